This design comes from an exercise in tuning for small area, a short achievable clock period and few clock cycles per item on the open sky130 flow, not from production work.
At most, simulation tests tie the RTL to the original design; equivalence was not proved.
Runs are listed by start time; runs that overlapped did not see each other's results, and the first one shown may already differ from the original design.
Some runs may be left out. An edit can pass the tests and still lose a function that they never use.
Function not checked in runs 2 to 4, 6, 13, 16 to 18, 20, 21, 27 and 28: the RTL went through the layout flow alone.

<file path="flow/config.mk">
export PLATFORM = sky130hd
export DESIGN_NAME = sht_codegen
export DESIGN_NICKNAME = sht_codegen
export VERILOG_FILES = /design/flow/design.v
export SDC_FILE = /design/flow/constraint.sdc
export NUM_CORES = 4
export LEC_CHECK = 0
export CAP_MARGIN = 20
export CELL_PAD_IN_SITES_DETAIL_PLACEMENT = 2
export CELL_PAD_IN_SITES_GLOBAL_PLACEMENT = 2
export CORE_MARGIN = 2
export CORE_UTILIZATION = 30
export PLACE_DENSITY = 0.5
export SLEW_MARGIN = 20
</file>
<file path="flow/constraint.sdc">
create_clock -name core_clock -period 12.0 [get_ports {clk}]
set_input_delay 2.4000 -clock core_clock [delete_from_list [all_inputs] [get_ports {clk}]]
set_output_delay 2.4000 -clock core_clock [all_outputs]
set_load 0.01 [all_outputs]
</file>
<file path="flow/design.v">
module sht_sbox (
  input  wire [7:0] a,
  output reg  [7:0] y
);
  always @(*) begin
    case (a)
      8'h00: y = 8'h63;
      8'h01: y = 8'h7c;
      8'h02: y = 8'h77;
      8'h03: y = 8'h7b;
      8'h04: y = 8'hf2;
      8'h05: y = 8'h6b;
      8'h06: y = 8'h6f;
      8'h07: y = 8'hc5;
      8'h08: y = 8'h30;
      8'h09: y = 8'h01;
      8'h0a: y = 8'h67;
      8'h0b: y = 8'h2b;
      8'h0c: y = 8'hfe;
      8'h0d: y = 8'hd7;
      8'h0e: y = 8'hab;
      8'h0f: y = 8'h76;
      8'h10: y = 8'hca;
      8'h11: y = 8'h82;
      8'h12: y = 8'hc9;
      8'h13: y = 8'h7d;
      8'h14: y = 8'hfa;
      8'h15: y = 8'h59;
      8'h16: y = 8'h47;
      8'h17: y = 8'hf0;
      8'h18: y = 8'had;
      8'h19: y = 8'hd4;
      8'h1a: y = 8'ha2;
      8'h1b: y = 8'haf;
      8'h1c: y = 8'h9c;
      8'h1d: y = 8'ha4;
      8'h1e: y = 8'h72;
      8'h1f: y = 8'hc0;
      8'h20: y = 8'hb7;
      8'h21: y = 8'hfd;
      8'h22: y = 8'h93;
      8'h23: y = 8'h26;
      8'h24: y = 8'h36;
      8'h25: y = 8'h3f;
      8'h26: y = 8'hf7;
      8'h27: y = 8'hcc;
      8'h28: y = 8'h34;
      8'h29: y = 8'ha5;
      8'h2a: y = 8'he5;
      8'h2b: y = 8'hf1;
      8'h2c: y = 8'h71;
      8'h2d: y = 8'hd8;
      8'h2e: y = 8'h31;
      8'h2f: y = 8'h15;
      8'h30: y = 8'h04;
      8'h31: y = 8'hc7;
      8'h32: y = 8'h23;
      8'h33: y = 8'hc3;
      8'h34: y = 8'h18;
      8'h35: y = 8'h96;
      8'h36: y = 8'h05;
      8'h37: y = 8'h9a;
      8'h38: y = 8'h07;
      8'h39: y = 8'h12;
      8'h3a: y = 8'h80;
      8'h3b: y = 8'he2;
      8'h3c: y = 8'heb;
      8'h3d: y = 8'h27;
      8'h3e: y = 8'hb2;
      8'h3f: y = 8'h75;
      8'h40: y = 8'h09;
      8'h41: y = 8'h83;
      8'h42: y = 8'h2c;
      8'h43: y = 8'h1a;
      8'h44: y = 8'h1b;
      8'h45: y = 8'h6e;
      8'h46: y = 8'h5a;
      8'h47: y = 8'ha0;
      8'h48: y = 8'h52;
      8'h49: y = 8'h3b;
      8'h4a: y = 8'hd6;
      8'h4b: y = 8'hb3;
      8'h4c: y = 8'h29;
      8'h4d: y = 8'he3;
      8'h4e: y = 8'h2f;
      8'h4f: y = 8'h84;
      8'h50: y = 8'h53;
      8'h51: y = 8'hd1;
      8'h52: y = 8'h00;
      8'h53: y = 8'hed;
      8'h54: y = 8'h20;
      8'h55: y = 8'hfc;
      8'h56: y = 8'hb1;
      8'h57: y = 8'h5b;
      8'h58: y = 8'h6a;
      8'h59: y = 8'hcb;
      8'h5a: y = 8'hbe;
      8'h5b: y = 8'h39;
      8'h5c: y = 8'h4a;
      8'h5d: y = 8'h4c;
      8'h5e: y = 8'h58;
      8'h5f: y = 8'hcf;
      8'h60: y = 8'hd0;
      8'h61: y = 8'hef;
      8'h62: y = 8'haa;
      8'h63: y = 8'hfb;
      8'h64: y = 8'h43;
      8'h65: y = 8'h4d;
      8'h66: y = 8'h33;
      8'h67: y = 8'h85;
      8'h68: y = 8'h45;
      8'h69: y = 8'hf9;
      8'h6a: y = 8'h02;
      8'h6b: y = 8'h7f;
      8'h6c: y = 8'h50;
      8'h6d: y = 8'h3c;
      8'h6e: y = 8'h9f;
      8'h6f: y = 8'ha8;
      8'h70: y = 8'h51;
      8'h71: y = 8'ha3;
      8'h72: y = 8'h40;
      8'h73: y = 8'h8f;
      8'h74: y = 8'h92;
      8'h75: y = 8'h9d;
      8'h76: y = 8'h38;
      8'h77: y = 8'hf5;
      8'h78: y = 8'hbc;
      8'h79: y = 8'hb6;
      8'h7a: y = 8'hda;
      8'h7b: y = 8'h21;
      8'h7c: y = 8'h10;
      8'h7d: y = 8'hff;
      8'h7e: y = 8'hf3;
      8'h7f: y = 8'hd2;
      8'h80: y = 8'hcd;
      8'h81: y = 8'h0c;
      8'h82: y = 8'h13;
      8'h83: y = 8'hec;
      8'h84: y = 8'h5f;
      8'h85: y = 8'h97;
      8'h86: y = 8'h44;
      8'h87: y = 8'h17;
      8'h88: y = 8'hc4;
      8'h89: y = 8'ha7;
      8'h8a: y = 8'h7e;
      8'h8b: y = 8'h3d;
      8'h8c: y = 8'h64;
      8'h8d: y = 8'h5d;
      8'h8e: y = 8'h19;
      8'h8f: y = 8'h73;
      8'h90: y = 8'h60;
      8'h91: y = 8'h81;
      8'h92: y = 8'h4f;
      8'h93: y = 8'hdc;
      8'h94: y = 8'h22;
      8'h95: y = 8'h2a;
      8'h96: y = 8'h90;
      8'h97: y = 8'h88;
      8'h98: y = 8'h46;
      8'h99: y = 8'hee;
      8'h9a: y = 8'hb8;
      8'h9b: y = 8'h14;
      8'h9c: y = 8'hde;
      8'h9d: y = 8'h5e;
      8'h9e: y = 8'h0b;
      8'h9f: y = 8'hdb;
      8'ha0: y = 8'he0;
      8'ha1: y = 8'h32;
      8'ha2: y = 8'h3a;
      8'ha3: y = 8'h0a;
      8'ha4: y = 8'h49;
      8'ha5: y = 8'h06;
      8'ha6: y = 8'h24;
      8'ha7: y = 8'h5c;
      8'ha8: y = 8'hc2;
      8'ha9: y = 8'hd3;
      8'haa: y = 8'hac;
      8'hab: y = 8'h62;
      8'hac: y = 8'h91;
      8'had: y = 8'h95;
      8'hae: y = 8'he4;
      8'haf: y = 8'h79;
      8'hb0: y = 8'he7;
      8'hb1: y = 8'hc8;
      8'hb2: y = 8'h37;
      8'hb3: y = 8'h6d;
      8'hb4: y = 8'h8d;
      8'hb5: y = 8'hd5;
      8'hb6: y = 8'h4e;
      8'hb7: y = 8'ha9;
      8'hb8: y = 8'h6c;
      8'hb9: y = 8'h56;
      8'hba: y = 8'hf4;
      8'hbb: y = 8'hea;
      8'hbc: y = 8'h65;
      8'hbd: y = 8'h7a;
      8'hbe: y = 8'hae;
      8'hbf: y = 8'h08;
      8'hc0: y = 8'hba;
      8'hc1: y = 8'h78;
      8'hc2: y = 8'h25;
      8'hc3: y = 8'h2e;
      8'hc4: y = 8'h1c;
      8'hc5: y = 8'ha6;
      8'hc6: y = 8'hb4;
      8'hc7: y = 8'hc6;
      8'hc8: y = 8'he8;
      8'hc9: y = 8'hdd;
      8'hca: y = 8'h74;
      8'hcb: y = 8'h1f;
      8'hcc: y = 8'h4b;
      8'hcd: y = 8'hbd;
      8'hce: y = 8'h8b;
      8'hcf: y = 8'h8a;
      8'hd0: y = 8'h70;
      8'hd1: y = 8'h3e;
      8'hd2: y = 8'hb5;
      8'hd3: y = 8'h66;
      8'hd4: y = 8'h48;
      8'hd5: y = 8'h03;
      8'hd6: y = 8'hf6;
      8'hd7: y = 8'h0e;
      8'hd8: y = 8'h61;
      8'hd9: y = 8'h35;
      8'hda: y = 8'h57;
      8'hdb: y = 8'hb9;
      8'hdc: y = 8'h86;
      8'hdd: y = 8'hc1;
      8'hde: y = 8'h1d;
      8'hdf: y = 8'h9e;
      8'he0: y = 8'he1;
      8'he1: y = 8'hf8;
      8'he2: y = 8'h98;
      8'he3: y = 8'h11;
      8'he4: y = 8'h69;
      8'he5: y = 8'hd9;
      8'he6: y = 8'h8e;
      8'he7: y = 8'h94;
      8'he8: y = 8'h9b;
      8'he9: y = 8'h1e;
      8'hea: y = 8'h87;
      8'heb: y = 8'he9;
      8'hec: y = 8'hce;
      8'hed: y = 8'h55;
      8'hee: y = 8'h28;
      8'hef: y = 8'hdf;
      8'hf0: y = 8'h8c;
      8'hf1: y = 8'ha1;
      8'hf2: y = 8'h89;
      8'hf3: y = 8'h0d;
      8'hf4: y = 8'hbf;
      8'hf5: y = 8'he6;
      8'hf6: y = 8'h42;
      8'hf7: y = 8'h68;
      8'hf8: y = 8'h41;
      8'hf9: y = 8'h99;
      8'hfa: y = 8'h2d;
      8'hfb: y = 8'h0f;
      8'hfc: y = 8'hb0;
      8'hfd: y = 8'h54;
      8'hfe: y = 8'hbb;
      8'hff: y = 8'h16;
      default: y = 8'h00;
    endcase
  end
endmodule
module sht_key_step (
  input  wire [127:0] rk_in,
  input  wire [7:0]   rcon,
  output wire [127:0] rk_out
);
  wire [31:0] w0 = rk_in[127:96];
  wire [31:0] w1 = rk_in[95:64];
  wire [31:0] w2 = rk_in[63:32];
  wire [31:0] w3 = rk_in[31:0];
  wire [31:0] sw;    
  sht_sbox u_s0 (.a(w3[23:16]), .y(sw[31:24]));
  sht_sbox u_s1 (.a(w3[15:8]),  .y(sw[23:16]));
  sht_sbox u_s2 (.a(w3[7:0]),   .y(sw[15:8]));
  sht_sbox u_s3 (.a(w3[31:24]), .y(sw[7:0]));
  wire [31:0] n0 = w0 ^ sw ^ {rcon, 24'h000000};
  wire [31:0] n1 = w1 ^ n0;
  wire [31:0] n2 = w2 ^ n1;
  wire [31:0] n3 = w3 ^ n2;
  assign rk_out = {n0, n1, n2, n3};
endmodule
module sht_aes_round (
  input  wire [127:0] s_in,
  input  wire [127:0] rk,
  input  wire         last,
  output wire [127:0] s_out
);
  wire [127:0] sb;    
  wire [127:0] sr;    
  wire [127:0] mc;    
  genvar i, c;
  generate
    for (i = 0; i < 16; i = i + 1) begin : g_sub
      sht_sbox u_sbox (.a(s_in[127-8*i -: 8]), .y(sb[127-8*i -: 8]));
    end
    for (i = 0; i < 16; i = i + 1) begin : g_shift
      assign sr[127-8*i -: 8] = sb[127-8*((i%4) + 4*(((i/4) + (i%4)) % 4)) -: 8];
    end
    for (c = 0; c < 4; c = c + 1) begin : g_mix
      wire [7:0] a0 = sr[127-32*c -: 8];
      wire [7:0] a1 = sr[119-32*c -: 8];
      wire [7:0] a2 = sr[111-32*c -: 8];
      wire [7:0] a3 = sr[103-32*c -: 8];
      wire [7:0] d0 = {a0[6:0], 1'b0} ^ (a0[7] ? 8'h1b : 8'h00);
      wire [7:0] d1 = {a1[6:0], 1'b0} ^ (a1[7] ? 8'h1b : 8'h00);
      wire [7:0] d2 = {a2[6:0], 1'b0} ^ (a2[7] ? 8'h1b : 8'h00);
      wire [7:0] d3 = {a3[6:0], 1'b0} ^ (a3[7] ? 8'h1b : 8'h00);
      assign mc[127-32*c -: 8] = d0 ^ d1 ^ a1 ^ a2 ^ a3;
      assign mc[119-32*c -: 8] = a0 ^ d1 ^ d2 ^ a2 ^ a3;
      assign mc[111-32*c -: 8] = a0 ^ a1 ^ d2 ^ d3 ^ a3;
      assign mc[103-32*c -: 8] = d0 ^ a0 ^ a1 ^ a2 ^ d3;
    end
  endgenerate
  assign s_out = (last ? sr : mc) ^ rk;
endmodule
module sht_codegen (
  input  wire         clk,
  input  wire         rst,           
  input  wire [127:0] key,           
  input  wire         req_valid,
  output wire         req_ready,
  input  wire         req_fixed,     
  input  wire [31:0]  req_frame,     
  input  wire [31:0]  req_salt,      
  input  wire [5:0]   req_addr,      
  input  wire [23:0]  req_train,     
  input  wire [5:0]   req_pulses,    
  input  wire [4:0]   req_window,    
  output wire         off_valid,
  input  wire         off_ready,
  output wire [9:0]   off_data,      
  output wire         off_last,      
  output reg  [15:0]  keychk,
  output reg          keychk_valid
);
  localparam [1:0] ST_KINIT = 2'd0,    
                   ST_IDLE  = 2'd1,    
                   ST_AES   = 2'd2,    
                   ST_OUT   = 2'd3;    
  reg [1:0]   st;
  reg [127:0] state;         
  reg [127:0] rk;            
  reg [3:0]   round;         
  reg         chk_run;       
  reg [93:0]  base;          
  reg [5:0]   pulses;
  reg [4:0]   window;
  reg         fixed;
  reg [1:0]   blk;           
  reg [2:0]   slot;          
  reg [5:0]   sent;          
  reg  [7:0]   rcon;
  wire [127:0] rk_next;
  wire [127:0] state_next;
  always @(*) begin
    case (round)
      4'd1:    rcon = 8'h01;
      4'd2:    rcon = 8'h02;
      4'd3:    rcon = 8'h04;
      4'd4:    rcon = 8'h08;
      4'd5:    rcon = 8'h10;
      4'd6:    rcon = 8'h20;
      4'd7:    rcon = 8'h40;
      4'd8:    rcon = 8'h80;
      4'd9:    rcon = 8'h1b;
      4'd10:   rcon = 8'h36;
      default: rcon = 8'h00;
    endcase
  end
  sht_key_step u_key (.rk_in(rk), .rcon(rcon), .rk_out(rk_next));
  sht_aes_round u_round (
    .s_in (state),
    .rk   (rk_next),
    .last (round == 4'd10),
    .s_out(state_next)
  );
  wire [15:0] r_k   = state[16*slot +: 16];
  wire [20:0] prod  = r_k * window;
  assign req_ready = (st == ST_IDLE);
  assign off_valid = (st == ST_OUT);
  assign off_data  = fixed ? 10'd0 : prod[20:11];
  assign off_last  = (sent == pulses - 6'd1);
  always @(posedge clk) begin
    if (rst) begin
      st           <= ST_KINIT;
      keychk_valid <= 1'b0;
    end else begin
      case (st)
        ST_KINIT: begin
          state   <= key;                
          rk      <= key;
          round   <= 4'd1;
          chk_run <= 1'b1;
          st      <= ST_AES;
        end
        ST_IDLE: begin
          if (req_valid) begin
            base    <= {req_frame, req_salt, req_addr, req_train};
            pulses  <= req_pulses;
            window  <= req_window;
            fixed   <= req_fixed;
            blk     <= 2'd0;
            slot    <= 3'd0;
            sent    <= 6'd0;
            chk_run <= 1'b0;
            if (req_fixed) begin
              st <= ST_OUT;
            end else begin
              state <= {req_frame, req_salt, req_addr, req_train, 34'd0} ^ key;
              rk    <= key;
              round <= 4'd1;
              st    <= ST_AES;
            end
          end
        end
        ST_AES: begin
          state <= state_next;
          rk    <= rk_next;
          round <= round + 4'd1;
          if (round == 4'd10) begin
            if (chk_run) begin
              keychk       <= state_next[15:0];
              keychk_valid <= 1'b1;
              st           <= ST_IDLE;
            end else begin
              slot <= 3'd0;
              st   <= ST_OUT;
            end
          end
        end
        ST_OUT: begin
          if (off_ready) begin
            sent <= sent + 6'd1;
            slot <= slot + 3'd1;
            if (off_last) begin
              st <= ST_IDLE;
            end else if (slot == 3'd7) begin
              blk <= blk + 2'd1;
              if (!fixed) begin
                state <= {base, 32'd0, blk + 2'd1} ^ key;
                rk    <= key;
                round <= 4'd1;
                st    <= ST_AES;
              end
            end
          end
        end
      endcase
    end
  end
endmodule
</file>
<file path="flow/run.sh">
#!/bin/bash
# synth_recipe.tcl (not shown) runs the flow's synth.tcl, then flattens the netlist and writes it again
# the make line also repeats each setting of config.mk as NAME=value (left out here)
make -C /OpenROAD-flow-scripts/flow DESIGN_CONFIG=/design/flow/config.mk WORK_HOME=/design/flow/orfs CLKGATE_MAP_FILE= SYNTH_SCRIPT=/design/flow/synth_recipe.tcl finish
</file>
==> impl_metrics.ini, run 1 <==
[routing]
avgRoutedWirePerCell_um = 40.9
viasPerCell = 7.16
drc = 0
vias = 131977
postRouteAntennaNets = 0
first_pass_iters = 7
drt_iter0_drc = 17854
wirelength_mm = 755

[clocking]
clock_latency_ns = 0.78
cts_resized = 0
cts_tree = done
htreeDepth = 3
cts_hold_buf = 0
clk_pin_slew_ns = 0.06
cts_sinks = 565
cts_made_buffers = 90
cts_root_buf = clkbuf_16
post_cts_buffers = 0
cts_buffer_depth = 3

[place]
place.gp.congestion = 1.01
io_buffers = 267
place_area_mm2 = 0.109
dpl.cell_count = 18246
dp_hpwl_mm = 550

[worst_setup_path]
path_buf_inv = 4
regToRegStartpoint = slot[0]
reg2reg_depth = 19
crit_chain = buf_4 > mux4_2 > mux2i_1 > nor2b_1 > fa_1 > fa_1 > inv_1 > fa_1 > inv_1 > ha_1 > o21ai_0 > nand2b_1 > a21oi_1 > nor2_1 > nand3_1 > o221ai_1 > o211ai_1 > nand3b_1 > a21oi_1 > xor2_1 > nor2_1 > clkdlybuf4s50_1
cpPeakStageDelay_ns = 0.96
arrival_ns = 7.81
crit_type = register to primary output
critPathCaptureType = primary output
reg2reg_to = u_round.g_mix[0].a1[3]
path_common_cell = fa_1
crit_family = adder cells
rrSetupSlack_ns = 3.96
worstSetupStartpointType = register
crit_fanout = 18
required_ns = 9.60
slowest_stage = edfxtp_1

[sta]
period_share = 0.851
tightest_slew_ns = 1.33
tns_ns = 0
relSlewSlack = 0.110
setup_viol = 0
rsz0062_at_grt = false
slew_violations = 0
clock.fmax_ghz = 0.0979
clock_skew_ns = 0.0612
fin_crit_ns = 10.21
hold_violations = 0

[yosys]
synth_area_leaders = edfxtp_1 11%, o21ai_0 6.1%, a21oi_1 5.9%
synthesis.area_mm2 = 0.103
synth_top_area_cell = edfxtp_1
synth_top_area_share = 0.114
synth_seq_cells = 565
synthFlopType = edfxtp_1
synth_edf_count = 394
syn_inst = 14494
synth_warnings = 2
yosys.cell_types.count = 135
async_flop_share = 0
postSynthAreaPerCell_um2 = 7.13
yosysSeqAreaShare = 0.148
synth_fp_nets = 15090

[finish]
nFillCells = 40042
area_growth_pct = 8.24
layout-drive-gt1-share = 0.0784
instances_no_fill = 18441
nets = 14377
design_area_mm2 = 0.112

[global_route]
first_global_vias = 130482
overflow = 0
grt_pass1_wl_mm = 1060
grt_use_total = 0.413
grt_max_degree = 146
antenna_found_initial = 73

[min_path]
hold_depth = 1
min-delay-start = sent[0]
hold_class = register to register
min_to = sent[0]

[die]
die_x_um = 591
rows = 215
initial_core_util = 0.302
die-area_mm2 = 0.349
coreArea_mm2 = 0.343
die_h_um = 591
io_pins = 268

[run]
maxCapViolCount = 0

[run_status]
run_status = no timing/DRC/antenna violations
worst max-delay path by stage:
stage / startpoint / endpoint / slack, ns / depth (start not counted)
finish: slot[0] / off_data[7] / 1.79 / 22
global route: slot[0] / off_data[7] / 1.30 / 22
CTS: slot[0] / off_data[7] / 1.70 / 22
detailed placement: slot[0] / off_data[7] / 2.51 / 22
global placement: slot[0] / off_data[4] / 2.51 / 21
floorplan: rst / base[0] / 1.52 / 2
cell usage after synthesis (98+ instances only):
library cell,count
a31oi_1,357
clkbuf_1,589
a221oi_1,164
edfxtp_1,394
ha_1,317
nor2_1,1187
xor2_1,136
buf_2,723
and2_1,126
mux2i_1,232
a211o_1,98
nor4_1,101
xnor2_1,334
a311oi_1,235
a21oi_1,1222
o311ai_0,170
o31ai_1,126
nand2_1,1575
inv_1,199
xnor3_1,148
nor3_1,593
dfxtp_1,171
o221ai_1,142
buf_1,114
o211ai_1,354
nand2b_1,131
o21ai_0,1270
a211oi_1,355
nand3_1,577
o22ai_1,178
logic make-up after synthesis:
kind of cell	count (synthesis)	share of synthesized area
compound gates	5816	0.379
simple gates	4918	0.220
buf+inv	1786	0.0791
xor+xnor	662	0.0817
flops	565	0.148
mux	389	0.0456
fa+ha+maj	358	0.0463
sequential cells by signal, indices dropped and copies added, names as in the netlist, 6 cells and up:
name / count
u_round.g_mix.a2: 32
u_round.g_mix.a1: 32
keychk: 16
u_key.u_s3.y: 8
pulses: 6
u_key.u_s1.y: 8
sent: 6
rk: 128
u_round.g_mix.a0: 32
state: 128
u_key.u_s2.y: 8
u_round.g_mix.a3: 32
base: 94
u_key.rcon: 8
u_key.u_s0.y: 8
metal layers:
metal / track usage / vias up / routed length [um]
li1: - / 54218 / -
met1: 0.548 / 68361 / 309000
met2: 0.636 / 7868 / 328000
met3: 0.0845 / 1452 / 74200
met4: 0.202 / 78 / 44000
met5: 0 / - / 475
layout make-up:
type | instances | area, um2 | area share
clock inverter | 50 | 423 | 0.00378
timing repair buffer | 728 | 6240 | 0.0558
antenna | 25 | 62.6 | 0.000559
sequential | 565 | 15300 | 0.136
tap | 4557 | 5700 | 0.0509
clock buffer | 120 | 2510 | 0.0224
inverter | 253 | 980 | 0.00875
multi-input combinational | 12143 | 80800 | 0.721
per-stage QoR:
step,setup slack (ns),hold slack [ns],util
finish,1.79,0.655,0.326
floorplan,1.52,0.500,-
global route,1.30,0.691,0.326
global placement,2.51,0.630,0.317
detailed placement,2.51,0.642,0.318
CTS,1.70,0.650,0.326
placed cells by master (no fill, tap or decap), drive strengths merged, types with 136 or more instances in the layout:
cell and count:
nor2 1216, o211ai 356, nand3 579, nand2 1587, a211oi 361, ha 317, nor3 609, xnor2 340
buf 461, a31oi 361, a21oi 1241, a221oi 167, dfxtp 171, clkdlybuf4s50 267, edfxtp 394, and2 144
o21ai 1366, o311ai 203, a311oi 235, mux2i 267, xnor3 148, inv 249, xor2 136, o22ai 181
o221ai 144
Testbench counts, summed over its fixed seeds: cycles 64,407, items 25,639.
Power of run 1 is not shown: default switching activity piles up to over one toggle a cycle in this logic, so the estimate is an artifact.
==> run 2: changes to the inputs <==
==> flow/design.v (replaced) <==
module sht_sbox (input wire [7:0] a, output wire [7:0] y);
  wire U0=a[7],U1=a[6],U2=a[5],U3=a[4],U4=a[3],U5=a[2],U6=a[1],U7=a[0];
  wire T1=U0^U3, T2=U0^U5, T3=U0^U6, T4=U3^U5, T5=U4^U6, T6=T1^T5, T7=U1^U2;
  wire T8=U7^T6, T9=U7^T7, T10=T6^T7, T11=U1^U5, T12=U2^U5, T13=T3^T4, T14=T6^T11;
  wire T15=T5^T11, T16=T5^T12, T17=T9^T16, T18=U3^U7, T19=T7^T18, T20=T1^T19;
  wire T21=U6^U7, T22=T7^T21, T23=T2^T22, T24=T2^T10, T25=T20^T17, T26=T3^T16, T27=T1^T12;
  wire D=U7;
  wire M1=T13&T6, M2=T23&T8, M3=T14^M1, M4=T19&D, M5=M4^M1, M6=T3&T16, M7=T22&T9;
  wire M8=T26^M6, M9=T20&T17, M10=M9^M6, M11=T1&T15, M12=T4&T27, M13=M12^M11;
  wire M14=T2&T10, M15=M14^M11, M16=M3^M2, M17=M5^T24, M18=M8^M7, M19=M10^M15;
  wire M20=M16^M13, M21=M17^M15, M22=M18^M13, M23=M19^T25, M24=M22^M23, M25=M22&M20;
  wire M26=M21^M25, M27=M20^M21, M28=M23^M25, M29=M28&M27, M30=M26&M24, M31=M20&M23;
  wire M32=M27&M31, M33=M27^M25, M34=M21&M22, M35=M24&M34, M36=M24^M25, M37=M21^M29;
  wire M38=M32^M33, M39=M23^M30, M40=M35^M36, M41=M38^M40, M42=M37^M39, M43=M37^M38;
  wire M44=M39^M40, M45=M42^M41;
  wire M46=M44&T6, M47=M40&T8, M48=M39&D, M49=M43&T16, M50=M38&T9, M51=M37&T17;
  wire M52=M42&T15, M53=M45&T27, M54=M41&T10, M55=M44&T13, M56=M40&T23, M57=M39&T19;
  wire M58=M43&T3, M59=M38&T22, M60=M37&T20, M61=M42&T1, M62=M45&T4, M63=M41&T2;
  wire L0=M61^M62, L1=M50^M56, L2=M46^M48, L3=M47^M55, L4=M54^M58, L5=M49^M61;
  wire L6=M62^L5, L7=M46^L3, L8=M51^M59, L9=M52^M53, L10=M53^L4, L11=M60^L2;
  wire L12=M48^M51, L13=M50^L0, L14=M52^M61, L15=M55^L1, L16=M56^L0, L17=M57^L1;
  wire L18=M58^L8, L19=M63^L4, L20=L0^L1, L21=L1^L7, L22=L3^L12, L23=L18^L2;
  wire L24=L15^L9, L25=L6^L10, L26=L7^L9, L27=L8^L10, L28=L11^L14, L29=L11^L17;
  assign y[7]=L6^L24;
  assign y[6]=~(L16^L26);
  assign y[5]=~(L19^L28);
  assign y[4]=L6^L21;
  assign y[3]=L20^L22;
  assign y[2]=L25^L29;
  assign y[1]=~(L13^L27);
  assign y[0]=~(L6^L23);
endmodule
module sht_key_step (
  input  wire [127:0] rk_in,
  input  wire [7:0]   rcon,
  output wire [127:0] rk_out
);
  wire [31:0] w0 = rk_in[127:96];
  wire [31:0] w1 = rk_in[95:64];
  wire [31:0] w2 = rk_in[63:32];
  wire [31:0] w3 = rk_in[31:0];
  wire [31:0] sw;    
  sht_sbox u_s0 (.a(w3[23:16]), .y(sw[31:24]));
  sht_sbox u_s1 (.a(w3[15:8]),  .y(sw[23:16]));
  sht_sbox u_s2 (.a(w3[7:0]),   .y(sw[15:8]));
  sht_sbox u_s3 (.a(w3[31:24]), .y(sw[7:0]));
  wire [31:0] p0 = w0 ^ {rcon, 24'h000000};
  wire [31:0] p1 = p0 ^ w1;
  wire [31:0] p2 = p1 ^ w2;
  wire [31:0] p3 = p2 ^ w3;
  assign rk_out = {p0 ^ sw, p1 ^ sw, p2 ^ sw, p3 ^ sw};
endmodule
module sht_aes_round (
  input  wire [127:0] s_in,
  output wire [127:0] sr,    
  output wire [127:0] mc     
);
  wire [127:0] sb;    
  genvar i, c;
  generate
    for (i = 0; i < 16; i = i + 1) begin : g_sub
      sht_sbox u_sbox (.a(s_in[127-8*i -: 8]), .y(sb[127-8*i -: 8]));
    end
    for (i = 0; i < 16; i = i + 1) begin : g_shift
      assign sr[127-8*i -: 8] = sb[127-8*((i%4) + 4*(((i/4) + (i%4)) % 4)) -: 8];
    end
    for (c = 0; c < 4; c = c + 1) begin : g_mix
      wire [7:0] a0 = sr[127-32*c -: 8];
      wire [7:0] a1 = sr[119-32*c -: 8];
      wire [7:0] a2 = sr[111-32*c -: 8];
      wire [7:0] a3 = sr[103-32*c -: 8];
      wire [7:0] t  = a0 ^ a1 ^ a2 ^ a3;
      wire [7:0] b0 = a0 ^ a1;
      wire [7:0] b1 = a1 ^ a2;
      wire [7:0] b2 = a2 ^ a3;
      wire [7:0] b3 = a3 ^ a0;
      wire [7:0] d0 = {b0[6:0], 1'b0} ^ (b0[7] ? 8'h1b : 8'h00);
      wire [7:0] d1 = {b1[6:0], 1'b0} ^ (b1[7] ? 8'h1b : 8'h00);
      wire [7:0] d2 = {b2[6:0], 1'b0} ^ (b2[7] ? 8'h1b : 8'h00);
      wire [7:0] d3 = {b3[6:0], 1'b0} ^ (b3[7] ? 8'h1b : 8'h00);
      assign mc[127-32*c -: 8] = a0 ^ t ^ d0;
      assign mc[119-32*c -: 8] = a1 ^ t ^ d1;
      assign mc[111-32*c -: 8] = a2 ^ t ^ d2;
      assign mc[103-32*c -: 8] = a3 ^ t ^ d3;
    end
  endgenerate
endmodule
module sht_codegen (
  input  wire         clk,
  input  wire         rst,           
  input  wire [127:0] key,           
  input  wire         req_valid,
  output wire         req_ready,
  input  wire         req_fixed,     
  input  wire [31:0]  req_frame,     
  input  wire [31:0]  req_salt,      
  input  wire [5:0]   req_addr,      
  input  wire [23:0]  req_train,     
  input  wire [5:0]   req_pulses,    
  input  wire [4:0]   req_window,    
  output wire         off_valid,
  input  wire         off_ready,
  output wire [9:0]   off_data,      
  output wire         off_last,      
  output reg  [15:0]  keychk,
  output reg          keychk_valid
);
  reg         b_valid;
  reg  [93:0] base;          
  reg  [1:0]  b_lastblk;     
  reg  [2:0]  b_lastcnt;     
  reg  [4:0]  b_win;
  reg         b_fixed;
  reg  [1:0]  jblk;          
  reg         run;           
  reg  [3:0]  round;         
  reg  [127:0] state;        
  reg  [127:0] rk;           
  reg         chk_pending;   
  reg         job_chk;       
  reg         job_last;      
  reg  [2:0]  job_cnt;       
  reg  [4:0]  job_win;
  reg         job_fixed;
  reg  [127:0] obuf;
  reg  [3:0]  ob_rem;        
  reg  [2:0]  ob_slot;       
  reg         ob_last;       
  reg  [4:0]  ob_win;
  reg         ob_fixed;
  reg         ov;
  reg  [9:0]  od;
  reg         ol;
  reg  [7:0]   rcon;
  wire [127:0] rk_next;
  wire [127:0] sr, mc;
  always @(*) begin
    case (round)
      4'd1:    rcon = 8'h01;
      4'd2:    rcon = 8'h02;
      4'd3:    rcon = 8'h04;
      4'd4:    rcon = 8'h08;
      4'd5:    rcon = 8'h10;
      4'd6:    rcon = 8'h20;
      4'd7:    rcon = 8'h40;
      4'd8:    rcon = 8'h80;
      4'd9:    rcon = 8'h1b;
      4'd10:   rcon = 8'h36;
      default: rcon = 8'h00;
    endcase
  end
  sht_key_step  u_key   (.rk_in(rk), .rcon(rcon), .rk_out(rk_next));
  sht_aes_round u_round (.s_in(state), .sr(sr), .mc(mc));
  wire [127:0] s_round = mc ^ rk_next;     
  wire [127:0] s_final = sr ^ rk_next;     
  wire at_last   = run && (round == 4'd10);
  wire ob_empty  = (ob_rem == 4'd0);
  wire fin       = at_last && (job_chk || ob_empty);   
  wire stall     = at_last && !job_chk && !ob_empty;   
  wire slot_free = !run || fin;
  wire ld_chk    = slot_free && chk_pending;
  wire ld_req    = slot_free && !chk_pending && b_valid;
  wire ld_lastb  = (jblk == b_lastblk);
  assign req_ready = !b_valid;
  wire [5:0]  pulses_m1 = req_pulses - 6'd1;
  wire [15:0] r_k  = obuf[16*ob_slot +: 16];
  wire [20:0] prod = r_k * ob_win;
  wire [127:0] pt_req = {base, 32'd0, jblk};
  always @(posedge clk) begin
    if (rst) begin
      b_valid      <= 1'b0;
      run          <= 1'b0;
      chk_pending  <= 1'b1;
      keychk_valid <= 1'b0;
      ob_rem       <= 4'd0;
      ov           <= 1'b0;
    end else begin
      if (req_valid && !b_valid) begin
        b_valid   <= 1'b1;
        base      <= {req_frame, req_salt, req_addr, req_train};
        b_lastblk <= pulses_m1[4:3];
        b_lastcnt <= pulses_m1[2:0];
        b_win     <= req_window;
        b_fixed   <= req_fixed;
        jblk      <= 2'd0;
      end
      if (ld_chk || ld_req) begin
        run      <= 1'b1;
        round    <= 4'd1;
        rk       <= key;
        job_chk  <= ld_chk;
        job_last <= ld_lastb;
        job_cnt  <= ld_lastb ? b_lastcnt : 3'd7;
        job_win  <= b_win;
        job_fixed<= b_fixed;
        state    <= (ld_chk ? 128'd0 : pt_req) ^ key;
        if (ld_chk)
          chk_pending <= 1'b0;
        else if (ld_lastb)
          b_valid <= 1'b0;
        else
          jblk <= jblk + 2'd1;
      end else if (fin) begin
        run <= 1'b0;
      end else if (run && !stall) begin
        round <= round + 4'd1;
        rk    <= rk_next;
        state <= s_round;
      end
      if (fin && job_chk) begin
        keychk       <= s_final[15:0];
        keychk_valid <= 1'b1;
      end
      if (!ov || off_ready) begin
        if (!ob_empty) begin
          ov      <= 1'b1;
          od      <= ob_fixed ? 10'd0 : prod[20:11];
          ol      <= ob_last && (ob_rem == 4'd1);
          ob_slot <= ob_slot + 3'd1;
          ob_rem  <= ob_rem - 4'd1;
        end else begin
          ov <= 1'b0;
        end
      end
      if (fin && !job_chk) begin
        obuf     <= s_final;
        ob_rem   <= {1'b0, job_cnt} + 4'd1;
        ob_slot  <= 3'd0;
        ob_last  <= job_last;
        ob_win   <= job_win;
        ob_fixed <= job_fixed;
      end
    end
  end
  assign off_valid = ov;
  assign off_data  = od;
  assign off_last  = ol;
endmodule
==> run 2 against run 1 <==
Against the previous run: fmax is 19% higher; non-clock buffer count decreased by 233; global-route usage is 14 points lower; first-iteration DRC count is 77% lower; critical path depth shrank 3; register-to-register slack worse by 0.51 ns; core utilization up 1.6 points; die area down 32%; sequential share of layout area is 7.5 points higher; area after synthesis shrank 33%; clock-buffer cell count shrank 28; final area fell by 30%; critical path type is now register to register; critical endpoint is now state[72]; highest routed layer unchanged.
==> impl_metrics.ini, run 2 <==
[routing]
postRouteAntennaNets = 0
drc = 0
viasPerCell = 5.54
first_pass_iters = 6
avgRoutedWirePerCell_um = 30.1
drt_iter0_drc = 4194
wirelength_mm = 329
vias = 60514

[yosys]
synth_area_leaders = edfxtp_1 23%, xnor2_1 17%, xor2_1 7.1%
yosys.cell_types.count = 120
async_flop_share = 0
synth_seq_cells = 560
synth_edf_count = 543
synthTopCellsByCount = 1,359 x xnor2_1, 739 x nand2_1, 597 x nor2_1, 565 x xor2_1, 543 x edfxtp_1
synth_warnings = 1
postSynthAreaPerCell_um2 = 9.02
synthFlopType = edfxtp_1
synth.most_common_cell = xnor2_1
synthesis.area_mm2 = 0.0697
syn_inst = 7723
yosysSeqAreaShare = 0.239
synth_top_area_share = 0.234
synth_fp_nets = 8080
synth_top_area_cell = edfxtp_1

[finish]
final_common_cell = xnor2_1
multi_input_area_mm2 = 0.0507
nFillCells = 25464
nets = 8186
final_cell_mix = 1,338 x xnor2_1, 738 x nand2_1, 592 x nor2_1, 553 x xor2_1, 543 x edfxtp_1
instances_no_fill = 10920
final-seq-area_mm2 = 0.0166
area_growth_pct = 13.0
largestRegisters = obuf x128, rk x128, state x128
layout-drive-gt1-share = 0.0959

[worst_setup_path]
crit_type = register to register
cp-endpoint = state[72]
crit_family = XOR/XNOR gates
critPathLaunch = state[15]
regToRegStartpoint = state[15]
reg2reg_to = state[72]
crit_fanout = 18
path_buf_inv = 1
rrSetupSlack_ns = 3.45
worstSetupStartpointType = register
crit_chain = xor2_1 > xnor2_1 > xor2_1 > inv_1 > ha_1 > a21boi_0 > o211ai_1 > o211a_1 > nor2_2 > a21oi_1 > a21oi_1 > a21oi_1 > o311ai_4 > xnor3_1 > xnor2_1 > xor2_1 > xnor2_1 > xnor2_1 > a21oi_1
required_ns = 12.40
critPathCaptureType = register
worst-path-stages = 19
reg2reg_depth = 19
cpPeakStageDelay_ns = 0.77
arrival_ns = 8.95
slowest_stage = xnor3_1

[sta]
fin_crit_ns = 8.55
clock_skew_ns = 0.0457
clock.fmax_ghz = 0.117
hold_violations = 0
rsz0062_at_grt = false
slew_violations = 0
tns_ns = 0
tightest_slew_ns = 1.22
setup_viol = 0
relSlewSlack = 0.188
period_share = 0.712

[die]
die-area_mm2 = 0.236
die_h_um = 486
coreArea_mm2 = 0.230
rows = 176
die_x_um = 486
io_pins = 268
initial_core_util = 0.302

[global_route]
grt_use_total = 0.272
antenna_found_initial = 18
grt_pass1_wl_mm = 475
first_global_vias = 63367
overflow = 0
grt_max_degree = 128

[clocking]
clock_latency_ns = 0.74
cts_buffer_depth = 3
post_cts_buffers = 0
cts_sinks = 560
cts_resized = 0
htreeDepth = 3
cts_hold_buf = 0
cts_made_buffers = 79
cts_root_buf = clkbuf_16
cts_tree = done
clk_pin_slew_ns = 0.07

[place]
dp_hpwl_mm = 262
io_buffers = 266
place.gp.congestion = 0.904
dpl.cell_count = 10774

[min_path]
hold_class = register to register

[run_status]
run_status = no timing/DRC/antenna violations

[run]
maxCapViolCount = 0
[run 2: final cells by class]
class | instances | area share
clock buffers | 92 | 0.0260
well taps | 3026 | 0.0481
clock inverters | 50 | 0.00737
repair buffers | 495 | 0.0560
inverters | 144 | 0.00686
flip-flops and latches | 560 | 0.211
diodes | 4 | 0.000127
multi-input cells | 6549 | 0.644
[run 2: per-layer routing]
| metal | wire length [um] | part of all wire | track usage |
|---|---|---|---|
| met4 | 8790 | 0.027 | 0.0657 |
| met5 | 13 | 0.000040 | 0 |
| met3 | 11900 | 0.036 | 0.0276 |
| met2 | 155000 | 0.47 | 0.452 |
| met1 | 153000 | 0.47 | 0.379 |
[run 2: cell families after synthesis]
group	count (synthesis)	share of synthesized area
AO/OA/AOI/OAI	1793	0.171
XOR/XNOR	2311	0.354
adder cells (fa/ha/maj)	141	0.0290
buffers and inverters	614	0.0375
flip-flops	560	0.239
multiplexers	155	0.0278
AND/OR/NAND/NOR	2149	0.142
[run 2: stage by stage]
| stage | hold slack, ns | cell area [um2] | setup WS [ns] | utilization |
|---|---|---|---|---|
| global route | 0.427 | 78700 | 2.87 | 0.342 |
| detailed placement | 0.410 | 76100 | 3.46 | 0.330 |
| finish | 0.423 | 78700 | 3.45 | 0.342 |
| CTS | 0.427 | 78700 | 3.41 | 0.342 |
| global placement | 0.406 | 76000 | 3.65 | 0.330 |
| floorplan | 0.400 | 69700 | 1.97 | - |
[run 2: worst min-delay path by stage]
| stage | start | to | depth (start not counted) |
|---|---|---|---|
| 4_1_cts | job_last | ob_last | 0 |
| 3_3_place_gp | job_win[3] | ob_win[3] | 0 |
| 5_1_grt | job_fixed | ob_fixed | 0 |
| 2_1_floorplan | b_fixed | job_fixed | 0 |
| 6_report | job_last | ob_last | 0 |
| 3_5_place_dp | b_fixed | job_fixed | 0 |
[run 2: worst register-to-register path, delay by kind of cell (launching register included)]
| family | cells | cell delay (ns) |
|---|---|---|
| AO/OA/AOI/OAI | 8 | 2.63 |
| flip-flops | 1 | 0.73 |
| XOR/XNOR | 8 | 3.79 |
| adder cells (fa/ha/maj) | 1 | 0.31 |
| buffers and inverters | 1 | 0.09 |
| AND/OR/NAND/NOR | 1 | 0.67 |
Power of run 2 is left out for the same reason.
==> run 3: changes to the inputs <==
--- a/flow/config.mk
+++ b/flow/config.mk
@@ -5,6 +5,7 @@
 export SDC_FILE = /design/flow/constraint.sdc
 export NUM_CORES = 4
 export LEC_CHECK = 0
+export ABC_AREA = 1
 export CAP_MARGIN = 20
 export CELL_PAD_IN_SITES_DETAIL_PLACEMENT = 2
 export CELL_PAD_IN_SITES_GLOBAL_PLACEMENT = 2
==> run 3 against run 2 <==
Against the previous run: area after synthesis grew 3.4%; first-iteration DRC count grew 2.3%; wire length grew 17%; highest routed layer unchanged.
==> impl_metrics.ini, run 3 <==
[worst_setup_path]
crit_family = compound AO/OA/AOI/OAI gates
cp-endpoint = od[9]
critPathLaunch = ob_slot[0]
slowest_stage = o221ai_1
required_ns = 12.59
path_buf_inv = 5
crit_fanout = 34
crit_type = register to register
worst-path-stages = 19
critPathCaptureType = register
crit_chain = buf_4 > inv_2 > buf_4 > o21ai_0 > o221ai_1 > o21ai_1 > nor2_1 > fa_1 > fa_1 > inv_1 > fa_1 > inv_1 > ha_1 > nand4_1 > o41ai_1 > nand3_1 > o21ai_0 > o21ai_0 > a21oi_1
rrSetupSlack_ns = 4.82
arrival_ns = 7.76
cpPeakStageDelay_ns = 0.84
reg2reg_to = od[9]
reg2reg_depth = 19
worstSetupStartpointType = register
regToRegStartpoint = ob_slot[0]

[yosys]
synthFlopType = edfxtp_1
postSynthAreaPerCell_um2 = 5.98
synthTopCellsByCount = 5,797 x nand2_1, 1,560 x nand3_1, 1,135 x inv_1, 590 x xor2_1, 543 x edfxtp_1
synth_edf_count = 543
yosys.cell_types.count = 63
synth_warnings = 1
synth_seq_cells = 560
syn_inst = 12051
synth_fp_nets = 12408
synth_top_area_share = 0.302
synthesis.area_mm2 = 0.0720
synth.most_common_cell = nand2_1
yosysSeqAreaShare = 0.231
synth_top_area_cell = nand2_1
async_flop_share = 0
synth_area_leaders = nand2_1 30%, edfxtp_1 23%, nand3_1 11%

[finish]
nets = 12606
largestRegisters = obuf x128, rk x128, state x128
fin_util = 0.339
final_cell_mix = 5,797 x nand2_1, 1,560 x nand3_1, 1,132 x inv_1, 590 x xor2_1, 543 x edfxtp_1
final_common_cell = nand2_1
layout-drive-gt1-share = 0.0582
nFillCells = 29788
area_growth_pct = 12.2

[die]
io_pins = 268
initial_core_util = 0.302
die-area_mm2 = 0.244
rows = 179
die_h_um = 494
coreArea_mm2 = 0.238
die_x_um = 494

[routing]
postRouteAntennaNets = 0
drt_iter0_drc = 4291
viasPerCell = 5.23
first_pass_iters = 5
wirelength_mm = 385
vias = 80950
drc = 0
avgRoutedWirePerCell_um = 24.8

[clocking]
htreeDepth = 3
clk_pin_slew_ns = 0.06
cts_sinks = 560
cts_tree = done
cts_resized = 0
clock_latency_ns = 0.78
cts_root_buf = clkbuf_16
cts_buffer_depth = 3
cts_hold_buf = 0
cts_made_buffers = 81
post_cts_buffers = 0

[global_route]
overflow = 0
first_global_vias = 85985
antenna_found_initial = 34
grt_pass1_wl_mm = 561
grt_use_total = 0.308
grt_max_degree = 119

[sta]
rsz0062_at_grt = false
holdWs_ns = 0.424
relSlewSlack = 0.229
clock_skew_ns = 0.0498
tns_ns = 0
hold_violations = 0
tightest_slew_ns = 1.14
period_share = 0.598
setup_viol = 0
slew_violations = 0
clock.fmax_ghz = 0.139
fin_crit_ns = 7.18

[place]
place.gp.congestion = 0.941
io_buffers = 266
dp_hpwl_mm = 331

[run]
maxCapViolCount = 0

[min_path]
hold_class = register to register

[run_status]
run_status = no timing/DRC/antenna violations
[run 3: changes by cell type after synthesis, sizes merged, moves of 170 or more]
| cell | change |
|---|---|
| nor3 | -176 |
| nand2 | +5281 |
| xnor3 | -170 |
| clkbuf | -170 |
| xnor2 | -1142 |
| a21oi | -324 |
| nand3 | +1409 |
| inv | +1083 |
[run 3: layer usage]
metal  up-vias  share of wire  global-route usage
met1     40743           0.44               0.387
met4        16          0.048               0.128
met2      1229           0.48               0.538
met5         -        0.00031                   0
li1      38493              -                   -
met3       469          0.031              0.0270
[run 3: per-stage QoR]
stage	setup slack (ns)	std cells	instance area, um2
floorplan	0.190	12051	72000
global placement	5.11	15332	78000
detailed placement	4.89	15332	78000
CTS	4.88	15480	80800
global route	4.68	15484	80800
finish	4.82	15490	80800
[run 3: final cells by class]
cell class	count	area (um2)	area share
Multi-Input combinational cell	10067	49700	0.616
Sequential cell	560	16600	0.206
Tap cell	3167	3960	0.0490
Clock buffer	94	2090	0.0258
Antenna cell	9	22.5	0.000279
Inverter	1231	4640	0.0574
Timing Repair Buffer	308	3020	0.0373
Clock inverter	54	688	0.00852
[run 3: kinds of logic after synthesis]
| family | Yosys count | share of synthesized area |
|---|---|---|
| AO/OA/AOI/OAI | 511 | 0.0388 |
| flip-flops | 560 | 0.231 |
| AND/OR/NAND/NOR | 8435 | 0.492 |
| buffers and inverters | 1424 | 0.0790 |
| adder cells (fa/ha/maj) | 119 | 0.0249 |
| XOR/XNOR | 1002 | 0.134 |
[run 3: how the worst min path moves through the flow]
| stage | startpoint | to | slack, ns | depth (start not counted) |
|---|---|---|---|---|
| global placement | b_fixed | job_fixed | 0.40 | 0 |
| CTS | b_win[2] | job_win[2] | 0.43 | 0 |
| detailed placement | job_last | ob_last | 0.41 | 0 |
| global route | job_last | ob_last | 0.44 | 0 |
| finish | b_win[2] | job_win[2] | 0.42 | 0 |
| floorplan | b_fixed | job_fixed | 0.40 | 0 |
Power of run 3 is left out for the same reason.
==> run 4: changes to the inputs <==
--- a/flow/config.mk
+++ b/flow/config.mk
@@ -5,11 +5,11 @@
 export SDC_FILE = /design/flow/constraint.sdc
 export NUM_CORES = 4
 export LEC_CHECK = 0
-export ABC_AREA = 1
 export CAP_MARGIN = 20
 export CELL_PAD_IN_SITES_DETAIL_PLACEMENT = 2
 export CELL_PAD_IN_SITES_GLOBAL_PLACEMENT = 2
 export CORE_MARGIN = 2
 export CORE_UTILIZATION = 30
 export PLACE_DENSITY = 0.5
+export SETUP_SLACK_MARGIN = 5
 export SLEW_MARGIN = 20
==> run 4 against run 3 <==
Against the previous run: still clean on timing, DRC and antenna; clock-buffer cell count rose by 5; clock skew grew 0.0038 ns; die area fell by 3.3%; critical path type unchanged; critical endpoint is now state[22]; largest cell class unchanged.
==> impl_metrics.ini, run 4 <==
[sta]
holdWs_ns = 0.420
period_share = 0.579
tightest_slew_ns = 1.24
setup_viol = 0
rsz0062_at_grt = true
tns_ns = 0
slew_violations = 0
setup_ws_ns = 5.05
fin_crit_ns = 6.95
clock_skew_ns = 0.0537
hold_violations = 0
clock.fmax_ghz = 0.144
relSlewSlack = 0.149

[yosys]
synthesis.area_mm2 = 0.0697
synth_top_area_share = 0.234
synth_seq_cells = 560
synth_fp_nets = 8080
yosysSeqAreaShare = 0.239
synthFlopType = edfxtp_1
synthTopCellsByCount = 1,359 x xnor2_1, 739 x nand2_1, 597 x nor2_1, 565 x xor2_1, 543 x edfxtp_1
synth_top_area_cell = edfxtp_1
syn_inst = 7723
async_flop_share = 0
synth_edf_count = 543
synth.most_common_cell = xnor2_1
postSynthAreaPerCell_um2 = 9.02
synth_area_leaders = edfxtp_1 23%, xnor2_1 17%, xor2_1 7.1%
synth_warnings = 1
yosys.cell_types.count = 120

[finish]
final_common_cell = xnor2_1
final-seq-area_mm2 = 0.0166
layout-drive-gt1-share = 0.153
design_area_mm2 = 0.0833
multi_input_area_mm2 = 0.0538
largestRegisters = obuf x128, rk x128, state x128
nets = 8373
nFillCells = 25078
final_cell_mix = 1,185 x xnor2_1, 737 x nand2_1, 589 x nor2_1, 543 x edfxtp_1, 491 x xor2_1
area_growth_pct = 19.6

[clocking]
clock_latency_ns = 0.74
clk_pin_slew_ns = 0.06
cts_tree = done
cts_made_buffers = 80
cts_buffer_depth = 3
cts_sinks = 560
cts_hold_buf = 0
htreeDepth = 3
cts_root_buf = clkbuf_16

[global_route]
antenna_found_initial = 19
grt_max_degree = 136
overflow = 0
top_usage_layer = met2
grt_pass1_wl_mm = 478
use_met2 = 0.461
first_global_vias = 64099
grt.met3_usage = 0.0194
gr-usage-met1 = 0.381
grt_use_total = 0.275

[die]
rows = 176
io_pins = 268
die_x_um = 486
coreArea_mm2 = 0.230
initial_core_util = 0.302
die-area_mm2 = 0.236
die_h_um = 486

[worst_setup_path]
rrSetupSlack_ns = 5.05
worstSetupStartpointType = register
crit_fanout = 9
critPathCaptureType = register
crit_type = register to register
arrival_ns = 7.31
required_ns = 12.36

[routing]
viasPerCell = 5.56
drc = 0
drt_iter0_drc = 4435
vias = 61742
avgRoutedWirePerCell_um = 30.1
first_pass_iters = 8
postRouteAntennaNets = 0
wirelength_mm = 334

[place]
io_buffers = 266
place_area_mm2 = 0.0761
place.gp.congestion = 0.905
place_ws_ns = 3.51
dp_hpwl_mm = 261

[run]
maxCapViolCount = 0

[min_path]
hold_class = register to register

[run_status]
run_status = no timing/DRC/antenna violations
==> run 4: what timing repair did <==
action                                  in CTS  in global routing
endpoints found under the setup margin     222                136
pin swaps                                   18                 27
setup buffers                               68                122
resized for setup                          238                185
==> run 4: worst max-delay path: stages (launching register included) <==
cell	delay, ns
edfxtp_1	0.34
buf_4	0.27
xor2_4	0.37
xor2_2	0.32
xnor2_1	0.25
inv_1	0.14
ha_1	0.33
xnor2_1	0.24
xnor2_2	0.16
buf_4	0.17
xnor2_2	0.35
nor2_1	0.12
a2111oi_0	0.50
o221ai_2	0.31
xor2_1	0.30
xnor3_1	0.38
xnor2_2	0.14
buf_4	0.21
xnor2_1	0.54
xnor2_1	0.17
xnor2_1	0.17
xnor2_1	0.44
o21ai_0	0.33
==> run 4: layout make-up <==
class | count | area share
Antenna cell | 5 | 0.000150
Clock buffer | 99 | 0.0254
Timing Repair Buffer | 681 | 0.0713
Clock inverter | 45 | 0.00574
Tap cell | 3026 | 0.0454
Sequential cell | 560 | 0.200
Inverter | 144 | 0.00649
Multi-Input combinational cell | 6549 | 0.646
==> run 4: cell families after synthesis <==
family / Yosys count / synth area share
buffers and inverters: 614 / 0.0375
XOR/XNOR: 2311 / 0.354
AO/OA/AOI/OAI: 1793 / 0.171
multiplexers: 155 / 0.0278
flip-flops: 560 / 0.239
adder cells (fa/ha/maj): 141 / 0.0290
AND/OR/NAND/NOR: 2149 / 0.142
==> run 4: metrics by stage <==
stage / utilization / instances
after floorplan: - / 7723
after global placement: 0.330 / 10769
after detailed placement: 0.330 / 10769
after CTS: 0.352 / 10981
after global routing: 0.362 / 11106
final: 0.362 / 11109
==> run 4: path summary, 6_finish.rpt <==
path / from / end / cells after the start
worst max-delay path: rk[11] / state[22] / 22
worst min-delay path: job_win[2] / ob_win[2] / 0
worst max register to register: rk[11] / state[22] / 22
worst min register to register: job_win[2] / ob_win[2] / 0
==> run 4: routing by layer <==
metal / vias to the layer above / wire length, um / part of all wire
li1: 27951 / - / -
met1: 32304 / 154000 / 0.46
met2: 1220 / 159000 / 0.48
met5: - / 27 / 0.000081
met3: 263 / 11500 / 0.034
met4: 4 / 9570 / 0.029
Power of run 4 is left out for the same reason.
==> run 5: changes to the inputs <==
--- a/flow/design.v
+++ b/flow/design.v
@@ -128,6 +128,11 @@
   reg         ob_last;       
   reg  [4:0]  ob_win;
   reg         ob_fixed;
+  reg         ev;
+  reg  [15:0] er;
+  reg  [4:0]  ew;
+  reg         ef;
+  reg         el;
   reg         ov;
   reg  [9:0]  od;
   reg         ol;
@@ -164,7 +169,9 @@
   assign req_ready = !b_valid;
   wire [5:0]  pulses_m1 = req_pulses - 6'd1;
   wire [15:0] r_k  = obuf[16*ob_slot +: 16];
-  wire [20:0] prod = r_k * ob_win;
+  wire [20:0] prod = er * ew;
+  wire        o_adv = !ov || off_ready;
+  wire        e_adv = !ev || o_adv;
   wire [127:0] pt_req = {base, 32'd0, jblk};
   always @(posedge clk) begin
     if (rst) begin
@@ -173,10 +180,11 @@
       chk_pending  <= 1'b1;
       keychk_valid <= 1'b0;
       ob_rem       <= 4'd0;
+      ev           <= 1'b0;
       ov           <= 1'b0;
     end else begin
-      if (req_valid && !b_valid) begin
-        b_valid   <= 1'b1;
+      if (!b_valid) begin
+        b_valid   <= req_valid;
         base      <= {req_frame, req_salt, req_addr, req_train};
         b_lastblk <= pulses_m1[4:3];
         b_lastcnt <= pulses_m1[2:0];
@@ -211,15 +219,22 @@
         keychk       <= s_final[15:0];
         keychk_valid <= 1'b1;
       end
-      if (!ov || off_ready) begin
+      if (o_adv) begin
+        ov <= ev;
+        od <= ef ? 10'd0 : prod[20:11];
+        ol <= el;
+      end
+      if (e_adv) begin
         if (!ob_empty) begin
-          ov      <= 1'b1;
-          od      <= ob_fixed ? 10'd0 : prod[20:11];
-          ol      <= ob_last && (ob_rem == 4'd1);
+          ev      <= 1'b1;
+          er      <= r_k;
+          ew      <= ob_win;
+          ef      <= ob_fixed;
+          el      <= ob_last && (ob_rem == 4'd1);
           ob_slot <= ob_slot + 3'd1;
           ob_rem  <= ob_rem - 4'd1;
         end else begin
-          ov <= 1'b0;
+          ev <= 1'b0;
         end
       end
       if (fin && !job_chk) begin
--- a/flow/config.mk
+++ b/flow/config.mk
@@ -5,6 +5,7 @@
 export SDC_FILE = /design/flow/constraint.sdc
 export NUM_CORES = 4
 export LEC_CHECK = 0
+export ABC_AREA = 1
 export CAP_MARGIN = 20
 export CELL_PAD_IN_SITES_DETAIL_PLACEMENT = 2
 export CELL_PAD_IN_SITES_GLOBAL_PLACEMENT = 2
==> run 5 against run 4 <==
Against the previous run: core utilization shrank 2.4 points; still clean on timing, DRC and antenna; final cell count grew 44%; flip-flop and latch count grew 24; register-to-register slack gained 0.11 ns; clock skew grew 0.022 ns; synthesized cell count grew 60%; highest routed layer unchanged; critical path depth grew 6; worst hold slack lost 0.0021 ns.
==> impl_metrics.ini, run 5 <==
[clocking]
cts_sinks = 584
cts_made_buffers = 81
cts_tree = done
clock_latency_ns = 0.78
htreeDepth = 3
cts_root_buf = clkbuf_16
cts_buffer_depth = 3
cts_hold_buf = 0
clk_pin_slew_ns = 0.06

[yosys]
synth_comb_area_leader = simple AND/OR/NAND/NOR gates
synth_seq_cells = 584
muxShareOfSynthArea = 0
async_flop_share = 0
synth_edf_count = 566
synthesis.area_mm2 = 0.0746
yosys.cell_types.count = 61
syn_inst = 12360
synthTopCellsByCount = 5,860 x nand2_1, 1,602 x nand3_1, 1,100 x inv_1, 566 x edfxtp_1, 526 x xor2_1
synthXorXnorAreaFrac = 0.123
synth_warnings = 1
synth_top_area_share = 0.295
synth_compound_area_frac = 0.0376
synthFlopType = edfxtp_1
synth_top_area_cell = nand2_1
synth_area_leaders = nand2_1 29%, edfxtp_1 23%, nand3_1 11%
postSynthAreaPerCell_um2 = 6.03
yosysSeqAreaShare = 0.233
yosys.area_share.simple = 0.504
synthAdderAreaFrac = 0.0241
synth.most_common_cell = nand2_1
synth_fp_nets = 12717

[min_path]
hold_class = register to register
hold_depth = 0

[global_route]
grt_use_total = 0.310
grt_pass1_wl_mm = 579
grt_max_degree = 129
overflow = 0
first_global_vias = 86805
antenna_found_initial = 30

[finish]
largestRegisters = obuf x128, rk x128, state x128
final_cell_mix = 5,858 x nand2_1, 1,599 x nand3_1, 1,098 x inv_1, 566 x edfxtp_1, 525 x xor2_1
final_common_cell = nand2_1
area_growth_pct = 12.2
layout-drive-gt1-share = 0.0881
nets = 12920

[sta]
tns_ns = 0
relSlewSlack = 0.0786
period_share = 0.570
clock_skew_ns = 0.0759
setup_viol = 0
hold_violations = 0
clock.fmax_ghz = 0.146
slew_violations = 0
tightest_slew_ns = 1.37
rsz0062_at_grt = true
fin_crit_ns = 6.84

[routing]
vias = 83076
wirelength_mm = 401
first_pass_iters = 5
viasPerCell = 5.20
drc = 0
avgRoutedWirePerCell_um = 25.1
drt_iter0_drc = 4600
postRouteAntennaNets = 0

[worst_setup_path]
slowest_stage = edfxtp_1
critPathCaptureType = register
path_buf_inv = 1
cpPeakStageDelay_ns = 0.59
arrival_ns = 7.17
path_common_cell = nand2_1
reg2reg_depth = 28
worstSetupStartpointType = register
crit_family = simple AND/OR/NAND/NOR gates
required_ns = 12.33
crit_type = register to register
crit_fanout = 9
worst-path-stages = 28

[die]
initial_core_util = 0.301
die_h_um = 503
die_x_um = 503
io_pins = 268
die-area_mm2 = 0.253
coreArea_mm2 = 0.248
rows = 183

[place]
io_buffers = 266
place.gp.congestion = 0.971
dp_hpwl_mm = 345

[run_status]
run_status = no timing/DRC/antenna violations

[run]
maxCapViolCount = 0
## run 5: changes by cell type after synthesis, moves of 176 or more
cell | before | now
xnor2_1 | 1359 | 249
nand2_1 | 739 | 5860
nand2_2 | 1 | 402
inv_1 | 144 | 1100
a21oi_1 | 461 | 126
inv_2 | 0 | 176
nand3_1 | 179 | 1602
## run 5: cell families after synthesis
kind of cell    count (synthesis)
compound gates                516
xor+xnor                      911
fa+ha+maj                     119
buf+inv                      1471
flops                         584
simple gates                 8759
## run 5: layer usage
layer / GRT usage / vias up / wire length, um
met2: 0.524 / 1376 / 188000
met4: 0.125 / 12 / 18100
li1: - / 39405 / -
met3: 0.0254 / 385 / 13200
met5: 0 / - / 83
met1: 0.406 / 41898 / 181000
## run 5: area by class of cell
type	count	area, um2
Antenna cell	8	20.0
Tap cell	3330	4170
Clock buffer	94	2110
Multi-Input combinational cell	10305	51400
Clock inverter	54	701
Sequential cell	584	17400
Inverter	1286	4850
Timing Repair Buffer	305	3020
Fill cell	30837	164000
## run 5: final timing paths
kind | endpoint | slack, ns | start
max reg2reg | state[9] | 5.16 | rk[4]
min | ew[0] | 0.42 | ob_win[0]
min reg2reg | ew[0] | 0.42 | ob_win[0]
max | state[9] | 5.16 | rk[4]
## run 5: timing repair
item / in CTS / in global routing
gates resized for setup: 0 / 9
setup endpoints to repair: 0 / 12
setup buffers: 0 / 3
## run 5: stage by stage
step,area (um2),hold slack [ns],cells,setup slack (ns),util
floorplan,74600,0.400,12360,3.66,-
global placement,80700,0.406,15806,5.47,0.326
finish,83700,0.418,15966,5.16,0.337
global route,83600,0.429,15961,5.00,0.337
CTS,83500,0.421,15954,5.24,0.337
detailed placement,80700,0.406,15806,5.29,0.326
Testbench counts for the RTL of run 5, summed over its fixed seeds: cycles 37,546, items 25,639.
Power of run 5 is left out for the same reason.
==> run 6: changes to the inputs <==
==> flow/design.v (replaced) <==
module sht_sbox (input wire [7:0] a, output wire [7:0] y);
  wire U0=a[7],U1=a[6],U2=a[5],U3=a[4],U4=a[3],U5=a[2],U6=a[1],U7=a[0];
  wire T1=U0^U3, T2=U0^U5, T3=U0^U6, T4=U3^U5, T5=U4^U6, T6=T1^T5, T7=U1^U2;
  wire T8=U7^T6, T9=U7^T7, T10=T6^T7, T11=U1^U5, T12=U2^U5, T13=T3^T4, T14=T6^T11;
  wire T15=T5^T11, T16=T5^T12, T17=T9^T16, T18=U3^U7, T19=T7^T18, T20=T1^T19;
  wire T21=U6^U7, T22=T7^T21, T23=T2^T22, T24=T2^T10, T25=T20^T17, T26=T3^T16, T27=T1^T12;
  wire D=U7;
  wire M1=T13&T6, M2=T23&T8, M3=T14^M1, M4=T19&D, M5=M4^M1, M6=T3&T16, M7=T22&T9;
  wire M8=T26^M6, M9=T20&T17, M10=M9^M6, M11=T1&T15, M12=T4&T27, M13=M12^M11;
  wire M14=T2&T10, M15=M14^M11, M16=M3^M2, M17=M5^T24, M18=M8^M7, M19=M10^M15;
  wire M20=M16^M13, M21=M17^M15, M22=M18^M13, M23=M19^T25, M24=M22^M23, M25=M22&M20;
  wire M26=M21^M25, M27=M20^M21, M28=M23^M25, M29=M28&M27, M30=M26&M24, M31=M20&M23;
  wire M32=M27&M31, M33=M27^M25, M34=M21&M22, M35=M24&M34, M36=M24^M25, M37=M21^M29;
  wire M38=M32^M33, M39=M23^M30, M40=M35^M36, M41=M38^M40, M42=M37^M39, M43=M37^M38;
  wire M44=M39^M40, M45=M42^M41;
  wire M46=M44&T6, M47=M40&T8, M48=M39&D, M49=M43&T16, M50=M38&T9, M51=M37&T17;
  wire M52=M42&T15, M53=M45&T27, M54=M41&T10, M55=M44&T13, M56=M40&T23, M57=M39&T19;
  wire M58=M43&T3, M59=M38&T22, M60=M37&T20, M61=M42&T1, M62=M45&T4, M63=M41&T2;
  wire L0=M61^M62, L1=M50^M56, L2=M46^M48, L3=M47^M55, L4=M54^M58, L5=M49^M61;
  wire L6=M62^L5, L7=M46^L3, L8=M51^M59, L9=M52^M53, L10=M53^L4, L11=M60^L2;
  wire L12=M48^M51, L13=M50^L0, L14=M52^M61, L15=M55^L1, L16=M56^L0, L17=M57^L1;
  wire L18=M58^L8, L19=M63^L4, L20=L0^L1, L21=L1^L7, L22=L3^L12, L23=L18^L2;
  wire L24=L15^L9, L25=L6^L10, L26=L7^L9, L27=L8^L10, L28=L11^L14, L29=L11^L17;
  assign y[7]=L6^L24;
  assign y[6]=~(L16^L26);
  assign y[5]=~(L19^L28);
  assign y[4]=L6^L21;
  assign y[3]=L20^L22;
  assign y[2]=L25^L29;
  assign y[1]=~(L13^L27);
  assign y[0]=~(L6^L23);
endmodule
module sht_key_subword (
  input  wire [31:0] w3,
  output wire [31:0] sw
);
  sht_sbox u_s0 (.a(w3[23:16]), .y(sw[31:24]));
  sht_sbox u_s1 (.a(w3[15:8]),  .y(sw[23:16]));
  sht_sbox u_s2 (.a(w3[7:0]),   .y(sw[15:8]));
  sht_sbox u_s3 (.a(w3[31:24]), .y(sw[7:0]));
endmodule
module sht_key_expand (
  input  wire [127:0] rk_in,
  input  wire [31:0]  sw,       
  input  wire [7:0]   rcon,
  output wire [127:0] rk_out
);
  wire [31:0] w0 = rk_in[127:96];
  wire [31:0] w1 = rk_in[95:64];
  wire [31:0] w2 = rk_in[63:32];
  wire [31:0] w3 = rk_in[31:0];
  wire [31:0] t  = sw ^ {rcon, 24'h000000};
  wire [31:0] p0 = w0;
  wire [31:0] p1 = w0 ^ w1;
  wire [31:0] p2 = p1 ^ w2;
  wire [31:0] p3 = p1 ^ (w2 ^ w3);
  assign rk_out = {p0 ^ t, p1 ^ t, p2 ^ t, p3 ^ t};
endmodule
module sht_aes_sub (
  input  wire [127:0] s_in,
  output wire [127:0] sb
);
  genvar i;
  generate
    for (i = 0; i < 16; i = i + 1) begin : g_sub
      sht_sbox u_sbox (.a(s_in[127-8*i -: 8]), .y(sb[127-8*i -: 8]));
    end
  endgenerate
endmodule
module sht_aes_mix (
  input  wire [127:0] sb,
  output wire [127:0] sr,
  output wire [127:0] mc
);
  genvar i, c;
  generate
    for (i = 0; i < 16; i = i + 1) begin : g_shift
      assign sr[127-8*i -: 8] = sb[127-8*((i%4) + 4*(((i/4) + (i%4)) % 4)) -: 8];
    end
    for (c = 0; c < 4; c = c + 1) begin : g_mix
      wire [7:0] a0 = sr[127-32*c -: 8];
      wire [7:0] a1 = sr[119-32*c -: 8];
      wire [7:0] a2 = sr[111-32*c -: 8];
      wire [7:0] a3 = sr[103-32*c -: 8];
      wire [7:0] b0 = a0 ^ a1;
      wire [7:0] b1 = a1 ^ a2;
      wire [7:0] b2 = a2 ^ a3;
      wire [7:0] b3 = a3 ^ a0;
      wire [7:0] t  = b0 ^ b2;
      wire [7:0] d0 = {b0[6:0], 1'b0} ^ (b0[7] ? 8'h1b : 8'h00);
      wire [7:0] d1 = {b1[6:0], 1'b0} ^ (b1[7] ? 8'h1b : 8'h00);
      wire [7:0] d2 = {b2[6:0], 1'b0} ^ (b2[7] ? 8'h1b : 8'h00);
      wire [7:0] d3 = {b3[6:0], 1'b0} ^ (b3[7] ? 8'h1b : 8'h00);
      assign mc[127-32*c -: 8] = a0 ^ t ^ d0;
      assign mc[119-32*c -: 8] = a1 ^ t ^ d1;
      assign mc[111-32*c -: 8] = a2 ^ t ^ d2;
      assign mc[103-32*c -: 8] = a3 ^ t ^ d3;
    end
  endgenerate
endmodule
module sht_codegen (
  input  wire         clk,
  input  wire         rst,           
  input  wire [127:0] key,           
  input  wire         req_valid,
  output wire         req_ready,
  input  wire         req_fixed,     
  input  wire [31:0]  req_frame,     
  input  wire [31:0]  req_salt,      
  input  wire [5:0]   req_addr,      
  input  wire [23:0]  req_train,     
  input  wire [5:0]   req_pulses,    
  input  wire [4:0]   req_window,    
  output wire         off_valid,
  input  wire         off_ready,
  output wire [9:0]   off_data,      
  output wire         off_last,      
  output reg  [15:0]  keychk,
  output reg          keychk_valid
);
  reg         b_valid;
  reg  [93:0] base;          
  reg  [1:0]  b_lastblk;     
  reg  [2:0]  b_lastcnt;     
  reg  [4:0]  b_win;
  reg         b_fixed;
  reg  [1:0]  jblk;          
  reg  [1:0]   ini;          
  reg  [4:0]   c;            
  reg  [127:0] s;            
  reg  [127:0] x;            
  reg  [127:0] rk;           
  reg  [31:0]  w;            
  reg  [31:0]  wk;           
  reg          chk_pending;  
  reg          ja_v, ja_chk, ja_last, ja_fixed;
  reg  [2:0]   ja_cnt;       
  reg  [4:0]   ja_win;
  reg          jb_v, jb_last, jb_fixed;
  reg  [2:0]   jb_cnt;
  reg  [4:0]   jb_win;
  reg  [127:0] oa, ob;
  reg  [3:0]   oa_rem, ob_rem;      
  reg  [2:0]   oa_slot, ob_slot;    
  reg          oa_last, ob_last;    
  reg  [4:0]   oa_win, ob_win;
  reg          oa_fixed, ob_fixed;
  reg          ev;
  reg  [15:0]  er;
  reg  [4:0]   ew;
  reg          ef, el;
  reg          ov;
  reg  [9:0]   od;
  reg          ol;
  wire [127:0] sb, sr, mc;
  wire [31:0]  sw;
  wire [127:0] rk_next;
  reg  [7:0]   rcon;
  sht_aes_sub     u_sub (.s_in(s), .sb(sb));
  sht_aes_mix     u_mix (.sb(x), .sr(sr), .mc(mc));
  sht_key_subword u_ksw (.w3(rk[31:0]), .sw(sw));
  wire first_step = (c == 5'd1);
  sht_key_expand u_kex (
    .rk_in (first_step ? key : rk),
    .sw    (first_step ? wk : w),
    .rcon  (rcon),
    .rk_out(rk_next)
  );
  always @(*) begin
    case (c)
      5'd1:    rcon = 8'h01;
      5'd3:    rcon = 8'h02;
      5'd5:    rcon = 8'h04;
      5'd7:    rcon = 8'h08;
      5'd9:    rcon = 8'h10;
      5'd11:   rcon = 8'h20;
      5'd13:   rcon = 8'h40;
      5'd15:   rcon = 8'h80;
      5'd17:   rcon = 8'h1b;
      5'd19:   rcon = 8'h36;
      default: rcon = 8'h00;
    endcase
  end
  wire [127:0] s_round = mc ^ rk;    
  wire [127:0] s_final = sr ^ rk;    
  wire oa_empty = (oa_rem == 4'd0);
  wire ob_empty = (ob_rem == 4'd0);
  wire at_a     = (c == 5'd0);
  wire at_b     = (c == 5'd1);
  wire hold     = ini[1] || (at_a && !(oa_empty && ob_empty));
  wire adv      = !hold;
  wire ld_a     = at_a && adv;
  wire take     = b_valid && ((ld_a && !chk_pending) || at_b);
  wire ld_lastb = (jblk == b_lastblk);
  wire take_last = take && ld_lastb;
  wire b_load   = !b_valid || take_last;
  assign req_ready = b_load;
  wire [5:0]   pulses_m1 = req_pulses - 6'd1;
  wire [127:0] pt = (at_a && chk_pending) ? 128'd0 : {base, 32'd0, jblk};
  wire         o_adv = !ov || off_ready;
  wire         e_adv = !ev || o_adv;
  wire         sel_a = !oa_empty;
  wire [15:0]  ra    = oa[16*oa_slot +: 16];
  wire [15:0]  rb    = ob[16*ob_slot +: 16];
  wire [20:0]  prod  = er * ew;
  always @(posedge clk) begin
    if (rst) begin
      b_valid      <= 1'b0;
      jblk         <= 2'd0;
      ini          <= 2'd2;
      c            <= 5'd0;
      chk_pending  <= 1'b1;
      ja_v         <= 1'b0;
      jb_v         <= 1'b0;
      keychk_valid <= 1'b0;
      oa_rem       <= 4'd0;
      ob_rem       <= 4'd0;
      ev           <= 1'b0;
      ov           <= 1'b0;
    end else begin
      if (b_load) begin
        b_valid   <= req_valid;
        base      <= {req_frame, req_salt, req_addr, req_train};
        b_lastblk <= pulses_m1[4:3];
        b_lastcnt <= pulses_m1[2:0];
        b_win     <= req_window;
        b_fixed   <= req_fixed;
      end
      if (take)
        jblk <= ld_lastb ? 2'd0 : jblk + 2'd1;
      if (ini == 2'd2) begin
        rk  <= key;
        ini <= 2'd1;
      end else if (ini == 2'd1) begin
        wk  <= sw;
        ini <= 2'd0;
      end
      if (adv) begin
        c <= (c == 5'd19) ? 5'd0 : c + 5'd1;
        x <= sb;
        if (at_a || at_b)
          s <= pt ^ key;
        else
          s <= s_round;
        if (c[0])
          rk <= rk_next;
        else if (c != 5'd0)
          w <= sw;
      end
      if (ld_a) begin
        if (ja_v && ja_chk) begin
          keychk       <= s_final[15:0];
          keychk_valid <= 1'b1;
        end
        if (ja_v && !ja_chk) begin
          oa       <= s_final;
          oa_rem   <= {1'b0, ja_cnt} + 4'd1;
          oa_slot  <= 3'd0;
          oa_last  <= ja_last;
          oa_win   <= ja_win;
          oa_fixed <= ja_fixed;
        end
        ja_v     <= chk_pending || b_valid;
        ja_chk   <= chk_pending;
        ja_last  <= ld_lastb;
        ja_cnt   <= ld_lastb ? b_lastcnt : 3'd7;
        ja_win   <= b_win;
        ja_fixed <= b_fixed;
        chk_pending <= 1'b0;
      end
      if (at_b) begin
        if (jb_v) begin
          ob       <= s_final;
          ob_rem   <= {1'b0, jb_cnt} + 4'd1;
          ob_slot  <= 3'd0;
          ob_last  <= jb_last;
          ob_win   <= jb_win;
          ob_fixed <= jb_fixed;
        end
        jb_v     <= b_valid;
        jb_last  <= ld_lastb;
        jb_cnt   <= ld_lastb ? b_lastcnt : 3'd7;
        jb_win   <= b_win;
        jb_fixed <= b_fixed;
      end
      if (o_adv) begin
        ov <= ev;
        od <= ef ? 10'd0 : prod[20:11];
        ol <= el;
      end
      if (e_adv) begin
        ev <= !oa_empty || !ob_empty;
        if (sel_a) begin
          er      <= ra;
          ew      <= oa_win;
          ef      <= oa_fixed;
          el      <= oa_last && (oa_rem == 4'd1);
          oa_slot <= oa_slot + 3'd1;
          oa_rem  <= oa_rem - 4'd1;
        end else begin
          er      <= rb;
          ew      <= ob_win;
          ef      <= ob_fixed;
          el      <= ob_last && (ob_rem == 4'd1);
          if (!ob_empty) begin
            ob_slot <= ob_slot + 3'd1;
            ob_rem  <= ob_rem - 4'd1;
          end
        end
      end
    end
  end
  assign off_valid = ov;
  assign off_data  = od;
  assign off_last  = ol;
endmodule
==> run 6 against run 5 <==
Against the previous run: wire length shrank 2.8%; register-to-register slack gained 1.7 ns; via count shrank 3.0%; final area grew 11%; highest routed layer unchanged; clock skew grew 0.0092 ns.
==> impl_metrics.ini, run 6 <==
[yosys]
synthFlopType = edfxtp_1
synthesis.area_mm2 = 0.0822
synthTopCellsByCount = 5,118 x nand2_1, 1,082 x nand3_1, 1,022 x inv_1, 900 x edfxtp_1, 719 x xor2_1
syn_inst = 11904
async_flop_share = 0
synth_warnings = 1
postSynthAreaPerCell_um2 = 6.91
synth_area_leaders = edfxtp_1 33%, nand2_1 23%, xor2_1 7.7%
synth.most_common_cell = nand2_1
synth_top_area_cell = edfxtp_1
synth_seq_cells = 932
synth_fp_nets = 12264
yosys.cell_types.count = 60
yosysSeqAreaShare = 0.337
synth_top_area_share = 0.329
synth_edf_count = 900

[die]
coreArea_mm2 = 0.273
die-area_mm2 = 0.278
die_x_um = 527
die_h_um = 527
initial_core_util = 0.301
io_pins = 268
rows = 192

[finish]
multi_input_area_mm2 = 0.0489
instances_no_fill = 15766
layout-drive-gt1-share = 0.0694
final_common_cell = nand2_1
final_cell_mix = 5,118 x nand2_1, 1,082 x nand3_1, 1,018 x inv_1, 900 x edfxtp_1, 718 x xor2_1
design_area_mm2 = 0.0927
nFillCells = 32369
area_growth_pct = 12.7
fin_util = 0.339
nets = 12424
final-seq-area_mm2 = 0.0277

[sta]
period_share = 0.550
slew_violations = 0
tns_ns = 0
fin_crit_ns = 6.60
clock.fmax_ghz = 0.151
tightest_slew_ns = 1.22
hold_violations = 0
clock_skew_ns = 0.0851
rsz0062_at_grt = false
relSlewSlack = 0.182
setup_viol = 0

[global_route]
first_global_vias = 85788
antenna_found_initial = 41
grt_max_degree = 142
grt_pass1_wl_mm = 570
overflow = 0
grt_use_total = 0.275

[routing]
drc = 0
postRouteAntennaNets = 0
wirelength_mm = 390
avgRoutedWirePerCell_um = 24.7
viasPerCell = 5.11
first_pass_iters = 5
vias = 80550
drt_iter0_drc = 4327

[run_status]
run_status = no timing/DRC/antenna violations

[clocking]
htreeDepth = 3
clock_latency_ns = 0.81
cts_made_buffers = 118
cts_root_buf = clkbuf_16
cts_tree = done
cts_buffer_depth = 3
cts_sinks = 932
clk_pin_slew_ns = 0.06
post_cts_buffers = 0

[place]
io_buffers = 266
place.gp.congestion = 0.909
place_area_mm2 = 0.0886
dpl.cell_count = 15531
dp_hpwl_mm = 321

[worst_setup_path]
slowest_stage = nor2_2
critPathCaptureType = primary output
cpPeakStageDelay_ns = 0.54
reg2reg_depth = 13
rrSetupSlack_ns = 6.87
reg2reg_to = rk[26]
crit_chain = nor2_1 > nand3_1 > o21ai_2 > inv_1 > nand2_1 > nor2_1 > o21ai_0 > nor2_1 > nor2_2 > inv_1 > clkdlybuf4s50_1
regToRegStartpoint = c[1]
path_common_cell = nor2_1
worstSetupStartpointType = register
required_ns = 9.60
crit_type = register to primary output
arrival_ns = 4.20
crit_fanout = 6

[run]
maxCapViolCount = 0

[min_path]
min-delay-start = jb_win[2]
hold_class = register to register
hold_depth = 0
min_to = ob_win[2]
-- run 6: cell count changes after synthesis, moves of 184 or more --
cell      delta
xor2_1     +193
edfxtp_1   +334
xnor2_1    +292
nand2_1    -742
nand3_1    -520
o21ai_0    +271
nand2_2    -184
-- run 6: worst max-delay path by stage --
stage | from | end | slack (ns)
after floorplan | rst | oa[0] | 2.64
after global placement | c[3] | req_ready | 5.64
after detailed placement | c[0] | req_ready | 5.48
after CTS | c[0] | req_ready | 5.18
after global routing | c[0] | req_ready | 5.14
final | c[3] | req_ready | 5.40
-- run 6: layer usage --
| layer | wire length (um) | global-route usage |
|---|---|---|
| met5 | 81 | 0 |
| met2 | 188000 | 0.475 |
| met4 | 14900 | 0.0954 |
| met1 | 176000 | 0.358 |
| met3 | 11200 | 0.0206 |
-- run 6: cell type report --
type                            instances  area share
Clock inverter                         78     0.00976
Tap cell                             3589      0.0485
Antenna cell                           13    0.000351
Multi-Input combinational cell       9524       0.528
Inverter                             1159      0.0472
Sequential cell                       932       0.299
Timing Repair Buffer                  329      0.0343
Clock buffer                          142      0.0333
-- run 6: timing repair --
action                     4_1_cts  5_1_grt
setup endpoints to repair        1        1
pin swaps                        0        0
hold buffers                     0        0
gates resized for setup          2        1
cloned                           0        0
-- run 6: stage by stage --
| step | setup slack [ns] | hold WS (ns) |
|---|---|---|
| CTS | 5.18 | 0.420 |
| detailed placement | 5.48 | 0.406 |
| global route | 5.14 | 0.425 |
| finish | 5.40 | 0.421 |
| floorplan | 2.64 | 0.400 |
| global placement | 5.64 | 0.401 |
-- run 6: worst max-delay path: cells and delay by family, from the launching register on --
family          cells  cell delay (ns)
simple gates        6             1.51
flops               1             0.33
compound gates      2             0.74
buf+inv             3             0.82
-- run 6: cell families (layout without fill, tap and decap cells) --
group	count (synthesis)	in the layout	share of synthesized area
other	0	13	0
multiplexers	41	41	0.00499
buffers and inverters	1448	1708	0.0693
flip-flops	932	932	0.337
XOR/XNOR	1290	1290	0.141
adder cells (fa/ha/maj)	122	122	0.0223
AND/OR/NAND/NOR	7187	7187	0.366
AO/OA/AOI/OAI	884	884	0.0597
Power of run 6 is left out for the same reason.
==> run 7: changes to the inputs <==
--- a/flow/design.v
+++ b/flow/design.v
@@ -131,7 +131,11 @@
   reg  [127:0] x;            
   reg  [127:0] rk;           
   reg  [31:0]  w;            
-  reg  [31:0]  wk;           
+  reg  [127:0] rk1;          
+  reg          go_q;         
+  reg          adv_q;        
+  reg          ld_q;         
+  reg          rdy_q;        
   reg          chk_pending;  
   reg          ja_v, ja_chk, ja_last, ja_fixed;
   reg  [2:0]   ja_cnt;       
@@ -159,16 +163,9 @@
   sht_aes_sub     u_sub (.s_in(s), .sb(sb));
   sht_aes_mix     u_mix (.sb(x), .sr(sr), .mc(mc));
   sht_key_subword u_ksw (.w3(rk[31:0]), .sw(sw));
-  wire first_step = (c == 5'd1);
-  sht_key_expand u_kex (
-    .rk_in (first_step ? key : rk),
-    .sw    (first_step ? wk : w),
-    .rcon  (rcon),
-    .rk_out(rk_next)
-  );
+  sht_key_expand u_kex (.rk_in(rk), .sw(w), .rcon(rcon), .rk_out(rk_next));
   always @(*) begin
     case (c)
-      5'd1:    rcon = 8'h01;
       5'd3:    rcon = 8'h02;
       5'd5:    rcon = 8'h04;
       5'd7:    rcon = 8'h08;
@@ -178,7 +175,7 @@
       5'd15:   rcon = 8'h80;
       5'd17:   rcon = 8'h1b;
       5'd19:   rcon = 8'h36;
-      default: rcon = 8'h00;
+      default: rcon = 8'h01;     
     endcase
   end
   wire [127:0] s_round = mc ^ rk;    
@@ -187,16 +184,25 @@
   wire ob_empty = (ob_rem == 4'd0);
   wire at_a     = (c == 5'd0);
   wire at_b     = (c == 5'd1);
-  wire hold     = ini[1] || (at_a && !(oa_empty && ob_empty));
-  wire adv      = !hold;
+  wire adv      = adv_q;
   wire ld_a     = at_a && adv;
   wire take     = b_valid && ((ld_a && !chk_pending) || at_b);
   wire ld_lastb = (jblk == b_lastblk);
   wire take_last = take && ld_lastb;
-  wire b_load   = !b_valid || take_last;
-  assign req_ready = b_load;
+  wire b_load   = rdy_q;      
+  assign req_ready = rdy_q;
   wire [5:0]   pulses_m1 = req_pulses - 6'd1;
-  wire [127:0] pt = (at_a && chk_pending) ? 128'd0 : {base, 32'd0, jblk};
+  wire [1:0]   ini_d  = (ini != 2'd0) ? ini - 2'd1 : 2'd0;
+  wire [4:0]   c_d    = !adv ? c : (c == 5'd19) ? 5'd0 : c + 5'd1;
+  wire         go_d   = oa_empty && ob_empty;
+  wire         chk_d  = chk_pending && !ld_a;
+  wire         bv_d   = b_load ? req_valid : b_valid;
+  wire [1:0]   jblk_d = take ? (ld_lastb ? 2'd0 : jblk + 2'd1) : jblk;
+  wire [1:0]   lb_d   = b_load ? pulses_m1[4:3] : b_lastblk;
+  wire         adv_d  = (ini_d == 2'd0 || ini_d == 2'd1) && (c_d != 5'd0 || go_d);
+  wire         rdy_d  = !bv_d || ((jblk_d == lb_d) &&
+                        ((c_d == 5'd0 && adv_d && !chk_d) || c_d == 5'd1));
+  wire [127:0] pt = chk_pending ? 128'd0 : {base, 32'd0, jblk};
   wire         o_adv = !ov || off_ready;
   wire         e_adv = !ev || o_adv;
   wire         sel_a = !oa_empty;
@@ -207,8 +213,12 @@
     if (rst) begin
       b_valid      <= 1'b0;
       jblk         <= 2'd0;
-      ini          <= 2'd2;
+      ini          <= 2'd3;
       c            <= 5'd0;
+      go_q         <= 1'b0;
+      adv_q        <= 1'b0;
+      ld_q         <= 1'b0;
+      rdy_q        <= 1'b1;
       chk_pending  <= 1'b1;
       ja_v         <= 1'b0;
       jb_v         <= 1'b0;
@@ -218,6 +228,11 @@
       ev           <= 1'b0;
       ov           <= 1'b0;
     end else begin
+      ini   <= ini_d;
+      go_q  <= go_d;
+      adv_q <= adv_d;
+      ld_q  <= (c_d == 5'd0) || (c_d == 5'd1);
+      rdy_q <= rdy_d;
       if (b_load) begin
         b_valid   <= req_valid;
         base      <= {req_frame, req_salt, req_addr, req_train};
@@ -228,21 +243,22 @@
       end
       if (take)
         jblk <= ld_lastb ? 2'd0 : jblk + 2'd1;
-      if (ini == 2'd2) begin
+      if (ini == 2'd3)
         rk  <= key;
-        ini <= 2'd1;
-      end else if (ini == 2'd1) begin
-        wk  <= sw;
-        ini <= 2'd0;
-      end
+      if (ini == 2'd2)
+        w   <= sw;
+      if (ini == 2'd1)
+        rk1 <= rk_next;
+      c <= c_d;
       if (adv) begin
-        c <= (c == 5'd19) ? 5'd0 : c + 5'd1;
         x <= sb;
-        if (at_a || at_b)
+        if (ld_q)
           s <= pt ^ key;
         else
           s <= s_round;
-        if (c[0])
+        if (at_b)
+          rk <= rk1;
+        else if (c[0])
           rk <= rk_next;
         else if (c != 5'd0)
           w <= sw;
--- a/flow/config.mk
+++ b/flow/config.mk
@@ -5,7 +5,6 @@
 export SDC_FILE = /design/flow/constraint.sdc
 export NUM_CORES = 4
 export LEC_CHECK = 0
-export ABC_AREA = 1
 export CAP_MARGIN = 20
 export CELL_PAD_IN_SITES_DETAIL_PLACEMENT = 2
 export CELL_PAD_IN_SITES_GLOBAL_PLACEMENT = 2
==> run 7 against run 6 <==
Against the previous run: clock skew shrank 0.028 ns; register-to-register slack lost 1.4 ns; final cell count shrank 24%; via count shrank 19%; global-route usage shrank 1.8 points; fmax grew 1.5%; worst hold slack lost 0.010 ns; synthesized cell count shrank 30%; clock-buffer cell count grew 27; critical path depth grew 5; die area shrank 0.72%; first-iteration DRC count grew 14%; critical path type is now register to register; largest cell class unchanged.
==> impl_metrics.ini, run 7 <==
[sta]
hold_violations = 0
setup_viol = 0
relSlewSlack = 0.114
slew_violations = 0
rsz0062_at_grt = false
clock.fmax_ghz = 0.154
clock_skew_ns = 0.0568
tns_ns = 0
setup_ws_ns = 5.50
tightest_slew_ns = 1.32
period_share = 0.542
fin_crit_ns = 6.50

[routing]
wl_met1_mm = 169
wl_met3_mm = 12.3
drc = 0
postRouteAntennaNets = 0
dr.max_layer_used = met5
wirelength_mm = 365
avgRoutedWirePerCell_um = 30.4
vias = 65379
wl_met2_mm = 174
viasPerCell = 5.44
first_pass_iters = 5
drt_iter0_drc = 4936

[die]
die_h_um = 526
coreArea_mm2 = 0.271
io_pins = 268
initial_core_util = 0.301
rows = 191
die_x_um = 526
die-area_mm2 = 0.276

[worst_setup_path]
cpPeakStageDelay_ns = 0.80
crit_chain = xor2_2 > xor2_2 > xnor2_1 > ha_1 > xor2_1 > xnor2_1 > xor2_1 > xor2_2 > nor2_1 > a221oi_2 > nand2_1 > a2111oi_4 > xnor2_1 > xor2_1 > xnor2_2 > xnor2_1
crit_fanout = 14
crit_type = register to register
path_common_cell = xnor2_1
slowest_stage = edfxtp_1
worstSetupStartpointType = register
arrival_ns = 6.99
critPathCaptureType = register
crit_family = XOR/XNOR gates
path_buf_inv = 0
required_ns = 12.49

[global_route]
grt_max_degree = 115
grt_use_total = 0.257
grt_pass1_wl_mm = 523
use_met2 = 0.433
overflow = 0
grt.met3_usage = 0.0252
top_usage_layer = met2
gr-usage-met1 = 0.354
antenna_found_initial = 18
first_global_vias = 69101

[yosys]
synthesis.area_mm2 = 0.0816
synth_seq_cells = 1031
synthFlopType = edfxtp_1
synth_top_area_cell = edfxtp_1
syn_inst = 8274
yosysSeqAreaShare = 0.375
synthTopCellsByCount = 1,327 x xnor2_1, 996 x edfxtp_1, 838 x nand2_1, 718 x xor2_1, 572 x a21oi_1
yosys.cell_types.count = 110
synth_area_leaders = edfxtp_1 37%, xnor2_1 14%, xor2_1 7.7%
synth_edf_count = 996
synth_warnings = 1
synth_top_area_share = 0.367
async_flop_share = 0
postSynthAreaPerCell_um2 = 9.86
synth.most_common_cell = xnor2_1
synth_fp_nets = 8632

[clocking]
cts_made_buffers = 141
cts_root_buf = clkbuf_16
clock_latency_ns = 0.83
post_cts_buffers = 0
cts_buffer_depth = 4
clk_pin_slew_ns = 0.06
cts_sinks = 1031
cts_hold_buf = 0
htreeDepth = 4
cts_tree = done

[place]
place.gp.congestion = 0.861
dp_hpwl_mm = 279
place_ws_ns = 5.31
io_buffers = 266

[finish]
final_common_cell = xnor2_1
final_cell_mix = 1,313 x xnor2_1, 996 x edfxtp_1, 835 x nand2_1, 711 x xor2_1, 572 x a21oi_1
nFillCells = 29342
area_growth_pct = 13.4
layout-drive-gt1-share = 0.0847
nets = 8689
fin_util = 0.342

[min_path]
hold_class = register to register

[run]
maxCapViolCount = 0

[run_status]
run_status = no timing/DRC/antenna violations
==> run 7: cell count changes after synthesis, moves of 140 or more <==
cell	before	now
nand2_1	5118	838
nand3_1	1082	135
inv_1	1022	146
xnor2_1	541	1327
a21oi_1	147	572
o22ai_1	9	241
nand2_2	218	0
o21ai_0	524	347
clkbuf_1	183	346
a32oi_1	0	147
nor2_1	431	571
==> run 7: logic make-up (layout without fill, tap and decap cells) <==
family          after synthesis  after routing  share of synthesized area
xor+xnor                   2231           2231                      0.264
simple gates               2076           2076                      0.113
compound gates             1927           1927                      0.155
flops                      1031           1031                      0.375
buf+inv                     677            840                     0.0339
mux                         197            197                     0.0347
fa+ha+maj                   135            135                     0.0240
other cells                   0              8                          0
==> run 7: repair_timing <==
item	4_1_cts	5_1_grt
endpoints found under the hold margin	0	0
gates resized for setup	0	1
endpoints found under the setup margin	0	1
==> run 7: per-stage QoR <==
| stage | cell area [um2] | instances | hold WS, ns |
|---|---|---|---|
| 3_5_place_dp | 88000 | 11757 | 0.406 |
| 5_1_grt | 92500 | 12008 | 0.421 |
| 6_report | 92600 | 12015 | 0.411 |
| 3_3_place_gp | 88000 | 11757 | 0.401 |
| 4_1_cts | 92400 | 12006 | 0.410 |
| 2_1_floorplan | 81600 | 8274 | 0.400 |
==> run 7: final timing paths <==
kind | start | end | slack (ns) | cells after the start
setup reg to reg | s[23] | x[20] | 5.50 | 16
hold reg to reg | ja_win[0] | oa_win[0] | 0.41 | 0
setup / recovery | s[23] | x[20] | 5.50 | 16
hold / removal | ja_win[0] | oa_win[0] | 0.41 | 0
==> run 7: area by class of cell <==
class / count / area (um2) / share of cell area
Sequential cell: 1031 / 30600 / 0.331
Multi-Input combinational cell: 6566 / 48500 / 0.524
Clock inverter: 80 / 756 / 0.00816
Antenna cell: 8 / 20.0 / 0.000216
Inverter: 147 / 556 / 0.00600
Timing Repair Buffer: 444 / 4020 / 0.0434
Tap cell: 3570 / 4470 / 0.0483
Clock buffer: 169 / 3650 / 0.0395
Testbench counts for the RTL of run 7, summed over its fixed seeds: cycles 37,634, items 25,639.
Power of run 7 is left out for the same reason.
==> run 8: changes to the inputs <==
--- a/flow/config.mk
+++ b/flow/config.mk
@@ -5,6 +5,7 @@
 export SDC_FILE = /design/flow/constraint.sdc
 export NUM_CORES = 4
 export LEC_CHECK = 0
+export ABC_AREA = 1
 export CAP_MARGIN = 20
 export CELL_PAD_IN_SITES_DETAIL_PLACEMENT = 2
 export CELL_PAD_IN_SITES_GLOBAL_PLACEMENT = 2
==> run 8 against run 7 <==
Against the previous run: fmax up 23%; worst setup slack improved by 1.2 ns; synthesized cell count rose by 28%; flip-flop and latch count stayed put; still clean; clock skew shrank 0.022 ns; area after synthesis fell by 0.80%; via count grew 12%; wire length grew 2.8%.
==> impl_metrics.ini, run 8 <==
[yosys]
synth_seq_cells = 1031
synth_fp_nets = 10921
synth_edf_count = 996
synthFlopType = edfxtp_1
yosysSeqAreaShare = 0.378
postSynthAreaPerCell_um2 = 7.66
synthesis.area_mm2 = 0.0810
synth_area_leaders = edfxtp_1 37%, nand2_1 17%, xor2_1 10%
synth_warnings = 1
async_flop_share = 0
syn_inst = 10563
synthTopCellsByCount = 3,696 x nand2_1, 1,023 x inv_1, 996 x edfxtp_1, 953 x xor2_1, 816 x nand3_1
synth.most_common_cell = nand2_1
synth_top_area_cell = edfxtp_1
synth_top_area_share = 0.369
yosys.cell_types.count = 60

[global_route]
first_global_vias = 77726
antenna_found_initial = 28
overflow = 0
grt_pass1_wl_mm = 540
grt_use_total = 0.269
grt_max_degree = 130

[clocking]
cts_root_buf = clkbuf_16
cts_buffer_depth = 3
cts_hold_buf = 0
cts_tree = done
clock_latency_ns = 0.83
cts_made_buffers = 135
cts_resized = 0
post_cts_buffers = 0
clk_pin_slew_ns = 0.06
cts_sinks = 1031
htreeDepth = 4

[min_path]
hold_class = register to register

[worst_setup_path]
slowest_stage = edfxtp_1
arrival_ns = 5.84
crit_type = register to register
critPathCaptureType = register
path_common_cell = nand2_1
required_ns = 12.58
cpPeakStageDelay_ns = 0.73
worstSetupStartpointType = register
crit_fanout = 11

[place]
place_ws_ns = 6.19
io_buffers = 266
place.gp.congestion = 0.885
dpl.cell_count = 14145
dp_hpwl_mm = 304

[sta]
hold_violations = 0
tns_ns = 0
clock_skew_ns = 0.0348
period_share = 0.439
slew_violations = 0
rsz0062_at_grt = false
fin_crit_ns = 5.27
tightest_slew_ns = 1.40
clock.fmax_ghz = 0.190
relSlewSlack = 0.0699
setup_ws_ns = 6.73
setup_viol = 0

[finish]
instances_no_fill = 14400
final_cell_mix = 3,695 x nand2_1, 1,017 x inv_1, 996 x edfxtp_1, 950 x xor2_1, 816 x nand3_1
nets = 11090
nFillCells = 30919
final_common_cell = nand2_1
layout-drive-gt1-share = 0.0531
area_growth_pct = 13.2

[die]
die_h_um = 523
rows = 190
coreArea_mm2 = 0.268
die-area_mm2 = 0.274
die_x_um = 523
io_pins = 268
initial_core_util = 0.302

[routing]
vias = 72952
drt_iter0_drc = 4283
avgRoutedWirePerCell_um = 26.0
wirelength_mm = 375
viasPerCell = 5.07
first_pass_iters = 5
postRouteAntennaNets = 0
drc = 0

[run]
maxCapViolCount = 0

[run_status]
run_status = no timing/DRC/antenna violations
[run 8: cell count changes in the layout (fill, tap and decap cells not counted), moves of 147 or more]
cell | previous run | this run
nand2_1 | 835 | 3695
inv_1 | 145 | 1017
nand3_1 | 135 | 816
xnor2_1 | 1313 | 632
a21oi_1 | 572 | 172
xor2_1 | 711 | 950
o22ai_1 | 241 | 24
a32oi_1 | 147 | 0
[run 8: cell families after synthesis]
kind of cell,share of synthesized area
AO/OA/AOI/OAI,0.0665
XOR/XNOR,0.185
adder cells (fa/ha/maj),0.0223
buffers and inverters,0.0666
flip-flops,0.378
multiplexers,0.00730
AND/OR/NAND/NOR,0.274
[run 8: area by class of cell]
class	count	area (um2)	area share
sequential	1031	30600	0.334
inverter	1070	4040	0.0440
tap	3552	4440	0.0485
multi-input combinational	8155	45100	0.491
timing repair buffer	339	3290	0.0359
antenna	10	25.0	0.000273
clock inverter	71	672	0.00733
clock buffer	172	3540	0.0386
[run 8: critical path, delay by kind of cell (launching register included)]
kind | cells | cell delay [ns]
AO/OA/AOI/OAI | 1 | 0.14
XOR/XNOR | 2 | 0.47
adder cells (fa/ha/maj) | 1 | 0.29
buffers and inverters | 6 | 0.87
flip-flops | 1 | 0.73
AND/OR/NAND/NOR | 16 | 2.50
[run 8: final timing paths]
check            start         to  slack [ns]  cells after the start
max             rk[24]       w[5]        6.73                     26
min          jb_win[2]  ob_win[2]        0.41                      0
max reg2reg     rk[24]       w[5]        6.73                     26
min reg2reg  jb_win[2]  ob_win[2]        0.41                      0
[run 8: metrics by stage]
stage	util	hold slack, ns	cell area (um2)
4_1_cts	0.342	0.415	91600
2_1_floorplan	-	0.400	81000
6_report	0.342	0.414	91700
3_5_place_dp	0.326	0.406	87400
3_3_place_gp	0.326	0.402	87400
5_1_grt	0.342	0.423	91700
[run 8: metal layers]
metal	vias to the layer above	track usage	part of all wire
met4	6	0.0899	0.035
met1	37213	0.353	0.45
li1	34299	-	-
met3	361	0.0222	0.031
met2	1073	0.466	0.49
met5	-	0	0.00011
Power of run 8 is left out for the same reason.
==> run 9: changes to the inputs <==
==> flow/flow/run.sh (new file) <==
#!/bin/bash
# Own layout flow: the standard flow (standard.sh), except that the
# synthesis maps the combinational logic with an area-oriented ABC script
# (flow/abc.script) that keeps the XOR gates of the AES datapath as XOR
# cells. Registers are mapped before ABC runs, so they are the standard
# synthesis's. Each step's output goes to a log file in this folder.
set -euo pipefail
W=$(pwd)
export FLOW_ABC_SCRIPT="$W/flow/abc.script"
export FLOW_REF_SYNTH="$W/synth_recipe.tcl"
bash standard.sh SYNTH_SCRIPT="$W/flow/synth_abc.tcl" synth > "$W/synth.log" 2>&1
bash standard.sh ${FLOW_EXTRA_VARS:-} > "$W/layout.log" 2>&1
==> flow/flow/abc.script (new file) <==
strash
dch
map -a
topo
==> flow/flow/synth_abc.tcl (new file) <==
# The standard flow's synthesis script (synth_recipe.tcl), with ABC's mapping script
# replaced by flow/abc.script. Everything else, flip-flop mapping included,
# is unchanged.
proc abc {args} {
  set i [lsearch -exact $args -script]
  if { $i >= 0 } {
    lset args [expr { $i + 1 }] $::env(FLOW_ABC_SCRIPT)
  }
  yosys abc {*}$args
}
source $::env(FLOW_REF_SYNTH)
==> flow/standard.sh (new file) <==
#!/bin/bash
# synth_recipe.tcl (not shown) runs the flow's synth.tcl, then flattens the netlist and writes it again
# the make line also repeats each setting of config.mk as NAME=value (left out here)
make -C /OpenROAD-flow-scripts/flow DESIGN_CONFIG=/design/flow/config.mk WORK_HOME=/design/flow/orfs CLKGATE_MAP_FILE= SYNTH_SCRIPT=/design/flow/synth_recipe.tcl "${@:-finish}"
removed: flow/run.sh
==> run 9 against run 8 <==
Against the previous run: flip-flop and latch count unchanged; sequential share of layout area up 4.5 points; die area down 14%; highest routed layer unchanged; non-clock buffer count down 4; global-route usage down 1.4 points; register-to-register slack worse by 1.0 ns; still clean; fmax down 16%; first-iteration DRC count down 18%; critical path depth up 1; final cell count down 25%; core utilization up 1.0 points; largest cell class unchanged.
==> impl_metrics.ini, run 9 <==
[clocking]
clock_latency_ns = 0.81
cts_made_buffers = 137
cts_tree = done
cts_hold_buf = 0
post_cts_buffers = 0
cts_buffer_depth = 3
cts_root_buf = clkbuf_16
cts_resized = 0
htreeDepth = 4
clk_pin_slew_ns = 0.06
cts_sinks = 1031

[worst_setup_path]
crit_family = compound AO/OA/AOI/OAI gates
path_buf_inv = 7
cpPeakStageDelay_ns = 0.63
path_common_cell = clkinv_1
slowest_stage = a2111oi_0
critPathCaptureType = register
crit_fanout = 14
worstSetupStartpointType = register
arrival_ns = 6.86
crit_type = register to register
required_ns = 12.55

[place]
dp_hpwl_mm = 238
io_buffers = 266
place.gp.congestion = 0.837
dpl.cell_count = 10591

[die]
initial_core_util = 0.302
die_h_um = 484
coreArea_mm2 = 0.230
rows = 176
io_pins = 268
die_x_um = 484
die-area_mm2 = 0.235

[yosys]
synth_seq_cells = 1031
synth_warnings = 1
synthesis.area_mm2 = 0.0693
synthFlopType = edfxtp_1
yosys.area_share.simple = 0.126
synthXorXnorAreaFrac = 0.263
postSynthAreaPerCell_um2 = 9.58
syn_inst = 7230
yosysSeqAreaShare = 0.442
synthTopCellsByCount = 1,324 x xor2_1, 1,076 x nand2_1, 996 x edfxtp_1, 757 x xnor2_1, 726 x nor2_1
synth_compound_area_frac = 0.103
synth.most_common_cell = xor2_1
yosys.cell_types.count = 40
synth_top_area_cell = edfxtp_1
synth_area_leaders = edfxtp_1 43%, xor2_1 17%, xnor2_1 9.6%
synth_edf_count = 996
synth_fp_nets = 7588
synth_top_area_share = 0.432
synth_comb_area_leader = XOR/XNOR gates
async_flop_share = 0
synthAdderAreaFrac = 0.0261
muxShareOfSynthArea = 0.00708

[finish]
area_growth_pct = 16.8
final_cell_mix = 1,322 x xor2_1, 1,074 x nand2_1, 996 x edfxtp_1, 757 x xnor2_1, 719 x nor2_1
layout-drive-gt1-share = 0.0635
instances_no_fill = 10850
nets = 8062
final_common_cell = xor2_1

[sta]
clock.fmax_ghz = 0.159
period_share = 0.526
slew_violations = 0
tightest_slew_ns = 1.13
rsz0062_at_grt = false
fin_crit_ns = 6.31
tns_ns = 0
setup_viol = 0
relSlewSlack = 0.246
clock_skew_ns = 0.0370
hold_violations = 0

[global_route]
overflow = 0
antenna_found_initial = 41
grt_use_total = 0.255
grt_max_degree = 136
grt_pass1_wl_mm = 432
first_global_vias = 57466

[run]
maxCapViolCount = 0

[routing]
viasPerCell = 5.05
drt_iter0_drc = 3524
vias = 54795
drc = 0
wirelength_mm = 304
first_pass_iters = 7
postRouteAntennaNets = 0
avgRoutedWirePerCell_um = 28.0

[run_status]
run_status = no timing/DRC/antenna violations

[min_path]
hold_class = register to register
## run 9: changes by cell type after synthesis, sizes merged, moves of 72 or more
cell	delta
a21oi	+173
a22oi	+101
buf	-88
clkbuf	-219
clkinv	+594
inv	-1060
nand2	-2708
nand3	-729
nor2	+129
o21ai	-72
o22ai	+91
or2	+100
xnor2	+93
xor2	+337
## run 9: worst reg2reg max path: cells and delay by family, from the launching register on
kind	cells	cell delay, ns
AOI/OAI and AO/OA	9	1.98
adders and majority gates	4	1.76
buffers and inverters	7	0.97
DFF	1	0.40
and+or+nand+nor	7	0.95
## run 9: logic make-up (layout without fill, tap and decap cells)
family | Yosys count | in the layout
adder cells (fa/ha/maj) | 120 | 120
AO/OA/AOI/OAI | 1217 | 1217
flip-flops | 1031 | 1031
buffers and inverters | 604 | 1188
XOR/XNOR | 2081 | 2081
other | 0 | 10
AND/OR/NAND/NOR | 2128 | 2128
multiplexers | 49 | 49
## run 9: per-stage QoR
step	setup slack [ns]	instance area [um2]	util	hold slack (ns)
2_1_floorplan	5.21	69300	-	0.400
4_1_cts	5.47	80900	0.352	0.414
3_5_place_dp	5.58	76400	0.332	0.405
3_3_place_gp	5.65	76300	0.332	0.401
6_report	5.69	80900	0.352	0.411
5_1_grt	5.00	80900	0.352	0.420
## run 9: area by class of cell
type / instances / area [um2]
fillers: 25060 / 149000
multi-input cells: 5595 / 36500
flip-flops and latches: 1031 / 30600
well taps: 3026 / 3790
clock buffers: 167 / 3600
repair buffers: 335 / 3190
inverters: 604 / 2300
clock inverters: 82 / 888
diodes: 10 / 25.0
## run 9: worst paths after layout
check	from	endpoint	slack, ns	cells after the start
hold / removal	ja_fixed	oa_fixed	0.41	0
setup reg to reg	ew[3]	od[7]	5.69	27
hold reg to reg	ja_fixed	oa_fixed	0.41	0
setup / recovery	ew[3]	od[7]	5.69	27
## run 9: routing by layer
layer	vias to the layer above	routed length, um	global-route usage
met2	1057	145000	0.430
met1	28119	141000	0.351
met5	-	13	0
met3	238	10900	0.0263
li1	25379	-	-
met4	2	6910	0.0577
Power of run 9 is left out for the same reason.
==> run 10: changes to the inputs <==
--- a/flow/flow/run.sh
+++ b/flow/flow/run.sh
@@ -9,4 +9,4 @@
 export FLOW_ABC_SCRIPT="$W/flow/abc.script"
 export FLOW_REF_SYNTH="$W/synth_recipe.tcl"
 bash standard.sh SYNTH_SCRIPT="$W/flow/synth_abc.tcl" synth > "$W/synth.log" 2>&1
-bash standard.sh ${FLOW_EXTRA_VARS:-} > "$W/layout.log" 2>&1
+bash standard.sh SETUP_SLACK_MARGIN=8 finish > "$W/layout.log" 2>&1
==> run 10 against run 9 <==
Against the previous run: area after synthesis stayed put; global-route usage is 2.2 points higher; final cell count is 11% higher; first-iteration DRC count is 8.2% higher; core utilization is 11 points higher; worst setup slack better by 1.4 ns; still clean on timing, DRC and antenna; die area stayed put.
==> impl_metrics.ini, run 10 <==
[run_status]
run_status = no timing/DRC/antenna violations

[worst_setup_path]
crit_fanout = 5
cpPeakStageDelay_ns = 0.52
arrival_ns = 5.42
slowest_stage = fa_1
regToRegStartpoint = ew[2]
reg2reg_depth = 26
worstSetupStartpointType = register
required_ns = 12.54
critPathCaptureType = register
crit_type = register to register
critPathLaunch = ew[2]

[global_route]
grt_pass1_wl_mm = 472
overflow = 0
grt_max_degree = 129
antenna_found_initial = 33
grt_use_total = 0.277
first_global_vias = 64454

[die]
die_h_um = 484
io_pins = 268
coreArea_mm2 = 0.230
initial_core_util = 0.302
die-area_mm2 = 0.235
die_x_um = 484
rows = 176

[clocking]
clk_pin_slew_ns = 0.06
htreeDepth = 4
clock_latency_ns = 0.81
cts_sinks = 1031
cts_made_buffers = 138
cts_root_buf = clkbuf_16
cts_buffer_depth = 3
cts_tree = done
cts_hold_buf = 0

[routing]
postRouteAntennaNets = 0
drt_iter0_drc = 3812
drc = 0
vias = 60955
wirelength_mm = 357
viasPerCell = 5.08
first_pass_iters = 5
avgRoutedWirePerCell_um = 29.7

[run]
maxCapViolCount = 0

[place]
place.gp.congestion = 0.852
dp_hpwl_mm = 236
io_buffers = 266
dpl.cell_count = 10584

[sta]
clock.fmax_ghz = 0.205
hold_violations = 0
period_share = 0.406
tightest_slew_ns = 1.26
rsz0062_at_grt = true
relSlewSlack = 0.159
slew_violations = 0
fin_crit_ns = 4.88
tns_ns = 0
setup_viol = 0
clock_skew_ns = 0.0412

[yosys]
synth_edf_count = 996
async_flop_share = 0
synth_seq_cells = 1031
synth_top_area_share = 0.432
yosysSeqAreaShare = 0.442
synth_area_leaders = edfxtp_1 43%, xor2_1 17%, xnor2_1 9.6%
synthesis.area_mm2 = 0.0693
synth.most_common_cell = xor2_1
synth_top_area_cell = edfxtp_1
synthTopCellsByCount = 1,324 x xor2_1, 1,076 x nand2_1, 996 x edfxtp_1, 757 x xnor2_1, 726 x nor2_1
synth_fp_nets = 7588
synth_warnings = 1
synthFlopType = edfxtp_1
yosys.cell_types.count = 40
syn_inst = 7230
postSynthAreaPerCell_um2 = 9.58

[finish]
final-seq-area_mm2 = 0.0306
layout-drive-gt1-share = 0.386
final_cell_mix = 996 x edfxtp_1, 968 x buf_4, 847 x xor2_1, 727 x nand2_1, 508 x nor2_1
nets = 9215
area_growth_pct = 52.5
final_common_cell = edfxtp_1
multi_input_area_mm2 = 0.0511
instances_no_fill = 12001
nFillCells = 23125

[min_path]
hold_depth = 0
hold_class = register to register
min-delay-start = jb_win[0]
-- run 10: cell counts after synthesis --
No cell type changed its count.
-- run 10: timing repair --
item                        CTS  global route
resized for setup          1951          1009
setup buffers               795           364
setup endpoints to repair   465           352
pin swaps                   698           738
hold endpoints to repair      0             0
-- run 10: per-layer routing --
layer,up-vias,part of all wire,GRT usage
li1,27270,-,-
met1,32052,0.43,0.372
met2,1237,0.50,0.473
met3,394,0.036,0.0261
met4,2,0.036,0.0806
met5,-,0.000053,0
-- run 10: critical path, delay by kind of cell, from the launching register on --
family                     cells  cell delay, ns
DFF                            1            0.44
AOI/OAI and AO/OA              9            1.36
adders and majority gates      4            1.69
and+or+nand+nor                7            0.54
buffers and inverters          6            0.58
-- run 10: metrics by stage --
step | setup slack (ns) | cell area (um2) | utilization | hold WS [ns]
2_1_floorplan | 5.42 | 69600 | - | 0.400
3_3_place_gp | 5.66 | 76500 | 0.333 | 0.401
3_5_place_dp | 5.67 | 76600 | 0.333 | 0.406
4_1_cts | 6.80 | 96800 | 0.421 | 0.419
5_1_grt | 6.88 | 106000 | 0.460 | 0.427
6_report | 7.12 | 106000 | 0.460 | 0.417
-- run 10: path summary, 6_finish.rpt --
| check | to | slack [ns] |
|---|---|---|
| worst max-delay path | od[8] | 7.12 |
| worst min-delay path | ob_win[0] | 0.42 |
| worst max register to register | od[8] | 7.12 |
| worst min register to register | ob_win[0] | 0.42 |
-- run 10: logic make-up (layout without fill, tap and decap cells) --
group,count (synthesis),in the layout,share of synthesized area
compound gates,1217,1217,0.103
xor+xnor,2081,2081,0.263
fa+ha+maj,120,120,0.0261
buf+inv,604,2340,0.0327
flops,1031,1031,0.442
mux,49,49,0.00708
other cells,0,9,0
simple gates,2128,2128,0.126
-- run 10: cell type report --
cell class              instances  share of cell area
diodes                          9            0.000213
clock buffers                 176              0.0351
clock inverters                73             0.00636
inverters                     604              0.0263
multi-input cells            5595               0.483
flip-flops and latches       1031               0.290
well taps                    3026              0.0358
repair buffers               1487               0.123
Power of run 10 is left out for the same reason.
==> run 11: changes to the inputs <==
--- a/flow/flow/run.sh
+++ b/flow/flow/run.sh
@@ -9,4 +9,4 @@
 export FLOW_ABC_SCRIPT="$W/flow/abc.script"
 export FLOW_REF_SYNTH="$W/synth_recipe.tcl"
 bash standard.sh SYNTH_SCRIPT="$W/flow/synth_abc.tcl" synth > "$W/synth.log" 2>&1
-bash standard.sh SETUP_SLACK_MARGIN=8 finish > "$W/layout.log" 2>&1
+bash standard.sh finish > "$W/layout.log" 2>&1
==> flow/flow/abc.script (replaced) <==
strash
&get -n
&dch -f
&nf
&put
==> run 11 against run 10 <==
Against the previous run: still clean; worst hold slack hardly changed; die area decreased by 0.18%; fmax fell by 17%; area after synthesis decreased by 0.18%; register-to-register slack worse by 1.0 ns; synthesized cell count down 15%; non-clock buffer count shrank 1129; worst setup slack got worse by 1.0 ns; flip-flop and latch count stayed put; clock skew is 0.0023 ns lower; critical endpoint is now x[34]; highest routed layer is now met4.
==> impl_metrics.ini, run 11 <==
[run_status]
run_status = no timing/DRC/antenna violations

[routing]
vias = 47915
first_pass_iters = 5
viasPerCell = 4.91
drt_iter0_drc = 2815
postRouteAntennaNets = 0
wirelength_mm = 292
avgRoutedWirePerCell_um = 29.9
drc = 0

[die]
die-area_mm2 = 0.234
io_pins = 268
die_h_um = 484
initial_core_util = 0.301
rows = 176
die_x_um = 484
coreArea_mm2 = 0.229

[sta]
hold_violations = 0
period_share = 0.490
rsz0062_at_grt = false
clock.fmax_ghz = 0.170
fin_crit_ns = 5.88
tns_ns = 0
relSlewSlack = 0.127
clock_skew_ns = 0.0389
tightest_slew_ns = 1.31
setup_viol = 0
slew_violations = 0
setup_ws_ns = 6.12

[yosys]
synth_area_leaders = edfxtp_1 43%, xnor2_1 19%, xor2_1 11%
async_flop_share = 0
synth_seq_cells = 1031
synth_warnings = 1
synth_top_area_cell = edfxtp_1
synthTopCellsByCount = 1,494 x xnor2_1, 996 x edfxtp_1, 897 x xor2_1, 647 x nand2_1, 464 x nor2_1
yosysSeqAreaShare = 0.443
postSynthAreaPerCell_um2 = 11.3
synth_fp_nets = 6481
synth.most_common_cell = xnor2_1
synth_edf_count = 996
synthFlopType = edfxtp_1
syn_inst = 6123
yosys.cell_types.count = 52
synth_top_area_share = 0.433
synthesis.area_mm2 = 0.0691

[place]
place_ws_ns = 6.13
place.gp.congestion = 0.841
dp_hpwl_mm = 230
dpl.cell_count = 9507
io_buffers = 266
place_area_mm2 = 0.0765

[worst_setup_path]
critPathCaptureType = register
regToRegStartpoint = s[33]
reg2reg_depth = 15
crit_fanout = 8
crit_type = register to register
required_ns = 12.51
reg2reg_to = x[34]
arrival_ns = 6.39
worstSetupStartpointType = register
rrSetupSlack_ns = 6.12

[finish]
instances_no_fill = 9766
final_cell_mix = 1,492 x xnor2_1, 996 x edfxtp_1, 895 x xor2_1, 646 x nand2_1, 459 x nor2_1
layout-drive-gt1-share = 0.0556
nFillCells = 24363
nets = 6979
final_common_cell = xnor2_1
area_growth_pct = 17.0
design_area_mm2 = 0.0809

[global_route]
antenna_found_initial = 23
first_global_vias = 52110
grt_max_degree = 130
grt_use_total = 0.246
grt_pass1_wl_mm = 410
overflow = 0

[clocking]
post_cts_buffers = 0
cts_resized = 0
cts_buffer_depth = 3
clock_latency_ns = 0.80
cts_sinks = 1031
cts_tree = done
htreeDepth = 4
cts_hold_buf = 0
clk_pin_slew_ns = 0.05
cts_made_buffers = 138
cts_root_buf = clkbuf_16

[min_path]
hold_class = register to register
hold_depth = 0
min-delay-start = ja_win[3]
min_to = oa_win[3]

[run]
maxCapViolCount = 0
run 11: changes by cell type after synthesis, sizes merged, moves of 137 or more:
cell	delta
xnor2	+737
a21oi	-205
xor2	-427
nand2	-429
a22oi	-137
nor2	-262
clkinv	-475
run 11: layout make-up:
class                   instances  area, um2  share of cell area
diodes                          9       22.5            0.000278
multi-input cells            4963      38200               0.472
well taps                    3026       3790              0.0468
inverters                     129        492             0.00608
repair buffers                358       3410              0.0421
clock buffers                 170       3680              0.0455
clock inverters                80        716             0.00885
flip-flops and latches       1031      30600               0.379
run 11: worst max-delay path, stage by stage, from the launching register on:
cell	delay [ns]
edfxtp_1	0.51
xnor2_1	0.60
xor2_1	0.54
xnor2_1	0.17
ha_1	0.33
xnor2_1	0.14
xnor2_1	0.14
xnor2_1	0.52
xnor2_1	0.15
a21oi_1	0.36
xor2_1	0.42
xor2_1	0.23
nor2_1	0.07
xnor2_1	0.51
xor2_1	0.51
xnor3_1	0.41
run 11: per-stage QoR:
step / hold slack, ns / util
finish: 0.417 / 0.352
global route: 0.430 / 0.352
CTS: 0.419 / 0.352
detailed placement: 0.405 / 0.333
global placement: 0.401 / 0.333
floorplan: 0.400 / -
run 11: worst max path at each step:
stage	startpoint	to	slack (ns)	cells past startpoint
after global placement	ew[3]	od[8]	6.18	20
final	s[33]	x[34]	6.12	15
after detailed placement	s[33]	x[34]	6.13	15
after global routing	s[33]	x[34]	5.71	15
after floorplan	rst	s[0]	2.52	1
after CTS	s[33]	x[34]	6.10	15
run 11: metal layers:
metal / wire length, um / GRT usage / vias up
li1: - / - / 21956
met1: 137000 / 0.339 / 24969
met2: 140000 / 0.415 / 759
met3: 7560 / 0.0217 / 231
met4: 7960 / 0.0647 / 0
met5: 0 / 0 / -
run 11: logic make-up (layout without fill, tap and decap cells):
family,count (synthesis),in the layout,share of synthesized area
adder cells (fa/ha/maj),120,120,0.0262
XOR/XNOR,2476,2476,0.331
AO/OA/AOI/OAI,688,688,0.0580
other,0,9,0
flip-flops,1031,1031,0.443
buffers and inverters,129,737,0.00700
AND/OR/NAND/NOR,1464,1464,0.0917
multiplexers,215,215,0.0435
Power of run 11 is left out for the same reason.
==> run 12: changes to the inputs <==
--- a/flow/flow/run.sh
+++ b/flow/flow/run.sh
@@ -9,4 +9,4 @@
 export FLOW_ABC_SCRIPT="$W/flow/abc.script"
 export FLOW_REF_SYNTH="$W/synth_recipe.tcl"
 bash standard.sh SYNTH_SCRIPT="$W/flow/synth_abc.tcl" synth > "$W/synth.log" 2>&1
-bash standard.sh finish > "$W/layout.log" 2>&1
+bash standard.sh SETUP_SLACK_MARGIN=6.5 finish > "$W/layout.log" 2>&1
==> run 12 against run 11 <==
Against the previous run: final cell count up 0.40%; critical path depth down 2; synthesized cell count unchanged; clock-buffer cell count up 3; critical endpoint is now x[108].
==> impl_metrics.ini, run 12 <==
[run]
maxCapViolCount = 0

[yosys]
postSynthAreaPerCell_um2 = 11.3
synth_warnings = 1
async_flop_share = 0
synthTopCellsByCount = 1,494 x xnor2_1, 996 x edfxtp_1, 897 x xor2_1, 647 x nand2_1, 464 x nor2_1
yosysSeqAreaShare = 0.443
synthFlopType = edfxtp_1
synth_edf_count = 996
synth_top_area_cell = edfxtp_1
synth_seq_cells = 1031
synthesis.area_mm2 = 0.0691
synth_fp_nets = 6481
synth.most_common_cell = xnor2_1
synth_area_leaders = edfxtp_1 43%, xnor2_1 19%, xor2_1 11%
syn_inst = 6123
synth_top_area_share = 0.433
yosys.cell_types.count = 52

[routing]
vias = 48099
viasPerCell = 4.91
avgRoutedWirePerCell_um = 29.9
drc = 0
first_pass_iters = 5
drt_iter0_drc = 3109
wirelength_mm = 293
postRouteAntennaNets = 0

[clocking]
cts_tree = done
clock_latency_ns = 0.80
post_cts_buffers = 14
clk_pin_slew_ns = 0.06
cts_root_buf = clkbuf_16
cts_resized = 28
cts_sinks = 1031
htreeDepth = 4
cts_hold_buf = 0
cts_buffer_depth = 3
cts_made_buffers = 139

[global_route]
grt_pass1_wl_mm = 408
grt_max_degree = 125
overflow = 0
first_global_vias = 51544
antenna_found_initial = 23
use_met2 = 0.421
top_usage_layer = met2
grt.met3_usage = 0.0242
gr-usage-met1 = 0.336
grt_use_total = 0.246

[sta]
tightest_slew_ns = 1.27
hold_violations = 0
slew_violations = 0
rsz0062_at_grt = true
clock_skew_ns = 0.0437
setup_viol = 0
fin_crit_ns = 5.26
clock.fmax_ghz = 0.190
period_share = 0.439
tns_ns = 0
relSlewSlack = 0.147

[worst_setup_path]
arrival_ns = 5.77
critPathLaunch = s[105]
crit_type = register to register
crit_fanout = 6
critPathCaptureType = register
worstSetupStartpointType = register
regToRegStartpoint = s[105]
required_ns = 12.51

[finish]
layout-drive-gt1-share = 0.0772
final_common_cell = xnor2_1
final_cell_mix = 1,432 x xnor2_1, 996 x edfxtp_1, 862 x xor2_1, 644 x nand2_1, 459 x nor2_1
nets = 7020
area_growth_pct = 18.7
design_area_mm2 = 0.0821

[die]
initial_core_util = 0.301
die_x_um = 484
rows = 176
io_pins = 268
die_h_um = 484
die-area_mm2 = 0.234
coreArea_mm2 = 0.229

[run_status]
run_status = no timing/DRC/antenna violations

[place]
dp_hpwl_mm = 228
place.gp.congestion = 0.840
io_buffers = 266
place_area_mm2 = 0.0765

[min_path]
hold_class = register to register
min-delay-start = jb_win[3]
[run 12: critical path, stage by stage (launching register included)]
cell	delay (ns)
edfxtp_1	0.63
xnor2_2	0.32
xnor2_1	0.47
xnor2_1	0.22
ha_1	0.20
xor2_1	0.44
xnor2_1	0.27
nand2b_1	0.25
a31oi_1	0.33
xor2_1	0.37
nand2_1	0.12
xor2_1	0.44
xnor2_1	0.32
xnor2_2	0.57
[run 12: path summary, 6_finish.rpt]
| path | endpoint | slack (ns) | cells after the start |
|---|---|---|---|
| worst max-delay path | x[108] | 6.74 | 13 |
| worst max register to register | x[108] | 6.74 | 13 |
| worst min-delay path | ob_win[3] | 0.42 | 0 |
| worst min register to register | ob_win[3] | 0.42 | 0 |
[run 12: kinds of logic (layout without fill, tap and decap cells)]
logic type	Yosys count	after routing	synth area share
XOR/XNOR	2476	2476	0.331
flip-flops	1031	1031	0.443
AO/OA/AOI/OAI	688	688	0.0580
multiplexers	215	215	0.0435
other	0	8	0
buffers and inverters	129	777	0.00700
adder cells (fa/ha/maj)	120	120	0.0262
AND/OR/NAND/NOR	1464	1464	0.0917
[run 12: per-stage QoR]
| stage | cells | worst slack (ns) | util | hold WS (ns) |
|---|---|---|---|---|
| floorplan | 6123 | 2.52 | - | 0.400 |
| global placement | 9509 | 6.21 | 0.333 | 0.401 |
| detailed placement | 9509 | 6.14 | 0.333 | 0.406 |
| CTS | 9773 | 6.46 | 0.354 | 0.419 |
| global route | 9799 | 6.41 | 0.358 | 0.418 |
| finish | 9805 | 6.74 | 0.358 | 0.416 |
[run 12: layer usage]
| metal | routed length (um) | part of all wire | vias to the layer above |
|---|---|---|---|
| met5 | 0 | 0 | - |
| met4 | 6600 | 0.023 | 0 |
| met3 | 8960 | 0.031 | 220 |
| met2 | 143000 | 0.49 | 820 |
| met1 | 135000 | 0.46 | 25036 |
| li1 | - | - | 22023 |
[run 12: final cells by class]
type / count / area, um2
clock inverters: 77 / 811
flip-flops and latches: 1031 / 30600
clock buffers: 173 / 3660
fillers: 24260 / 147000
repair buffers: 398 / 3770
multi-input cells: 4963 / 38900
inverters: 129 / 492
diodes: 8 / 20.0
well taps: 3026 / 3790
Power of run 12 is left out for the same reason.
==> run 13: changes to the inputs <==
--- a/flow/design.v
+++ b/flow/design.v
@@ -1,4 +1,4 @@
-module sht_sbox (input wire [7:0] a, output wire [7:0] y);
+module sht_sbox_hi (input wire [7:0] a, output wire [21:0] m);
   wire U0=a[7],U1=a[6],U2=a[5],U3=a[4],U4=a[3],U5=a[2],U6=a[1],U7=a[0];
   wire T1=U0^U3, T2=U0^U5, T3=U0^U6, T4=U3^U5, T5=U4^U6, T6=T1^T5, T7=U1^U2;
   wire T8=U7^T6, T9=U7^T7, T10=T6^T7, T11=U1^U5, T12=U2^U5, T13=T3^T4, T14=T6^T11;
@@ -11,7 +11,16 @@
   wire M20=M16^M13, M21=M17^M15, M22=M18^M13, M23=M19^T25, M24=M22^M23, M25=M22&M20;
   wire M26=M21^M25, M27=M20^M21, M28=M23^M25, M29=M28&M27, M30=M26&M24, M31=M20&M23;
   wire M32=M27&M31, M33=M27^M25, M34=M21&M22, M35=M24&M34, M36=M24^M25, M37=M21^M29;
-  wire M38=M32^M33, M39=M23^M30, M40=M35^M36, M41=M38^M40, M42=M37^M39, M43=M37^M38;
+  wire M38=M32^M33, M39=M23^M30, M40=M35^M36;
+  assign m = {M37, M38, M39, M40, T1, T2, T3, T4, T6, T8, T9, T10, T13, T15, T16, T17,
+              T19, T20, T22, T23, T27, D};
+endmodule
+module sht_sbox_lo (input wire [21:0] m, output wire [7:0] y);
+  wire M37, M38, M39, M40, T1, T2, T3, T4, T6, T8, T9, T10, T13, T15, T16, T17;
+  wire T19, T20, T22, T23, T27, D;
+  assign {M37, M38, M39, M40, T1, T2, T3, T4, T6, T8, T9, T10, T13, T15, T16, T17,
+          T19, T20, T22, T23, T27, D} = m;
+  wire M41=M38^M40, M42=M37^M39, M43=M37^M38;
   wire M44=M39^M40, M45=M42^M41;
   wire M46=M44&T6, M47=M40&T8, M48=M39&D, M49=M43&T16, M50=M38&T9, M51=M37&T17;
   wire M52=M42&T15, M53=M45&T27, M54=M41&T10, M55=M44&T13, M56=M40&T23, M57=M39&T19;
@@ -32,19 +41,24 @@
 endmodule
 module sht_key_subword (
   input  wire [31:0] w3,
-  output wire [31:0] sw
+  output wire [87:0] swm
 );
-  sht_sbox u_s0 (.a(w3[23:16]), .y(sw[31:24]));
-  sht_sbox u_s1 (.a(w3[15:8]),  .y(sw[23:16]));
-  sht_sbox u_s2 (.a(w3[7:0]),   .y(sw[15:8]));
-  sht_sbox u_s3 (.a(w3[31:24]), .y(sw[7:0]));
+  sht_sbox_hi u_s0 (.a(w3[23:16]), .m(swm[87:66]));
+  sht_sbox_hi u_s1 (.a(w3[15:8]),  .m(swm[65:44]));
+  sht_sbox_hi u_s2 (.a(w3[7:0]),   .m(swm[43:22]));
+  sht_sbox_hi u_s3 (.a(w3[31:24]), .m(swm[21:0]));
 endmodule
 module sht_key_expand (
   input  wire [127:0] rk_in,
-  input  wire [31:0]  sw,       
+  input  wire [87:0]  swm,      
   input  wire [7:0]   rcon,
   output wire [127:0] rk_out
 );
+  wire [31:0] sw;                
+  sht_sbox_lo u_s0 (.m(swm[87:66]), .y(sw[31:24]));
+  sht_sbox_lo u_s1 (.m(swm[65:44]), .y(sw[23:16]));
+  sht_sbox_lo u_s2 (.m(swm[43:22]), .y(sw[15:8]));
+  sht_sbox_lo u_s3 (.m(swm[21:0]),  .y(sw[7:0]));
   wire [31:0] w0 = rk_in[127:96];
   wire [31:0] w1 = rk_in[95:64];
   wire [31:0] w2 = rk_in[63:32];
@@ -58,22 +72,26 @@
 endmodule
 module sht_aes_sub (
   input  wire [127:0] s_in,
-  output wire [127:0] sb
+  output wire [351:0] sm
 );
   genvar i;
   generate
     for (i = 0; i < 16; i = i + 1) begin : g_sub
-      sht_sbox u_sbox (.a(s_in[127-8*i -: 8]), .y(sb[127-8*i -: 8]));
+      sht_sbox_hi u_sbox (.a(s_in[127-8*i -: 8]), .m(sm[351-22*i -: 22]));
     end
   endgenerate
 endmodule
 module sht_aes_mix (
-  input  wire [127:0] sb,
+  input  wire [351:0] sm,
   output wire [127:0] sr,
   output wire [127:0] mc
 );
+  wire [127:0] sb;    
   genvar i, c;
   generate
+    for (i = 0; i < 16; i = i + 1) begin : g_sub
+      sht_sbox_lo u_sbox (.m(sm[351-22*i -: 22]), .y(sb[127-8*i -: 8]));
+    end
     for (i = 0; i < 16; i = i + 1) begin : g_shift
       assign sr[127-8*i -: 8] = sb[127-8*((i%4) + 4*(((i/4) + (i%4)) % 4)) -: 8];
     end
@@ -128,9 +146,9 @@
   reg  [1:0]   ini;          
   reg  [4:0]   c;            
   reg  [127:0] s;            
-  reg  [127:0] x;            
+  reg  [351:0] x;            
   reg  [127:0] rk;           
-  reg  [31:0]  w;            
+  reg  [87:0]  w;            
   reg  [127:0] rk1;          
   reg          go_q;         
   reg          adv_q;        
@@ -150,20 +168,20 @@
   reg  [4:0]   oa_win, ob_win;
   reg          oa_fixed, ob_fixed;
   reg          ev;
-  reg  [15:0]  er;
-  reg  [4:0]   ew;
+  reg  [20:0]  es, ec;       
   reg          ef, el;
   reg          ov;
   reg  [9:0]   od;
   reg          ol;
-  wire [127:0] sb, sr, mc;
-  wire [31:0]  sw;
+  wire [351:0] sm;
+  wire [127:0] sr, mc;
+  wire [87:0]  swm;
   wire [127:0] rk_next;
   reg  [7:0]   rcon;
-  sht_aes_sub     u_sub (.s_in(s), .sb(sb));
-  sht_aes_mix     u_mix (.sb(x), .sr(sr), .mc(mc));
-  sht_key_subword u_ksw (.w3(rk[31:0]), .sw(sw));
-  sht_key_expand u_kex (.rk_in(rk), .sw(w), .rcon(rcon), .rk_out(rk_next));
+  sht_aes_sub     u_sub (.s_in(s), .sm(sm));
+  sht_aes_mix     u_mix (.sm(x), .sr(sr), .mc(mc));
+  sht_key_subword u_ksw (.w3(rk[31:0]), .swm(swm));
+  sht_key_expand u_kex (.rk_in(rk), .swm(w), .rcon(rcon), .rk_out(rk_next));
   always @(*) begin
     case (c)
       5'd3:    rcon = 8'h02;
@@ -208,7 +226,20 @@
   wire         sel_a = !oa_empty;
   wire [15:0]  ra    = oa[16*oa_slot +: 16];
   wire [15:0]  rb    = ob[16*ob_slot +: 16];
-  wire [20:0]  prod  = er * ew;
+  wire [15:0]  rsel  = sel_a ? ra : rb;
+  wire [4:0]   wsel  = sel_a ? oa_win : ob_win;
+  wire [20:0]  pp0   = wsel[0] ? {5'd0, rsel}        : 21'd0;
+  wire [20:0]  pp1   = wsel[1] ? {4'd0, rsel, 1'b0}  : 21'd0;
+  wire [20:0]  pp2   = wsel[2] ? {3'd0, rsel, 2'b0}  : 21'd0;
+  wire [20:0]  pp3   = wsel[3] ? {2'd0, rsel, 3'b0}  : 21'd0;
+  wire [20:0]  pp4   = wsel[4] ? {1'd0, rsel, 4'b0}  : 21'd0;
+  wire [20:0]  s1    = pp0 ^ pp1 ^ pp2;
+  wire [20:0]  c1    = {(pp0[19:0] & pp1[19:0]) | (pp0[19:0] & pp2[19:0]) | (pp1[19:0] & pp2[19:0]), 1'b0};
+  wire [20:0]  s2    = s1 ^ c1 ^ pp3;
+  wire [20:0]  c2    = {(s1[19:0] & c1[19:0]) | (s1[19:0] & pp3[19:0]) | (c1[19:0] & pp3[19:0]), 1'b0};
+  wire [20:0]  s3    = s2 ^ c2 ^ pp4;
+  wire [20:0]  c3    = {(s2[19:0] & c2[19:0]) | (s2[19:0] & pp4[19:0]) | (c2[19:0] & pp4[19:0]), 1'b0};
+  wire [20:0]  prod  = es + ec;
   always @(posedge clk) begin
     if (rst) begin
       b_valid      <= 1'b0;
@@ -246,12 +277,12 @@
       if (ini == 2'd3)
         rk  <= key;
       if (ini == 2'd2)
-        w   <= sw;
+        w   <= swm;
       if (ini == 2'd1)
         rk1 <= rk_next;
       c <= c_d;
       if (adv) begin
-        x <= sb;
+        x <= sm;
         if (ld_q)
           s <= pt ^ key;
         else
@@ -261,7 +292,7 @@
         else if (c[0])
           rk <= rk_next;
         else if (c != 5'd0)
-          w <= sw;
+          w <= swm;
       end
       if (ld_a) begin
         if (ja_v && ja_chk) begin
@@ -307,15 +338,15 @@
       if (e_adv) begin
         ev <= !oa_empty || !ob_empty;
         if (sel_a) begin
-          er      <= ra;
-          ew      <= oa_win;
+          es      <= s3;
+          ec      <= c3;
           ef      <= oa_fixed;
           el      <= oa_last && (oa_rem == 4'd1);
           oa_slot <= oa_slot + 3'd1;
           oa_rem  <= oa_rem - 4'd1;
         end else begin
-          er      <= rb;
-          ew      <= ob_win;
+          es      <= s3;
+          ec      <= c3;
           ef      <= ob_fixed;
           el      <= ob_last && (ob_rem == 4'd1);
           if (!ob_empty) begin
--- a/flow/flow/run.sh
+++ b/flow/flow/run.sh
@@ -9,4 +9,4 @@
 export FLOW_ABC_SCRIPT="$W/flow/abc.script"
 export FLOW_REF_SYNTH="$W/synth_recipe.tcl"
 bash standard.sh SYNTH_SCRIPT="$W/flow/synth_abc.tcl" synth > "$W/synth.log" 2>&1
-bash standard.sh SETUP_SLACK_MARGIN=6.5 finish > "$W/layout.log" 2>&1
+bash standard.sh finish > "$W/layout.log" 2>&1
==> run 13 against run 12 <==
Against the previous run: wire length is 15% higher; global-route usage shrank 0.44 points; fmax is 1.8% higher; worst hold slack gained 0.0032 ns; via count is 12% higher; critical endpoint is now s[43]; highest routed layer is now met5.
==> impl_metrics.ini, run 13 <==
[sta]
fin_crit_ns = 5.17
slew_violations = 0
setup_viol = 0
clock_skew_ns = 0.0296
rsz0062_at_grt = false
relSlewSlack = 0.134
clock.fmax_ghz = 0.193
tns_ns = 0
tightest_slew_ns = 1.29
hold_violations = 0
period_share = 0.431

[clocking]
cts_resized = 0
cts_tree = done
cts_made_buffers = 177
cts_root_buf = clkbuf_16
clock_latency_ns = 0.86
cts_sinks = 1322
cts_buffer_depth = 4
clk_pin_slew_ns = 0.06
post_cts_buffers = 0
htreeDepth = 4
cts_hold_buf = 0

[finish]
final_cell_mix = 1,342 x xnor2_1, 1,287 x edfxtp_1, 856 x nand2_1, 769 x xor2_1, 346 x nor2_1
fin_util = 0.354
top_register = x
layout-drive-gt1-share = 0.0687
nets = 7485
largest_reg_flops = 352
final_common_cell = xnor2_1
design_area_mm2 = 0.0955
area_growth_pct = 17.4

[yosys]
synth_top_area_cell = edfxtp_1
synthFlopType = edfxtp_1
synth.most_common_cell = xnor2_1
yosysSeqAreaShare = 0.484
synth_edf_count = 1287
synthTopCellsByCount = 1,358 x xnor2_1, 1,287 x edfxtp_1, 857 x nand2_1, 771 x xor2_1, 355 x nor2_1
synth_fp_nets = 6897
synth_top_area_share = 0.475
async_flop_share = 0
yosys.cell_types.count = 57
synth_warnings = 1
synth_area_leaders = edfxtp_1 48%, xnor2_1 15%, xor2_1 8.3%
synth_seq_cells = 1322
synthesis.area_mm2 = 0.0814
syn_inst = 6547
postSynthAreaPerCell_um2 = 12.4

[worst_setup_path]
critPathCaptureType = register
worst-path-stages = 9
crit_family = XOR/XNOR gates
reg2reg_depth = 9
path_buf_inv = 0
cpPeakStageDelay_ns = 0.95
arrival_ns = 5.66
crit_fanout = 5
crit_chain = xor2_1 > xor2_1 > nand2_1 > xnor2_1 > xnor3_1 > xnor2_1 > xor2_1 > xnor2_1 > o21ai_0
slowest_stage = o21ai_0
worstSetupStartpointType = register
crit_type = register to register
required_ns = 12.49

[place]
place.gp.congestion = 0.851
io_buffers = 266
dp_hpwl_mm = 263
place_area_mm2 = 0.0899

[die]
io_pins = 268
die_h_um = 525
rows = 191
die_x_um = 525
initial_core_util = 0.301
coreArea_mm2 = 0.270
die-area_mm2 = 0.275

[global_route]
grt_use_total = 0.242
antenna_found_initial = 33
grt_pass1_wl_mm = 467
grt_max_degree = 155
overflow = 0
first_global_vias = 57724

[routing]
drt_iter0_drc = 4132
vias = 53634
drc = 0
first_pass_iters = 7
viasPerCell = 4.94
postRouteAntennaNets = 0
wirelength_mm = 338
avgRoutedWirePerCell_um = 31.1

[min_path]
hold_class = register to register
hold_depth = 0

[run]
maxCapViolCount = 0

[run_status]
run_status = no timing/DRC/antenna violations
==> run 13: cell count changes after synthesis, moves of 37 or more <==
cell	previous run	this run
a21oi_1	140	231
nor2_1	464	355
edfxtp_1	996	1287
o21ai_0	327	276
mux2_1	44	81
xnor3_1	77	263
clkinv_1	129	166
xor2_1	897	771
a22o_1	47	4
xnor2_1	1494	1358
nor2b_1	76	33
nand2_1	647	857
==> run 13: metal layers <==
metal  vias up  wire, um  part of all wire  track usage
met1     28094    157000              0.46        0.340
li1      24063         -                 -            -
met3       308     14100             0.042       0.0260
met4         2      9210             0.027       0.0638
met2      1167    157000              0.47        0.394
met5         -       253           0.00075            0
==> run 13: metrics by stage <==
stage | setup WS (ns) | instances | hold slack [ns]
2_1_floorplan | 2.11 | 6547 | 0.400
3_3_place_gp | 6.68 | 10524 | 0.400
3_5_place_dp | 6.67 | 10524 | 0.406
4_1_cts | 6.92 | 10842 | 0.420
5_1_grt | 6.82 | 10850 | 0.428
6_report | 6.83 | 10857 | 0.420
==> run 13: worst paths after layout <==
kind | from | endpoint | slack, ns
worst min register to register | ja_win[2] | oa_win[2] | 0.42
worst max register to register | x[307] | s[43] | 6.83
worst max-delay path | x[307] | s[43] | 6.83
worst min-delay path | ja_win[2] | oa_win[2] | 0.42
==> run 13: kinds of logic (layout without fill, tap and decap cells) <==
| group | count (synthesis) | count (layout) | synth area share |
|---|---|---|---|
| simple gates | 1506 | 1506 | 0.0782 |
| fa+ha+maj | 112 | 112 | 0.0213 |
| flops | 1322 | 1322 | 0.484 |
| mux | 234 | 234 | 0.0399 |
| compound gates | 784 | 784 | 0.0583 |
| buf+inv | 166 | 893 | 0.00766 |
| other cells | 0 | 13 | 0 |
| xor+xnor | 2423 | 2423 | 0.311 |
==> run 13: cell type report <==
| cell class | count | area (um2) |
|---|---|---|
| Fill cell | 27867 | 175000 |
| Multi-Input combinational cell | 5059 | 41600 |
| Sequential cell | 1322 | 39400 |
| Clock buffer | 224 | 4790 |
| Tap cell | 3570 | 4470 |
| Timing Repair Buffer | 409 | 3800 |
| Clock inverter | 94 | 798 |
| Inverter | 166 | 642 |
| Antenna cell | 13 | 32.5 |
Power of run 13 is left out for the same reason.
==> run 14: changes to the inputs <==
==> flow/design.v: back to that of run 7 <==
--- a/flow/flow/run.sh
+++ b/flow/flow/run.sh
@@ -9,4 +9,4 @@
 export FLOW_ABC_SCRIPT="$W/flow/abc.script"
 export FLOW_REF_SYNTH="$W/synth_recipe.tcl"
 bash standard.sh SYNTH_SCRIPT="$W/flow/synth_abc.tcl" synth > "$W/synth.log" 2>&1
-bash standard.sh finish > "$W/layout.log" 2>&1
+bash standard.sh SETUP_SLACK_MARGIN=7.5 finish > "$W/layout.log" 2>&1
==> run 14 against run 13 <==
Against the previous run: die area is 15% lower; fmax grew 10%; core utilization up 5.2 points; worst setup slack better by 0.49 ns; still clean on timing, DRC and antenna; synthesized cell count is 6.5% lower; non-clock buffer count grew 495; clock-buffer cell count decreased by 51; area after synthesis fell by 15%; register-to-register slack improved by 0.49 ns; highest routed layer is now met4; critical path type unchanged.
==> impl_metrics.ini, run 14 <==
[sta]
hold_violations = 0
clock_skew_ns = 0.0329
tightest_slew_ns = 1.25
period_share = 0.390
clock.fmax_ghz = 0.213
fin_crit_ns = 4.69
relSlewSlack = 0.165
slew_violations = 0
rsz0062_at_grt = true
setup_viol = 0
tns_ns = 0

[routing]
vias = 50534
first_pass_iters = 5
drt_iter0_drc = 2930
drc = 0
viasPerCell = 4.91
postRouteAntennaNets = 0
avgRoutedWirePerCell_um = 29.6
wirelength_mm = 305

[yosys]
synthesis.area_mm2 = 0.0691
syn_inst = 6123
synth_top_area_cell = edfxtp_1
synth_fp_nets = 6481
synth_edf_count = 996
yosys.cell_types.count = 52
synthFlopType = edfxtp_1
yosysSeqAreaShare = 0.443
synth_top_area_share = 0.433
synth_warnings = 1
synth_area_leaders = edfxtp_1 43%, xnor2_1 19%, xor2_1 11%
synthTopCellsByCount = 1,494 x xnor2_1, 996 x edfxtp_1, 897 x xor2_1, 647 x nand2_1, 464 x nor2_1
synth.most_common_cell = xnor2_1
synth_seq_cells = 1031
async_flop_share = 0
postSynthAreaPerCell_um2 = 11.3

[global_route]
first_global_vias = 53121
use_met2 = 0.430
grt_use_total = 0.251
grt_pass1_wl_mm = 418
overflow = 0
gr-usage-met1 = 0.341
top_usage_layer = met2
grt.met3_usage = 0.0222
antenna_found_initial = 32
grt_max_degree = 128

[worst_setup_path]
reg2reg_to = od[8]
crit_type = register to register
slowest_stage = edfxtp_1
crit_fanout = 11
required_ns = 12.55
rrSetupSlack_ns = 7.31
crit_family = adder cells
path_buf_inv = 4
cpPeakStageDelay_ns = 0.52
path_common_cell = a21oi_2
reg2reg_depth = 19
arrival_ns = 5.24
regToRegStartpoint = ew[3]
worstSetupStartpointType = register
critPathCaptureType = register
crit_chain = buf_6 > and2_0 > fa_1 > fa_1 > clkinv_1 > fa_1 > clkinv_1 > ha_1 > a21oi_2 > o21ai_2 > a21oi_2 > inv_2 > a21oi_2 > o21ai_2 > a31o_1 > a21o_1 > a21oi_2 > xor2_2 > nor2_1

[min_path]
hold_depth = 0
hold_class = register to register
min-delay-start = jb_win[1]
min_to = ob_win[1]

[run_status]
run_status = no timing/DRC/antenna violations

[finish]
layout-drive-gt1-share = 0.242
final_cell_mix = 1,118 x xnor2_1, 996 x edfxtp_1, 671 x xor2_1, 626 x nand2_1, 572 x buf_4
nets = 7527
area_growth_pct = 34.6
final_common_cell = xnor2_1

[clocking]
cts_made_buffers = 140
cts_root_buf = clkbuf_16
cts_tree = done
cts_buffer_depth = 3
clock_latency_ns = 0.82
htreeDepth = 4
clk_pin_slew_ns = 0.05
cts_sinks = 1031

[run]
maxCapViolCount = 0

[die]
initial_core_util = 0.301
die_h_um = 484
rows = 176
die-area_mm2 = 0.234
io_pins = 268
die_x_um = 484
coreArea_mm2 = 0.229

[place]
io_buffers = 266
place.gp.congestion = 0.839
dp_hpwl_mm = 227
==> run 14: how the worst max path moves through the flow <==
| stage | startpoint | end | slack [ns] | cells after the start |
|---|---|---|---|---|
| final | ew[3] | od[8] | 7.31 | 19 |
| after detailed placement | ew[3] | od[8] | 6.19 | 20 |
| after global placement | ew[3] | od[8] | 6.17 | 20 |
| after global routing | ew[2] | od[8] | 7.10 | 20 |
| after floorplan | rst | s[0] | 2.52 | 1 |
| after CTS | ew[2] | od[8] | 7.29 | 20 |
==> run 14: final cells by class <==
class                   count  area, um2
fillers                 23416     136000
multi-input cells        4963      45700
flip-flops and latches   1031      30600
repair buffers            904       7950
well taps                3026       3790
clock buffers             173       3730
clock inverters            66        684
inverters                 129        495
diodes                     10       25.0
==> run 14: logic make-up after synthesis <==
logic type                 synth area share
AOI/OAI and AO/OA                    0.0580
xor gates and xnor gates              0.331
adders and majority gates            0.0262
buffers and inverters               0.00700
DFF                                   0.443
muxes                                0.0435
and+or+nand+nor                      0.0917
==> run 14: metrics by stage <==
step,utilization,setup WS (ns),hold slack [ns],std cells,instance area (um2)
floorplan,-,2.52,0.400,6123,69200
CTS,0.378,7.29,0.418,9975,86700
global route,0.405,7.10,0.423,10296,93000
finish,0.405,7.31,0.417,10302,93000
global placement,0.333,6.17,0.401,9504,76400
detailed placement,0.333,6.19,0.406,9505,76500
==> run 14: timing repair <==
item	CTS	global route
pin swaps	165	354
hold buffers	0	0
resized for setup	545	600
setup endpoints to repair	231	160
setup buffers	231	317
==> run 14: per-layer routing <==
layer,routed length (um),vias to the layer above
met5,0,-
met4,8160,0
met3,8350,268
met2,151000,840
met1,137000,26527
li1,-,22899
Testbench counts for the RTL of run 14, summed over its fixed seeds: cycles 37,634, items 25,639.
Power of run 14 is left out for the same reason.
==> run 15: changes to the inputs <==
--- a/flow/flow/run.sh
+++ b/flow/flow/run.sh
@@ -9,4 +9,4 @@
 export FLOW_ABC_SCRIPT="$W/flow/abc.script"
 export FLOW_REF_SYNTH="$W/synth_recipe.tcl"
 bash standard.sh SYNTH_SCRIPT="$W/flow/synth_abc.tcl" synth > "$W/synth.log" 2>&1
-bash standard.sh SETUP_SLACK_MARGIN=7.5 finish > "$W/layout.log" 2>&1
+bash standard.sh SETUP_SLACK_MARGIN=8 finish > "$W/layout.log" 2>&1
==> run 15 against run 14 <==
Against the previous run: area after synthesis unchanged; final cell count increased by 5.4%; still clean on timing, DRC and antenna; wire length grew 11%; clock skew up 0.0013 ns; highest routed layer is now met5; flip-flop and latch count unchanged; fmax shrank 0.46%; critical endpoint unchanged; first-iteration DRC count grew 6.2%; core utilization up 5.3 points; global-route usage up 1.8 points; worst setup slack worse by 0.022 ns; die area unchanged; non-clock buffer count rose by 537.
==> impl_metrics.ini, run 15 <==
[run_status]
run_status = no timing/DRC/antenna violations

[die]
die_x_um = 484
initial_core_util = 0.301
die-area_mm2 = 0.234
die_h_um = 484
rows = 176
io_pins = 268
coreArea_mm2 = 0.229

[yosys]
synth_warnings = 1
synthesis.area_mm2 = 0.0691
synth_seq_cells = 1031
muxShareOfSynthArea = 0.0435
yosysSeqAreaShare = 0.443
synth_top_area_share = 0.433
synth_compound_area_frac = 0.0580
synth_top_area_cell = edfxtp_1
async_flop_share = 0
synth_area_leaders = edfxtp_1 43%, xnor2_1 19%, xor2_1 11%
synth_edf_count = 996
postSynthAreaPerCell_um2 = 11.3
yosys.cell_types.count = 52
synth.most_common_cell = xnor2_1
synth_comb_area_leader = XOR/XNOR gates
synthFlopType = edfxtp_1
synthTopCellsByCount = 1,494 x xnor2_1, 996 x edfxtp_1, 897 x xor2_1, 647 x nand2_1, 464 x nor2_1
yosys.area_share.simple = 0.0917
syn_inst = 6123
synthAdderAreaFrac = 0.0262
synth_fp_nets = 6481
synthXorXnorAreaFrac = 0.331

[sta]
clock.fmax_ghz = 0.212
clock_skew_ns = 0.0342
relSlewSlack = 0.182
tightest_slew_ns = 1.22
holdWs_ns = 0.417
rsz0062_at_grt = true
setup_viol = 0
tns_ns = 0
hold_violations = 0
period_share = 0.392
slew_violations = 0
fin_crit_ns = 4.71

[routing]
wl_met1_mm = 145
viasPerCell = 4.94
drt_iter0_drc = 3112
first_pass_iters = 7
avgRoutedWirePerCell_um = 31.0
dr.max_layer_used = met5
drc = 0
postRouteAntennaNets = 0
wl_met2_mm = 170
wl_met3_mm = 11.1
wirelength_mm = 337
vias = 53595

[clocking]
cts_tree = done
cts_made_buffers = 140
cts_buffer_depth = 3
cts_sinks = 1031
clock_latency_ns = 0.81
cts_hold_buf = 0
cts_root_buf = clkbuf_16
clk_pin_slew_ns = 0.06
htreeDepth = 4

[place]
dp_hpwl_mm = 229
dpl.cell_count = 9508
io_buffers = 266
place.gp.congestion = 0.853

[worst_setup_path]
critPathCaptureType = register
required_ns = 12.53
crit_fanout = 11
crit_type = register to register
worstSetupStartpointType = register
rrSetupSlack_ns = 7.29
critPathLaunch = ew[3]
regToRegStartpoint = ew[3]
arrival_ns = 5.24

[run]
maxCapViolCount = 0

[finish]
instances_no_fill = 10859
final_common_cell = edfxtp_1
final_cell_mix = 996 x edfxtp_1, 941 x buf_4, 841 x xnor2_1, 559 x nand2_1, 496 x xor2_1
area_growth_pct = 52.0
layout-drive-gt1-share = 0.386
nets = 8064

[min_path]
min-delay-start = ja_win[1]
hold_class = register to register

[global_route]
overflow = 0
first_global_vias = 56989
antenna_found_initial = 30
grt_use_total = 0.269
grt_pass1_wl_mm = 446
grt_max_degree = 129
run 15: cell counts after synthesis:
Identical to the previous run, type by type.
run 15: layout make-up:
cell class	instances	area, um2
fill	22456	124000
sequential	1031	30600
clock buffer	164	3680
clock inverter	88	837
timing repair buffer	1441	12800
inverter	129	512
multi-input combinational	4963	52800
antenna	17	42.5
tap	3026	3790
run 15: through the flow:
stage                     setup WS [ns]  utilization  area (um2)
after floorplan                    2.52            -       69200
after global placement             6.17        0.333       76500
after detailed placement           6.12        0.334       76500
after CTS                          7.24        0.420       96300
after global routing               7.06        0.458      105000
final                              7.29        0.458      105000
run 15: layer usage:
metal / track usage / up-vias
met5: 0 / -
met4: 0.0768 / 6
met2: 0.464 / 1055
met1: 0.357 / 28368
li1: - / 23844
met3: 0.0261 / 322
run 15: critical path: stages (launching register included):
cell	delay, ns
edfxtp_1	0.50
buf_4	0.23
and2_0	0.17
fa_1	0.47
fa_1	0.50
clkinv_1	0.08
fa_1	0.48
clkinv_1	0.06
ha_1	0.30
a21oi_2	0.16
o21ai_2	0.08
a21oi_2	0.18
inv_2	0.06
a21oi_2	0.18
o21ai_2	0.10
a31o_1	0.20
a21o_1	0.19
a21oi_2	0.20
xor2_2	0.22
nor2_1	0.08
run 15: repair_timing:
item / 4_1_cts / 5_1_grt
pin swaps: 692 / 631
resized for setup: 1507 / 889
setup buffers: 720 / 362
endpoints found under the hold margin: 0 / 0
endpoints found under the setup margin: 314 / 262
run 15: path summary, 6_finish.rpt:
kind,end,cells past startpoint
setup / recovery,od[8],19
setup reg to reg,od[8],19
hold / removal,oa_win[1],0
hold reg to reg,oa_win[1],0
run 15: cells by family (layout without fill, tap and decap cells):
kind of cell               Yosys count  after routing
AOI/OAI and AO/OA                  688            688
xor gates and xnor gates          2476           2476
adders and majority gates          120            120
buffers and inverters              129           1822
DFF                               1031           1031
muxes                              215            215
other                                0             17
and+or+nand+nor                   1464           1464
Power of run 15 is left out for the same reason.
==> run 16: changes to the inputs <==
--- a/flow/design.v
+++ b/flow/design.v
@@ -1,4 +1,4 @@
-module sht_sbox (input wire [7:0] a, output wire [7:0] y);
+module sht_sbox_hi (input wire [7:0] a, output wire [17:0] m);
   wire U0=a[7],U1=a[6],U2=a[5],U3=a[4],U4=a[3],U5=a[2],U6=a[1],U7=a[0];
   wire T1=U0^U3, T2=U0^U5, T3=U0^U6, T4=U3^U5, T5=U4^U6, T6=T1^T5, T7=U1^U2;
   wire T8=U7^T6, T9=U7^T7, T10=T6^T7, T11=U1^U5, T12=U2^U5, T13=T3^T4, T14=T6^T11;
@@ -16,6 +16,11 @@
   wire M46=M44&T6, M47=M40&T8, M48=M39&D, M49=M43&T16, M50=M38&T9, M51=M37&T17;
   wire M52=M42&T15, M53=M45&T27, M54=M41&T10, M55=M44&T13, M56=M40&T23, M57=M39&T19;
   wire M58=M43&T3, M59=M38&T22, M60=M37&T20, M61=M42&T1, M62=M45&T4, M63=M41&T2;
+  assign m = {M46, M47, M48, M49, M50, M51, M52, M53, M54, M55, M56, M57, M58, M59, M60, M61, M62, M63};
+endmodule
+module sht_sbox_lo (input wire [17:0] m, output wire [7:0] y);
+  wire M46, M47, M48, M49, M50, M51, M52, M53, M54, M55, M56, M57, M58, M59, M60, M61, M62, M63;
+  assign {M46, M47, M48, M49, M50, M51, M52, M53, M54, M55, M56, M57, M58, M59, M60, M61, M62, M63} = m;
   wire L0=M61^M62, L1=M50^M56, L2=M46^M48, L3=M47^M55, L4=M54^M58, L5=M49^M61;
   wire L6=M62^L5, L7=M46^L3, L8=M51^M59, L9=M52^M53, L10=M53^L4, L11=M60^L2;
   wire L12=M48^M51, L13=M50^L0, L14=M52^M61, L15=M55^L1, L16=M56^L0, L17=M57^L1;
@@ -32,19 +37,24 @@
 endmodule
 module sht_key_subword (
   input  wire [31:0] w3,
-  output wire [31:0] sw
+  output wire [71:0] swm
 );
-  sht_sbox u_s0 (.a(w3[23:16]), .y(sw[31:24]));
-  sht_sbox u_s1 (.a(w3[15:8]),  .y(sw[23:16]));
-  sht_sbox u_s2 (.a(w3[7:0]),   .y(sw[15:8]));
-  sht_sbox u_s3 (.a(w3[31:24]), .y(sw[7:0]));
+  sht_sbox_hi u_s0 (.a(w3[23:16]), .m(swm[71:54]));
+  sht_sbox_hi u_s1 (.a(w3[15:8]),  .m(swm[53:36]));
+  sht_sbox_hi u_s2 (.a(w3[7:0]),   .m(swm[35:18]));
+  sht_sbox_hi u_s3 (.a(w3[31:24]), .m(swm[17:0]));
 endmodule
 module sht_key_expand (
   input  wire [127:0] rk_in,
-  input  wire [31:0]  sw,       
+  input  wire [71:0]  swm,      
   input  wire [7:0]   rcon,
   output wire [127:0] rk_out
 );
+  wire [31:0] sw;                
+  sht_sbox_lo u_s0 (.m(swm[71:54]), .y(sw[31:24]));
+  sht_sbox_lo u_s1 (.m(swm[53:36]), .y(sw[23:16]));
+  sht_sbox_lo u_s2 (.m(swm[35:18]), .y(sw[15:8]));
+  sht_sbox_lo u_s3 (.m(swm[17:0]),  .y(sw[7:0]));
   wire [31:0] w0 = rk_in[127:96];
   wire [31:0] w1 = rk_in[95:64];
   wire [31:0] w2 = rk_in[63:32];
@@ -58,22 +68,26 @@
 endmodule
 module sht_aes_sub (
   input  wire [127:0] s_in,
-  output wire [127:0] sb
+  output wire [287:0] sm
 );
   genvar i;
   generate
     for (i = 0; i < 16; i = i + 1) begin : g_sub
-      sht_sbox u_sbox (.a(s_in[127-8*i -: 8]), .y(sb[127-8*i -: 8]));
+      sht_sbox_hi u_sbox (.a(s_in[127-8*i -: 8]), .m(sm[287-18*i -: 18]));
     end
   endgenerate
 endmodule
 module sht_aes_mix (
-  input  wire [127:0] sb,
+  input  wire [287:0] sm,
   output wire [127:0] sr,
   output wire [127:0] mc
 );
+  wire [127:0] sb;    
   genvar i, c;
   generate
+    for (i = 0; i < 16; i = i + 1) begin : g_sub
+      sht_sbox_lo u_sbox (.m(sm[287-18*i -: 18]), .y(sb[127-8*i -: 8]));
+    end
     for (i = 0; i < 16; i = i + 1) begin : g_shift
       assign sr[127-8*i -: 8] = sb[127-8*((i%4) + 4*(((i/4) + (i%4)) % 4)) -: 8];
     end
@@ -128,9 +142,9 @@
   reg  [1:0]   ini;          
   reg  [4:0]   c;            
   reg  [127:0] s;            
-  reg  [127:0] x;            
+  reg  [287:0] x;            
   reg  [127:0] rk;           
-  reg  [31:0]  w;            
+  reg  [71:0]  w;            
   reg  [127:0] rk1;          
   reg          go_q;         
   reg          adv_q;        
@@ -150,20 +164,20 @@
   reg  [4:0]   oa_win, ob_win;
   reg          oa_fixed, ob_fixed;
   reg          ev;
-  reg  [15:0]  er;
-  reg  [4:0]   ew;
+  reg  [20:0]  es, ec;       
   reg          ef, el;
   reg          ov;
   reg  [9:0]   od;
   reg          ol;
-  wire [127:0] sb, sr, mc;
-  wire [31:0]  sw;
+  wire [287:0] sm;
+  wire [127:0] sr, mc;
+  wire [71:0]  swm;
   wire [127:0] rk_next;
   reg  [7:0]   rcon;
-  sht_aes_sub     u_sub (.s_in(s), .sb(sb));
-  sht_aes_mix     u_mix (.sb(x), .sr(sr), .mc(mc));
-  sht_key_subword u_ksw (.w3(rk[31:0]), .sw(sw));
-  sht_key_expand u_kex (.rk_in(rk), .sw(w), .rcon(rcon), .rk_out(rk_next));
+  sht_aes_sub     u_sub (.s_in(s), .sm(sm));
+  sht_aes_mix     u_mix (.sm(x), .sr(sr), .mc(mc));
+  sht_key_subword u_ksw (.w3(rk[31:0]), .swm(swm));
+  sht_key_expand u_kex (.rk_in(rk), .swm(w), .rcon(rcon), .rk_out(rk_next));
   always @(*) begin
     case (c)
       5'd3:    rcon = 8'h02;
@@ -208,7 +222,20 @@
   wire         sel_a = !oa_empty;
   wire [15:0]  ra    = oa[16*oa_slot +: 16];
   wire [15:0]  rb    = ob[16*ob_slot +: 16];
-  wire [20:0]  prod  = er * ew;
+  wire [15:0]  rsel  = sel_a ? ra : rb;
+  wire [4:0]   wsel  = sel_a ? oa_win : ob_win;
+  wire [20:0]  pp0   = wsel[0] ? {5'd0, rsel}        : 21'd0;
+  wire [20:0]  pp1   = wsel[1] ? {4'd0, rsel, 1'b0}  : 21'd0;
+  wire [20:0]  pp2   = wsel[2] ? {3'd0, rsel, 2'b0}  : 21'd0;
+  wire [20:0]  pp3   = wsel[3] ? {2'd0, rsel, 3'b0}  : 21'd0;
+  wire [20:0]  pp4   = wsel[4] ? {1'd0, rsel, 4'b0}  : 21'd0;
+  wire [20:0]  s1    = pp0 ^ pp1 ^ pp2;
+  wire [20:0]  c1    = {(pp0[19:0] & pp1[19:0]) | (pp0[19:0] & pp2[19:0]) | (pp1[19:0] & pp2[19:0]), 1'b0};
+  wire [20:0]  s2    = s1 ^ c1 ^ pp3;
+  wire [20:0]  c2    = {(s1[19:0] & c1[19:0]) | (s1[19:0] & pp3[19:0]) | (c1[19:0] & pp3[19:0]), 1'b0};
+  wire [20:0]  s3    = s2 ^ c2 ^ pp4;
+  wire [20:0]  c3    = {(s2[19:0] & c2[19:0]) | (s2[19:0] & pp4[19:0]) | (c2[19:0] & pp4[19:0]), 1'b0};
+  wire [20:0]  prod  = es + ec;
   always @(posedge clk) begin
     if (rst) begin
       b_valid      <= 1'b0;
@@ -246,12 +273,12 @@
       if (ini == 2'd3)
         rk  <= key;
       if (ini == 2'd2)
-        w   <= sw;
+        w   <= swm;
       if (ini == 2'd1)
         rk1 <= rk_next;
       c <= c_d;
       if (adv) begin
-        x <= sb;
+        x <= sm;
         if (ld_q)
           s <= pt ^ key;
         else
@@ -261,7 +288,7 @@
         else if (c[0])
           rk <= rk_next;
         else if (c != 5'd0)
-          w <= sw;
+          w <= swm;
       end
       if (ld_a) begin
         if (ja_v && ja_chk) begin
@@ -307,15 +334,15 @@
       if (e_adv) begin
         ev <= !oa_empty || !ob_empty;
         if (sel_a) begin
-          er      <= ra;
-          ew      <= oa_win;
+          es      <= s3;
+          ec      <= c3;
           ef      <= oa_fixed;
           el      <= oa_last && (oa_rem == 4'd1);
           oa_slot <= oa_slot + 3'd1;
           oa_rem  <= oa_rem - 4'd1;
         end else begin
-          er      <= rb;
-          ew      <= ob_win;
+          es      <= s3;
+          ec      <= c3;
           ef      <= ob_fixed;
           el      <= ob_last && (ob_rem == 4'd1);
           if (!ob_empty) begin
--- a/flow/flow/run.sh
+++ b/flow/flow/run.sh
@@ -9,4 +9,4 @@
 export FLOW_ABC_SCRIPT="$W/flow/abc.script"
 export FLOW_REF_SYNTH="$W/synth_recipe.tcl"
 bash standard.sh SYNTH_SCRIPT="$W/flow/synth_abc.tcl" synth > "$W/synth.log" 2>&1
-bash standard.sh SETUP_SLACK_MARGIN=8 finish > "$W/layout.log" 2>&1
+bash standard.sh finish > "$W/layout.log" 2>&1
==> run 16 against run 15 <==
Against the previous run: still clean; clock skew decreased by 0.00056 ns; non-clock buffer count decreased by 1014; sequential share of layout area increased by 12 points; clock-buffer cell count increased by 26; global-route usage decreased by 3.0 points; flip-flop and latch count increased by 211; critical endpoint is now es[4]; highest routed layer is now met4.
==> impl_metrics.ini, run 16 <==
[finish]
largest_reg_flops = 288
area_growth_pct = 18.1
final_cell_mix = 1,696 x xnor2_1, 1,207 x edfxtp_1, 699 x nor2_1, 692 x xor2_1, 498 x nand2_1
layout-drive-gt1-share = 0.0732
nets = 7348
nFillCells = 26327
design_area_mm2 = 0.0898
fin_util = 0.357
final_common_cell = xnor2_1
top_register = x
instances_no_fill = 10489

[sta]
rsz0062_at_grt = false
fin_crit_ns = 5.11
clock_skew_ns = 0.0337
slew_violations = 0
setup_ws_ns = 6.89
clock.fmax_ghz = 0.196
hold_violations = 0
setup_viol = 0
period_share = 0.426
relSlewSlack = 0.125
tightest_slew_ns = 1.30
tns_ns = 0
holdWs_ns = 0.417

[worst_setup_path]
crit_chain = buf_4 > mux4_2 > mux2i_1 > nand2_1 > o21ai_1 > nor2_1 > fa_1 > fa_1 > fa_1
required_ns = 12.53
path_buf_inv = 1
cpPeakStageDelay_ns = 0.77
crit_family = adder cells
arrival_ns = 5.64
critPathCaptureType = register
crit_fanout = 30
path_common_cell = fa_1
slowest_stage = buf_4
crit_type = register to register
worstSetupStartpointType = register

[yosys]
postSynthAreaPerCell_um2 = 11.9
synth_top_area_cell = edfxtp_1
synth_fp_nets = 6757
synthFlopType = edfxtp_1
synth.most_common_cell = xnor2_1
synth_top_area_share = 0.477
yosys.cell_types.count = 48
synthesis.area_mm2 = 0.0760
synth_edf_count = 1207
async_flop_share = 0
yosysSeqAreaShare = 0.486
synthTopCellsByCount = 1,727 x xnor2_1, 1,207 x edfxtp_1, 705 x nor2_1, 693 x xor2_1, 499 x nand2_1
synth_area_leaders = edfxtp_1 48%, xnor2_1 20%, xor2_1 8.0%
synth_warnings = 1
syn_inst = 6407
synth_seq_cells = 1242

[die]
coreArea_mm2 = 0.252
rows = 184
die_x_um = 507
initial_core_util = 0.302
io_pins = 268
die-area_mm2 = 0.257
die_h_um = 507

[global_route]
use_met2 = 0.407
grt_pass1_wl_mm = 433
overflow = 0
grt.met3_usage = 0.0247
top_usage_layer = met2
grt_use_total = 0.238
antenna_found_initial = 24
grt_max_degree = 138
first_global_vias = 55187
gr-usage-met1 = 0.321

[routing]
postRouteAntennaNets = 0
avgRoutedWirePerCell_um = 29.6
viasPerCell = 4.88
drc = 0
wirelength_mm = 310
drt_iter0_drc = 3175
vias = 51142
first_pass_iters = 5

[place]
place_area_mm2 = 0.0845
place.gp.congestion = 0.832
io_buffers = 266
dpl.cell_count = 10181
dp_hpwl_mm = 243
place_ws_ns = 6.53

[run_status]
run_status = no timing/DRC/antenna violations

[clocking]
cts_buffer_depth = 3
cts_tree = done
cts_resized = 0
clk_pin_slew_ns = 0.06
htreeDepth = 4
cts_root_buf = clkbuf_16
post_cts_buffers = 0
cts_hold_buf = 0
cts_sinks = 1242
cts_made_buffers = 162
clock_latency_ns = 0.82

[run]
maxCapViolCount = 0

[min_path]
hold_class = register to register
run 16: cell types whose count changed after synthesis, sizes merged, moves of 21 or more:
| cell | previous run | this run |
|---|---|---|
| o21ai | 327 | 306 |
| o31ai | 4 | 25 |
| mux2i | 107 | 86 |
| xor2 | 897 | 693 |
| xnor2 | 1494 | 1727 |
| nor2 | 464 | 705 |
| nand2 | 647 | 499 |
| a21oi | 140 | 106 |
| a31oi | 59 | 85 |
| edfxtp | 996 | 1207 |
| o22ai | 2 | 28 |
| mux2 | 44 | 110 |
| o211ai | 28 | 58 |
| and2 | 81 | 30 |
run 16: cells by family (layout without fill, tap and decap cells):
| group | Yosys count | after routing | synth area share |
|---|---|---|---|
| simple gates | 1457 | 1457 | 0.0800 |
| xor+xnor | 2499 | 2499 | 0.303 |
| mux | 260 | 260 | 0.0466 |
| other cells | 0 | 8 | 0 |
| fa+ha+maj | 112 | 112 | 0.0228 |
| buf+inv | 128 | 854 | 0.00632 |
| compound gates | 709 | 709 | 0.0556 |
| flops | 1242 | 1242 | 0.486 |
run 16: final timing paths:
| path | slack [ns] | endpoint | cells past startpoint | from |
|---|---|---|---|---|
| setup / recovery | 6.89 | es[4] | 9 | oa_slot[0] |
| hold / removal | 0.42 | oa_win[2] | 0 | ja_win[2] |
| setup reg to reg | 6.89 | es[4] | 9 | oa_slot[0] |
| hold reg to reg | 0.42 | oa_win[2] | 0 | ja_win[2] |
run 16: area by class of cell:
type / instances / area (um2) / area share
multi-input combinational: 5037 / 38900 / 0.433
sequential: 1242 / 37000 / 0.412
clock buffer: 190 / 4190 / 0.0467
tap: 3348 / 4190 / 0.0467
timing repair buffer: 427 / 3960 / 0.0441
clock inverter: 109 / 1040 / 0.0116
inverter: 128 / 494 / 0.00551
antenna: 8 / 20.0 / 0.000223
run 16: per-layer routing:
metal | share of wire | vias up
li1 | - | 23354
met1 | 0.46 | 26660
met2 | 0.49 | 838
met3 | 0.031 | 290
met4 | 0.027 | 0
met5 | 0 | -
Power of run 16 is left out for the same reason.
==> run 17: changes to the inputs <==
--- a/flow/design.v
+++ b/flow/design.v
@@ -1,4 +1,4 @@
-module sht_sbox_hi (input wire [7:0] a, output wire [17:0] m);
+module sht_sbox (input wire [7:0] a, output wire [7:0] y);
   wire U0=a[7],U1=a[6],U2=a[5],U3=a[4],U4=a[3],U5=a[2],U6=a[1],U7=a[0];
   wire T1=U0^U3, T2=U0^U5, T3=U0^U6, T4=U3^U5, T5=U4^U6, T6=T1^T5, T7=U1^U2;
   wire T8=U7^T6, T9=U7^T7, T10=T6^T7, T11=U1^U5, T12=U2^U5, T13=T3^T4, T14=T6^T11;
@@ -16,11 +16,6 @@
   wire M46=M44&T6, M47=M40&T8, M48=M39&D, M49=M43&T16, M50=M38&T9, M51=M37&T17;
   wire M52=M42&T15, M53=M45&T27, M54=M41&T10, M55=M44&T13, M56=M40&T23, M57=M39&T19;
   wire M58=M43&T3, M59=M38&T22, M60=M37&T20, M61=M42&T1, M62=M45&T4, M63=M41&T2;
-  assign m = {M46, M47, M48, M49, M50, M51, M52, M53, M54, M55, M56, M57, M58, M59, M60, M61, M62, M63};
-endmodule
-module sht_sbox_lo (input wire [17:0] m, output wire [7:0] y);
-  wire M46, M47, M48, M49, M50, M51, M52, M53, M54, M55, M56, M57, M58, M59, M60, M61, M62, M63;
-  assign {M46, M47, M48, M49, M50, M51, M52, M53, M54, M55, M56, M57, M58, M59, M60, M61, M62, M63} = m;
   wire L0=M61^M62, L1=M50^M56, L2=M46^M48, L3=M47^M55, L4=M54^M58, L5=M49^M61;
   wire L6=M62^L5, L7=M46^L3, L8=M51^M59, L9=M52^M53, L10=M53^L4, L11=M60^L2;
   wire L12=M48^M51, L13=M50^L0, L14=M52^M61, L15=M55^L1, L16=M56^L0, L17=M57^L1;
@@ -37,24 +32,19 @@
 endmodule
 module sht_key_subword (
   input  wire [31:0] w3,
-  output wire [71:0] swm
+  output wire [31:0] sw
 );
-  sht_sbox_hi u_s0 (.a(w3[23:16]), .m(swm[71:54]));
-  sht_sbox_hi u_s1 (.a(w3[15:8]),  .m(swm[53:36]));
-  sht_sbox_hi u_s2 (.a(w3[7:0]),   .m(swm[35:18]));
-  sht_sbox_hi u_s3 (.a(w3[31:24]), .m(swm[17:0]));
+  sht_sbox u_s0 (.a(w3[23:16]), .y(sw[31:24]));
+  sht_sbox u_s1 (.a(w3[15:8]),  .y(sw[23:16]));
+  sht_sbox u_s2 (.a(w3[7:0]),   .y(sw[15:8]));
+  sht_sbox u_s3 (.a(w3[31:24]), .y(sw[7:0]));
 endmodule
 module sht_key_expand (
   input  wire [127:0] rk_in,
-  input  wire [71:0]  swm,      
+  input  wire [31:0]  sw,       
   input  wire [7:0]   rcon,
   output wire [127:0] rk_out
 );
-  wire [31:0] sw;                
-  sht_sbox_lo u_s0 (.m(swm[71:54]), .y(sw[31:24]));
-  sht_sbox_lo u_s1 (.m(swm[53:36]), .y(sw[23:16]));
-  sht_sbox_lo u_s2 (.m(swm[35:18]), .y(sw[15:8]));
-  sht_sbox_lo u_s3 (.m(swm[17:0]),  .y(sw[7:0]));
   wire [31:0] w0 = rk_in[127:96];
   wire [31:0] w1 = rk_in[95:64];
   wire [31:0] w2 = rk_in[63:32];
@@ -68,26 +58,22 @@
 endmodule
 module sht_aes_sub (
   input  wire [127:0] s_in,
-  output wire [287:0] sm
+  output wire [127:0] sb
 );
   genvar i;
   generate
     for (i = 0; i < 16; i = i + 1) begin : g_sub
-      sht_sbox_hi u_sbox (.a(s_in[127-8*i -: 8]), .m(sm[287-18*i -: 18]));
+      sht_sbox u_sbox (.a(s_in[127-8*i -: 8]), .y(sb[127-8*i -: 8]));
     end
   endgenerate
 endmodule
 module sht_aes_mix (
-  input  wire [287:0] sm,
+  input  wire [127:0] sb,
   output wire [127:0] sr,
   output wire [127:0] mc
 );
-  wire [127:0] sb;    
   genvar i, c;
   generate
-    for (i = 0; i < 16; i = i + 1) begin : g_sub
-      sht_sbox_lo u_sbox (.m(sm[287-18*i -: 18]), .y(sb[127-8*i -: 8]));
-    end
     for (i = 0; i < 16; i = i + 1) begin : g_shift
       assign sr[127-8*i -: 8] = sb[127-8*((i%4) + 4*(((i/4) + (i%4)) % 4)) -: 8];
     end
@@ -142,9 +128,9 @@
   reg  [1:0]   ini;          
   reg  [4:0]   c;            
   reg  [127:0] s;            
-  reg  [287:0] x;            
+  reg  [127:0] x;            
   reg  [127:0] rk;           
-  reg  [71:0]  w;            
+  reg  [31:0]  w;            
   reg  [127:0] rk1;          
   reg          go_q;         
   reg          adv_q;        
@@ -169,15 +155,14 @@
   reg          ov;
   reg  [9:0]   od;
   reg          ol;
-  wire [287:0] sm;
-  wire [127:0] sr, mc;
-  wire [71:0]  swm;
+  wire [127:0] sb, sr, mc;
+  wire [31:0]  sw;
   wire [127:0] rk_next;
   reg  [7:0]   rcon;
-  sht_aes_sub     u_sub (.s_in(s), .sm(sm));
-  sht_aes_mix     u_mix (.sm(x), .sr(sr), .mc(mc));
-  sht_key_subword u_ksw (.w3(rk[31:0]), .swm(swm));
-  sht_key_expand u_kex (.rk_in(rk), .swm(w), .rcon(rcon), .rk_out(rk_next));
+  sht_aes_sub     u_sub (.s_in(s), .sb(sb));
+  sht_aes_mix     u_mix (.sb(x), .sr(sr), .mc(mc));
+  sht_key_subword u_ksw (.w3(rk[31:0]), .sw(sw));
+  sht_key_expand u_kex (.rk_in(rk), .sw(w), .rcon(rcon), .rk_out(rk_next));
   always @(*) begin
     case (c)
       5'd3:    rcon = 8'h02;
@@ -273,12 +258,12 @@
       if (ini == 2'd3)
         rk  <= key;
       if (ini == 2'd2)
-        w   <= swm;
+        w   <= sw;
       if (ini == 2'd1)
         rk1 <= rk_next;
       c <= c_d;
       if (adv) begin
-        x <= sm;
+        x <= sb;
         if (ld_q)
           s <= pt ^ key;
         else
@@ -288,7 +273,7 @@
         else if (c[0])
           rk <= rk_next;
         else if (c != 5'd0)
-          w <= swm;
+          w <= sw;
       end
       if (ld_a) begin
         if (ja_v && ja_chk) begin
--- a/flow/flow/run.sh
+++ b/flow/flow/run.sh
@@ -9,4 +9,4 @@
 export FLOW_ABC_SCRIPT="$W/flow/abc.script"
 export FLOW_REF_SYNTH="$W/synth_recipe.tcl"
 bash standard.sh SYNTH_SCRIPT="$W/flow/synth_abc.tcl" synth > "$W/synth.log" 2>&1
-bash standard.sh finish > "$W/layout.log" 2>&1
+bash standard.sh SETUP_SLACK_MARGIN=7 finish > "$W/layout.log" 2>&1
==> run 17 against run 16 <==
Against the previous run: fmax is 4.2% higher; worst setup slack better by 0.20 ns; final area is 5.5% lower; via count is 6.2% lower; largest cell class unchanged; flip-flop and latch count is 200 lower; synthesized cell count is 5.8% lower; highest routed layer unchanged; worst hold slack better by 0.0013 ns; critical path type unchanged; register-to-register slack better by 0.20 ns.
==> impl_metrics.ini, run 17 <==
[run_status]
run_status = no timing/DRC/antenna violations

[yosys]
synthTopCellsByCount = 1,498 x xnor2_1, 1,007 x edfxtp_1, 880 x xor2_1, 659 x nand2_1, 478 x nor2_1
synth_top_area_cell = edfxtp_1
async_flop_share = 0
yosys.cell_types.count = 48
yosysSeqAreaShare = 0.449
syn_inst = 6033
postSynthAreaPerCell_um2 = 11.4
synth.most_common_cell = xnor2_1
synth_area_leaders = edfxtp_1 44%, xnor2_1 19%, xor2_1 11%
synth_warnings = 1
synth_fp_nets = 6383
synthFlopType = edfxtp_1
synthesis.area_mm2 = 0.0689
synth_seq_cells = 1042
synth_edf_count = 1007
synth_top_area_share = 0.439

[clocking]
cts_buffer_depth = 3
cts_root_buf = clkbuf_16
clock_latency_ns = 0.83
cts_made_buffers = 140
cts_sinks = 1042
cts_tree = done
clk_pin_slew_ns = 0.06
htreeDepth = 4

[sta]
hold_violations = 0
rsz0062_at_grt = true
tns_ns = 0
relSlewSlack = 0.158
fin_crit_ns = 4.90
setup_ws_ns = 7.10
period_share = 0.409
slew_violations = 0
tightest_slew_ns = 1.25
setup_viol = 0
clock.fmax_ghz = 0.204
holdWs_ns = 0.419
clock_skew_ns = 0.0504

[finish]
final_cell_mix = 1,324 x xnor2_1, 1,007 x edfxtp_1, 779 x xor2_1, 655 x nand2_1, 471 x nor2_1
nFillCells = 23782
fin_util = 0.372
layout-drive-gt1-share = 0.122
area_growth_pct = 23.1
multi_input_area_mm2 = 0.0406
final_common_cell = xnor2_1
nets = 7011
final-seq-area_mm2 = 0.0310

[global_route]
antenna_found_initial = 18
grt_pass1_wl_mm = 410
overflow = 0
first_global_vias = 51644
grt_max_degree = 128
grt_use_total = 0.247

[place]
dp_hpwl_mm = 228
io_buffers = 266
place.gp.congestion = 0.845
place_ws_ns = 5.94

[routing]
drc = 0
first_pass_iters = 7
drt_iter0_drc = 2983
vias = 47992
avgRoutedWirePerCell_um = 29.9
viasPerCell = 4.90
wirelength_mm = 293
postRouteAntennaNets = 0

[worst_setup_path]
crit_fanout = 5
slowest_stage = edfxtp_1
worstSetupStartpointType = register
critPathCaptureType = register
cpPeakStageDelay_ns = 0.55
crit_chain = xnor2_4 > xor2_4 > xnor2_1 > ha_1 > xnor2_2 > xnor3_1 > o21ai_0 > xor2_1 > buf_4 > xor2_1 > xnor2_1 > nand2_1 > xor2_2 > xor2_1 > xnor2_2 > o21ai_0
crit_family = XOR/XNOR gates
arrival_ns = 5.46
required_ns = 12.56
crit_type = register to register
path_buf_inv = 1
path_common_cell = xor2_1

[min_path]
hold_class = register to register

[die]
rows = 175
coreArea_mm2 = 0.228
die-area_mm2 = 0.233
die_h_um = 483
die_x_um = 483
initial_core_util = 0.302
io_pins = 268

[run]
maxCapViolCount = 0
## run 17: metrics by stage
step                area, um2  std cells
floorplan               69000       6033
global placement        76200       9400
detailed placement      76200       9400
CTS                     82700       9691
global route            84800       9787
finish                  84800       9792
## run 17: worst paths after layout
check	from	slack, ns	depth (start not counted)	endpoint
max	rk[31]	7.10	16	w[1]
min	jb_win[1]	0.42	0	ob_win[1]
max reg2reg	rk[31]	7.10	16	w[1]
min reg2reg	jb_win[1]	0.42	0	ob_win[1]
## run 17: routing by layer
layer,routed length (um),global-route usage
met5,0,0
met4,7800,0.0653
met3,8660,0.0221
met2,141000,0.417
met1,135000,0.340
## run 17: cells by family after synthesis
group | synth area share
compound gates | 0.0557
xor+xnor | 0.330
fa+ha+maj | 0.0251
buf+inv | 0.00512
flops | 0.449
mux | 0.0471
simple gates | 0.0875
## run 17: repair_timing
action,in CTS,in global routing
setup buffers,36,91
hold buffers,0,0
hold endpoints to repair,0,0
pin swaps,15,46
resized for setup,199,175
setup endpoints to repair,149,115
## run 17: cell type report
| cell class | count | area share |
|---|---|---|
| Multi-Input combinational cell | 4897 | 0.479 |
| Sequential cell | 1042 | 0.365 |
| Timing Repair Buffer | 486 | 0.0519 |
| Tap cell | 3009 | 0.0444 |
| Clock buffer | 180 | 0.0441 |
| Clock inverter | 75 | 0.0114 |
| Inverter | 94 | 0.00425 |
| Antenna cell | 9 | 0.000266 |
Power of run 17 is left out for the same reason.
==> run 18: changes to the inputs <==
--- a/flow/flow/run.sh
+++ b/flow/flow/run.sh
@@ -9,4 +9,4 @@
 export FLOW_ABC_SCRIPT="$W/flow/abc.script"
 export FLOW_REF_SYNTH="$W/synth_recipe.tcl"
 bash standard.sh SYNTH_SCRIPT="$W/flow/synth_abc.tcl" synth > "$W/synth.log" 2>&1
-bash standard.sh SETUP_SLACK_MARGIN=7 finish > "$W/layout.log" 2>&1
+bash standard.sh SETUP_SLACK_MARGIN=7.5 finish > "$W/layout.log" 2>&1
==> run 18 against run 17 <==
Against the previous run: clock-buffer cell count decreased by 14; global-route usage grew 0.47 points; final cell count grew 4.1%; worst setup slack better by 0.27 ns; flip-flop and latch count unchanged; synthesized cell count stayed put; critical path type unchanged; still clean; non-clock buffer count is 404 higher.
==> impl_metrics.ini, run 18 <==
[worst_setup_path]
required_ns = 12.58
crit_type = register to register
worstSetupStartpointType = register
cpPeakStageDelay_ns = 0.56
crit_chain = xnor2_4 > buf_6 > buf_12 > xor2_4 > xnor2_2 > ha_2 > xor2_2 > xnor3_2 > o211ai_1 > buf_4 > o21ai_4 > xnor2_2 > nand2_2 > xnor2_2 > xor2_2 > buf_4 > xnor3_2 > mux2i_1 > o21ai_1
reg2reg_to = w[25]
arrival_ns = 5.21
reg2reg_depth = 19
regToRegStartpoint = rk[17]
slowest_stage = xnor3_2
rrSetupSlack_ns = 7.37
critPathCaptureType = register
crit_fanout = 7
path_common_cell = xnor2_2

[yosys]
synth_warnings = 1
synthFlopType = edfxtp_1
synthAdderAreaFrac = 0.0251
async_flop_share = 0
yosysSeqAreaShare = 0.449
synth_edf_count = 1007
synth_seq_cells = 1042
syn_inst = 6033
synth.most_common_cell = xnor2_1
synth_comb_area_leader = XOR/XNOR gates
yosys.cell_types.count = 48
yosys.area_share.simple = 0.0875
synthXorXnorAreaFrac = 0.330
synth_area_leaders = edfxtp_1 44%, xnor2_1 19%, xor2_1 11%
synth_compound_area_frac = 0.0557
postSynthAreaPerCell_um2 = 11.4
synthesis.area_mm2 = 0.0689
synthTopCellsByCount = 1,498 x xnor2_1, 1,007 x edfxtp_1, 880 x xor2_1, 659 x nand2_1, 478 x nor2_1
muxShareOfSynthArea = 0.0471
synth_top_area_share = 0.439
synth_fp_nets = 6383
synth_top_area_cell = edfxtp_1

[place]
dp_hpwl_mm = 229
place.gp.congestion = 0.845
dpl.cell_count = 9409
io_buffers = 266

[routing]
viasPerCell = 4.91
avgRoutedWirePerCell_um = 29.9
wirelength_mm = 305
first_pass_iters = 7
drt_iter0_drc = 2927
vias = 50115
drc = 0
postRouteAntennaNets = 0

[finish]
fin_util = 0.405
area_growth_pct = 33.8
nets = 7415
final_cell_mix = 1,125 x xnor2_1, 1,007 x edfxtp_1, 680 x xor2_1, 640 x nand2_1, 576 x buf_4
layout-drive-gt1-share = 0.233
instances_no_fill = 10197
final_common_cell = xnor2_1

[die]
rows = 175
coreArea_mm2 = 0.228
initial_core_util = 0.302
io_pins = 268
die_x_um = 483
die_h_um = 483
die-area_mm2 = 0.233

[sta]
clock.fmax_ghz = 0.216
setup_viol = 0
relSlewSlack = 0.154
fin_crit_ns = 4.63
clock_skew_ns = 0.0440
period_share = 0.386
tns_ns = 0
rsz0062_at_grt = true
tightest_slew_ns = 1.27
slew_violations = 0
hold_violations = 0

[run]
maxCapViolCount = 0

[min_path]
min-delay-start = ja_last
hold_class = register to register
hold_depth = 0
min_to = oa_last

[clocking]
cts_made_buffers = 140
cts_sinks = 1042
clock_latency_ns = 0.84
clk_pin_slew_ns = 0.06
cts_hold_buf = 0
htreeDepth = 4
cts_root_buf = clkbuf_16
cts_tree = done
cts_buffer_depth = 3

[run_status]
run_status = no timing/DRC/antenna violations

[global_route]
antenna_found_initial = 26
overflow = 0
first_global_vias = 52600
grt_pass1_wl_mm = 417
grt_use_total = 0.252
grt_max_degree = 127
run 18: cell counts after synthesis:
Identical to the previous run, type by type.
run 18: final cells by class:
type	instances	area, um2
Antenna cell	10	25.0
Clock inverter	89	1010
Inverter	94	364
Multi-Input combinational cell	4897	44700
Fill cell	23224	136000
Clock buffer	166	3620
Tap cell	3009	3760
Timing Repair Buffer	890	7710
Sequential cell	1042	31000
run 18: how the worst max path moves through the flow:
stage	from	to	depth (start not counted)
floorplan	rst	s[0]	1
global placement	rk[19]	w[26]	16
global route	rk[17]	w[25]	19
finish	rk[17]	w[25]	19
CTS	rk[12]	w[18]	16
detailed placement	rk[19]	w[26]	16
run 18: kinds of logic (layout without fill, tap and decap cells):
group | Yosys count | after routing
other | 0 | 10
xor gates and xnor gates | 2463 | 2463
muxes | 237 | 237
DFF | 1042 | 1042
AOI/OAI and AO/OA | 659 | 659
buffers and inverters | 94 | 1239
adders and majority gates | 112 | 112
and+or+nand+nor | 1426 | 1426
run 18: timing repair:
action,in CTS,in global routing
setup buffers,231,292
pin swaps,156,323
endpoints found under the setup margin,191,167
resized for setup,534,493
gates cloned,0,0
run 18: through the flow:
step                setup WS [ns]  hold WS (ns)  instance area [um2]
detailed placement           5.99         0.405                76300
global route                 7.19         0.428                92200
finish                       7.37         0.420                92200
global placement             6.09         0.400                76300
floorplan                    2.52         0.400                69000
CTS                          7.49         0.419                86600
run 18: worst max-delay path: cells and delay by family, from the launching register on:
| family | cells | cell delay, ns |
|---|---|---|
| XOR/XNOR | 9 | 2.49 |
| multiplexers | 1 | 0.17 |
| AO/OA/AOI/OAI | 3 | 0.31 |
| AND/OR/NAND/NOR | 1 | 0.11 |
| buffers and inverters | 4 | 0.55 |
| flip-flops | 1 | 0.51 |
| adder cells (fa/ha/maj) | 1 | 0.23 |
run 18: per-layer routing:
layer | part of all wire | GRT usage
met4 | 0.028 | 0.0663
met3 | 0.027 | 0.0257
met5 | 0.000029 | 0
met2 | 0.49 | 0.431
met1 | 0.45 | 0.340
Power of run 18 is left out for the same reason.
==> run 19: changes to the inputs <==
--- a/flow/design.v
+++ b/flow/design.v
@@ -150,7 +150,8 @@
   reg  [4:0]   oa_win, ob_win;
   reg          oa_fixed, ob_fixed;
   reg          ev;
-  reg  [20:0]  es, ec;       
+  reg  [15:0]  er;
+  reg  [4:0]   ew;
   reg          ef, el;
   reg          ov;
   reg  [9:0]   od;
@@ -207,20 +208,7 @@
   wire         sel_a = !oa_empty;
   wire [15:0]  ra    = oa[16*oa_slot +: 16];
   wire [15:0]  rb    = ob[16*ob_slot +: 16];
-  wire [15:0]  rsel  = sel_a ? ra : rb;
-  wire [4:0]   wsel  = sel_a ? oa_win : ob_win;
-  wire [20:0]  pp0   = wsel[0] ? {5'd0, rsel}        : 21'd0;
-  wire [20:0]  pp1   = wsel[1] ? {4'd0, rsel, 1'b0}  : 21'd0;
-  wire [20:0]  pp2   = wsel[2] ? {3'd0, rsel, 2'b0}  : 21'd0;
-  wire [20:0]  pp3   = wsel[3] ? {2'd0, rsel, 3'b0}  : 21'd0;
-  wire [20:0]  pp4   = wsel[4] ? {1'd0, rsel, 4'b0}  : 21'd0;
-  wire [20:0]  s1    = pp0 ^ pp1 ^ pp2;
-  wire [20:0]  c1    = {(pp0[19:0] & pp1[19:0]) | (pp0[19:0] & pp2[19:0]) | (pp1[19:0] & pp2[19:0]), 1'b0};
-  wire [20:0]  s2    = s1 ^ c1 ^ pp3;
-  wire [20:0]  c2    = {(s1[19:0] & c1[19:0]) | (s1[19:0] & pp3[19:0]) | (c1[19:0] & pp3[19:0]), 1'b0};
-  wire [20:0]  s3    = s2 ^ c2 ^ pp4;
-  wire [20:0]  c3    = {(s2[19:0] & c2[19:0]) | (s2[19:0] & pp4[19:0]) | (c2[19:0] & pp4[19:0]), 1'b0};
-  wire [20:0]  prod  = es + ec;
+  wire [20:0]  prod  = er * ew;
   always @(posedge clk) begin
     if (rst) begin
       b_valid      <= 1'b0;
@@ -319,15 +307,15 @@
       if (e_adv) begin
         ev <= !oa_empty || !ob_empty;
         if (sel_a) begin
-          es      <= s3;
-          ec      <= c3;
+          er      <= ra;
+          ew      <= oa_win;
           ef      <= oa_fixed;
           el      <= oa_last && (oa_rem == 4'd1);
           oa_slot <= oa_slot + 3'd1;
           oa_rem  <= oa_rem - 4'd1;
         end else begin
-          es      <= s3;
-          ec      <= c3;
+          er      <= rb;
+          ew      <= ob_win;
           ef      <= ob_fixed;
           el      <= ob_last && (ob_rem == 4'd1);
           if (!ob_empty) begin
--- a/flow/flow/run.sh
+++ b/flow/flow/run.sh
@@ -9,4 +9,4 @@
 export FLOW_ABC_SCRIPT="$W/flow/abc.script"
 export FLOW_REF_SYNTH="$W/synth_recipe.tcl"
 bash standard.sh SYNTH_SCRIPT="$W/flow/synth_abc.tcl" synth > "$W/synth.log" 2>&1
-bash standard.sh SETUP_SLACK_MARGIN=7.5 finish > "$W/layout.log" 2>&1
+bash standard.sh SETUP_SLACK_MARGIN=7 finish > "$W/layout.log" 2>&1
==> run 19 against run 18 <==
Against the previous run: synthesized cell count grew 1.5%; flip-flop and latch count fell by 11; clock skew shrank 0.017 ns; global-route usage down 0.37 points; area after synthesis rose by 0.35%; core utilization shrank 3.4 points; fmax shrank 4.5%; worst hold slack worse by 0.0073 ns; wire length decreased by 3.1%.
==> impl_metrics.ini, run 19 <==
[sta]
period_share = 0.404
fin_crit_ns = 4.85
relSlewSlack = 0.185
slew_violations = 0
setup_viol = 0
setup_ws_ns = 7.15
clock_skew_ns = 0.0268
tns_ns = 0
hold_violations = 0
clock.fmax_ghz = 0.206
holdWs_ns = 0.412
tightest_slew_ns = 1.22
rsz0062_at_grt = true

[global_route]
grt_use_total = 0.248
grt_pass1_wl_mm = 412
grt_max_degree = 120
use_met2 = 0.417
first_global_vias = 51910
gr-usage-met1 = 0.342
overflow = 0
grt.met3_usage = 0.0236
antenna_found_initial = 20
top_usage_layer = met2

[routing]
wl_met2_mm = 142
viasPerCell = 4.92
wl_met1_mm = 137
wirelength_mm = 296
drt_iter0_drc = 3077
wl_met3_mm = 8.50
first_pass_iters = 5
dr.max_layer_used = met4
postRouteAntennaNets = 0
drc = 0
avgRoutedWirePerCell_um = 29.8
vias = 48868

[worst_setup_path]
rrSetupSlack_ns = 7.15
regToRegStartpoint = rk[12]
required_ns = 12.50
reg2reg_to = w[18]
crit_type = register to register
worstSetupStartpointType = register
crit_fanout = 5
arrival_ns = 5.35
critPathCaptureType = register
reg2reg_depth = 17

[min_path]
hold_depth = 0
min-delay-start = jb_last
hold_class = register to register
min_to = ob_last

[yosys]
synth_warnings = 1
synthesis.area_mm2 = 0.0691
synth_comb_area_leader = XOR/XNOR gates
yosys.area_share.simple = 0.0917
synthTopCellsByCount = 1,494 x xnor2_1, 996 x edfxtp_1, 897 x xor2_1, 647 x nand2_1, 464 x nor2_1
yosysSeqAreaShare = 0.443
muxShareOfSynthArea = 0.0435
synth_fp_nets = 6481
syn_inst = 6123
synth_compound_area_frac = 0.0580
synth_seq_cells = 1031
synth.most_common_cell = xnor2_1
synth_top_area_cell = edfxtp_1
yosys.cell_types.count = 52
synthXorXnorAreaFrac = 0.331
async_flop_share = 0
postSynthAreaPerCell_um2 = 11.3
synth_edf_count = 996
synth_area_leaders = edfxtp_1 43%, xnor2_1 19%, xor2_1 11%
synthAdderAreaFrac = 0.0262
synth_top_area_share = 0.433
synthFlopType = edfxtp_1

[finish]
final_cell_mix = 1,333 x xnor2_1, 996 x edfxtp_1, 798 x xor2_1, 645 x nand2_1, 458 x nor2_1
nets = 7136
fin_util = 0.370
area_growth_pct = 22.9
final-seq-area_mm2 = 0.0306
nFillCells = 23932
final_common_cell = xnor2_1
multi_input_area_mm2 = 0.0410
layout-drive-gt1-share = 0.122

[die]
die_h_um = 484
die_x_um = 484
coreArea_mm2 = 0.229
rows = 176
die-area_mm2 = 0.234
io_pins = 268
initial_core_util = 0.301

[run_status]
run_status = no timing/DRC/antenna violations

[clocking]
cts_made_buffers = 140
htreeDepth = 4
clk_pin_slew_ns = 0.06
clock_latency_ns = 0.79
cts_root_buf = clkbuf_16
cts_tree = done
cts_sinks = 1031
cts_buffer_depth = 3

[place]
place_ws_ns = 6.04
io_buffers = 266
dp_hpwl_mm = 227
place.gp.congestion = 0.840

[run]
maxCapViolCount = 0
-- run 19: cell count changes after synthesis, sizes merged, moves of 12 or more --
cell,before,now
nand2,659,647
nand2b,139,120
o21ai,349,327
xor2,880,897
a21oi,104,140
clkinv,94,129
nor2b,54,76
and2,23,81
nor2,478,464
a211oi,6,27
mux2,59,44
-- run 19: through the flow --
stage | std cells | instance area, um2
floorplan | 6123 | 69200
global placement | 9518 | 76500
CTS | 9821 | 82800
detailed placement | 9518 | 76500
global route | 9922 | 85000
finish | 9925 | 85000
-- run 19: cell families after synthesis --
kind of cell / Yosys count
fa+ha+maj: 120
buf+inv: 129
flops: 1031
simple gates: 1464
mux: 215
compound gates: 688
xor+xnor: 2476
-- run 19: worst max path at each step --
| stage | from | end | slack [ns] | cells after the start |
|---|---|---|---|---|
| after floorplan | rst | s[0] | 2.52 | 1 |
| after CTS | s[31] | x[25] | 7.00 | 14 |
| after detailed placement | s[33] | x[34] | 6.04 | 16 |
| final | rk[12] | w[18] | 7.15 | 17 |
| after global placement | s[33] | x[34] | 6.12 | 16 |
| after global routing | rk[15] | w[18] | 6.89 | 16 |
-- run 19: what timing repair did --
action,in CTS,in global routing
resized for setup,189,194
setup buffers,47,97
hold endpoints to repair,0,0
endpoints found under the setup margin,122,111
hold buffers,0,0
pin swaps,14,51
-- run 19: final cells by class --
class,instances,share of cell area
multi-input combinational,4963,0.483
sequential,1031,0.360
timing repair buffer,513,0.0545
tap,3026,0.0445
clock buffer,180,0.0434
clock inverter,76,0.00876
inverter,129,0.00579
antenna,7,0.000206
-- run 19: critical path: stages (launching register included) --
cell	delay (ns)
edfxtp_1	0.55
xor2_4	0.25
xnor2_4	0.29
xnor2_1	0.13
ha_1	0.32
xnor3_1	0.43
xnor2_2	0.31
o21ai_1	0.17
xnor2_2	0.16
buf_4	0.16
xnor2_1	0.30
xor2_1	0.15
nor2_1	0.26
xnor2_2	0.14
buf_4	0.16
xnor3_2	0.52
mux2i_1	0.16
o21ai_0	0.08
Testbench counts for the RTL of run 19, summed over its fixed seeds: cycles 37,634, items 25,639.
Power of run 19 is left out for the same reason.
==> run 20: changes to the inputs <==
==> flow/design.v: back to that of run 16 <==
==> run 20 against run 19 <==
Against the previous run: still clean on timing, DRC and antenna; core utilization down 1.3 points; non-clock buffer count down 85; critical path depth fell by 6; clock skew rose by 0.0074 ns; first-iteration DRC count rose by 12%.
==> impl_metrics.ini, run 20 <==
[worst_setup_path]
required_ns = 12.53
regToRegStartpoint = w[38]
arrival_ns = 5.37
path_common_cell = xnor2_1
crit_type = register to register
crit_family = XOR/XNOR gates
reg2reg_to = rk[18]
crit_fanout = 4
rrSetupSlack_ns = 7.16
slowest_stage = xnor2_1
path_buf_inv = 1
worst-path-stages = 11
reg2reg_depth = 11
cpPeakStageDelay_ns = 0.91
worstSetupStartpointType = register
crit_chain = xor2_1 > xnor2_1 > xnor2_1 > xnor2_1 > xnor2_1 > xnor2_1 > buf_4 > xnor2_1 > xnor2_1 > o21ai_0 > a31oi_1
critPathCaptureType = register

[min_path]
min-delay-start = jb_win[2]
hold_class = register to register
min_to = ob_win[2]
hold_depth = 0

[routing]
wirelength_mm = 310
postRouteAntennaNets = 0
drt_iter0_drc = 3444
drc = 0
viasPerCell = 4.88
first_pass_iters = 5
avgRoutedWirePerCell_um = 29.6
vias = 51235

[clocking]
cts_root_buf = clkbuf_16
clock_latency_ns = 0.83
cts_tree = done
cts_buffer_depth = 3
htreeDepth = 4
cts_made_buffers = 163
clk_pin_slew_ns = 0.06
cts_sinks = 1242
cts_hold_buf = 0

[finish]
design_area_mm2 = 0.0898
final_cell_mix = 1,702 x xnor2_1, 1,207 x edfxtp_1, 698 x nor2_1, 691 x xor2_1, 497 x nand2_1
fin_util = 0.357
largest_reg_flops = 288
final_common_cell = xnor2_1
layout-drive-gt1-share = 0.0744
nets = 7350
top_register = x
final-seq-area_mm2 = 0.0370
multi_input_area_mm2 = 0.0389
area_growth_pct = 18.2
nFillCells = 26251

[yosys]
synthesis.area_mm2 = 0.0760
synth_top_area_share = 0.477
yosys.cell_types.count = 48
synth_warnings = 1
async_flop_share = 0
synthFlopType = edfxtp_1
synth.most_common_cell = xnor2_1
synth_top_area_cell = edfxtp_1
synth_edf_count = 1207
postSynthAreaPerCell_um2 = 11.9
synthTopCellsByCount = 1,727 x xnor2_1, 1,207 x edfxtp_1, 705 x nor2_1, 693 x xor2_1, 499 x nand2_1
synth_fp_nets = 6757
syn_inst = 6407
synth_area_leaders = edfxtp_1 48%, xnor2_1 20%, xor2_1 8.0%
synth_seq_cells = 1242
yosysSeqAreaShare = 0.486

[sta]
rsz0062_at_grt = false
clock_skew_ns = 0.0343
hold_violations = 0
fin_crit_ns = 4.84
period_share = 0.403
tightest_slew_ns = 1.33
setup_viol = 0
slew_violations = 0
clock.fmax_ghz = 0.207
tns_ns = 0
relSlewSlack = 0.101

[die]
die-area_mm2 = 0.257
die_h_um = 507
die_x_um = 507
io_pins = 268
rows = 184
coreArea_mm2 = 0.252
initial_core_util = 0.302

[global_route]
antenna_found_initial = 26
overflow = 0
grt_pass1_wl_mm = 435
first_global_vias = 55012
grt_max_degree = 146
grt_use_total = 0.239

[run]
maxCapViolCount = 0

[run_status]
run_status = no timing/DRC/antenna violations

[place]
place.gp.congestion = 0.841
dp_hpwl_mm = 242
place_area_mm2 = 0.0844
io_buffers = 266
run 20: cell types whose count changed in the layout (fill, tap and decap cells not counted), moves of 66 or more:
cell / delta
buf_4: -83
edfxtp_1: +211
mux2_1: +66
nand2_1: -148
nor2_1: +240
xnor2_1: +369
xnor2_2: -102
xor2_1: -107
xor2_2: -71
run 20: layer usage:
metal,track usage,wire [um],up-vias
met1,0.324,141000,26665
met2,0.411,152000,897
li1,-,-,23376
met5,0,13,-
met4,0.0558,7540,2
met3,0.0224,9030,295
run 20: worst max-delay path by stage:
stage	from	slack (ns)	endpoint
2_1_floorplan	rst	3.06	s[0]
3_3_place_gp	rst	6.27	rk[35]
3_5_place_dp	rst	6.31	rk[35]
4_1_cts	ob_slot[0]	7.05	es[8]
5_1_grt	rst	7.02	s[60]
6_report	w[38]	7.16	rk[18]
run 20: logic make-up (layout without fill, tap and decap cells):
group,Yosys count,after routing,share of synthesized area
other,0,8,0
muxes,260,260,0.0466
DFF,1242,1242,0.486
and+or+nand+nor,1457,1457,0.0800
adders and majority gates,112,112,0.0228
buffers and inverters,128,859,0.00632
xor gates and xnor gates,2499,2499,0.303
AOI/OAI and AO/OA,709,709,0.0556
run 20: stage by stage:
step	hold WS (ns)	instances	worst slack, ns
after global placement	0.400	10177	6.27
after detailed placement	0.407	10178	6.31
after global routing	0.425	10489	7.02
final	0.419	10494	7.16
after CTS	0.421	10481	7.05
after floorplan	0.400	6407	3.06
run 20: final cells by class:
class                      instances  share of cell area
multi-input combinational       5037               0.433
sequential                      1242               0.411
clock buffer                     190              0.0469
tap                             3348              0.0466
timing repair buffer             428              0.0442
clock inverter                   113              0.0118
inverter                         128             0.00550
antenna                            8            0.000223
run 20: what timing repair did:
item,4_1_cts,5_1_grt
resized for setup,11,1
setup endpoints to repair,27,8
setup buffers,0,4
run 20: worst reg2reg max path: stages (launching register included):
cell and delay [ns]:
edfxtp_1 0.45, xor2_1 0.27, xnor2_1 0.72, xnor2_1 0.19, xnor2_1 0.91, xnor2_1 0.63, xnor2_1 0.27, buf_4 0.25
xnor2_1 0.42, xnor2_1 0.16, o21ai_0 0.20, a31oi_1 0.11
Power of run 20 is left out for the same reason.
==> run 21: changes to the inputs <==
==> flow/design.v: back to that of run 17 <==
==> flow/config.mk (replaced) <==
export PLATFORM = sky130hd
export DESIGN_NAME = sht_codegen
export DESIGN_NICKNAME = sht_codegen
export VERILOG_FILES = /design/flow/design.v
export SDC_FILE = /design/flow/constraint.sdc
export NUM_CORES = 4
export LEC_CHECK = 0
export CAP_MARGIN = 20
export CELL_PAD_IN_SITES_DETAIL_PLACEMENT = 1
export CELL_PAD_IN_SITES_GLOBAL_PLACEMENT = 1
export CORE_MARGIN = 2
export CORE_UTILIZATION = 55
export PLACE_DENSITY = 0.7
export SETUP_SLACK_MARGIN = 5
export SLEW_MARGIN = 20
==> run 21 against run 20 <==
Against the previous run: fmax is 2.4% lower; non-clock buffer count increased by 15; first-iteration DRC count up 57%; critical path type unchanged; sequential share of layout area down 3.2 points; still clean on timing, DRC and antenna; die area is 50% lower; register-to-register slack worse by 0.12 ns; area after synthesis decreased by 9.3%; worst setup slack worse by 0.12 ns; clock skew increased by 0.013 ns.
==> impl_metrics.ini, run 21 <==
[yosys]
synth_area_leaders = edfxtp_1 44%, xnor2_1 19%, xor2_1 11%
synthesis.area_mm2 = 0.0689
synth_seq_cells = 1042
synthFlopType = edfxtp_1
synth_warnings = 1
yosys.cell_types.count = 48
async_flop_share = 0
yosysSeqAreaShare = 0.449
synth.most_common_cell = xnor2_1
postSynthAreaPerCell_um2 = 11.4
synthTopCellsByCount = 1,498 x xnor2_1, 1,007 x edfxtp_1, 880 x xor2_1, 659 x nand2_1, 478 x nor2_1
syn_inst = 6033
synth_edf_count = 1007
synth_top_area_share = 0.439
synth_fp_nets = 6383
synth_top_area_cell = edfxtp_1

[routing]
wirelength_mm = 255
drt_iter0_drc = 5400
vias = 50875
drc = 0
avgRoutedWirePerCell_um = 30.6
viasPerCell = 6.10
first_pass_iters = 5
postRouteAntennaNets = 0

[finish]
design_area_mm2 = 0.0815
multi_input_area_mm2 = 0.0400
nFillCells = 12513
final_common_cell = xnor2_1
nets = 6943
final_cell_mix = 1,354 x xnor2_1, 1,007 x edfxtp_1, 793 x xor2_1, 655 x nand2_1, 471 x nor2_1
layout-drive-gt1-share = 0.105
final-seq-area_mm2 = 0.0310
area_growth_pct = 18.3

[sta]
clock_skew_ns = 0.0469
fin_crit_ns = 4.96
setup_viol = 0
relSlewSlack = 0.128
clock.fmax_ghz = 0.202
rsz0062_at_grt = false
tightest_slew_ns = 1.29
slew_violations = 0
period_share = 0.413
holdWs_ns = 0.424
tns_ns = 0
hold_violations = 0

[worst_setup_path]
arrival_ns = 5.43
crit_fanout = 6
slowest_stage = xnor3_2
critPathCaptureType = register
worstSetupStartpointType = register
required_ns = 12.47
crit_chain = xnor3_2 > xnor3_1 > nand2b_1 > xnor3_1 > xnor2_2 > o211ai_1 > o21ai_1 > xnor2_1 > nand2_1 > xnor2_2 > xor2_1 > xnor3_2 > mux2i_1 > o21ai_0
cpPeakStageDelay_ns = 0.59
crit_type = register to register

[global_route]
grt_max_degree = 156
grt_use_total = 0.388
grt_pass1_wl_mm = 359
antenna_found_initial = 18
overflow = 0
first_global_vias = 52102

[place]
io_buffers = 266
place_area_mm2 = 0.0743
dp_hpwl_mm = 185
place.gp.congestion = 0.974

[die]
rows = 129
die_x_um = 358
coreArea_mm2 = 0.124
io_pins = 268
die_h_um = 358
initial_core_util = 0.556
die-area_mm2 = 0.128

[clocking]
clk_pin_slew_ns = 0.07
cts_sinks = 1042
cts_tree = done
cts_hold_buf = 0
htreeDepth = 3
cts_made_buffers = 115
clock_latency_ns = 0.77
cts_buffer_depth = 3
cts_root_buf = clkbuf_16

[min_path]
hold_class = register to register

[run]
maxCapViolCount = 0

[run_status]
run_status = no timing/DRC/antenna violations
==> run 21: cell count changes in the layout (fill, tap and decap cells not counted), sizes merged, moves of 43 or more <==
cell / delta
clkbuf: -53
clkinv: -68
nand2: +160
nor2: -227
o21ai: +43
xnor2: -229
xor2: +187
edfxtp: -200
mux2: -51
==> run 21: logic make-up after synthesis <==
family | after synthesis | share of synthesized area
buffers and inverters | 94 | 0.00512
adders and majority gates | 112 | 0.0251
xor gates and xnor gates | 2463 | 0.330
and+or+nand+nor | 1426 | 0.0875
AOI/OAI and AO/OA | 659 | 0.0557
DFF | 1042 | 0.449
muxes | 237 | 0.0471
==> run 21: stage by stage <==
stage | cells | util | setup WS, ns
after detailed placement | 8002 | 0.599 | 6.34
after floorplan | 6033 | - | 2.52
final | 8334 | 0.657 | 7.04
after global routing | 8330 | 0.657 | 6.88
after global placement | 8001 | 0.599 | 6.46
after CTS | 8245 | 0.641 | 6.86
==> run 21: path summary, 6_finish.rpt <==
kind           start       to  slack (ns)  depth (start not counted)
max           rk[22]    w[25]        7.04                         14
min          ja_last  oa_last        0.42                          0
max reg2reg   rk[22]    w[25]        7.04                         14
min reg2reg  ja_last  oa_last        0.42                          0
==> run 21: routing by layer <==
layer / track usage / routed length [um] / vias up
met3: 0.0704 / 22900 / 668
met5: 0 / 81 / -
met4: 0.231 / 19100 / 12
met1: 0.503 / 96600 / 25884
li1: - / - / 21721
met2: 0.609 / 116000 / 2590
==> run 21: layout make-up <==
cell class	instances	area share
repair buffers	443	0.0500
inverters	94	0.00442
multi-input cells	4897	0.491
flip-flops and latches	1042	0.380
diodes	4	0.000123
clock buffers	136	0.0370
clock inverters	81	0.0128
well taps	1637	0.0251
==> run 21: timing repair <==
| action | CTS | global route |
|---|---|---|
| endpoints found under the hold margin | 0 | 0 |
| gates resized for setup | 124 | 179 |
| setup buffers | 26 | 83 |
| endpoints found under the setup margin | 106 | 125 |
| pin swaps | 4 | 30 |
==> run 21: critical path: cells and delay by family (launching register included) <==
family / cells / cell delay (ns)
xor+xnor: 8 / 2.98
compound gates: 3 / 0.64
flops: 1 / 0.57
simple gates: 2 / 0.30
mux: 1 / 0.16
Power of run 21 is left out for the same reason.
==> run 22: changes to the inputs <==
--- a/flow/design.v
+++ b/flow/design.v
@@ -1,4 +1,4 @@
-module sht_sbox (input wire [7:0] a, output wire [7:0] y);
+module sht_sbox_hi (input wire [7:0] a, output wire [17:0] m);
   wire U0=a[7],U1=a[6],U2=a[5],U3=a[4],U4=a[3],U5=a[2],U6=a[1],U7=a[0];
   wire T1=U0^U3, T2=U0^U5, T3=U0^U6, T4=U3^U5, T5=U4^U6, T6=T1^T5, T7=U1^U2;
   wire T8=U7^T6, T9=U7^T7, T10=T6^T7, T11=U1^U5, T12=U2^U5, T13=T3^T4, T14=T6^T11;
@@ -16,6 +16,11 @@
   wire M46=M44&T6, M47=M40&T8, M48=M39&D, M49=M43&T16, M50=M38&T9, M51=M37&T17;
   wire M52=M42&T15, M53=M45&T27, M54=M41&T10, M55=M44&T13, M56=M40&T23, M57=M39&T19;
   wire M58=M43&T3, M59=M38&T22, M60=M37&T20, M61=M42&T1, M62=M45&T4, M63=M41&T2;
+  assign m = {M46, M47, M48, M49, M50, M51, M52, M53, M54, M55, M56, M57, M58, M59, M60, M61, M62, M63};
+endmodule
+module sht_sbox_lo (input wire [17:0] m, output wire [7:0] y);
+  wire M46, M47, M48, M49, M50, M51, M52, M53, M54, M55, M56, M57, M58, M59, M60, M61, M62, M63;
+  assign {M46, M47, M48, M49, M50, M51, M52, M53, M54, M55, M56, M57, M58, M59, M60, M61, M62, M63} = m;
   wire L0=M61^M62, L1=M50^M56, L2=M46^M48, L3=M47^M55, L4=M54^M58, L5=M49^M61;
   wire L6=M62^L5, L7=M46^L3, L8=M51^M59, L9=M52^M53, L10=M53^L4, L11=M60^L2;
   wire L12=M48^M51, L13=M50^L0, L14=M52^M61, L15=M55^L1, L16=M56^L0, L17=M57^L1;
@@ -32,12 +37,21 @@
 endmodule
 module sht_key_subword (
   input  wire [31:0] w3,
+  output wire [71:0] swm
+);
+  sht_sbox_hi u_s0 (.a(w3[23:16]), .m(swm[71:54]));
+  sht_sbox_hi u_s1 (.a(w3[15:8]),  .m(swm[53:36]));
+  sht_sbox_hi u_s2 (.a(w3[7:0]),   .m(swm[35:18]));
+  sht_sbox_hi u_s3 (.a(w3[31:24]), .m(swm[17:0]));
+endmodule
+module sht_key_lo (
+  input  wire [71:0] swm,
   output wire [31:0] sw
 );
-  sht_sbox u_s0 (.a(w3[23:16]), .y(sw[31:24]));
-  sht_sbox u_s1 (.a(w3[15:8]),  .y(sw[23:16]));
-  sht_sbox u_s2 (.a(w3[7:0]),   .y(sw[15:8]));
-  sht_sbox u_s3 (.a(w3[31:24]), .y(sw[7:0]));
+  sht_sbox_lo u_s0 (.m(swm[71:54]), .y(sw[31:24]));
+  sht_sbox_lo u_s1 (.m(swm[53:36]), .y(sw[23:16]));
+  sht_sbox_lo u_s2 (.m(swm[35:18]), .y(sw[15:8]));
+  sht_sbox_lo u_s3 (.m(swm[17:0]),  .y(sw[7:0]));
 endmodule
 module sht_key_expand (
   input  wire [127:0] rk_in,
@@ -58,22 +72,26 @@
 endmodule
 module sht_aes_sub (
   input  wire [127:0] s_in,
-  output wire [127:0] sb
+  output wire [287:0] sm
 );
   genvar i;
   generate
     for (i = 0; i < 16; i = i + 1) begin : g_sub
-      sht_sbox u_sbox (.a(s_in[127-8*i -: 8]), .y(sb[127-8*i -: 8]));
+      sht_sbox_hi u_sbox (.a(s_in[127-8*i -: 8]), .m(sm[287-18*i -: 18]));
     end
   endgenerate
 endmodule
 module sht_aes_mix (
-  input  wire [127:0] sb,
+  input  wire [287:0] sm,
   output wire [127:0] sr,
   output wire [127:0] mc
 );
+  wire [127:0] sb;    
   genvar i, c;
   generate
+    for (i = 0; i < 16; i = i + 1) begin : g_sub
+      sht_sbox_lo u_sbox (.m(sm[287-18*i -: 18]), .y(sb[127-8*i -: 8]));
+    end
     for (i = 0; i < 16; i = i + 1) begin : g_shift
       assign sr[127-8*i -: 8] = sb[127-8*((i%4) + 4*(((i/4) + (i%4)) % 4)) -: 8];
     end
@@ -128,10 +146,11 @@
   reg  [1:0]   ini;          
   reg  [4:0]   c;            
   reg  [127:0] s;            
-  reg  [127:0] x;            
+  reg  [287:0] x;            
   reg  [127:0] rk;           
-  reg  [31:0]  w;            
-  reg  [127:0] rk1;          
+  reg  [71:0]  w;            
+  reg  [31:0]  wk;           
+  reg          k1_q;         
   reg          go_q;         
   reg          adv_q;        
   reg          ld_q;         
@@ -155,16 +174,25 @@
   reg          ov;
   reg  [9:0]   od;
   reg          ol;
-  wire [127:0] sb, sr, mc;
-  wire [31:0]  sw;
+  wire [287:0] sm;
+  wire [127:0] sr, mc;
+  wire [71:0]  swm;
   wire [127:0] rk_next;
   reg  [7:0]   rcon;
-  sht_aes_sub     u_sub (.s_in(s), .sb(sb));
-  sht_aes_mix     u_mix (.sb(x), .sr(sr), .mc(mc));
-  sht_key_subword u_ksw (.w3(rk[31:0]), .sw(sw));
-  sht_key_expand u_kex (.rk_in(rk), .sw(w), .rcon(rcon), .rk_out(rk_next));
+  sht_aes_sub     u_sub (.s_in(s), .sm(sm));
+  sht_aes_mix     u_mix (.sm(x), .sr(sr), .mc(mc));
+  sht_key_subword u_ksw (.w3(rk[31:0]), .swm(swm));
+  wire [31:0] sw;
+  sht_key_lo     u_klo (.swm(w), .sw(sw));
+  sht_key_expand u_kex (
+    .rk_in (k1_q ? key : rk),
+    .sw    (k1_q ? wk : sw),
+    .rcon  (rcon),
+    .rk_out(rk_next)
+  );
   always @(*) begin
     case (c)
+      5'd1:    rcon = 8'h01;
       5'd3:    rcon = 8'h02;
       5'd5:    rcon = 8'h04;
       5'd7:    rcon = 8'h08;
@@ -174,7 +202,7 @@
       5'd15:   rcon = 8'h80;
       5'd17:   rcon = 8'h1b;
       5'd19:   rcon = 8'h36;
-      default: rcon = 8'h01;     
+      default: rcon = 8'h00;
     endcase
   end
   wire [127:0] s_round = mc ^ rk;    
@@ -230,6 +258,7 @@
       go_q         <= 1'b0;
       adv_q        <= 1'b0;
       ld_q         <= 1'b0;
+      k1_q         <= 1'b0;
       rdy_q        <= 1'b1;
       chk_pending  <= 1'b1;
       ja_v         <= 1'b0;
@@ -244,6 +273,7 @@
       go_q  <= go_d;
       adv_q <= adv_d;
       ld_q  <= (c_d == 5'd0) || (c_d == 5'd1);
+      k1_q  <= (c_d == 5'd1);
       rdy_q <= rdy_d;
       if (b_load) begin
         b_valid   <= req_valid;
@@ -258,22 +288,20 @@
       if (ini == 2'd3)
         rk  <= key;
       if (ini == 2'd2)
-        w   <= sw;
+        w   <= swm;
       if (ini == 2'd1)
-        rk1 <= rk_next;
+        wk  <= sw;
       c <= c_d;
       if (adv) begin
-        x <= sb;
+        x <= sm;
         if (ld_q)
           s <= pt ^ key;
         else
           s <= s_round;
-        if (at_b)
-          rk <= rk1;
-        else if (c[0])
+        if (c[0])
           rk <= rk_next;
         else if (c != 5'd0)
-          w <= sw;
+          w <= swm;
       end
       if (ld_a) begin
         if (ja_v && ja_chk) begin
--- a/flow/flow/run.sh
+++ b/flow/flow/run.sh
@@ -9,4 +9,4 @@
 export FLOW_ABC_SCRIPT="$W/flow/abc.script"
 export FLOW_REF_SYNTH="$W/synth_recipe.tcl"
 bash standard.sh SYNTH_SCRIPT="$W/flow/synth_abc.tcl" synth > "$W/synth.log" 2>&1
-bash standard.sh SETUP_SLACK_MARGIN=7 finish > "$W/layout.log" 2>&1
+bash standard.sh SETUP_SLACK_MARGIN=7.5 finish > "$W/layout.log" 2>&1
==> flow/config.mk (replaced) <==
export PLATFORM = sky130hd
export DESIGN_NAME = sht_codegen
export DESIGN_NICKNAME = sht_codegen
export VERILOG_FILES = /design/flow/design.v
export SDC_FILE = /design/flow/constraint.sdc
export NUM_CORES = 4
export LEC_CHECK = 0
export ABC_AREA = 1
export CAP_MARGIN = 20
export CELL_PAD_IN_SITES_DETAIL_PLACEMENT = 2
export CELL_PAD_IN_SITES_GLOBAL_PLACEMENT = 2
export CORE_MARGIN = 2
export CORE_UTILIZATION = 30
export PLACE_DENSITY = 0.5
export SETUP_SLACK_MARGIN = 5
export SLEW_MARGIN = 20
==> run 22 against run 21 <==
Against the previous run: still clean; via count decreased by 3.8%; synthesized cell count is 2.0% higher; worst setup slack improved by 0.43 ns; die area grew 91%; final area increased by 5.5%; core utilization shrank 30 points; register-to-register slack better by 0.55 ns; wire length increased by 14%; critical path type is now input port to register.
==> impl_metrics.ini, run 22 <==
[run_status]
run_status = no timing/DRC/antenna violations

[yosys]
async_flop_share = 0
postSynthAreaPerCell_um2 = 11.8
synthTopCellsByCount = 1,661 x xnor2_1, 1,111 x edfxtp_1, 734 x xor2_1, 529 x nand2_1, 520 x nor2_1
synth_fp_nets = 6505
synthFlopType = edfxtp_1
yosys.cell_types.count = 49
synth_top_area_share = 0.461
synth_edf_count = 1111
synth_seq_cells = 1147
synth_area_leaders = edfxtp_1 46%, xnor2_1 20%, xor2_1 8.9%
syn_inst = 6155
synth_top_area_cell = edfxtp_1
synthesis.area_mm2 = 0.0724
synth.most_common_cell = xnor2_1
synth_warnings = 1
yosysSeqAreaShare = 0.471

[clocking]
cts_made_buffers = 153
clock_latency_ns = 0.82
cts_root_buf = clkbuf_16
htreeDepth = 4
cts_hold_buf = 0
cts_buffer_depth = 3
cts_tree = done
clk_pin_slew_ns = 0.06
cts_sinks = 1147

[finish]
clockBufferCount = 181
diodes = 4
seq_share = 0.397
inverters = 90
instances_no_fill = 10038
clk_share = 0.0577
final-nonclk-buf-share = 0.0446
final-seq-area_mm2 = 0.0341
dominant_cells = multi-input combinational cells
multi_input_area_mm2 = 0.0387
nFlopsAndLatches = 1147
multi_input_area_share = 0.450
fin_util = 0.358
final_common_cell = xnor2_1
buffers = 413
area_growth_pct = 18.8
largest_reg_flops = 288
nFillCells = 25128
nets = 7073
nMultiInputCombCells = 4918
top_register = x
layout-drive-gt1-share = 0.0806
final_cell_mix = 1,592 x xnor2_1, 1,111 x edfxtp_1, 722 x xor2_1, 526 x nand2_1, 516 x nor2_1

[routing]
drt_iter0_drc = 2971
viasPerCell = 4.87
avgRoutedWirePerCell_um = 29.1
vias = 48920
postRouteAntennaNets = 0
wirelength_mm = 292
drc = 0
first_pass_iters = 7

[sta]
period_share = 0.377
setup_viol = 0
relSlewSlack = 0.110
tns_ns = 0
tightest_slew_ns = 1.30
fin_crit_ns = 4.53
rsz0062_at_grt = false
clock_skew_ns = 0.0242
clock.fmax_ghz = 0.221
setup_ws_ns = 7.47
slew_violations = 0
hold_violations = 0

[worst_setup_path]
crit_type = input port to register
required_ns = 12.52
reg2reg_depth = 8
reg2reg_to = s[36]
worstSetupStartpointType = input port
crit_fanout = 3
rrSetupSlack_ns = 7.59
arrival_ns = 5.05
regToRegStartpoint = x[151]
critPathCaptureType = register

[run]
maxCapViolCount = 0

[global_route]
grt_use_total = 0.236
grt_max_degree = 152
grt_pass1_wl_mm = 409
overflow = 0
antenna_found_initial = 19
first_global_vias = 52494

[place]
place_ws_ns = 6.25
dpl.cell_count = 9752
place.gp.congestion = 0.819
dp_hpwl_mm = 230
io_buffers = 266

[die]
io_pins = 268
die-area_mm2 = 0.245
die_h_um = 495
die_x_um = 495
initial_core_util = 0.301
nWellTaps = 3185
coreArea_mm2 = 0.240
rows = 180

[min_path]
hold_class = register to register
min-delay-start = ja_last
min_to = oa_last
hold_depth = 0
## run 22: cell types whose count changed in the layout (fill, tap and decap cells not counted), sizes merged, moves of 38 or more
cell | before | now
a21oi | 104 | 193
clkbuf | 137 | 181
edfxtp | 1007 | 1111
mux2i | 114 | 189
nand2 | 659 | 529
nand2b | 139 | 101
nor2 | 478 | 520
nor2b | 54 | 125
o21ai | 349 | 288
xnor2 | 1498 | 1661
xor2 | 880 | 734
## run 22: stage by stage
step / instance area (um2) / hold slack (ns)
CTS: 85600 / 0.420
detailed placement: 80400 / 0.407
global route: 85900 / 0.428
floorplan: 72400 / 0.400
global placement: 80400 / 0.401
finish: 85900 / 0.418
## run 22: cell families after synthesis
group / Yosys count / synth area share
AO/OA/AOI/OAI: 683 / 0.0540
XOR/XNOR: 2473 / 0.314
adder cells (fa/ha/maj): 112 / 0.0239
buffers and inverters: 90 / 0.00467
flip-flops: 1147 / 0.471
multiplexers: 281 / 0.0504
AND/OR/NAND/NOR: 1369 / 0.0817
## run 22: how the worst max path moves through the flow
stage | start | end | slack, ns
after CTS | x[20] | s[76] | 7.46
after global placement | key[120] | rk[24] | 6.22
after detailed placement | key[120] | rk[24] | 6.25
final | key[120] | rk[24] | 7.47
after global routing | s[39] | x[82] | 7.50
after floorplan | rst | s[0] | 3.07
## run 22: per-layer routing
layer | global-route usage | up-vias | routed length (um)
met1 | 0.329 | 25535 | 136000
met3 | 0.0213 | 241 | 9000
met5 | 0 | - | 0
met4 | 0.0561 | 0 | 6740
met2 | 0.394 | 783 | 140000
li1 | - | 22361 | -
## run 22: critical path: stages
cell and delay [ns]:
clkdlybuf4s50_1 0.65, mux2i_2 0.49, xnor2_1 0.18, xnor2_2 0.51
xor2_1 0.52, xor2_1 0.19, a22oi_1 0.08
## run 22: what timing repair did
item	4_1_cts	5_1_grt
resized for setup	26	50
setup buffers	1	0
pin swaps	0	0
hold endpoints to repair	0	0
setup endpoints to repair	115	72
Testbench counts for the RTL of run 22, summed over its fixed seeds: cycles 37,634, items 25,639.
Power of run 22 is left out for the same reason.
==> run 23: changes to the inputs <==
--- a/flow/design.v
+++ b/flow/design.v
@@ -1,4 +1,4 @@
-module sht_sbox_hi (input wire [7:0] a, output wire [17:0] m);
+module sht_sbox (input wire [7:0] a, output wire [7:0] y);
   wire U0=a[7],U1=a[6],U2=a[5],U3=a[4],U4=a[3],U5=a[2],U6=a[1],U7=a[0];
   wire T1=U0^U3, T2=U0^U5, T3=U0^U6, T4=U3^U5, T5=U4^U6, T6=T1^T5, T7=U1^U2;
   wire T8=U7^T6, T9=U7^T7, T10=T6^T7, T11=U1^U5, T12=U2^U5, T13=T3^T4, T14=T6^T11;
@@ -16,11 +16,6 @@
   wire M46=M44&T6, M47=M40&T8, M48=M39&D, M49=M43&T16, M50=M38&T9, M51=M37&T17;
   wire M52=M42&T15, M53=M45&T27, M54=M41&T10, M55=M44&T13, M56=M40&T23, M57=M39&T19;
   wire M58=M43&T3, M59=M38&T22, M60=M37&T20, M61=M42&T1, M62=M45&T4, M63=M41&T2;
-  assign m = {M46, M47, M48, M49, M50, M51, M52, M53, M54, M55, M56, M57, M58, M59, M60, M61, M62, M63};
-endmodule
-module sht_sbox_lo (input wire [17:0] m, output wire [7:0] y);
-  wire M46, M47, M48, M49, M50, M51, M52, M53, M54, M55, M56, M57, M58, M59, M60, M61, M62, M63;
-  assign {M46, M47, M48, M49, M50, M51, M52, M53, M54, M55, M56, M57, M58, M59, M60, M61, M62, M63} = m;
   wire L0=M61^M62, L1=M50^M56, L2=M46^M48, L3=M47^M55, L4=M54^M58, L5=M49^M61;
   wire L6=M62^L5, L7=M46^L3, L8=M51^M59, L9=M52^M53, L10=M53^L4, L11=M60^L2;
   wire L12=M48^M51, L13=M50^L0, L14=M52^M61, L15=M55^L1, L16=M56^L0, L17=M57^L1;
@@ -37,21 +32,12 @@
 endmodule
 module sht_key_subword (
   input  wire [31:0] w3,
-  output wire [71:0] swm
-);
-  sht_sbox_hi u_s0 (.a(w3[23:16]), .m(swm[71:54]));
-  sht_sbox_hi u_s1 (.a(w3[15:8]),  .m(swm[53:36]));
-  sht_sbox_hi u_s2 (.a(w3[7:0]),   .m(swm[35:18]));
-  sht_sbox_hi u_s3 (.a(w3[31:24]), .m(swm[17:0]));
-endmodule
-module sht_key_lo (
-  input  wire [71:0] swm,
   output wire [31:0] sw
 );
-  sht_sbox_lo u_s0 (.m(swm[71:54]), .y(sw[31:24]));
-  sht_sbox_lo u_s1 (.m(swm[53:36]), .y(sw[23:16]));
-  sht_sbox_lo u_s2 (.m(swm[35:18]), .y(sw[15:8]));
-  sht_sbox_lo u_s3 (.m(swm[17:0]),  .y(sw[7:0]));
+  sht_sbox u_s0 (.a(w3[23:16]), .y(sw[31:24]));
+  sht_sbox u_s1 (.a(w3[15:8]),  .y(sw[23:16]));
+  sht_sbox u_s2 (.a(w3[7:0]),   .y(sw[15:8]));
+  sht_sbox u_s3 (.a(w3[31:24]), .y(sw[7:0]));
 endmodule
 module sht_key_expand (
   input  wire [127:0] rk_in,
@@ -72,26 +58,22 @@
 endmodule
 module sht_aes_sub (
   input  wire [127:0] s_in,
-  output wire [287:0] sm
+  output wire [127:0] sb
 );
   genvar i;
   generate
     for (i = 0; i < 16; i = i + 1) begin : g_sub
-      sht_sbox_hi u_sbox (.a(s_in[127-8*i -: 8]), .m(sm[287-18*i -: 18]));
+      sht_sbox u_sbox (.a(s_in[127-8*i -: 8]), .y(sb[127-8*i -: 8]));
     end
   endgenerate
 endmodule
 module sht_aes_mix (
-  input  wire [287:0] sm,
+  input  wire [127:0] sb,
   output wire [127:0] sr,
   output wire [127:0] mc
 );
-  wire [127:0] sb;    
   genvar i, c;
   generate
-    for (i = 0; i < 16; i = i + 1) begin : g_sub
-      sht_sbox_lo u_sbox (.m(sm[287-18*i -: 18]), .y(sb[127-8*i -: 8]));
-    end
     for (i = 0; i < 16; i = i + 1) begin : g_shift
       assign sr[127-8*i -: 8] = sb[127-8*((i%4) + 4*(((i/4) + (i%4)) % 4)) -: 8];
     end
@@ -146,9 +128,9 @@
   reg  [1:0]   ini;          
   reg  [4:0]   c;            
   reg  [127:0] s;            
-  reg  [287:0] x;            
+  reg  [127:0] x;            
   reg  [127:0] rk;           
-  reg  [71:0]  w;            
+  reg  [31:0]  w;            
   reg  [31:0]  wk;           
   reg          k1_q;         
   reg          go_q;         
@@ -174,19 +156,16 @@
   reg          ov;
   reg  [9:0]   od;
   reg          ol;
-  wire [287:0] sm;
-  wire [127:0] sr, mc;
-  wire [71:0]  swm;
+  wire [127:0] sb, sr, mc;
+  wire [31:0]  sw;
   wire [127:0] rk_next;
   reg  [7:0]   rcon;
-  sht_aes_sub     u_sub (.s_in(s), .sm(sm));
-  sht_aes_mix     u_mix (.sm(x), .sr(sr), .mc(mc));
-  sht_key_subword u_ksw (.w3(rk[31:0]), .swm(swm));
-  wire [31:0] sw;
-  sht_key_lo     u_klo (.swm(w), .sw(sw));
+  sht_aes_sub     u_sub (.s_in(s), .sb(sb));
+  sht_aes_mix     u_mix (.sb(x), .sr(sr), .mc(mc));
+  sht_key_subword u_ksw (.w3(rk[31:0]), .sw(sw));
   sht_key_expand u_kex (
     .rk_in (k1_q ? key : rk),
-    .sw    (k1_q ? wk : sw),
+    .sw    (k1_q ? wk : w),
     .rcon  (rcon),
     .rk_out(rk_next)
   );
@@ -253,7 +232,7 @@
     if (rst) begin
       b_valid      <= 1'b0;
       jblk         <= 2'd0;
-      ini          <= 2'd3;
+      ini          <= 2'd2;
       c            <= 5'd0;
       go_q         <= 1'b0;
       adv_q        <= 1'b0;
@@ -285,15 +264,13 @@
       end
       if (take)
         jblk <= ld_lastb ? 2'd0 : jblk + 2'd1;
-      if (ini == 2'd3)
-        rk  <= key;
       if (ini == 2'd2)
-        w   <= swm;
+        rk <= key;
       if (ini == 2'd1)
-        wk  <= sw;
+        wk <= sw;
       c <= c_d;
       if (adv) begin
-        x <= sm;
+        x <= sb;
         if (ld_q)
           s <= pt ^ key;
         else
@@ -301,7 +278,7 @@
         if (c[0])
           rk <= rk_next;
         else if (c != 5'd0)
-          w <= swm;
+          w <= sw;
       end
       if (ld_a) begin
         if (ja_v && ja_chk) begin
--- a/flow/flow/run.sh
+++ b/flow/flow/run.sh
@@ -9,4 +9,4 @@
 export FLOW_ABC_SCRIPT="$W/flow/abc.script"
 export FLOW_REF_SYNTH="$W/synth_recipe.tcl"
 bash standard.sh SYNTH_SCRIPT="$W/flow/synth_abc.tcl" synth > "$W/synth.log" 2>&1
-bash standard.sh SETUP_SLACK_MARGIN=7.5 finish > "$W/layout.log" 2>&1
+bash standard.sh SETUP_SLACK_MARGIN=7 finish > "$W/layout.log" 2>&1
==> run 23 against run 22 <==
Against the previous run: still clean on timing, DRC and antenna; non-clock buffer count shrank 18; core utilization is 0.40 points higher; area after synthesis shrank 7.7%; via count is 6.0% lower; wire length shrank 5.5%; final cell count decreased by 6.0%; register-to-register slack worse by 0.40 ns; sequential share of layout area decreased by 4.7 points; worst setup slack got worse by 0.28 ns; worst hold slack better by 0.0014 ns; final area down 6.6%; global-route usage up 0.45 points; critical path type is now register to register.
==> impl_metrics.ini, run 23 <==
[place]
io_buffers = 266
place_area_mm2 = 0.0741
place.gp.congestion = 0.850
dpl.cell_count = 9153
dp_hpwl_mm = 216

[finish]
final_cell_mix = 1,441 x xnor2_1, 911 x edfxtp_1, 774 x xor2_1, 617 x nand2_1, 319 x nor2_1
layout-drive-gt1-share = 0.0938
nets = 6707
fin_util = 0.362
instances_no_fill = 9439
nFillCells = 23290
design_area_mm2 = 0.0802
final_common_cell = xnor2_1
area_growth_pct = 20.1

[global_route]
antenna_found_initial = 24
grt_pass1_wl_mm = 381
first_global_vias = 49132
gr-usage-met1 = 0.326
grt_max_degree = 140
use_met2 = 0.411
grt.met3_usage = 0.0251
grt_use_total = 0.240
top_usage_layer = met2
overflow = 0

[yosys]
synthTopCellsByCount = 1,561 x xnor2_1, 911 x edfxtp_1, 827 x xor2_1, 617 x nand2_1, 323 x nor2_1
synthXorXnorAreaFrac = 0.355
synth_edf_count = 911
muxShareOfSynthArea = 0.0587
synth_fp_nets = 6179
synth_top_area_cell = edfxtp_1
synth_warnings = 1
synth_comb_area_leader = XOR/XNOR gates
synth_compound_area_frac = 0.0570
synth.most_common_cell = xnor2_1
async_flop_share = 0
synthAdderAreaFrac = 0.0259
yosysSeqAreaShare = 0.420
postSynthAreaPerCell_um2 = 11.5
synth_seq_cells = 947
yosys.cell_types.count = 53
synth_area_leaders = edfxtp_1 41%, xnor2_1 20%, xor2_1 11%
yosys.area_share.simple = 0.0793
synth_top_area_share = 0.409
syn_inst = 5829
synthFlopType = edfxtp_1
synthesis.area_mm2 = 0.0668

[routing]
drt_iter0_drc = 2618
avgRoutedWirePerCell_um = 29.2
wl_met3_mm = 9.03
vias = 46006
wirelength_mm = 276
wl_met2_mm = 134
wl_met1_mm = 126
first_pass_iters = 5
dr.max_layer_used = met5
viasPerCell = 4.87
drc = 0
postRouteAntennaNets = 0

[die]
die_x_um = 476
io_pins = 268
die_h_um = 476
coreArea_mm2 = 0.222
initial_core_util = 0.301
rows = 173
die-area_mm2 = 0.226

[worst_setup_path]
worstSetupStartpointType = register
rrSetupSlack_ns = 7.19
required_ns = 12.51
arrival_ns = 5.32
crit_type = register to register
critPathCaptureType = register
crit_fanout = 6

[sta]
clock.fmax_ghz = 0.208
period_share = 0.401
hold_violations = 0
relSlewSlack = 0.184
slew_violations = 0
tightest_slew_ns = 1.22
fin_crit_ns = 4.81
setup_viol = 0
clock_skew_ns = 0.0317
tns_ns = 0
rsz0062_at_grt = true

[clocking]
cts_buffer_depth = 3
cts_tree = done
clk_pin_slew_ns = 0.06
clock_latency_ns = 0.79
cts_made_buffers = 131
cts_sinks = 947
htreeDepth = 4
cts_root_buf = clkbuf_16

[min_path]
hold_class = register to register

[run_status]
run_status = no timing/DRC/antenna violations

[run]
maxCapViolCount = 0
[run 23: cell count changes in the layout (fill, tap and decap cells not counted), moves of 28 or more]
cell      previous run  this run
a31oi_1             47        14
nor2_1             516       319
xnor2_2             65       100
nor2b_1            123        75
xor2_1             722       774
xnor2_1           1592      1441
o31ai_1             31         3
xor2_2              12        48
xnor3_1             74       112
clkinv_1           118        90
edfxtp_1          1111       911
nand2_1            526       617
mux2i_1            187       228
[run 23: layout make-up]
class / count / area [um2] / area share
Multi-Input combinational cell: 4812 / 40300 / 0.502
Sequential cell: 947 / 28100 / 0.350
Timing Repair Buffer: 395 / 3740 / 0.0466
Tap cell: 2975 / 3720 / 0.0464
Clock buffer: 153 / 3420 / 0.0427
Clock inverter: 82 / 729 / 0.00909
Inverter: 70 / 268 / 0.00334
Antenna cell: 5 / 12.5 / 0.000156
[run 23: path summary, 6_finish.rpt]
path,startpoint,endpoint,cells after the start
worst max-delay path,s[105],x[105],13
worst min-delay path,jb_fixed,ob_fixed,0
worst max register to register,s[105],x[105],13
worst min register to register,jb_fixed,ob_fixed,0
[run 23: cell families (layout without fill, tap and decap cells)]
| group | Yosys count | in the layout |
|---|---|---|
| compound gates | 650 | 650 |
| xor+xnor | 2512 | 2512 |
| fa+ha+maj | 112 | 112 |
| buf+inv | 70 | 700 |
| flops | 947 | 947 |
| mux | 311 | 311 |
| other cells | 0 | 5 |
| simple gates | 1227 | 1227 |
[run 23: what timing repair did]
item,4_1_cts,5_1_grt
setup buffers,19,26
pin swaps,1,4
hold endpoints to repair,0,0
resized for setup,89,125
endpoints found under the setup margin,117,111
hold buffers,0,0
[run 23: critical path: stages, from the launching register on]
cell and delay (ns):
edfxtp_1 0.51, xnor2_2 0.37, xnor2_2 0.21, xnor2_1 0.32
ha_1 0.22, xor2_1 0.32, xnor3_1 0.57, a21oi_1 0.29
o21ai_0 0.20, xnor2_1 0.40, nand2_1 0.15, xnor2_2 0.36
xnor2_1 0.18, xnor3_1 0.44
[run 23: per-stage QoR]
step,setup WS (ns),hold slack (ns)
after floorplan,3.75,0.400
after global placement,6.22,0.403
after detailed placement,6.21,0.408
after CTS,7.00,0.421
after global routing,6.89,0.422
final,7.19,0.419
Testbench counts for the RTL of run 23, summed over its fixed seeds: cycles 37,626, items 25,639.
Power of run 23 is left out for the same reason.
==> run 24: changes to the inputs <==
==> flow/design.v: back to that of run 22 <==
--- a/flow/flow/run.sh
+++ b/flow/flow/run.sh
@@ -9,4 +9,4 @@
 export FLOW_ABC_SCRIPT="$W/flow/abc.script"
 export FLOW_REF_SYNTH="$W/synth_recipe.tcl"
 bash standard.sh SYNTH_SCRIPT="$W/flow/synth_abc.tcl" synth > "$W/synth.log" 2>&1
-bash standard.sh SETUP_SLACK_MARGIN=7 finish > "$W/layout.log" 2>&1
+bash standard.sh SETUP_SLACK_MARGIN=8.5 finish > "$W/layout.log" 2>&1
==> run 24 against run 23 <==
Against the previous run: clock-buffer cell count grew 35; non-clock buffer count increased by 766; worst hold slack worse by 0.0020 ns; critical path type unchanged; critical endpoint is now es[7].
==> impl_metrics.ini, run 24 <==
[run_status]
run_status = no timing/DRC/antenna violations

[finish]
design_area_mm2 = 0.101
multi_input_area_mm2 = 0.0470
layout-drive-gt1-share = 0.308
nFillCells = 24035
area_growth_pct = 39.3
final_common_cell = xnor2_1
largest_reg_flops = 288
nets = 7820
fin_util = 0.419
final-seq-area_mm2 = 0.0341
top_register = x
final_cell_mix = 1,158 x xnor2_1, 1,111 x edfxtp_1, 766 x buf_4, 547 x xor2_1, 505 x nand2_1

[sta]
setup_ws_ns = 8.03
setup_viol = 0
tightest_slew_ns = 1.01
tns_ns = 0
hold_violations = 0
period_share = 0.331
relSlewSlack = 0.324
rsz0062_at_grt = true
fin_crit_ns = 3.97
clock_skew_ns = 0.0354
clock.fmax_ghz = 0.252
slew_violations = 0

[min_path]
hold_depth = 0
min_to = oa_fixed
hold_class = register to register
min-delay-start = ja_fixed

[die]
coreArea_mm2 = 0.240
die_x_um = 495
die-area_mm2 = 0.245
die_h_um = 495
initial_core_util = 0.301
rows = 180
io_pins = 268

[yosys]
synth_edf_count = 1111
yosys.cell_types.count = 49
yosys.area_share.simple = 0.0817
muxShareOfSynthArea = 0.0504
synthFlopType = edfxtp_1
yosysSeqAreaShare = 0.471
synth_top_area_share = 0.461
synth_compound_area_frac = 0.0540
postSynthAreaPerCell_um2 = 11.8
synth_fp_nets = 6505
synth_warnings = 1
synthTopCellsByCount = 1,661 x xnor2_1, 1,111 x edfxtp_1, 734 x xor2_1, 529 x nand2_1, 520 x nor2_1
synthesis.area_mm2 = 0.0724
syn_inst = 6155
synth.most_common_cell = xnor2_1
synth_seq_cells = 1147
synth_comb_area_leader = XOR/XNOR gates
async_flop_share = 0
synthXorXnorAreaFrac = 0.314
synth_top_area_cell = edfxtp_1
synthAdderAreaFrac = 0.0239
synth_area_leaders = edfxtp_1 46%, xnor2_1 20%, xor2_1 8.9%

[worst_setup_path]
reg2reg_to = es[7]
required_ns = 12.59
critPathLaunch = oa_slot[0]
crit_fanout = 5
arrival_ns = 4.56
rrSetupSlack_ns = 8.03
worstSetupStartpointType = register
reg2reg_depth = 12
regToRegStartpoint = oa_slot[0]
crit_type = register to register
critPathCaptureType = register

[routing]
drc = 0
first_pass_iters = 5
avgRoutedWirePerCell_um = 29.1
viasPerCell = 4.86
postRouteAntennaNets = 0
vias = 52440
drt_iter0_drc = 2920
wirelength_mm = 314

[global_route]
grt_pass1_wl_mm = 428
grt_use_total = 0.247
grt_max_degree = 86
antenna_found_initial = 25
first_global_vias = 55519
overflow = 0

[place]
place_area_mm2 = 0.0805
dp_hpwl_mm = 231
place_ws_ns = 6.59
place.gp.congestion = 0.819
io_buffers = 266

[clocking]
cts_tree = done
htreeDepth = 4
cts_made_buffers = 150
cts_sinks = 1147
clock_latency_ns = 0.83
clk_pin_slew_ns = 0.06
cts_root_buf = clkbuf_16
cts_buffer_depth = 3

[run]
maxCapViolCount = 0
## run 24: layout make-up
type,instances,area share
timing repair inverter,1,0.000161
inverter,90,0.00365
multi-input combinational,4919,0.467
sequential,1147,0.338
clock buffer,188,0.0402
timing repair buffer,1161,0.102
clock inverter,86,0.00973
antenna,5,0.000124
tap,3185,0.0395
## run 24: logic make-up (layout without fill, tap and decap cells)
logic type	after synthesis	after routing
muxes	281	281
and+or+nand+nor	1369	1370
xor gates and xnor gates	2473	2473
DFF	1147	1147
adders and majority gates	112	112
other	0	5
buffers and inverters	90	1526
AOI/OAI and AO/OA	683	683
## run 24: worst max-delay path, cell delays in order, from the launching register on
cell and delay, ns:
edfxtp_1 0.49, buf_12 0.18, clkbuf_16 0.16, mux4_2 0.64
nor2b_4 0.18, a211oi_2 0.26, a21oi_4 0.06, buf_12 0.16
nand2_4 0.06, fa_2 0.44, fa_2 0.45, fa_2 0.58
clkinv_1 0.06
## run 24: worst max-delay path by stage
stage	slack, ns	end	cells after the start
6_report	8.03	es[7]	12
5_1_grt	7.94	es[7]	12
4_1_cts	7.96	es[4]	10
3_5_place_dp	6.59	rk[29]	7
3_3_place_gp	6.59	rk[29]	7
2_1_floorplan	3.07	s[0]	1
## run 24: stage by stage
stage	std cells	hold WS, ns
2_1_floorplan	6155	0.400
3_3_place_gp	9760	0.404
3_5_place_dp	9761	0.406
4_1_cts	10429	0.419
5_1_grt	10778	0.423
6_report	10782	0.417
## run 24: what timing repair did
| action | in CTS | in global routing |
|---|---|---|
| cloned | 2 | 5 |
| hold buffers | 0 | 0 |
| endpoints found under the setup margin | 1288 | 769 |
| pin swaps | 252 | 384 |
| gates resized for setup | 1091 | 714 |
| setup buffers | 392 | 343 |
## run 24: per-layer routing
metal  vias up  wire (um)  track usage  part of all wire
li1      23749          -            -                 -
met1     27508     140000        0.330              0.44
met2       904     157000        0.426              0.50
met3       279      10300       0.0284             0.033
met4         0       7470       0.0577             0.024
met5         -          0            0                 0
Testbench counts for the RTL of run 24, summed over its fixed seeds: cycles 37,634, items 25,639.
Power of run 24 is left out for the same reason.
==> run 25: changes to the inputs <==
--- a/flow/flow/run.sh
+++ b/flow/flow/run.sh
@@ -9,4 +9,4 @@
 export FLOW_ABC_SCRIPT="$W/flow/abc.script"
 export FLOW_REF_SYNTH="$W/synth_recipe.tcl"
 bash standard.sh SYNTH_SCRIPT="$W/flow/synth_abc.tcl" synth > "$W/synth.log" 2>&1
-bash standard.sh SETUP_SLACK_MARGIN=8.5 finish > "$W/layout.log" 2>&1
+bash standard.sh SETUP_SLACK_MARGIN=9 finish > "$W/layout.log" 2>&1
==> run 25 against run 24 <==
Against the previous run: clock skew is 0.0059 ns lower; first-iteration DRC count rose by 33%; flip-flop and latch count unchanged; die area unchanged; final cell count grew 8.2%; global-route usage is 2.9 points higher; still clean; via count grew 12%; clock-buffer cell count decreased by 4; critical path type unchanged.
==> impl_metrics.ini, run 25 <==
[sta]
relSlewSlack = 0.303
clock.fmax_ghz = 0.249
tns_ns = 0
clock_skew_ns = 0.0295
hold_violations = 0
tightest_slew_ns = 1.04
period_share = 0.335
setup_viol = 0
fin_crit_ns = 4.02
slew_violations = 0
rsz0062_at_grt = true

[yosys]
synth.most_common_cell = xnor2_1
synthesis.area_mm2 = 0.0724
synthFlopType = edfxtp_1
synth_seq_cells = 1147
async_flop_share = 0
synth_edf_count = 1111
yosys.cell_types.count = 49
synth_area_leaders = edfxtp_1 46%, xnor2_1 20%, xor2_1 8.9%
synth_warnings = 1
postSynthAreaPerCell_um2 = 11.8
synth_fp_nets = 6505
syn_inst = 6155
synth_top_area_share = 0.461
synthTopCellsByCount = 1,661 x xnor2_1, 1,111 x edfxtp_1, 734 x xor2_1, 529 x nand2_1, 520 x nor2_1
yosysSeqAreaShare = 0.471
synth_top_area_cell = edfxtp_1

[finish]
final-seq-area_mm2 = 0.0341
layout-drive-gt1-share = 0.485
multi_input_area_mm2 = 0.0557
largest_reg_flops = 288
area_growth_pct = 68.0
final_common_cell = edfxtp_1
final_cell_mix = 1,111 x edfxtp_1, 1,095 x buf_4, 913 x xnor2_1, 492 x nand2_1, 479 x xnor2_2
top_register = x
nets = 8704
instances_no_fill = 11668
design_area_mm2 = 0.122
nFillCells = 22420

[die]
die-area_mm2 = 0.245
initial_core_util = 0.301
coreArea_mm2 = 0.240
rows = 180
die_x_um = 495
die_h_um = 495
io_pins = 268

[worst_setup_path]
slowest_stage = mux4_2
reg2reg_to = es[4]
cpPeakStageDelay_ns = 0.63
crit_chain = buf_12 > buf_16 > mux4_2 > nor2b_4 > a211oi_2 > a21oi_4 > nand2_2 > fa_1 > fa_1 > clkinv_1 > fa_1
rrSetupSlack_ns = 7.98
worst-path-stages = 11
reg2reg_depth = 11
critPathCaptureType = register
required_ns = 12.54
worstSetupStartpointType = register
crit_type = register to register
crit_fanout = 6
regToRegStartpoint = oa_slot[0]
path_common_cell = fa_1
arrival_ns = 4.55
path_buf_inv = 3
critPathLaunch = oa_slot[0]
crit_family = adder cells
cp-endpoint = es[4]

[routing]
wirelength_mm = 381
viasPerCell = 5.02
wl_met1_mm = 158
dr.max_layer_used = met5
avgRoutedWirePerCell_um = 32.7
postRouteAntennaNets = 0
drc = 0
vias = 58555
wl_met2_mm = 192
drt_iter0_drc = 3897
first_pass_iters = 5
wl_met3_mm = 13.6

[min_path]
hold_class = register to register
hold_depth = 0
min_to = oa_last
min-delay-start = ja_last

[global_route]
grt_use_total = 0.276
first_global_vias = 60612
grt_max_degree = 106
antenna_found_initial = 25
grt_pass1_wl_mm = 476
overflow = 0

[clocking]
cts_made_buffers = 151
cts_root_buf = clkbuf_16
htreeDepth = 4
clock_latency_ns = 0.82
cts_tree = done
cts_buffer_depth = 3
clk_pin_slew_ns = 0.06
cts_hold_buf = 0
cts_sinks = 1147

[run_status]
run_status = no timing/DRC/antenna violations

[place]
io_buffers = 266
place.gp.congestion = 0.832
dp_hpwl_mm = 231
place_area_mm2 = 0.0804
dpl.cell_count = 9755

[run]
maxCapViolCount = 0
[run 25: changes by cell type in the layout (fill, tap and decap cells not counted), sizes merged]
cell           previous run  this run
inv                      26        17
bufinv                   19        13
clkbuf                  212       236
clkinv                  124       159
nor2                    521       520
clkdlybuf4s18             1         0
clkdlybuf4s15             9         2
clkinvlp                  8         3
bufbuf                    0         8
dlymetal6s2s              4         2
clkdlybuf4s50           171       140
diode                     5         8
buf                     925      1803
[run 25: repair_timing]
item / CTS / global route
cloned: 55 / 73
resized for setup: 2910 / 1226
pin swaps: 738 / 674
setup buffers: 947 / 556
endpoints found under the setup margin: 1746 / 1457
[run 25: through the flow]
stage               hold slack, ns   util  setup slack, ns
finish                       0.417  0.506             7.98
detailed placement           0.406  0.335             6.48
global placement             0.402  0.334             6.50
floorplan                    0.400      -             3.07
CTS                          0.419  0.452             8.04
global route                 0.424  0.506             7.90
[run 25: per-layer routing]
layer,GRT usage,vias to the layer above
li1,-,25516
met1,0.360,31307
met2,0.479,1245
met3,0.0273,485
met4,0.0922,2
met5,0,-
[run 25: logic make-up (layout without fill, tap and decap cells)]
| kind of cell | Yosys count | after routing | share of synthesized area |
|---|---|---|---|
| adders and majority gates | 112 | 112 | 0.0239 |
| and+or+nand+nor | 1369 | 1369 | 0.0817 |
| AOI/OAI and AO/OA | 683 | 683 | 0.0540 |
| DFF | 1147 | 1147 | 0.471 |
| muxes | 281 | 281 | 0.0504 |
| buffers and inverters | 90 | 2410 | 0.00467 |
| xor gates and xnor gates | 2473 | 2473 | 0.314 |
| other | 0 | 8 | 0 |
[run 25: worst register-to-register path: stages, from the launching register on]
cell      delay [ns]
edfxtp_1        0.42
buf_12          0.21
buf_16          0.20
mux4_2          0.64
nor2b_4         0.18
a211oi_2        0.26
a21oi_4         0.13
nand2_2         0.14
fa_1            0.45
fa_1            0.56
clkinv_1        0.08
fa_1            0.46
[run 25: cell type report]
cell class	count	area share
inverter	90	0.00328
timing repair buffer	2034	0.182
multi-input combinational	4918	0.458
tap	3185	0.0328
sequential	1147	0.280
antenna	8	0.000165
timing repair inverter	12	0.00198
clock buffer	184	0.0339
clock inverter	90	0.00660
Power of run 25 is left out for the same reason.
==> run 26: changes to the inputs <==
--- a/flow/flow/run.sh
+++ b/flow/flow/run.sh
@@ -9,4 +9,4 @@
 export FLOW_ABC_SCRIPT="$W/flow/abc.script"
 export FLOW_REF_SYNTH="$W/synth_recipe.tcl"
 bash standard.sh SYNTH_SCRIPT="$W/flow/synth_abc.tcl" synth > "$W/synth.log" 2>&1
-bash standard.sh SETUP_SLACK_MARGIN=9 finish > "$W/layout.log" 2>&1
+bash standard.sh SETUP_SLACK_MARGIN=8 finish > "$W/layout.log" 2>&1
==> run 26 against run 25 <==
Against the previous run: still clean on timing, DRC and antenna; die area did not move; global-route usage fell by 4.0 points; clock-buffer cell count rose by 6; fmax rose by 0.24%; core utilization fell by 13 points; first-iteration DRC count fell by 23%; critical path type is now input port to register; critical endpoint is now rk[19]; highest routed layer is now met4.
==> impl_metrics.ini, run 26 <==
[run_status]
run_status = no timing/DRC/antenna violations

[die]
die_h_um = 495
die_x_um = 495
die-area_mm2 = 0.245
io_pins = 268
initial_core_util = 0.301
rows = 180
coreArea_mm2 = 0.240

[sta]
relSlewSlack = 0.241
setup_viol = 0
clock.fmax_ghz = 0.250
period_share = 0.334
rsz0062_at_grt = true
fin_crit_ns = 4.01
tns_ns = 0
clock_skew_ns = 0.0316
tightest_slew_ns = 1.13
hold_violations = 0
slew_violations = 0

[routing]
viasPerCell = 4.86
wirelength_mm = 293
postRouteAntennaNets = 0
first_pass_iters = 6
drc = 0
vias = 49160
avgRoutedWirePerCell_um = 29.0
drt_iter0_drc = 3009

[clocking]
cts_hold_buf = 0
cts_made_buffers = 152
htreeDepth = 4
cts_tree = done
cts_sinks = 1147
cts_root_buf = clkbuf_16
cts_buffer_depth = 3
clk_pin_slew_ns = 0.06
cts_resized = 313
clock_latency_ns = 0.81
post_cts_buffers = 36

[yosys]
synthesis.area_mm2 = 0.0724
synth_edf_count = 1111
postSynthAreaPerCell_um2 = 11.8
synth_top_area_share = 0.461
yosysSeqAreaShare = 0.471
synthFlopType = edfxtp_1
synth_fp_nets = 6505
syn_inst = 6155
synth_top_area_cell = edfxtp_1
yosys.cell_types.count = 49
synthTopCellsByCount = 1,661 x xnor2_1, 1,111 x edfxtp_1, 734 x xor2_1, 529 x nand2_1, 520 x nor2_1
async_flop_share = 0
synth.most_common_cell = xnor2_1
synth_warnings = 1
synth_seq_cells = 1147
synth_area_leaders = edfxtp_1 46%, xnor2_1 20%, xor2_1 8.9%

[global_route]
first_global_vias = 52582
antenna_found_initial = 30
overflow = 0
grt_use_total = 0.236
grt_pass1_wl_mm = 408
grt_max_degree = 134

[worst_setup_path]
worstSetupStartpointType = input port
crit_fanout = 3
arrival_ns = 4.54
required_ns = 12.54
critPathCaptureType = register
reg2reg_depth = 8
crit_type = input port to register

[min_path]
hold_class = register to register
hold_depth = 0

[run]
maxCapViolCount = 0

[place]
io_buffers = 266
dp_hpwl_mm = 226
place.gp.congestion = 0.824

[finish]
area_growth_pct = 23.4
final_cell_mix = 1,431 x xnor2_1, 1,111 x edfxtp_1, 671 x xor2_1, 527 x nand2_1, 513 x nor2_1
largest_reg_flops = 288
top_register = x
layout-drive-gt1-share = 0.129
nets = 7144
nFillCells = 24845
final_common_cell = xnor2_1
==> run 26: changes by cell type in the layout (fill, tap and decap cells not counted), moves of 89 or more <==
cell	previous run	this run
buf_12	189	25
buf_4	1095	174
buf_6	378	5
mux2i_1	65	154
nor2_1	316	513
nor2_2	131	5
o21ai_0	106	275
xnor2_1	913	1431
xnor2_2	479	183
xnor2_4	269	47
xor2_1	390	671
xor2_2	201	54
xor2_4	143	9
==> run 26: worst max-delay path: stages <==
cell and delay [ns]:
clkdlybuf4s50_1 0.57, mux2i_2 0.32, xor2_1 0.31, xnor2_2 0.18, buf_12 0.16, xor2_4 0.23
o21ai_0 0.13, a21oi_1 0.18, a21oi_1 0.06
==> run 26: per-stage QoR <==
step            util  cells  area (um2)  hold WS (ns)  worst slack (ns)
5_1_grt        0.372  10101       89300         0.423              7.95
3_3_place_gp   0.334   9735       80300         0.401              6.25
3_5_place_dp   0.334   9736       80300         0.406              6.26
4_1_cts        0.364  10051       87500         0.417              7.96
2_1_floorplan      -   6155       72400         0.400              3.07
6_report       0.372  10108       89300         0.416              7.99
==> run 26: final cells by class <==
cell class              instances  area (um2)  share of cell area
flip-flops and latches       1147       34100               0.382
diodes                          8        20.0            0.000224
inverters                      90         364             0.00408
repair buffers                485        4840              0.0542
clock inverters                85         707             0.00792
well taps                    3185        3990              0.0446
multi-input cells            4918       41300               0.462
clock buffers                 190        4030              0.0451
==> run 26: layer usage <==
layer / up-vias / share of wire / GRT usage
li1: 22495 / - / -
met5: - / 0 / 0
met1: 25485 / 0.46 / 0.324
met3: 302 / 0.032 / 0.0238
met4: 0 / 0.029 / 0.0548
met2: 878 / 0.48 / 0.399
==> run 26: path summary, 6_finish.rpt <==
kind / slack, ns / to / start
min: 0.42 / oa_last / ja_last
min reg2reg: 0.42 / oa_last / ja_last
max: 7.99 / rk[19] / key[115]
max reg2reg: 8.01 / s[93] / x[215]
==> run 26: logic make-up after synthesis <==
group	synth area share
simple gates	0.0817
compound gates	0.0540
xor+xnor	0.314
mux	0.0504
buf+inv	0.00467
fa+ha+maj	0.0239
flops	0.471
Power of run 26 is left out for the same reason.
==> run 27: changes to the inputs <==
--- a/flow/design.v
+++ b/flow/design.v
@@ -170,6 +170,7 @@
   reg          oa_fixed, ob_fixed;
   reg          ev;
   reg  [20:0]  es, ec;       
+  reg  [15:0]  ep;
   reg          ef, el;
   reg          ov;
   reg  [9:0]   od;
@@ -241,14 +242,14 @@
   wire [20:0]  pp1   = wsel[1] ? {4'd0, rsel, 1'b0}  : 21'd0;
   wire [20:0]  pp2   = wsel[2] ? {3'd0, rsel, 2'b0}  : 21'd0;
   wire [20:0]  pp3   = wsel[3] ? {2'd0, rsel, 3'b0}  : 21'd0;
-  wire [20:0]  pp4   = wsel[4] ? {1'd0, rsel, 4'b0}  : 21'd0;
   wire [20:0]  s1    = pp0 ^ pp1 ^ pp2;
   wire [20:0]  c1    = {(pp0[19:0] & pp1[19:0]) | (pp0[19:0] & pp2[19:0]) | (pp1[19:0] & pp2[19:0]), 1'b0};
   wire [20:0]  s2    = s1 ^ c1 ^ pp3;
   wire [20:0]  c2    = {(s1[19:0] & c1[19:0]) | (s1[19:0] & pp3[19:0]) | (c1[19:0] & pp3[19:0]), 1'b0};
-  wire [20:0]  s3    = s2 ^ c2 ^ pp4;
-  wire [20:0]  c3    = {(s2[19:0] & c2[19:0]) | (s2[19:0] & pp4[19:0]) | (c2[19:0] & pp4[19:0]), 1'b0};
-  wire [20:0]  prod  = es + ec;
+  wire [20:0]  ep4   = {1'b0, ep, 4'b0};
+  wire [20:0]  s3    = es ^ ec ^ ep4;
+  wire [20:0]  c3    = {(es[19:0] & ec[19:0]) | (es[19:0] & ep4[19:0]) | (ec[19:0] & ep4[19:0]), 1'b0};
+  wire [20:0]  prod  = s3 + c3;
   always @(posedge clk) begin
     if (rst) begin
       b_valid      <= 1'b0;
@@ -347,15 +348,17 @@
       if (e_adv) begin
         ev <= !oa_empty || !ob_empty;
         if (sel_a) begin
-          es      <= s3;
-          ec      <= c3;
+          es      <= s2;
+          ec      <= c2;
+          ep      <= wsel[4] ? rsel : 16'd0;
           ef      <= oa_fixed;
           el      <= oa_last && (oa_rem == 4'd1);
           oa_slot <= oa_slot + 3'd1;
           oa_rem  <= oa_rem - 4'd1;
         end else begin
-          es      <= s3;
-          ec      <= c3;
+          es      <= s2;
+          ec      <= c2;
+          ep      <= wsel[4] ? rsel : 16'd0;
           ef      <= ob_fixed;
           el      <= ob_last && (ob_rem == 4'd1);
           if (!ob_empty) begin
==> run 27 against run 26 <==
Against the previous run: synthesized cell count up 0.65%; via count is 0.21% higher; still clean; final cell count up 0.71%; clock-buffer cell count is 4 lower; first-iteration DRC count down 6.7%; fmax grew 0.36%; critical endpoint is now rk[22]; wire length rose by 1.6%; clock skew up 0.018 ns; final area is 0.62% higher; critical path depth down 1; non-clock buffer count rose by 3.
==> impl_metrics.ini, run 27 <==
[clocking]
cts_hold_buf = 0
cts_made_buffers = 157
cts_tree = done
cts_resized = 254
clk_pin_slew_ns = 0.05
htreeDepth = 4
cts_root_buf = clkbuf_16
clock_latency_ns = 0.83
cts_sinks = 1163
post_cts_buffers = 23
cts_buffer_depth = 3

[global_route]
first_global_vias = 53313
antenna_found_initial = 24
grt_use_total = 0.237
grt_pass1_wl_mm = 416
overflow = 0
grt_max_degree = 136

[sta]
tns_ns = 0
relSlewSlack = 0.223
hold_violations = 0
clock_skew_ns = 0.0500
slew_violations = 0
setup_viol = 0
tightest_slew_ns = 1.13
period_share = 0.333
rsz0062_at_grt = true
fin_crit_ns = 3.99
clock.fmax_ghz = 0.251

[die]
initial_core_util = 0.301
die-area_mm2 = 0.247
io_pins = 268
die_x_um = 497
die_h_um = 497
coreArea_mm2 = 0.243
rows = 181

[routing]
viasPerCell = 4.84
postRouteAntennaNets = 0
wirelength_mm = 298
first_pass_iters = 5
drc = 0
drt_iter0_drc = 2806
avgRoutedWirePerCell_um = 29.2
vias = 49261

[yosys]
syn_inst = 6195
synthesis.area_mm2 = 0.0731
synth_area_leaders = edfxtp_1 46%, xnor2_1 20%, xor2_1 8.8%
synth_top_area_cell = edfxtp_1
synth_seq_cells = 1163
postSynthAreaPerCell_um2 = 11.8
yosysSeqAreaShare = 0.473
async_flop_share = 0
synthFlopType = edfxtp_1
synth_compound_area_frac = 0.0522
synthTopCellsByCount = 1,675 x xnor2_1, 1,127 x edfxtp_1, 730 x xor2_1, 544 x nor2_1, 471 x nand2_1
synth_fp_nets = 6545
synthAdderAreaFrac = 0.0237
synth_edf_count = 1127
muxShareOfSynthArea = 0.0524
synth_comb_area_leader = XOR/XNOR gates
synth_top_area_share = 0.463
synth_warnings = 1
synthXorXnorAreaFrac = 0.312
yosys.area_share.simple = 0.0804
yosys.cell_types.count = 44
synth.most_common_cell = xnor2_1

[worst_setup_path]
regToRegStartpoint = x[113]
crit_type = input port to register
required_ns = 12.53
critPathLaunch = key[86]
crit_fanout = 3
arrival_ns = 4.52
critPathCaptureType = register
worstSetupStartpointType = input port

[finish]
top_register = x
area_growth_pct = 23.0
nFillCells = 25046
largest_reg_flops = 288
layout-drive-gt1-share = 0.126
nets = 7192
fin_util = 0.370
final_common_cell = xnor2_1
final_cell_mix = 1,449 x xnor2_1, 1,127 x edfxtp_1, 675 x xor2_1, 539 x nor2_1, 469 x nand2_1

[min_path]
hold_class = register to register
min-delay-start = jb_win[1]

[place]
dp_hpwl_mm = 232
io_buffers = 266
place.gp.congestion = 0.840

[run_status]
run_status = no timing/DRC/antenna violations

[run]
maxCapViolCount = 0
==> run 27: cell types whose count changed in the layout (fill, tap and decap cells not counted), sizes merged, moves of 10 or more <==
cell | before | now
edfxtp | 1111 | 1127
or2 | 8 | 24
clkdlybuf4s50 | 222 | 232
a211oi | 25 | 12
clkinv | 155 | 188
nor2 | 520 | 544
nand2 | 529 | 471
xnor2 | 1661 | 1675
==> run 27: metrics by stage <==
step | setup WS, ns | instance area, um2 | hold slack, ns | cells
6_report | 8.01 | 89800 | 0.418 | 10180
5_1_grt | 7.95 | 89800 | 0.430 | 10174
4_1_cts | 7.97 | 88100 | 0.421 | 10134
3_5_place_dp | 6.14 | 81300 | 0.408 | 9822
3_3_place_gp | 6.18 | 81300 | 0.404 | 9822
2_1_floorplan | 3.07 | 73100 | 0.400 | 6195
==> run 27: kinds of logic after synthesis <==
| kind of cell | after synthesis |
|---|---|
| xor gates and xnor gates | 2482 |
| and+or+nand+nor | 1350 |
| DFF | 1163 |
| AOI/OAI and AO/OA | 672 |
| muxes | 298 |
| buffers and inverters | 118 |
| adders and majority gates | 112 |
==> run 27: final cells by class <==
class	count	area, um2	area share
multi-input cells	4914	41000	0.457
diodes	7	17.5	0.000195
flip-flops and latches	1163	34600	0.385
repair buffers	488	4640	0.0516
well taps	3202	4010	0.0446
inverters	118	459	0.00511
clock inverters	102	1020	0.0114
clock buffers	186	4080	0.0454
==> run 27: layer usage <==
layer / global-route usage / up-vias / part of all wire
met5: 0 / - / 0.000071
met4: 0.0582 / 4 / 0.027
met3: 0.0251 / 264 / 0.028
met2: 0.402 / 742 / 0.48
met1: 0.322 / 25629 / 0.46
li1: - / 22622 / -
==> run 27: worst paths after layout <==
path               endpoint  slack, ns  cells after the start
setup / recovery     rk[22]       8.01                      8
hold / removal    ob_win[1]       0.42                      0
setup reg to reg      s[73]       8.07                      9
hold reg to reg   ob_win[1]       0.42                      0
==> run 27: critical path: stages <==
cell	delay, ns
clkdlybuf4s50_1	0.59
mux2i_1	0.35
xor2_2	0.26
xnor2_4	0.17
xnor2_2	0.34
o21ai_0	0.14
a21oi_1	0.18
a21oi_1	0.07
Power of run 27 is left out for the same reason.
==> run 28: changes to the inputs <==
--- a/flow/flow/run.sh
+++ b/flow/flow/run.sh
@@ -9,4 +9,4 @@
 export FLOW_ABC_SCRIPT="$W/flow/abc.script"
 export FLOW_REF_SYNTH="$W/synth_recipe.tcl"
 bash standard.sh SYNTH_SCRIPT="$W/flow/synth_abc.tcl" synth > "$W/synth.log" 2>&1
-bash standard.sh SETUP_SLACK_MARGIN=8 finish > "$W/layout.log" 2>&1
+bash standard.sh SETUP_SLACK_MARGIN=8.5 finish > "$W/layout.log" 2>&1
==> run 28 against run 27 <==
Against the previous run: still clean; register-to-register slack improved by 0.14 ns; wire length is 7.1% higher; sequential share of layout area down 4.7 points; via count grew 7.0%; global-route usage increased by 0.95 points; final area up 14%; flip-flop and latch count unchanged; critical path depth shrank 7; non-clock buffer count grew 682.
==> impl_metrics.ini, run 28 <==
[run_status]
run_status = no timing/DRC/antenna violations

[yosys]
synthTopCellsByCount = 1,675 x xnor2_1, 1,127 x edfxtp_1, 730 x xor2_1, 544 x nor2_1, 471 x nand2_1
synth_area_leaders = edfxtp_1 46%, xnor2_1 20%, xor2_1 8.8%
synth.most_common_cell = xnor2_1
synth_warnings = 1
syn_inst = 6195
synthFlopType = edfxtp_1
synth_edf_count = 1127
synthesis.area_mm2 = 0.0731
yosysSeqAreaShare = 0.473
synth_top_area_share = 0.463
synth_top_area_cell = edfxtp_1
postSynthAreaPerCell_um2 = 11.8
synth_seq_cells = 1163
synth_fp_nets = 6545
async_flop_share = 0
yosys.cell_types.count = 44

[clocking]
clk_pin_slew_ns = 0.06
cts_tree = done
cts_sinks = 1163
cts_root_buf = clkbuf_16
cts_buffer_depth = 3
clock_latency_ns = 0.83
cts_made_buffers = 153
htreeDepth = 4

[finish]
nFillCells = 24281
top_register = x
clk_share = 0.0495
clockBufferCount = 182
dominant_cells = multi-input combinational cells
largest_reg_flops = 288
final-nonclk-buf-share = 0.103
nFlopsAndLatches = 1163
final-seq-area_mm2 = 0.0346
nets = 7871
nMultiInputCombCells = 4914
multi_input_area_mm2 = 0.0476
seq_share = 0.338
diodes = 6
final_cell_mix = 1,160 x xnor2_1, 1,127 x edfxtp_1, 737 x buf_4, 550 x xor2_1, 468 x nand2_1
layout-drive-gt1-share = 0.311
area_growth_pct = 40.1
buffers = 1170
final_common_cell = xnor2_1
multi_input_area_share = 0.465
inverters = 119

[worst_setup_path]
crit_type = register to primary output
required_ns = 9.60
crit_family = flip-flops
cpPeakStageDelay_ns = 0.46
arrival_ns = 1.44
path_buf_inv = 1
slowest_stage = edfxtp_1
crit_fanout = 1
crit_chain = buf_6
worstSetupStartpointType = register
critPathCaptureType = primary output
rrSetupSlack_ns = 8.21

[global_route]
grt_max_degree = 125
first_global_vias = 56107
grt_use_total = 0.246
grt_pass1_wl_mm = 433
antenna_found_initial = 28
overflow = 0

[place]
dp_hpwl_mm = 233
io_buffers = 266
place.gp.congestion = 0.828

[sta]
hold_violations = 0
setup_viol = 0
clock.fmax_ghz = 0.261
slew_violations = 0
clock_skew_ns = 0.0446
period_share = 0.320
relSlewSlack = 0.274
rsz0062_at_grt = true
tns_ns = 0
tightest_slew_ns = 1.09
fin_crit_ns = 3.84

[die]
io_pins = 268
rows = 181
die-area_mm2 = 0.247
die_x_um = 497
initial_core_util = 0.301
nWellTaps = 3202
coreArea_mm2 = 0.243
die_h_um = 497

[routing]
postRouteAntennaNets = 0
drt_iter0_drc = 2887
viasPerCell = 4.86
avgRoutedWirePerCell_um = 29.4
drc = 0
vias = 52715
wirelength_mm = 319
first_pass_iters = 5

[min_path]
hold_class = register to register

[run]
maxCapViolCount = 0
==> run 28: cell types whose count changed in the layout (fill, tap and decap cells not counted), sizes merged <==
cell and delta:
clkdlybuf4s50 -61, clkdlybuf4s15 +5, diode -1, clkbuf +15, dlymetal6s2s +3, buf +713, clkdlybuf4s18 +1, bufbuf +3
clkinvlp -2, inv +17, clkinv -24, dlygate4sd2 -1, bufinv +4
==> run 28: path summary, 6_finish.rpt <==
check,startpoint,end,cells after the start
worst max-delay path,keychk[5],keychk[5],1
worst min-delay path,el,ol,0
worst max register to register,ob_slot[0],es[5],13
worst min register to register,el,ol,0
==> run 28: logic make-up (layout without fill, tap and decap cells) <==
kind of cell | count (synthesis) | in the layout | synth area share
xor gates and xnor gates | 2482 | 2482 | 0.312
AOI/OAI and AO/OA | 672 | 672 | 0.0522
other | 0 | 6 | 0
buffers and inverters | 118 | 1567 | 0.00606
adders and majority gates | 112 | 112 | 0.0237
and+or+nand+nor | 1350 | 1350 | 0.0804
DFF | 1163 | 1163 | 0.473
muxes | 298 | 298 | 0.0524
==> run 28: routing by layer <==
| metal | track usage | wire [um] | part of all wire | vias up |
|---|---|---|---|---|
| li1 | - | - | - | 23886 |
| met1 | 0.329 | 140000 | 0.44 | 27675 |
| met2 | 0.424 | 160000 | 0.50 | 843 |
| met3 | 0.0230 | 9250 | 0.029 | 309 |
| met4 | 0.0685 | 9580 | 0.030 | 2 |
| met5 | 0 | 13 | 0.000041 | - |
==> run 28: per-stage QoR <==
step,instances,util,hold WS (ns),cell area [um2],worst slack [ns]
after floorplan,6195,-,0.400,73100,3.07
after global placement,9836,0.335,0.403,81300,6.26
after detailed placement,9837,0.335,0.406,81300,6.22
after CTS,10512,0.393,0.420,95300,8.05
after global routing,10847,0.421,0.433,102000,8.10
final,10852,0.422,0.420,102000,8.16
==> run 28: what timing repair did <==
| action | CTS | global route |
|---|---|---|
| setup buffers | 390 | 333 |
| hold buffers | 0 | 0 |
| pin swaps | 269 | 402 |
| setup endpoints to repair | 1232 | 614 |
| resized for setup | 1158 | 753 |
| cloned | 7 | 1 |
Power of run 28 is left out for the same reason.
==> run 29: changes to the inputs <==
--- a/flow/design.v
+++ b/flow/design.v
@@ -271,101 +271,111 @@
       ov           <= 1'b0;
     end else begin
       ini   <= ini_d;
+      c     <= c_d;
       go_q  <= go_d;
       adv_q <= adv_d;
       ld_q  <= (c_d == 5'd0) || (c_d == 5'd1);
       k1_q  <= (c_d == 5'd1);
       rdy_q <= rdy_d;
-      if (b_load) begin
-        b_valid   <= req_valid;
-        base      <= {req_frame, req_salt, req_addr, req_train};
-        b_lastblk <= pulses_m1[4:3];
-        b_lastcnt <= pulses_m1[2:0];
-        b_win     <= req_window;
-        b_fixed   <= req_fixed;
-      end
+      if (b_load)
+        b_valid <= req_valid;
       if (take)
         jblk <= ld_lastb ? 2'd0 : jblk + 2'd1;
-      if (ini == 2'd3)
-        rk  <= key;
-      if (ini == 2'd2)
-        w   <= swm;
-      if (ini == 2'd1)
-        wk  <= sw;
-      c <= c_d;
-      if (adv) begin
-        x <= sm;
-        if (ld_q)
-          s <= pt ^ key;
-        else
-          s <= s_round;
-        if (c[0])
-          rk <= rk_next;
-        else if (c != 5'd0)
-          w <= swm;
-      end
       if (ld_a) begin
-        if (ja_v && ja_chk) begin
-          keychk       <= s_final[15:0];
+        if (ja_v && ja_chk)
           keychk_valid <= 1'b1;
-        end
-        if (ja_v && !ja_chk) begin
-          oa       <= s_final;
-          oa_rem   <= {1'b0, ja_cnt} + 4'd1;
-          oa_slot  <= 3'd0;
-          oa_last  <= ja_last;
-          oa_win   <= ja_win;
-          oa_fixed <= ja_fixed;
-        end
-        ja_v     <= chk_pending || b_valid;
-        ja_chk   <= chk_pending;
-        ja_last  <= ld_lastb;
-        ja_cnt   <= ld_lastb ? b_lastcnt : 3'd7;
-        ja_win   <= b_win;
-        ja_fixed <= b_fixed;
+        if (ja_v && !ja_chk)
+          oa_rem <= {1'b0, ja_cnt} + 4'd1;
+        ja_v        <= chk_pending || b_valid;
         chk_pending <= 1'b0;
       end
       if (at_b) begin
-        if (jb_v) begin
-          ob       <= s_final;
-          ob_rem   <= {1'b0, jb_cnt} + 4'd1;
-          ob_slot  <= 3'd0;
-          ob_last  <= jb_last;
-          ob_win   <= jb_win;
-          ob_fixed <= jb_fixed;
-        end
-        jb_v     <= b_valid;
-        jb_last  <= ld_lastb;
-        jb_cnt   <= ld_lastb ? b_lastcnt : 3'd7;
-        jb_win   <= b_win;
-        jb_fixed <= b_fixed;
+        if (jb_v)
+          ob_rem <= {1'b0, jb_cnt} + 4'd1;
+        jb_v <= b_valid;
       end
-      if (o_adv) begin
+      if (o_adv)
         ov <= ev;
-        od <= ef ? 10'd0 : prod[20:11];
-        ol <= el;
-      end
       if (e_adv) begin
         ev <= !oa_empty || !ob_empty;
-        if (sel_a) begin
-          es      <= s2;
-          ec      <= c2;
-          ep      <= wsel[4] ? rsel : 16'd0;
-          ef      <= oa_fixed;
-          el      <= oa_last && (oa_rem == 4'd1);
-          oa_slot <= oa_slot + 3'd1;
-          oa_rem  <= oa_rem - 4'd1;
-        end else begin
-          es      <= s2;
-          ec      <= c2;
-          ep      <= wsel[4] ? rsel : 16'd0;
-          ef      <= ob_fixed;
-          el      <= ob_last && (ob_rem == 4'd1);
-          if (!ob_empty) begin
-            ob_slot <= ob_slot + 3'd1;
-            ob_rem  <= ob_rem - 4'd1;
-          end
-        end
+        if (sel_a)
+          oa_rem <= oa_rem - 4'd1;
+        else if (!ob_empty)
+          ob_rem <= ob_rem - 4'd1;
+      end
+    end
+  end
+  always @(posedge clk) begin
+    if (b_load) begin
+      base      <= {req_frame, req_salt, req_addr, req_train};
+      b_lastblk <= pulses_m1[4:3];
+      b_lastcnt <= pulses_m1[2:0];
+      b_win     <= req_window;
+      b_fixed   <= req_fixed;
+    end
+    if (ini == 2'd3)
+      rk <= key;
+    if (ini == 2'd2)
+      w  <= swm;
+    if (ini == 2'd1)
+      wk <= sw;
+    if (adv) begin
+      x <= sm;
+      if (ld_q)
+        s <= pt ^ key;
+      else
+        s <= s_round;
+      if (c[0])
+        rk <= rk_next;
+      else if (c != 5'd0)
+        w <= swm;
+    end
+    if (ld_a) begin
+      if (ja_v && ja_chk)
+        keychk <= s_final[15:0];
+      if (ja_v && !ja_chk) begin
+        oa       <= s_final;
+        oa_slot  <= 3'd0;
+        oa_last  <= ja_last;
+        oa_win   <= ja_win;
+        oa_fixed <= ja_fixed;
+      end
+      ja_chk   <= chk_pending;
+      ja_last  <= ld_lastb;
+      ja_cnt   <= ld_lastb ? b_lastcnt : 3'd7;
+      ja_win   <= b_win;
+      ja_fixed <= b_fixed;
+    end
+    if (at_b) begin
+      if (jb_v) begin
+        ob       <= s_final;
+        ob_slot  <= 3'd0;
+        ob_last  <= jb_last;
+        ob_win   <= jb_win;
+        ob_fixed <= jb_fixed;
+      end
+      jb_last  <= ld_lastb;
+      jb_cnt   <= ld_lastb ? b_lastcnt : 3'd7;
+      jb_win   <= b_win;
+      jb_fixed <= b_fixed;
+    end
+    if (o_adv) begin
+      od <= ef ? 10'd0 : prod[20:11];
+      ol <= el;
+    end
+    if (e_adv) begin
+      es <= s2;
+      ec <= c2;
+      ep <= wsel[4] ? rsel : 16'd0;
+      if (sel_a) begin
+        ef      <= oa_fixed;
+        el      <= oa_last && (oa_rem == 4'd1);
+        oa_slot <= oa_slot + 3'd1;
+      end else begin
+        ef      <= ob_fixed;
+        el      <= ob_last && (ob_rem == 4'd1);
+        if (!ob_empty)
+          ob_slot <= ob_slot + 3'd1;
       end
     end
   end
--- a/flow/flow/run.sh
+++ b/flow/flow/run.sh
@@ -9,4 +9,4 @@
 export FLOW_ABC_SCRIPT="$W/flow/abc.script"
 export FLOW_REF_SYNTH="$W/synth_recipe.tcl"
 bash standard.sh SYNTH_SCRIPT="$W/flow/synth_abc.tcl" synth > "$W/synth.log" 2>&1
-bash standard.sh SETUP_SLACK_MARGIN=8.5 finish > "$W/layout.log" 2>&1
+bash standard.sh SETUP_SLACK_MARGIN=8 finish > "$W/layout.log" 2>&1
==> run 29 against run 28 <==
Against the previous run: still clean; critical path depth up 6; global-route usage down 0.72 points; non-clock buffer count down 740; critical path type is now input port to register; critical endpoint is now rk[14].
==> impl_metrics.ini, run 29 <==
[clocking]
htreeDepth = 4
clock_latency_ns = 0.81
clk_pin_slew_ns = 0.06
cts_made_buffers = 156
cts_hold_buf = 0
cts_root_buf = clkbuf_16
cts_buffer_depth = 3
cts_sinks = 1163
cts_tree = done

[yosys]
synthAdderAreaFrac = 0.0244
synth_fp_nets = 6533
synth_compound_area_frac = 0.0542
yosysSeqAreaShare = 0.457
synthXorXnorAreaFrac = 0.323
yosys.area_share.simple = 0.0807
muxShareOfSynthArea = 0.0541
async_flop_share = 0
synthFlopType = edfxtp_1
postSynthAreaPerCell_um2 = 11.5
synthTopCellsByCount = 1,669 x xnor2_1, 919 x edfxtp_1, 724 x xor2_1, 560 x nor2_1, 487 x nand2_1
synth_edf_count = 919
synth_warnings = 1
synth_top_area_share = 0.388
synth_top_area_cell = edfxtp_1
synth_comb_area_leader = XOR/XNOR gates
syn_inst = 6183
synth_seq_cells = 1163
synthesis.area_mm2 = 0.0710
yosys.cell_types.count = 44
synth_area_leaders = edfxtp_1 39%, xnor2_1 21%, xor2_1 8.9%
synth.most_common_cell = xnor2_1

[routing]
vias = 48394
viasPerCell = 4.81
first_pass_iters = 5
drt_iter0_drc = 2820
drc = 0
avgRoutedWirePerCell_um = 29.0
wirelength_mm = 292
postRouteAntennaNets = 0

[place]
place.gp.congestion = 0.837
io_buffers = 266
dpl.cell_count = 9734
dp_hpwl_mm = 231

[sta]
setup_viol = 0
relSlewSlack = 0.232
clock_skew_ns = 0.0323
clock.fmax_ghz = 0.248
hold_violations = 0
tightest_slew_ns = 1.15
rsz0062_at_grt = true
tns_ns = 0
fin_crit_ns = 4.03
slew_violations = 0
period_share = 0.336

[finish]
instances_no_fill = 10053
largest_reg_flops = 288
top_register = x
final_common_cell = xnor2_1
area_growth_pct = 22.2
layout-drive-gt1-share = 0.119
final_cell_mix = 1,470 x xnor2_1, 919 x edfxtp_1, 674 x xor2_1, 549 x nor2_1, 476 x nand2_1
nets = 7121

[worst_setup_path]
crit_chain = clkdlybuf4s50_1 > mux2i_1 > xor2_1 > xnor2_1 > xnor2_2 > xor2_1 > a22oi_1
critPathCaptureType = register
path_common_cell = xor2_1
worstSetupStartpointType = input port
crit_type = input port to register
required_ns = 12.72
crit_fanout = 3
arrival_ns = 4.74
slowest_stage = clkdlybuf4s50_1
cpPeakStageDelay_ns = 0.74

[global_route]
grt_use_total = 0.239
grt_pass1_wl_mm = 408
antenna_found_initial = 29
first_global_vias = 52292
overflow = 0
grt_max_degree = 123

[run]
maxCapViolCount = 0

[die]
die-area_mm2 = 0.241
initial_core_util = 0.302
io_pins = 268
rows = 178
coreArea_mm2 = 0.235
die_h_um = 491
die_x_um = 491

[min_path]
hold_class = register to register

[run_status]
run_status = no timing/DRC/antenna violations
==> run 29: cell count changes after synthesis, moves of 16 or more <==
cell / delta
dfxtp_1: +208
edfxtp_1: -208
nor2b_1: -37
nand2_1: +16
nor2_1: +16
==> run 29: final timing paths <==
check / start / end / slack, ns / cells past startpoint
worst max-delay path: key[110] / rk[14] / 7.97 / 7
worst min-delay path: ja_fixed / oa_fixed / 0.42 / 0
worst max register to register: x[254] / s[14] / 7.98 / 7
worst min register to register: ja_fixed / oa_fixed / 0.42 / 0
==> run 29: per-stage QoR <==
| stage | util | hold slack [ns] | setup slack [ns] | cell area (um2) |
|---|---|---|---|---|
| after global routing | 0.369 | 0.426 | 7.94 | 86800 |
| after CTS | 0.363 | 0.423 | 7.94 | 85500 |
| final | 0.369 | 0.420 | 7.97 | 86800 |
| after floorplan | - | 0.400 | 5.21 | 71200 |
| after global placement | 0.336 | 0.401 | 6.54 | 79100 |
| after detailed placement | 0.336 | 0.407 | 6.59 | 79100 |
==> run 29: cell type report <==
cell class | instances | area, um2
tap | 3150 | 3940
fill | 24564 | 149000
timing repair buffer | 430 | 4090
clock inverter | 87 | 842
sequential | 1163 | 32500
clock buffer | 197 | 4220
antenna | 6 | 15.0
inverter | 120 | 488
multi-input combinational | 4900 | 40700
==> run 29: metal layers <==
layer | up-vias | global-route usage | part of all wire
li1 | 22294 | - | -
met1 | 25084 | 0.315 | 0.45
met2 | 704 | 0.415 | 0.49
met3 | 306 | 0.0260 | 0.027
met4 | 6 | 0.0629 | 0.030
met5 | - | 0 | 0.00014
==> run 29: kinds of logic (layout without fill, tap and decap cells) <==
logic type / after synthesis / count (layout)
compound gates: 670 / 670
xor+xnor: 2481 / 2481
fa+ha+maj: 112 / 112
other cells: 0 / 6
buf+inv: 120 / 834
mux: 298 / 298
flops: 1163 / 1163
simple gates: 1339 / 1339
==> run 29: what timing repair did <==
action,4_1_cts,5_1_grt
pin swaps,5,12
resized for setup,218,170
cloned,0,0
setup endpoints to repair,329,282
setup buffers,14,15
==> run 29: critical path, delay by kind of cell <==
family          cells  cell delay, ns
xor+xnor            4            1.20
buf+inv             1            0.74
mux                 1            0.22
compound gates      1            0.16
Testbench counts for the RTL of run 29, summed over its fixed seeds: cycles 37,634, items 25,639.
Power of run 29 is left out for the same reason.
==> run 30: changes to the inputs <==
--- a/flow/config.mk
+++ b/flow/config.mk
@@ -5,12 +5,12 @@
 export SDC_FILE = /design/flow/constraint.sdc
 export NUM_CORES = 4
 export LEC_CHECK = 0
-export ABC_AREA = 1
 export CAP_MARGIN = 20
 export CELL_PAD_IN_SITES_DETAIL_PLACEMENT = 2
 export CELL_PAD_IN_SITES_GLOBAL_PLACEMENT = 2
 export CORE_MARGIN = 2
 export CORE_UTILIZATION = 30
+export CTS_CLUSTER_SIZE = 36
 export PLACE_DENSITY = 0.5
 export SETUP_SLACK_MARGIN = 5
 export SLEW_MARGIN = 20
==> run 30 against run 29 <==
Against the previous run: core utilization unchanged; via count unchanged; global-route usage unchanged; wire length unchanged; first-iteration DRC count unchanged; clock skew unchanged; critical path type unchanged.
==> impl_metrics.ini, run 30 <==
[run_status]
run_status = no timing/DRC/antenna violations

[yosys]
synth_area_leaders = edfxtp_1 39%, xnor2_1 21%, xor2_1 8.9%
synth.most_common_cell = xnor2_1
synthFlopType = edfxtp_1
synth_fp_nets = 6533
syn_inst = 6183
synth_edf_count = 919
synthesis.area_mm2 = 0.0710
postSynthAreaPerCell_um2 = 11.5
async_flop_share = 0
yosysSeqAreaShare = 0.457
synth_top_area_cell = edfxtp_1
synth_warnings = 1
yosys.cell_types.count = 44
synth_top_area_share = 0.388
synth_seq_cells = 1163
synthTopCellsByCount = 1,669 x xnor2_1, 919 x edfxtp_1, 724 x xor2_1, 560 x nor2_1, 487 x nand2_1

[worst_setup_path]
crit_fanout = 3
worstSetupStartpointType = input port
regToRegStartpoint = x[254]
path_common_cell = xor2_1
crit_type = input port to register
critPathLaunch = key[110]
critPathCaptureType = register
cpPeakStageDelay_ns = 0.74
slowest_stage = clkdlybuf4s50_1
crit_chain = clkdlybuf4s50_1 > mux2i_1 > xor2_1 > xnor2_1 > xnor2_2 > xor2_1 > a22oi_1
required_ns = 12.72
arrival_ns = 4.74

[global_route]
top_usage_layer = met2
grt_max_degree = 123
first_global_vias = 52292
grt.met3_usage = 0.0260
grt_use_total = 0.239
grt_pass1_wl_mm = 408
gr-usage-met1 = 0.315
overflow = 0
antenna_found_initial = 29
use_met2 = 0.415

[routing]
first_pass_iters = 5
drc = 0
vias = 48394
postRouteAntennaNets = 0
drt_iter0_drc = 2820
viasPerCell = 4.81
wirelength_mm = 292
avgRoutedWirePerCell_um = 29.0

[sta]
tns_ns = 0
hold_violations = 0
clock_skew_ns = 0.0323
period_share = 0.336
setup_viol = 0
tightest_slew_ns = 1.15
slew_violations = 0
relSlewSlack = 0.232
clock.fmax_ghz = 0.248
fin_crit_ns = 4.03
rsz0062_at_grt = true

[clocking]
cts_tree = done
htreeDepth = 4
cts_hold_buf = 0
cts_root_buf = clkbuf_16
cts_buffer_depth = 3
cts_sinks = 1163
clk_pin_slew_ns = 0.06
clock_latency_ns = 0.81
cts_made_buffers = 156

[place]
io_buffers = 266
place_area_mm2 = 0.0791
place.gp.congestion = 0.837
dp_hpwl_mm = 231
dpl.cell_count = 9734

[finish]
design_area_mm2 = 0.0868
nets = 7121
largest_reg_flops = 288
instances_no_fill = 10053
nFillCells = 24564
layout-drive-gt1-share = 0.119
final_cell_mix = 1,470 x xnor2_1, 919 x edfxtp_1, 674 x xor2_1, 549 x nor2_1, 476 x nand2_1
area_growth_pct = 22.2
fin_util = 0.369
top_register = x
final_common_cell = xnor2_1

[die]
rows = 178
die_x_um = 491
coreArea_mm2 = 0.235
io_pins = 268
die_h_um = 491
die-area_mm2 = 0.241
initial_core_util = 0.302

[min_path]
min-delay-start = ja_fixed
hold_class = register to register

[run]
maxCapViolCount = 0
[run 30: cell counts in the layout (fill, tap and decap cells not counted)]
Identical to the previous run, type by type.
[run 30: worst max-delay path, delay by kind of cell]
kind | cells | cell delay, ns
AOI/OAI and AO/OA | 1 | 0.16
xor gates and xnor gates | 4 | 1.20
muxes | 1 | 0.22
buffers and inverters | 1 | 0.74
[run 30: final timing paths]
path	to	slack [ns]	depth (start not counted)
worst min register to register	oa_fixed	0.42	0
worst max register to register	s[14]	7.98	7
worst min-delay path	oa_fixed	0.42	0
worst max-delay path	rk[14]	7.97	7
[run 30: area by class of cell]
type / count / area (um2) / area share
clock buffers: 197 / 4220 / 0.0486
repair buffers: 430 / 4090 / 0.0471
inverters: 120 / 488 / 0.00562
clock inverters: 87 / 842 / 0.00970
multi-input cells: 4900 / 40700 / 0.468
well taps: 3150 / 3940 / 0.0454
diodes: 6 / 15.0 / 0.000173
flip-flops and latches: 1163 / 32500 / 0.375
[run 30: timing repair]
| item | 4_1_cts | 5_1_grt |
|---|---|---|
| gates resized for setup | 218 | 170 |
| setup buffers | 14 | 15 |
| pin swaps | 5 | 12 |
| setup endpoints to repair | 329 | 282 |
[run 30: logic make-up after synthesis]
group | count (synthesis) | share of synthesized area
compound gates | 670 | 0.0542
buf+inv | 120 | 0.00634
mux | 298 | 0.0541
fa+ha+maj | 112 | 0.0244
simple gates | 1339 | 0.0807
xor+xnor | 2481 | 0.323
flops | 1163 | 0.457
[run 30: layer usage]
metal,vias to the layer above,share of wire
li1,22294,-
met1,25084,0.45
met2,704,0.49
met3,306,0.027
met4,6,0.030
met5,-,0.00014
[run 30: through the flow]
step | setup WS, ns | hold slack (ns)
2_1_floorplan | 5.21 | 0.400
3_3_place_gp | 6.54 | 0.401
3_5_place_dp | 6.59 | 0.407
4_1_cts | 7.94 | 0.423
5_1_grt | 7.94 | 0.426
6_report | 7.97 | 0.420
Power of run 30 is left out for the same reason.
==> run 31: changes to the inputs <==
--- a/flow/config.mk
+++ b/flow/config.mk
@@ -10,7 +10,7 @@
 export CELL_PAD_IN_SITES_GLOBAL_PLACEMENT = 2
 export CORE_MARGIN = 2
 export CORE_UTILIZATION = 30
-export CTS_CLUSTER_SIZE = 36
+export CTS_CLUSTER_SIZE = 24
 export PLACE_DENSITY = 0.5
 export SETUP_SLACK_MARGIN = 5
 export SLEW_MARGIN = 20
==> run 31 against run 30 <==
Against the previous run: sequential share of layout area did not move; clock-buffer cell count did not move; clock skew did not move; critical path type unchanged; critical endpoint unchanged; highest routed layer unchanged.
==> impl_metrics.ini, run 31 <==
[routing]
postRouteAntennaNets = 0
wirelength_mm = 292
first_pass_iters = 5
viasPerCell = 4.81
drc = 0
avgRoutedWirePerCell_um = 29.0
drt_iter0_drc = 2820
vias = 48394

[sta]
setup_viol = 0
period_share = 0.336
hold_violations = 0
fin_crit_ns = 4.03
relSlewSlack = 0.232
rsz0062_at_grt = true
tightest_slew_ns = 1.15
clock_skew_ns = 0.0323
clock.fmax_ghz = 0.248
slew_violations = 0
tns_ns = 0
holdWs_ns = 0.420

[worst_setup_path]
rrSetupSlack_ns = 7.98
regToRegStartpoint = x[254]
arrival_ns = 4.74
crit_chain = clkdlybuf4s50_1 > mux2i_1 > xor2_1 > xnor2_1 > xnor2_2 > xor2_1 > a22oi_1
slowest_stage = clkdlybuf4s50_1
crit_family = XOR/XNOR gates
reg2reg_depth = 7
path_common_cell = xor2_1
path_buf_inv = 1
reg2reg_to = s[14]
cpPeakStageDelay_ns = 0.74
crit_fanout = 3
crit_type = input port to register
required_ns = 12.72
critPathCaptureType = register
worstSetupStartpointType = input port

[global_route]
first_global_vias = 52292
grt_max_degree = 123
overflow = 0
antenna_found_initial = 29
grt_use_total = 0.239
grt_pass1_wl_mm = 408

[yosys]
synth_top_area_share = 0.388
synthesis.area_mm2 = 0.0710
synth_seq_cells = 1163
synth_warnings = 1
syn_inst = 6183
synth_area_leaders = edfxtp_1 39%, xnor2_1 21%, xor2_1 8.9%
postSynthAreaPerCell_um2 = 11.5
yosys.cell_types.count = 44
synthTopCellsByCount = 1,669 x xnor2_1, 919 x edfxtp_1, 724 x xor2_1, 560 x nor2_1, 487 x nand2_1
async_flop_share = 0
synthFlopType = edfxtp_1
synth_top_area_cell = edfxtp_1
synth_fp_nets = 6533
synth.most_common_cell = xnor2_1
synth_edf_count = 919
yosysSeqAreaShare = 0.457

[clocking]
htreeDepth = 4
cts_tree = done
cts_made_buffers = 156
cts_buffer_depth = 3
clock_latency_ns = 0.81
clk_pin_slew_ns = 0.06
cts_hold_buf = 0
cts_root_buf = clkbuf_16
cts_sinks = 1163

[die]
die-area_mm2 = 0.241
die_x_um = 491
die_h_um = 491
coreArea_mm2 = 0.235
rows = 178
io_pins = 268
initial_core_util = 0.302

[run_status]
run_status = no timing/DRC/antenna violations

[place]
place.gp.congestion = 0.837
dp_hpwl_mm = 231
io_buffers = 266

[min_path]
hold_class = register to register
min-delay-start = ja_fixed
min_to = oa_fixed
hold_depth = 0

[finish]
top_register = x
area_growth_pct = 22.2
nets = 7121
final_common_cell = xnor2_1
layout-drive-gt1-share = 0.119
largest_reg_flops = 288
final_cell_mix = 1,470 x xnor2_1, 919 x edfxtp_1, 674 x xor2_1, 549 x nor2_1, 476 x nand2_1

[run]
maxCapViolCount = 0
[run 31: worst max path at each step]
stage / start / endpoint / slack [ns] / cells past startpoint
after floorplan: adv_q / rk[121] / 5.21 / 4
after global placement: key[106] / rk[10] / 6.54 / 8
after detailed placement: key[106] / rk[10] / 6.59 / 8
after CTS: x[20] / s[73] / 7.94 / 10
after global routing: x[254] / s[10] / 7.94 / 8
final: key[110] / rk[14] / 7.97 / 7
[run 31: metal layers]
layer | GRT usage | share of wire
met5 | 0 | 0.00014
met4 | 0.0629 | 0.030
met3 | 0.0260 | 0.027
met2 | 0.415 | 0.49
met1 | 0.315 | 0.45
[run 31: cells by family after synthesis]
| logic type | Yosys count | synth area share |
|---|---|---|
| and+or+nand+nor | 1339 | 0.0807 |
| muxes | 298 | 0.0541 |
| AOI/OAI and AO/OA | 670 | 0.0542 |
| DFF | 1163 | 0.457 |
| adders and majority gates | 112 | 0.0244 |
| buffers and inverters | 120 | 0.00634 |
| xor gates and xnor gates | 2481 | 0.323 |
[run 31: through the flow]
stage | setup slack [ns] | area [um2] | cells | utilization
finish | 7.97 | 86800 | 10053 | 0.369
CTS | 7.94 | 85500 | 10032 | 0.363
global route | 7.94 | 86800 | 10048 | 0.369
global placement | 6.54 | 79100 | 9734 | 0.336
detailed placement | 6.59 | 79100 | 9734 | 0.336
floorplan | 5.21 | 71200 | 6183 | -
[run 31: repair_timing]
action | CTS | global route
resized for setup | 218 | 170
pin swaps | 5 | 12
setup buffers | 14 | 15
setup endpoints to repair | 329 | 282
[run 31: cell type report]
type	instances	area (um2)
Tap cell	3150	3940
Multi-Input combinational cell	4900	40700
Clock buffer	197	4220
Fill cell	24564	149000
Timing Repair Buffer	430	4090
Sequential cell	1163	32500
Clock inverter	87	842
Inverter	120	488
Antenna cell	6	15.0
Power of run 31 is left out for the same reason.
==> run 32: changes to the inputs <==
--- a/flow/flow/run.sh
+++ b/flow/flow/run.sh
@@ -9,4 +9,4 @@
 export FLOW_ABC_SCRIPT="$W/flow/abc.script"
 export FLOW_REF_SYNTH="$W/synth_recipe.tcl"
 bash standard.sh SYNTH_SCRIPT="$W/flow/synth_abc.tcl" synth > "$W/synth.log" 2>&1
-bash standard.sh SETUP_SLACK_MARGIN=8 finish > "$W/layout.log" 2>&1
+bash standard.sh SETUP_SLACK_MARGIN=8.25 finish > "$W/layout.log" 2>&1
--- a/flow/config.mk
+++ b/flow/config.mk
@@ -5,12 +5,12 @@
 export SDC_FILE = /design/flow/constraint.sdc
 export NUM_CORES = 4
 export LEC_CHECK = 0
+export ABC_AREA = 1
 export CAP_MARGIN = 20
 export CELL_PAD_IN_SITES_DETAIL_PLACEMENT = 2
 export CELL_PAD_IN_SITES_GLOBAL_PLACEMENT = 2
 export CORE_MARGIN = 2
 export CORE_UTILIZATION = 30
-export CTS_CLUSTER_SIZE = 24
 export PLACE_DENSITY = 0.5
 export SETUP_SLACK_MARGIN = 5
 export SLEW_MARGIN = 20
==> run 32 against run 31 <==
Against the previous run: final area rose by 4.9%; critical path type is now register to primary output; wire length grew 1.6%; still clean on timing, DRC and antenna; worst setup slack gained 0.20 ns.
==> impl_metrics.ini, run 32 <==
[place]
dp_hpwl_mm = 231
io_buffers = 266
place.gp.congestion = 0.845
dpl.cell_count = 9729

[run]
maxCapViolCount = 0

[clocking]
cts_buffer_depth = 3
clk_pin_slew_ns = 0.06
cts_made_buffers = 154
cts_hold_buf = 0
clock_latency_ns = 0.80
cts_sinks = 1163
cts_tree = done
cts_root_buf = clkbuf_16
htreeDepth = 4

[worst_setup_path]
crit_type = register to primary output
rrSetupSlack_ns = 8.30
crit_family = flip-flops
path_buf_inv = 1
cpPeakStageDelay_ns = 0.45
crit_fanout = 1
worstSetupStartpointType = register
critPathCaptureType = primary output
required_ns = 9.60
slowest_stage = edfxtp_1
arrival_ns = 1.43
crit_chain = buf_2

[routing]
avgRoutedWirePerCell_um = 28.8
drt_iter0_drc = 2773
vias = 49372
first_pass_iters = 5
viasPerCell = 4.80
drc = 0
wirelength_mm = 296
postRouteAntennaNets = 0

[finish]
instances_no_fill = 10278
top_register = x
final_cell_mix = 1,359 x xnor2_1, 919 x edfxtp_1, 634 x xor2_1, 533 x nor2_1, 475 x nand2_1
final_common_cell = xnor2_1
nets = 7336
layout-drive-gt1-share = 0.190
largest_reg_flops = 288
area_growth_pct = 28.2

[sta]
hold_violations = 0
clock_skew_ns = 0.0245
clock.fmax_ghz = 0.261
period_share = 0.319
rsz0062_at_grt = true
tightest_slew_ns = 1.12
relSlewSlack = 0.249
tns_ns = 0
fin_crit_ns = 3.83
slew_violations = 0
setup_viol = 0

[global_route]
first_global_vias = 52989
grt_max_degree = 155
grt_use_total = 0.241
antenna_found_initial = 32
grt_pass1_wl_mm = 413
overflow = 0

[run_status]
run_status = no timing/DRC/antenna violations

[yosys]
synth_area_leaders = edfxtp_1 39%, xnor2_1 21%, xor2_1 8.9%
async_flop_share = 0
synth.most_common_cell = xnor2_1
synthTopCellsByCount = 1,669 x xnor2_1, 919 x edfxtp_1, 724 x xor2_1, 560 x nor2_1, 487 x nand2_1
synth_top_area_cell = edfxtp_1
syn_inst = 6183
synth_warnings = 1
synthFlopType = edfxtp_1
synth_top_area_share = 0.388
postSynthAreaPerCell_um2 = 11.5
synth_seq_cells = 1163
yosysSeqAreaShare = 0.457
synthesis.area_mm2 = 0.0710
synth_fp_nets = 6533
synth_edf_count = 919
yosys.cell_types.count = 44

[die]
die_h_um = 491
coreArea_mm2 = 0.235
die-area_mm2 = 0.241
rows = 178
initial_core_util = 0.302
die_x_um = 491
io_pins = 268

[min_path]
hold_class = register to register
[run 32: what timing repair did]
item,CTS,global route
gates cloned,2,2
setup buffers,56,191
hold endpoints to repair,0,0
resized for setup,585,342
pin swaps,31,96
endpoints found under the setup margin,425,358
[run 32: stage by stage]
stage / setup WS [ns] / util / instance area (um2) / hold slack (ns)
CTS: 8.12 / 0.372 / 87500 / 0.420
finish: 8.17 / 0.387 / 91000 / 0.418
global route: 8.13 / 0.387 / 91000 / 0.430
detailed placement: 6.54 / 0.336 / 79100 / 0.406
global placement: 6.48 / 0.336 / 79100 / 0.401
floorplan: 5.21 / - / 71300 / 0.400
[run 32: worst paths after layout]
path         startpoint    endpoint  cells past startpoint
max          keychk[15]  keychk[15]                      1
min           jb_win[3]   ob_win[3]                      0
max reg2reg      x[128]       s[48]                      8
min reg2reg   jb_win[3]   ob_win[3]                      0
[run 32: area by class of cell]
type / instances / area, um2
well taps: 3150 / 3940
fillers: 24256 / 144000
clock inverters: 107 / 1070
diodes: 8 / 20.0
flip-flops and latches: 1163 / 32600
inverters: 120 / 488
repair buffers: 646 / 5890
multi-input cells: 4901 / 43000
clock buffers: 183 / 4060
[run 32: layer usage]
metal | GRT usage | wire length (um) | part of all wire
met5 | 0 | 9 | 0.000030
met4 | 0.0653 | 8950 | 0.030
met3 | 0.0242 | 8110 | 0.027
met2 | 0.418 | 147000 | 0.50
met1 | 0.318 | 132000 | 0.45
[run 32: cells by family (layout without fill, tap and decap cells)]
group | count (synthesis) | count (layout) | synth area share
xor gates and xnor gates | 2481 | 2481 | 0.323
and+or+nand+nor | 1339 | 1340 | 0.0807
DFF | 1163 | 1163 | 0.457
AOI/OAI and AO/OA | 670 | 670 | 0.0542
muxes | 298 | 298 | 0.0541
buffers and inverters | 120 | 1056 | 0.00634
adders and majority gates | 112 | 112 | 0.0244
other | 0 | 8 | 0
Power of run 32 is left out for the same reason.
==> run 33: changes to the inputs <==
--- a/flow/flow/run.sh
+++ b/flow/flow/run.sh
@@ -9,4 +9,4 @@
 export FLOW_ABC_SCRIPT="$W/flow/abc.script"
 export FLOW_REF_SYNTH="$W/synth_recipe.tcl"
 bash standard.sh SYNTH_SCRIPT="$W/flow/synth_abc.tcl" synth > "$W/synth.log" 2>&1
-bash standard.sh SETUP_SLACK_MARGIN=8.25 finish > "$W/layout.log" 2>&1
+bash standard.sh SETUP_SLACK_MARGIN=7.75 finish > "$W/layout.log" 2>&1
==> run 33 against run 32 <==
Against the previous run: clock-buffer cell count up 27; sequential share of layout area grew 2.4 points; flip-flop and latch count unchanged; highest routed layer unchanged; non-clock buffer count decreased by 236; register-to-register slack worse by 0.46 ns; first-iteration DRC count shrank 3.4%; final area shrank 6.4%; via count shrank 2.5%; die area did not move; critical endpoint is now rk[7].
==> impl_metrics.ini, run 33 <==
[run_status]
run_status = no timing/DRC/antenna violations

[finish]
largest_reg_flops = 288
layout-drive-gt1-share = 0.0929
nets = 7101
final_common_cell = xnor2_1
top_register = x
final_cell_mix = 1,564 x xnor2_1, 919 x edfxtp_1, 701 x xor2_1, 549 x nor2_1, 477 x nand2_1
area_growth_pct = 20.0
nFillCells = 24712
multi_input_area_mm2 = 0.0394
final-seq-area_mm2 = 0.0325
fin_util = 0.362
design_area_mm2 = 0.0853

[routing]
wirelength_mm = 289
first_pass_iters = 5
drc = 0
viasPerCell = 4.80
vias = 48147
avgRoutedWirePerCell_um = 28.8
postRouteAntennaNets = 0
drt_iter0_drc = 2680

[yosys]
postSynthAreaPerCell_um2 = 11.5
yosys.cell_types.count = 44
synthFlopType = edfxtp_1
synth_seq_cells = 1163
synth_top_area_share = 0.388
synth_compound_area_frac = 0.0542
yosys.area_share.simple = 0.0807
synth_top_area_cell = edfxtp_1
synth_edf_count = 919
muxShareOfSynthArea = 0.0541
synth_warnings = 1
synthTopCellsByCount = 1,669 x xnor2_1, 919 x edfxtp_1, 724 x xor2_1, 560 x nor2_1, 487 x nand2_1
async_flop_share = 0
synth.most_common_cell = xnor2_1
syn_inst = 6183
synthAdderAreaFrac = 0.0244
yosysSeqAreaShare = 0.457
synthesis.area_mm2 = 0.0710
synthXorXnorAreaFrac = 0.323
synth_fp_nets = 6533
synth_comb_area_leader = XOR/XNOR gates
synth_area_leaders = edfxtp_1 39%, xnor2_1 21%, xor2_1 8.9%

[worst_setup_path]
crit_family = XOR/XNOR gates
regToRegStartpoint = ob_slot[0]
crit_fanout = 3
arrival_ns = 4.92
worstSetupStartpointType = input port
crit_type = input port to register
slowest_stage = clkdlybuf4s50_1
path_buf_inv = 1
critPathCaptureType = register
critPathLaunch = key[103]
cpPeakStageDelay_ns = 0.74
required_ns = 12.70
crit_chain = clkdlybuf4s50_1 > mux2i_1 > xor2_1 > xnor2_1 > xnor2_1 > o21ai_0 > a21oi_1 > a21oi_1
rrSetupSlack_ns = 7.84

[sta]
rsz0062_at_grt = true
hold_violations = 0
tns_ns = 0
slew_violations = 0
clock_skew_ns = 0.0294
setup_viol = 0
relSlewSlack = 0.211
clock.fmax_ghz = 0.237
fin_crit_ns = 4.22
tightest_slew_ns = 1.18
period_share = 0.352
setup_ws_ns = 7.78

[global_route]
first_global_vias = 52226
grt_pass1_wl_mm = 407
overflow = 0
grt_use_total = 0.238
grt_max_degree = 128
antenna_found_initial = 38

[die]
initial_core_util = 0.302
coreArea_mm2 = 0.235
die_h_um = 491
die-area_mm2 = 0.241
io_pins = 268
rows = 178
die_x_um = 491

[place]
place_ws_ns = 6.60
place.gp.congestion = 0.822
dp_hpwl_mm = 231
io_buffers = 266
place_area_mm2 = 0.0791

[clocking]
cts_buffer_depth = 3
cts_tree = done
htreeDepth = 4
clock_latency_ns = 0.82
clk_pin_slew_ns = 0.06
cts_root_buf = clkbuf_16
cts_sinks = 1163
cts_made_buffers = 156

[min_path]
min-delay-start = ja_fixed
hold_class = register to register

[run]
maxCapViolCount = 0
## run 33: routing by layer
metal	up-vias	global-route usage	part of all wire
met5	-	0	0.000031
met4	2	0.0549	0.023
met3	250	0.0217	0.024
met2	669	0.415	0.50
met1	24945	0.317	0.46
li1	22281	-	-
## run 33: final timing paths
path / end / depth (start not counted)
setup / recovery: rk[7] / 8
hold / removal: oa_fixed / 0
setup reg to reg: es[3] / 7
hold reg to reg: oa_fixed / 0
## run 33: cell type report
type,count,share of cell area
inverter,120,0.00572
multi-input combinational,4900,0.462
sequential,1163,0.382
clock inverter,79,0.00913
timing repair buffer,410,0.0447
tap,3150,0.0462
antenna,8,0.000235
clock buffer,210,0.0505
## run 33: worst register-to-register path: stages, from the launching register on
cell and delay [ns]:
dfxtp_4 0.59, buf_12 0.32, mux4_2 0.77, mux2_1 0.33, o21ai_0 0.77, nor2_1 0.15
fa_1 0.44, fa_1 0.50
## run 33: through the flow
stage,hold WS (ns),cells
2_1_floorplan,0.400,6183
6_report,0.417,10040
3_5_place_dp,0.405,9740
5_1_grt,0.416,10034
3_3_place_gp,0.401,9740
4_1_cts,0.416,10031
## run 33: logic make-up (layout without fill, tap and decap cells)
group / after synthesis / count (layout)
flip-flops: 1163 / 1163
AND/OR/NAND/NOR: 1339 / 1339
adder cells (fa/ha/maj): 112 / 112
other: 0 / 8
multiplexers: 298 / 298
buffers and inverters: 120 / 819
XOR/XNOR: 2481 / 2481
AO/OA/AOI/OAI: 670 / 670
## run 33: repair_timing
action | in CTS | in global routing
gates cloned | 0 | 0
resized for setup | 52 | 108
pin swaps | 0 | 0
endpoints found under the setup margin | 98 | 110
hold buffers | 0 | 0
setup buffers | 2 | 1
Power of run 33 is left out for the same reason.
==> run 34: changes to the inputs <==
--- a/flow/flow/run.sh
+++ b/flow/flow/run.sh
@@ -9,4 +9,4 @@
 export FLOW_ABC_SCRIPT="$W/flow/abc.script"
 export FLOW_REF_SYNTH="$W/synth_recipe.tcl"
 bash standard.sh SYNTH_SCRIPT="$W/flow/synth_abc.tcl" synth > "$W/synth.log" 2>&1
-bash standard.sh SETUP_SLACK_MARGIN=7.75 finish > "$W/layout.log" 2>&1
+bash standard.sh SETUP_SLACK_MARGIN=8 finish > "$W/layout.log" 2>&1
--- a/flow/config.mk
+++ b/flow/config.mk
@@ -5,12 +5,13 @@
 export SDC_FILE = /design/flow/constraint.sdc
 export NUM_CORES = 4
 export LEC_CHECK = 0
-export ABC_AREA = 1
 export CAP_MARGIN = 20
 export CELL_PAD_IN_SITES_DETAIL_PLACEMENT = 2
 export CELL_PAD_IN_SITES_GLOBAL_PLACEMENT = 2
 export CORE_MARGIN = 2
 export CORE_UTILIZATION = 30
+export CTS_CLUSTER_DIAMETER = 200
+export CTS_CLUSTER_SIZE = 20
 export PLACE_DENSITY = 0.5
 export SETUP_SLACK_MARGIN = 5
 export SLEW_MARGIN = 20
==> run 34 against run 33 <==
Against the previous run: still clean; final area shrank 1.5%; synthesized cell count is the same; final cell count shrank 1.4%; flip-flop and latch count is the same; largest cell class unchanged; highest routed layer unchanged.
==> impl_metrics.ini, run 34 <==
[worst_setup_path]
cpPeakStageDelay_ns = 0.54
required_ns = 12.59
critPathCaptureType = register
worstSetupStartpointType = input port
arrival_ns = 4.63
crit_chain = clkdlybuf4s50_1 > mux2i_1 > xor2_2 > xnor2_4 > xor2_1 > o21ai_0 > a21oi_1 > a31oi_1
crit_fanout = 3
crit_type = input port to register
slowest_stage = clkdlybuf4s50_1

[yosys]
synth_top_area_cell = edfxtp_1
synthesis.area_mm2 = 0.0710
synth_top_area_share = 0.388
synth_seq_cells = 1163
synth.most_common_cell = xnor2_1
synthTopCellsByCount = 1,669 x xnor2_1, 919 x edfxtp_1, 724 x xor2_1, 560 x nor2_1, 487 x nand2_1
yosysSeqAreaShare = 0.457
async_flop_share = 0
synth_fp_nets = 6533
synth_warnings = 1
postSynthAreaPerCell_um2 = 11.5
synth_edf_count = 919
syn_inst = 6183
synthFlopType = edfxtp_1
yosys.cell_types.count = 44
synth_area_leaders = edfxtp_1 39%, xnor2_1 21%, xor2_1 8.9%

[clocking]
cts_buffer_depth = 3
cts_hold_buf = 0
cts_sinks = 1163
cts_made_buffers = 68
clk_pin_slew_ns = 0.10
htreeDepth = 3
cts_tree = done
clock_latency_ns = 0.74
cts_root_buf = clkbuf_16

[sta]
period_share = 0.337
hold_violations = 0
setup_viol = 0
rsz0062_at_grt = true
tns_ns = 0
slew_violations = 0
fin_crit_ns = 4.05
clock_skew_ns = 0.0380
tightest_slew_ns = 1.12
relSlewSlack = 0.246
clock.fmax_ghz = 0.247

[global_route]
use_met2 = 0.413
top_usage_layer = met2
grt_pass1_wl_mm = 404
overflow = 0
grt_use_total = 0.237
grt_max_degree = 123
first_global_vias = 51303
grt.met3_usage = 0.0171
antenna_found_initial = 29
gr-usage-met1 = 0.317

[die]
die_h_um = 491
coreArea_mm2 = 0.235
die-area_mm2 = 0.241
die_x_um = 491
initial_core_util = 0.302
io_pins = 268
rows = 178

[routing]
postRouteAntennaNets = 0
drt_iter0_drc = 2726
drc = 0
wirelength_mm = 289
viasPerCell = 4.83
first_pass_iters = 5
avgRoutedWirePerCell_um = 29.2
vias = 47776

[finish]
fin_util = 0.357
final_cell_mix = 1,459 x xnor2_1, 919 x edfxtp_1, 673 x xor2_1, 549 x nor2_1, 476 x nand2_1
largest_reg_flops = 288
instances_no_fill = 9896
area_growth_pct = 18.2
top_register = x
final_common_cell = xnor2_1
nets = 7033
layout-drive-gt1-share = 0.102
design_area_mm2 = 0.0839

[place]
dpl.cell_count = 9734
dp_hpwl_mm = 231
io_buffers = 266
place_area_mm2 = 0.0791
place.gp.congestion = 0.837

[run_status]
run_status = no timing/DRC/antenna violations

[min_path]
hold_class = register to register

[run]
maxCapViolCount = 0
[run 34: layout make-up]
class	instances	area, um2
Multi-Input combinational cell	4900	40800
Clock inverter	5	70.1
Sequential cell	1163	32500
Antenna cell	7	17.5
Timing Repair Buffer	430	4130
Fill cell	24740	151000
Clock buffer	121	1960
Tap cell	3150	3940
Inverter	120	488
[run 34: per-layer routing]
layer / part of all wire / vias up
li1: - / 22018
met1: 0.45 / 24888
met2: 0.50 / 666
met3: 0.025 / 200
met4: 0.027 / 4
met5: 0.000093 / -
[run 34: worst max-delay path: cells and delay by family]
| family | cells | cell delay (ns) |
|---|---|---|
| buffers and inverters | 1 | 0.54 |
| multiplexers | 1 | 0.42 |
| AO/OA/AOI/OAI | 3 | 0.34 |
| XOR/XNOR | 3 | 0.91 |
[run 34: path summary, 6_finish.rpt]
check        slack (ns)   endpoint       from  cells past startpoint
min reg2reg        0.42  ob_win[1]  jb_win[1]                      0
max reg2reg        8.01      s[14]     x[260]                      8
max                7.95     rk[21]   key[117]                      8
min                0.42  ob_win[1]  jb_win[1]                      0
[run 34: per-stage QoR]
stage | worst slack [ns] | hold WS, ns
floorplan | 5.21 | 0.400
global placement | 6.54 | 0.401
detailed placement | 6.59 | 0.407
finish | 7.95 | 0.424
CTS | 7.96 | 0.428
global route | 7.92 | 0.430
[run 34: kinds of logic (layout without fill, tap and decap cells)]
group,count (synthesis),in the layout,synth area share
AOI/OAI and AO/OA,670,670,0.0542
xor gates and xnor gates,2481,2481,0.323
adders and majority gates,112,112,0.0244
buffers and inverters,120,676,0.00634
DFF,1163,1163,0.457
muxes,298,298,0.0541
other,0,7,0
and+or+nand+nor,1339,1339,0.0807
[run 34: repair_timing]
item                                    CTS  global route
endpoints found under the setup margin  338           262
setup buffers                            13            16
resized for setup                       243           175
pin swaps                                 6            13
endpoints found under the hold margin     0             0
Power of run 34 is left out for the same reason.
==> run 35: changes to the inputs <==
--- a/flow/flow/run.sh
+++ b/flow/flow/run.sh
@@ -9,4 +9,4 @@
 export FLOW_ABC_SCRIPT="$W/flow/abc.script"
 export FLOW_REF_SYNTH="$W/synth_recipe.tcl"
 bash standard.sh SYNTH_SCRIPT="$W/flow/synth_abc.tcl" synth > "$W/synth.log" 2>&1
-bash standard.sh SETUP_SLACK_MARGIN=8 finish > "$W/layout.log" 2>&1
+bash standard.sh SETUP_SLACK_MARGIN=8.5 finish > "$W/layout.log" 2>&1
==> run 35 against run 34 <==
Against the previous run: still clean on timing, DRC and antenna; core utilization up 4.7 points; fmax up 8.4%; global-route usage up 0.75 points; highest routed layer unchanged.
==> impl_metrics.ini, run 35 <==
[sta]
tns_ns = 0
clock_skew_ns = 0.0309
rsz0062_at_grt = true
setup_viol = 0
tightest_slew_ns = 1.17
period_share = 0.311
clock.fmax_ghz = 0.268
relSlewSlack = 0.220
fin_crit_ns = 3.73
setup_ws_ns = 8.27
hold_violations = 0
slew_violations = 0

[yosys]
async_flop_share = 0
synth_compound_area_frac = 0.0542
synth_top_area_share = 0.388
synthAdderAreaFrac = 0.0244
synth_seq_cells = 1163
synthXorXnorAreaFrac = 0.323
synth.most_common_cell = xnor2_1
synth_edf_count = 919
synth_area_leaders = edfxtp_1 39%, xnor2_1 21%, xor2_1 8.9%
yosysSeqAreaShare = 0.457
synth_fp_nets = 6533
synth_comb_area_leader = XOR/XNOR gates
postSynthAreaPerCell_um2 = 11.5
yosys.area_share.simple = 0.0807
synthTopCellsByCount = 1,669 x xnor2_1, 919 x edfxtp_1, 724 x xor2_1, 560 x nor2_1, 487 x nand2_1
muxShareOfSynthArea = 0.0541
syn_inst = 6183
synthesis.area_mm2 = 0.0710
yosys.cell_types.count = 44
synth_top_area_cell = edfxtp_1
synth_warnings = 1
synthFlopType = edfxtp_1

[finish]
final_common_cell = xnor2_1
layout-drive-gt1-share = 0.281
nets = 7685
largest_reg_flops = 288
fin_util = 0.404
design_area_mm2 = 0.0950
area_growth_pct = 33.7
final_cell_mix = 1,186 x xnor2_1, 919 x edfxtp_1, 712 x buf_4, 558 x xor2_1, 483 x nor2_1
top_register = x

[routing]
avgRoutedWirePerCell_um = 29.0
wl_met3_mm = 7.70
first_pass_iters = 7
viasPerCell = 4.80
drt_iter0_drc = 2734
wl_met1_mm = 134
wl_met2_mm = 155
dr.max_layer_used = met5
drc = 0
vias = 50639
postRouteAntennaNets = 0
wirelength_mm = 306

[clocking]
cts_resized = 1052
htreeDepth = 3
cts_buffer_depth = 3
clk_pin_slew_ns = 0.10
cts_sinks = 1163
cts_hold_buf = 0
cts_made_buffers = 68
post_cts_buffers = 319
cts_root_buf = clkbuf_16
clock_latency_ns = 0.76
cts_tree = done

[worst_setup_path]
arrival_ns = 1.33
crit_chain = buf_2
slowest_stage = edfxtp_1
path_buf_inv = 1
cpPeakStageDelay_ns = 0.41
critPathCaptureType = primary output
crit_fanout = 1
required_ns = 9.60
crit_type = register to primary output
worstSetupStartpointType = register
crit_family = flip-flops

[run]
maxCapViolCount = 0

[global_route]
overflow = 0
grt_pass1_wl_mm = 417
grt_max_degree = 144
grt_use_total = 0.244
first_global_vias = 53736
antenna_found_initial = 33

[die]
die-area_mm2 = 0.241
rows = 178
initial_core_util = 0.302
die_x_um = 491
io_pins = 268
die_h_um = 491
coreArea_mm2 = 0.235

[place]
place_ws_ns = 6.63
io_buffers = 266
dp_hpwl_mm = 231
place_area_mm2 = 0.0793
place.gp.congestion = 0.835

[min_path]
hold_class = register to register

[run_status]
run_status = no timing/DRC/antenna violations
==> run 35: cell count changes in the layout (fill, tap and decap cells not counted), sizes merged <==
cell           delta
buf             +683
clkdlybuf4s50    -54
clkbuf           +21
clkinv           -14
inv              +14
clkdlybuf4s15    +11
dlymetal6s2s      -7
dlygate4sd2       -5
diode             +3
nand2             +1
==> run 35: area by class of cell <==
| cell class | instances | area (um2) |
|---|---|---|
| fillers | 24002 | 140000 |
| multi-input cells | 4901 | 46500 |
| flip-flops and latches | 1163 | 32600 |
| repair buffers | 1081 | 9380 |
| well taps | 3150 | 3940 |
| clock buffers | 119 | 1960 |
| inverters | 120 | 500 |
| clock inverters | 5 | 70.1 |
| diodes | 10 | 25.0 |
==> run 35: through the flow <==
| step | hold slack (ns) | std cells |
|---|---|---|
| after floorplan | 0.400 | 6183 |
| after global placement | 0.400 | 9748 |
| after detailed placement | 0.406 | 9749 |
| after CTS | 0.429 | 10195 |
| after global routing | 0.434 | 10540 |
| final | 0.427 | 10549 |
==> run 35: worst register-to-register path: stages (launching register included) <==
cell and delay [ns]:
dfxtp_2 0.35, buf_12 0.14, buf_12 0.15, buf_16 0.15, buf_6 0.11, mux4_2 0.62
mux2_4 0.33, o21ai_4 0.22, buf_6 0.14, buf_6 0.08, buf_4 0.09, or2_4 0.10
fa_1 0.42, clkinv_2 0.07, fa_2 0.40
==> run 35: worst paths after layout <==
path / from / to / slack (ns) / cells after the start
worst min register to register: jb_win[2] / ob_win[2] / 0.43 / 0
worst min-delay path: jb_win[2] / ob_win[2] / 0.43 / 0
worst max register to register: ob_slot[0] / es[3] / 8.37 / 14
worst max-delay path: keychk[11] / keychk[11] / 8.27 / 1
==> run 35: layer usage <==
metal  global-route usage  up-vias
li1                     -    23269
met1                0.322    26414
met2                0.429      706
met3               0.0204      248
met4               0.0646        2
met5                    0        -
==> run 35: logic make-up (layout without fill, tap and decap cells) <==
group | after synthesis | in the layout
xor+xnor | 2481 | 2481
other cells | 0 | 10
simple gates | 1339 | 1340
compound gates | 670 | 670
buf+inv | 120 | 1325
fa+ha+maj | 112 | 112
mux | 298 | 298
flops | 1163 | 1163
Power of run 35 is left out for the same reason.
==> run 36: changes to the inputs <==
--- a/flow/flow/run.sh
+++ b/flow/flow/run.sh
@@ -9,4 +9,4 @@
 export FLOW_ABC_SCRIPT="$W/flow/abc.script"
 export FLOW_REF_SYNTH="$W/synth_recipe.tcl"
 bash standard.sh SYNTH_SCRIPT="$W/flow/synth_abc.tcl" synth > "$W/synth.log" 2>&1
-bash standard.sh SETUP_SLACK_MARGIN=8.5 finish > "$W/layout.log" 2>&1
+bash standard.sh SETUP_SLACK_MARGIN=8.25 finish > "$W/layout.log" 2>&1
==> run 36 against run 35 <==
Against the previous run: first-iteration DRC count is 6.3% lower; register-to-register slack worse by 0.03 ns; critical path type unchanged; final area is 7.2% lower; synthesized cell count stayed put; largest cell class unchanged; clock-buffer cell count stayed put; critical path depth stayed put.
==> impl_metrics.ini, run 36 <==
[yosys]
synthFlopType = edfxtp_1
async_flop_share = 0
synth_area_leaders = edfxtp_1 39%, xnor2_1 21%, xor2_1 8.9%
postSynthAreaPerCell_um2 = 11.5
synthTopCellsByCount = 1,669 x xnor2_1, 919 x edfxtp_1, 724 x xor2_1, 560 x nor2_1, 487 x nand2_1
syn_inst = 6183
synth_seq_cells = 1163
synth_edf_count = 919
yosysSeqAreaShare = 0.457
synth_fp_nets = 6533
synth_top_area_share = 0.388
synthesis.area_mm2 = 0.0710
synth.most_common_cell = xnor2_1
synth_top_area_cell = edfxtp_1
synth_warnings = 1
yosys.cell_types.count = 44

[global_route]
antenna_found_initial = 36
grt_use_total = 0.239
grt_max_degree = 155
overflow = 0
first_global_vias = 51911
grt_pass1_wl_mm = 409

[worst_setup_path]
slowest_stage = edfxtp_1
worst-path-stages = 1
rrSetupSlack_ns = 8.34
required_ns = 9.60
critPathCaptureType = primary output
crit_chain = buf_2
crit_type = register to primary output
worstSetupStartpointType = register
crit_fanout = 1
path_buf_inv = 1
regToRegStartpoint = x[282]
cpPeakStageDelay_ns = 0.46
arrival_ns = 1.37
reg2reg_to = s[104]
reg2reg_depth = 8
crit_family = flip-flops

[finish]
nets = 7255
final_cell_mix = 1,350 x xnor2_1, 919 x edfxtp_1, 630 x xor2_1, 533 x nor2_1, 475 x nand2_1
top_register = x
area_growth_pct = 24.0
final_common_cell = xnor2_1
layout-drive-gt1-share = 0.173
largest_reg_flops = 288
fin_util = 0.374

[sta]
slew_violations = 0
clock.fmax_ghz = 0.265
hold_violations = 0
fin_crit_ns = 3.77
setup_ws_ns = 8.23
relSlewSlack = 0.253
rsz0062_at_grt = true
tightest_slew_ns = 1.12
tns_ns = 0
clock_skew_ns = 0.0310
setup_viol = 0
period_share = 0.314

[routing]
drc = 0
first_pass_iters = 5
postRouteAntennaNets = 0
vias = 48794
avgRoutedWirePerCell_um = 29.2
drt_iter0_drc = 2562
viasPerCell = 4.82
wirelength_mm = 295

[die]
coreArea_mm2 = 0.235
die-area_mm2 = 0.241
rows = 178
io_pins = 268
initial_core_util = 0.302
die_x_um = 491
die_h_um = 491

[clocking]
clk_pin_slew_ns = 0.10
clock_latency_ns = 0.74
cts_hold_buf = 0
htreeDepth = 3
cts_sinks = 1163
cts_root_buf = clkbuf_16
cts_buffer_depth = 3
cts_tree = done
cts_made_buffers = 68

[min_path]
min-delay-start = jb_win[3]
hold_class = register to register
hold_depth = 0
min_to = ob_win[3]

[place]
place.gp.congestion = 0.845
place_ws_ns = 6.54
io_buffers = 266
dp_hpwl_mm = 231

[run]
maxCapViolCount = 0

[run_status]
run_status = no timing/DRC/antenna violations
-- run 36: cell count changes in the layout (fill, tap and decap cells not counted), moves of 42 or more --
cell,change
xnor2_4,-62
xor2_1,+72
buf_6,-42
xnor2_1,+164
xor2_2,-54
nor2_1,+50
buf_4,-374
xnor2_2,-102
-- run 36: cell type report --
type	instances	area (um2)
sequential	1163	32600
clock inverter	6	71.3
antenna	7	17.5
clock buffer	119	1940
tap	3150	3940
timing repair buffer	651	5940
inverter	120	488
multi-input combinational	4901	43200
fill	24470	147000
-- run 36: cells by family after synthesis --
| family | count (synthesis) | synth area share |
|---|---|---|
| xor gates and xnor gates | 2481 | 0.323 |
| and+or+nand+nor | 1339 | 0.0807 |
| DFF | 1163 | 0.457 |
| AOI/OAI and AO/OA | 670 | 0.0542 |
| muxes | 298 | 0.0541 |
| buffers and inverters | 120 | 0.00634 |
| adders and majority gates | 112 | 0.0244 |
-- run 36: repair_timing --
| item | CTS | global route |
|---|---|---|
| cloned | 2 | 2 |
| endpoints found under the setup margin | 433 | 345 |
| setup buffers | 63 | 189 |
| resized for setup | 613 | 348 |
| pin swaps | 39 | 94 |
| endpoints found under the hold margin | 0 | 0 |
-- run 36: how the worst max path moves through the flow --
stage                           from    endpoint
after floorplan                adv_q     rk[121]
after detailed placement     key[74]      rk[10]
after CTS                 keychk[15]  keychk[15]
after global routing           s[94]      x[203]
final                     keychk[15]  keychk[15]
after global placement       key[74]      rk[10]
-- run 36: metal layers --
layer	vias up	part of all wire	global-route usage
met4	4	0.028	0.0591
met5	-	0.000071	0
li1	22450	-	-
met3	217	0.029	0.0181
met1	25453	0.44	0.321
met2	670	0.50	0.415
-- run 36: through the flow --
stage	instances	hold WS (ns)	cell area (um2)
floorplan	6183	0.400	71300
finish	10117	0.424	88100
global placement	9728	0.401	79100
CTS	9919	0.426	84500
detailed placement	9729	0.406	79100
global route	10112	0.441	88100
Power of run 36 is left out for the same reason.
==> run 37: changes to the inputs <==
==> flow/flow/abc.script (replaced) <==
strash
&get -n
&dch -f
&nf -R 1000
&put
==> run 37 against run 36 <==
Against the previous run: die area fell by 1.5%; final cell count barely moved; clock skew rose by 0.017 ns; wire length rose by 0.64%; synthesized cell count rose by 1.1%; via count rose by 0.67%; flip-flop and latch count did not move; fmax fell by 0.15%; core utilization rose by 0.44 points; largest cell class unchanged; critical endpoint is now keychk[5]; final area fell by 0.14%.
==> impl_metrics.ini, run 37 <==
[yosys]
synthFlopType = edfxtp_1
synth_top_area_share = 0.394
async_flop_share = 0
synth_fp_nets = 6603
yosys.cell_types.count = 43
synthesis.area_mm2 = 0.0700
synth_seq_cells = 1163
synth_area_leaders = edfxtp_1 39%, xnor2_1 23%, xor2_1 7.9%
syn_inst = 6253
postSynthAreaPerCell_um2 = 11.2
synth.most_common_cell = xnor2_1
synth_edf_count = 919
synthTopCellsByCount = 1,861 x xnor2_1, 919 x edfxtp_1, 631 x xor2_1, 574 x nor2_1, 520 x nand2_1
synth_top_area_cell = edfxtp_1
synth_warnings = 1
yosysSeqAreaShare = 0.464

[finish]
largest_reg_flops = 288
final_common_cell = xnor2_1
area_growth_pct = 25.7
top_register = x
nFillCells = 24185
final_cell_mix = 1,442 x xnor2_1, 919 x edfxtp_1, 557 x nor2_1, 530 x xor2_1, 514 x nand2_1
layout-drive-gt1-share = 0.182
nets = 7366
fin_util = 0.379

[min_path]
hold_depth = 0
hold_class = register to register
min_to = oa_win[0]
min-delay-start = ja_win[0]

[die]
die_h_um = 487
initial_core_util = 0.301
die_x_um = 487
rows = 177
io_pins = 268
die-area_mm2 = 0.237
coreArea_mm2 = 0.232

[sta]
hold_violations = 0
period_share = 0.314
rsz0062_at_grt = true
fin_crit_ns = 3.77
tns_ns = 0
slew_violations = 0
tightest_slew_ns = 1.15
clock_skew_ns = 0.0479
setup_viol = 0
clock.fmax_ghz = 0.265
relSlewSlack = 0.222

[place]
dp_hpwl_mm = 232
place.gp.congestion = 0.827
io_buffers = 266

[worst_setup_path]
worstSetupStartpointType = register
slowest_stage = edfxtp_1
critPathCaptureType = primary output
arrival_ns = 1.37
rrSetupSlack_ns = 8.33
reg2reg_depth = 7
required_ns = 9.60
crit_chain = buf_6
path_buf_inv = 1
crit_fanout = 1
regToRegStartpoint = x[128]
crit_family = flip-flops
cpPeakStageDelay_ns = 0.47
critPathLaunch = keychk[5]
crit_type = register to primary output
reg2reg_to = s[55]

[global_route]
grt_max_degree = 143
antenna_found_initial = 27
grt_pass1_wl_mm = 409
grt_use_total = 0.244
first_global_vias = 51853
overflow = 0

[routing]
drc = 0
first_pass_iters = 5
viasPerCell = 4.85
drt_iter0_drc = 2797
wirelength_mm = 297
vias = 49123
postRouteAntennaNets = 0
avgRoutedWirePerCell_um = 29.4

[run_status]
run_status = no timing/DRC/antenna violations

[clocking]
clk_pin_slew_ns = 0.09
htreeDepth = 3
cts_tree = done
cts_root_buf = clkbuf_16
clock_latency_ns = 0.75
cts_buffer_depth = 3
cts_sinks = 1163
cts_made_buffers = 68

[run]
maxCapViolCount = 0
-- run 37: how the worst max path moves through the flow --
stage	slack, ns	endpoint	cells past startpoint
4_1_cts	8.03	s[46]	8
2_1_floorplan	5.47	rk[124]	4
5_1_grt	8.14	x[154]	13
3_3_place_gp	6.48	rk[3]	8
6_report	8.23	keychk[5]	1
3_5_place_dp	6.51	rk[3]	8
-- run 37: cell families (layout without fill, tap and decap cells) --
kind of cell | after synthesis | count (layout) | share of synthesized area
fa+ha+maj | 112 | 112 | 0.0247
xor+xnor | 2495 | 2495 | 0.313
mux | 276 | 276 | 0.0516
compound gates | 683 | 683 | 0.0560
flops | 1163 | 1163 | 0.464
simple gates | 1357 | 1358 | 0.0819
other cells | 0 | 12 | 0
buf+inv | 167 | 983 | 0.00896
-- run 37: cell type report --
class / instances / area, um2 / share of cell area
clock buffer: 123 / 2010 / 0.0229
inverter: 167 / 669 / 0.00761
multi-input combinational: 4924 / 42600 / 0.485
timing repair buffer: 692 / 6250 / 0.0711
sequential: 1163 / 32600 / 0.370
antenna: 12 / 30.0 / 0.000341
tap: 3043 / 3810 / 0.0433
clock inverter: 1 / 16.3 / 0.000185
-- run 37: repair_timing --
action / CTS / global route
endpoints found under the setup margin: 447 / 273
resized for setup: 606 / 397
pin swaps: 83 / 122
setup buffers: 109 / 172
hold buffers: 0 / 0
cloned: 0 / 5
-- run 37: per-stage QoR --
step / instances / hold WS [ns] / cell area, um2 / setup slack [ns]
2_1_floorplan: 6253 / 0.400 / 70200 / 5.47
4_1_cts: 9936 / 0.425 / 84000 / 8.03
3_5_place_dp: 9703 / 0.405 / 78000 / 6.51
5_1_grt: 10114 / 0.432 / 88000 / 8.14
3_3_place_gp: 9701 / 0.401 / 77900 / 6.48
6_report: 10125 / 0.424 / 88000 / 8.23
-- run 37: per-layer routing --
layer | global-route usage | share of wire | up-vias
li1 | - | - | 22607
met1 | 0.340 | 0.46 | 25585
met2 | 0.413 | 0.48 | 733
met3 | 0.0231 | 0.034 | 194
met4 | 0.0468 | 0.025 | 4
met5 | 0 | 0.000071 | -
Power of run 37 is left out for the same reason.
==> run 38: changes to the inputs <==
==> flow/flow/run.sh (replaced) <==
#!/bin/bash
set -euo pipefail
W=$(pwd)
export FLOW_ABC_SCRIPT="$W/flow/abc.script"
export FLOW_REF_SYNTH="$W/synth_recipe.tcl"
bash standard.sh SYNTH_SCRIPT="$W/flow/synth_abc.tcl" synth > "$W/synth.log" 2>&1
bash standard.sh SETUP_SLACK_MARGIN=8.25 finish > "$W/layout.log" 2>&1
==> flow/flow/abc.script (replaced) <==
strash
&get -n
&dch -f
&nf
&put
==> run 38 against run 37 <==
Against the previous run: still clean; first-iteration DRC count fell by 8.4%; final area is 0.14% higher; final cell count about the same; synthesized cell count down 1.1%; worst hold slack barely moved; non-clock buffer count is 41 lower; critical path depth unchanged; fmax increased by 0.15%; register-to-register slack about the same; global-route usage fell by 0.55 points.
==> impl_metrics.ini, run 38 <==
[sta]
holdWs_ns = 0.424
tns_ns = 0
setup_viol = 0
rsz0062_at_grt = true
clock_skew_ns = 0.0310
fin_crit_ns = 3.77
slew_violations = 0
hold_violations = 0
relSlewSlack = 0.253
tightest_slew_ns = 1.12
setup_ws_ns = 8.23
period_share = 0.314
clock.fmax_ghz = 0.265

[finish]
layout-drive-gt1-share = 0.173
nFillCells = 24470
area_growth_pct = 24.0
final_cell_mix = 1,350 x xnor2_1, 919 x edfxtp_1, 630 x xor2_1, 533 x nor2_1, 475 x nand2_1
final_common_cell = xnor2_1
nets = 7255
top_register = x
largest_reg_flops = 288
design_area_mm2 = 0.0881
fin_util = 0.374
instances_no_fill = 10117

[global_route]
antenna_found_initial = 36
overflow = 0
grt_use_total = 0.239
first_global_vias = 51911
grt_max_degree = 155
grt_pass1_wl_mm = 409

[routing]
vias = 48794
avgRoutedWirePerCell_um = 29.2
postRouteAntennaNets = 0
wirelength_mm = 295
first_pass_iters = 5
viasPerCell = 4.82
drc = 0
drt_iter0_drc = 2562

[yosys]
yosysSeqAreaShare = 0.457
synth_warnings = 1
syn_inst = 6183
synth_top_area_share = 0.388
synthTopCellsByCount = 1,669 x xnor2_1, 919 x edfxtp_1, 724 x xor2_1, 560 x nor2_1, 487 x nand2_1
yosys.cell_types.count = 44
async_flop_share = 0
synth_top_area_cell = edfxtp_1
synth_edf_count = 919
synth_seq_cells = 1163
synth_fp_nets = 6533
synthFlopType = edfxtp_1
synth_area_leaders = edfxtp_1 39%, xnor2_1 21%, xor2_1 8.9%
synth.most_common_cell = xnor2_1
postSynthAreaPerCell_um2 = 11.5
synthesis.area_mm2 = 0.0710

[place]
place.gp.congestion = 0.845
io_buffers = 266
dp_hpwl_mm = 231
place_area_mm2 = 0.0791
place_ws_ns = 6.54
dpl.cell_count = 9729

[worst_setup_path]
crit_chain = buf_2
crit_type = register to primary output
worstSetupStartpointType = register
path_buf_inv = 1
crit_fanout = 1
slowest_stage = edfxtp_1
regToRegStartpoint = x[282]
critPathCaptureType = primary output
crit_family = flip-flops
critPathLaunch = keychk[15]
cpPeakStageDelay_ns = 0.46
required_ns = 9.60
arrival_ns = 1.37

[run]
maxCapViolCount = 0

[die]
coreArea_mm2 = 0.235
die_h_um = 491
die_x_um = 491
initial_core_util = 0.302
io_pins = 268
die-area_mm2 = 0.241
rows = 178

[clocking]
clk_pin_slew_ns = 0.10
cts_buffer_depth = 3
cts_made_buffers = 68
cts_root_buf = clkbuf_16
htreeDepth = 3
cts_sinks = 1163
cts_tree = done
clock_latency_ns = 0.74
cts_hold_buf = 0

[run_status]
run_status = no timing/DRC/antenna violations

[min_path]
hold_class = register to register
min-delay-start = jb_win[3]
==> run 38: cell types whose count changed in the layout (fill, tap and decap cells not counted), sizes merged, moves of 28 or more <==
cell,change
xnor2,-192
xor2,+93
xnor3,+75
clkinv,-42
buf,-37
nor2b,+35
nand2,-33
nand2b,-28
==> run 38: kinds of logic (layout without fill, tap and decap cells) <==
| family | Yosys count | count (layout) | share of synthesized area |
|---|---|---|---|
| AOI/OAI and AO/OA | 670 | 670 | 0.0542 |
| xor gates and xnor gates | 2481 | 2481 | 0.323 |
| and+or+nand+nor | 1339 | 1340 | 0.0807 |
| muxes | 298 | 298 | 0.0541 |
| DFF | 1163 | 1163 | 0.457 |
| other | 0 | 7 | 0 |
| adders and majority gates | 112 | 112 | 0.0244 |
| buffers and inverters | 120 | 896 | 0.00634 |
==> run 38: area by class of cell <==
cell class	count	area [um2]	area share
multi-input combinational	4901	43200	0.490
sequential	1163	32600	0.370
timing repair buffer	651	5940	0.0674
tap	3150	3940	0.0447
clock buffer	119	1940	0.0220
inverter	120	488	0.00554
clock inverter	6	71.3	0.000809
antenna	7	17.5	0.000199
==> run 38: final timing paths <==
path                              endpoint  slack [ns]  cells after the start
worst min-delay path             ob_win[3]        0.42                      0
worst max register to register      s[104]        8.34                      8
worst min register to register   ob_win[3]        0.42                      0
worst max-delay path            keychk[15]        8.23                      1
==> run 38: metal layers <==
metal,vias up,global-route usage,wire (um)
met5,-,0,21
li1,22450,-,-
met1,25453,0.321,131000
met3,217,0.0181,8480
met2,670,0.415,147000
met4,4,0.0591,8340
==> run 38: repair_timing <==
item                                    4_1_cts  5_1_grt
pin swaps                                    39       94
setup buffers                                63      189
endpoints found under the hold margin         0        0
endpoints found under the setup margin      433      345
resized for setup                           613      348
cloned                                        2        2
==> run 38: worst reg2reg max path: stages, from the launching register on <==
cell	delay, ns
edfxtp_1	0.46
xor2_1	0.29
xnor2_1	0.17
xnor2_1	0.11
xnor2_1	0.68
xnor2_1	0.32
xnor2_2	0.46
xnor2_1	0.30
o21ai_1	0.60
Power of run 38 is left out for the same reason.
==> run 39: changes to the inputs <==
==> flow/flow/run.sh (replaced) <==
#!/bin/bash
set -euo pipefail
W=$(pwd)
export FLOW_ABC_SCRIPT="$W/flow/abc.script"
export FLOW_REF_SYNTH="$W/synth_recipe.tcl"
bash standard.sh SYNTH_SCRIPT="$W/flow/synth_abc.tcl" synth > "$W/synth.log" 2>&1
bash standard.sh SETUP_SLACK_MARGIN=8.1 finish > "$W/layout.log" 2>&1
==> run 39 against run 38 <==
Against the previous run: still clean on timing, DRC and antenna; wire length shrank 1.4%; sequential share of layout area grew 1.1 points; critical path depth grew 6; non-clock buffer count shrank 135; first-iteration DRC count grew 2.1%; worst hold slack is essentially flat; via count shrank 1.6%; worst setup slack lost 0.17 ns; final area shrank 2.9%; synthesized cell count is the same; clock-buffer cell count shrank 4; largest cell class unchanged.
==> impl_metrics.ini, run 39 <==
[run_status]
run_status = no timing/DRC/antenna violations

[yosys]
postSynthAreaPerCell_um2 = 11.5
synth_top_area_share = 0.388
yosys.cell_types.count = 44
yosysSeqAreaShare = 0.457
synth_seq_cells = 1163
synth.most_common_cell = xnor2_1
async_flop_share = 0
synth_area_leaders = edfxtp_1 39%, xnor2_1 21%, xor2_1 8.9%
synth_edf_count = 919
synthesis.area_mm2 = 0.0710
syn_inst = 6183
synth_warnings = 1
synthTopCellsByCount = 1,669 x xnor2_1, 919 x edfxtp_1, 724 x xor2_1, 560 x nor2_1, 487 x nand2_1
synth_top_area_cell = edfxtp_1
synth_fp_nets = 6533
synthFlopType = edfxtp_1

[die]
rows = 178
die_h_um = 491
coreArea_mm2 = 0.235
die-area_mm2 = 0.241
io_pins = 268
die_x_um = 491
initial_core_util = 0.302

[clocking]
clk_pin_slew_ns = 0.09
htreeDepth = 3
cts_hold_buf = 0
cts_tree = done
cts_root_buf = clkbuf_16
cts_sinks = 1163
cts_made_buffers = 68
clock_latency_ns = 0.73
cts_buffer_depth = 3

[sta]
rsz0062_at_grt = true
tightest_slew_ns = 1.22
setup_viol = 0
setup_ws_ns = 8.06
hold_violations = 0
tns_ns = 0
clock_skew_ns = 0.0414
fin_crit_ns = 3.94
clock.fmax_ghz = 0.254
relSlewSlack = 0.183
slew_violations = 0
period_share = 0.328

[global_route]
overflow = 0
grt_pass1_wl_mm = 404
antenna_found_initial = 27
grt_max_degree = 146
first_global_vias = 51473
grt_use_total = 0.237

[worst_setup_path]
rrSetupSlack_ns = 8.17
reg2reg_depth = 8
arrival_ns = 4.58
critPathCaptureType = register
crit_fanout = 3
crit_type = input port to register
worstSetupStartpointType = input port
required_ns = 12.65

[finish]
area_growth_pct = 20.4
design_area_mm2 = 0.0855
nets = 7119
largest_reg_flops = 288
final_cell_mix = 1,423 x xnor2_1, 919 x edfxtp_1, 658 x xor2_1, 543 x nor2_1, 474 x nand2_1
top_register = x
final_common_cell = xnor2_1
layout-drive-gt1-share = 0.126
nFillCells = 24675

[run]
maxCapViolCount = 0

[routing]
wirelength_mm = 291
first_pass_iters = 5
vias = 48016
drt_iter0_drc = 2617
postRouteAntennaNets = 0
avgRoutedWirePerCell_um = 29.2
viasPerCell = 4.81
drc = 0

[place]
dp_hpwl_mm = 231
io_buffers = 266
place_area_mm2 = 0.0793
place_ws_ns = 6.53
place.gp.congestion = 0.833

[min_path]
hold_class = register to register
hold_depth = 0
run 39: cell types whose count changed in the layout (fill, tap and decap cells not counted), moves of 28 or more:
cell	previous run	this run
o21ai_0	193	229
xnor2_1	1350	1423
xnor2_2	235	197
xnor2_4	84	49
buf_2	30	0
buf_4	338	222
xor2_1	630	658
run 39: area by class of cell:
class,count,area [um2],share of cell area
Timing Repair Buffer,516,4880,0.0571
Clock inverter,2,28.8,0.000336
Inverter,120,488,0.00570
Antenna cell,8,20.0,0.000234
Multi-Input combinational cell,4900,41700,0.487
Tap cell,3150,3940,0.0461
Clock buffer,115,1940,0.0227
Sequential cell,1163,32500,0.381
run 39: logic make-up after synthesis:
| kind of cell | Yosys count | synth area share |
|---|---|---|
| adders and majority gates | 112 | 0.0244 |
| DFF | 1163 | 0.457 |
| and+or+nand+nor | 1339 | 0.0807 |
| xor gates and xnor gates | 2481 | 0.323 |
| AOI/OAI and AO/OA | 670 | 0.0542 |
| muxes | 298 | 0.0541 |
| buffers and inverters | 120 | 0.00634 |
run 39: final timing paths:
path / start / to
max: key[126] / rk[30]
min: ja_win[4] / oa_win[4]
max reg2reg: x[2] / s[104]
min reg2reg: ja_win[4] / oa_win[4]
run 39: critical path: stages:
cell,delay (ns)
clkdlybuf4s50_1,0.60
mux2i_2,0.36
xor2_2,0.17
xnor2_4,0.42
xnor2_2,0.21
or2_0,0.25
a21oi_1,0.15
run 39: metal layers:
layer | part of all wire | vias up | GRT usage | wire (um)
met3 | 0.027 | 212 | 0.0196 | 7820
met4 | 0.031 | 4 | 0.0613 | 8980
met2 | 0.50 | 652 | 0.415 | 145000
met5 | 0.000093 | - | 0 | 27
met1 | 0.44 | 24966 | 0.314 | 130000
li1 | - | 22182 | - | -
run 39: through the flow:
stage,std cells,util,hold WS [ns]
floorplan,6183,-,0.400
global placement,9749,0.337,0.401
detailed placement,9750,0.337,0.405
CTS,9897,0.354,0.427
global route,9967,0.363,0.431
finish,9974,0.363,0.424
run 39: repair_timing:
item                                    4_1_cts  5_1_grt
pin swaps                                    18       45
resized for setup                           310      250
endpoints found under the setup margin      331      192
setup buffers                                30       69
Power of run 39 is left out for the same reason.
==> run 40: changes to the inputs <==
==> flow/flow/run.sh (replaced) <==
#!/bin/bash
set -euo pipefail
W=$(pwd)
export FLOW_ABC_SCRIPT="$W/flow/abc.script"
export FLOW_REF_SYNTH="$W/synth_recipe.tcl"
bash standard.sh SYNTH_SCRIPT="$W/flow/synth_abc.tcl" synth > "$W/synth.log" 2>&1
bash standard.sh SETUP_SLACK_MARGIN=8.4 finish > "$W/layout.log" 2>&1
==> run 40 against run 39 <==
Against the previous run: still clean on timing, DRC and antenna; sequential share of layout area decreased by 2.7 points; final area increased by 7.8%; fmax increased by 5.3%; first-iteration DRC count increased by 0.73%; critical path depth decreased by 6; wire length increased by 3.2%; clock-buffer cell count increased by 4.
==> impl_metrics.ini, run 40 <==
[die]
die-area_mm2 = 0.241
coreArea_mm2 = 0.235
die_h_um = 491
initial_core_util = 0.302
rows = 178
die_x_um = 491
io_pins = 268

[routing]
viasPerCell = 4.79
postRouteAntennaNets = 0
vias = 49690
first_pass_iters = 5
drc = 0
drt_iter0_drc = 2636
wirelength_mm = 300
avgRoutedWirePerCell_um = 28.9

[place]
place_area_mm2 = 0.0793
place_ws_ns = 6.63
place.gp.congestion = 0.835
io_buffers = 266
dp_hpwl_mm = 231

[clocking]
cts_root_buf = clkbuf_16
clk_pin_slew_ns = 0.10
clock_latency_ns = 0.76
cts_made_buffers = 68
cts_buffer_depth = 3
htreeDepth = 3
cts_sinks = 1163
cts_tree = done

[worst_setup_path]
cpPeakStageDelay_ns = 0.42
crit_type = register to primary output
cp-endpoint = keychk[11]
worst-path-stages = 1
regToRegStartpoint = s[5]
worstSetupStartpointType = register
crit_fanout = 1
crit_family = flip-flops
critPathLaunch = keychk[11]
reg2reg_depth = 14
reg2reg_to = x[1]
rrSetupSlack_ns = 8.36
path_buf_inv = 1
critPathCaptureType = primary output
crit_chain = buf_2
arrival_ns = 1.34
required_ns = 9.60
slowest_stage = edfxtp_1

[sta]
tightest_slew_ns = 1.15
period_share = 0.312
slew_violations = 0
fin_crit_ns = 3.74
setup_viol = 0
hold_violations = 0
clock_skew_ns = 0.0280
clock.fmax_ghz = 0.267
setup_ws_ns = 8.26
relSlewSlack = 0.230
rsz0062_at_grt = true
tns_ns = 0

[yosys]
yosys.cell_types.count = 44
synth_fp_nets = 6533
synth_top_area_cell = edfxtp_1
synth_top_area_share = 0.388
synth_area_leaders = edfxtp_1 39%, xnor2_1 21%, xor2_1 8.9%
synthesis.area_mm2 = 0.0710
yosysSeqAreaShare = 0.457
synthAdderAreaFrac = 0.0244
synth.most_common_cell = xnor2_1
postSynthAreaPerCell_um2 = 11.5
yosys.area_share.simple = 0.0807
syn_inst = 6183
synthXorXnorAreaFrac = 0.323
synthTopCellsByCount = 1,669 x xnor2_1, 919 x edfxtp_1, 724 x xor2_1, 560 x nor2_1, 487 x nand2_1
synthFlopType = edfxtp_1
async_flop_share = 0
synth_warnings = 1
synth_compound_area_frac = 0.0542
muxShareOfSynthArea = 0.0541
synth_edf_count = 919
synth_comb_area_leader = XOR/XNOR gates
synth_seq_cells = 1163

[finish]
top_register = x
nFillCells = 24206
largest_reg_flops = 288
area_growth_pct = 29.8
final_cell_mix = 1,245 x xnor2_1, 919 x edfxtp_1, 583 x buf_4, 579 x xor2_1, 500 x nor2_1
layout-drive-gt1-share = 0.239
design_area_mm2 = 0.0922
nets = 7517
final_common_cell = xnor2_1

[global_route]
first_global_vias = 52733
grt_max_degree = 144
overflow = 0
antenna_found_initial = 34
grt_pass1_wl_mm = 411
grt_use_total = 0.241

[run]
maxCapViolCount = 0

[min_path]
hold_depth = 0
hold_class = register to register

[run_status]
run_status = no timing/DRC/antenna violations
==> run 40: cell counts after synthesis <==
No cell type changed its count.
==> run 40: worst min path at each step <==
stage | startpoint | to | slack (ns)
global route | jb_fixed | ob_fixed | 0.43
global placement | jb_fixed | ob_fixed | 0.40
finish | jb_win[2] | ob_win[2] | 0.43
CTS | jb_win[0] | ob_win[0] | 0.43
detailed placement | ja_win[0] | oa_win[0] | 0.41
floorplan | ja_fixed | oa_fixed | 0.40
==> run 40: kinds of logic after synthesis <==
logic type / after synthesis
simple gates: 1339
flops: 1163
mux: 298
fa+ha+maj: 112
buf+inv: 120
compound gates: 670
xor+xnor: 2481
==> run 40: layout make-up <==
| cell class | instances | area (um2) | share of cell area |
|---|---|---|---|
| multi-input cells | 4901 | 45200 | 0.491 |
| flip-flops and latches | 1163 | 32600 | 0.353 |
| repair buffers | 913 | 7910 | 0.0858 |
| inverters | 120 | 489 | 0.00531 |
| clock inverters | 5 | 70.1 | 0.000760 |
| clock buffers | 119 | 1960 | 0.0212 |
| well taps | 3150 | 3940 | 0.0427 |
| diodes | 10 | 25.0 | 0.000271 |
==> run 40: metal layers <==
| metal | global-route usage | vias to the layer above | wire length [um] |
|---|---|---|---|
| met5 | 0 | - | 61 |
| met4 | 0.0656 | 8 | 9370 |
| met3 | 0.0187 | 248 | 7030 |
| met2 | 0.419 | 657 | 151000 |
| met1 | 0.320 | 25847 | 133000 |
| li1 | - | 22930 | - |
==> run 40: per-stage QoR <==
stage / hold WS, ns / util / instances
floorplan: 0.400 / - / 6183
global placement: 0.400 / 0.337 / 9748
detailed placement: 0.406 / 0.337 / 9749
CTS: 0.429 / 0.367 / 10062
global route: 0.434 / 0.392 / 10372
finish: 0.428 / 0.392 / 10381
==> run 40: timing repair <==
item                       4_1_cts  5_1_grt
pin swaps                      110      231
setup buffers                  187      307
gates resized for setup        791      566
hold buffers                     0        0
hold endpoints to repair         0        0
setup endpoints to repair      506      398
gates cloned                     2        2
Power of run 40 is left out for the same reason.
==> run 41: changes to the inputs <==
==> flow/flow/run.sh (replaced) <==
#!/bin/bash
set -euo pipefail
W=$(pwd)
export FLOW_ABC_SCRIPT="$W/flow/abc.script"
export FLOW_REF_SYNTH="$W/synth_recipe.tcl"
bash standard.sh SYNTH_SCRIPT="$W/flow/synth_abc.tcl" synth > "$W/synth.log" 2>&1
bash standard.sh SETUP_SLACK_MARGIN=8.25 finish > "$W/layout.log" 2>&1
--- a/flow/config.mk
+++ b/flow/config.mk
@@ -9,9 +9,9 @@
 export CELL_PAD_IN_SITES_DETAIL_PLACEMENT = 2
 export CELL_PAD_IN_SITES_GLOBAL_PLACEMENT = 2
 export CORE_MARGIN = 2
-export CORE_UTILIZATION = 30
+export CORE_UTILIZATION = 60
 export CTS_CLUSTER_DIAMETER = 200
 export CTS_CLUSTER_SIZE = 20
-export PLACE_DENSITY = 0.5
+export PLACE_DENSITY = 0.75
 export SETUP_SLACK_MARGIN = 5
 export SLEW_MARGIN = 20
==> run 41 against run 40 <==
Against the previous run: synthesized cell count did not move; the run now fails in detailed placement (3_5_place_dp); area after synthesis is the same.
==> impl_metrics.ini, run 41 <==
[run_status]
run_status = aborted with a tool error
stop_stage = detailed placement (3_5_place_dp)
error = [ERROR DPL-0033] detailed placement checks failed during check placement.

[die]
rows = 126
io_pins = 268
initial_core_util = 0.603
die_x_um = 348
die_h_um = 348

[yosys]
synthTopCellsByCount = 1,669 x xnor2_1, 919 x edfxtp_1, 724 x xor2_1, 560 x nor2_1, 487 x nand2_1
synth_top_area_share = 0.388
synth_top_area_cell = edfxtp_1
postSynthAreaPerCell_um2 = 11.5
synth.most_common_cell = xnor2_1
async_flop_share = 0
synth_area_leaders = edfxtp_1 39%, xnor2_1 21%, xor2_1 8.9%
synth_seq_cells = 1163
yosys.cell_types.count = 44
synthFlopType = edfxtp_1
yosysSeqAreaShare = 0.457
synth_fp_nets = 6533
synth_edf_count = 919
synthesis.area_mm2 = 0.0710
synth_warnings = 1
syn_inst = 6183

[place]
io_buffers = 266
dp_hpwl_mm = 252
place.gp.congestion = 0.972
==> run 41: cell counts after synthesis <==
No cell type changed its count.
==> run 41: through the flow <==
step | setup WS, ns | cells | instance area [um2] | hold slack [ns]
global placement | 6.79 | 8064 | 76500 | 0.400
floorplan | 5.21 | 6183 | 71300 | 0.400
==> run 41: how the worst min path moves through the flow <==
stage	startpoint	end	cells past startpoint
2_1_floorplan	ja_fixed	oa_fixed	0
3_3_place_gp	jb_win[1]	ob_win[1]	0
==> run 41: cells by family after synthesis <==
family,synth area share
xor+xnor,0.323
simple gates,0.0807
flops,0.457
compound gates,0.0542
mux,0.0541
buf+inv,0.00634
fa+ha+maj,0.0244
==> run 42: changes to the inputs <==
--- a/flow/config.mk
+++ b/flow/config.mk
@@ -9,9 +9,9 @@
 export CELL_PAD_IN_SITES_DETAIL_PLACEMENT = 2
 export CELL_PAD_IN_SITES_GLOBAL_PLACEMENT = 2
 export CORE_MARGIN = 2
-export CORE_UTILIZATION = 60
+export CORE_UTILIZATION = 45
 export CTS_CLUSTER_DIAMETER = 200
 export CTS_CLUSTER_SIZE = 20
-export PLACE_DENSITY = 0.75
+export PLACE_DENSITY = 0.6
 export SETUP_SLACK_MARGIN = 5
 export SLEW_MARGIN = 20
==> run 42 against run 41 <==
Against the previous run: now clean on timing, DRC and antenna; synthesized cell count unchanged; area after synthesis unchanged.
==> impl_metrics.ini, run 42 <==
[run_status]
run_status = no timing/DRC/antenna violations

[worst_setup_path]
reg2reg_to = x[91]
critPathCaptureType = register
crit_fanout = 5
required_ns = 12.57
regToRegStartpoint = s[46]
critPathLaunch = s[46]
arrival_ns = 4.58
worstSetupStartpointType = register
crit_type = register to register
rrSetupSlack_ns = 7.99
reg2reg_depth = 12

[yosys]
synth_top_area_share = 0.388
synthFlopType = edfxtp_1
synth.most_common_cell = xnor2_1
synth_edf_count = 919
synth_area_leaders = edfxtp_1 39%, xnor2_1 21%, xor2_1 8.9%
synth_fp_nets = 6533
syn_inst = 6183
synth_top_area_cell = edfxtp_1
synthesis.area_mm2 = 0.0710
async_flop_share = 0
synthTopCellsByCount = 1,669 x xnor2_1, 919 x edfxtp_1, 724 x xor2_1, 560 x nor2_1, 487 x nand2_1
postSynthAreaPerCell_um2 = 11.5
synth_seq_cells = 1163
synth_warnings = 1
yosys.cell_types.count = 44
yosysSeqAreaShare = 0.457

[finish]
final_common_cell = xnor2_1
area_growth_pct = 21.7
fin_util = 0.552
top_register = x
layout-drive-gt1-share = 0.171
final_cell_mix = 1,373 x xnor2_1, 919 x edfxtp_1, 619 x xor2_1, 531 x nor2_1, 475 x nand2_1
largest_reg_flops = 288
instances_no_fill = 9036
nets = 7270

[global_route]
grt_max_degree = 168
first_global_vias = 54483
overflow = 0
grt_pass1_wl_mm = 391
grt_use_total = 0.334
antenna_found_initial = 26

[die]
initial_core_util = 0.454
io_pins = 268
rows = 145
coreArea_mm2 = 0.157
die_h_um = 401
die_x_um = 401
die-area_mm2 = 0.161

[sta]
rsz0062_at_grt = true
tightest_slew_ns = 1.26
slew_violations = 0
setup_ws_ns = 7.99
setup_viol = 0
tns_ns = 0
fin_crit_ns = 4.01
clock_skew_ns = 0.0351
clock.fmax_ghz = 0.249
relSlewSlack = 0.156
period_share = 0.334
hold_violations = 0

[place]
io_buffers = 266
place_ws_ns = 6.57
dp_hpwl_mm = 210
dpl.cell_count = 8616
place.gp.congestion = 0.921

[clocking]
clock_latency_ns = 0.73
cts_buffer_depth = 3
cts_sinks = 1163
cts_root_buf = clkbuf_16
clk_pin_slew_ns = 0.09
cts_made_buffers = 68
htreeDepth = 3
cts_tree = done

[routing]
first_pass_iters = 6
drc = 0
drt_iter0_drc = 4417
postRouteAntennaNets = 0
vias = 52382
avgRoutedWirePerCell_um = 32.9
viasPerCell = 5.80
wirelength_mm = 297

[min_path]
min_to = ob_win[2]
hold_class = register to register
min-delay-start = jb_win[2]
hold_depth = 0

[run]
maxCapViolCount = 0
[run 42: worst max path at each step]
stage	cells after the start	slack, ns	end
floorplan	4	5.21	rk[121]
global placement	8	6.58	rk[10]
detailed placement	8	6.57	rk[10]
CTS	10	8.21	es[11]
global route	13	7.90	x[73]
finish	12	7.99	x[91]
[run 42: through the flow]
step                      cell area [um2]  hold WS, ns
after detailed placement            77500        0.406
after global placement              77500        0.401
after CTS                           82400        0.426
final                               86500        0.424
after floorplan                     71300        0.400
after global routing                86500        0.431
[run 42: worst max-delay path: stages, from the launching register on]
cell,delay (ns)
edfxtp_1,0.55
xnor3_2,0.51
buf_4,0.18
xor2_1,0.27
ha_1,0.31
xor2_1,0.16
xnor2_1,0.17
xnor2_2,0.37
o21ai_0,0.25
xnor2_2,0.37
xnor2_1,0.23
xnor3_1,0.32
nor2_1,0.16
[run 42: logic make-up after synthesis]
group,count (synthesis),synth area share
compound gates,670,0.0542
xor+xnor,2481,0.323
fa+ha+maj,112,0.0244
buf+inv,120,0.00634
flops,1163,0.457
mux,298,0.0541
simple gates,1339,0.0807
[run 42: what timing repair did]
item	CTS	global route
pin swaps	44	121
gates resized for setup	550	359
hold endpoints to repair	0	0
hold buffers	0	0
endpoints found under the setup margin	406	230
setup buffers	49	239
gates cloned	0	4
[run 42: area by class of cell]
class	instances	area, um2
well taps	2058	2570
diodes	4	10.0
inverters	120	488
multi-input cells	4902	42900
clock buffers	117	1910
clock inverters	7	72.6
flip-flops and latches	1163	32600
fillers	14963	70100
repair buffers	665	5900
[run 42: metal layers]
metal | wire length [um] | GRT usage | part of all wire | vias up
li1 | - | - | - | 22442
met1 | 116000 | 0.423 | 0.39 | 27459
met3 | 17900 | 0.0498 | 0.060 | 577
met5 | 120 | 0 | 0.00040 | -
met2 | 145000 | 0.560 | 0.49 | 1890
met4 | 17900 | 0.160 | 0.060 | 14
Power of run 42 is left out for the same reason.
==> run 43: changes to the inputs <==
--- a/flow/config.mk
+++ b/flow/config.mk
@@ -9,9 +9,10 @@
 export CELL_PAD_IN_SITES_DETAIL_PLACEMENT = 2
 export CELL_PAD_IN_SITES_GLOBAL_PLACEMENT = 2
 export CORE_MARGIN = 2
-export CORE_UTILIZATION = 45
+export CORE_UTILIZATION = 30
 export CTS_CLUSTER_DIAMETER = 200
 export CTS_CLUSTER_SIZE = 20
-export PLACE_DENSITY = 0.6
+export PLACE_DENSITY = 0.5
 export SETUP_SLACK_MARGIN = 5
 export SLEW_MARGIN = 20
+export TNS_END_PERCENT = 0
==> run 43 against run 42 <==
Against the previous run: highest routed layer is now met4; clock-buffer cell count up 3; register-to-register slack better by 0.03 ns; worst setup slack worse by 0.0080 ns; largest cell class unchanged; wire length down 1.9%; via count down 9.4%.
==> impl_metrics.ini, run 43 <==
[run_status]
run_status = no timing/DRC/antenna violations

[finish]
top_register = x
instances_no_fill = 9880
final_cell_mix = 1,492 x xnor2_1, 919 x edfxtp_1, 680 x xor2_1, 560 x nor2_1, 484 x nand2_1
largest_reg_flops = 288
nFillCells = 24733
design_area_mm2 = 0.0832
final-seq-area_mm2 = 0.0325
multi_input_area_mm2 = 0.0403
fin_util = 0.354
area_growth_pct = 17.2
layout-drive-gt1-share = 0.0880
final_common_cell = xnor2_1
nets = 7025

[global_route]
overflow = 0
grt_pass1_wl_mm = 409
grt_max_degree = 142
grt_use_total = 0.239
first_global_vias = 51556
gr-usage-met1 = 0.325
top_usage_layer = met2
antenna_found_initial = 22
grt.met3_usage = 0.0156
use_met2 = 0.416

[worst_setup_path]
required_ns = 12.61
crit_type = input port to register
crit_fanout = 3
worstSetupStartpointType = input port
reg2reg_to = es[10]
arrival_ns = 4.63
regToRegStartpoint = ob_slot[1]
rrSetupSlack_ns = 8.02
critPathCaptureType = register
reg2reg_depth = 9

[sta]
fin_crit_ns = 4.02
period_share = 0.335
clock_skew_ns = 0.0584
setup_viol = 0
tightest_slew_ns = 1.07
rsz0062_at_grt = true
slew_violations = 0
hold_violations = 0
tns_ns = 0
relSlewSlack = 0.273
clock.fmax_ghz = 0.249

[yosys]
synthesis.area_mm2 = 0.0710
synth_top_area_cell = edfxtp_1
synth_fp_nets = 6533
yosys.cell_types.count = 44
synth_area_leaders = edfxtp_1 39%, xnor2_1 21%, xor2_1 8.9%
syn_inst = 6183
synth_top_area_share = 0.388
synth_edf_count = 919
yosysSeqAreaShare = 0.457
synthTopCellsByCount = 1,669 x xnor2_1, 919 x edfxtp_1, 724 x xor2_1, 560 x nor2_1, 487 x nand2_1
postSynthAreaPerCell_um2 = 11.5
synth.most_common_cell = xnor2_1
synthFlopType = edfxtp_1
async_flop_share = 0
synth_warnings = 1
synth_seq_cells = 1163

[die]
coreArea_mm2 = 0.235
die-area_mm2 = 0.241
die_x_um = 491
die_h_um = 491
initial_core_util = 0.302
io_pins = 268
rows = 178

[clocking]
clock_latency_ns = 0.76
cts_made_buffers = 68
cts_buffer_depth = 3
htreeDepth = 3
cts_resized = 188
post_cts_buffers = 6
cts_tree = done
cts_hold_buf = 0
cts_sinks = 1163
clk_pin_slew_ns = 0.09
cts_root_buf = clkbuf_16

[min_path]
hold_class = register to register
hold_depth = 0
min-delay-start = jb_win[2]
min_to = ob_win[2]

[routing]
drt_iter0_drc = 2722
first_pass_iters = 5
vias = 47454
drc = 0
viasPerCell = 4.80
avgRoutedWirePerCell_um = 29.5
postRouteAntennaNets = 0
wirelength_mm = 291

[place]
dp_hpwl_mm = 232
dpl.cell_count = 9738
place.gp.congestion = 0.835
io_buffers = 266
place_area_mm2 = 0.0790

[run]
maxCapViolCount = 0
[run 43: changes by cell type in the layout (fill, tap and decap cells not counted), moves of 53 or more]
cell / delta
xor2_1: +61
xnor2_1: +119
xnor2_2: -61
xnor2_4: -58
clkdlybuf4s50_1: +53
buf_4: -230
[run 43: how the worst max path moves through the flow]
stage	from	end	slack (ns)	depth (start not counted)
CTS	s[13]	x[28]	7.94	12
finish	key[97]	rk[1]	7.98	8
floorplan	adv_q	rk[121]	5.18	4
global route	s[117]	x[262]	7.89	12
detailed placement	off_ready	ob_slot[0]	6.62	8
global placement	key[115]	rk[19]	6.60	8
[run 43: area by class of cell]
cell class / count / area share
Tap cell: 3150 / 0.0474
Multi-Input combinational cell: 4900 / 0.484
Timing Repair Buffer: 422 / 0.0478
Antenna cell: 4 / 0.000120
Clock buffer: 120 / 0.0241
Clock inverter: 1 / 0.000241
Sequential cell: 1163 / 0.391
Inverter: 120 / 0.00553
[run 43: kinds of logic (layout without fill, tap and decap cells)]
kind of cell	Yosys count	count (layout)	synth area share
XOR/XNOR	2481	2481	0.323
AND/OR/NAND/NOR	1339	1339	0.0807
flip-flops	1163	1163	0.457
AO/OA/AOI/OAI	670	670	0.0542
multiplexers	298	298	0.0541
buffers and inverters	120	663	0.00634
adder cells (fa/ha/maj)	112	112	0.0244
other	0	4	0
[run 43: critical path, stage by stage]
cell and delay [ns]:
clkdlybuf4s50_1 0.62, mux2i_2 0.37, xor2_1 0.16, xnor2_2 0.50, xnor2_2 0.22, o21ai_0 0.12, a21oi_1 0.17, a21oi_1 0.05
[run 43: metal layers]
| layer | share of wire | vias to the layer above | routed length [um] |
|---|---|---|---|
| met4 | 0.023 | 0 | 6730 |
| met1 | 0.46 | 24774 | 135000 |
| met3 | 0.023 | 186 | 6820 |
| met2 | 0.49 | 540 | 143000 |
| li1 | - | 21954 | - |
| met5 | 0 | - | 0 |
[run 43: metrics by stage]
stage | hold WS [ns] | setup slack (ns)
after detailed placement | 0.406 | 6.62
after global placement | 0.405 | 6.60
after global routing | 0.439 | 7.89
after floorplan | 0.400 | 5.18
after CTS | 0.427 | 7.94
final | 0.425 | 7.98
Power of run 43 is left out for the same reason.
==> run 44: changes to the inputs <==
--- a/flow/config.mk
+++ b/flow/config.mk
@@ -15,4 +15,4 @@
 export PLACE_DENSITY = 0.5
 export SETUP_SLACK_MARGIN = 5
 export SLEW_MARGIN = 20
-export TNS_END_PERCENT = 0
+export TNS_END_PERCENT = 30
==> run 44 against run 43 <==
Against the previous run: still clean; fmax increased by 4.2%; non-clock buffer count rose by 280; final area is 5.8% higher; clock-buffer cell count shrank 2; wire length increased by 0.44%; sequential share of layout area down 2.1 points; area after synthesis unchanged; first-iteration DRC count decreased by 4.2%; core utilization grew 2.0 points; clock skew fell by 0.024 ns; register-to-register slack improved by 0.15 ns; critical endpoint is now rk[5]; highest routed layer is now met5.
==> impl_metrics.ini, run 44 <==
[run_status]
run_status = no timing/DRC/antenna violations

[finish]
area_growth_pct = 23.9
largest_reg_flops = 288
top_register = x
final_common_cell = xnor2_1
fin_util = 0.374
final_cell_mix = 1,386 x xnor2_1, 919 x edfxtp_1, 635 x xor2_1, 530 x nor2_1, 477 x nand2_1
nets = 7305
layout-drive-gt1-share = 0.166

[routing]
dr.max_layer_used = met5
wl_met3_mm = 6.03
avgRoutedWirePerCell_um = 28.8
wl_met1_mm = 134
wirelength_mm = 293
viasPerCell = 4.79
first_pass_iters = 5
drt_iter0_drc = 2609
postRouteAntennaNets = 0
vias = 48658
wl_met2_mm = 144
drc = 0

[run]
maxCapViolCount = 0

[yosys]
syn_inst = 6183
synthTopCellsByCount = 1,669 x xnor2_1, 919 x edfxtp_1, 724 x xor2_1, 560 x nor2_1, 487 x nand2_1
yosys.cell_types.count = 44
postSynthAreaPerCell_um2 = 11.5
synth_edf_count = 919
synth.most_common_cell = xnor2_1
synthesis.area_mm2 = 0.0710
async_flop_share = 0
synth_seq_cells = 1163
synth_fp_nets = 6533
synthFlopType = edfxtp_1
synth_top_area_share = 0.388
synth_warnings = 1
synth_top_area_cell = edfxtp_1
yosysSeqAreaShare = 0.457
synth_area_leaders = edfxtp_1 39%, xnor2_1 21%, xor2_1 8.9%

[sta]
setup_viol = 0
fin_crit_ns = 3.86
relSlewSlack = 0.276
period_share = 0.321
tns_ns = 0
slew_violations = 0
clock.fmax_ghz = 0.259
holdWs_ns = 0.423
rsz0062_at_grt = true
hold_violations = 0
tightest_slew_ns = 1.08
clock_skew_ns = 0.0345

[worst_setup_path]
arrival_ns = 4.50
critPathCaptureType = register
required_ns = 12.64
worstSetupStartpointType = input port
crit_type = input port to register
crit_fanout = 3

[clocking]
cts_made_buffers = 68
cts_root_buf = clkbuf_16
cts_sinks = 1163
cts_tree = done
cts_buffer_depth = 3
clk_pin_slew_ns = 0.11
clock_latency_ns = 0.74
htreeDepth = 3
cts_hold_buf = 0

[global_route]
use_met2 = 0.408
grt_max_degree = 100
grt.met3_usage = 0.0177
antenna_found_initial = 37
first_global_vias = 51481
grt_use_total = 0.237
top_usage_layer = met2
grt_pass1_wl_mm = 405
gr-usage-met1 = 0.321
overflow = 0

[die]
rows = 178
io_pins = 268
die-area_mm2 = 0.241
coreArea_mm2 = 0.235
die_x_um = 491
initial_core_util = 0.302
die_h_um = 491

[min_path]
hold_class = register to register

[place]
place.gp.congestion = 0.836
dp_hpwl_mm = 231
io_buffers = 266
-- run 44: cell count changes in the layout (fill, tap and decap cells not counted), sizes merged --
cell,delta
inv,+5
diode,+2
clkinv,+1
dlymetal6s2s,+17
dlygate4sd2,+21
clkbuf,-2
buf,+286
clkdlybuf4s50,-44
-- run 44: path summary, 6_finish.rpt --
check / depth (start not counted) / slack (ns) / from / end
worst max-delay path: 8 / 8.14 / key[101] / rk[5]
worst min-delay path: 0 / 0.42 / ja_win[3] / oa_win[3]
worst max register to register: 8 / 8.17 / x[17] / s[110]
worst min register to register: 0 / 0.42 / ja_win[3] / oa_win[3]
-- run 44: critical path: stages --
cell and delay, ns:
clkdlybuf4s50_1 0.54, mux2i_1 0.34, xor2_1 0.16, xnor2_2 0.46, xnor2_1 0.24, o21ai_0 0.14, a21oi_1 0.15, a21oi_1 0.05
-- run 44: logic make-up (layout without fill, tap and decap cells) --
kind of cell | Yosys count | after routing | synth area share
AO/OA/AOI/OAI | 670 | 670 | 0.0542
XOR/XNOR | 2481 | 2481 | 0.323
adder cells (fa/ha/maj) | 112 | 112 | 0.0244
buffers and inverters | 120 | 947 | 0.00634
flip-flops | 1163 | 1163 | 0.457
multiplexers | 298 | 298 | 0.0541
other | 0 | 6 | 0
AND/OR/NAND/NOR | 1339 | 1339 | 0.0807
-- run 44: repair_timing --
item | 4_1_cts | 5_1_grt
cloned | 2 | 0
setup buffers | 60 | 223
endpoints found under the setup margin | 552 | 345
resized for setup | 463 | 335
pin swaps | 40 | 108
-- run 44: final cells by class --
| type | count | area (um2) |
|---|---|---|
| Sequential cell | 1163 | 32600 |
| Antenna cell | 6 | 15.0 |
| Tap cell | 3150 | 3940 |
| Inverter | 120 | 488 |
| Multi-Input combinational cell | 4900 | 42600 |
| Clock buffer | 118 | 1910 |
| Timing Repair Buffer | 702 | 6390 |
| Clock inverter | 7 | 72.6 |
| Fill cell | 24517 | 147000 |
-- run 44: through the flow --
step	std cells	worst slack [ns]	instance area [um2]
after floorplan	6183	5.21	71200
after global placement	9750	6.50	79100
after detailed placement	9750	6.51	79100
after CTS	9937	8.04	84300
after global routing	10162	8.02	88000
final	10166	8.14	88000
Power of run 44 is left out for the same reason.
==> run 45: changes to the inputs <==
==> flow/flow/run.sh (replaced) <==
#!/bin/bash
set -euo pipefail
W=$(pwd)
export FLOW_ABC_SCRIPT="$W/flow/abc.script"
export FLOW_REF_SYNTH="$W/synth_recipe.tcl"
bash standard.sh SYNTH_SCRIPT="$W/flow/synth_abc.tcl" synth > "$W/synth.log" 2>&1
bash standard.sh SETUP_SLACK_MARGIN=8.75 finish > "$W/layout.log" 2>&1
--- a/flow/config.mk
+++ b/flow/config.mk
@@ -15,4 +15,4 @@
 export PLACE_DENSITY = 0.5
 export SETUP_SLACK_MARGIN = 5
 export SLEW_MARGIN = 20
-export TNS_END_PERCENT = 30
+export TNS_END_PERCENT = 0
==> run 45 against run 44 <==
Against the previous run: still clean on timing, DRC and antenna; worst setup slack improved by 0.029 ns; clock skew rose by 0.017 ns; clock-buffer cell count rose by 2; non-clock buffer count fell by 58; first-iteration DRC count rose by 5.8%.
==> impl_metrics.ini, run 45 <==
[run_status]
run_status = no timing/DRC/antenna violations

[sta]
hold_violations = 0
clock_skew_ns = 0.0515
setup_viol = 0
tns_ns = 0
fin_crit_ns = 3.83
setup_ws_ns = 8.17
period_share = 0.319
holdWs_ns = 0.425
slew_violations = 0
rsz0062_at_grt = true
clock.fmax_ghz = 0.261
tightest_slew_ns = 1.06
relSlewSlack = 0.276

[yosys]
synthFlopType = edfxtp_1
postSynthAreaPerCell_um2 = 11.5
synth_top_area_share = 0.388
synth_edf_count = 919
synth_seq_cells = 1163
yosys.cell_types.count = 44
synth_area_leaders = edfxtp_1 39%, xnor2_1 21%, xor2_1 8.9%
async_flop_share = 0
synthTopCellsByCount = 1,669 x xnor2_1, 919 x edfxtp_1, 724 x xor2_1, 560 x nor2_1, 487 x nand2_1
synth_warnings = 1
synth_fp_nets = 6533
syn_inst = 6183
synth_top_area_cell = edfxtp_1
yosysSeqAreaShare = 0.457
synthesis.area_mm2 = 0.0710
synth.most_common_cell = xnor2_1

[routing]
first_pass_iters = 5
postRouteAntennaNets = 0
avgRoutedWirePerCell_um = 29.2
drc = 0
viasPerCell = 4.79
drt_iter0_drc = 2761
wirelength_mm = 295
vias = 48397

[finish]
area_growth_pct = 22.9
final_cell_mix = 1,387 x xnor2_1, 919 x edfxtp_1, 632 x xor2_1, 547 x nor2_1, 484 x nand2_1
nFillCells = 24485
largest_reg_flops = 288
layout-drive-gt1-share = 0.153
final_common_cell = xnor2_1
nets = 7247
top_register = x
instances_no_fill = 10107

[place]
dpl.cell_count = 9738
place.gp.congestion = 0.835
place_ws_ns = 6.62
io_buffers = 266
dp_hpwl_mm = 232

[min_path]
hold_class = register to register
min-delay-start = jb_win[2]

[global_route]
first_global_vias = 51772
antenna_found_initial = 27
grt_use_total = 0.239
grt_pass1_wl_mm = 410
overflow = 0
grt_max_degree = 142

[worst_setup_path]
critPathCaptureType = register
arrival_ns = 4.49
required_ns = 12.66
crit_type = input port to register
crit_chain = clkdlybuf4s50_1 > mux2_1 > xnor3_2 > xnor2_2 > or2_0 > a21oi_1
critPathLaunch = key[93]
worstSetupStartpointType = input port
slowest_stage = clkdlybuf4s50_1
crit_fanout = 3
regToRegStartpoint = s[13]
cpPeakStageDelay_ns = 0.55

[die]
die-area_mm2 = 0.241
rows = 178
initial_core_util = 0.302
io_pins = 268
coreArea_mm2 = 0.235
die_x_um = 491
die_h_um = 491

[clocking]
cts_root_buf = clkbuf_16
cts_sinks = 1163
clock_latency_ns = 0.75
htreeDepth = 3
clk_pin_slew_ns = 0.09
cts_tree = done
cts_made_buffers = 68
cts_buffer_depth = 3

[run]
maxCapViolCount = 0
-- run 45: kinds of logic after synthesis --
kind of cell             count (synthesis)  synth area share
multiplexers                           298            0.0541
AO/OA/AOI/OAI                          670            0.0542
flip-flops                            1163             0.457
XOR/XNOR                              2481             0.323
buffers and inverters                  120           0.00634
adder cells (fa/ha/maj)                112            0.0244
AND/OR/NAND/NOR                       1339            0.0807
-- run 45: through the flow --
| stage | util | cell area [um2] |
|---|---|---|
| final | 0.371 | 87300 |
| after global routing | 0.371 | 87300 |
| after CTS | 0.354 | 83300 |
| after detailed placement | 0.335 | 79000 |
| after global placement | 0.335 | 78900 |
| after floorplan | - | 71000 |
-- run 45: final cells by class --
| type | count | area (um2) | area share |
|---|---|---|---|
| diodes | 9 | 22.5 | 0.000258 |
| clock buffers | 120 | 2000 | 0.0229 |
| clock inverters | 1 | 20.0 | 0.000229 |
| inverters | 120 | 464 | 0.00532 |
| multi-input cells | 4900 | 42400 | 0.486 |
| flip-flops and latches | 1163 | 32500 | 0.373 |
| well taps | 3150 | 3940 | 0.0451 |
| repair buffers | 644 | 5920 | 0.0678 |
-- run 45: repair_timing --
action,in CTS,in global routing
resized for setup,383,390
pin swaps,20,93
setup endpoints to repair,916,925
setup buffers,26,213
hold buffers,0,0
-- run 45: final timing paths --
path,to,slack [ns],depth (start not counted)
max reg2reg,x[28],8.28,11
max,rk[29],8.17,6
min reg2reg,ob_win[2],0.43,0
min,ob_win[2],0.43,0
-- run 45: metal layers --
layer	GRT usage	part of all wire	vias to the layer above
met4	0.0518	0.022	2
met1	0.325	0.46	25169
met2	0.417	0.50	622
met5	0	0.000044	-
met3	0.0164	0.025	196
li1	-	-	22408
-- run 45: worst max-delay path, delay by kind of cell --
| kind | cells | cell delay (ns) |
|---|---|---|
| xor gates and xnor gates | 2 | 0.78 |
| buffers and inverters | 1 | 0.55 |
| muxes | 1 | 0.39 |
| AOI/OAI and AO/OA | 1 | 0.11 |
| and+or+nand+nor | 1 | 0.24 |
Power of run 45 is left out for the same reason.
==> run 46: changes to the inputs <==
==> flow/flow/run.sh (replaced) <==
#!/bin/bash
set -euo pipefail
W=$(pwd)
export FLOW_ABC_SCRIPT="$W/flow/abc.script"
export FLOW_REF_SYNTH="$W/synth_recipe.tcl"
bash standard.sh SYNTH_SCRIPT="$W/flow/synth_abc.tcl" synth > "$W/synth.log" 2>&1
bash standard.sh SETUP_SLACK_MARGIN=8.5 finish > "$W/layout.log" 2>&1
==> run 46 against run 45 <==
Against the previous run: still clean on timing, DRC and antenna; global-route usage unchanged; first-iteration DRC count unchanged; critical path depth unchanged; die area unchanged; sequential share of layout area unchanged; clock skew unchanged; non-clock buffer count unchanged; highest routed layer unchanged.
==> impl_metrics.ini, run 46 <==
[finish]
largest_reg_flops = 288
nFillCells = 24485
final_common_cell = xnor2_1
final-seq-area_mm2 = 0.0325
final_cell_mix = 1,387 x xnor2_1, 919 x edfxtp_1, 632 x xor2_1, 547 x nor2_1, 484 x nand2_1
multi_input_area_mm2 = 0.0424
area_growth_pct = 22.9
nets = 7247
layout-drive-gt1-share = 0.153
top_register = x

[sta]
clock.fmax_ghz = 0.261
relSlewSlack = 0.276
setup_viol = 0
period_share = 0.319
fin_crit_ns = 3.83
clock_skew_ns = 0.0515
slew_violations = 0
hold_violations = 0
rsz0062_at_grt = true
tightest_slew_ns = 1.06
tns_ns = 0
setup_ws_ns = 8.17

[worst_setup_path]
cpPeakStageDelay_ns = 0.55
critPathCaptureType = register
worstSetupStartpointType = input port
slowest_stage = clkdlybuf4s50_1
crit_chain = clkdlybuf4s50_1 > mux2_1 > xnor3_2 > xnor2_2 > or2_0 > a21oi_1
arrival_ns = 4.49
crit_type = input port to register
required_ns = 12.66
crit_fanout = 3

[place]
io_buffers = 266
place_ws_ns = 6.62
dp_hpwl_mm = 232
place.gp.congestion = 0.835

[run_status]
run_status = no timing/DRC/antenna violations

[yosys]
synth_top_area_share = 0.388
synth_seq_cells = 1163
synth_top_area_cell = edfxtp_1
synth.most_common_cell = xnor2_1
synth_edf_count = 919
async_flop_share = 0
syn_inst = 6183
yosysSeqAreaShare = 0.457
synthTopCellsByCount = 1,669 x xnor2_1, 919 x edfxtp_1, 724 x xor2_1, 560 x nor2_1, 487 x nand2_1
synthFlopType = edfxtp_1
yosys.cell_types.count = 44
synthesis.area_mm2 = 0.0710
synth_area_leaders = edfxtp_1 39%, xnor2_1 21%, xor2_1 8.9%
synth_warnings = 1
postSynthAreaPerCell_um2 = 11.5
synth_fp_nets = 6533

[die]
die_x_um = 491
initial_core_util = 0.302
die_h_um = 491
rows = 178
die-area_mm2 = 0.241
io_pins = 268
coreArea_mm2 = 0.235

[global_route]
grt_max_degree = 142
use_met2 = 0.417
overflow = 0
grt.met3_usage = 0.0164
grt_use_total = 0.239
antenna_found_initial = 27
grt_pass1_wl_mm = 410
gr-usage-met1 = 0.325
first_global_vias = 51772
top_usage_layer = met2

[routing]
viasPerCell = 4.79
first_pass_iters = 5
wirelength_mm = 295
avgRoutedWirePerCell_um = 29.2
postRouteAntennaNets = 0
drc = 0
vias = 48397
drt_iter0_drc = 2761

[clocking]
cts_tree = done
cts_buffer_depth = 3
cts_made_buffers = 68
cts_hold_buf = 0
htreeDepth = 3
clk_pin_slew_ns = 0.09
cts_sinks = 1163
clock_latency_ns = 0.75
cts_root_buf = clkbuf_16

[min_path]
hold_class = register to register

[run]
maxCapViolCount = 0
-- run 46: cell counts after synthesis --
No cell type changed its count.
-- run 46: worst paths after layout --
check	start	endpoint	slack (ns)	depth (start not counted)
max	key[93]	rk[29]	8.17	6
min	jb_win[2]	ob_win[2]	0.43	0
max reg2reg	s[13]	x[28]	8.28	11
min reg2reg	jb_win[2]	ob_win[2]	0.43	0
-- run 46: routing by layer --
metal / wire, um / share of wire
met5: 13 / 0.000044
met2: 146000 / 0.50
met3: 7260 / 0.025
met1: 135000 / 0.46
met4: 6590 / 0.022
-- run 46: cell families after synthesis --
logic type / after synthesis / share of synthesized area
AOI/OAI and AO/OA: 670 / 0.0542
xor gates and xnor gates: 2481 / 0.323
adders and majority gates: 112 / 0.0244
buffers and inverters: 120 / 0.00634
DFF: 1163 / 0.457
muxes: 298 / 0.0541
and+or+nand+nor: 1339 / 0.0807
-- run 46: timing repair --
item	in CTS	in global routing
pin swaps	20	93
resized for setup	383	390
endpoints found under the setup margin	768	786
setup buffers	26	213
-- run 46: layout make-up --
cell class,count,area share
Antenna cell,9,0.000258
Clock buffer,120,0.0229
Clock inverter,1,0.000229
Inverter,120,0.00532
Multi-Input combinational cell,4900,0.486
Sequential cell,1163,0.373
Tap cell,3150,0.0451
Timing Repair Buffer,644,0.0678
-- run 46: worst max-delay path, delay by kind of cell --
family                    cells  cell delay [ns]
xor gates and xnor gates      2             0.78
buffers and inverters         1             0.55
muxes                         1             0.39
and+or+nand+nor               1             0.24
AOI/OAI and AO/OA             1             0.11
-- run 46: through the flow --
stage                     cell area (um2)  std cells  utilization  hold WS, ns
final                               87300      10107        0.371        0.425
after CTS                           83300       9885        0.354        0.427
after global placement              78900       9738        0.335        0.405
after floorplan                     71000       6183            -        0.400
after detailed placement            79000       9738        0.335        0.406
after global routing                87300      10099        0.371        0.439
Power of run 46 is left out for the same reason.
==> run 47: changes to the inputs <==
--- a/flow/design.v
+++ b/flow/design.v
@@ -227,7 +227,7 @@
   wire         bv_d   = b_load ? req_valid : b_valid;
   wire [1:0]   jblk_d = take ? (ld_lastb ? 2'd0 : jblk + 2'd1) : jblk;
   wire [1:0]   lb_d   = b_load ? pulses_m1[4:3] : b_lastblk;
-  wire         adv_d  = (ini_d == 2'd0 || ini_d == 2'd1) && (c_d != 5'd0 || go_d);
+  wire         adv_d  = (ini_d == 2'd0) && (c_d != 5'd0 || go_d);
   wire         rdy_d  = !bv_d || ((jblk_d == lb_d) &&
                         ((c_d == 5'd0 && adv_d && !chk_d) || c_d == 5'd1));
   wire [127:0] pt = chk_pending ? 128'd0 : {base, 32'd0, jblk};
@@ -254,7 +254,7 @@
     if (rst) begin
       b_valid      <= 1'b0;
       jblk         <= 2'd0;
-      ini          <= 2'd3;
+      ini          <= 2'd2;
       c            <= 5'd0;
       go_q         <= 1'b0;
       adv_q        <= 1'b0;
@@ -313,12 +313,12 @@
       b_win     <= req_window;
       b_fixed   <= req_fixed;
     end
-    if (ini == 2'd3)
-      rk <= key;
     if (ini == 2'd2)
-      w  <= swm;
+      s <= pt ^ key;
     if (ini == 2'd1)
-      wk <= sw;
+      x <= sm;
+    if (ld_a && chk_pending)
+      wk <= {sr[55:48], sr[79:72], sr[103:96], sr[31:24]};
     if (adv) begin
       x <= sm;
       if (ld_q)
--- a/flow/config.mk
+++ b/flow/config.mk
@@ -15,4 +15,3 @@
 export PLACE_DENSITY = 0.5
 export SETUP_SLACK_MARGIN = 5
 export SLEW_MARGIN = 20
-export TNS_END_PERCENT = 0
==> run 47 against run 46 <==
Against the previous run: still clean on timing, DRC and antenna; register-to-register slack better by 0.17 ns; first-iteration DRC count up 1.3%; final cell count shrank 3.7%; global-route usage down 0.29 points; die area is 1.3% lower; critical path depth decreased by 5; sequential share of layout area rose by 0.30 points; flip-flop and latch count is the same; clock-buffer cell count fell by 37; non-clock buffer count increased by 316; worst hold slack improved by 0.00089 ns; critical path type is now register to primary output; largest cell class unchanged.
==> impl_metrics.ini, run 47 <==
[global_route]
grt.met3_usage = 0.0195
grt_use_total = 0.237
grt_max_degree = 75
antenna_found_initial = 24
first_global_vias = 48928
top_usage_layer = met2
overflow = 0
grt_pass1_wl_mm = 392
gr-usage-met1 = 0.327
use_met2 = 0.408

[yosys]
async_flop_share = 0
synth_compound_area_frac = 0.0353
yosys.cell_types.count = 53
yosys.area_share.simple = 0.0655
synth_seq_cells = 1163
synth_top_area_cell = edfxtp_1
synth_top_area_share = 0.479
synthXorXnorAreaFrac = 0.323
synth_warnings = 1
muxShareOfSynthArea = 0.0512
synthFlopType = edfxtp_1
syn_inst = 5638
synth_area_leaders = edfxtp_1 48%, xnor2_1 22%, xor2_1 8.2%
yosysSeqAreaShare = 0.492
synthAdderAreaFrac = 0.0247
synthTopCellsByCount = 1,723 x xnor2_1, 1,119 x edfxtp_1, 657 x xor2_1, 600 x nor2_1, 184 x mux2i_1
synth_edf_count = 1119
synth_comb_area_leader = XOR/XNOR gates
postSynthAreaPerCell_um2 = 12.4
synthesis.area_mm2 = 0.0701
synth.most_common_cell = xnor2_1
synth_fp_nets = 5988

[clocking]
cts_sinks = 1163
cts_buffer_depth = 3
clk_pin_slew_ns = 0.09
cts_root_buf = clkbuf_16
clock_latency_ns = 0.73
htreeDepth = 3
cts_hold_buf = 0
cts_made_buffers = 68
cts_tree = done

[routing]
wl_met1_mm = 131
postRouteAntennaNets = 0
wl_met3_mm = 8.17
viasPerCell = 4.76
wl_met2_mm = 144
dr.max_layer_used = met5
drc = 0
vias = 46298
drt_iter0_drc = 2798
avgRoutedWirePerCell_um = 29.7
wirelength_mm = 289
first_pass_iters = 5

[min_path]
hold_depth = 0
hold_class = register to register
min-delay-start = ja_win[4]
min_to = oa_win[4]

[worst_setup_path]
arrival_ns = 1.44
reg2reg_depth = 13
rrSetupSlack_ns = 8.45
reg2reg_to = x[145]
required_ns = 9.60
cpPeakStageDelay_ns = 0.53
worstSetupStartpointType = register
crit_fanout = 1
slowest_stage = edfxtp_1
crit_chain = buf_6
path_buf_inv = 1
critPathCaptureType = primary output
crit_type = register to primary output
regToRegStartpoint = s[67]
crit_family = flip-flops

[sta]
period_share = 0.320
setup_viol = 0
hold_violations = 0
relSlewSlack = 0.146
tightest_slew_ns = 1.27
rsz0062_at_grt = true
clock.fmax_ghz = 0.260
clock_skew_ns = 0.0385
tns_ns = 0
holdWs_ns = 0.426
fin_crit_ns = 3.84
slew_violations = 0

[finish]
area_growth_pct = 31.1
nets = 7020
largest_reg_flops = 288
layout-drive-gt1-share = 0.258
top_register = x
final_cell_mix = 1,281 x xnor2_1, 1,119 x edfxtp_1, 600 x buf_4, 562 x nor2_1, 526 x xor2_1
final_common_cell = xnor2_1

[place]
place.gp.congestion = 0.844
io_buffers = 266
dp_hpwl_mm = 221

[die]
die_x_um = 487
rows = 177
die_h_um = 487
io_pins = 268
coreArea_mm2 = 0.233
initial_core_util = 0.301
die-area_mm2 = 0.237

[run_status]
run_status = no timing/DRC/antenna violations

[run]
maxCapViolCount = 0
==> run 47: changes by cell type in the layout (fill, tap and decap cells not counted), sizes merged, moves of 41 or more <==
cell	previous run	this run
clkbuf	127	86
xor2	724	657
nand2	487	168
nand2b	110	69
xnor2	1669	1723
buf	382	727
a31oi	47	1
o21ai	290	150
dfxtp	244	44
edfxtp	919	1119
==> run 47: worst max-delay path by stage <==
| stage | from | to | slack (ns) | depth (start not counted) |
|---|---|---|---|---|
| final | keychk[1] | keychk[1] | 8.16 | 1 |
| after global routing | keychk[2] | keychk[2] | 8.11 | 1 |
| after CTS | keychk[1] | keychk[1] | 8.10 | 1 |
| after detailed placement | key[126] | rk[30] | 6.60 | 7 |
| after global placement | key[126] | rk[30] | 6.58 | 7 |
| after floorplan | key[120] | rk[24] | 8.43 | 6 |
==> run 47: cell families (layout without fill, tap and decap cells) <==
| logic type | Yosys count | count (layout) |
|---|---|---|
| AOI/OAI and AO/OA | 430 | 430 |
| xor gates and xnor gates | 2459 | 2459 |
| adders and majority gates | 112 | 112 |
| buffers and inverters | 156 | 1206 |
| DFF | 1163 | 1163 |
| muxes | 275 | 275 |
| other | 0 | 4 |
| and+or+nand+nor | 1043 | 1044 |
==> run 47: layout make-up <==
class	instances	area, um2
fillers	23531	141000
multi-input cells	4320	42500
flip-flops and latches	1163	34500
repair buffers	960	8570
well taps	3043	3810
clock buffers	83	1800
inverters	156	611
clock inverters	6	71.3
diodes	4	10.0
repair inverters	1	8.76
==> run 47: stage by stage <==
| stage | instances | area (um2) | setup WS (ns) | util |
|---|---|---|---|---|
| final | 9736 | 91900 | 8.16 | 0.395 |
| after global routing | 9735 | 91900 | 8.11 | 0.395 |
| after CTS | 9475 | 86800 | 8.10 | 0.373 |
| after detailed placement | 9092 | 77900 | 6.60 | 0.335 |
| after floorplan | 5638 | 70200 | 8.43 | - |
| after global placement | 9092 | 77900 | 6.58 | 0.335 |
==> run 47: repair_timing <==
action | in CTS | in global routing
gates cloned | 3 | 1
gates resized for setup | 868 | 473
pin swaps | 168 | 289
endpoints found under the setup margin | 780 | 427
setup buffers | 291 | 256
Testbench counts for the RTL of run 47, summed over its fixed seeds: cycles 37,634, items 25,639.
Power of run 47 is left out for the same reason.
==> run 48: changes to the inputs <==
==> flow/flow/run.sh (replaced) <==
#!/bin/bash
set -euo pipefail
W=$(pwd)
export FLOW_ABC_SCRIPT="$W/flow/abc.script"
export FLOW_REF_SYNTH="$W/synth_recipe.tcl"
bash standard.sh SYNTH_SCRIPT="$W/flow/synth_abc.tcl" synth > "$W/synth.log" 2>&1
bash standard.sh SETUP_SLACK_MARGIN=8.25 finish > "$W/layout.log" 2>&1
==> run 48 against run 47 <==
Against the previous run: area after synthesis is the same; flip-flop and latch count is the same; via count shrank 3.5%; largest cell class unchanged; core utilization shrank 2.6 points; critical path depth grew 3; clock-buffer cell count grew 2; final area shrank 6.7%; first-iteration DRC count shrank 1.5%; still clean; critical endpoint is now s[66]; non-clock buffer count shrank 307; sequential share of layout area grew 2.7 points; register-to-register slack lost 0.21 ns; synthesized cell count is the same; highest routed layer is now met4.
==> impl_metrics.ini, run 48 <==
[run_status]
run_status = no timing/DRC/antenna violations

[yosys]
synth.most_common_cell = xnor2_1
synth_top_area_cell = edfxtp_1
synth_seq_cells = 1163
synth_edf_count = 1119
yosysSeqAreaShare = 0.492
synth_warnings = 1
postSynthAreaPerCell_um2 = 12.4
synthTopCellsByCount = 1,723 x xnor2_1, 1,119 x edfxtp_1, 657 x xor2_1, 600 x nor2_1, 184 x mux2i_1
yosys.cell_types.count = 53
synthesis.area_mm2 = 0.0701
synth_area_leaders = edfxtp_1 48%, xnor2_1 22%, xor2_1 8.2%
syn_inst = 5638
synthFlopType = edfxtp_1
async_flop_share = 0
synth_fp_nets = 5988
synth_top_area_share = 0.479

[die]
die_h_um = 487
die_x_um = 487
die-area_mm2 = 0.237
io_pins = 268
initial_core_util = 0.301
coreArea_mm2 = 0.233
rows = 177

[worst_setup_path]
critPathCaptureType = register
regToRegStartpoint = x[74]
crit_family = compound AO/OA/AOI/OAI gates
crit_fanout = 2
worstSetupStartpointType = input port
path_buf_inv = 1
cpPeakStageDelay_ns = 0.88
crit_type = input port to register
crit_chain = clkdlybuf4s50_1 > xnor2_1 > nor2_1 > a21oi_1
required_ns = 12.38
arrival_ns = 4.24
slowest_stage = a21oi_1
rrSetupSlack_ns = 8.24
critPathLaunch = key[66]

[sta]
clock.fmax_ghz = 0.259
fin_crit_ns = 3.87
period_share = 0.322
setup_ws_ns = 8.13
clock_skew_ns = 0.0373
tns_ns = 0
holdWs_ns = 0.425
rsz0062_at_grt = true
tightest_slew_ns = 1.16
hold_violations = 0
setup_viol = 0
slew_violations = 0
relSlewSlack = 0.219

[clocking]
cts_buffer_depth = 3
cts_root_buf = clkbuf_16
cts_tree = done
cts_sinks = 1163
cts_made_buffers = 68
clk_pin_slew_ns = 0.09
htreeDepth = 3
clock_latency_ns = 0.75

[place]
place.gp.congestion = 0.832
dp_hpwl_mm = 219
place_ws_ns = 6.52
io_buffers = 266
place_area_mm2 = 0.0779

[finish]
layout-drive-gt1-share = 0.164
nFillCells = 23817
largest_reg_flops = 288
final_cell_mix = 1,425 x xnor2_1, 1,119 x edfxtp_1, 597 x nor2_1, 584 x xor2_1, 363 x buf_4
final-seq-area_mm2 = 0.0345
multi_input_area_mm2 = 0.0392
nets = 6712
final_common_cell = xnor2_1
top_register = x
design_area_mm2 = 0.0858
area_growth_pct = 22.4

[min_path]
min-delay-start = jb_win[4]
hold_class = register to register

[routing]
drt_iter0_drc = 2757
wirelength_mm = 279
avgRoutedWirePerCell_um = 29.6
postRouteAntennaNets = 0
viasPerCell = 4.73
drc = 0
vias = 44657
first_pass_iters = 7

[global_route]
antenna_found_initial = 24
grt_pass1_wl_mm = 380
overflow = 0
first_global_vias = 47307
grt_use_total = 0.230
grt_max_degree = 77

[run]
maxCapViolCount = 0
-- run 48: cell types whose count changed in the layout (fill, tap and decap cells not counted), sizes merged --
cell           previous run  this run
dlymetal6s2s              6         2
clkinv                  142       157
and2                     35        34
clkdlybuf4s50           196       226
dlygate4sd2              24         7
clkbuf                   86        88
clkdlybuf4s15             4         1
diode                     4         6
buf                     727       414
inv                      21         6
-- run 48: cells by family (layout without fill, tap and decap cells) --
family	count (synthesis)	count (layout)	synth area share
XOR/XNOR	2459	2459	0.323
adder cells (fa/ha/maj)	112	112	0.0247
other	0	6	0
multiplexers	275	275	0.0512
AO/OA/AOI/OAI	430	430	0.0353
AND/OR/NAND/NOR	1043	1043	0.0655
flip-flops	1163	1163	0.492
buffers and inverters	156	901	0.00836
-- run 48: per-layer routing --
layer,GRT usage,vias to the layer above,share of wire
li1,-,20550,-
met1,0.316,23316,0.46
met2,0.394,634,0.49
met3,0.0177,157,0.025
met4,0.0492,0,0.021
met5,0,-,0
-- run 48: repair_timing --
| item | in CTS | in global routing |
|---|---|---|
| gates resized for setup | 511 | 225 |
| cloned | 1 | 2 |
| setup buffers | 81 | 165 |
| hold buffers | 0 | 0 |
| endpoints found under the setup margin | 629 | 258 |
| pin swaps | 18 | 70 |
-- run 48: area by class of cell --
| class | count | area share |
|---|---|---|
| diodes | 6 | 0.000175 |
| inverters | 156 | 0.00705 |
| flip-flops and latches | 1163 | 0.402 |
| clock inverters | 6 | 0.000832 |
| clock buffers | 85 | 0.0211 |
| repair buffers | 653 | 0.0663 |
| repair inverters | 1 | 0.000102 |
| well taps | 3043 | 0.0444 |
| multi-input cells | 4319 | 0.458 |
-- run 48: metrics by stage --
stage | instances | util
after floorplan | 5638 | -
final | 9432 | 0.369
after CTS | 9259 | 0.356
after detailed placement | 9086 | 0.335
after global placement | 9086 | 0.335
after global routing | 9429 | 0.369
-- run 48: worst paths after layout --
kind,to,depth (start not counted)
worst max register to register,s[18],8
worst min register to register,ob_win[4],0
worst max-delay path,s[66],4
worst min-delay path,ob_win[4],0
Power of run 48 is left out for the same reason.
==> run 49: changes to the inputs <==
==> flow/flow/run.sh (replaced) <==
#!/bin/bash
set -euo pipefail
W=$(pwd)
export FLOW_ABC_SCRIPT="$W/flow/abc.script"
export FLOW_REF_SYNTH="$W/synth_recipe.tcl"
bash standard.sh SYNTH_SCRIPT="$W/flow/synth_abc.tcl" synth > "$W/synth.log" 2>&1
bash standard.sh SETUP_SLACK_MARGIN=8.35 finish > "$W/layout.log" 2>&1
==> run 49 against run 48 <==
Against the previous run: flip-flop and latch count unchanged; critical endpoint is now keychk[14]; via count increased by 1.8%; highest routed layer is now met5; register-to-register slack better by 0.15 ns; critical path depth shrank 3; sequential share of layout area shrank 1.0 points; final cell count grew 0.93%; wire length increased by 1.5%; global-route usage increased by 0.36 points; final area up 2.6%.
==> impl_metrics.ini, run 49 <==
[worst_setup_path]
path_buf_inv = 1
crit_type = register to primary output
critPathCaptureType = primary output
worstSetupStartpointType = register
arrival_ns = 1.31
crit_chain = buf_6
crit_family = flip-flops
slowest_stage = edfxtp_1
rrSetupSlack_ns = 8.39
required_ns = 9.60
crit_fanout = 1
cpPeakStageDelay_ns = 0.43

[sta]
rsz0062_at_grt = true
hold_violations = 0
period_share = 0.309
tns_ns = 0
relSlewSlack = 0.183
fin_crit_ns = 3.71
setup_viol = 0
clock_skew_ns = 0.0523
tightest_slew_ns = 1.22
slew_violations = 0
clock.fmax_ghz = 0.270

[global_route]
grt.met3_usage = 0.0203
top_usage_layer = met2
overflow = 0
grt_pass1_wl_mm = 387
first_global_vias = 48217
grt_use_total = 0.234
use_met2 = 0.403
grt_max_degree = 91
gr-usage-met1 = 0.319
antenna_found_initial = 17

[place]
io_buffers = 266
dp_hpwl_mm = 220
place.gp.congestion = 0.848

[yosys]
syn_inst = 5638
synthFlopType = edfxtp_1
synth_top_area_share = 0.479
synth_top_area_cell = edfxtp_1
synth_warnings = 1
synth_seq_cells = 1163
synth_edf_count = 1119
synthTopCellsByCount = 1,723 x xnor2_1, 1,119 x edfxtp_1, 657 x xor2_1, 600 x nor2_1, 184 x mux2i_1
synthesis.area_mm2 = 0.0701
synth_area_leaders = edfxtp_1 48%, xnor2_1 22%, xor2_1 8.2%
postSynthAreaPerCell_um2 = 12.4
yosys.cell_types.count = 53
synth_fp_nets = 5988
synth.most_common_cell = xnor2_1
async_flop_share = 0
yosysSeqAreaShare = 0.492

[routing]
viasPerCell = 4.78
drt_iter0_drc = 2811
avgRoutedWirePerCell_um = 29.7
drc = 0
vias = 45472
postRouteAntennaNets = 0
wirelength_mm = 283
first_pass_iters = 5

[finish]
top_register = x
final_common_cell = xnor2_1
layout-drive-gt1-share = 0.196
nets = 6797
final_cell_mix = 1,377 x xnor2_1, 1,119 x edfxtp_1, 594 x nor2_1, 552 x xor2_1, 425 x buf_4
area_growth_pct = 25.5
largest_reg_flops = 288

[die]
initial_core_util = 0.301
die-area_mm2 = 0.237
die_h_um = 487
rows = 177
io_pins = 268
die_x_um = 487
coreArea_mm2 = 0.233

[clocking]
cts_hold_buf = 0
cts_made_buffers = 68
cts_sinks = 1163
cts_root_buf = clkbuf_16
htreeDepth = 3
clk_pin_slew_ns = 0.09
cts_tree = done
cts_buffer_depth = 3
clock_latency_ns = 0.74

[run]
maxCapViolCount = 0

[min_path]
hold_class = register to register

[run_status]
run_status = no timing/DRC/antenna violations
## run 49: cell counts after synthesis
No cell type changed its count.
## run 49: kinds of logic after synthesis
group	synth area share
AO/OA/AOI/OAI	0.0353
XOR/XNOR	0.323
adder cells (fa/ha/maj)	0.0247
buffers and inverters	0.00836
flip-flops	0.492
multiplexers	0.0512
AND/OR/NAND/NOR	0.0655
## run 49: routing by layer
layer / up-vias / wire length, um
met3: 191 / 7710
met5: - / 19
met2: 657 / 140000
li1: 20680 / -
met4: 2 / 6240
met1: 23942 / 129000
## run 49: repair_timing
action	CTS	global route
setup buffers	156	189
cloned	1	1
endpoints found under the setup margin	670	294
pin swaps	60	120
gates resized for setup	602	318
## run 49: cell type report
type                       count  area (um2)
multi-input combinational   4319       40500
timing repair buffer         738        6600
sequential                  1163       34500
fill                       23661      145000
antenna                       10        25.0
tap                         3043        3810
clock inverter                 6        71.3
inverter                     156         616
timing repair inverter         1        8.76
clock buffer                  84        1800
## run 49: path summary, 6_finish.rpt
kind,from,end,cells after the start
setup / recovery,keychk[14],keychk[14],1
hold / removal,ja_fixed,oa_fixed,0
setup reg to reg,x[244],s[38],9
hold reg to reg,ja_fixed,oa_fixed,0
## run 49: per-stage QoR
step	hold slack, ns	setup WS (ns)	area (um2)	std cells	util
floorplan	0.400	8.35	70100	5638	-
CTS	0.427	8.20	84200	9319	0.362
global route	0.437	8.21	87900	9512	0.378
global placement	0.400	6.22	77700	9072	0.334
finish	0.425	8.29	88000	9520	0.378
detailed placement	0.405	6.23	77800	9072	0.334
Power of run 49 is left out for the same reason.
==> run 50: changes to the inputs <==
==> flow/flow/run.sh (replaced) <==
#!/bin/bash
set -euo pipefail
W=$(pwd)
export FLOW_ABC_SCRIPT="$W/flow/abc.script"
export FLOW_REF_SYNTH="$W/synth_recipe.tcl"
bash standard.sh SYNTH_SCRIPT="$W/flow/synth_abc.tcl" synth > "$W/synth.log" 2>&1
bash standard.sh SETUP_SLACK_MARGIN=8.15 finish > "$W/layout.log" 2>&1
==> run 50 against run 49 <==
Against the previous run: still clean on timing, DRC and antenna; clock-buffer cell count is 1 higher; flip-flop and latch count stayed put; clock skew is 0.020 ns lower.
==> impl_metrics.ini, run 50 <==
[run_status]
run_status = no timing/DRC/antenna violations

[worst_setup_path]
slowest_stage = xnor2_1
cpPeakStageDelay_ns = 0.60
required_ns = 12.46
crit_type = input port to register
worstSetupStartpointType = input port
path_buf_inv = 1
path_common_cell = xnor2_1
arrival_ns = 4.34
rrSetupSlack_ns = 8.26
critPathCaptureType = register
crit_fanout = 2
crit_family = XOR/XNOR gates
crit_chain = clkdlybuf4s50_1 > mux2i_1 > xor2_1 > xnor2_1 > xnor2_1 > xnor2_1

[clocking]
htreeDepth = 3
clock_latency_ns = 0.74
cts_made_buffers = 68
cts_sinks = 1163
cts_tree = done
post_cts_buffers = 58
cts_buffer_depth = 3
cts_root_buf = clkbuf_16
clk_pin_slew_ns = 0.10
cts_resized = 335
cts_hold_buf = 0

[min_path]
hold_class = register to register

[global_route]
grt_use_total = 0.230
overflow = 0
first_global_vias = 47130
antenna_found_initial = 22
grt_pass1_wl_mm = 380
gr-usage-met1 = 0.318
grt.met3_usage = 0.0165
use_met2 = 0.396
top_usage_layer = met2
grt_max_degree = 76

[die]
rows = 177
die_h_um = 487
die_x_um = 487
die-area_mm2 = 0.237
io_pins = 268
initial_core_util = 0.301
coreArea_mm2 = 0.233

[routing]
vias = 44461
drc = 0
wl_met1_mm = 127
viasPerCell = 4.75
wl_met3_mm = 7.42
wl_met2_mm = 136
wirelength_mm = 276
drt_iter0_drc = 2718
dr.max_layer_used = met4
avgRoutedWirePerCell_um = 29.6
first_pass_iters = 5
postRouteAntennaNets = 0

[sta]
slew_violations = 0
tns_ns = 0
relSlewSlack = 0.152
hold_violations = 0
fin_crit_ns = 3.88
clock.fmax_ghz = 0.258
setup_viol = 0
rsz0062_at_grt = true
period_share = 0.324
clock_skew_ns = 0.0327
tightest_slew_ns = 1.26

[finish]
layout-drive-gt1-share = 0.131
area_growth_pct = 20.3
final_common_cell = xnor2_1
nets = 6635
nFillCells = 23978
largest_reg_flops = 288
final_cell_mix = 1,491 x xnor2_1, 1,119 x edfxtp_1, 613 x xor2_1, 600 x nor2_1, 290 x buf_4
top_register = x

[yosys]
synth_top_area_share = 0.479
synthFlopType = edfxtp_1
synth.most_common_cell = xnor2_1
synth_edf_count = 1119
synth_fp_nets = 5988
async_flop_share = 0
synth_warnings = 1
postSynthAreaPerCell_um2 = 12.4
yosys.cell_types.count = 53
yosysSeqAreaShare = 0.492
synthTopCellsByCount = 1,723 x xnor2_1, 1,119 x edfxtp_1, 657 x xor2_1, 600 x nor2_1, 184 x mux2i_1
synthesis.area_mm2 = 0.0701
syn_inst = 5638
synth_area_leaders = edfxtp_1 48%, xnor2_1 22%, xor2_1 8.2%
synth_seq_cells = 1163
synth_top_area_cell = edfxtp_1

[place]
io_buffers = 266
dp_hpwl_mm = 220
place.gp.congestion = 0.842

[run]
maxCapViolCount = 0
==> run 50: cell count changes in the layout (fill, tap and decap cells not counted), moves of 11 or more <==
cell and change:
buf_12 -22, xnor2_2 -78, a21oi_2 -11, xnor2_4 -36, xnor2_1 +114, buf_4 -135, mux2i_1 +12, buf_2 -24
clkdlybuf4s15_1 +23, xor2_2 -52, xor2_1 +61, a21oi_1 +11
==> run 50: through the flow <==
step | instance area [um2] | setup slack (ns) | hold WS (ns) | util | std cells
after CTS | 82200 | 8.12 | 0.424 | 0.354 | 9243
after global placement | 77900 | 6.51 | 0.402 | 0.335 | 9094
after detailed placement | 77900 | 6.51 | 0.406 | 0.335 | 9094
final | 84300 | 8.12 | 0.416 | 0.363 | 9353
after floorplan | 70100 | 8.23 | 0.400 | - | 5638
after global routing | 84300 | 8.10 | 0.435 | 0.363 | 9350
==> run 50: worst reg2reg max path, delay by kind of cell, from the launching register on <==
family | cells | cell delay, ns
xor+xnor | 6 | 1.90
compound gates | 1 | 0.49
simple gates | 1 | 0.32
buf+inv | 1 | 0.25
flops | 1 | 0.44
==> run 50: final cells by class <==
cell class,instances,area [um2],area share
inverter,156,604,0.00717
clock buffer,85,1810,0.0214
antenna,4,10.0,0.000119
multi-input combinational,4319,38300,0.454
sequential,1163,34500,0.409
tap,3043,3810,0.0452
timing repair buffer,577,5220,0.0619
clock inverter,6,71.3,0.000846
==> run 50: worst paths after layout <==
kind,startpoint,end,cells past startpoint
max,key[112],rk[16],6
min,ja_win[3],oa_win[3],0
max reg2reg,x[254],s[2],9
min reg2reg,ja_win[3],oa_win[3],0
==> run 50: kinds of logic (layout without fill, tap and decap cells) <==
logic type,Yosys count,in the layout,share of synthesized area
xor gates and xnor gates,2459,2459,0.323
DFF,1163,1163,0.492
and+or+nand+nor,1043,1043,0.0655
AOI/OAI and AO/OA,430,430,0.0353
muxes,275,275,0.0512
buffers and inverters,156,824,0.00836
adders and majority gates,112,112,0.0247
other,0,4,0
Power of run 50 is left out for the same reason.
==> run 51: changes to the inputs <==
==> flow/flow/run.sh (replaced) <==
#!/bin/bash
set -euo pipefail
W=$(pwd)
export FLOW_ABC_SCRIPT="$W/flow/abc.script"
export FLOW_REF_SYNTH="$W/synth_recipe.tcl"
bash standard.sh SYNTH_SCRIPT="$W/flow/synth_abc.tcl" synth > "$W/synth.log" 2>&1
bash standard.sh SETUP_SLACK_MARGIN=8.25 finish > "$W/layout.log" 2>&1
--- a/flow/config.mk
+++ b/flow/config.mk
@@ -11,7 +11,7 @@
 export CORE_MARGIN = 2
 export CORE_UTILIZATION = 30
 export CTS_CLUSTER_DIAMETER = 200
-export CTS_CLUSTER_SIZE = 20
+export CTS_CLUSTER_SIZE = 16
 export PLACE_DENSITY = 0.5
 export SETUP_SLACK_MARGIN = 5
 export SLEW_MARGIN = 20
==> run 51 against run 50 <==
Against the previous run: fmax increased by 1.3%; sequential share of layout area decreased by 0.78 points; via count increased by 0.39%; worst setup slack improved by 0.052 ns; still clean on timing, DRC and antenna; global-route usage increased by 0.054 points; area after synthesis unchanged; critical endpoint is now s[66]; critical path type unchanged; clock-buffer cell count increased by 17; largest cell class unchanged.
==> impl_metrics.ini, run 51 <==
[finish]
final_cell_mix = 1,425 x xnor2_1, 1,119 x edfxtp_1, 597 x nor2_1, 583 x xor2_1, 341 x buf_4
area_growth_pct = 22.7
nFillCells = 23845
instances_no_fill = 9434
multi_input_area_mm2 = 0.0392
largest_reg_flops = 288
layout-drive-gt1-share = 0.163
final_common_cell = xnor2_1
final-seq-area_mm2 = 0.0345
top_register = x
nets = 6707

[place]
dp_hpwl_mm = 219
io_buffers = 266
place_ws_ns = 6.52
place.gp.congestion = 0.832
dpl.cell_count = 9086

[run_status]
run_status = no timing/DRC/antenna violations

[global_route]
grt_use_total = 0.230
grt.met3_usage = 0.0179
overflow = 0
grt_max_degree = 77
first_global_vias = 47540
grt_pass1_wl_mm = 381
use_met2 = 0.393
gr-usage-met1 = 0.317
antenna_found_initial = 22
top_usage_layer = met2

[yosys]
synth_top_area_share = 0.479
postSynthAreaPerCell_um2 = 12.4
yosysSeqAreaShare = 0.492
synthFlopType = edfxtp_1
synth_fp_nets = 5988
yosys.cell_types.count = 53
synth.most_common_cell = xnor2_1
synth_seq_cells = 1163
async_flop_share = 0
syn_inst = 5638
synthesis.area_mm2 = 0.0701
synth_area_leaders = edfxtp_1 48%, xnor2_1 22%, xor2_1 8.2%
synth_top_area_cell = edfxtp_1
synthTopCellsByCount = 1,723 x xnor2_1, 1,119 x edfxtp_1, 657 x xor2_1, 600 x nor2_1, 184 x mux2i_1
synth_edf_count = 1119
synth_warnings = 1

[routing]
first_pass_iters = 5
drc = 0
wirelength_mm = 279
postRouteAntennaNets = 0
avgRoutedWirePerCell_um = 29.5
viasPerCell = 4.73
vias = 44636
drt_iter0_drc = 2783

[clocking]
cts_sinks = 1163
htreeDepth = 3
cts_tree = done
clock_latency_ns = 0.75
cts_root_buf = clkbuf_16
cts_buffer_depth = 3
cts_hold_buf = 0
cts_made_buffers = 82
clk_pin_slew_ns = 0.09

[worst_setup_path]
arrival_ns = 4.23
crit_chain = clkdlybuf4s50_1 > xnor2_1 > nor2_1 > a21oi_1
path_buf_inv = 1
required_ns = 12.40
crit_family = compound AO/OA/AOI/OAI gates
crit_fanout = 2
cpPeakStageDelay_ns = 0.87
critPathCaptureType = register
slowest_stage = a21oi_1
worstSetupStartpointType = input port
crit_type = input port to register

[sta]
clock.fmax_ghz = 0.261
relSlewSlack = 0.223
fin_crit_ns = 3.83
rsz0062_at_grt = true
setup_viol = 0
clock_skew_ns = 0.0283
setup_ws_ns = 8.17
hold_violations = 0
slew_violations = 0
tightest_slew_ns = 1.16
period_share = 0.319
tns_ns = 0

[die]
die_x_um = 487
die-area_mm2 = 0.237
rows = 177
coreArea_mm2 = 0.233
die_h_um = 487
initial_core_util = 0.301
io_pins = 268

[min_path]
hold_class = register to register

[run]
maxCapViolCount = 0
run 51: changes by cell type in the layout (fill, tap and decap cells not counted), moves of 9 or more:
cell | previous run | this run
buf_2 | 3 | 29
buf_4 | 290 | 341
clkbuf_16 | 70 | 85
clkdlybuf4s15_1 | 23 | 0
o21ai_0 | 124 | 108
o21ai_1 | 16 | 30
xnor2_1 | 1491 | 1425
xnor2_2 | 173 | 230
xnor2_4 | 59 | 68
xor2_1 | 613 | 583
xor2_2 | 37 | 65
run 51: repair_timing:
action / in CTS / in global routing
setup buffers: 77 / 150
cloned: 1 / 2
pin swaps: 20 / 67
resized for setup: 506 / 233
setup endpoints to repair: 625 / 267
run 51: path summary, 6_finish.rpt:
path | start | to | slack (ns) | depth (start not counted)
min reg2reg | jb_win[4] | ob_win[4] | 0.42 | 0
max | key[66] | s[66] | 8.17 | 4
min | jb_win[4] | ob_win[4] | 0.42 | 0
max reg2reg | x[164] | s[18] | 8.30 | 9
run 51: layout make-up:
class | count | share of cell area
clock buffers | 102 | 0.0250
flip-flops and latches | 1163 | 0.401
repair inverters | 1 | 0.000102
inverters | 156 | 0.00703
repair buffers | 634 | 0.0649
multi-input cells | 4319 | 0.456
clock inverters | 7 | 0.000873
diodes | 9 | 0.000262
well taps | 3043 | 0.0443
run 51: cells by family after synthesis:
| logic type | count (synthesis) | share of synthesized area |
|---|---|---|
| simple gates | 1043 | 0.0655 |
| buf+inv | 156 | 0.00836 |
| xor+xnor | 2459 | 0.323 |
| mux | 275 | 0.0512 |
| fa+ha+maj | 112 | 0.0247 |
| flops | 1163 | 0.492 |
| compound gates | 430 | 0.0353 |
run 51: layer usage:
layer	routed length, um	vias up
li1	-	20560
met1	129000	23265
met4	6540	4
met3	7340	178
met2	136000	629
met5	31	-
run 51: stage by stage:
| step | hold slack, ns | area (um2) | utilization |
|---|---|---|---|
| after floorplan | 0.400 | 70100 | - |
| after global placement | 0.402 | 77800 | 0.335 |
| after detailed placement | 0.406 | 77900 | 0.335 |
| after CTS | 0.426 | 83100 | 0.357 |
| after global routing | 0.429 | 85900 | 0.370 |
| final | 0.422 | 86000 | 0.370 |
Power of run 51 is left out for the same reason.
==> run 52: changes to the inputs <==
==> flow/flow/run.sh (replaced) <==
#!/bin/bash
set -euo pipefail
W=$(pwd)
export FLOW_ABC_SCRIPT="$W/flow/abc.script"
export FLOW_REF_SYNTH="$W/synth_recipe.tcl"
bash standard.sh SYNTH_SCRIPT="$W/flow/synth_abc.tcl" synth > "$W/synth.log" 2>&1
bash standard.sh SETUP_SLACK_MARGIN=8.35 finish > "$W/layout.log" 2>&1
--- a/flow/config.mk
+++ b/flow/config.mk
@@ -11,7 +11,7 @@
 export CORE_MARGIN = 2
 export CORE_UTILIZATION = 30
 export CTS_CLUSTER_DIAMETER = 200
-export CTS_CLUSTER_SIZE = 16
+export CTS_CLUSTER_SIZE = 20
 export PLACE_DENSITY = 0.5
 export SETUP_SLACK_MARGIN = 5
 export SLEW_MARGIN = 20
==> run 52 against run 51 <==
Against the previous run: worst setup slack improved by 0.12 ns; flip-flop and latch count unchanged; final area up 2.3%; final cell count increased by 0.91%; global-route usage increased by 0.33 points; register-to-register slack improved by 0.09 ns; clock-buffer cell count is 18 lower; synthesized cell count did not move; highest routed layer unchanged.
==> impl_metrics.ini, run 52 <==
[run_status]
run_status = no timing/DRC/antenna violations

[place]
place.gp.congestion = 0.848
dpl.cell_count = 9072
io_buffers = 266
place_area_mm2 = 0.0778
dp_hpwl_mm = 220

[sta]
rsz0062_at_grt = true
clock.fmax_ghz = 0.270
clock_skew_ns = 0.0523
tightest_slew_ns = 1.22
setup_viol = 0
hold_violations = 0
tns_ns = 0
fin_crit_ns = 3.71
period_share = 0.309
slew_violations = 0
relSlewSlack = 0.183

[min_path]
hold_depth = 0
hold_class = register to register
min-delay-start = ja_fixed
min_to = oa_fixed

[global_route]
grt_pass1_wl_mm = 387
overflow = 0
grt_max_degree = 91
antenna_found_initial = 17
grt_use_total = 0.234
first_global_vias = 48217

[yosys]
synth_compound_area_frac = 0.0353
synthXorXnorAreaFrac = 0.323
synth.most_common_cell = xnor2_1
synth_top_area_share = 0.479
yosys.cell_types.count = 53
synth_seq_cells = 1163
yosys.area_share.simple = 0.0655
synth_top_area_cell = edfxtp_1
synthFlopType = edfxtp_1
synth_area_leaders = edfxtp_1 48%, xnor2_1 22%, xor2_1 8.2%
synthesis.area_mm2 = 0.0701
yosysSeqAreaShare = 0.492
synthTopCellsByCount = 1,723 x xnor2_1, 1,119 x edfxtp_1, 657 x xor2_1, 600 x nor2_1, 184 x mux2i_1
postSynthAreaPerCell_um2 = 12.4
synthAdderAreaFrac = 0.0247
synth_warnings = 1
synth_comb_area_leader = XOR/XNOR gates
syn_inst = 5638
synth_fp_nets = 5988
muxShareOfSynthArea = 0.0512
async_flop_share = 0
synth_edf_count = 1119

[routing]
first_pass_iters = 5
drt_iter0_drc = 2811
vias = 45472
viasPerCell = 4.78
postRouteAntennaNets = 0
drc = 0
avgRoutedWirePerCell_um = 29.7
wirelength_mm = 283

[worst_setup_path]
cpPeakStageDelay_ns = 0.43
crit_chain = buf_6
rrSetupSlack_ns = 8.39
reg2reg_depth = 9
crit_family = flip-flops
arrival_ns = 1.31
required_ns = 9.60
worstSetupStartpointType = register
slowest_stage = edfxtp_1
crit_fanout = 1
regToRegStartpoint = x[244]
reg2reg_to = s[38]
crit_type = register to primary output
path_buf_inv = 1
critPathCaptureType = primary output

[clocking]
cts_root_buf = clkbuf_16
cts_hold_buf = 0
cts_sinks = 1163
cts_made_buffers = 68
cts_tree = done
cts_buffer_depth = 3
clk_pin_slew_ns = 0.09
clock_latency_ns = 0.74
htreeDepth = 3

[run]
maxCapViolCount = 0

[finish]
design_area_mm2 = 0.0880
nFillCells = 23661
area_growth_pct = 25.5
instances_no_fill = 9520
final_cell_mix = 1,377 x xnor2_1, 1,119 x edfxtp_1, 594 x nor2_1, 552 x xor2_1, 425 x buf_4
fin_util = 0.378
top_register = x
nets = 6797
final_common_cell = xnor2_1
layout-drive-gt1-share = 0.196
largest_reg_flops = 288

[die]
io_pins = 268
die_x_um = 487
die-area_mm2 = 0.237
rows = 177
coreArea_mm2 = 0.233
initial_core_util = 0.301
die_h_um = 487
## run 52: what timing repair did
| action | in CTS | in global routing |
|---|---|---|
| gates resized for setup | 602 | 318 |
| gates cloned | 1 | 1 |
| setup buffers | 156 | 189 |
| endpoints found under the setup margin | 670 | 294 |
| pin swaps | 60 | 120 |
## run 52: area by class of cell
class                           count  area (um2)  area share
Inverter                          156         616     0.00700
Timing Repair inverter              1        8.76   0.0000996
Timing Repair Buffer              738        6600      0.0751
Clock inverter                      6        71.3    0.000811
Tap cell                         3043        3810      0.0433
Multi-Input combinational cell   4319       40500       0.461
Antenna cell                       10        25.0    0.000284
Clock buffer                       84        1800      0.0205
Sequential cell                  1163       34500       0.392
## run 52: worst max path at each step
stage	startpoint	endpoint	slack (ns)	cells after the start
6_report	keychk[14]	keychk[14]	8.29	1
3_5_place_dp	key[120]	rk[24]	6.23	7
2_1_floorplan	off_ready	ob_slot[2]	8.35	5
3_3_place_gp	key[120]	rk[24]	6.22	7
4_1_cts	rdy_q	req_ready	8.20	1
5_1_grt	rdy_q	req_ready	8.21	1
## run 52: per-layer routing
metal | wire, um | part of all wire | vias up | track usage
li1 | - | - | 20680 | -
met1 | 129000 | 0.46 | 23942 | 0.319
met2 | 140000 | 0.49 | 657 | 0.403
met3 | 7710 | 0.027 | 191 | 0.0203
met4 | 6240 | 0.022 | 2 | 0.0471
met5 | 19 | 0.000067 | - | 0
## run 52: worst reg2reg max path: stages (launching register included)
cell	delay [ns]
edfxtp_1	0.44
xor2_1	0.41
xnor2_1	0.19
xnor2_1	0.12
xnor2_1	0.78
xnor2_2	0.40
xnor2_1	0.25
xnor2_1	0.36
nor2_1	0.08
a21oi_1	0.34
## run 52: kinds of logic after synthesis
group / after synthesis
AOI/OAI and AO/OA: 430
buffers and inverters: 156
xor gates and xnor gates: 2459
DFF: 1163
adders and majority gates: 112
and+or+nand+nor: 1043
muxes: 275
## run 52: stage by stage
stage               setup WS [ns]  hold WS (ns)
floorplan                    8.35         0.400
global placement             6.22         0.400
detailed placement           6.23         0.405
CTS                          8.20         0.427
global route                 8.21         0.437
finish                       8.29         0.425
Power of run 52 is left out for the same reason.
==> run 53: changes to the inputs <==
==> flow/flow/run.sh (replaced) <==
#!/bin/bash
set -euo pipefail
W=$(pwd)
export FLOW_ABC_SCRIPT="$W/flow/abc.script"
export FLOW_REF_SYNTH="$W/synth_recipe.tcl"
bash standard.sh SYNTH_SCRIPT="$W/flow/synth_abc.tcl" synth > "$W/synth.log" 2>&1
bash standard.sh SETUP_SLACK_MARGIN=8.45 finish > "$W/layout.log" 2>&1
==> run 53 against run 52 <==
Against the previous run: critical path depth is the same; die area is the same; fmax is 2.8% lower; largest cell class unchanged; area after synthesis unchanged; final cell count is 1.4% higher; synthesized cell count unchanged; clock skew shrank 0.023 ns; still clean on timing, DRC and antenna.
==> impl_metrics.ini, run 53 <==
[finish]
nets = 6941
multi_input_area_mm2 = 0.0422
top_register = x
largest_reg_flops = 288
final_cell_mix = 1,291 x xnor2_1, 1,119 x edfxtp_1, 577 x nor2_1, 540 x buf_4, 526 x xor2_1
final_common_cell = xnor2_1
layout-drive-gt1-share = 0.242
nFillCells = 23452
area_growth_pct = 29.8
final-seq-area_mm2 = 0.0345

[yosys]
synth_seq_cells = 1163
synth_edf_count = 1119
synthTopCellsByCount = 1,723 x xnor2_1, 1,119 x edfxtp_1, 657 x xor2_1, 600 x nor2_1, 184 x mux2i_1
synthFlopType = edfxtp_1
synth_top_area_share = 0.479
synth_warnings = 1
synthesis.area_mm2 = 0.0701
yosysSeqAreaShare = 0.492
synth_area_leaders = edfxtp_1 48%, xnor2_1 22%, xor2_1 8.2%
synth.most_common_cell = xnor2_1
async_flop_share = 0
synth_top_area_cell = edfxtp_1
postSynthAreaPerCell_um2 = 12.4
syn_inst = 5638
synth_fp_nets = 5988
yosys.cell_types.count = 53

[clocking]
cts_tree = done
htreeDepth = 3
clk_pin_slew_ns = 0.08
cts_root_buf = clkbuf_16
cts_made_buffers = 68
clock_latency_ns = 0.72
cts_buffer_depth = 3
cts_sinks = 1163
cts_hold_buf = 0

[worst_setup_path]
worst-path-stages = 1
critPathCaptureType = primary output
arrival_ns = 1.41
crit_type = register to primary output
cp-endpoint = keychk[2]
crit_fanout = 1
cpPeakStageDelay_ns = 0.51
crit_family = flip-flops
path_buf_inv = 1
slowest_stage = edfxtp_1
reg2reg_to = s[26]
reg2reg_depth = 8
critPathLaunch = keychk[2]
required_ns = 9.60
worstSetupStartpointType = register
rrSetupSlack_ns = 8.45
crit_chain = buf_2
regToRegStartpoint = x[164]

[die]
die_x_um = 487
coreArea_mm2 = 0.233
io_pins = 268
die-area_mm2 = 0.237
rows = 177
die_h_um = 487
initial_core_util = 0.301

[routing]
drt_iter0_drc = 2923
avgRoutedWirePerCell_um = 29.7
postRouteAntennaNets = 0
first_pass_iters = 5
wl_met3_mm = 9.10
drc = 0
wirelength_mm = 287
dr.max_layer_used = met4
vias = 45931
viasPerCell = 4.76
wl_met1_mm = 130
wl_met2_mm = 142

[sta]
hold_violations = 0
relSlewSlack = 0.190
tightest_slew_ns = 1.21
clock_skew_ns = 0.0296
clock.fmax_ghz = 0.262
period_share = 0.318
tns_ns = 0
rsz0062_at_grt = true
slew_violations = 0
fin_crit_ns = 3.81
setup_ws_ns = 8.19
setup_viol = 0

[global_route]
grt_pass1_wl_mm = 386
grt_max_degree = 152
antenna_found_initial = 22
grt_use_total = 0.234
overflow = 0
first_global_vias = 48055

[place]
io_buffers = 266
place.gp.congestion = 0.824
dp_hpwl_mm = 219
place_ws_ns = 6.56

[min_path]
hold_class = register to register

[run]
maxCapViolCount = 0

[run_status]
run_status = no timing/DRC/antenna violations
## run 53: cell count changes in the layout (fill, tap and decap cells not counted), moves of 17 or more
| cell | delta |
|---|---|
| buf_4 | +115 |
| clkdlybuf4s50_1 | -21 |
| nor2_1 | -17 |
| xnor2_1 | -86 |
| xnor2_2 | +47 |
| xnor2_4 | +39 |
| xor2_1 | -26 |
## run 53: final cells by class
cell class / count / area share
multi-input cells: 4319 / 0.464
clock buffers: 85 / 0.0201
clock inverters: 2 / 0.000316
diodes: 3 / 0.0000825
repair buffers: 882 / 0.0874
repair inverters: 1 / 0.0000963
well taps: 3043 / 0.0419
flip-flops and latches: 1163 / 0.379
inverters: 156 / 0.00664
## run 53: how the worst min path moves through the flow
stage	endpoint	from	cells past startpoint	slack, ns
after global routing	oa_last	ja_last	0	0.44
after detailed placement	oa_win[1]	ja_win[1]	0	0.41
after global placement	oa_win[0]	ja_win[0]	0	0.40
after CTS	oa_win[1]	ja_win[1]	0	0.43
after floorplan	oa_fixed	ja_fixed	0	0.40
final	oa_win[4]	ja_win[4]	0	0.43
## run 53: kinds of logic (layout without fill, tap and decap cells)
family	after synthesis	in the layout	synth area share
xor+xnor	2459	2459	0.323
mux	275	275	0.0512
other cells	0	3	0
simple gates	1043	1043	0.0655
compound gates	430	430	0.0353
fa+ha+maj	112	112	0.0247
flops	1163	1163	0.492
buf+inv	156	1126	0.00836
## run 53: layer usage
layer,global-route usage,vias up
met3,0.0192,160
li1,-,20980
met4,0.0514,0
met2,0.399,740
met1,0.321,24051
met5,0,-
## run 53: timing repair
action	4_1_cts	5_1_grt
gates resized for setup	814	440
cloned	4	2
pin swaps	115	247
setup endpoints to repair	723	355
hold endpoints to repair	0	0
setup buffers	207	281
## run 53: per-stage QoR
stage                util  cell area [um2]  hold slack [ns]  cells
floorplan               -            70200            0.400   5638
global placement    0.334            77700            0.401   9070
detailed placement  0.334            77700            0.406   9070
CTS                 0.369            85900            0.430   9368
global route        0.391            91000            0.438   9652
finish              0.391            91000            0.426   9654
Power of run 53 is left out for the same reason.
==> run 54: changes to the inputs <==
==> flow/flow/run.sh (replaced) <==
#!/bin/bash
set -euo pipefail
W=$(pwd)
export FLOW_ABC_SCRIPT="$W/flow/abc.script"
export FLOW_REF_SYNTH="$W/synth_recipe.tcl"
bash standard.sh SYNTH_SCRIPT="$W/flow/synth_abc.tcl" synth > "$W/synth.log" 2>&1
bash standard.sh SETUP_SLACK_MARGIN=8.3 finish > "$W/layout.log" 2>&1
==> run 54 against run 53 <==
Against the previous run: still clean; die area stayed put; final area is 4.6% lower; non-clock buffer count is 217 lower; wire length is 1.8% lower; core utilization is 1.8 points lower; clock skew is 0.026 ns higher; area after synthesis stayed put; critical path type is now input port to register.
==> impl_metrics.ini, run 54 <==
[finish]
final_cell_mix = 1,407 x xnor2_1, 1,119 x edfxtp_1, 595 x nor2_1, 570 x xor2_1, 359 x buf_4
largest_reg_flops = 288
nets = 6724
area_growth_pct = 23.8
top_register = x
layout-drive-gt1-share = 0.176
final_common_cell = xnor2_1

[yosys]
synth_warnings = 1
yosys.cell_types.count = 53
yosysSeqAreaShare = 0.492
synth_edf_count = 1119
synth_area_leaders = edfxtp_1 48%, xnor2_1 22%, xor2_1 8.2%
postSynthAreaPerCell_um2 = 12.4
synth_top_area_share = 0.479
syn_inst = 5638
synthesis.area_mm2 = 0.0701
async_flop_share = 0
synthFlopType = edfxtp_1
synth_fp_nets = 5988
synth_seq_cells = 1163
synthTopCellsByCount = 1,723 x xnor2_1, 1,119 x edfxtp_1, 657 x xor2_1, 600 x nor2_1, 184 x mux2i_1
synth.most_common_cell = xnor2_1
synth_top_area_cell = edfxtp_1

[clocking]
cts_buffer_depth = 3
htreeDepth = 3
clk_pin_slew_ns = 0.09
cts_made_buffers = 68
cts_sinks = 1163
cts_root_buf = clkbuf_16
clock_latency_ns = 0.75
cts_tree = done

[place]
place.gp.congestion = 0.848
dp_hpwl_mm = 220
io_buffers = 266

[routing]
wirelength_mm = 281
drc = 0
postRouteAntennaNets = 0
first_pass_iters = 5
vias = 45062
drt_iter0_drc = 2782
avgRoutedWirePerCell_um = 29.8
viasPerCell = 4.77

[worst_setup_path]
critPathCaptureType = register
worstSetupStartpointType = input port
regToRegStartpoint = x[20]
arrival_ns = 4.21
crit_fanout = 2
required_ns = 12.39
critPathLaunch = key[79]
crit_type = input port to register

[sta]
period_share = 0.318
slew_violations = 0
clock_skew_ns = 0.0556
rsz0062_at_grt = true
setup_viol = 0
tns_ns = 0
tightest_slew_ns = 1.12
clock.fmax_ghz = 0.262
fin_crit_ns = 3.82
hold_violations = 0
relSlewSlack = 0.247

[run]
maxCapViolCount = 0

[die]
die_x_um = 487
die_h_um = 487
coreArea_mm2 = 0.233
rows = 177
io_pins = 268
die-area_mm2 = 0.237
initial_core_util = 0.301

[run_status]
run_status = no timing/DRC/antenna violations

[min_path]
min-delay-start = ja_fixed
hold_class = register to register

[global_route]
grt_pass1_wl_mm = 386
grt_use_total = 0.233
first_global_vias = 48048
grt_max_degree = 91
antenna_found_initial = 17
overflow = 0
## run 54: what timing repair did
| action | in CTS | in global routing |
|---|---|---|
| endpoints found under the setup margin | 639 | 321 |
| setup buffers | 127 | 146 |
| cloned | 1 | 0 |
| hold buffers | 0 | 0 |
| pin swaps | 40 | 89 |
| hold endpoints to repair | 0 | 0 |
| resized for setup | 542 | 278 |
## run 54: metrics by stage
step	setup WS [ns]	util	cells	cell area, um2	hold WS, ns
finish	8.18	0.373	9443	86700	0.425
global route	8.21	0.373	9439	86700	0.437
CTS	8.18	0.359	9290	83600	0.427
detailed placement	6.23	0.334	9072	77800	0.405
global placement	6.22	0.334	9072	77700	0.400
floorplan	8.35	-	5638	70100	0.400
## run 54: layer usage
metal	part of all wire	wire (um)	track usage
met5	0.000071	20	0
met4	0.022	6290	0.0473
met3	0.029	8150	0.0214
met2	0.49	139000	0.401
met1	0.45	128000	0.318
## run 54: path summary, 6_finish.rpt
path                    to  slack (ns)  cells after the start
setup / recovery     s[79]        8.18                      4
hold / removal    oa_fixed        0.42                      0
setup reg to reg     s[76]        8.37                      9
hold reg to reg   oa_fixed        0.42                      0
## run 54: final cells by class
| cell class | instances | area [um2] |
|---|---|---|
| clock inverters | 6 | 71.3 |
| inverters | 156 | 612 |
| clock buffers | 84 | 1800 |
| repair inverters | 1 | 8.76 |
| diodes | 6 | 15.0 |
| fillers | 23747 | 146000 |
| multi-input cells | 4319 | 39900 |
| repair buffers | 665 | 5980 |
| flip-flops and latches | 1163 | 34500 |
| well taps | 3043 | 3810 |
## run 54: logic make-up (layout without fill, tap and decap cells)
logic type / count (synthesis) / count (layout) / synth area share
XOR/XNOR: 2459 / 2459 / 0.323
flip-flops: 1163 / 1163 / 0.492
AND/OR/NAND/NOR: 1043 / 1043 / 0.0655
AO/OA/AOI/OAI: 430 / 430 / 0.0353
multiplexers: 275 / 275 / 0.0512
buffers and inverters: 156 / 912 / 0.00836
adder cells (fa/ha/maj): 112 / 112 / 0.0247
other: 0 / 6 / 0
## run 54: critical path, stage by stage
cell             delay, ns
clkdlybuf4s50_1       0.54
xnor2_1               0.19
nor2_1                0.68
a21oi_1               0.39
Power of run 54 is left out for the same reason.
==> run 55: changes to the inputs <==
==> flow/flow/run.sh (replaced) <==
#!/bin/bash
set -euo pipefail
W=$(pwd)
export FLOW_ABC_SCRIPT="$W/flow/abc.script"
export FLOW_REF_SYNTH="$W/synth_recipe.tcl"
bash standard.sh SYNTH_SCRIPT="$W/flow/synth_abc.tcl" synth > "$W/synth.log" 2>&1
bash standard.sh SETUP_SLACK_MARGIN=8.35 finish > "$W/layout.log" 2>&1
--- a/flow/config.mk
+++ b/flow/config.mk
@@ -10,6 +10,7 @@
 export CELL_PAD_IN_SITES_GLOBAL_PLACEMENT = 2
 export CORE_MARGIN = 2
 export CORE_UTILIZATION = 30
+export CTS_BUF_LIST = sky130_fd_sc_hd__clkbuf_4 sky130_fd_sc_hd__clkbuf_8 sky130_fd_sc_hd__clkbuf_16
 export CTS_CLUSTER_DIAMETER = 200
 export CTS_CLUSTER_SIZE = 20
 export PLACE_DENSITY = 0.5
==> run 55 against run 54 <==
Against the previous run: critical path type is now register to primary output; synthesized cell count did not move; final area up 1.5%; non-clock buffer count is 75 higher; still clean on timing, DRC and antenna; register-to-register slack is essentially flat; clock skew down 0.0046 ns; via count increased by 0.56%; critical path depth shrank 3.
==> impl_metrics.ini, run 55 <==
[run_status]
run_status = no timing/DRC/antenna violations

[clocking]
clock_latency_ns = 0.74
cts_tree = done
cts_buffer_depth = 3
cts_hold_buf = 0
cts_root_buf = clkbuf_16
cts_made_buffers = 68
htreeDepth = 3
cts_sinks = 1163
clk_pin_slew_ns = 0.09

[place]
io_buffers = 266
dp_hpwl_mm = 220
place_area_mm2 = 0.0778
place.gp.congestion = 0.848

[finish]
largest_reg_flops = 288
design_area_mm2 = 0.0880
final_cell_mix = 1,377 x xnor2_1, 1,119 x edfxtp_1, 593 x nor2_1, 553 x xor2_1, 425 x buf_4
layout-drive-gt1-share = 0.199
final_common_cell = xnor2_1
fin_util = 0.379
top_register = x
nets = 6799
area_growth_pct = 25.6

[die]
die_x_um = 487
initial_core_util = 0.301
rows = 177
coreArea_mm2 = 0.233
die-area_mm2 = 0.237
io_pins = 268
die_h_um = 487

[sta]
slew_violations = 0
rsz0062_at_grt = true
fin_crit_ns = 3.71
tns_ns = 0
setup_viol = 0
period_share = 0.309
hold_violations = 0
clock.fmax_ghz = 0.270
tightest_slew_ns = 1.28
relSlewSlack = 0.133
clock_skew_ns = 0.0510

[global_route]
first_global_vias = 48244
grt_pass1_wl_mm = 387
grt_use_total = 0.234
overflow = 0
grt_max_degree = 91
antenna_found_initial = 17

[yosys]
synth_seq_cells = 1163
synth_top_area_share = 0.479
synthesis.area_mm2 = 0.0701
synth.most_common_cell = xnor2_1
syn_inst = 5638
synth_fp_nets = 5988
yosys.cell_types.count = 53
synthFlopType = edfxtp_1
postSynthAreaPerCell_um2 = 12.4
synth_warnings = 1
yosysSeqAreaShare = 0.492
synth_top_area_cell = edfxtp_1
synthTopCellsByCount = 1,723 x xnor2_1, 1,119 x edfxtp_1, 657 x xor2_1, 600 x nor2_1, 184 x mux2i_1
synth_edf_count = 1119
async_flop_share = 0
synth_area_leaders = edfxtp_1 48%, xnor2_1 22%, xor2_1 8.2%

[worst_setup_path]
worstSetupStartpointType = register
crit_type = register to primary output
path_buf_inv = 1
arrival_ns = 1.31
crit_fanout = 2
required_ns = 9.60
crit_family = flip-flops
crit_chain = buf_6
slowest_stage = dfxtp_4
cpPeakStageDelay_ns = 0.44
critPathCaptureType = primary output

[routing]
avgRoutedWirePerCell_um = 29.8
postRouteAntennaNets = 0
drc = 0
viasPerCell = 4.76
first_pass_iters = 5
drt_iter0_drc = 2786
vias = 45316
wirelength_mm = 283

[run]
maxCapViolCount = 0

[min_path]
hold_class = register to register
run 55: final timing paths:
check	cells after the start	endpoint	slack [ns]	start
setup / recovery	1	req_ready	8.29	rdy_q
hold / removal	0	oa_fixed	0.43	ja_fixed
setup reg to reg	9	s[38]	8.36	x[244]
hold reg to reg	0	oa_fixed	0.43	ja_fixed
run 55: layout make-up:
cell class | instances | area (um2)
Fill cell | 23668 | 144000
Multi-Input combinational cell | 4319 | 40500
Sequential cell | 1163 | 34500
Timing Repair Buffer | 740 | 6650
Tap cell | 3043 | 3810
Clock buffer | 84 | 1860
Inverter | 156 | 612
Clock inverter | 6 | 71.3
Antenna cell | 6 | 15.0
Timing Repair inverter | 1 | 8.76
run 55: metal layers:
layer | GRT usage | vias up | part of all wire
met5 | 0 | - | 0.000071
met4 | 0.0476 | 2 | 0.022
met3 | 0.0202 | 193 | 0.029
met2 | 0.403 | 665 | 0.49
met1 | 0.319 | 23775 | 0.45
li1 | - | 20681 | -
run 55: repair_timing:
item | in CTS | in global routing
pin swaps | 60 | 120
resized for setup | 602 | 319
setup buffers | 158 | 188
endpoints found under the setup margin | 670 | 291
gates cloned | 1 | 2
run 55: metrics by stage:
stage          hold slack, ns  instances  setup WS (ns)
3_5_place_dp            0.405       9072           6.23
6_report                0.425       9518           8.29
4_1_cts                 0.427       9321           8.20
3_3_place_gp            0.400       9072           6.22
2_1_floorplan           0.400       5638           8.35
5_1_grt                 0.437       9514           8.20
run 55: cell families after synthesis:
logic type | Yosys count | share of synthesized area
compound gates | 430 | 0.0353
xor+xnor | 2459 | 0.323
fa+ha+maj | 112 | 0.0247
buf+inv | 156 | 0.00836
flops | 1163 | 0.492
mux | 275 | 0.0512
simple gates | 1043 | 0.0655
Power of run 55 is left out for the same reason.
==> run 56: changes to the inputs <==
==> flow/flow/abc.script (replaced) <==
strash
&get -n
&dch -f
&nf
&put
strash
&get -n
&dch -f
&nf
&put
--- a/flow/config.mk
+++ b/flow/config.mk
@@ -10,7 +10,6 @@
 export CELL_PAD_IN_SITES_GLOBAL_PLACEMENT = 2
 export CORE_MARGIN = 2
 export CORE_UTILIZATION = 30
-export CTS_BUF_LIST = sky130_fd_sc_hd__clkbuf_4 sky130_fd_sc_hd__clkbuf_8 sky130_fd_sc_hd__clkbuf_16
 export CTS_CLUSTER_DIAMETER = 200
 export CTS_CLUSTER_SIZE = 20
 export PLACE_DENSITY = 0.5
==> run 56 against run 55 <==
Against the previous run: still clean; via count increased by 0.32%; critical path depth unchanged; worst hold slack got worse by 0.0092 ns; fmax decreased by 5.7%; wire length increased by 0.59%; critical path type unchanged.
==> impl_metrics.ini, run 56 <==
[yosys]
synth_area_leaders = edfxtp_1 48%, xnor2_1 21%, xor2_1 7.9%
synthFlopType = edfxtp_1
postSynthAreaPerCell_um2 = 12.4
synth_edf_count = 1119
synth_top_area_share = 0.482
async_flop_share = 0
synth.most_common_cell = xnor2_1
synth_top_area_cell = edfxtp_1
synthesis.area_mm2 = 0.0697
synth_warnings = 1
yosys.cell_types.count = 54
synth_seq_cells = 1163
yosysSeqAreaShare = 0.495
syn_inst = 5623
synthTopCellsByCount = 1,674 x xnor2_1, 1,119 x edfxtp_1, 626 x xor2_1, 585 x nor2_1, 226 x a21oi_1
synth_fp_nets = 5973

[worst_setup_path]
crit_fanout = 1
slowest_stage = edfxtp_1
arrival_ns = 1.53
required_ns = 9.60
reg2reg_depth = 11
rrSetupSlack_ns = 8.40
regToRegStartpoint = ob_slot[0]
worstSetupStartpointType = register
crit_family = flip-flops
crit_type = register to primary output
critPathCaptureType = primary output
critPathLaunch = keychk[12]
crit_chain = buf_2
reg2reg_to = es[6]
path_buf_inv = 1
cp-endpoint = keychk[12]
worst-path-stages = 1
cpPeakStageDelay_ns = 0.56

[sta]
setup_viol = 0
setup_ws_ns = 8.07
clock_skew_ns = 0.0521
holdWs_ns = 0.416
relSlewSlack = 0.190
period_share = 0.328
slew_violations = 0
tightest_slew_ns = 1.21
clock.fmax_ghz = 0.254
fin_crit_ns = 3.93
rsz0062_at_grt = true
tns_ns = 0
hold_violations = 0

[routing]
wirelength_mm = 285
postRouteAntennaNets = 0
drc = 0
first_pass_iters = 5
avgRoutedWirePerCell_um = 30.1
drt_iter0_drc = 3094
viasPerCell = 4.80
vias = 45462

[die]
die_h_um = 486
coreArea_mm2 = 0.231
rows = 176
io_pins = 268
die-area_mm2 = 0.236
die_x_um = 486
initial_core_util = 0.302

[global_route]
grt_pass1_wl_mm = 388
overflow = 0
grt_max_degree = 93
antenna_found_initial = 17
grt_use_total = 0.235
first_global_vias = 48230

[clocking]
cts_made_buffers = 68
cts_hold_buf = 0
post_cts_buffers = 134
clk_pin_slew_ns = 0.10
cts_buffer_depth = 3
htreeDepth = 3
cts_sinks = 1163
clock_latency_ns = 0.75
cts_root_buf = clkbuf_16
cts_tree = done
cts_resized = 580

[place]
io_buffers = 266
dpl.cell_count = 9050
place.gp.congestion = 0.842
place_ws_ns = 6.71
place_area_mm2 = 0.0775
dp_hpwl_mm = 223

[finish]
final_cell_mix = 1,346 x xnor2_1, 1,119 x edfxtp_1, 574 x nor2_1, 557 x xor2_1, 396 x buf_4
layout-drive-gt1-share = 0.187
instances_no_fill = 9468
top_register = x
fin_util = 0.376
largest_reg_flops = 288
final_common_cell = xnor2_1
area_growth_pct = 24.4
multi_input_area_mm2 = 0.0395
design_area_mm2 = 0.0868
nFillCells = 23446
nets = 6753
final-seq-area_mm2 = 0.0345

[run]
maxCapViolCount = 0

[min_path]
min-delay-start = jb_win[0]
hold_class = register to register

[run_status]
run_status = no timing/DRC/antenna violations
==> run 56: cell count changes in the layout (fill, tap and decap cells not counted), moves of 13 or more <==
cell / previous run / this run
clkbuf_1: 0 / 21
buf_4: 425 / 396
xor2_2: 88 / 60
a21oi_2: 18 / 31
nor2_1: 593 / 574
o22ai_1: 3 / 16
o21ai_0: 114 / 146
a21oi_1: 150 / 183
clkbuf_4: 14 / 0
xnor2_1: 1377 / 1346
nand2_1: 167 / 151
nor2b_1: 105 / 85
==> run 56: cell families (layout without fill, tap and decap cells) <==
| family | after synthesis | in the layout | share of synthesized area |
|---|---|---|---|
| XOR/XNOR | 2382 | 2382 | 0.315 |
| multiplexers | 260 | 260 | 0.0491 |
| flip-flops | 1163 | 1163 | 0.495 |
| buffers and inverters | 167 | 971 | 0.00899 |
| other | 0 | 12 | 0 |
| AO/OA/AOI/OAI | 531 | 532 | 0.0432 |
| adder cells (fa/ha/maj) | 112 | 112 | 0.0248 |
| AND/OR/NAND/NOR | 1008 | 1010 | 0.0638 |
==> run 56: area by class of cell <==
| type | instances | area share |
|---|---|---|
| Multi-Input combinational cell | 4296 | 0.455 |
| Timing Repair Buffer | 706 | 0.0729 |
| Inverter | 167 | 0.00790 |
| Clock buffer | 91 | 0.0211 |
| Sequential cell | 1163 | 0.398 |
| Timing Repair inverter | 1 | 0.000101 |
| Tap cell | 3026 | 0.0436 |
| Antenna cell | 12 | 0.000346 |
| Clock inverter | 6 | 0.000822 |
==> run 56: worst register-to-register path, stage by stage (launching register included) <==
cell and delay [ns]:
dfxtp_4 0.48, buf_16 0.20, buf_12 0.15, mux4_2 0.60, mux2_2 0.34, a21oi_4 0.15
buf_12 0.14, nor2_1 0.07, fa_1 0.55, clkinv_1 0.09, fa_1 0.55, clkinv_1 0.05
==> run 56: layer usage <==
layer	global-route usage	up-vias	wire length, um
met1	0.322	23778	128000
met4	0.0359	0	5040
li1	-	20726	-
met3	0.0239	174	10700
met2	0.408	784	141000
met5	0	-	0
==> run 56: worst min-delay path by stage <==
stage,end,cells past startpoint
detailed placement,ob_win[2],0
global placement,ob_win[0],0
finish,ob_win[0],0
CTS,ob_win[0],0
global route,ob_last,0
floorplan,oa_fixed,0
Power of run 56 is left out for the same reason.
==> run 57: changes to the inputs <==
==> flow/flow/abc.script (replaced) <==
strash
dc2
&get -n
&dch -f
&nf
&put
==> run 57 against run 56 <==
Against the previous run: wire length decreased by 0.32%; final area is 0.82% higher; largest cell class unchanged; critical endpoint is now od[9]; global-route usage grew 0.056 points; fmax is 3.5% lower; area after synthesis is 1.2% lower; register-to-register slack worse by 0.48 ns; critical path type is now register to register; worst setup slack lost 0.14 ns.
==> impl_metrics.ini, run 57 <==
[clocking]
cts_buffer_depth = 3
cts_sinks = 1163
clock_latency_ns = 0.74
cts_tree = done
cts_root_buf = clkbuf_16
htreeDepth = 3
clk_pin_slew_ns = 0.09
cts_made_buffers = 68
cts_hold_buf = 0

[global_route]
grt_use_total = 0.236
antenna_found_initial = 30
grt_max_degree = 142
use_met2 = 0.405
top_usage_layer = met2
grt_pass1_wl_mm = 387
overflow = 0
first_global_vias = 48880
grt.met3_usage = 0.0218
gr-usage-met1 = 0.318

[finish]
final_common_cell = xnor2_1
largest_reg_flops = 288
final_cell_mix = 1,343 x xnor2_1, 1,119 x edfxtp_1, 566 x nor2_1, 545 x xor2_1, 461 x buf_4
top_register = x
multi_input_area_mm2 = 0.0395
layout-drive-gt1-share = 0.204
instances_no_fill = 9648
final-seq-area_mm2 = 0.0345
nFillCells = 23279
area_growth_pct = 26.9
nets = 6954

[place]
dpl.cell_count = 9144
io_buffers = 266
dp_hpwl_mm = 222
place.gp.congestion = 0.845
place_ws_ns = 6.29

[routing]
drc = 0
first_pass_iters = 5
avgRoutedWirePerCell_um = 29.4
drt_iter0_drc = 3003
postRouteAntennaNets = 0
wirelength_mm = 284
viasPerCell = 4.77
vias = 46046

[worst_setup_path]
crit_type = register to register
worstSetupStartpointType = register
required_ns = 12.48
slowest_stage = fa_1
cpPeakStageDelay_ns = 0.55
crit_family = compound AO/OA/AOI/OAI gates
crit_chain = inv_2 > fa_1 > clkinv_2 > ha_4 > and4b_1 > o21a_1 > o21a_1 > o21a_1 > o21a_1 > o21a_1 > o21ai_2 > a21o_1 > a21boi_2 > o21a_1 > o211ai_1 > a21boi_2 > o21a_1 > o21a_1 > o21a_1
path_buf_inv = 2
crit_fanout = 3
critPathCaptureType = register
arrival_ns = 4.56
rrSetupSlack_ns = 7.92
path_common_cell = o21a_1

[yosys]
async_flop_share = 0
synthTopCellsByCount = 1,686 x xnor2_1, 1,119 x edfxtp_1, 702 x xor2_1, 581 x nor2_1, 220 x o21ai_0
synthFlopType = edfxtp_1
synthesis.area_mm2 = 0.0689
syn_inst = 5744
synth_seq_cells = 1163
yosysSeqAreaShare = 0.500
synth_fp_nets = 6094
synth_warnings = 1
synth_top_area_share = 0.488
synth.most_common_cell = xnor2_1
postSynthAreaPerCell_um2 = 12.0
yosys.cell_types.count = 49
synth_area_leaders = edfxtp_1 49%, xnor2_1 21%, xor2_1 8.9%
synth_top_area_cell = edfxtp_1
synth_edf_count = 1119

[sta]
clock.fmax_ghz = 0.245
period_share = 0.340
rsz0062_at_grt = true
setup_ws_ns = 7.92
tightest_slew_ns = 1.21
setup_viol = 0
tns_ns = 0
clock_skew_ns = 0.0468
hold_violations = 0
relSlewSlack = 0.171
slew_violations = 0
fin_crit_ns = 4.08

[die]
die_h_um = 483
rows = 175
io_pins = 268
initial_core_util = 0.302
coreArea_mm2 = 0.228
die-area_mm2 = 0.234
die_x_um = 483

[run_status]
run_status = no timing/DRC/antenna violations

[min_path]
hold_class = register to register

[run]
maxCapViolCount = 0
[run 57: changes by cell type in the layout (fill, tap and decap cells not counted), moves of 40 or more]
cell	previous run	this run
xor2_2	60	108
xnor2_2	245	286
buf_4	396	461
xnor3_1	48	0
and3_1	8	61
xor2_4	9	49
[run 57: metrics by stage]
stage | utilization | hold slack, ns | instance area [um2]
floorplan | - | 0.400 | 69000
global placement | 0.336 | 0.400 | 76600
detailed placement | 0.336 | 0.408 | 76600
CTS | 0.367 | 0.429 | 83600
global route | 0.384 | 0.437 | 87400
finish | 0.384 | 0.426 | 87500
[run 57: layer usage]
metal,share of wire,routed length [um],vias up
met5,0.000042,12,-
met4,0.030,8580,2
met3,0.034,9670,202
met2,0.49,140000,768
met1,0.44,126000,23973
li1,-,-,21101
[run 57: cell families after synthesis]
group | Yosys count | share of synthesized area
XOR/XNOR | 2388 | 0.304
AO/OA/AOI/OAI | 534 | 0.0431
flip-flops | 1163 | 0.500
adder cells (fa/ha/maj) | 112 | 0.0251
buffers and inverters | 178 | 0.00970
AND/OR/NAND/NOR | 1126 | 0.0737
multiplexers | 243 | 0.0444
[run 57: final timing paths]
kind,depth (start not counted),to,from
max,19,od[9],ep[1]
min reg2reg,0,ob_win[0],jb_win[0]
max reg2reg,19,od[9],ep[1]
min,0,ob_win[0],jb_win[0]
[run 57: what timing repair did]
item	CTS	global route
endpoints found under the setup margin	540	358
setup buffers	186	211
gates cloned	1	1
gates resized for setup	625	368
pin swaps	102	146
[run 57: cell type report]
| type | count | share of cell area |
|---|---|---|
| inverters | 178 | 0.00781 |
| well taps | 3009 | 0.0430 |
| clock inverters | 3 | 0.000372 |
| flip-flops and latches | 1163 | 0.395 |
| clock buffers | 91 | 0.0212 |
| repair buffers | 788 | 0.0809 |
| multi-input cells | 4405 | 0.452 |
| diodes | 11 | 0.000315 |
Power of run 57 is left out for the same reason.

## separate check: timing with driven ports
How much do the figures lean on ideal ports? The routed layouts below were timed once more, with nothing changed but the port constraints.
Step 1 sets driving cells, clkbuf_16 on the clock port and buf_2 on the other inputs (assumed; they add their load-dependent delay and slew).
Step 2, shift: input delay + t, output delay - t, t = (earliest + latest rising clock arrival at the registers) / 2. This alone moves slack from input paths to output paths.
Slacks: ideal ports / drivers / drivers and shift; pairs: ideal ports / drivers.
| run | t, ns | setup WS [ns] | hold slack, ns | worst register clock-pin slew, ns | worst data-port slew with drivers (ns) |
|---|---|---|---|---|---|
| run 1 | 0.841 | 1.790 / 1.696 / 2.269 | 0.655 / 0.655 / 0.655 | 0.07 / 0.07 | 0.30 |
| run 2 | 0.809 | 3.455 / 3.455 / 3.455 | 0.423 / 0.423 / 0.423 | 0.07 / 0.07 | 0.11 |
| run 3 | 0.867 | 4.825 / 4.825 / 4.825 | 0.424 / 0.424 / 0.424 | 0.07 / 0.07 | 0.18 |
| run 4 | 0.812 | 5.047 / 5.047 / 5.047 | 0.420 / 0.420 / 0.420 | 0.08 / 0.08 | 0.09 |
| run 5 | 0.853 | 5.157 / 5.157 / 5.157 | 0.418 / 0.418 / 0.418 | 0.07 / 0.07 | 0.09 |
| run 6 | 0.868 | 5.397 / 5.297 / 6.042 | 0.421 / 0.421 / 0.421 | 0.07 / 0.07 | 0.20 |
| run 7 | 0.912 | 5.495 / 5.495 / 5.495 | 0.411 / 0.411 / 0.411 | 0.08 / 0.08 | 0.09 |
| run 8 | 0.915 | 6.733 / 6.733 / 6.332 | 0.414 / 0.414 / 0.414 | 0.07 / 0.07 | 0.21 |
| run 9 | 0.887 | 5.693 / 5.693 / 5.693 | 0.411 / 0.411 / 0.411 | 0.07 / 0.07 | 0.15 |
| run 10 | 0.885 | 7.122 / 7.122 / 7.122 | 0.417 / 0.417 / 0.417 | 0.07 / 0.07 | 0.13 |
| run 11 | 0.883 | 6.118 / 6.118 / 6.118 | 0.417 / 0.417 / 0.417 | 0.07 / 0.07 | 0.06 |
| run 12 | 0.880 | 6.738 / 6.738 / 6.482 | 0.416 / 0.416 / 0.416 | 0.07 / 0.07 | 0.07 |
| run 13 | 0.936 | 6.829 / 6.829 / 6.575 | 0.420 / 0.420 / 0.420 | 0.07 / 0.07 | 0.05 |
| run 14 | 0.906 | 7.315 / 7.315 / 6.780 | 0.417 / 0.417 / 0.417 | 0.06 / 0.06 | 0.07 |
| run 15 | 0.877 | 7.293 / 7.293 / 7.230 | 0.417 / 0.417 / 0.417 | 0.07 / 0.07 | 0.07 |
| run 16 | 0.895 | 6.892 / 6.892 / 6.554 | 0.417 / 0.417 / 0.417 | 0.07 / 0.07 | 0.06 |
| run 17 | 0.899 | 7.097 / 7.097 / 6.564 | 0.419 / 0.419 / 0.419 | 0.06 / 0.06 | 0.07 |
| run 18 | 0.905 | 7.370 / 7.370 / 6.980 | 0.420 / 0.420 / 0.420 | 0.07 / 0.07 | 0.08 |
| run 19 | 0.877 | 7.149 / 7.149 / 6.437 | 0.412 / 0.412 / 0.412 | 0.07 / 0.07 | 0.08 |
| run 20 | 0.909 | 7.162 / 7.162 / 6.340 | 0.419 / 0.419 / 0.419 | 0.07 / 0.07 | 0.07 |
| run 21 | 0.830 | 7.044 / 7.044 / 6.429 | 0.424 / 0.424 / 0.424 | 0.07 / 0.07 | 0.08 |
| run 22 | 0.901 | 7.471 / 7.535 / 6.635 | 0.418 / 0.418 / 0.418 | 0.07 / 0.07 | 0.15 |
| run 23 | 0.864 | 7.190 / 7.190 / 6.469 | 0.419 / 0.419 / 0.419 | 0.07 / 0.07 | 0.06 |
| run 24 | 0.905 | 8.026 / 8.026 / 7.636 | 0.417 / 0.417 / 0.417 | 0.07 / 0.07 | 0.17 |
| run 25 | 0.896 | 7.985 / 7.985 / 7.738 | 0.417 / 0.417 / 0.417 | 0.07 / 0.07 | 0.10 |
| run 26 | 0.886 | 7.994 / 7.986 / 7.176 | 0.416 / 0.416 / 0.416 | 0.07 / 0.07 | 0.07 |
| run 27 | 0.893 | 8.009 / 8.006 / 7.186 | 0.418 / 0.418 / 0.418 | 0.07 / 0.07 | 0.13 |
| run 28 | 0.903 | 8.164 / 8.067 / 7.645 | 0.420 / 0.420 / 0.420 | 0.07 / 0.07 | 0.09 |
| run 29 | 0.885 | 7.974 / 7.979 / 7.156 | 0.420 / 0.420 / 0.420 | 0.06 / 0.06 | 0.07 |
| run 30 | 0.885 | 7.974 / 7.979 / 7.156 | 0.420 / 0.420 / 0.420 | 0.06 / 0.06 | 0.07 |
| run 31 | 0.885 | 7.974 / 7.979 / 7.156 | 0.420 / 0.420 / 0.420 | 0.06 / 0.06 | 0.07 |
| run 32 | 0.885 | 8.171 / 8.078 / 7.446 | 0.418 / 0.418 / 0.418 | 0.06 / 0.06 | 0.15 |
| run 33 | 0.892 | 7.776 / 7.781 / 6.947 | 0.417 / 0.417 / 0.417 | 0.06 / 0.06 | 0.13 |
| run 34 | 0.815 | 7.954 / 8.012 / 7.204 | 0.424 / 0.424 / 0.424 | 0.10 / 0.10 | 0.07 |
| run 35 | 0.833 | 8.268 / 8.176 / 7.709 | 0.427 / 0.427 / 0.427 | 0.11 / 0.11 | 0.11 |
| run 36 | 0.824 | 8.233 / 8.138 / 7.398 | 0.424 / 0.424 / 0.424 | 0.11 / 0.11 | 0.14 |
| run 37 | 0.813 | 8.227 / 8.138 / 7.492 | 0.424 / 0.424 / 0.424 | 0.11 / 0.11 | 0.18 |
| run 38 | 0.824 | 8.233 / 8.138 / 7.398 | 0.424 / 0.424 / 0.424 | 0.11 / 0.11 | 0.14 |
| run 39 | 0.799 | 8.062 / 8.096 / 7.327 | 0.424 / 0.424 / 0.424 | 0.10 / 0.10 | 0.14 |
| run 40 | 0.832 | 8.262 / 8.170 / 7.649 | 0.428 / 0.428 / 0.428 | 0.11 / 0.11 | 0.11 |
| run 42 | 0.804 | 7.987 / 7.987 / 7.420 | 0.424 / 0.424 / 0.424 | 0.11 / 0.11 | 0.12 |
| run 43 | 0.826 | 7.979 / 7.932 / 7.226 | 0.425 / 0.425 / 0.425 | 0.10 / 0.10 | 0.07 |
| run 44 | 0.817 | 8.143 / 8.100 / 7.384 | 0.423 / 0.423 / 0.423 | 0.12 / 0.12 | 0.09 |
| run 45 | 0.820 | 8.172 / 8.153 / 7.415 | 0.425 / 0.425 / 0.425 | 0.11 / 0.11 | 0.07 |
| run 46 | 0.820 | 8.172 / 8.153 / 7.415 | 0.425 / 0.425 / 0.425 | 0.11 / 0.11 | 0.07 |
| run 47 | 0.804 | 8.157 / 8.069 / 7.702 | 0.426 / 0.426 / 0.426 | 0.11 / 0.11 | 0.10 |
| run 48 | 0.820 | 8.134 / 8.201 / 7.381 | 0.425 / 0.425 / 0.425 | 0.11 / 0.11 | 0.06 |
| run 49 | 0.810 | 8.292 / 8.201 / 7.569 | 0.425 / 0.425 / 0.425 | 0.10 / 0.10 | 0.08 |
| run 50 | 0.807 | 8.117 / 8.099 / 7.372 | 0.416 / 0.416 / 0.416 | 0.11 / 0.11 | 0.06 |
| run 51 | 0.831 | 8.168 / 8.210 / 7.407 | 0.422 / 0.422 / 0.422 | 0.09 / 0.09 | 0.07 |
| run 52 | 0.810 | 8.292 / 8.201 / 7.569 | 0.425 / 0.425 / 0.425 | 0.10 / 0.10 | 0.08 |
| run 53 | 0.793 | 8.186 / 8.097 / 7.705 | 0.426 / 0.426 / 0.426 | 0.11 / 0.11 | 0.07 |
| run 54 | 0.810 | 8.181 / 8.199 / 7.429 | 0.425 / 0.425 / 0.425 | 0.10 / 0.10 | 0.08 |
| run 55 | 0.810 | 8.290 / 8.200 / 7.552 | 0.425 / 0.425 / 0.425 | 0.10 / 0.10 | 0.08 |
| run 56 | 0.816 | 8.065 / 7.977 / 7.537 | 0.416 / 0.416 / 0.416 | 0.11 / 0.11 | 0.06 |
| run 57 | 0.809 | 7.923 / 7.923 / 7.563 | 0.426 / 0.426 / 0.426 | 0.10 / 0.10 | 0.11 |
After both steps setup and hold are still met in every run listed. For run 22, which loses most, drivers alone change the setup slack by +0.064 ns; drivers and shift together by -0.836 ns.
